Source: an optimization exercise on an open RTL-to-GDS flow (aim: small area, a short achievable clock period and few clock cycles per item). Production flows keep margins and buffers that such runs may drop.
Function was checked by simulation only, so behaviour that the tests miss may differ from the original.
The runs stand in the order in which they began. Some may have run side by side, so a run need not build on the results above it, and the first need not be the original design.
Not every run is shown, and edits may drop behaviour that the tests do not exercise.

[run.sh]
#!/bin/bash
# synth_recipe.tcl (not shown) runs the flow's synth.tcl, then flattens the netlist and writes it again
# the make line also repeats each setting of config.mk as NAME=value (left out here)
make -C /OpenROAD-flow-scripts/flow DESIGN_CONFIG=/design/flow/config.mk WORK_HOME=/design/flow/orfs CLKGATE_MAP_FILE= SYNTH_SCRIPT=/design/flow/synth_recipe.tcl finish
[config.mk]
export PLATFORM = sky130hd
export DESIGN_NAME = geo_corr
export DESIGN_NICKNAME = geo_corr
export VERILOG_FILES = /design/flow/design.v
export SDC_FILE = /design/flow/constraint.sdc
export NUM_CORES = 8
export LEC_CHECK = 0
export CAP_MARGIN = 20
export CORE_MARGIN = 2
export CORE_UTILIZATION = 40
export PLACE_DENSITY = 0.6
export SLEW_MARGIN = 20
[constraint.sdc]
create_clock -name core_clock -period 22.0 [get_ports {clk}]
set_input_delay 4.4000 -clock core_clock [delete_from_list [all_inputs] [get_ports {clk}]]
set_output_delay 4.4000 -clock core_clock [all_outputs]
set_load 0.01 [all_outputs]
[design.v]
module geo_weights (
    input  wire [15:0]        f,
    input  wire [31:0]        f2,       
    output wire signed [31:0] wm1,
    output wire signed [31:0] w0,
    output wire signed [31:0] w1,
    output wire signed [31:0] w2
);
    wire signed [52:0] sf   = {37'd0, f};
    wire signed [52:0] sf2  = {21'd0, f2};
    wire signed [52:0] sf3  = sf2 * sf;
    wire signed [52:0] n_m1 = -sf3 + (sf2 <<< 17) - (sf <<< 32);
    wire signed [52:0] n_0  = 53'sd3 * sf3 - 53'sd5 * (sf2 <<< 16) + (53'sd1 <<< 49);
    wire signed [52:0] n_1  = -(53'sd3 * sf3) + (sf2 <<< 18) + (sf <<< 32);
    wire signed [52:0] n_2  = sf3 - (sf2 <<< 16);
    wire [52:0] m_m1 = n_m1[52] ? -n_m1 : n_m1;
    wire [52:0] m_0  = n_0[52]  ? -n_0  : n_0;
    wire [52:0] m_1  = n_1[52]  ? -n_1  : n_1;
    wire [52:0] m_2  = n_2[52]  ? -n_2  : n_2;
    wire [52:0] q_m1 = (m_m1 + 53'd262144) >> 19;
    wire [52:0] q_0  = (m_0  + 53'd262144) >> 19;
    wire [52:0] q_1  = (m_1  + 53'd262144) >> 19;
    wire [52:0] q_2  = (m_2  + 53'd262144) >> 19;
    assign wm1 = n_m1[52] ? -q_m1[31:0] : q_m1[31:0];
    assign w0  = n_0[52]  ? -q_0[31:0]  : q_0[31:0];
    assign w1  = n_1[52]  ? -q_1[31:0]  : q_1[31:0];
    assign w2  = n_2[52]  ? -q_2[31:0]  : q_2[31:0];
endmodule
module geo_corr (
    input  wire         clk,
    input  wire         rst,           
    input  wire [31:0]  a0, a1, a2,
    input  wire [31:0]  b0, b1, b2,
    input  wire [31:0]  zofs, zgain,
    input  wire [31:0]  fxmin, fymin, fxmax, fymax,
    input  wire         in_valid,
    output wire         in_ready,
    input  wire [31:0]  in_x, in_y, in_z,
    output reg          out_valid,
    output reg  [31:0]  out_x, out_y, out_z,
    output reg  [2:0]   out_sat,       
    output reg          mem_req,
    output reg  [12:0]  mem_addr,
    input  wire [95:0]  mem_rdata
);
    localparam [3:0] S_IDLE = 4'd0, S_DIV = 4'd1, S_SQ = 4'd2, S_WGT = 4'd3,
                     S_NODE = 4'd4, S_COL = 4'd5, S_AFF1 = 4'd6, S_AFF2 = 4'd7,
                     S_FIN = 4'd8;
    reg [3:0] state;
    reg [4:0] cnt;
    assign in_ready = (state == S_IDLE);
    reg signed [31:0] xr, yr, zr;
    wire signed [32:0] dx_in = $signed({in_x[31], in_x}) - $signed({fxmin[31], fxmin});
    wire signed [32:0] dy_in = $signed({in_y[31], in_y}) - $signed({fymin[31], fymin});
    wire signed [32:0] wx_f  = $signed({fxmax[31], fxmax}) - $signed({fxmin[31], fxmin});
    wire signed [32:0] wy_f  = $signed({fymax[31], fymax}) - $signed({fymin[31], fymin});
    reg [1:0]  modex, modey;             
    reg [32:0] remx, remy;
    reg [21:0] qx, qy;
    wire [33:0] tx = {remx, 1'b0};
    wire [33:0] ty = {remy, 1'b0};
    wire        gex = tx >= {1'b0, wx_f};
    wire        gey = ty >= {1'b0, wy_f};
    wire [22:0] sx = (modex == 2'd1) ? 23'd0 : (modex == 2'd2) ? 23'd4194304 : {1'b0, qx};
    wire [22:0] sy = (modey == 2'd1) ? 23'd0 : (modey == 2'd2) ? 23'd4194304 : {1'b0, qy};
    wire [6:0]  ix = sx[22:16];
    wire [6:0]  iy = sy[22:16];
    wire [15:0] fx = sx[15:0];
    wire [15:0] fy = sy[15:0];
    reg [31:0] f2x, f2y;
    wire signed [31:0] wxm1, wx0, wx1, wx2, wym1, wy0, wy1, wy2;
    geo_weights u_wx (.f(fx), .f2(f2x), .wm1(wxm1), .w0(wx0), .w1(wx1), .w2(wx2));
    geo_weights u_wy (.f(fy), .f2(f2y), .wm1(wym1), .w0(wy0), .w1(wy1), .w2(wy2));
    reg [127:0] wxr, wyr;                
    wire [1:0] k_iss = cnt[1:0];
    wire [1:0] l_iss = cnt[3:2];
    wire signed [8:0] col_raw = $signed({2'b00, ix}) + $signed({7'd0, k_iss}) - 9'sd1;
    wire signed [8:0] row_raw = $signed({2'b00, iy}) + $signed({7'd0, l_iss}) - 9'sd1;
    wire [6:0] col = col_raw < 0 ? 7'd0 : (col_raw > 64 ? 7'd64 : col_raw[6:0]);
    wire [6:0] row = row_raw < 0 ? 7'd0 : (row_raw > 64 ? 7'd64 : row_raw[6:0]);
    wire [4:0] cnt_d = cnt - 5'd1;      
    wire [1:0] k_acc = cnt_d[1:0];
    wire [1:0] l_acc = cnt_d[3:2];
    localparam signed [65:0] HALF30 = 66'sd1 <<< 29;
    localparam signed [65:0] HALF28 = 66'sd1 <<< 27;
    wire signed [31:0] wx_acc = wxr[32*k_acc +: 32];
    wire signed [31:0] wy_col = wyr[32*cnt[1:0] +: 32];
    wire [95:0] tot_flat;                 
    wire [2:0]  sat_flag;
    genvar g;
    generate
        for (g = 0; g < 3; g = g + 1) begin : g_lane
            wire signed [31:0] node = mem_rdata[32*g +: 32];
            wire signed [31:0] coef1 = (g == 0) ? a1 : (g == 1) ? b1 : zgain;
            wire signed [31:0] coef2 = (g == 0) ? a2 : (g == 1) ? b2 : 32'sd0;
            wire signed [31:0] val1  = (g == 2) ? zr : xr;
            wire signed [31:0] offs  = (g == 0) ? a0 : (g == 1) ? b0 : zofs;
            reg signed [65:0] racc;           
            reg signed [33:0] rrow0, rrow1, rrow2, rrow3;    
            reg signed [65:0] gacc;           
            reg signed [65:0] pacc;           
            reg signed [31:0] ma;
            reg signed [33:0] mb;
            always @(*) begin
                ma = 32'sd0;
                mb = 34'sd0;
                case (state)
                    S_NODE: begin ma = wx_acc; mb = {{2{node[31]}}, node}; end
                    S_COL: begin
                        ma = wy_col;
                        case (cnt[1:0])
                            2'd0: mb = rrow0;
                            2'd1: mb = rrow1;
                            2'd2: mb = rrow2;
                            default: mb = rrow3;
                        endcase
                    end
                    S_AFF1: begin ma = coef1; mb = {{2{val1[31]}}, val1}; end
                    S_AFF2: begin ma = coef2; mb = {{2{yr[31]}}, yr}; end
                    default: ;
                endcase
            end
            wire signed [65:0] prod = ma * mb;
            wire signed [65:0] rsum  = ((k_acc == 2'd0) ? 66'sd0 : racc) + prod;
            wire signed [65:0] rrnd  = (rsum + HALF30) >>> 30;
            wire signed [65:0] gsum  = (gacc + HALF30) >>> 30;
            wire signed [65:0] asum  = (pacc + HALF28) >>> 28;
            wire signed [65:0] tot   = $signed({{34{offs[31]}}, offs}) + asum + gsum;
            wire hi = tot > 66'sd2147483647;
            wire lo = tot < -66'sd2147483648;
            assign tot_flat[32*g +: 32] = hi ? 32'h7FFF_FFFF : lo ? 32'h8000_0000 : tot[31:0];
            assign sat_flag[g] = hi | lo;
            always @(posedge clk) begin
                case (state)
                    S_NODE: if (cnt != 5'd0) begin
                        racc <= rsum;
                        if (k_acc == 2'd3) begin
                            case (l_acc)
                                2'd0: rrow0 <= rrnd[33:0];
                                2'd1: rrow1 <= rrnd[33:0];
                                2'd2: rrow2 <= rrnd[33:0];
                                default: rrow3 <= rrnd[33:0];
                            endcase
                        end
                    end
                    S_COL:  gacc <= ((cnt[1:0] == 2'd0) ? 66'sd0 : gacc) + prod;
                    S_AFF1: pacc <= prod;
                    S_AFF2: pacc <= pacc + prod;
                    default: ;
                endcase
            end
        end
    endgenerate
    always @(*) begin
        mem_req  = (state == S_NODE) && (cnt < 5'd16);
        mem_addr = row * 13'd65 + {6'd0, col};
    end
    always @(posedge clk) begin
        if (rst) begin
            state     <= S_IDLE;
            cnt       <= 5'd0;
            out_valid <= 1'b0;
        end else begin
            out_valid <= 1'b0;
            case (state)
                S_IDLE: begin
                    if (in_valid) begin
                        xr <= in_x;
                        yr <= in_y;
                        zr <= in_z;
                        qx <= 22'd0;
                        qy <= 22'd0;
                        remx <= dx_in;
                        remy <= dy_in;
                        if (wx_f == 33'sd0 || dx_in < 0) modex <= 2'd1;
                        else if (dx_in >= wx_f)          modex <= 2'd2;
                        else                             modex <= 2'd0;
                        if (wy_f == 33'sd0 || dy_in < 0) modey <= 2'd1;
                        else if (dy_in >= wy_f)          modey <= 2'd2;
                        else                             modey <= 2'd0;
                        cnt   <= 5'd0;
                        state <= S_DIV;
                    end
                end
                S_DIV: begin
                    if (gex) begin remx <= tx[32:0] - wx_f; qx <= {qx[20:0], 1'b1}; end
                    else     begin remx <= tx[32:0];        qx <= {qx[20:0], 1'b0}; end
                    if (gey) begin remy <= ty[32:0] - wy_f; qy <= {qy[20:0], 1'b1}; end
                    else     begin remy <= ty[32:0];        qy <= {qy[20:0], 1'b0}; end
                    cnt <= cnt + 5'd1;
                    if (cnt == 5'd21) state <= S_SQ;
                end
                S_SQ: begin
                    f2x   <= fx * fx;
                    f2y   <= fy * fy;
                    state <= S_WGT;
                end
                S_WGT: begin
                    wxr   <= {wx2, wx1, wx0, wxm1};
                    wyr   <= {wy2, wy1, wy0, wym1};
                    cnt   <= 5'd0;
                    state <= S_NODE;
                end
                S_NODE: begin
                    if (cnt == 5'd16) begin
                        cnt   <= 5'd0;
                        state <= S_COL;
                    end else begin
                        cnt <= cnt + 5'd1;
                    end
                end
                S_COL: begin
                    cnt <= cnt + 5'd1;
                    if (cnt == 5'd3) state <= S_AFF1;
                end
                S_AFF1: state <= S_AFF2;
                S_AFF2: state <= S_FIN;
                S_FIN: begin
                    out_x     <= tot_flat[31:0];
                    out_y     <= tot_flat[63:32];
                    out_z     <= tot_flat[95:64];
                    out_sat   <= sat_flag;
                    out_valid <= 1'b1;
                    state     <= S_IDLE;
                end
                default: state <= S_IDLE;
            endcase
        end
    end
endmodule
==> impl_metrics.tcl, run 1 <==
set metrics [dict create \
    finalHoldViolCount 0 \
    rr_startpoint "modey[1]" \
    clkLatencyLatePin_ns 1.08 \
    ys_async_sr_fraction 0 \
    yosys_warnings 1 \
    vias 279000 \
    cp-end-kind "register" \
    place.gp.congestion 1.01 \
    worst_slew_pin_slew_ns 1.27 \
    synth_edf_count 1623 \
    status "no timing/DRC/antenna violations" \
    clockBufferDepth 4 \
    synth_seq_cells 1633 \
    cts-resized-gates 0 \
    die_w_microns 914 \
    post_cts_buffers 0 \
    setup_tns_ns 0 \
    antenna_found_initial 136 \
    grt_pass1_vias 282000 \
    grt_first_pass_wirelength_mm 1910 \
    rsz0062_at_grt "no" \
    drv_cap 0 \
    crit_arrival_ns 19.92 \
    drc 0 \
    routed_wl_mm 1310 \
    cts_sinks 1633 \
    grt_usage 0.308 \
    dp_hpwl_mm 1080 \
    yosysSeqAreaShare 0.148 \
    drv_slew 0 \
    cp_max_fo 39 \
    die-area_sq_mm 0.835 \
    drt_iter0_markers 25300 \
    pin_count 694 \
    fp-row-count 334 \
    htree_levels 4 \
    overflow 0 \
    max_stage_delay_ns 0.73 \
    worstHoldStart "qy[2]" \
    cts_root_buf "clkbuf_16" \
    synth_flop_cell "edfxtp_1" \
    synthCells 37700 \
    cts_buffers 205 \
    cp-startpoint "modey[1]" \
    path_class "register to register" \
    io_buffers 693 \
    core_sq_mm 0.826 \
    max_freq_mhz 51.9 \
    postCtsHoldBufs 0 \
    whs_ns 0.530 \
    drt-pass1-iter-count 8 \
    cp-start-kind "register" \
    initial_utilization 0.401 \
    synthesis.area_sq_mm 0.331 \
    crit_path_top_delay_cell "clkinv_1" \
    fin_nets 46100 \
    fin_crit_sh 0.875 \
    syn_to_final_growth_pct 8.89 \
    drt-vias-per-instance 5.68 \
    cts_tree "done" \
    synth_cell_type_count 149 \
    report.final.setup_viol 0 \
    hold_path_class "register to register" \
    period_needed_ns 19.26 \
    wire_per_inst_microns 26.7 \
    avgSynthCellArea_sq_um 8.79 \
    max-slew-margin-rel 0.154 \
    cp_common_cell "fa_1" \
    crit_required_ns 22.66 \
    ant_nets 0 \
    finClkSkew_ns 0.185 \
    die_y_microns 914 \
    clk_pin_slew_worst_paths_ns 0.09 \
    drive_above_1_share 0.0453 \
    grt_start_max_net_pins 103 \
]
-- final timing paths --
path / endpoint / slack (ns) / cells past startpoint
worst max-delay path: wyr[92] / 2.74 / 63
worst min-delay path: qy[3] / 0.53 / 1
worst max register to register: wyr[92] / 2.74 / 63
worst min register to register: qy[3] / 0.53 / 1
-- critical path, delay by kind of cell, from the launching register on --
| family | cells | cell delay, ns |
|---|---|---|
| xor gates and xnor gates | 5 | 1.37 |
| DFF | 1 | 0.44 |
| and+or+nand+nor | 17 | 4.50 |
| muxes | 1 | 0.28 |
| adders and majority gates | 12 | 5.06 |
| AOI/OAI and AO/OA | 20 | 5.32 |
| buffers and inverters | 8 | 1.88 |
-- state kept, by name (all words and copies together) (netlist names), 31 cells and up --
name	flops
wxr	128
g_lane.rrow2	102
yr	32
remy	33
g_lane.pacc	198
g_lane.racc	192
f2y	31
g_lane.rrow1	102
g_lane.gacc	198
remx	33
f2x	31
out_y	32
zr	32
wyr	128
g_lane.rrow3	102
xr	32
out_z	32
g_lane.rrow0	102
out_x	32
-- layer usage --
layer / part of all wire / GRT usage
met5: 0.00017 / 0
met1: 0.40 / 0.397
met2: 0.44 / 0.478
met4: 0.067 / 0.169
met3: 0.091 / 0.0719
-- synth_stat cells (620+ instances only) --
library cell,n,area [sq um]
fa_1,4774,95600
ha_1,2836,35500
edfxtp_1,1623,48700
xnor2_1,1674,14700
nand2_1,4761,17900
inv_1,6291,23600
clkbuf_1,1256,4710
nor2_1,2474,9290
nand3_1,620,3100
o21ai_0,1161,5810
a21oi_1,1840,9210
a21o_1,799,6000
nor2b_1,812,5080
xor2_1,876,7670
-- area by class of cell --
class	instances	area (sq um)
clock inverter	152	2020
tap	10900	13700
sequential	1633	48900
fill	81200	465000
clock buffer	227	5220
inverter	6316	23700
multi-input combinational	28400	254000
timing repair buffer	1397	12400
antenna	97	243
-- kinds of logic after synthesis --
kind of cell	Yosys count	synth area share
XOR/XNOR	2567	0.0685
AO/OA/AOI/OAI	6471	0.130
flip-flops	1633	0.148
AND/OR/NAND/NOR	11500	0.162
buffers and inverters	7714	0.0881
other	2	0.0000227
multiplexers	192	0.00842
adder cells (fa/ha/maj)	7610	0.396
-- placed cells by master, fill, tap and decap left out, types with 382 or more instances in the layout --
cell and count:
inv_1 6282, fa_1 4774, nand2_1 4759, ha_1 2831
nor2_1 2462, a21oi_1 1821, xnor2_1 1635, edfxtp_1 1623
o21ai_0 1147, xor2_1 868, nor2b_1 811, a21o_1 779
clkdlybuf4s50_1 690, buf_4 686, nand3_1 620, nor3_1 536
and2_1 382
-- metrics by stage --
step	instances	worst slack, ns	utilization	instance area (sq um)
6_report	49100	2.74	0.436	360000
5_1_grt	49000	1.57	0.436	360000
3_5_place_dp	48600	2.79	0.427	353000
3_3_place_gp	48600	2.75	0.427	353000
4_1_cts	49000	2.96	0.436	360000
2_1_floorplan	37700	1.65	-	331000
Testbench counts, summed over its fixed seeds: cycles 100,416, items 2,048.
Power of run 1 is not shown: default switching activity piles up to over one toggle a cycle in this logic, so the estimate is an artifact.
==> run 2: too many edits to list; what changed since run 1 <==
design.v: 230 -> 9155 lines; modules unchanged: 0
  geo_booth_enc: new, 14 lines
  geo_lane_tree: new, 1902 lines, shown in part
  geo_lane_sum: new, 409 lines, not shown
  geo_col_tree: new, 1843 lines, not shown
  geo_col_sum: new, 465 lines, not shown
  geo_sq: new, 684 lines, not shown
  geo_cube: new, 1195 lines, not shown
  geo_combo: new, 838 lines, not shown
  geo_div2: new, 454 lines, not shown
  geo_sub33: new, 228 lines
  geo_aff2: new, 497 lines, not shown
  geo_aff1: new, 390 lines
  geo_corr: edited, 202 -> 236 lines
  removed: geo_weights
==> module geo_booth_enc as of run 2 <==
module geo_booth_enc (
    input  wire [31:0] w,
    output wire [15:0] one,
    output wire [15:0] two,
    output wire [15:0] neg
);
    wire [32:0] y = {w, 1'b0};
    genvar i;
    generate for (i = 0; i < 16; i = i + 1) begin : g_d
        assign one[i] = y[2*i+1] ^ y[2*i];
        assign two[i] = (y[2*i+2] & ~y[2*i+1] & ~y[2*i]) | (~y[2*i+2] & y[2*i+1] & y[2*i]);
        assign neg[i] = y[2*i+2];
    end endgenerate
endmodule
==> module geo_lane_tree as of run 2, first 36 of 1902 lines <==
module geo_lane_tree (
    input wire [15:0] one,
    input wire [15:0] two,
    input wire [15:0] neg,
    input wire [31:0] n,
    input wire [63:0] as_,
    input wire [63:0] ac_,
    input wire first,
    output wire [63:0] s,
    output wire [63:0] c
);
    wire l1 = (one[0] & n[0]) ^ neg[0];
    wire l2 = ((one[0] & n[1]) | (two[0] & n[0])) ^ neg[0];
    wire l3 = ((one[0] & n[2]) | (two[0] & n[1])) ^ neg[0];
    wire l4 = ((one[0] & n[3]) | (two[0] & n[2])) ^ neg[0];
    wire l5 = ((one[0] & n[4]) | (two[0] & n[3])) ^ neg[0];
    wire l6 = ((one[0] & n[5]) | (two[0] & n[4])) ^ neg[0];
    wire l7 = ((one[0] & n[6]) | (two[0] & n[5])) ^ neg[0];
    wire l8 = ((one[0] & n[7]) | (two[0] & n[6])) ^ neg[0];
    wire l9 = ((one[0] & n[8]) | (two[0] & n[7])) ^ neg[0];
    wire l10 = ((one[0] & n[9]) | (two[0] & n[8])) ^ neg[0];
    wire l11 = ((one[0] & n[10]) | (two[0] & n[9])) ^ neg[0];
    wire l12 = ((one[0] & n[11]) | (two[0] & n[10])) ^ neg[0];
    wire l13 = ((one[0] & n[12]) | (two[0] & n[11])) ^ neg[0];
    wire l14 = ((one[0] & n[13]) | (two[0] & n[12])) ^ neg[0];
    wire l15 = ((one[0] & n[14]) | (two[0] & n[13])) ^ neg[0];
    wire l16 = ((one[0] & n[15]) | (two[0] & n[14])) ^ neg[0];
    wire l17 = ((one[0] & n[16]) | (two[0] & n[15])) ^ neg[0];
    wire l18 = ((one[0] & n[17]) | (two[0] & n[16])) ^ neg[0];
    wire l19 = ((one[0] & n[18]) | (two[0] & n[17])) ^ neg[0];
    wire l20 = ((one[0] & n[19]) | (two[0] & n[18])) ^ neg[0];
    wire l21 = ((one[0] & n[20]) | (two[0] & n[19])) ^ neg[0];
    wire l22 = ((one[0] & n[21]) | (two[0] & n[20])) ^ neg[0];
    wire l23 = ((one[0] & n[22]) | (two[0] & n[21])) ^ neg[0];
    wire l24 = ((one[0] & n[23]) | (two[0] & n[22])) ^ neg[0];
    wire l25 = ((one[0] & n[24]) | (two[0] & n[23])) ^ neg[0];
==> module geo_sub33 as of run 2 <==
module geo_sub33 (
    input wire [31:0] a,
    input wire [31:0] b,
    output wire [32:0] v
);
    wire [32:0] ax = {a[31], a};
    wire [32:0] nb = ~{b[31], b};
    wire s1 = ax[0] ^ nb[0];
    wire s2 = ax[0] & nb[0];
    wire s3 = ax[1] ^ nb[1];
    wire s4 = ax[1] & nb[1];
    wire s5 = ax[2] ^ nb[2];
    wire s6 = ax[2] & nb[2];
    wire s7 = ax[3] ^ nb[3];
    wire s8 = ax[3] & nb[3];
    wire s9 = ax[4] ^ nb[4];
    wire s10 = ax[4] & nb[4];
    wire s11 = ax[5] ^ nb[5];
    wire s12 = ax[5] & nb[5];
    wire s13 = ax[6] ^ nb[6];
    wire s14 = ax[6] & nb[6];
    wire s15 = ax[7] ^ nb[7];
    wire s16 = ax[7] & nb[7];
    wire s17 = ax[8] ^ nb[8];
    wire s18 = ax[8] & nb[8];
    wire s19 = ax[9] ^ nb[9];
    wire s20 = ax[9] & nb[9];
    wire s21 = ax[10] ^ nb[10];
    wire s22 = ax[10] & nb[10];
    wire s23 = ax[11] ^ nb[11];
    wire s24 = ax[11] & nb[11];
    wire s25 = ax[12] ^ nb[12];
    wire s26 = ax[12] & nb[12];
    wire s27 = ax[13] ^ nb[13];
    wire s28 = ax[13] & nb[13];
    wire s29 = ax[14] ^ nb[14];
    wire s30 = ax[14] & nb[14];
    wire s31 = ax[15] ^ nb[15];
    wire s32 = ax[15] & nb[15];
    wire s33 = ax[16] ^ nb[16];
    wire s34 = ax[16] & nb[16];
    wire s35 = ax[17] ^ nb[17];
    wire s36 = ax[17] & nb[17];
    wire s37 = ax[18] ^ nb[18];
    wire s38 = ax[18] & nb[18];
    wire s39 = ax[19] ^ nb[19];
    wire s40 = ax[19] & nb[19];
    wire s41 = ax[20] ^ nb[20];
    wire s42 = ax[20] & nb[20];
    wire s43 = ax[21] ^ nb[21];
    wire s44 = ax[21] & nb[21];
    wire s45 = ax[22] ^ nb[22];
    wire s46 = ax[22] & nb[22];
    wire s47 = ax[23] ^ nb[23];
    wire s48 = ax[23] & nb[23];
    wire s49 = ax[24] ^ nb[24];
    wire s50 = ax[24] & nb[24];
    wire s51 = ax[25] ^ nb[25];
    wire s52 = ax[25] & nb[25];
    wire s53 = ax[26] ^ nb[26];
    wire s54 = ax[26] & nb[26];
    wire s55 = ax[27] ^ nb[27];
    wire s56 = ax[27] & nb[27];
    wire s57 = ax[28] ^ nb[28];
    wire s58 = ax[28] & nb[28];
    wire s59 = ax[29] ^ nb[29];
    wire s60 = ax[29] & nb[29];
    wire s61 = ax[30] ^ nb[30];
    wire s62 = ax[30] & nb[30];
    wire s63 = ax[31] ^ nb[31];
    wire s64 = ax[31] & nb[31];
    wire s65 = ax[32] ^ nb[32];
    wire s66 = ax[32] & nb[32];
    wire s67 = s2 | (s1 & 1'b1);
    wire s68 = s1 & 1'b0;
    wire s69 = s6 | (s5 & s4);
    wire s70 = s5 & s3;
    wire s71 = s10 | (s9 & s8);
    wire s72 = s9 & s7;
    wire s73 = s14 | (s13 & s12);
    wire s74 = s13 & s11;
    wire s75 = s18 | (s17 & s16);
    wire s76 = s17 & s15;
    wire s77 = s22 | (s21 & s20);
    wire s78 = s21 & s19;
    wire s79 = s26 | (s25 & s24);
    wire s80 = s25 & s23;
    wire s81 = s30 | (s29 & s28);
    wire s82 = s29 & s27;
    wire s83 = s34 | (s33 & s32);
    wire s84 = s33 & s31;
    wire s85 = s38 | (s37 & s36);
    wire s86 = s37 & s35;
    wire s87 = s42 | (s41 & s40);
    wire s88 = s41 & s39;
    wire s89 = s46 | (s45 & s44);
    wire s90 = s45 & s43;
    wire s91 = s50 | (s49 & s48);
    wire s92 = s49 & s47;
    wire s93 = s54 | (s53 & s52);
    wire s94 = s53 & s51;
    wire s95 = s58 | (s57 & s56);
    wire s96 = s57 & s55;
    wire s97 = s62 | (s61 & s60);
    wire s98 = s61 & s59;
    wire s99 = s66 | (s65 & s64);
    wire s100 = s65 & s63;
    wire s101 = s69 | (s70 & s67);
    wire s102 = s70 & s68;
    wire s103 = s73 | (s74 & s71);
    wire s104 = s74 & s72;
    wire s105 = s77 | (s78 & s75);
    wire s106 = s78 & s76;
    wire s107 = s81 | (s82 & s79);
    wire s108 = s82 & s80;
    wire s109 = s85 | (s86 & s83);
    wire s110 = s86 & s84;
    wire s111 = s89 | (s90 & s87);
    wire s112 = s90 & s88;
    wire s113 = s93 | (s94 & s91);
    wire s114 = s94 & s92;
    wire s115 = s97 | (s98 & s95);
    wire s116 = s98 & s96;
    wire s117 = s103 | (s104 & s101);
    wire s118 = s104 & s102;
    wire s119 = s107 | (s108 & s105);
    wire s120 = s108 & s106;
    wire s121 = s111 | (s112 & s109);
    wire s122 = s112 & s110;
    wire s123 = s115 | (s116 & s113);
    wire s124 = s116 & s114;
    wire s125 = s119 | (s120 & s117);
    wire s126 = s120 & s118;
    wire s127 = s123 | (s124 & s121);
    wire s128 = s124 & s122;
    wire s129 = s127 | (s128 & s125);
    wire s130 = s128 & s126;
    wire s131 = s121 | (s122 & s125);
    wire s132 = s122 & s126;
    wire s133 = s105 | (s106 & s117);
    wire s134 = s106 & s118;
    wire s135 = s109 | (s110 & s125);
    wire s136 = s110 & s126;
    wire s137 = s113 | (s114 & s131);
    wire s138 = s114 & s132;
    wire s139 = s71 | (s72 & s101);
    wire s140 = s72 & s102;
    wire s141 = s75 | (s76 & s117);
    wire s142 = s76 & s118;
    wire s143 = s79 | (s80 & s133);
    wire s144 = s80 & s134;
    wire s145 = s83 | (s84 & s125);
    wire s146 = s84 & s126;
    wire s147 = s87 | (s88 & s135);
    wire s148 = s88 & s136;
    wire s149 = s91 | (s92 & s131);
    wire s150 = s92 & s132;
    wire s151 = s95 | (s96 & s137);
    wire s152 = s96 & s138;
    wire s153 = s99 | (s100 & s129);
    wire s154 = s100 & s130;
    wire s155 = s4 | (s3 & s67);
    wire s156 = s3 & s68;
    wire s157 = s8 | (s7 & s101);
    wire s158 = s7 & s102;
    wire s159 = s12 | (s11 & s139);
    wire s160 = s11 & s140;
    wire s161 = s16 | (s15 & s117);
    wire s162 = s15 & s118;
    wire s163 = s20 | (s19 & s141);
    wire s164 = s19 & s142;
    wire s165 = s24 | (s23 & s133);
    wire s166 = s23 & s134;
    wire s167 = s28 | (s27 & s143);
    wire s168 = s27 & s144;
    wire s169 = s32 | (s31 & s125);
    wire s170 = s31 & s126;
    wire s171 = s36 | (s35 & s145);
    wire s172 = s35 & s146;
    wire s173 = s40 | (s39 & s135);
    wire s174 = s39 & s136;
    wire s175 = s44 | (s43 & s147);
    wire s176 = s43 & s148;
    wire s177 = s48 | (s47 & s131);
    wire s178 = s47 & s132;
    wire s179 = s52 | (s51 & s149);
    wire s180 = s51 & s150;
    wire s181 = s56 | (s55 & s137);
    wire s182 = s55 & s138;
    wire s183 = s60 | (s59 & s151);
    wire s184 = s59 & s152;
    wire s185 = s64 | (s63 & s129);
    wire s186 = s63 & s130;
    wire s187 = s1 ^ 1'b1;
    wire s188 = s3 ^ s67;
    wire s189 = s5 ^ s155;
    wire s190 = s7 ^ s101;
    wire s191 = s9 ^ s157;
    wire s192 = s11 ^ s139;
    wire s193 = s13 ^ s159;
    wire s194 = s15 ^ s117;
    wire s195 = s17 ^ s161;
    wire s196 = s19 ^ s141;
    wire s197 = s21 ^ s163;
    wire s198 = s23 ^ s133;
    wire s199 = s25 ^ s165;
    wire s200 = s27 ^ s143;
    wire s201 = s29 ^ s167;
    wire s202 = s31 ^ s125;
    wire s203 = s33 ^ s169;
    wire s204 = s35 ^ s145;
    wire s205 = s37 ^ s171;
    wire s206 = s39 ^ s135;
    wire s207 = s41 ^ s173;
    wire s208 = s43 ^ s147;
    wire s209 = s45 ^ s175;
    wire s210 = s47 ^ s131;
    wire s211 = s49 ^ s177;
    wire s212 = s51 ^ s149;
    wire s213 = s53 ^ s179;
    wire s214 = s55 ^ s137;
    wire s215 = s57 ^ s181;
    wire s216 = s59 ^ s151;
    wire s217 = s61 ^ s183;
    wire s218 = s63 ^ s129;
    wire s219 = s65 ^ s185;
    assign v = {s219, s218, s217, s216, s215, s214, s213, s212, s211, s210, s209, s208, s207, s206, s205, s204, s203, s202, s201, s200, s199, s198, s197, s196, s195, s194, s193, s192, s191, s190, s189, s188, s187};
endmodule
==> module geo_aff1 as of run 2 <==
module geo_aff1 (
    input wire [35:0] h,
    input wire clr,
    input wire [2:0] d1,
    input wire [31:0] m1,
    output wire [35:0] v
);
    wire o1 = d1[1] ^ d1[0];
    wire w1 = (d1[2] & ~d1[1] & ~d1[0]) | (~d1[2] & d1[1] & d1[0]);
    wire n1 = d1[2];
    wire f1 = (o1 & m1[0]) ^ n1;
    wire f2 = ((o1 & m1[1]) | (w1 & m1[0])) ^ n1;
    wire f3 = ((o1 & m1[2]) | (w1 & m1[1])) ^ n1;
    wire f4 = ((o1 & m1[3]) | (w1 & m1[2])) ^ n1;
    wire f5 = ((o1 & m1[4]) | (w1 & m1[3])) ^ n1;
    wire f6 = ((o1 & m1[5]) | (w1 & m1[4])) ^ n1;
    wire f7 = ((o1 & m1[6]) | (w1 & m1[5])) ^ n1;
    wire f8 = ((o1 & m1[7]) | (w1 & m1[6])) ^ n1;
    wire f9 = ((o1 & m1[8]) | (w1 & m1[7])) ^ n1;
    wire f10 = ((o1 & m1[9]) | (w1 & m1[8])) ^ n1;
    wire f11 = ((o1 & m1[10]) | (w1 & m1[9])) ^ n1;
    wire f12 = ((o1 & m1[11]) | (w1 & m1[10])) ^ n1;
    wire f13 = ((o1 & m1[12]) | (w1 & m1[11])) ^ n1;
    wire f14 = ((o1 & m1[13]) | (w1 & m1[12])) ^ n1;
    wire f15 = ((o1 & m1[14]) | (w1 & m1[13])) ^ n1;
    wire f16 = ((o1 & m1[15]) | (w1 & m1[14])) ^ n1;
    wire f17 = ((o1 & m1[16]) | (w1 & m1[15])) ^ n1;
    wire f18 = ((o1 & m1[17]) | (w1 & m1[16])) ^ n1;
    wire f19 = ((o1 & m1[18]) | (w1 & m1[17])) ^ n1;
    wire f20 = ((o1 & m1[19]) | (w1 & m1[18])) ^ n1;
    wire f21 = ((o1 & m1[20]) | (w1 & m1[19])) ^ n1;
    wire f22 = ((o1 & m1[21]) | (w1 & m1[20])) ^ n1;
    wire f23 = ((o1 & m1[22]) | (w1 & m1[21])) ^ n1;
    wire f24 = ((o1 & m1[23]) | (w1 & m1[22])) ^ n1;
    wire f25 = ((o1 & m1[24]) | (w1 & m1[23])) ^ n1;
    wire f26 = ((o1 & m1[25]) | (w1 & m1[24])) ^ n1;
    wire f27 = ((o1 & m1[26]) | (w1 & m1[25])) ^ n1;
    wire f28 = ((o1 & m1[27]) | (w1 & m1[26])) ^ n1;
    wire f29 = ((o1 & m1[28]) | (w1 & m1[27])) ^ n1;
    wire f30 = ((o1 & m1[29]) | (w1 & m1[28])) ^ n1;
    wire f31 = ((o1 & m1[30]) | (w1 & m1[29])) ^ n1;
    wire f32 = ((o1 & m1[31]) | (w1 & m1[30])) ^ n1;
    wire f33 = ((o1 & m1[31]) | (w1 & m1[31])) ^ n1;
    wire f34 = ~f33;
    wire f35 = h[0] & ~clr;
    wire f36 = h[1] & ~clr;
    wire f37 = h[2] & ~clr;
    wire f38 = h[3] & ~clr;
    wire f39 = h[4] & ~clr;
    wire f40 = h[5] & ~clr;
    wire f41 = h[6] & ~clr;
    wire f42 = h[7] & ~clr;
    wire f43 = h[8] & ~clr;
    wire f44 = h[9] & ~clr;
    wire f45 = h[10] & ~clr;
    wire f46 = h[11] & ~clr;
    wire f47 = h[12] & ~clr;
    wire f48 = h[13] & ~clr;
    wire f49 = h[14] & ~clr;
    wire f50 = h[15] & ~clr;
    wire f51 = h[16] & ~clr;
    wire f52 = h[17] & ~clr;
    wire f53 = h[18] & ~clr;
    wire f54 = h[19] & ~clr;
    wire f55 = h[20] & ~clr;
    wire f56 = h[21] & ~clr;
    wire f57 = h[22] & ~clr;
    wire f58 = h[23] & ~clr;
    wire f59 = h[24] & ~clr;
    wire f60 = h[25] & ~clr;
    wire f61 = h[26] & ~clr;
    wire f62 = h[27] & ~clr;
    wire f63 = h[28] & ~clr;
    wire f64 = h[29] & ~clr;
    wire f65 = h[30] & ~clr;
    wire f66 = h[31] & ~clr;
    wire f67 = h[32] & ~clr;
    wire f68 = h[33] & ~clr;
    wire f69 = h[34] & ~clr;
    wire f70 = h[35] & ~clr;
    wire f71 = f1 ^ n1;
    wire f72 = f1 & n1;
    wire f73 = f2 ^ f36;
    wire f74 = f2 & f36;
    wire f75 = f3 ^ f37;
    wire f76 = f3 & f37;
    wire f77 = f4 ^ f38;
    wire f78 = f4 & f38;
    wire f79 = f5 ^ f39;
    wire f80 = f5 & f39;
    wire f81 = f6 ^ f40;
    wire f82 = f6 & f40;
    wire f83 = f7 ^ f41;
    wire f84 = f7 & f41;
    wire f85 = f8 ^ f42;
    wire f86 = f8 & f42;
    wire f87 = f9 ^ f43;
    wire f88 = f9 & f43;
    wire f89 = f10 ^ f44;
    wire f90 = f10 & f44;
    wire f91 = f11 ^ f45;
    wire f92 = f11 & f45;
    wire f93 = f12 ^ f46;
    wire f94 = f12 & f46;
    wire f95 = f13 ^ f47;
    wire f96 = f13 & f47;
    wire f97 = f14 ^ f48;
    wire f98 = f14 & f48;
    wire f99 = f15 ^ f49;
    wire f100 = f15 & f49;
    wire f101 = f16 ^ f50;
    wire f102 = f16 & f50;
    wire f103 = f17 ^ f51;
    wire f104 = f17 & f51;
    wire f105 = f18 ^ f52;
    wire f106 = f18 & f52;
    wire f107 = f19 ^ f53;
    wire f108 = f19 & f53;
    wire f109 = f20 ^ f54;
    wire f110 = f20 & f54;
    wire f111 = f21 ^ f55;
    wire f112 = f21 & f55;
    wire f113 = f22 ^ f56;
    wire f114 = f22 & f56;
    wire f115 = f23 ^ f57;
    wire f116 = f23 & f57;
    wire f117 = f24 ^ f58;
    wire f118 = f24 & f58;
    wire f119 = f25 ^ f59;
    wire f120 = f25 & f59;
    wire f121 = f26 ^ f60;
    wire f122 = f26 & f60;
    wire f123 = f27 ^ f61;
    wire f124 = f27 & f61;
    wire f125 = f28 ^ f62;
    wire f126 = f28 & f62;
    wire f127 = f29 ^ f63;
    wire f128 = f29 & f63;
    wire f129 = f30 ^ f64;
    wire f130 = f30 & f64;
    wire f131 = f31 ^ f65;
    wire f132 = f31 & f65;
    wire f133 = f32 ^ f66;
    wire f134 = f32 & f66;
    wire f135 = f34 ^ f67 ^ 1'b1;
    wire f136 = (f34 & f67) | (1'b1 & (f34 ^ f67));
    wire f137 = f68 ^ 1'b1;
    wire f138 = f68 & 1'b1;
    wire f139 = f69 ^ 1'b1;
    wire f140 = f69 & 1'b1;
    wire f141 = f70 ^ 1'b1;
    wire f142 = f70 & 1'b1;
    wire f143 = f71 ^ f35;
    wire f144 = f71 & f35;
    wire f145 = f73 ^ f72;
    wire f146 = f73 & f72;
    wire f147 = f75 ^ f74;
    wire f148 = f75 & f74;
    wire f149 = f77 ^ f76;
    wire f150 = f77 & f76;
    wire f151 = f79 ^ f78;
    wire f152 = f79 & f78;
    wire f153 = f81 ^ f80;
    wire f154 = f81 & f80;
    wire f155 = f83 ^ f82;
    wire f156 = f83 & f82;
    wire f157 = f85 ^ f84;
    wire f158 = f85 & f84;
    wire f159 = f87 ^ f86;
    wire f160 = f87 & f86;
    wire f161 = f89 ^ f88;
    wire f162 = f89 & f88;
    wire f163 = f91 ^ f90;
    wire f164 = f91 & f90;
    wire f165 = f93 ^ f92;
    wire f166 = f93 & f92;
    wire f167 = f95 ^ f94;
    wire f168 = f95 & f94;
    wire f169 = f97 ^ f96;
    wire f170 = f97 & f96;
    wire f171 = f99 ^ f98;
    wire f172 = f99 & f98;
    wire f173 = f101 ^ f100;
    wire f174 = f101 & f100;
    wire f175 = f103 ^ f102;
    wire f176 = f103 & f102;
    wire f177 = f105 ^ f104;
    wire f178 = f105 & f104;
    wire f179 = f107 ^ f106;
    wire f180 = f107 & f106;
    wire f181 = f109 ^ f108;
    wire f182 = f109 & f108;
    wire f183 = f111 ^ f110;
    wire f184 = f111 & f110;
    wire f185 = f113 ^ f112;
    wire f186 = f113 & f112;
    wire f187 = f115 ^ f114;
    wire f188 = f115 & f114;
    wire f189 = f117 ^ f116;
    wire f190 = f117 & f116;
    wire f191 = f119 ^ f118;
    wire f192 = f119 & f118;
    wire f193 = f121 ^ f120;
    wire f194 = f121 & f120;
    wire f195 = f123 ^ f122;
    wire f196 = f123 & f122;
    wire f197 = f125 ^ f124;
    wire f198 = f125 & f124;
    wire f199 = f127 ^ f126;
    wire f200 = f127 & f126;
    wire f201 = f129 ^ f128;
    wire f202 = f129 & f128;
    wire f203 = f131 ^ f130;
    wire f204 = f131 & f130;
    wire f205 = f133 ^ f132;
    wire f206 = f133 & f132;
    wire f207 = f135 ^ f134;
    wire f208 = f135 & f134;
    wire f209 = f137 ^ f136;
    wire f210 = f137 & f136;
    wire f211 = f139 ^ f138;
    wire f212 = f139 & f138;
    wire f213 = f141 ^ f140;
    wire f214 = f141 & f140;
    wire f215 = f146 | (f145 & f144);
    wire f216 = f145 & f143;
    wire f217 = f150 | (f149 & f148);
    wire f218 = f149 & f147;
    wire f219 = f154 | (f153 & f152);
    wire f220 = f153 & f151;
    wire f221 = f158 | (f157 & f156);
    wire f222 = f157 & f155;
    wire f223 = f162 | (f161 & f160);
    wire f224 = f161 & f159;
    wire f225 = f166 | (f165 & f164);
    wire f226 = f165 & f163;
    wire f227 = f170 | (f169 & f168);
    wire f228 = f169 & f167;
    wire f229 = f174 | (f173 & f172);
    wire f230 = f173 & f171;
    wire f231 = f178 | (f177 & f176);
    wire f232 = f177 & f175;
    wire f233 = f182 | (f181 & f180);
    wire f234 = f181 & f179;
    wire f235 = f186 | (f185 & f184);
    wire f236 = f185 & f183;
    wire f237 = f190 | (f189 & f188);
    wire f238 = f189 & f187;
    wire f239 = f194 | (f193 & f192);
    wire f240 = f193 & f191;
    wire f241 = f198 | (f197 & f196);
    wire f242 = f197 & f195;
    wire f243 = f202 | (f201 & f200);
    wire f244 = f201 & f199;
    wire f245 = f206 | (f205 & f204);
    wire f246 = f205 & f203;
    wire f247 = f210 | (f209 & f208);
    wire f248 = f209 & f207;
    wire f249 = f214 | (f213 & f212);
    wire f250 = f213 & f211;
    wire f251 = f217 | (f218 & f215);
    wire f252 = f218 & f216;
    wire f253 = f221 | (f222 & f219);
    wire f254 = f222 & f220;
    wire f255 = f225 | (f226 & f223);
    wire f256 = f226 & f224;
    wire f257 = f229 | (f230 & f227);
    wire f258 = f230 & f228;
    wire f259 = f233 | (f234 & f231);
    wire f260 = f234 & f232;
    wire f261 = f237 | (f238 & f235);
    wire f262 = f238 & f236;
    wire f263 = f241 | (f242 & f239);
    wire f264 = f242 & f240;
    wire f265 = f245 | (f246 & f243);
    wire f266 = f246 & f244;
    wire f267 = f249 | (f250 & f247);
    wire f268 = f250 & f248;
    wire f269 = f253 | (f254 & f251);
    wire f270 = f254 & f252;
    wire f271 = f257 | (f258 & f255);
    wire f272 = f258 & f256;
    wire f273 = f261 | (f262 & f259);
    wire f274 = f262 & f260;
    wire f275 = f265 | (f266 & f263);
    wire f276 = f266 & f264;
    wire f277 = f271 | (f272 & f269);
    wire f278 = f272 & f270;
    wire f279 = f275 | (f276 & f273);
    wire f280 = f276 & f274;
    wire f281 = f279 | (f280 & f277);
    wire f282 = f280 & f278;
    wire f283 = f273 | (f274 & f277);
    wire f284 = f274 & f278;
    wire f285 = f255 | (f256 & f269);
    wire f286 = f256 & f270;
    wire f287 = f259 | (f260 & f277);
    wire f288 = f260 & f278;
    wire f289 = f263 | (f264 & f283);
    wire f290 = f264 & f284;
    wire f291 = f267 | (f268 & f281);
    wire f292 = f268 & f282;
    wire f293 = f219 | (f220 & f251);
    wire f294 = f220 & f252;
    wire f295 = f223 | (f224 & f269);
    wire f296 = f224 & f270;
    wire f297 = f227 | (f228 & f285);
    wire f298 = f228 & f286;
    wire f299 = f231 | (f232 & f277);
    wire f300 = f232 & f278;
    wire f301 = f235 | (f236 & f287);
    wire f302 = f236 & f288;
    wire f303 = f239 | (f240 & f283);
    wire f304 = f240 & f284;
    wire f305 = f243 | (f244 & f289);
    wire f306 = f244 & f290;
    wire f307 = f247 | (f248 & f281);
    wire f308 = f248 & f282;
    wire f309 = f148 | (f147 & f215);
    wire f310 = f147 & f216;
    wire f311 = f152 | (f151 & f251);
    wire f312 = f151 & f252;
    wire f313 = f156 | (f155 & f293);
    wire f314 = f155 & f294;
    wire f315 = f160 | (f159 & f269);
    wire f316 = f159 & f270;
    wire f317 = f164 | (f163 & f295);
    wire f318 = f163 & f296;
    wire f319 = f168 | (f167 & f285);
    wire f320 = f167 & f286;
    wire f321 = f172 | (f171 & f297);
    wire f322 = f171 & f298;
    wire f323 = f176 | (f175 & f277);
    wire f324 = f175 & f278;
    wire f325 = f180 | (f179 & f299);
    wire f326 = f179 & f300;
    wire f327 = f184 | (f183 & f287);
    wire f328 = f183 & f288;
    wire f329 = f188 | (f187 & f301);
    wire f330 = f187 & f302;
    wire f331 = f192 | (f191 & f283);
    wire f332 = f191 & f284;
    wire f333 = f196 | (f195 & f303);
    wire f334 = f195 & f304;
    wire f335 = f200 | (f199 & f289);
    wire f336 = f199 & f290;
    wire f337 = f204 | (f203 & f305);
    wire f338 = f203 & f306;
    wire f339 = f208 | (f207 & f281);
    wire f340 = f207 & f282;
    wire f341 = f212 | (f211 & f307);
    wire f342 = f211 & f308;
    wire f343 = f143 ^ 1'b0;
    wire f344 = f145 ^ f144;
    wire f345 = f147 ^ f215;
    wire f346 = f149 ^ f309;
    wire f347 = f151 ^ f251;
    wire f348 = f153 ^ f311;
    wire f349 = f155 ^ f293;
    wire f350 = f157 ^ f313;
    wire f351 = f159 ^ f269;
    wire f352 = f161 ^ f315;
    wire f353 = f163 ^ f295;
    wire f354 = f165 ^ f317;
    wire f355 = f167 ^ f285;
    wire f356 = f169 ^ f319;
    wire f357 = f171 ^ f297;
    wire f358 = f173 ^ f321;
    wire f359 = f175 ^ f277;
    wire f360 = f177 ^ f323;
    wire f361 = f179 ^ f299;
    wire f362 = f181 ^ f325;
    wire f363 = f183 ^ f287;
    wire f364 = f185 ^ f327;
    wire f365 = f187 ^ f301;
    wire f366 = f189 ^ f329;
    wire f367 = f191 ^ f283;
    wire f368 = f193 ^ f331;
    wire f369 = f195 ^ f303;
    wire f370 = f197 ^ f333;
    wire f371 = f199 ^ f289;
    wire f372 = f201 ^ f335;
    wire f373 = f203 ^ f305;
    wire f374 = f205 ^ f337;
    wire f375 = f207 ^ f281;
    wire f376 = f209 ^ f339;
    wire f377 = f211 ^ f307;
    wire f378 = f213 ^ f341;
    assign v = {f378, f377, f376, f375, f374, f373, f372, f371, f370, f369, f368, f367, f366, f365, f364, f363, f362, f361, f360, f359, f358, f357, f356, f355, f354, f353, f352, f351, f350, f349, f348, f347, f346, f345, f344, f343};
endmodule
==> module geo_corr as of run 2 <==
module geo_corr (
    input  wire         clk,
    input  wire         rst,
    input  wire [31:0]  a0, a1, a2,
    input  wire [31:0]  b0, b1, b2,
    input  wire [31:0]  zofs, zgain,
    input  wire [31:0]  fxmin, fymin, fxmax, fymax,
    input  wire         in_valid,
    output reg          in_ready,
    input  wire [31:0]  in_x, in_y, in_z,
    output reg          out_valid,
    output reg  [31:0]  out_x, out_y, out_z,
    output reg  [2:0]   out_sat,
    output wire         mem_req,
    output wire [12:0]  mem_addr,
    input  wire [95:0]  mem_rdata
);
    localparam HL = 37;
    reg [HL:1] h;
    wire acc = in_valid & in_ready;
    always @(posedge clk) begin
        if (rst) begin
            h <= 0;
            in_ready <= 1'b1;
        end else begin
            h <= {h[HL-1:1], acc};
            in_ready <= ~acc & ~|h[14:1];
        end
    end
    reg [31:0] a0r, a1r, a2r, b0r, b1r, b2r, zofsr, zgainr;
    reg [31:0] fxminr, fyminr, fxmaxr, fymaxr;
    always @(posedge clk) begin
        a0r <= a0; a1r <= a1; a2r <= a2; b0r <= b0; b1r <= b1; b2r <= b2;
        zofsr <= zofs; zgainr <= zgain;
        fxminr <= fxmin; fyminr <= fymin; fxmaxr <= fxmax; fymaxr <= fymax;
    end
    reg [31:0] xr, yr, zr;
    reg xp, yp, zp;                      
    always @(posedge clk) begin
        if (acc) begin
            xr <= in_x; yr <= in_y; zr <= in_z;
            xp <= 1'b0; yp <= 1'b0; zp <= 1'b0;
        end else begin
            xr <= {{2{xr[31]}}, xr[31:2]}; yr <= {{2{yr[31]}}, yr[31:2]}; zr <= {{2{zr[31]}}, zr[31:2]};
            xp <= xr[1]; yp <= yr[1]; zp <= zr[1];
        end
    end
    wire [32:0] wxn, wyn, nxn, nyn;
    geo_sub33 u_wx (.a(fxmaxr), .b(fxminr), .v(wxn));
    geo_sub33 u_wy (.a(fymaxr), .b(fyminr), .v(wyn));
    geo_sub33 u_nx (.a(xr), .b(fxminr), .v(nxn));
    geo_sub33 u_ny (.a(yr), .b(fyminr), .v(nyn));
    reg [31:0] wxr, wyr;                
    always @(posedge clk) begin
        wxr <= wxn[31:0];
        wyr <= wyn[31:0];
    end
    reg [31:0] remx, remy;
    reg [23:0] qx, qy;                   
    reg nx_neg, ny_neg, zx, zy;
    wire [31:0] r2x, r2y;
    wire b1x, b2x, b1y, b2y;
    geo_div2 u_dx (.rem(remx), .d(wxr), .first(h[2]), .r(r2x), .b1(b1x), .b2(b2x));
    geo_div2 u_dy (.rem(remy), .d(wyr), .first(h[2]), .r(r2y), .b1(b1y), .b2(b2y));
    always @(posedge clk) begin
        if (h[1]) begin
            remx <= nxn[31:0]; remy <= nyn[31:0];
            nx_neg <= nxn[32]; ny_neg <= nyn[32];
        end else begin
            remx <= r2x; remy <= r2y;
        end
        if (h[2]) begin
            zx <= nx_neg | (wxr == 32'd0);
            zy <= ny_neg | (wyr == 32'd0);
        end
        if (|h[13:2]) begin
            qx <= {qx[21:0], b1x, b2x};
            qy <= {qy[21:0], b1y, b2y};
        end
    end
    wire [6:0]  ix = zx ? 7'd0 : qx[23] ? 7'd64 : {1'b0, qx[22:17]};
    wire [6:0]  iy = zy ? 7'd0 : qy[23] ? 7'd64 : {1'b0, qy[22:17]};
    wire [15:0] fx = (zx | qx[23]) ? 16'd0 : qx[16:1];
    wire [15:0] fy = (zy | qy[23]) ? 16'd0 : qy[16:1];
    reg [35:0] hsx, hsy, hsz;
    reg [5:0] lox, loy, loz;
    wire [35:0] nsx, nsy, nsz;
    geo_aff2 u_ax (.h(hsx), .clr(h[1]), .d1({xr[1:0], xp}), .m1(a1r), .d2({yr[1:0], yp}), .m2(a2r), .v(nsx));
    geo_aff2 u_ay (.h(hsy), .clr(h[1]), .d1({xr[1:0], xp}), .m1(b1r), .d2({yr[1:0], yp}), .m2(b2r), .v(nsy));
    geo_aff1 u_az (.h(hsz), .clr(h[1]), .d1({zr[1:0], zp}), .m1(zgainr), .v(nsz));
    always @(posedge clk) begin
        hsx <= {{2{nsx[35]}}, nsx[35:2]}; lox <= {nsx[1:0], lox[5:2]};
        hsy <= {{2{nsy[35]}}, nsy[35:2]}; loy <= {nsy[1:0], loy[5:2]};
        hsz <= {{2{nsz[35]}}, nsz[35:2]}; loz <= {nsz[1:0], loz[5:2]};
    end
    reg [38:0] hox, hoy, hoz;
    always @(posedge clk) begin
        if (h[17]) begin
            hox <= {hsx[33:0], lox[5:1]};
            hoy <= {hsy[33:0], loy[5:1]};
            hoz <= {hsz[33:0], loz[5:1]};
        end
    end
    reg [3:0] rc;
    reg signed [7:0] cx0, cx, cy;
    reg rd_on;
    reg [12:0] ma;
    reg mrq;
    wire signed [7:0] cxn = h[14] ? $signed({1'b0, ix}) - 8'sd1 :
                            (rc[1:0] == 2'd3) ? cx0 : cx + 8'sd1;
    wire signed [7:0] cyn = h[14] ? $signed({1'b0, iy}) - 8'sd1 :
                            (rc[1:0] == 2'd3) ? cy + 8'sd1 : cy;
    wire [6:0] colc = cxn < 0 ? 7'd0 : cxn > 64 ? 7'd64 : cxn[6:0];
    wire [6:0] rowc = cyn < 0 ? 7'd0 : cyn > 64 ? 7'd64 : cyn[6:0];
    always @(posedge clk) begin
        if (rst) begin
            mrq <= 1'b0;
            rd_on <= 1'b0;
        end else begin
            if (h[14]) begin
                rd_on <= 1'b1; mrq <= 1'b1;
            end else if (rd_on && rc == 4'd15) begin
                rd_on <= 1'b0; mrq <= 1'b0;
            end
        end
        rc <= h[14] ? 4'd0 : rc + 4'd1;
        if (h[14]) cx0 <= cxn;
        cx <= cxn; cy <= cyn;
        ma <= {rowc, 6'd0} + {6'd0, rowc} + {6'd0, colc};
    end
    assign mem_req = mrq;
    assign mem_addr = {ma[12], ma[11:8] & {4{~ma[12]}}, ma[7], ma[6:0] & {7{~(ma[12] & ma[7])}}};
    wire [15:0] fsel = h[18] ? fy : fx;
    wire [31:0] sqv;
    geo_sq u_sq (.f(fsel), .v(sqv));
    reg [15:0] sq_f;  reg [31:0] sq_v;
    always @(posedge clk) begin
        sq_f <= fsel;
        sq_v <= sqv;
    end
    wire [47:0] cuv;
    geo_cube u_cu (.f(sq_f), .q(sq_v), .v(cuv));
    reg [15:0] pw_f;  reg [31:0] pw_2;  reg [47:0] pw_3;
    reg [1:0] ck;
    always @(posedge clk) begin
        if (h[15] | h[19]) begin
            pw_f <= sq_f; pw_2 <= sq_v; pw_3 <= cuv;
        end
        ck <= (h[15] | h[19]) ? 2'd0 : ck + 2'd1;
    end
    wire [31:0] cwn;
    geo_combo u_cb (.ck(ck), .f3(pw_3), .f2(pw_2), .f(pw_f), .w(cwn));
    reg [31:0] cw;                       
    always @(posedge clk) cw <= cwn;
    reg [31:0] wring [0:3];
    reg [3:0] pc;
    wire [31:0] wuse = (pc < 4'd4) ? cw : wring[3];
    always @(posedge clk) begin
        pc <= h[16] ? 4'd0 : pc + 4'd1;
        wring[0] <= wuse; wring[1] <= wring[0]; wring[2] <= wring[1]; wring[3] <= wring[2];
    end
    reg [31:0] wy [0:3];
    always @(posedge clk) begin
        if (h[21]) wy[0] <= cw;
        if (h[22]) wy[1] <= cw;
        if (h[23]) wy[2] <= cw;
        if (h[24]) wy[3] <= cw;
    end
    reg [95:0] nreg;
    always @(posedge clk) nreg <= mem_rdata;
    wire [15:0] lone, ltwo, lneg;
    geo_booth_enc u_le (.w(wuse), .one(lone), .two(ltwo), .neg(lneg));
    wire first = (pc[1:0] == 2'd0);
    wire rdone = h[21] | h[25] | h[29] | h[33];
    reg [33:0] rr0, rr1, rr2;            
    wire [33:0] rn0, rn1, rn2;
    genvar g;
    generate for (g = 0; g < 3; g = g + 1) begin : g_lane
        reg [63:0] las, lac;
        wire [63:0] ts, tc;
        wire [33:0] rn;
        geo_lane_tree u_t (.one(lone), .two(ltwo), .neg(lneg), .n(nreg[32*g +: 32]),
                           .as_(las), .ac_(lac), .first(first), .s(ts), .c(tc));
        geo_lane_sum u_s (.s(las), .c(lac), .r(rn));
        always @(posedge clk) begin
            las <= ts; lac <= tc;
        end
        if (g == 0) assign rn0 = rn;
        if (g == 1) assign rn1 = rn;
        if (g == 2) assign rn2 = rn;
    end endgenerate
    always @(posedge clk) begin
        rr0 <= rdone ? rn0 : rr1;
        rr1 <= rdone ? rn1 : rr2;
        rr2 <= rn2;
    end
    reg [1:0] cs, cl;
    always @(posedge clk) begin
        cs <= h[21] ? 2'd0 : cs + 2'd1;
        if (h[21]) cl <= 2'd0; else if (cs == 2'd3) cl <= cl + 2'd1;
    end
    wire cfirst = (cl == 2'd0);
    wire [15:0] cone, ctwo, cneg;
    geo_booth_enc u_ce (.w(wy[cl]), .one(cone), .two(ctwo), .neg(cneg));
    wire [38:0] hoc = (cs == 2'd0) ? hox : (cs == 2'd1) ? hoy : hoz;
    wire [31:0] oc  = (cs == 2'd0) ? a0r : (cs == 2'd1) ? b0r : zofsr;
    reg [67:0] gd1, gd2, gd3;            
    wire [67:0] grow = cfirst ? {hoc[38:1], 30'd0} : gd3;
    wire [67:0] ccs, ccc;
    geo_col_tree u_ct (.one(cone), .two(ctwo), .neg(cneg), .r(rr0), .g(grow), .oc(oc),
                       .hb0(hoc[0]), .first(cfirst), .s(ccs), .c(ccc));
    reg [67:0] csr, ccr;
    wire [67:0] csum;
    geo_col_sum u_cs (.s(csr), .c(ccr), .v(csum));
    always @(posedge clk) begin
        csr <= ccs; ccr <= ccc;
        gd1 <= csum; gd2 <= gd1; gd3 <= gd2;
    end
    function [32:0] satf(input [67:0] v);
        begin
            if (v[67] == 1'b0 && v[66:61] != 6'd0)
                satf = {1'b1, 32'h7FFF_FFFF};
            else if (v[67] == 1'b1 && v[66:61] != 6'h3F)
                satf = {1'b1, 32'h8000_0000};
            else
                satf = {1'b0, v[61:30]};
        end
    endfunction
    wire [32:0] sxo = satf(gd2), syo = satf(gd1), szo = satf(csum);
    always @(posedge clk) begin
        if (rst) out_valid <= 1'b0;
        else out_valid <= h[37];
        out_x <= sxo[31:0]; out_y <= syo[31:0]; out_z <= szo[31:0];
        out_sat <= {szo[32], syo[32], sxo[32]};
    end
endmodule
--- a/config.mk
+++ b/config.mk
@@ -5,6 +5,7 @@
 export SDC_FILE = /design/flow/constraint.sdc
 export NUM_CORES = 8
 export LEC_CHECK = 0
+export ABC_AREA = 1
 export CAP_MARGIN = 20
 export CORE_MARGIN = 2
 export CORE_UTILIZATION = 40
==> run 2 against run 1 <==
Against the previous run:
- synthesized area is 34% lower
- utilization is 0.78 points higher
- largest cell class unchanged
- register-to-register slack better by 9.9 ns
- setup slack better by 9.9 ns
- synthesized cell count is 39% lower
- hold slack worse by 0.25 ns
- global-route usage is 4.3 points lower
- die area is 34% lower
- non-clock buffer count is 341 lower
- critical path depth is 40 lower
- critical endpoint is now g_lane[2].las[37]
- first-iteration DRC count is 37% lower
- clock skew is 0.10 ns lower
==> impl_metrics.tcl, run 2 <==
set metrics [dict create \
    die_y_microns 741 \
    max_freq_mhz 107 \
    drv_slew 0 \
    cts_root_buf "clkbuf_16" \
    rsz0062_at_grt "no" \
    vias 166000 \
    htree_levels 5 \
    max_stage_delay_ns 0.80 \
    crit_arrival_ns 10.20 \
    drt-pass1-iter-count 7 \
    yosysSeqAreaShare 0.243 \
    largestRegisters "g_lane.lac x192, g_lane.las x192" \
    synth_flop_cell "dfxtp_1" \
    setup_tns_ns 0 \
    core_sq_mm 0.541 \
    crit_path_cell_trace "nor2_4 -> buf_4 -> inv_2 -> or2_1 -> o21ai_4 -> buf_4 -> inv_2 -> nand2_2 -> nand2_1 -> nand2_4 -> buf_4 -> buf_4 -> o22ai_1 -> xor2_1 -> fa_1 -> fa_1 -> inv_1 -> fa_1 -> inv_1 -> fa_1 -> inv_1 -> fa_1 -> fa_1" \
    ys_async_sr_fraction 0 \
    avgSynthCellArea_sq_um 9.49 \
    io_buffers 693 \
    clk_pin_slew_worst_paths_ns 0.06 \
    ant_nets 0 \
    grt_first_pass_wirelength_mm 1110 \
    synth.top_cells.by_area "fa_1 (27%), dfxtp_1 (19%), xor2_1 (11%), ha_1 (7.2%), inv_1 (7.0%)" \
    initial_utilization 0.402 \
    cp-end-kind "register" \
    synthCells 22900 \
    cts_tree "done" \
    synth.most_common_cell "inv_1" \
    crit_required_ns 22.81 \
    synth_cell_type_count 65 \
    post_cts_buffers 0 \
    report.final.setup_viol 0 \
    place_ws_ns 12.94 \
    cp-start-kind "register" \
    fp-row-count 270 \
    synth_common_cells "inv_1 (4032), fa_1 (2933), xor2_1 (2745)" \
    cts_sinks 2437 \
    drv_cap 0 \
    hold_path_class "register to register" \
    fillers 51700 \
    status "no timing/DRC/antenna violations" \
    postCtsHoldBufs 0 \
    placed_cell_area_sq_mm 0.230 \
    drive_above_1_share 0.0672 \
    cts_buffers 290 \
    worst_slew_pin_slew_ns 1.24 \
    layout_commonest_cell "inv_1" \
    yosys.area.top_type "fa_1" \
    mostFrequentLayoutCells "inv_1 (4006), fa_1 (2933), xor2_1 (2745), nand2_1 (2374), o22ai_1 (2097)" \
    clkLatencyLatePin_ns 1.00 \
    whs_ns 0.284 \
    finalHoldViolCount 0 \
    drt_iter0_markers 15900 \
    die-area_sq_mm 0.549 \
    synth_edf_count 402 \
    overflow 0 \
    max-slew-margin-rel 0.160 \
    pin_count 694 \
    drc 0 \
    routed_wl_mm 739 \
    grt_start_max_net_pins 122 \
    crit_path_top_delay_cell "buf_4" \
    wire_per_inst_microns 24.5 \
    path_class "register to register" \
    cts-resized-gates 0 \
    dp_hpwl_mm 507 \
    grt_usage 0.265 \
    cp_common_cell "fa_1" \
    cp_max_fo 38 \
    synthesis.area_sq_mm 0.217 \
    period_needed_ns 9.38 \
    fin_ws_ns 12.62 \
    antenna_found_initial 62 \
    yosys.area.top_type_share 0.270 \
    die_w_microns 741 \
    final_area_sq_mm 0.240 \
    synth_seq_cells 2437 \
    syn_to_final_growth_pct 10.6 \
    yosys_warnings 5 \
    clockBufferDepth 4 \
    fin_nets 27500 \
    fin_crit_sh 0.426 \
    place.gp.congestion 0.921 \
    drt-vias-per-instance 5.49 \
    finClkSkew_ns 0.0831 \
    grt_pass1_vias 172000 \
]
run 2: cell types whose count changed in the layout (fill, tap and decap cells not counted), moves of 811 or more:
cell / before / now
nand2_1: 4759 / 2374
inv_1: 6282 / 4006
o22ai_1: 47 / 2097
dfxtp_1: 8 / 2025
xor2_1: 868 / 2745
fa_1: 4774 / 2933
nor2_1: 2462 / 768
ha_1: 2831 / 1237
a21oi_1: 1821 / 427
xnor2_1: 1635 / 248
edfxtp_1: 1623 / 402
nor2b_1: 811 / 0
run 2: cells by family (layout without fill, tap and decap cells):
logic type,Yosys count,count (layout),share of synthesized area
buffers and inverters,5609,5660,0.102
AO/OA/AOI/OAI,3883,3883,0.122
multiplexers,3,3,0.000138
flip-flops,2437,2437,0.243
adder cells (fa/ha/maj),4176,4176,0.342
other,0,22,0
XOR/XNOR,2994,2994,0.121
AND/OR/NAND/NOR,3783,3783,0.0704
run 2: per-stage QoR:
stage,instances,utilization
5_1_grt,30200,0.444
4_1_cts,30100,0.444
6_report,30200,0.444
2_1_floorplan,22900,-
3_3_place_gp,29600,0.425
3_5_place_dp,29600,0.426
run 2: final cells by class:
type / instances / area [sq um] / share of cell area
clock inverters: 128 / 1760 / 0.00734
clock buffers: 393 / 8280 / 0.0344
flip-flops and latches: 2437 / 52800 / 0.220
multi-input cells: 14800 / 143000 / 0.596
diodes: 22 / 55.1 / 0.000229
inverters: 4083 / 15400 / 0.0639
well taps: 7208 / 9020 / 0.0375
repair buffers: 1056 / 9870 / 0.0411
run 2: critical path, delay by kind of cell, from the launching register on:
kind                       cells  cell delay [ns]
AOI/OAI and AO/OA              2             0.22
xor gates and xnor gates       1             0.24
adders and majority gates      6             3.13
buffers and inverters          9             3.69
DFF                            1             0.36
and+or+nand+nor                5             1.39
run 2: final timing paths:
kind	depth (start not counted)	slack, ns	from	to
worst min-delay path	0	0.28	gd1[24]	gd2[24]
worst max-delay path	23	12.62	pc[2]	g_lane[2].las[37]
worst max register to register	23	12.62	pc[2]	g_lane[2].las[37]
worst min register to register	0	0.28	gd1[24]	gd2[24]
run 2: per-layer routing:
layer	part of all wire	track usage
met2	0.45	0.421
met4	0.057	0.125
met3	0.10	0.0668
met1	0.39	0.338
met5	0.00033	0
Testbench counts for the RTL of run 2, summed over its fixed seeds: cycles 33,536, items 2,048.
Power of run 2 is left out for the same reason.
## Run 3: large edit since run 2, in outline
design.v: 9155 -> 9204 lines; modules unchanged: 8
  geo_pmul: new, 1275 lines, shown in part
  geo_combo: edited, 838 -> 936 lines
  geo_div2: edited, 454 -> 999 lines, not shown
  geo_corr: edited, 236 -> 246 lines
  removed: geo_sq, geo_cube
==> module geo_pmul as of run 3, first 40 of 1275 lines <==
module geo_pmul (
    input wire [15:0] d,
    input wire [31:0] m,
    output wire [47:0] v
);
    wire u1 = d[0] ^ 1'b0;
    wire u2 = (d[1] & ~d[0] & ~1'b0) | (~d[1] & d[0] & 1'b0);
    wire u3 = d[1];
    wire u4 = (u1 & m[0]) ^ u3;
    wire u5 = ((u1 & m[1]) | (u2 & m[0])) ^ u3;
    wire u6 = ((u1 & m[2]) | (u2 & m[1])) ^ u3;
    wire u7 = ((u1 & m[3]) | (u2 & m[2])) ^ u3;
    wire u8 = ((u1 & m[4]) | (u2 & m[3])) ^ u3;
    wire u9 = ((u1 & m[5]) | (u2 & m[4])) ^ u3;
    wire u10 = ((u1 & m[6]) | (u2 & m[5])) ^ u3;
    wire u11 = ((u1 & m[7]) | (u2 & m[6])) ^ u3;
    wire u12 = ((u1 & m[8]) | (u2 & m[7])) ^ u3;
    wire u13 = ((u1 & m[9]) | (u2 & m[8])) ^ u3;
    wire u14 = ((u1 & m[10]) | (u2 & m[9])) ^ u3;
    wire u15 = ((u1 & m[11]) | (u2 & m[10])) ^ u3;
    wire u16 = ((u1 & m[12]) | (u2 & m[11])) ^ u3;
    wire u17 = ((u1 & m[13]) | (u2 & m[12])) ^ u3;
    wire u18 = ((u1 & m[14]) | (u2 & m[13])) ^ u3;
    wire u19 = ((u1 & m[15]) | (u2 & m[14])) ^ u3;
    wire u20 = ((u1 & m[16]) | (u2 & m[15])) ^ u3;
    wire u21 = ((u1 & m[17]) | (u2 & m[16])) ^ u3;
    wire u22 = ((u1 & m[18]) | (u2 & m[17])) ^ u3;
    wire u23 = ((u1 & m[19]) | (u2 & m[18])) ^ u3;
    wire u24 = ((u1 & m[20]) | (u2 & m[19])) ^ u3;
    wire u25 = ((u1 & m[21]) | (u2 & m[20])) ^ u3;
    wire u26 = ((u1 & m[22]) | (u2 & m[21])) ^ u3;
    wire u27 = ((u1 & m[23]) | (u2 & m[22])) ^ u3;
    wire u28 = ((u1 & m[24]) | (u2 & m[23])) ^ u3;
    wire u29 = ((u1 & m[25]) | (u2 & m[24])) ^ u3;
    wire u30 = ((u1 & m[26]) | (u2 & m[25])) ^ u3;
    wire u31 = ((u1 & m[27]) | (u2 & m[26])) ^ u3;
    wire u32 = ((u1 & m[28]) | (u2 & m[27])) ^ u3;
    wire u33 = ((u1 & m[29]) | (u2 & m[28])) ^ u3;
    wire u34 = ((u1 & m[30]) | (u2 & m[29])) ^ u3;
    wire u35 = ((u1 & m[31]) | (u2 & m[30])) ^ u3;
==> module geo_combo, changes in run 3 <==
@@ -660,179 +660,277 @@
     wire kt651 = kt594 & kt592;
     wire kt652 = kt599 | (kt598 & kt597);
     wire kt653 = kt598 & kt596;
-    wire kt654 = kt602 | (kt603 & kt600);
-    wire kt655 = kt603 & kt601;
-    wire kt656 = kt606 | (kt607 & kt604);
-    wire kt657 = kt607 & kt605;
-    wire kt658 = kt610 | (kt611 & kt608);
-    wire kt659 = kt611 & kt609;
-    wire kt660 = kt614 | (kt615 & kt612);
-    wire kt661 = kt615 & kt613;
-    wire kt662 = kt618 | (kt619 & kt616);
-    wire kt663 = kt619 & kt617;
-    wire kt664 = kt622 | (kt623 & kt620);
-    wire kt665 = kt623 & kt621;
-    wire kt666 = kt626 | (kt627 & kt624);
-    wire kt667 = kt627 & kt625;
-    wire kt668 = kt630 | (kt631 & kt628);
-    wire kt669 = kt631 & kt629;
-    wire kt670 = kt634 | (kt635 & kt632);
-    wire kt671 = kt635 & kt633;
-    wire kt672 = kt638 | (kt639 & kt636);
-    wire kt673 = kt639 & kt637;
-    wire kt674 = kt642 | (kt643 & kt640);
-    wire kt675 = kt643 & kt641;
-    wire kt676 = kt646 | (kt647 & kt644);
-    wire kt677 = kt647 & kt645;
-    wire kt678 = kt650 | (kt651 & kt648);
-    wire kt679 = kt651 & kt649;
-    wire kt680 = kt656 | (kt657 & kt654);
-    wire kt681 = kt657 & kt655;
-    wire kt682 = kt660 | (kt661 & kt658);
-    wire kt683 = kt661 & kt659;
-    wire kt684 = kt664 | (kt665 & kt662);
-    wire kt685 = kt665 & kt663;
-    wire kt686 = kt668 | (kt669 & kt666);
-    wire kt687 = kt669 & kt667;
-    wire kt688 = kt672 | (kt673 & kt670);
-    wire kt689 = kt673 & kt671;
-    wire kt690 = kt676 | (kt677 & kt674);
-    wire kt691 = kt677 & kt675;
-    wire kt692 = kt682 | (kt683 & kt680);
-    wire kt693 = kt683 & kt681;
-    wire kt694 = kt686 | (kt687 & kt684);
-    wire kt695 = kt687 & kt685;
-    wire kt696 = kt690 | (kt691 & kt688);
-    wire kt697 = kt691 & kt689;
-    wire kt698 = kt694 | (kt695 & kt692);
-    wire kt699 = kt695 & kt693;
-    wire kt700 = kt696 | (kt697 & kt698);
-    wire kt701 = kt697 & kt699;
-    wire kt702 = kt684 | (kt685 & kt692);
-    wire kt703 = kt685 & kt693;
-    wire kt704 = kt688 | (kt689 & kt698);
-    wire kt705 = kt689 & kt699;
-    wire kt706 = kt658 | (kt659 & kt680);
-    wire kt707 = kt659 & kt681;
-    wire kt708 = kt662 | (kt663 & kt692);
-    wire kt709 = kt663 & kt693;
-    wire kt710 = kt666 | (kt667 & kt702);
-    wire kt711 = kt667 & kt703;
-    wire kt712 = kt670 | (kt671 & kt698);
-    wire kt713 = kt671 & kt699;
-    wire kt714 = kt674 | (kt675 & kt704);
-    wire kt715 = kt675 & kt705;
-    wire kt716 = kt678 | (kt679 & kt700);
-    wire kt717 = kt679 & kt701;
-    wire kt718 = kt604 | (kt605 & kt654);
-    wire kt719 = kt605 & kt655;
-    wire kt720 = kt608 | (kt609 & kt680);
-    wire kt721 = kt609 & kt681;
-    wire kt722 = kt612 | (kt613 & kt706);
-    wire kt723 = kt613 & kt707;
-    wire kt724 = kt616 | (kt617 & kt692);
-    wire kt725 = kt617 & kt693;
-    wire kt726 = kt620 | (kt621 & kt708);
-    wire kt727 = kt621 & kt709;
-    wire kt728 = kt624 | (kt625 & kt702);
-    wire kt729 = kt625 & kt703;
-    wire kt730 = kt628 | (kt629 & kt710);
-    wire kt731 = kt629 & kt711;
-    wire kt732 = kt632 | (kt633 & kt698);
-    wire kt733 = kt633 & kt699;
-    wire kt734 = kt636 | (kt637 & kt712);
-    wire kt735 = kt637 & kt713;
-    wire kt736 = kt640 | (kt641 & kt704);
-    wire kt737 = kt641 & kt705;
-    wire kt738 = kt644 | (kt645 & kt714);
-    wire kt739 = kt645 & kt715;
-    wire kt740 = kt648 | (kt649 & kt700);
-    wire kt741 = kt649 & kt701;
-    wire kt742 = kt652 | (kt653 & kt716);
-    wire kt743 = kt653 & kt717;
-    wire kt744 = kt497 | (kt496 & kt600);
-    wire kt745 = kt496 & kt601;
-    wire kt746 = kt501 | (kt500 & kt654);
-    wire kt747 = kt500 & kt655;
-    wire kt748 = kt505 | (kt504 & kt718);
-    wire kt749 = kt504 & kt719;
-    wire kt750 = kt509 | (kt508 & kt680);
-    wire kt751 = kt508 & kt681;
-    wire kt752 = kt513 | (kt512 & kt720);
-    wire kt753 = kt512 & kt721;
-    wire kt754 = kt517 | (kt516 & kt706);
-    wire kt755 = kt516 & kt707;
-    wire kt756 = kt521 | (kt520 & kt722);
-    wire kt757 = kt520 & kt723;
-    wire kt758 = kt525 | (kt524 & kt692);
-    wire kt759 = kt524 & kt693;
-    wire kt760 = kt529 | (kt528 & kt724);
-    wire kt761 = kt528 & kt725;
-    wire kt762 = kt533 | (kt532 & kt708);
-    wire kt763 = kt532 & kt709;
-    wire kt764 = kt537 | (kt536 & kt726);
-    wire kt765 = kt536 & kt727;
-    wire kt766 = kt541 | (kt540 & kt702);
-    wire kt767 = kt540 & kt703;
-    wire kt768 = kt545 | (kt544 & kt728);
-    wire kt769 = kt544 & kt729;
-    wire kt770 = kt549 | (kt548 & kt710);
-    wire kt771 = kt548 & kt711;
-    wire kt772 = kt553 | (kt552 & kt730);
-    wire kt773 = kt552 & kt731;
-    wire kt774 = kt557 | (kt556 & kt698);
-    wire kt775 = kt556 & kt699;
-    wire kt776 = kt561 | (kt560 & kt732);
-    wire kt777 = kt560 & kt733;
-    wire kt778 = kt565 | (kt564 & kt712);
-    wire kt779 = kt564 & kt713;
-    wire kt780 = kt569 | (kt568 & kt734);
-    wire kt781 = kt568 & kt735;
-    wire kt782 = kt573 | (kt572 & kt704);
-    wire kt783 = kt572 & kt705;
-    wire kt784 = kt577 | (kt576 & kt736);
-    wire kt785 = kt576 & kt737;
-    wire kt786 = kt581 | (kt580 & kt714);
-    wire kt787 = kt580 & kt715;
-    wire kt788 = kt585 | (kt584 & kt738);
-    wire kt789 = kt584 & kt739;
-    wire kt790 = kt589 | (kt588 & kt700);
-    wire kt791 = kt588 & kt701;
-    wire kt792 = kt593 | (kt592 & kt740);
-    wire kt793 = kt592 & kt741;
-    wire kt794 = kt597 | (kt596 & kt716);
-    wire kt795 = kt596 & kt717;
-    wire kt796 = kt530 ^ kt760;
-    wire kt797 = kt532 ^ kt708;
-    wire kt798 = kt534 ^ kt762;
-    wire kt799 = kt536 ^ kt726;
-    wire kt800 = kt538 ^ kt764;
-    wire kt801 = kt540 ^ kt702;
-    wire kt802 = kt542 ^ kt766;
-    wire kt803 = kt544 ^ kt728;
-    wire kt804 = kt546 ^ kt768;
-    wire kt805 = kt548 ^ kt710;
-    wire kt806 = kt550 ^ kt770;
-    wire kt807 = kt552 ^ kt730;
-    wire kt808 = kt554 ^ kt772;
-    wire kt809 = kt556 ^ kt698;
-    wire kt810 = kt558 ^ kt774;
-    wire kt811 = kt560 ^ kt732;
-    wire kt812 = kt562 ^ kt776;
-    wire kt813 = kt564 ^ kt712;
-    wire kt814 = kt566 ^ kt778;
-    wire kt815 = kt568 ^ kt734;
-    wire kt816 = kt570 ^ kt780;
-    wire kt817 = kt572 ^ kt704;
-    wire kt818 = kt574 ^ kt782;
-    wire kt819 = kt576 ^ kt736;
-    wire kt820 = kt578 ^ kt784;
-    wire kt821 = kt580 ^ kt714;
-    wire kt822 = kt582 ^ kt786;
-    wire kt823 = kt584 ^ kt738;
-    wire kt824 = kt586 ^ kt788;
-    wire kt825 = kt588 ^ kt700;
-    wire kt826 = kt590 ^ kt790;
-    wire kt827 = kt592 ^ kt740;
-    assign w = {kt827, kt826, kt825, kt824, kt823, kt822, kt821, kt820, kt819, kt818, kt817, kt816, kt815, kt814, kt813, kt812, kt811, kt810, kt809, kt808, kt807, kt806, kt805, kt804, kt803, kt802, kt801, kt800, kt799, kt798, kt797, kt796};
+    wire kt654 = kt497 | (kt496 & kt600);
+    wire kt655 = kt496 & kt601;
+    wire kt656 = kt602 | (kt603 & kt600);
+    wire kt657 = kt603 & kt601;
+    wire kt658 = kt505 | (kt504 & kt604);
+    wire kt659 = kt504 & kt605;
+    wire kt660 = kt606 | (kt607 & kt604);
+    wire kt661 = kt607 & kt605;
+    wire kt662 = kt513 | (kt512 & kt608);
+    wire kt663 = kt512 & kt609;
+    wire kt664 = kt610 | (kt611 & kt608);
+    wire kt665 = kt611 & kt609;
+    wire kt666 = kt521 | (kt520 & kt612);
+    wire kt667 = kt520 & kt613;
+    wire kt668 = kt614 | (kt615 & kt612);
+    wire kt669 = kt615 & kt613;
+    wire kt670 = kt529 | (kt528 & kt616);
+    wire kt671 = kt528 & kt617;
+    wire kt672 = kt618 | (kt619 & kt616);
+    wire kt673 = kt619 & kt617;
+    wire kt674 = kt537 | (kt536 & kt620);
+    wire kt675 = kt536 & kt621;
+    wire kt676 = kt622 | (kt623 & kt620);
+    wire kt677 = kt623 & kt621;
+    wire kt678 = kt545 | (kt544 & kt624);
+    wire kt679 = kt544 & kt625;
+    wire kt680 = kt626 | (kt627 & kt624);
+    wire kt681 = kt627 & kt625;
+    wire kt682 = kt553 | (kt552 & kt628);
+    wire kt683 = kt552 & kt629;
+    wire kt684 = kt630 | (kt631 & kt628);
+    wire kt685 = kt631 & kt629;
+    wire kt686 = kt561 | (kt560 & kt632);
+    wire kt687 = kt560 & kt633;
+    wire kt688 = kt634 | (kt635 & kt632);
+    wire kt689 = kt635 & kt633;
+    wire kt690 = kt569 | (kt568 & kt636);
+    wire kt691 = kt568 & kt637;
+    wire kt692 = kt638 | (kt639 & kt636);
+    wire kt693 = kt639 & kt637;
+    wire kt694 = kt577 | (kt576 & kt640);
+    wire kt695 = kt576 & kt641;
+    wire kt696 = kt642 | (kt643 & kt640);
+    wire kt697 = kt643 & kt641;
+    wire kt698 = kt585 | (kt584 & kt644);
+    wire kt699 = kt584 & kt645;
+    wire kt700 = kt646 | (kt647 & kt644);
+    wire kt701 = kt647 & kt645;
+    wire kt702 = kt593 | (kt592 & kt648);
+    wire kt703 = kt592 & kt649;
+    wire kt704 = kt650 | (kt651 & kt648);
+    wire kt705 = kt651 & kt649;
+    wire kt706 = kt501 | (kt500 & kt656);
+    wire kt707 = kt500 & kt657;
+    wire kt708 = kt604 | (kt605 & kt656);
+    wire kt709 = kt605 & kt657;
+    wire kt710 = kt658 | (kt659 & kt656);
+    wire kt711 = kt659 & kt657;
+    wire kt712 = kt660 | (kt661 & kt656);
+    wire kt713 = kt661 & kt657;
+    wire kt714 = kt517 | (kt516 & kt664);
+    wire kt715 = kt516 & kt665;
+    wire kt716 = kt612 | (kt613 & kt664);
+    wire kt717 = kt613 & kt665;
+    wire kt718 = kt666 | (kt667 & kt664);
+    wire kt719 = kt667 & kt665;
+    wire kt720 = kt668 | (kt669 & kt664);
+    wire kt721 = kt669 & kt665;
+    wire kt722 = kt533 | (kt532 & kt672);
+    wire kt723 = kt532 & kt673;
+    wire kt724 = kt620 | (kt621 & kt672);
+    wire kt725 = kt621 & kt673;
+    wire kt726 = kt674 | (kt675 & kt672);
+    wire kt727 = kt675 & kt673;
+    wire kt728 = kt676 | (kt677 & kt672);
+    wire kt729 = kt677 & kt673;
+    wire kt730 = kt549 | (kt548 & kt680);
+    wire kt731 = kt548 & kt681;
+    wire kt732 = kt628 | (kt629 & kt680);
+    wire kt733 = kt629 & kt681;
+    wire kt734 = kt682 | (kt683 & kt680);
+    wire kt735 = kt683 & kt681;
+    wire kt736 = kt684 | (kt685 & kt680);
+    wire kt737 = kt685 & kt681;
+    wire kt738 = kt565 | (kt564 & kt688);
+    wire kt739 = kt564 & kt689;
+    wire kt740 = kt636 | (kt637 & kt688);
+    wire kt741 = kt637 & kt689;
+    wire kt742 = kt690 | (kt691 & kt688);
+    wire kt743 = kt691 & kt689;
+    wire kt744 = kt692 | (kt693 & kt688);
+    wire kt745 = kt693 & kt689;
+    wire kt746 = kt581 | (kt580 & kt696);
+    wire kt747 = kt580 & kt697;
+    wire kt748 = kt644 | (kt645 & kt696);
+    wire kt749 = kt645 & kt697;
+    wire kt750 = kt698 | (kt699 & kt696);
+    wire kt751 = kt699 & kt697;
+    wire kt752 = kt700 | (kt701 & kt696);
+    wire kt753 = kt701 & kt697;
+    wire kt754 = kt597 | (kt596 & kt704);
+    wire kt755 = kt596 & kt705;
+    wire kt756 = kt652 | (kt653 & kt704);
+    wire kt757 = kt653 & kt705;
+    wire kt758 = kt509 | (kt508 & kt712);
+    wire kt759 = kt508 & kt713;
+    wire kt760 = kt608 | (kt609 & kt712);
+    wire kt761 = kt609 & kt713;
+    wire kt762 = kt662 | (kt663 & kt712);
+    wire kt763 = kt663 & kt713;
+    wire kt764 = kt664 | (kt665 & kt712);
+    wire kt765 = kt665 & kt713;
+    wire kt766 = kt714 | (kt715 & kt712);
+    wire kt767 = kt715 & kt713;
+    wire kt768 = kt716 | (kt717 & kt712);
+    wire kt769 = kt717 & kt713;
+    wire kt770 = kt718 | (kt719 & kt712);
+    wire kt771 = kt719 & kt713;
+    wire kt772 = kt720 | (kt721 & kt712);
+    wire kt773 = kt721 & kt713;
+    wire kt774 = kt541 | (kt540 & kt728);
+    wire kt775 = kt540 & kt729;
+    wire kt776 = kt624 | (kt625 & kt728);
+    wire kt777 = kt625 & kt729;
+    wire kt778 = kt678 | (kt679 & kt728);
+    wire kt779 = kt679 & kt729;
+    wire kt780 = kt680 | (kt681 & kt728);
+    wire kt781 = kt681 & kt729;
+    wire kt782 = kt730 | (kt731 & kt728);
+    wire kt783 = kt731 & kt729;
+    wire kt784 = kt732 | (kt733 & kt728);
+    wire kt785 = kt733 & kt729;
+    wire kt786 = kt734 | (kt735 & kt728);
+    wire kt787 = kt735 & kt729;
+    wire kt788 = kt736 | (kt737 & kt728);
+    wire kt789 = kt737 & kt729;
+    wire kt790 = kt573 | (kt572 & kt744);
+    wire kt791 = kt572 & kt745;
+    wire kt792 = kt640 | (kt641 & kt744);
+    wire kt793 = kt641 & kt745;
+    wire kt794 = kt694 | (kt695 & kt744);
+    wire kt795 = kt695 & kt745;
+    wire kt796 = kt696 | (kt697 & kt744);
+    wire kt797 = kt697 & kt745;
+    wire kt798 = kt746 | (kt747 & kt744);
+    wire kt799 = kt747 & kt745;
+    wire kt800 = kt748 | (kt749 & kt744);
+    wire kt801 = kt749 & kt745;
+    wire kt802 = kt750 | (kt751 & kt744);
+    wire kt803 = kt751 & kt745;
+    wire kt804 = kt752 | (kt753 & kt744);
+    wire kt805 = kt753 & kt745;
+    wire kt806 = kt525 | (kt524 & kt772);
+    wire kt807 = kt524 & kt773;
+    wire kt808 = kt616 | (kt617 & kt772);
+    wire kt809 = kt617 & kt773;
+    wire kt810 = kt670 | (kt671 & kt772);
+    wire kt811 = kt671 & kt773;
+    wire kt812 = kt672 | (kt673 & kt772);
+    wire kt813 = kt673 & kt773;
+    wire kt814 = kt722 | (kt723 & kt772);
+    wire kt815 = kt723 & kt773;
+    wire kt816 = kt724 | (kt725 & kt772);
+    wire kt817 = kt725 & kt773;
+    wire kt818 = kt726 | (kt727 & kt772);
+    wire kt819 = kt727 & kt773;
+    wire kt820 = kt728 | (kt729 & kt772);
+    wire kt821 = kt729 & kt773;
+    wire kt822 = kt774 | (kt775 & kt772);
+    wire kt823 = kt775 & kt773;
+    wire kt824 = kt776 | (kt777 & kt772);
+    wire kt825 = kt777 & kt773;
+    wire kt826 = kt778 | (kt779 & kt772);
+    wire kt827 = kt779 & kt773;
+    wire kt828 = kt780 | (kt781 & kt772);
+    wire kt829 = kt781 & kt773;
+    wire kt830 = kt782 | (kt783 & kt772);
+    wire kt831 = kt783 & kt773;
+    wire kt832 = kt784 | (kt785 & kt772);
+    wire kt833 = kt785 & kt773;
+    wire kt834 = kt786 | (kt787 & kt772);
+    wire kt835 = kt787 & kt773;
+    wire kt836 = kt788 | (kt789 & kt772);
+    wire kt837 = kt789 & kt773;
+    wire kt838 = kt589 | (kt588 & kt804);
+    wire kt839 = kt588 & kt805;
+    wire kt840 = kt648 | (kt649 & kt804);
+    wire kt841 = kt649 & kt805;
+    wire kt842 = kt702 | (kt703 & kt804);
+    wire kt843 = kt703 & kt805;
+    wire kt844 = kt704 | (kt705 & kt804);
+    wire kt845 = kt705 & kt805;
+    wire kt846 = kt754 | (kt755 & kt804);
+    wire kt847 = kt755 & kt805;
+    wire kt848 = kt756 | (kt757 & kt804);
+    wire kt849 = kt757 & kt805;
+    wire kt850 = kt557 | (kt556 & kt836);
+    wire kt851 = kt556 & kt837;
+    wire kt852 = kt632 | (kt633 & kt836);
+    wire kt853 = kt633 & kt837;
+    wire kt854 = kt686 | (kt687 & kt836);
+    wire kt855 = kt687 & kt837;
+    wire kt856 = kt688 | (kt689 & kt836);
+    wire kt857 = kt689 & kt837;
+    wire kt858 = kt738 | (kt739 & kt836);
+    wire kt859 = kt739 & kt837;
+    wire kt860 = kt740 | (kt741 & kt836);
+    wire kt861 = kt741 & kt837;
+    wire kt862 = kt742 | (kt743 & kt836);
+    wire kt863 = kt743 & kt837;
+    wire kt864 = kt744 | (kt745 & kt836);
+    wire kt865 = kt745 & kt837;
+    wire kt866 = kt790 | (kt791 & kt836);
+    wire kt867 = kt791 & kt837;
+    wire kt868 = kt792 | (kt793 & kt836);
+    wire kt869 = kt793 & kt837;
+    wire kt870 = kt794 | (kt795 & kt836);
+    wire kt871 = kt795 & kt837;
+    wire kt872 = kt796 | (kt797 & kt836);
+    wire kt873 = kt797 & kt837;
+    wire kt874 = kt798 | (kt799 & kt836);
+    wire kt875 = kt799 & kt837;
+    wire kt876 = kt800 | (kt801 & kt836);
+    wire kt877 = kt801 & kt837;
+    wire kt878 = kt802 | (kt803 & kt836);
+    wire kt879 = kt803 & kt837;
+    wire kt880 = kt804 | (kt805 & kt836);
+    wire kt881 = kt805 & kt837;
+    wire kt882 = kt838 | (kt839 & kt836);
+    wire kt883 = kt839 & kt837;
+    wire kt884 = kt840 | (kt841 & kt836);
+    wire kt885 = kt841 & kt837;
+    wire kt886 = kt842 | (kt843 & kt836);
+    wire kt887 = kt843 & kt837;
+    wire kt888 = kt844 | (kt845 & kt836);
+    wire kt889 = kt845 & kt837;
+    wire kt890 = kt846 | (kt847 & kt836);
+    wire kt891 = kt847 & kt837;
+    wire kt892 = kt848 | (kt849 & kt836);
+    wire kt893 = kt849 & kt837;
+    wire kt894 = kt530 ^ kt810;
+    wire kt895 = kt532 ^ kt812;
+    wire kt896 = kt534 ^ kt814;
+    wire kt897 = kt536 ^ kt816;
+    wire kt898 = kt538 ^ kt818;
+    wire kt899 = kt540 ^ kt820;
+    wire kt900 = kt542 ^ kt822;
+    wire kt901 = kt544 ^ kt824;
+    wire kt902 = kt546 ^ kt826;
+    wire kt903 = kt548 ^ kt828;
+    wire kt904 = kt550 ^ kt830;
+    wire kt905 = kt552 ^ kt832;
+    wire kt906 = kt554 ^ kt834;
+    wire kt907 = kt556 ^ kt836;
+    wire kt908 = kt558 ^ kt850;
+    wire kt909 = kt560 ^ kt852;
+    wire kt910 = kt562 ^ kt854;
+    wire kt911 = kt564 ^ kt856;
+    wire kt912 = kt566 ^ kt858;
+    wire kt913 = kt568 ^ kt860;
+    wire kt914 = kt570 ^ kt862;
+    wire kt915 = kt572 ^ kt864;
+    wire kt916 = kt574 ^ kt866;
+    wire kt917 = kt576 ^ kt868;
+    wire kt918 = kt578 ^ kt870;
+    wire kt919 = kt580 ^ kt872;
+    wire kt920 = kt582 ^ kt874;
+    wire kt921 = kt584 ^ kt876;
+    wire kt922 = kt586 ^ kt878;
+    wire kt923 = kt588 ^ kt880;
+    wire kt924 = kt590 ^ kt882;
+    wire kt925 = kt592 ^ kt884;
+    assign w = {kt925, kt924, kt923, kt922, kt921, kt920, kt919, kt918, kt917, kt916, kt915, kt914, kt913, kt912, kt911, kt910, kt909, kt908, kt907, kt906, kt905, kt904, kt903, kt902, kt901, kt900, kt899, kt898, kt897, kt896, kt895, kt894};
 endmodule
==> module geo_corr as of run 3 <==
module geo_corr (
    input  wire         clk,
    input  wire         rst,
    input  wire [31:0]  a0, a1, a2,
    input  wire [31:0]  b0, b1, b2,
    input  wire [31:0]  zofs, zgain,
    input  wire [31:0]  fxmin, fymin, fxmax, fymax,
    input  wire         in_valid,
    output reg          in_ready,
    input  wire [31:0]  in_x, in_y, in_z,
    output reg          out_valid,
    output reg  [31:0]  out_x, out_y, out_z,
    output reg  [2:0]   out_sat,
    output wire         mem_req,
    output wire [12:0]  mem_addr,
    input  wire [95:0]  mem_rdata
);
    localparam HL = 38;
    reg [HL:1] h;
    wire acc = in_valid & in_ready;
    always @(posedge clk) begin
        if (rst) begin
            h <= 0;
            in_ready <= 1'b1;
        end else begin
            h <= {h[HL-1:1], acc};
            in_ready <= ~acc & ~|h[14:1];
        end
    end
    reg [31:0] a0r, a1r, a2r, b0r, b1r, b2r, zofsr, zgainr;
    reg [31:0] fxminr, fyminr, fxmaxr, fymaxr;
    always @(posedge clk) begin
        a0r <= a0; a1r <= a1; a2r <= a2; b0r <= b0; b1r <= b1; b2r <= b2;
        zofsr <= zofs; zgainr <= zgain;
        fxminr <= fxmin; fyminr <= fymin; fxmaxr <= fxmax; fymaxr <= fymax;
    end
    reg [31:0] xr, yr, zr;
    reg xp, yp, zp;                      
    always @(posedge clk) begin
        if (acc) begin
            xr <= in_x; yr <= in_y; zr <= in_z;
            xp <= 1'b0; yp <= 1'b0; zp <= 1'b0;
        end else begin
            xr <= {{2{xr[31]}}, xr[31:2]}; yr <= {{2{yr[31]}}, yr[31:2]}; zr <= {{2{zr[31]}}, zr[31:2]};
            xp <= xr[1]; yp <= yr[1]; zp <= zr[1];
        end
    end
    wire [32:0] wxn, wyn, nxn, nyn, fxn, fyn;
    geo_sub33 u_wx (.a(fxmaxr), .b(fxminr), .v(wxn));
    geo_sub33 u_wy (.a(fymaxr), .b(fyminr), .v(wyn));
    geo_sub33 u_nx (.a(xr), .b(fxminr), .v(nxn));
    geo_sub33 u_ny (.a(yr), .b(fyminr), .v(nyn));
    geo_sub33 u_fx (.a(xr), .b(fxmaxr), .v(fxn));
    geo_sub33 u_fy (.a(yr), .b(fymaxr), .v(fyn));
    reg [31:0] wxr, wyr;                
    always @(posedge clk) begin
        wxr <= wxn[31:0];
        wyr <= wyn[31:0];
    end
    reg [31:0] remx, remy;
    reg [21:0] qx, qy;
    reg nx_neg, ny_neg, zx, zy, fux, fuy;
    wire [31:0] r2x, r2y;
    wire b1x, b2x, b1y, b2y;
    geo_div2 u_dx (.rem(remx), .d(wxr), .r(r2x), .b1(b1x), .b2(b2x));
    geo_div2 u_dy (.rem(remy), .d(wyr), .r(r2y), .b1(b1y), .b2(b2y));
    always @(posedge clk) begin
        if (h[1]) begin
            remx <= nxn[31:0]; remy <= nyn[31:0];
            nx_neg <= nxn[32]; ny_neg <= nyn[32];
            fux <= ~fxn[32]; fuy <= ~fyn[32];
        end else begin
            remx <= r2x; remy <= r2y;
        end
        if (h[2]) begin
            zx <= nx_neg | (wxr == 32'd0);
            zy <= ny_neg | (wyr == 32'd0);
        end
        if (|h[12:2]) begin
            qx <= {qx[19:0], b1x, b2x};
            qy <= {qy[19:0], b1y, b2y};
        end
    end
    wire [6:0]  ix = zx ? 7'd0 : fux ? 7'd64 : {1'b0, qx[21:16]};
    wire [6:0]  iy = zy ? 7'd0 : fuy ? 7'd64 : {1'b0, qy[21:16]};
    wire [15:0] fx = (zx | fux) ? 16'd0 : qx[15:0];
    wire [15:0] fy = (zy | fuy) ? 16'd0 : qy[15:0];
    reg [35:0] hsx, hsy, hsz;
    reg [5:0] lox, loy, loz;
    wire [35:0] nsx, nsy, nsz;
    geo_aff2 u_ax (.h(hsx), .clr(h[1]), .d1({xr[1:0], xp}), .m1(a1r), .d2({yr[1:0], yp}), .m2(a2r), .v(nsx));
    geo_aff2 u_ay (.h(hsy), .clr(h[1]), .d1({xr[1:0], xp}), .m1(b1r), .d2({yr[1:0], yp}), .m2(b2r), .v(nsy));
    geo_aff1 u_az (.h(hsz), .clr(h[1]), .d1({zr[1:0], zp}), .m1(zgainr), .v(nsz));
    always @(posedge clk) begin
        hsx <= {{2{nsx[35]}}, nsx[35:2]}; lox <= {nsx[1:0], lox[5:2]};
        hsy <= {{2{nsy[35]}}, nsy[35:2]}; loy <= {nsy[1:0], loy[5:2]};
        hsz <= {{2{nsz[35]}}, nsz[35:2]}; loz <= {nsz[1:0], loz[5:2]};
    end
    reg [38:0] hox, hoy, hoz;
    always @(posedge clk) begin
        if (h[17]) begin
            hox <= {hsx[33:0], lox[5:1]};
            hoy <= {hsy[33:0], loy[5:1]};
            hoz <= {hsz[33:0], loz[5:1]};
        end
    end
    reg [3:0] rc;
    reg signed [7:0] cx0, cx, cy;
    reg rd_on;
    reg [12:0] ma;
    reg mrq;
    wire signed [7:0] cxn = h[15] ? $signed({1'b0, ix}) - 8'sd1 :
                            (rc[1:0] == 2'd3) ? cx0 : cx + 8'sd1;
    wire signed [7:0] cyn = h[15] ? $signed({1'b0, iy}) - 8'sd1 :
                            (rc[1:0] == 2'd3) ? cy + 8'sd1 : cy;
    wire [6:0] colc = cxn < 0 ? 7'd0 : cxn > 64 ? 7'd64 : cxn[6:0];
    wire [6:0] rowc = cyn < 0 ? 7'd0 : cyn > 64 ? 7'd64 : cyn[6:0];
    always @(posedge clk) begin
        if (rst) begin
            mrq <= 1'b0;
            rd_on <= 1'b0;
        end else begin
            if (h[15]) begin
                rd_on <= 1'b1; mrq <= 1'b1;
            end else if (rd_on && rc == 4'd15) begin
                rd_on <= 1'b0; mrq <= 1'b0;
            end
        end
        rc <= h[15] ? 4'd0 : rc + 4'd1;
        if (h[15]) cx0 <= cxn;
        cx <= cxn; cy <= cyn;
        ma <= {rowc, 6'd0} + {6'd0, rowc} + {6'd0, colc};
    end
    assign mem_req = mrq;
    assign mem_addr = {ma[12], ma[11:8] & {4{~ma[12]}}, ma[7], ma[6:0] & {7{~(ma[12] & ma[7])}}};
    reg  [15:0] pm_d;  reg [31:0] pm_m;
    wire [47:0] pmv;
    geo_pmul u_pm (.d(pm_d), .m(pm_m), .v(pmv));
    always @(posedge clk) begin
        if (h[13] | h[17]) begin
            pm_d <= h[17] ? fy : fx;
            pm_m <= {16'd0, h[17] ? fy : fx};
        end else begin
            pm_m <= pmv[31:0];
        end
    end
    reg [15:0] pw_f;  reg [31:0] pw_2;  reg [47:0] pw_3;
    reg [1:0] ck;
    always @(posedge clk) begin
        if (h[15] | h[19]) begin
            pw_f <= pm_d; pw_2 <= pm_m; pw_3 <= pmv;
        end
        ck <= (h[15] | h[19]) ? 2'd0 : ck + 2'd1;
    end
    wire [31:0] cwn;
    geo_combo u_cb (.ck(ck), .f3(pw_3), .f2(pw_2), .f(pw_f), .w(cwn));
    reg [31:0] cw;                       
    always @(posedge clk) cw <= cwn;
    reg [31:0] wring [0:3];
    reg [3:0] pc;
    wire [31:0] wuse = (pc < 4'd4) ? cw : wring[3];
    wire [15:0] lone_n, ltwo_n, lneg_n;
    geo_booth_enc u_le (.w(wuse), .one(lone_n), .two(ltwo_n), .neg(lneg_n));
    reg [15:0] lone, ltwo, lneg;
    reg first;                           
    always @(posedge clk) begin
        pc <= h[16] ? 4'd0 : pc + 4'd1;
        wring[0] <= wuse; wring[1] <= wring[0]; wring[2] <= wring[1]; wring[3] <= wring[2];
        lone <= lone_n; ltwo <= ltwo_n; lneg <= lneg_n;
        first <= (pc[1:0] == 2'd0);
    end
    reg [31:0] wy [0:3];
    always @(posedge clk) begin
        if (h[21]) wy[0] <= cw;
        if (h[22]) wy[1] <= cw;
        if (h[23]) wy[2] <= cw;
        if (h[24]) wy[3] <= cw;
    end
    reg [95:0] nreg;
    always @(posedge clk) nreg <= mem_rdata;
    wire rdone = h[22] | h[26] | h[30] | h[34];
    reg [33:0] rr0, rr1, rr2;            
    wire [33:0] rn0, rn1, rn2;
    genvar g;
    generate for (g = 0; g < 3; g = g + 1) begin : g_lane
        reg [63:0] las, lac;
        wire [63:0] ts, tc;
        wire [33:0] rn;
        geo_lane_tree u_t (.one(lone), .two(ltwo), .neg(lneg), .n(nreg[32*g +: 32]),
                           .as_(las), .ac_(lac), .first(first), .s(ts), .c(tc));
        geo_lane_sum u_s (.s(las), .c(lac), .r(rn));
        always @(posedge clk) begin
            las <= ts; lac <= tc;
        end
        if (g == 0) assign rn0 = rn;
        if (g == 1) assign rn1 = rn;
        if (g == 2) assign rn2 = rn;
    end endgenerate
    always @(posedge clk) begin
        rr0 <= rdone ? rn0 : rr1;
        rr1 <= rdone ? rn1 : rr2;
        rr2 <= rn2;
    end
    reg [1:0] cs, cl;
    wire [1:0] cl_n = h[22] ? 2'd0 : (cs == 2'd3) ? cl + 2'd1 : cl;
    wire [15:0] cone_n, ctwo_n, cneg_n;
    geo_booth_enc u_ce (.w(wy[cl_n]), .one(cone_n), .two(ctwo_n), .neg(cneg_n));
    reg [15:0] cone, ctwo, cneg;         
    always @(posedge clk) begin
        cs <= h[22] ? 2'd0 : cs + 2'd1;
        cl <= cl_n;
        cone <= cone_n; ctwo <= ctwo_n; cneg <= cneg_n;
    end
    wire cfirst = (cl == 2'd0);
    wire [38:0] hoc = (cs == 2'd0) ? hox : (cs == 2'd1) ? hoy : hoz;
    wire [31:0] oc  = (cs == 2'd0) ? a0r : (cs == 2'd1) ? b0r : zofsr;
    reg [67:0] gd1, gd2, gd3;            
    wire [67:0] grow = cfirst ? {hoc[38:1], 30'd0} : gd3;
    wire [67:0] ccs, ccc;
    geo_col_tree u_ct (.one(cone), .two(ctwo), .neg(cneg), .r(rr0), .g(grow), .oc(oc),
                       .hb0(hoc[0]), .first(cfirst), .s(ccs), .c(ccc));
    reg [67:0] csr, ccr;
    wire [67:0] csum;
    geo_col_sum u_cs (.s(csr), .c(ccr), .v(csum));
    always @(posedge clk) begin
        csr <= ccs; ccr <= ccc;
        gd1 <= csum; gd2 <= gd1; gd3 <= gd2;
    end
    function [32:0] satf(input [67:0] v);
        begin
            if (v[67] == 1'b0 && v[66:61] != 6'd0)
                satf = {1'b1, 32'h7FFF_FFFF};
            else if (v[67] == 1'b1 && v[66:61] != 6'h3F)
                satf = {1'b1, 32'h8000_0000};
            else
                satf = {1'b0, v[61:30]};
        end
    endfunction
    wire [32:0] sxo = satf(gd2), syo = satf(gd1), szo = satf(csum);
    always @(posedge clk) begin
        if (rst) out_valid <= 1'b0;
        else out_valid <= h[38];
        out_x <= sxo[31:0]; out_y <= syo[31:0]; out_z <= szo[31:0];
        out_sat <= {szo[32], syo[32], sxo[32]};
    end
endmodule
==> run 3 against run 2 <==
Against the previous run:
- hold slack improved by 0.016 ns
- critical path depth is 2 higher
- largest cell class unchanged
- final cell count up 3.2%
- still clean
- first-iteration DRC count is 9.8% higher
==> impl_metrics.tcl, run 3 <==
set metrics [dict create \
    synthesis.area_sq_mm 0.217 \
    finClkSkew_ns 0.0948 \
    grt_usage 0.274 \
    cts_tree "done" \
    worst_r2r_endpoint "pw_3[33]" \
    fin_cells 31100 \
    whs_ns 0.301 \
    dp_hpwl_mm 525 \
    status "no timing/DRC/antenna violations" \
    core_sq_mm 0.540 \
    drt-vias-per-instance 5.54 \
    crit_end "pw_3[33]" \
    routed_wl_mm 766 \
    cts_root_buf "clkbuf_16" \
    antenna_found_initial 36 \
    setup_tns_ns 0 \
    cp.depth 25 \
    critPathBufInv 8 \
    cts_sinks 2518 \
    report.final.setup_viol 0 \
    cts_buffers 305 \
    io_buffers 693 \
    die_w_microns 740 \
    wire_per_inst_microns 24.6 \
    synthCells 23800 \
    max-slew-margin-rel 0.124 \
    yosys.area.top_type_share 0.254 \
    finalHoldViolCount 0 \
    cp-startpoint "pm_d[1]" \
    cp-end-kind "register" \
    initial_utilization 0.401 \
    synth.top_cells.by_area "fa_1 (25%), dfxtp_1 (19%), xor2_1 (11%), ha_1 (7.5%), inv_1 (7.3%)" \
    max_freq_mhz 140 \
    place.gp.congestion 0.942 \
    worst_slew_pin_slew_ns 1.31 \
    rr_startpoint "pm_d[1]" \
    fp-row-count 270 \
    yosys.area.top_type "fa_1" \
    ant_nets 0 \
    layout_commonest_cell "inv_1" \
    synth_flop_cell "dfxtp_1" \
    yosysSeqAreaShare 0.252 \
    drv_slew 0 \
    synth.most_common_cell "inv_1" \
    path_class "register to register" \
    overflow 0 \
    drive_above_1_share 0.0485 \
    pin_count 694 \
    largestRegisters "g_lane.lac x192, g_lane.las x192, wy x128" \
    crit_required_ns 22.74 \
    crit_family "adder cells" \
    r2r_cells 25 \
    clkLatencyLatePin_ns 1.02 \
    clockBufferDepth 4 \
    hold_path_class "register to register" \
    die-area_sq_mm 0.548 \
    rsz0062_at_grt "no" \
    fin_nets 28300 \
    avgSynthCellArea_sq_um 9.13 \
    grt_start_max_net_pins 94 \
    htree_levels 5 \
    crit_path_top_delay_cell "fa_1" \
    drc 0 \
    period_needed_ns 7.15 \
    synth_common_cells "inv_1 (4230), xor2_1 (2809), fa_1 (2756)" \
    postCtsHoldBufs 0 \
    synth_edf_count 417 \
    ys_async_sr_fraction 0 \
    grt_first_pass_wirelength_mm 1140 \
    drt-pass1-iter-count 7 \
    cp_max_fo 19 \
    clk_pin_slew_worst_paths_ns 0.06 \
    drt_iter0_markers 17400 \
    yosys_warnings 5 \
    vias 173000 \
    syn_to_final_growth_pct 11.1 \
    max_stage_delay_ns 0.56 \
    mostFrequentLayoutCells "inv_1 (4129), xor2_1 (2809), fa_1 (2756), nand2_1 (2570), o22ai_1 (2416)" \
    post_cts_buffers 0 \
    fin_crit_sh 0.325 \
    fillers 52000 \
    cp-start-kind "register" \
    place_inst 30500 \
    synth_cell_type_count 72 \
    synth_seq_cells 2518 \
    cts-resized-gates 0 \
    die_y_microns 740 \
    grt_pass1_vias 179000 \
    drv_cap 0 \
    crit_arrival_ns 7.89 \
    worst-r2r-setup-slack_ns 14.85 \
]
[run 3: cell types whose count changed after synthesis, moves of 143 or more]
cell / delta
o22ai_1: +307
clkbuf_1: +445
nor2_1: +143
o22ai_2: -409
inv_1: +198
fa_1: -177
nand3_1: +230
buf_2: -321
nand2_1: +167
a21oi_1: +167
[run 3: area by class of cell]
type / instances / area (sq um) / share of cell area
repair buffers: 1068 / 9820 / 0.0408
inverters: 4280 / 16200 / 0.0671
clock buffers: 404 / 8570 / 0.0356
flip-flops and latches: 2518 / 54600 / 0.227
well taps: 7208 / 9020 / 0.0374
diodes: 24 / 60.1 / 0.000249
multi-input cells: 15500 / 141000 / 0.584
clock inverters: 151 / 2060 / 0.00854
[run 3: routing by layer]
metal | global-route usage | vias up | share of wire
li1 | - | 75500 | -
met1 | 0.349 | 84700 | 0.39
met2 | 0.426 | 9523 | 0.44
met3 | 0.0707 | 2688 | 0.10
met4 | 0.146 | 32 | 0.064
met5 | 0.00148 | - | 0.00034
[run 3: cells by family (layout without fill, tap and decap cells)]
group,count (synthesis),after routing,share of synthesized area
XOR/XNOR,3030,3030,0.122
multiplexers,17,17,0.000877
other,0,24,0
AND/OR/NAND/NOR,4326,4326,0.0815
adder cells (fa/ha/maj),4051,4051,0.329
buffers and inverters,5767,5903,0.101
AO/OA/AOI/OAI,4047,4047,0.113
flip-flops,2518,2518,0.252
[run 3: how the worst min path moves through the flow]
stage	depth (start not counted)	start	to	slack [ns]
CTS	0	gd2[45]	gd3[45]	0.28
finish	0	gd2[29]	gd3[29]	0.30
global placement	0	gd2[4]	gd3[4]	0.31
detailed placement	0	gd1[7]	gd2[7]	0.31
floorplan	0	gd1[0]	gd2[0]	0.31
global route	0	wring[1][23]	wring[2][23]	0.30
[run 3: worst register-to-register path, cell delays in order, from the launching register on]
cell and delay, ns:
edfxtp_1 0.33, buf_4 0.32, buf_4 0.40, nand2_1 0.45, buf_4 0.38, o22ai_1 0.17
xor2_1 0.10, ha_1 0.29, inv_1 0.05, fa_1 0.50, fa_1 0.53, fa_1 0.53
fa_1 0.56, inv_1 0.04, ha_1 0.30, inv_1 0.06, nor3_1 0.46, nand2_1 0.14
nor2_1 0.12, inv_1 0.06, nor2_1 0.13, nand2_1 0.08, nand2_2 0.29, inv_1 0.11
fa_1 0.40, xnor2_1 0.14
[run 3: per-stage QoR]
stage / utilization / worst slack, ns / cell area [sq um]
global placement: 0.426 / 14.83 / 230000
global route: 0.446 / 14.31 / 241000
floorplan: - / 15.80 / 217000
detailed placement: 0.426 / 14.88 / 230000
finish: 0.446 / 14.85 / 241000
CTS: 0.446 / 14.91 / 241000
Testbench counts for the RTL of run 3, summed over its fixed seeds: cycles 33,568, items 2,048.
Power of run 3 is left out for the same reason.
==> run 4: changes to the inputs <==
==> flow/run.sh (new file) <==
#!/bin/bash
# Layout: the standard ORFS flow (standard.sh: unchanged synthesis and steps, the design's
# clock and constraints), with two optimisation settings passed to it:
#  - the buffers that buffer_ports puts on every input and output port are
#    sky130_fd_sc_hd__buf_2 instead of the flow's default (a 10 um2 delay buffer);
#  - repair_timing aims for 16 ns of setup slack, so that it shortens the critical paths
#    (the clock period stays the design's).
set -euo pipefail
export BUFFER_PORTS_ARGS="-buffer_cell sky130_fd_sc_hd__buf_2"
export SETUP_SLACK_MARGIN=16
bash standard.sh > standard.log 2>&1
==> standard.sh (new file) <==
#!/bin/bash
# synth_recipe.tcl (not shown) runs the flow's synth.tcl, then flattens the netlist and writes it again
# the make line also repeats each setting of config.mk as NAME=value (left out here)
make -C /OpenROAD-flow-scripts/flow DESIGN_CONFIG=/design/flow/config.mk WORK_HOME=/design/flow/orfs CLKGATE_MAP_FILE= SYNTH_SCRIPT=/design/flow/synth_recipe.tcl "${@:-finish}"
removed: run.sh
==> run 4 against run 3 <==
Against the previous run:
- utilization is 0.31 points lower
- global-route usage is 0.27 points lower
- clock skew is 0.0016 ns lower
- synthesized cell count stayed put
- first-iteration DRC count is 2.3% higher
- count of clock-buffer cells in the layout is 16 lower
- critical path depth is 21 lower
- fmax is 17% higher
- register-to-register slack better by 1.1 ns
- setup slack better by 1.1 ns
- wire length is 0.77% lower
- highest routed layer unchanged
==> impl_metrics.tcl, run 4 <==
set metrics [dict create \
    status "no timing/DRC/antenna violations" \
    drc 0 \
    cts_tree "done" \
    layout_commonest_cell "inv_1" \
    drive_above_1_share 0.0859 \
    initial_utilization 0.401 \
    finClkSkew_ns 0.0932 \
    ys_async_sr_fraction 0 \
    crit_required_ns 17.60 \
    grt_pass1_vias 179000 \
    yosys.area.top_type_share 0.254 \
    postCtsHoldBufs 0 \
    drv_cap 0 \
    worst_slew_pin_slew_ns 1.30 \
    worst_r2r_endpoint "pw_3[32]" \
    overflow 0 \
    place_inst 30500 \
    fillers 52100 \
    setup_tns_ns 0 \
    cts_root_buf "clkbuf_16" \
    max_freq_mhz 164 \
    clk_pin_slew_worst_paths_ns 0.05 \
    die-area_sq_mm 0.548 \
    grt_start_max_net_pins 79 \
    crit_path_cell_trace "nand2_4 -> inv_8 -> nor2_4 -> buf_2" \
    grt_usage 0.271 \
    cts_buffers 298 \
    htree_levels 5 \
    yosys.area.top_type "fa_1" \
    fin_crit_sh 0.277 \
    fin_nets 28400 \
    mostFrequentLayoutCells "inv_1 (4119), xor2_1 (2806), fa_1 (2743), nand2_1 (2563), o22ai_1 (2404)" \
    yosysSeqAreaShare 0.252 \
    clockBufferDepth 4 \
    die_w_microns 740 \
    syn_to_final_growth_pct 10.3 \
    fp-row-count 270 \
    synthCells 23800 \
    io_buffers 693 \
    synth_edf_count 417 \
    synth_seq_cells 2518 \
    synth.most_common_cell "inv_1" \
    yosys_warnings 5 \
    dp_hpwl_mm 521 \
    clkLatencyLatePin_ns 1.03 \
    core_sq_mm 0.540 \
    cp-start-kind "register" \
    drv_slew 0 \
    synthesis.area_sq_mm 0.217 \
    path_class "register to primary output" \
    synth_common_cells "inv_1 (4230), xor2_1 (2809), fa_1 (2756)" \
    drt-vias-per-instance 5.53 \
    grt_first_pass_wirelength_mm 1130 \
    rr_startpoint "pm_d[1]" \
    report.final.setup_viol 0 \
    largestRegisters "g_lane.lac x192, g_lane.las x192, wy x128" \
    cp_max_fo 7 \
    crit_path_top_delay_cell "dfxtp_4" \
    synth_cell_type_count 72 \
    vias 173000 \
    cp-end-kind "primary output" \
    synth.top_cells.by_area "fa_1 (25%), dfxtp_1 (19%), xor2_1 (11%), ha_1 (7.5%), inv_1 (7.3%)" \
    synth_flop_cell "dfxtp_1" \
    cp-startpoint "ma[12]" \
    finalHoldViolCount 0 \
    place.gp.congestion 0.944 \
    worst-r2r-setup-slack_ns 15.96 \
    antenna_found_initial 33 \
    fin_cells 31200 \
    drt-pass1-iter-count 7 \
    pin_count 694 \
    cts_sinks 2518 \
    rsz0062_at_grt "yes" \
    max_stage_delay_ns 0.36 \
    crit_arrival_ns 1.69 \
    drt_iter0_markers 17800 \
    hold_path_class "register to register" \
    avgSynthCellArea_sq_um 9.13 \
    max-slew-margin-rel 0.135 \
    r2r_cells 27 \
    routed_wl_mm 760 \
    ant_nets 0 \
    crit_end "mem_addr[1]" \
    die_y_microns 740 \
    wire_per_inst_microns 24.4 \
    period_needed_ns 6.09 \
]
## run 4: changes by cell type in the layout (fill, tap and decap cells not counted), moves of 13 or more
cell,before,now
nor2_4,3,17
buf_4,370,392
ha_4,1,15
ha_1,1290,1273
clkdlybuf4s50_1,692,0
clkinv_2,82,68
nor2_1,910,887
buf_6,0,53
buf_12,4,17
buf_2,1,674
clkbuf_1,50,30
dfxtp_1,2080,2066
fa_2,0,13
fa_1,2756,2743
## run 4: metrics by stage
stage / hold WS, ns / setup WS, ns / util / cell area [sq um]
2_1_floorplan: 0.310 / 16.01 / - / 217000
3_3_place_gp: 0.310 / 14.59 / 0.420 / 227000
3_5_place_dp: 0.312 / 14.58 / 0.420 / 227000
4_1_cts: 0.295 / 15.84 / 0.441 / 238000
5_1_grt: 0.298 / 15.78 / 0.443 / 239000
6_report: 0.280 / 15.91 / 0.443 / 239000
## run 4: logic make-up (layout without fill, tap and decap cells)
| kind of cell | Yosys count | after routing | synth area share |
|---|---|---|---|
| AOI/OAI and AO/OA | 4047 | 4047 | 0.113 |
| adders and majority gates | 4051 | 4051 | 0.329 |
| muxes | 17 | 17 | 0.000877 |
| other | 0 | 23 | 0 |
| buffers and inverters | 5767 | 5973 | 0.101 |
| xor gates and xnor gates | 3030 | 3030 | 0.122 |
| DFF | 2518 | 2518 | 0.252 |
| and+or+nand+nor | 4326 | 4328 | 0.0815 |
## run 4: cell type report
type | count | area (sq um) | share of cell area
Clock buffer | 388 | 8460 | 0.0354
Sequential cell | 2518 | 54700 | 0.229
Inverter | 4280 | 16200 | 0.0678
Tap cell | 7208 | 9020 | 0.0377
Multi-Input combinational cell | 15500 | 141000 | 0.591
Timing Repair Buffer | 1152 | 7600 | 0.0318
Antenna cell | 23 | 57.6 | 0.000241
Clock inverter | 153 | 1910 | 0.00800
## run 4: worst min path at each step
stage                            start            to  cells past startpoint
after floorplan                 gd1[0]        gd2[0]                      0
after global placement    wring[2][31]  wring[3][31]                      0
after detailed placement       gd2[11]       gd3[11]                      0
after CTS                      gd1[21]       gd2[21]                      0
after global routing           gd1[21]       gd2[21]                      0
final                          gd1[21]       gd2[21]                      0
## run 4: metal layers
layer  up-vias  track usage  wire length [microns]
met5         -      0.00105                    133
met4        14        0.133                  45400
met3      2612       0.0693                  78500
met2      9759        0.427                 338000
met1     84500        0.347                 298000
li1      75700            -                      -
## run 4: worst max-delay path, delay by kind of cell (launching register included)
| kind | cells | cell delay, ns |
|---|---|---|
| buffers and inverters | 2 | 0.19 |
| and+or+nand+nor | 2 | 0.18 |
| DFF | 1 | 0.36 |
## run 4: repair_timing
| item | in CTS | in global routing |
|---|---|---|
| pin swaps | 42 | 77 |
| gates resized for setup | 142 | 158 |
| endpoints found under the setup margin | 182 | 196 |
| gates cloned | 7 | 1 |
| setup buffers | 55 | 19 |
Power of run 4 is left out for the same reason.
==> run 5: changes to the inputs <==
--- a/design.v
+++ b/design.v
@@ -4631,1290 +4631,15 @@
     wire q458 = q135 ^ q389;
     assign v = {q458, q457, q456, q455, q454, q453, q452, q451, q450, q449, q448, q447, q446, q445, q444, q443, q442, q441, q440, q439, q438, q437, q436, q435, q434, q433, q432, q431, q430, q429, q428, q427, q426, q425, q424, q423, q422, q421, q420, q419, q418, q417, q416, q415, q414, q413, q412, q411, q410, q409, q408, q407, q406, q405, q404, q403, q402, q401, q400, q399, q398, q397, q396, q395, q394, q393, q392, q391};
 endmodule
-module geo_pmul (
-    input wire [15:0] d,
-    input wire [31:0] m,
-    output wire [47:0] v
-);
-    wire u1 = d[0] ^ 1'b0;
-    wire u2 = (d[1] & ~d[0] & ~1'b0) | (~d[1] & d[0] & 1'b0);
-    wire u3 = d[1];
-    wire u4 = (u1 & m[0]) ^ u3;
-    wire u5 = ((u1 & m[1]) | (u2 & m[0])) ^ u3;
-    wire u6 = ((u1 & m[2]) | (u2 & m[1])) ^ u3;
-    wire u7 = ((u1 & m[3]) | (u2 & m[2])) ^ u3;
-    wire u8 = ((u1 & m[4]) | (u2 & m[3])) ^ u3;
-    wire u9 = ((u1 & m[5]) | (u2 & m[4])) ^ u3;
-    wire u10 = ((u1 & m[6]) | (u2 & m[5])) ^ u3;
-    wire u11 = ((u1 & m[7]) | (u2 & m[6])) ^ u3;
-    wire u12 = ((u1 & m[8]) | (u2 & m[7])) ^ u3;
-    wire u13 = ((u1 & m[9]) | (u2 & m[8])) ^ u3;
-    wire u14 = ((u1 & m[10]) | (u2 & m[9])) ^ u3;
-    wire u15 = ((u1 & m[11]) | (u2 & m[10])) ^ u3;
-    wire u16 = ((u1 & m[12]) | (u2 & m[11])) ^ u3;
-    wire u17 = ((u1 & m[13]) | (u2 & m[12])) ^ u3;
-    wire u18 = ((u1 & m[14]) | (u2 & m[13])) ^ u3;
-    wire u19 = ((u1 & m[15]) | (u2 & m[14])) ^ u3;
-    wire u20 = ((u1 & m[16]) | (u2 & m[15])) ^ u3;
-    wire u21 = ((u1 & m[17]) | (u2 & m[16])) ^ u3;
-    wire u22 = ((u1 & m[18]) | (u2 & m[17])) ^ u3;
-    wire u23 = ((u1 & m[19]) | (u2 & m[18])) ^ u3;
-    wire u24 = ((u1 & m[20]) | (u2 & m[19])) ^ u3;
-    wire u25 = ((u1 & m[21]) | (u2 & m[20])) ^ u3;
-    wire u26 = ((u1 & m[22]) | (u2 & m[21])) ^ u3;
-    wire u27 = ((u1 & m[23]) | (u2 & m[22])) ^ u3;
-    wire u28 = ((u1 & m[24]) | (u2 & m[23])) ^ u3;
-    wire u29 = ((u1 & m[25]) | (u2 & m[24])) ^ u3;
-    wire u30 = ((u1 & m[26]) | (u2 & m[25])) ^ u3;
-    wire u31 = ((u1 & m[27]) | (u2 & m[26])) ^ u3;
-    wire u32 = ((u1 & m[28]) | (u2 & m[27])) ^ u3;
-    wire u33 = ((u1 & m[29]) | (u2 & m[28])) ^ u3;
-    wire u34 = ((u1 & m[30]) | (u2 & m[29])) ^ u3;
-    wire u35 = ((u1 & m[31]) | (u2 & m[30])) ^ u3;
-    wire u36 = ((u1 & 1'b0) | (u2 & m[31])) ^ u3;
-    wire u37 = ((u1 & 1'b0) | (u2 & 1'b0)) ^ u3;
-    wire u38 = ~u37;
-    wire u39 = d[2] ^ d[1];
-    wire u40 = (d[3] & ~d[2] & ~d[1]) | (~d[3] & d[2] & d[1]);
-    wire u41 = d[3];
-    wire u42 = (u39 & m[0]) ^ u41;
-    wire u43 = ((u39 & m[1]) | (u40 & m[0])) ^ u41;
-    wire u44 = ((u39 & m[2]) | (u40 & m[1])) ^ u41;
-    wire u45 = ((u39 & m[3]) | (u40 & m[2])) ^ u41;
-    wire u46 = ((u39 & m[4]) | (u40 & m[3])) ^ u41;
-    wire u47 = ((u39 & m[5]) | (u40 & m[4])) ^ u41;
-    wire u48 = ((u39 & m[6]) | (u40 & m[5])) ^ u41;
-    wire u49 = ((u39 & m[7]) | (u40 & m[6])) ^ u41;
-    wire u50 = ((u39 & m[8]) | (u40 & m[7])) ^ u41;
-    wire u51 = ((u39 & m[9]) | (u40 & m[8])) ^ u41;
-    wire u52 = ((u39 & m[10]) | (u40 & m[9])) ^ u41;
-    wire u53 = ((u39 & m[11]) | (u40 & m[10])) ^ u41;
-    wire u54 = ((u39 & m[12]) | (u40 & m[11])) ^ u41;
-    wire u55 = ((u39 & m[13]) | (u40 & m[12])) ^ u41;
-    wire u56 = ((u39 & m[14]) | (u40 & m[13])) ^ u41;
-    wire u57 = ((u39 & m[15]) | (u40 & m[14])) ^ u41;
-    wire u58 = ((u39 & m[16]) | (u40 & m[15])) ^ u41;
-    wire u59 = ((u39 & m[17]) | (u40 & m[16])) ^ u41;
-    wire u60 = ((u39 & m[18]) | (u40 & m[17])) ^ u41;
-    wire u61 = ((u39 & m[19]) | (u40 & m[18])) ^ u41;
-    wire u62 = ((u39 & m[20]) | (u40 & m[19])) ^ u41;
-    wire u63 = ((u39 & m[21]) | (u40 & m[20])) ^ u41;
-    wire u64 = ((u39 & m[22]) | (u40 & m[21])) ^ u41;
-    wire u65 = ((u39 & m[23]) | (u40 & m[22])) ^ u41;
-    wire u66 = ((u39 & m[24]) | (u40 & m[23])) ^ u41;
-    wire u67 = ((u39 & m[25]) | (u40 & m[24])) ^ u41;
-    wire u68 = ((u39 & m[26]) | (u40 & m[25])) ^ u41;
-    wire u69 = ((u39 & m[27]) | (u40 & m[26])) ^ u41;
-    wire u70 = ((u39 & m[28]) | (u40 & m[27])) ^ u41;
-    wire u71 = ((u39 & m[29]) | (u40 & m[28])) ^ u41;
-    wire u72 = ((u39 & m[30]) | (u40 & m[29])) ^ u41;
-    wire u73 = ((u39 & m[31]) | (u40 & m[30])) ^ u41;
-    wire u74 = ((u39 & 1'b0) | (u40 & m[31])) ^ u41;
-    wire u75 = ((u39 & 1'b0) | (u40 & 1'b0)) ^ u41;
-    wire u76 = ~u75;
-    wire u77 = d[4] ^ d[3];
-    wire u78 = (d[5] & ~d[4] & ~d[3]) | (~d[5] & d[4] & d[3]);
-    wire u79 = d[5];
-    wire u80 = (u77 & m[0]) ^ u79;
-    wire u81 = ((u77 & m[1]) | (u78 & m[0])) ^ u79;
-    wire u82 = ((u77 & m[2]) | (u78 & m[1])) ^ u79;
-    wire u83 = ((u77 & m[3]) | (u78 & m[2])) ^ u79;
-    wire u84 = ((u77 & m[4]) | (u78 & m[3])) ^ u79;
-    wire u85 = ((u77 & m[5]) | (u78 & m[4])) ^ u79;
-    wire u86 = ((u77 & m[6]) | (u78 & m[5])) ^ u79;
-    wire u87 = ((u77 & m[7]) | (u78 & m[6])) ^ u79;
-    wire u88 = ((u77 & m[8]) | (u78 & m[7])) ^ u79;
-    wire u89 = ((u77 & m[9]) | (u78 & m[8])) ^ u79;
-    wire u90 = ((u77 & m[10]) | (u78 & m[9])) ^ u79;
-    wire u91 = ((u77 & m[11]) | (u78 & m[10])) ^ u79;
-    wire u92 = ((u77 & m[12]) | (u78 & m[11])) ^ u79;
-    wire u93 = ((u77 & m[13]) | (u78 & m[12])) ^ u79;
-    wire u94 = ((u77 & m[14]) | (u78 & m[13])) ^ u79;
-    wire u95 = ((u77 & m[15]) | (u78 & m[14])) ^ u79;
-    wire u96 = ((u77 & m[16]) | (u78 & m[15])) ^ u79;
-    wire u97 = ((u77 & m[17]) | (u78 & m[16])) ^ u79;
-    wire u98 = ((u77 & m[18]) | (u78 & m[17])) ^ u79;
-    wire u99 = ((u77 & m[19]) | (u78 & m[18])) ^ u79;
-    wire u100 = ((u77 & m[20]) | (u78 & m[19])) ^ u79;
-    wire u101 = ((u77 & m[21]) | (u78 & m[20])) ^ u79;
-    wire u102 = ((u77 & m[22]) | (u78 & m[21])) ^ u79;
-    wire u103 = ((u77 & m[23]) | (u78 & m[22])) ^ u79;
-    wire u104 = ((u77 & m[24]) | (u78 & m[23])) ^ u79;
-    wire u105 = ((u77 & m[25]) | (u78 & m[24])) ^ u79;
-    wire u106 = ((u77 & m[26]) | (u78 & m[25])) ^ u79;
-    wire u107 = ((u77 & m[27]) | (u78 & m[26])) ^ u79;
-    wire u108 = ((u77 & m[28]) | (u78 & m[27])) ^ u79;
-    wire u109 = ((u77 & m[29]) | (u78 & m[28])) ^ u79;
-    wire u110 = ((u77 & m[30]) | (u78 & m[29])) ^ u79;
-    wire u111 = ((u77 & m[31]) | (u78 & m[30])) ^ u79;
-    wire u112 = ((u77 & 1'b0) | (u78 & m[31])) ^ u79;
-    wire u113 = ((u77 & 1'b0) | (u78 & 1'b0)) ^ u79;
-    wire u114 = ~u113;
-    wire u115 = d[6] ^ d[5];
-    wire u116 = (d[7] & ~d[6] & ~d[5]) | (~d[7] & d[6] & d[5]);
-    wire u117 = d[7];
-    wire u118 = (u115 & m[0]) ^ u117;
-    wire u119 = ((u115 & m[1]) | (u116 & m[0])) ^ u117;
-    wire u120 = ((u115 & m[2]) | (u116 & m[1])) ^ u117;
-    wire u121 = ((u115 & m[3]) | (u116 & m[2])) ^ u117;
-    wire u122 = ((u115 & m[4]) | (u116 & m[3])) ^ u117;
-    wire u123 = ((u115 & m[5]) | (u116 & m[4])) ^ u117;
-    wire u124 = ((u115 & m[6]) | (u116 & m[5])) ^ u117;
-    wire u125 = ((u115 & m[7]) | (u116 & m[6])) ^ u117;
-    wire u126 = ((u115 & m[8]) | (u116 & m[7])) ^ u117;
-    wire u127 = ((u115 & m[9]) | (u116 & m[8])) ^ u117;
-    wire u128 = ((u115 & m[10]) | (u116 & m[9])) ^ u117;
-    wire u129 = ((u115 & m[11]) | (u116 & m[10])) ^ u117;
-    wire u130 = ((u115 & m[12]) | (u116 & m[11])) ^ u117;
-    wire u131 = ((u115 & m[13]) | (u116 & m[12])) ^ u117;
-    wire u132 = ((u115 & m[14]) | (u116 & m[13])) ^ u117;
-    wire u133 = ((u115 & m[15]) | (u116 & m[14])) ^ u117;
-    wire u134 = ((u115 & m[16]) | (u116 & m[15])) ^ u117;
-    wire u135 = ((u115 & m[17]) | (u116 & m[16])) ^ u117;
-    wire u136 = ((u115 & m[18]) | (u116 & m[17])) ^ u117;
-    wire u137 = ((u115 & m[19]) | (u116 & m[18])) ^ u117;
-    wire u138 = ((u115 & m[20]) | (u116 & m[19])) ^ u117;
-    wire u139 = ((u115 & m[21]) | (u116 & m[20])) ^ u117;
-    wire u140 = ((u115 & m[22]) | (u116 & m[21])) ^ u117;
-    wire u141 = ((u115 & m[23]) | (u116 & m[22])) ^ u117;
-    wire u142 = ((u115 & m[24]) | (u116 & m[23])) ^ u117;
-    wire u143 = ((u115 & m[25]) | (u116 & m[24])) ^ u117;
-    wire u144 = ((u115 & m[26]) | (u116 & m[25])) ^ u117;
-    wire u145 = ((u115 & m[27]) | (u116 & m[26])) ^ u117;
-    wire u146 = ((u115 & m[28]) | (u116 & m[27])) ^ u117;
-    wire u147 = ((u115 & m[29]) | (u116 & m[28])) ^ u117;
-    wire u148 = ((u115 & m[30]) | (u116 & m[29])) ^ u117;
-    wire u149 = ((u115 & m[31]) | (u116 & m[30])) ^ u117;
-    wire u150 = ((u115 & 1'b0) | (u116 & m[31])) ^ u117;
-    wire u151 = ((u115 & 1'b0) | (u116 & 1'b0)) ^ u117;
-    wire u152 = ~u151;
-    wire u153 = d[8] ^ d[7];
-    wire u154 = (d[9] & ~d[8] & ~d[7]) | (~d[9] & d[8] & d[7]);
-    wire u155 = d[9];
-    wire u156 = (u153 & m[0]) ^ u155;
-    wire u157 = ((u153 & m[1]) | (u154 & m[0])) ^ u155;
-    wire u158 = ((u153 & m[2]) | (u154 & m[1])) ^ u155;
-    wire u159 = ((u153 & m[3]) | (u154 & m[2])) ^ u155;
-    wire u160 = ((u153 & m[4]) | (u154 & m[3])) ^ u155;
-    wire u161 = ((u153 & m[5]) | (u154 & m[4])) ^ u155;
-    wire u162 = ((u153 & m[6]) | (u154 & m[5])) ^ u155;
-    wire u163 = ((u153 & m[7]) | (u154 & m[6])) ^ u155;
-    wire u164 = ((u153 & m[8]) | (u154 & m[7])) ^ u155;
-    wire u165 = ((u153 & m[9]) | (u154 & m[8])) ^ u155;
-    wire u166 = ((u153 & m[10]) | (u154 & m[9])) ^ u155;
-    wire u167 = ((u153 & m[11]) | (u154 & m[10])) ^ u155;
-    wire u168 = ((u153 & m[12]) | (u154 & m[11])) ^ u155;
-    wire u169 = ((u153 & m[13]) | (u154 & m[12])) ^ u155;
-    wire u170 = ((u153 & m[14]) | (u154 & m[13])) ^ u155;
-    wire u171 = ((u153 & m[15]) | (u154 & m[14])) ^ u155;
-    wire u172 = ((u153 & m[16]) | (u154 & m[15])) ^ u155;
-    wire u173 = ((u153 & m[17]) | (u154 & m[16])) ^ u155;
-    wire u174 = ((u153 & m[18]) | (u154 & m[17])) ^ u155;
-    wire u175 = ((u153 & m[19]) | (u154 & m[18])) ^ u155;
-    wire u176 = ((u153 & m[20]) | (u154 & m[19])) ^ u155;
-    wire u177 = ((u153 & m[21]) | (u154 & m[20])) ^ u155;
-    wire u178 = ((u153 & m[22]) | (u154 & m[21])) ^ u155;
-    wire u179 = ((u153 & m[23]) | (u154 & m[22])) ^ u155;
-    wire u180 = ((u153 & m[24]) | (u154 & m[23])) ^ u155;
-    wire u181 = ((u153 & m[25]) | (u154 & m[24])) ^ u155;
-    wire u182 = ((u153 & m[26]) | (u154 & m[25])) ^ u155;
-    wire u183 = ((u153 & m[27]) | (u154 & m[26])) ^ u155;
-    wire u184 = ((u153 & m[28]) | (u154 & m[27])) ^ u155;
-    wire u185 = ((u153 & m[29]) | (u154 & m[28])) ^ u155;
-    wire u186 = ((u153 & m[30]) | (u154 & m[29])) ^ u155;
-    wire u187 = ((u153 & m[31]) | (u154 & m[30])) ^ u155;
-    wire u188 = ((u153 & 1'b0) | (u154 & m[31])) ^ u155;
-    wire u189 = ((u153 & 1'b0) | (u154 & 1'b0)) ^ u155;
-    wire u190 = ~u189;
-    wire u191 = d[10] ^ d[9];
-    wire u192 = (d[11] & ~d[10] & ~d[9]) | (~d[11] & d[10] & d[9]);
-    wire u193 = d[11];
-    wire u194 = (u191 & m[0]) ^ u193;
-    wire u195 = ((u191 & m[1]) | (u192 & m[0])) ^ u193;
-    wire u196 = ((u191 & m[2]) | (u192 & m[1])) ^ u193;
-    wire u197 = ((u191 & m[3]) | (u192 & m[2])) ^ u193;
-    wire u198 = ((u191 & m[4]) | (u192 & m[3])) ^ u193;
-    wire u199 = ((u191 & m[5]) | (u192 & m[4])) ^ u193;
-    wire u200 = ((u191 & m[6]) | (u192 & m[5])) ^ u193;
-    wire u201 = ((u191 & m[7]) | (u192 & m[6])) ^ u193;
-    wire u202 = ((u191 & m[8]) | (u192 & m[7])) ^ u193;
-    wire u203 = ((u191 & m[9]) | (u192 & m[8])) ^ u193;
-    wire u204 = ((u191 & m[10]) | (u192 & m[9])) ^ u193;
-    wire u205 = ((u191 & m[11]) | (u192 & m[10])) ^ u193;
-    wire u206 = ((u191 & m[12]) | (u192 & m[11])) ^ u193;
-    wire u207 = ((u191 & m[13]) | (u192 & m[12])) ^ u193;
-    wire u208 = ((u191 & m[14]) | (u192 & m[13])) ^ u193;
-    wire u209 = ((u191 & m[15]) | (u192 & m[14])) ^ u193;
-    wire u210 = ((u191 & m[16]) | (u192 & m[15])) ^ u193;
-    wire u211 = ((u191 & m[17]) | (u192 & m[16])) ^ u193;
-    wire u212 = ((u191 & m[18]) | (u192 & m[17])) ^ u193;
-    wire u213 = ((u191 & m[19]) | (u192 & m[18])) ^ u193;
-    wire u214 = ((u191 & m[20]) | (u192 & m[19])) ^ u193;
-    wire u215 = ((u191 & m[21]) | (u192 & m[20])) ^ u193;
-    wire u216 = ((u191 & m[22]) | (u192 & m[21])) ^ u193;
-    wire u217 = ((u191 & m[23]) | (u192 & m[22])) ^ u193;
-    wire u218 = ((u191 & m[24]) | (u192 & m[23])) ^ u193;
-    wire u219 = ((u191 & m[25]) | (u192 & m[24])) ^ u193;
-    wire u220 = ((u191 & m[26]) | (u192 & m[25])) ^ u193;
-    wire u221 = ((u191 & m[27]) | (u192 & m[26])) ^ u193;
-    wire u222 = ((u191 & m[28]) | (u192 & m[27])) ^ u193;
-    wire u223 = ((u191 & m[29]) | (u192 & m[28])) ^ u193;
-    wire u224 = ((u191 & m[30]) | (u192 & m[29])) ^ u193;
-    wire u225 = ((u191 & m[31]) | (u192 & m[30])) ^ u193;
-    wire u226 = ((u191 & 1'b0) | (u192 & m[31])) ^ u193;
-    wire u227 = ((u191 & 1'b0) | (u192 & 1'b0)) ^ u193;
-    wire u228 = ~u227;
-    wire u229 = d[12] ^ d[11];
-    wire u230 = (d[13] & ~d[12] & ~d[11]) | (~d[13] & d[12] & d[11]);
-    wire u231 = d[13];
-    wire u232 = (u229 & m[0]) ^ u231;
-    wire u233 = ((u229 & m[1]) | (u230 & m[0])) ^ u231;
-    wire u234 = ((u229 & m[2]) | (u230 & m[1])) ^ u231;
-    wire u235 = ((u229 & m[3]) | (u230 & m[2])) ^ u231;
-    wire u236 = ((u229 & m[4]) | (u230 & m[3])) ^ u231;
-    wire u237 = ((u229 & m[5]) | (u230 & m[4])) ^ u231;
-    wire u238 = ((u229 & m[6]) | (u230 & m[5])) ^ u231;
-    wire u239 = ((u229 & m[7]) | (u230 & m[6])) ^ u231;
-    wire u240 = ((u229 & m[8]) | (u230 & m[7])) ^ u231;
-    wire u241 = ((u229 & m[9]) | (u230 & m[8])) ^ u231;
-    wire u242 = ((u229 & m[10]) | (u230 & m[9])) ^ u231;
-    wire u243 = ((u229 & m[11]) | (u230 & m[10])) ^ u231;
-    wire u244 = ((u229 & m[12]) | (u230 & m[11])) ^ u231;
-    wire u245 = ((u229 & m[13]) | (u230 & m[12])) ^ u231;
-    wire u246 = ((u229 & m[14]) | (u230 & m[13])) ^ u231;
-    wire u247 = ((u229 & m[15]) | (u230 & m[14])) ^ u231;
-    wire u248 = ((u229 & m[16]) | (u230 & m[15])) ^ u231;
-    wire u249 = ((u229 & m[17]) | (u230 & m[16])) ^ u231;
-    wire u250 = ((u229 & m[18]) | (u230 & m[17])) ^ u231;
-    wire u251 = ((u229 & m[19]) | (u230 & m[18])) ^ u231;
-    wire u252 = ((u229 & m[20]) | (u230 & m[19])) ^ u231;
-    wire u253 = ((u229 & m[21]) | (u230 & m[20])) ^ u231;
-    wire u254 = ((u229 & m[22]) | (u230 & m[21])) ^ u231;
-    wire u255 = ((u229 & m[23]) | (u230 & m[22])) ^ u231;
-    wire u256 = ((u229 & m[24]) | (u230 & m[23])) ^ u231;
-    wire u257 = ((u229 & m[25]) | (u230 & m[24])) ^ u231;
-    wire u258 = ((u229 & m[26]) | (u230 & m[25])) ^ u231;
-    wire u259 = ((u229 & m[27]) | (u230 & m[26])) ^ u231;
-    wire u260 = ((u229 & m[28]) | (u230 & m[27])) ^ u231;
-    wire u261 = ((u229 & m[29]) | (u230 & m[28])) ^ u231;
-    wire u262 = ((u229 & m[30]) | (u230 & m[29])) ^ u231;
-    wire u263 = ((u229 & m[31]) | (u230 & m[30])) ^ u231;
-    wire u264 = ((u229 & 1'b0) | (u230 & m[31])) ^ u231;
-    wire u265 = ((u229 & 1'b0) | (u230 & 1'b0)) ^ u231;
-    wire u266 = ~u265;
-    wire u267 = d[14] ^ d[13];
-    wire u268 = (d[15] & ~d[14] & ~d[13]) | (~d[15] & d[14] & d[13]);
-    wire u269 = d[15];
-    wire u270 = (u267 & m[0]) ^ u269;
-    wire u271 = ((u267 & m[1]) | (u268 & m[0])) ^ u269;
-    wire u272 = ((u267 & m[2]) | (u268 & m[1])) ^ u269;
-    wire u273 = ((u267 & m[3]) | (u268 & m[2])) ^ u269;
-    wire u274 = ((u267 & m[4]) | (u268 & m[3])) ^ u269;
-    wire u275 = ((u267 & m[5]) | (u268 & m[4])) ^ u269;
-    wire u276 = ((u267 & m[6]) | (u268 & m[5])) ^ u269;
-    wire u277 = ((u267 & m[7]) | (u268 & m[6])) ^ u269;
-    wire u278 = ((u267 & m[8]) | (u268 & m[7])) ^ u269;
-    wire u279 = ((u267 & m[9]) | (u268 & m[8])) ^ u269;
-    wire u280 = ((u267 & m[10]) | (u268 & m[9])) ^ u269;
-    wire u281 = ((u267 & m[11]) | (u268 & m[10])) ^ u269;
-    wire u282 = ((u267 & m[12]) | (u268 & m[11])) ^ u269;
-    wire u283 = ((u267 & m[13]) | (u268 & m[12])) ^ u269;
-    wire u284 = ((u267 & m[14]) | (u268 & m[13])) ^ u269;
-    wire u285 = ((u267 & m[15]) | (u268 & m[14])) ^ u269;
-    wire u286 = ((u267 & m[16]) | (u268 & m[15])) ^ u269;
-    wire u287 = ((u267 & m[17]) | (u268 & m[16])) ^ u269;
-    wire u288 = ((u267 & m[18]) | (u268 & m[17])) ^ u269;
-    wire u289 = ((u267 & m[19]) | (u268 & m[18])) ^ u269;
-    wire u290 = ((u267 & m[20]) | (u268 & m[19])) ^ u269;
-    wire u291 = ((u267 & m[21]) | (u268 & m[20])) ^ u269;
-    wire u292 = ((u267 & m[22]) | (u268 & m[21])) ^ u269;
-    wire u293 = ((u267 & m[23]) | (u268 & m[22])) ^ u269;
-    wire u294 = ((u267 & m[24]) | (u268 & m[23])) ^ u269;
-    wire u295 = ((u267 & m[25]) | (u268 & m[24])) ^ u269;
-    wire u296 = ((u267 & m[26]) | (u268 & m[25])) ^ u269;
-    wire u297 = ((u267 & m[27]) | (u268 & m[26])) ^ u269;
-    wire u298 = ((u267 & m[28]) | (u268 & m[27])) ^ u269;
-    wire u299 = ((u267 & m[29]) | (u268 & m[28])) ^ u269;
-    wire u300 = ((u267 & m[30]) | (u268 & m[29])) ^ u269;
-    wire u301 = ((u267 & m[31]) | (u268 & m[30])) ^ u269;
-    wire u302 = ((u267 & 1'b0) | (u268 & m[31])) ^ u269;
-    wire u303 = ((u267 & 1'b0) | (u268 & 1'b0)) ^ u269;
-    wire u304 = ~u303;
-    wire u305 = 1'b0 ^ d[15];
-    wire u306 = (1'b0 & ~1'b0 & ~d[15]) | (~1'b0 & 1'b0 & d[15]);
-    wire u307 = 1'b0;
-    wire u308 = (u305 & m[0]) ^ u307;
-    wire u309 = ((u305 & m[1]) | (u306 & m[0])) ^ u307;
-    wire u310 = ((u305 & m[2]) | (u306 & m[1])) ^ u307;
-    wire u311 = ((u305 & m[3]) | (u306 & m[2])) ^ u307;
-    wire u312 = ((u305 & m[4]) | (u306 & m[3])) ^ u307;
-    wire u313 = ((u305 & m[5]) | (u306 & m[4])) ^ u307;
-    wire u314 = ((u305 & m[6]) | (u306 & m[5])) ^ u307;
-    wire u315 = ((u305 & m[7]) | (u306 & m[6])) ^ u307;
-    wire u316 = ((u305 & m[8]) | (u306 & m[7])) ^ u307;
-    wire u317 = ((u305 & m[9]) | (u306 & m[8])) ^ u307;
-    wire u318 = ((u305 & m[10]) | (u306 & m[9])) ^ u307;
-    wire u319 = ((u305 & m[11]) | (u306 & m[10])) ^ u307;
-    wire u320 = ((u305 & m[12]) | (u306 & m[11])) ^ u307;
-    wire u321 = ((u305 & m[13]) | (u306 & m[12])) ^ u307;
-    wire u322 = ((u305 & m[14]) | (u306 & m[13])) ^ u307;
-    wire u323 = ((u305 & m[15]) | (u306 & m[14])) ^ u307;
-    wire u324 = ((u305 & m[16]) | (u306 & m[15])) ^ u307;
-    wire u325 = ((u305 & m[17]) | (u306 & m[16])) ^ u307;
-    wire u326 = ((u305 & m[18]) | (u306 & m[17])) ^ u307;
-    wire u327 = ((u305 & m[19]) | (u306 & m[18])) ^ u307;
-    wire u328 = ((u305 & m[20]) | (u306 & m[19])) ^ u307;
-    wire u329 = ((u305 & m[21]) | (u306 & m[20])) ^ u307;
-    wire u330 = ((u305 & m[22]) | (u306 & m[21])) ^ u307;
-    wire u331 = ((u305 & m[23]) | (u306 & m[22])) ^ u307;
-    wire u332 = ((u305 & m[24]) | (u306 & m[23])) ^ u307;
-    wire u333 = ((u305 & m[25]) | (u306 & m[24])) ^ u307;
-    wire u334 = ((u305 & m[26]) | (u306 & m[25])) ^ u307;
-    wire u335 = ((u305 & m[27]) | (u306 & m[26])) ^ u307;
-    wire u336 = ((u305 & m[28]) | (u306 & m[27])) ^ u307;
-    wire u337 = ((u305 & m[29]) | (u306 & m[28])) ^ u307;
-    wire u338 = ((u305 & m[30]) | (u306 & m[29])) ^ u307;
-    wire u339 = ((u305 & m[31]) | (u306 & m[30])) ^ u307;
-    wire u340 = ((u305 & 1'b0) | (u306 & m[31])) ^ u307;
-    wire u341 = ((u305 & 1'b0) | (u306 & 1'b0)) ^ u307;
-    wire u342 = ~u341;
-    wire u343 = u20 ^ u56;
-    wire u344 = u20 & u56;
-    wire u345 = u21 ^ u57;
-    wire u346 = u21 & u57;
-    wire u347 = u22 ^ u58;
-    wire u348 = u22 & u58;
-    wire u349 = u23 ^ u59;
-    wire u350 = u23 & u59;
-    wire u351 = u24 ^ u60;
-    wire u352 = u24 & u60;
-    wire u353 = u25 ^ u61;
-    wire u354 = u25 & u61;
-    wire u355 = u26 ^ u62;
-    wire u356 = u26 & u62;
-    wire u357 = u27 ^ u63;
-    wire u358 = u27 & u63;
-    wire u359 = u28 ^ u64;
-    wire u360 = u28 & u64;
-    wire u361 = u29 ^ u65;
-    wire u362 = u29 & u65;
-    wire u363 = u30 ^ u66;
-    wire u364 = u30 & u66;
-    wire u365 = u31 ^ u67;
-    wire u366 = u31 & u67;
-    wire u367 = u32 ^ u68;
-    wire u368 = u32 & u68;
-    wire u369 = u33 ^ u69;
-    wire u370 = u33 & u69;
-    wire u371 = u34 ^ u70;
-    wire u372 = u34 & u70;
-    wire u373 = u35 ^ u71;
-    wire u374 = u35 & u71;
-    wire u375 = u36 ^ u72;
-    wire u376 = u36 & u72;
-    wire u377 = u38 ^ u73 ^ u109;
-    wire u378 = (u38 & u73) | (u109 & (u38 ^ u73));
-    wire u379 = u74 ^ u110;
-    wire u380 = u74 & u110;
-    wire u381 = u14 ^ u50;
-    wire u382 = u14 & u50;
-    wire u383 = u15 ^ u51;
-    wire u384 = u15 & u51;
-    wire u385 = u16 ^ u52 ^ u88;
-    wire u386 = (u16 & u52) | (u88 & (u16 ^ u52));
-    wire u387 = u124 ^ u160;
-    wire u388 = u124 & u160;
-    wire u389 = u17 ^ u53 ^ u89;
-    wire u390 = (u17 & u53) | (u89 & (u17 ^ u53));
-    wire u391 = u125 ^ u161;
-    wire u392 = u125 & u161;
-    wire u393 = u18 ^ u54 ^ u90;
-    wire u394 = (u18 & u54) | (u90 & (u18 ^ u54));
-    wire u395 = u126 ^ u162 ^ u198;
-    wire u396 = (u126 & u162) | (u198 & (u126 ^ u162));
-    wire u397 = u234 ^ u270;
-    wire u398 = u234 & u270;
-    wire u399 = u19 ^ u55 ^ u91;
-    wire u400 = (u19 & u55) | (u91 & (u19 ^ u55));
-    wire u401 = u127 ^ u163 ^ u199;
-    wire u402 = (u127 & u163) | (u199 & (u127 ^ u163));
-    wire u403 = u235 ^ u271;
-    wire u404 = u235 & u271;
-    wire u405 = u343 ^ u92 ^ u128;
-    wire u406 = (u343 & u92) | (u128 & (u343 ^ u92));
-    wire u407 = u164 ^ u200 ^ u236;
-    wire u408 = (u164 & u200) | (u236 & (u164 ^ u200));
-    wire u409 = u272 ^ u308 ^ u307;
-    wire u410 = (u272 & u308) | (u307 & (u272 ^ u308));
-    wire u411 = u345 ^ u93 ^ u129;
-    wire u412 = (u345 & u93) | (u129 & (u345 ^ u93));
-    wire u413 = u165 ^ u201 ^ u237;
-    wire u414 = (u165 & u201) | (u237 & (u165 ^ u201));
-    wire u415 = u273 ^ u309 ^ u344;
-    wire u416 = (u273 & u309) | (u344 & (u273 ^ u309));
-    wire u417 = u347 ^ u94 ^ u130;
-    wire u418 = (u347 & u94) | (u130 & (u347 ^ u94));
-    wire u419 = u166 ^ u202 ^ u238;
-    wire u420 = (u166 & u202) | (u238 & (u166 ^ u202));
-    wire u421 = u274 ^ u310 ^ u346;
-    wire u422 = (u274 & u310) | (u346 & (u274 ^ u310));
-    wire u423 = u349 ^ u95 ^ u131;
-    wire u424 = (u349 & u95) | (u131 & (u349 ^ u95));
-    wire u425 = u167 ^ u203 ^ u239;
-    wire u426 = (u167 & u203) | (u239 & (u167 ^ u203));
-    wire u427 = u275 ^ u311 ^ u348;
-    wire u428 = (u275 & u311) | (u348 & (u275 ^ u311));
-    wire u429 = u351 ^ u96 ^ u132;
-    wire u430 = (u351 & u96) | (u132 & (u351 ^ u96));
-    wire u431 = u168 ^ u204 ^ u240;
-    wire u432 = (u168 & u204) | (u240 & (u168 ^ u204));
-    wire u433 = u276 ^ u312 ^ u350;
-    wire u434 = (u276 & u312) | (u350 & (u276 ^ u312));
-    wire u435 = u353 ^ u97 ^ u133;
-    wire u436 = (u353 & u97) | (u133 & (u353 ^ u97));
-    wire u437 = u169 ^ u205 ^ u241;
-    wire u438 = (u169 & u205) | (u241 & (u169 ^ u205));
-    wire u439 = u277 ^ u313 ^ u352;
-    wire u440 = (u277 & u313) | (u352 & (u277 ^ u313));
-    wire u441 = u355 ^ u98 ^ u134;
-    wire u442 = (u355 & u98) | (u134 & (u355 ^ u98));
-    wire u443 = u170 ^ u206 ^ u242;
-    wire u444 = (u170 & u206) | (u242 & (u170 ^ u206));
-    wire u445 = u278 ^ u314 ^ u354;
-    wire u446 = (u278 & u314) | (u354 & (u278 ^ u314));
-    wire u447 = u357 ^ u99 ^ u135;
-    wire u448 = (u357 & u99) | (u135 & (u357 ^ u99));
-    wire u449 = u171 ^ u207 ^ u243;
-    wire u450 = (u171 & u207) | (u243 & (u171 ^ u207));
-    wire u451 = u279 ^ u315 ^ u356;
-    wire u452 = (u279 & u315) | (u356 & (u279 ^ u315));
-    wire u453 = u359 ^ u100 ^ u136;
-    wire u454 = (u359 & u100) | (u136 & (u359 ^ u100));
-    wire u455 = u172 ^ u208 ^ u244;
-    wire u456 = (u172 & u208) | (u244 & (u172 ^ u208));
-    wire u457 = u280 ^ u316 ^ u358;
-    wire u458 = (u280 & u316) | (u358 & (u280 ^ u316));
-    wire u459 = u361 ^ u101 ^ u137;
-    wire u460 = (u361 & u101) | (u137 & (u361 ^ u101));
-    wire u461 = u173 ^ u209 ^ u245;
-    wire u462 = (u173 & u209) | (u245 & (u173 ^ u209));
-    wire u463 = u281 ^ u317 ^ u360;
-    wire u464 = (u281 & u317) | (u360 & (u281 ^ u317));
-    wire u465 = u363 ^ u102 ^ u138;
-    wire u466 = (u363 & u102) | (u138 & (u363 ^ u102));
-    wire u467 = u174 ^ u210 ^ u246;
-    wire u468 = (u174 & u210) | (u246 & (u174 ^ u210));
-    wire u469 = u282 ^ u318 ^ u362;
-    wire u470 = (u282 & u318) | (u362 & (u282 ^ u318));
-    wire u471 = u365 ^ u103 ^ u139;
-    wire u472 = (u365 & u103) | (u139 & (u365 ^ u103));
-    wire u473 = u175 ^ u211 ^ u247;
-    wire u474 = (u175 & u211) | (u247 & (u175 ^ u211));
-    wire u475 = u283 ^ u319 ^ u364;
-    wire u476 = (u283 & u319) | (u364 & (u283 ^ u319));
-    wire u477 = u367 ^ u104 ^ u140;
-    wire u478 = (u367 & u104) | (u140 & (u367 ^ u104));
-    wire u479 = u176 ^ u212 ^ u248;
-    wire u480 = (u176 & u212) | (u248 & (u176 ^ u212));
-    wire u481 = u284 ^ u320 ^ u366;
-    wire u482 = (u284 & u320) | (u366 & (u284 ^ u320));
-    wire u483 = u369 ^ u105 ^ u141;
-    wire u484 = (u369 & u105) | (u141 & (u369 ^ u105));
-    wire u485 = u177 ^ u213 ^ u249;
-    wire u486 = (u177 & u213) | (u249 & (u177 ^ u213));
-    wire u487 = u285 ^ u321 ^ u368;
-    wire u488 = (u285 & u321) | (u368 & (u285 ^ u321));
-    wire u489 = u371 ^ u106 ^ u142;
-    wire u490 = (u371 & u106) | (u142 & (u371 ^ u106));
-    wire u491 = u178 ^ u214 ^ u250;
-    wire u492 = (u178 & u214) | (u250 & (u178 ^ u214));
-    wire u493 = u286 ^ u322 ^ u370;
-    wire u494 = (u286 & u322) | (u370 & (u286 ^ u322));
-    wire u495 = u373 ^ u107 ^ u143;
-    wire u496 = (u373 & u107) | (u143 & (u373 ^ u107));
-    wire u497 = u179 ^ u215 ^ u251;
-    wire u498 = (u179 & u215) | (u251 & (u179 ^ u215));
-    wire u499 = u287 ^ u323 ^ u372;
-    wire u500 = (u287 & u323) | (u372 & (u287 ^ u323));
-    wire u501 = u375 ^ u108 ^ u144;
-    wire u502 = (u375 & u108) | (u144 & (u375 ^ u108));
-    wire u503 = u180 ^ u216 ^ u252;
-    wire u504 = (u180 & u216) | (u252 & (u180 ^ u216));
-    wire u505 = u288 ^ u324 ^ u374;
-    wire u506 = (u288 & u324) | (u374 & (u288 ^ u324));
-    wire u507 = u377 ^ u145 ^ u181;
-    wire u508 = (u377 & u145) | (u181 & (u377 ^ u145));
-    wire u509 = u217 ^ u253 ^ u289;
-    wire u510 = (u217 & u253) | (u289 & (u217 ^ u253));
-    wire u511 = u325 ^ 1'b1 ^ u376;
-    wire u512 = (u325 & 1'b1) | (u376 & (u325 ^ 1'b1));
-    wire u513 = u379 ^ u146 ^ u182;
-    wire u514 = (u379 & u146) | (u182 & (u379 ^ u146));
-    wire u515 = u218 ^ u254 ^ u290;
-    wire u516 = (u218 & u254) | (u290 & (u218 ^ u254));
-    wire u517 = u326 ^ 1'b1 ^ u378;
-    wire u518 = (u326 & 1'b1) | (u378 & (u326 ^ 1'b1));
-    wire u519 = u76 ^ u111 ^ u147;
-    wire u520 = (u76 & u111) | (u147 & (u76 ^ u111));
-    wire u521 = u183 ^ u219 ^ u255;
-    wire u522 = (u183 & u219) | (u255 & (u183 ^ u219));
-    wire u523 = u291 ^ u327 ^ u380;
-    wire u524 = (u291 & u327) | (u380 & (u291 ^ u327));
-    wire u525 = u112 ^ u148 ^ u184;
-    wire u526 = (u112 & u148) | (u184 & (u112 ^ u148));
-    wire u527 = u220 ^ u256 ^ u292;
-    wire u528 = (u220 & u256) | (u292 & (u220 ^ u256));
-    wire u529 = u328 ^ 1'b1;
-    wire u530 = u328 & 1'b1;
-    wire u531 = u114 ^ u149 ^ u185;
-    wire u532 = (u114 & u149) | (u185 & (u114 ^ u149));
-    wire u533 = u221 ^ u257 ^ u293;
-    wire u534 = (u221 & u257) | (u293 & (u221 ^ u257));
-    wire u535 = u150 ^ u186 ^ u222;
-    wire u536 = (u150 & u186) | (u222 & (u150 ^ u186));
-    wire u537 = u258 ^ u294;
-    wire u538 = u258 & u294;
-    wire u539 = u152 ^ u187 ^ u223;
-    wire u540 = (u152 & u187) | (u223 & (u152 ^ u187));
-    wire u541 = u188 ^ u224;
-    wire u542 = u188 & u224;
-    wire u543 = u10 ^ u46;
-    wire u544 = u10 & u46;
-    wire u545 = u11 ^ u47;
-    wire u546 = u11 & u47;
-    wire u547 = u12 ^ u48 ^ u84;
-    wire u548 = (u12 & u48) | (u84 & (u12 ^ u48));
-    wire u549 = u120 ^ u156;
-    wire u550 = u120 & u156;
-    wire u551 = u13 ^ u49 ^ u85;
-    wire u552 = (u13 & u49) | (u85 & (u13 ^ u49));
-    wire u553 = u121 ^ u157;
-    wire u554 = u121 & u157;
-    wire u555 = u381 ^ u86 ^ u122;
-    wire u556 = (u381 & u86) | (u122 & (u381 ^ u86));
-    wire u557 = u158 ^ u194 ^ u193;
-    wire u558 = (u158 & u194) | (u193 & (u158 ^ u194));
-    wire u559 = u383 ^ u87 ^ u123;
-    wire u560 = (u383 & u87) | (u123 & (u383 ^ u87));
-    wire u561 = u159 ^ u195 ^ u382;
-    wire u562 = (u159 & u195) | (u382 & (u159 ^ u195));
-    wire u563 = u385 ^ u387 ^ u196;
-    wire u564 = (u385 & u387) | (u196 & (u385 ^ u387));
-    wire u565 = u232 ^ u231 ^ u384;
-    wire u566 = (u232 & u231) | (u384 & (u232 ^ u231));
-    wire u567 = u389 ^ u391 ^ u197;
-    wire u568 = (u389 & u391) | (u197 & (u389 ^ u391));
-    wire u569 = u233 ^ u386 ^ u388;
-    wire u570 = (u233 & u386) | (u388 & (u233 ^ u386));
-    wire u571 = u393 ^ u395 ^ u397;
-    wire u572 = (u393 & u395) | (u397 & (u393 ^ u395));
-    wire u573 = u269 ^ u390 ^ u392;
-    wire u574 = (u269 & u390) | (u392 & (u269 ^ u390));
-    wire u575 = u399 ^ u401 ^ u403;
-    wire u576 = (u399 & u401) | (u403 & (u399 ^ u401));
-    wire u577 = u394 ^ u396 ^ u398;
-    wire u578 = (u394 & u396) | (u398 & (u394 ^ u396));
-    wire u579 = u405 ^ u407 ^ u409;
-    wire u580 = (u405 & u407) | (u409 & (u405 ^ u407));
-    wire u581 = u400 ^ u402 ^ u404;
-    wire u582 = (u400 & u402) | (u404 & (u400 ^ u402));
-    wire u583 = u411 ^ u413 ^ u415;
-    wire u584 = (u411 & u413) | (u415 & (u411 ^ u413));
-    wire u585 = u406 ^ u408 ^ u410;
-    wire u586 = (u406 & u408) | (u410 & (u406 ^ u408));
-    wire u587 = u417 ^ u419 ^ u421;
-    wire u588 = (u417 & u419) | (u421 & (u417 ^ u419));
-    wire u589 = u412 ^ u414 ^ u416;
-    wire u590 = (u412 & u414) | (u416 & (u412 ^ u414));
-    wire u591 = u423 ^ u425 ^ u427;
-    wire u592 = (u423 & u425) | (u427 & (u423 ^ u425));
-    wire u593 = u418 ^ u420 ^ u422;
-    wire u594 = (u418 & u420) | (u422 & (u418 ^ u420));
-    wire u595 = u429 ^ u431 ^ u433;
-    wire u596 = (u429 & u431) | (u433 & (u429 ^ u431));
-    wire u597 = u424 ^ u426 ^ u428;
-    wire u598 = (u424 & u426) | (u428 & (u424 ^ u426));
-    wire u599 = u435 ^ u437 ^ u439;
-    wire u600 = (u435 & u437) | (u439 & (u435 ^ u437));
-    wire u601 = u430 ^ u432 ^ u434;
-    wire u602 = (u430 & u432) | (u434 & (u430 ^ u432));
-    wire u603 = u441 ^ u443 ^ u445;
-    wire u604 = (u441 & u443) | (u445 & (u441 ^ u443));
-    wire u605 = u436 ^ u438 ^ u440;
-    wire u606 = (u436 & u438) | (u440 & (u436 ^ u438));
-    wire u607 = u447 ^ u449 ^ u451;
-    wire u608 = (u447 & u449) | (u451 & (u447 ^ u449));
-    wire u609 = u442 ^ u444 ^ u446;
-    wire u610 = (u442 & u444) | (u446 & (u442 ^ u444));
-    wire u611 = u453 ^ u455 ^ u457;
-    wire u612 = (u453 & u455) | (u457 & (u453 ^ u455));
-    wire u613 = u448 ^ u450 ^ u452;
-    wire u614 = (u448 & u450) | (u452 & (u448 ^ u450));
-    wire u615 = u459 ^ u461 ^ u463;
-    wire u616 = (u459 & u461) | (u463 & (u459 ^ u461));
-    wire u617 = u454 ^ u456 ^ u458;
-    wire u618 = (u454 & u456) | (u458 & (u454 ^ u456));
-    wire u619 = u465 ^ u467 ^ u469;
-    wire u620 = (u465 & u467) | (u469 & (u465 ^ u467));
-    wire u621 = u460 ^ u462 ^ u464;
-    wire u622 = (u460 & u462) | (u464 & (u460 ^ u462));
-    wire u623 = u471 ^ u473 ^ u475;
-    wire u624 = (u471 & u473) | (u475 & (u471 ^ u473));
-    wire u625 = u466 ^ u468 ^ u470;
-    wire u626 = (u466 & u468) | (u470 & (u466 ^ u468));
-    wire u627 = u477 ^ u479 ^ u481;
-    wire u628 = (u477 & u479) | (u481 & (u477 ^ u479));
-    wire u629 = u472 ^ u474 ^ u476;
-    wire u630 = (u472 & u474) | (u476 & (u472 ^ u474));
-    wire u631 = u483 ^ u485 ^ u487;
-    wire u632 = (u483 & u485) | (u487 & (u483 ^ u485));
-    wire u633 = u478 ^ u480 ^ u482;
-    wire u634 = (u478 & u480) | (u482 & (u478 ^ u480));
-    wire u635 = u489 ^ u491 ^ u493;
-    wire u636 = (u489 & u491) | (u493 & (u489 ^ u491));
-    wire u637 = u484 ^ u486 ^ u488;
-    wire u638 = (u484 & u486) | (u488 & (u484 ^ u486));
-    wire u639 = u495 ^ u497 ^ u499;
-    wire u640 = (u495 & u497) | (u499 & (u495 ^ u497));
-    wire u641 = u490 ^ u492 ^ u494;
-    wire u642 = (u490 & u492) | (u494 & (u490 ^ u492));
-    wire u643 = u501 ^ u503 ^ u505;
-    wire u644 = (u501 & u503) | (u505 & (u501 ^ u503));
-    wire u645 = u496 ^ u498 ^ u500;
-    wire u646 = (u496 & u498) | (u500 & (u496 ^ u498));
-    wire u647 = u507 ^ u509 ^ u511;
-    wire u648 = (u507 & u509) | (u511 & (u507 ^ u509));
-    wire u649 = u502 ^ u504 ^ u506;
-    wire u650 = (u502 & u504) | (u506 & (u502 ^ u504));
-    wire u651 = u513 ^ u515 ^ u517;
-    wire u652 = (u513 & u515) | (u517 & (u513 ^ u515));
-    wire u653 = u508 ^ u510 ^ u512;
-    wire u654 = (u508 & u510) | (u512 & (u508 ^ u510));
-    wire u655 = u519 ^ u521 ^ u523;
-    wire u656 = (u519 & u521) | (u523 & (u519 ^ u521));
-    wire u657 = u514 ^ u516 ^ u518;
-    wire u658 = (u514 & u516) | (u518 & (u514 ^ u516));
-    wire u659 = u525 ^ u527 ^ u529;
-    wire u660 = (u525 & u527) | (u529 & (u525 ^ u527));
-    wire u661 = u520 ^ u522 ^ u524;
-    wire u662 = (u520 & u522) | (u524 & (u520 ^ u522));
-    wire u663 = u531 ^ u533 ^ u329;
-    wire u664 = (u531 & u533) | (u329 & (u531 ^ u533));
-    wire u665 = u526 ^ u528 ^ u530;
-    wire u666 = (u526 & u528) | (u530 & (u526 ^ u528));
-    wire u667 = u535 ^ u537 ^ u330;
-    wire u668 = (u535 & u537) | (u330 & (u535 ^ u537));
-    wire u669 = 1'b1 ^ u532 ^ u534;
-    wire u670 = (1'b1 & u532) | (u534 & (1'b1 ^ u532));
-    wire u671 = u539 ^ u259 ^ u295;
-    wire u672 = (u539 & u259) | (u295 & (u539 ^ u259));
-    wire u673 = u331 ^ u536 ^ u538;
-    wire u674 = (u331 & u536) | (u538 & (u331 ^ u536));
-    wire u675 = u541 ^ u260 ^ u296;
-    wire u676 = (u541 & u260) | (u296 & (u541 ^ u260));
-    wire u677 = u332 ^ 1'b1 ^ u540;
-    wire u678 = (u332 & 1'b1) | (u540 & (u332 ^ 1'b1));
-    wire u679 = u190 ^ u225 ^ u261;
-    wire u680 = (u190 & u225) | (u261 & (u190 ^ u225));
-    wire u681 = u297 ^ u333 ^ u542;
-    wire u682 = (u297 & u333) | (u542 & (u297 ^ u333));
-    wire u683 = u226 ^ u262 ^ u298;
-    wire u684 = (u226 & u262) | (u298 & (u226 ^ u262));
-    wire u685 = u334 ^ 1'b1;
-    wire u686 = u334 & 1'b1;
-    wire u687 = u228 ^ u263 ^ u299;
-    wire u688 = (u228 & u263) | (u299 & (u228 ^ u263));
-    wire u689 = u264 ^ u300;
-    wire u690 = u264 & u300;
-    wire u691 = u8 ^ u44;
-    wire u692 = u8 & u44;
-    wire u693 = u9 ^ u45;
-    wire u694 = u9 & u45;
-    wire u695 = u543 ^ u82 ^ u118;
-    wire u696 = (u543 & u82) | (u118 & (u543 ^ u82));
-    wire u697 = u545 ^ u83 ^ u119;
-    wire u698 = (u545 & u83) | (u119 & (u545 ^ u83));
-    wire u699 = u547 ^ u549 ^ u155;
-    wire u700 = (u547 & u549) | (u155 & (u547 ^ u549));
-    wire u701 = u551 ^ u553 ^ u548;
-    wire u702 = (u551 & u553) | (u548 & (u551 ^ u553));
-    wire u703 = u555 ^ u557 ^ u552;
-    wire u704 = (u555 & u557) | (u552 & (u555 ^ u557));
-    wire u705 = u559 ^ u561 ^ u556;
-    wire u706 = (u559 & u561) | (u556 & (u559 ^ u561));
-    wire u707 = u563 ^ u565 ^ u560;
-    wire u708 = (u563 & u565) | (u560 & (u563 ^ u565));
-    wire u709 = u567 ^ u569 ^ u564;
-    wire u710 = (u567 & u569) | (u564 & (u567 ^ u569));
-    wire u711 = u571 ^ u573 ^ u568;
-    wire u712 = (u571 & u573) | (u568 & (u571 ^ u573));
-    wire u713 = u575 ^ u577 ^ u572;
-    wire u714 = (u575 & u577) | (u572 & (u575 ^ u577));
-    wire u715 = u579 ^ u581 ^ u576;
-    wire u716 = (u579 & u581) | (u576 & (u579 ^ u581));
-    wire u717 = u583 ^ u585 ^ u580;
-    wire u718 = (u583 & u585) | (u580 & (u583 ^ u585));
-    wire u719 = u587 ^ u589 ^ u584;
-    wire u720 = (u587 & u589) | (u584 & (u587 ^ u589));
-    wire u721 = u591 ^ u593 ^ u588;
-    wire u722 = (u591 & u593) | (u588 & (u591 ^ u593));
-    wire u723 = u595 ^ u597 ^ u592;
-    wire u724 = (u595 & u597) | (u592 & (u595 ^ u597));
-    wire u725 = u599 ^ u601 ^ u596;
-    wire u726 = (u599 & u601) | (u596 & (u599 ^ u601));
-    wire u727 = u603 ^ u605 ^ u600;
-    wire u728 = (u603 & u605) | (u600 & (u603 ^ u605));
-    wire u729 = u607 ^ u609 ^ u604;
-    wire u730 = (u607 & u609) | (u604 & (u607 ^ u609));
-    wire u731 = u611 ^ u613 ^ u608;
-    wire u732 = (u611 & u613) | (u608 & (u611 ^ u613));
-    wire u733 = u615 ^ u617 ^ u612;
-    wire u734 = (u615 & u617) | (u612 & (u615 ^ u617));
-    wire u735 = u619 ^ u621 ^ u616;
-    wire u736 = (u619 & u621) | (u616 & (u619 ^ u621));
-    wire u737 = u623 ^ u625 ^ u620;
-    wire u738 = (u623 & u625) | (u620 & (u623 ^ u625));
-    wire u739 = u627 ^ u629 ^ u624;
-    wire u740 = (u627 & u629) | (u624 & (u627 ^ u629));
-    wire u741 = u631 ^ u633 ^ u628;
-    wire u742 = (u631 & u633) | (u628 & (u631 ^ u633));
-    wire u743 = u635 ^ u637 ^ u632;
-    wire u744 = (u635 & u637) | (u632 & (u635 ^ u637));
-    wire u745 = u639 ^ u641 ^ u636;
-    wire u746 = (u639 & u641) | (u636 & (u639 ^ u641));
-    wire u747 = u643 ^ u645 ^ u640;
-    wire u748 = (u643 & u645) | (u640 & (u643 ^ u645));
-    wire u749 = u647 ^ u649 ^ u644;
-    wire u750 = (u647 & u649) | (u644 & (u647 ^ u649));
-    wire u751 = u651 ^ u653 ^ u648;
-    wire u752 = (u651 & u653) | (u648 & (u651 ^ u653));
-    wire u753 = u655 ^ u657 ^ u652;
-    wire u754 = (u655 & u657) | (u652 & (u655 ^ u657));
-    wire u755 = u659 ^ u661 ^ u656;
-    wire u756 = (u659 & u661) | (u656 & (u659 ^ u661));
-    wire u757 = u663 ^ u665 ^ u660;
-    wire u758 = (u663 & u665) | (u660 & (u663 ^ u665));
-    wire u759 = u667 ^ u669 ^ u664;
-    wire u760 = (u667 & u669) | (u664 & (u667 ^ u669));
-    wire u761 = u671 ^ u673 ^ u668;
-    wire u762 = (u671 & u673) | (u668 & (u671 ^ u673));
-    wire u763 = u675 ^ u677 ^ u672;
-    wire u764 = (u675 & u677) | (u672 & (u675 ^ u677));
-    wire u765 = u679 ^ u681 ^ u676;
-    wire u766 = (u679 & u681) | (u676 & (u679 ^ u681));
-    wire u767 = u683 ^ u685 ^ u680;
-    wire u768 = (u683 & u685) | (u680 & (u683 ^ u685));
-    wire u769 = u687 ^ u335 ^ u684;
-    wire u770 = (u687 & u335) | (u684 & (u687 ^ u335));
-    wire u771 = u689 ^ u336 ^ 1'b1;
-    wire u772 = (u689 & u336) | (1'b1 & (u689 ^ u336));
-    wire u773 = u266 ^ u301 ^ u337;
-    wire u774 = (u266 & u301) | (u337 & (u266 ^ u301));
-    wire u775 = u302 ^ u338;
-    wire u776 = u302 & u338;
-    wire u777 = u6 ^ u42;
-    wire u778 = u6 & u42;
-    wire u779 = u7 ^ u43;
-    wire u780 = u7 & u43;
-    wire u781 = u691 ^ u80 ^ u79;
-    wire u782 = (u691 & u80) | (u79 & (u691 ^ u80));
-    wire u783 = u693 ^ u81 ^ u692;
-    wire u784 = (u693 & u81) | (u692 & (u693 ^ u81));
-    wire u785 = u695 ^ u117 ^ u694;
-    wire u786 = (u695 & u117) | (u694 & (u695 ^ u117));
-    wire u787 = u697 ^ u544 ^ u696;
-    wire u788 = (u697 & u544) | (u696 & (u697 ^ u544));
-    wire u789 = u699 ^ u546 ^ u698;
-    wire u790 = (u699 & u546) | (u698 & (u699 ^ u546));
-    wire u791 = u701 ^ u550 ^ u700;
-    wire u792 = (u701 & u550) | (u700 & (u701 ^ u550));
-    wire u793 = u703 ^ u554 ^ u702;
-    wire u794 = (u703 & u554) | (u702 & (u703 ^ u554));
-    wire u795 = u705 ^ u558 ^ u704;
-    wire u796 = (u705 & u558) | (u704 & (u705 ^ u558));
-    wire u797 = u707 ^ u562 ^ u706;
-    wire u798 = (u707 & u562) | (u706 & (u707 ^ u562));
-    wire u799 = u709 ^ u566 ^ u708;
-    wire u800 = (u709 & u566) | (u708 & (u709 ^ u566));
-    wire u801 = u711 ^ u570 ^ u710;
-    wire u802 = (u711 & u570) | (u710 & (u711 ^ u570));
-    wire u803 = u713 ^ u574 ^ u712;
-    wire u804 = (u713 & u574) | (u712 & (u713 ^ u574));
-    wire u805 = u715 ^ u578 ^ u714;
-    wire u806 = (u715 & u578) | (u714 & (u715 ^ u578));
-    wire u807 = u717 ^ u582 ^ u716;
-    wire u808 = (u717 & u582) | (u716 & (u717 ^ u582));
-    wire u809 = u719 ^ u586 ^ u718;
-    wire u810 = (u719 & u586) | (u718 & (u719 ^ u586));
-    wire u811 = u721 ^ u590 ^ u720;
-    wire u812 = (u721 & u590) | (u720 & (u721 ^ u590));
-    wire u813 = u723 ^ u594 ^ u722;
-    wire u814 = (u723 & u594) | (u722 & (u723 ^ u594));
-    wire u815 = u725 ^ u598 ^ u724;
-    wire u816 = (u725 & u598) | (u724 & (u725 ^ u598));
-    wire u817 = u727 ^ u602 ^ u726;
-    wire u818 = (u727 & u602) | (u726 & (u727 ^ u602));
-    wire u819 = u729 ^ u606 ^ u728;
-    wire u820 = (u729 & u606) | (u728 & (u729 ^ u606));
-    wire u821 = u731 ^ u610 ^ u730;
-    wire u822 = (u731 & u610) | (u730 & (u731 ^ u610));
-    wire u823 = u733 ^ u614 ^ u732;
-    wire u824 = (u733 & u614) | (u732 & (u733 ^ u614));
-    wire u825 = u735 ^ u618 ^ u734;
-    wire u826 = (u735 & u618) | (u734 & (u735 ^ u618));
-    wire u827 = u737 ^ u622 ^ u736;
-    wire u828 = (u737 & u622) | (u736 & (u737 ^ u622));
-    wire u829 = u739 ^ u626 ^ u738;
-    wire u830 = (u739 & u626) | (u738 & (u739 ^ u626));
-    wire u831 = u741 ^ u630 ^ u740;
-    wire u832 = (u741 & u630) | (u740 & (u741 ^ u630));
-    wire u833 = u743 ^ u634 ^ u742;
-    wire u834 = (u743 & u634) | (u742 & (u743 ^ u634));
-    wire u835 = u745 ^ u638 ^ u744;
-    wire u836 = (u745 & u638) | (u744 & (u745 ^ u638));
-    wire u837 = u747 ^ u642 ^ u746;
-    wire u838 = (u747 & u642) | (u746 & (u747 ^ u642));
-    wire u839 = u749 ^ u646 ^ u748;
-    wire u840 = (u749 & u646) | (u748 & (u749 ^ u646));
-    wire u841 = u751 ^ u650 ^ u750;
-    wire u842 = (u751 & u650) | (u750 & (u751 ^ u650));
-    wire u843 = u753 ^ u654 ^ u752;
-    wire u844 = (u753 & u654) | (u752 & (u753 ^ u654));
-    wire u845 = u755 ^ u658 ^ u754;
-    wire u846 = (u755 & u658) | (u754 & (u755 ^ u658));
-    wire u847 = u757 ^ u662 ^ u756;
-    wire u848 = (u757 & u662) | (u756 & (u757 ^ u662));
-    wire u849 = u759 ^ u666 ^ u758;
-    wire u850 = (u759 & u666) | (u758 & (u759 ^ u666));
-    wire u851 = u761 ^ u670 ^ u760;
-    wire u852 = (u761 & u670) | (u760 & (u761 ^ u670));
-    wire u853 = u763 ^ u674 ^ u762;
-    wire u854 = (u763 & u674) | (u762 & (u763 ^ u674));
-    wire u855 = u765 ^ u678 ^ u764;
-    wire u856 = (u765 & u678) | (u764 & (u765 ^ u678));
-    wire u857 = u767 ^ u682 ^ u766;
-    wire u858 = (u767 & u682) | (u766 & (u767 ^ u682));
-    wire u859 = u769 ^ u686 ^ u768;
-    wire u860 = (u769 & u686) | (u768 & (u769 ^ u686));
-    wire u861 = u771 ^ u688 ^ u770;
-    wire u862 = (u771 & u688) | (u770 & (u771 ^ u688));
-    wire u863 = u773 ^ u690 ^ u772;
-    wire u864 = (u773 & u690) | (u772 & (u773 ^ u690));
-    wire u865 = u775 ^ 1'b1 ^ u774;
-    wire u866 = (u775 & 1'b1) | (u774 & (u775 ^ 1'b1));
-    wire u867 = u304 ^ u339 ^ u776;
-    wire u868 = (u304 & u339) | (u776 & (u304 ^ u339));
-    wire u869 = u4 ^ u3;
-    wire u870 = u4 & u3;
-    wire u871 = u5 ^ 1'b0;
-    wire u872 = u5 & 1'b0;
-    wire u873 = u777 ^ u41;
-    wire u874 = u777 & u41;
-    wire u875 = u779 ^ u778;
-    wire u876 = u779 & u778;
-    wire u877 = u781 ^ u780;
-    wire u878 = u781 & u780;
-    wire u879 = u783 ^ u782;
-    wire u880 = u783 & u782;
-    wire u881 = u785 ^ u784;
-    wire u882 = u785 & u784;
-    wire u883 = u787 ^ u786;
-    wire u884 = u787 & u786;
-    wire u885 = u789 ^ u788;
-    wire u886 = u789 & u788;
-    wire u887 = u791 ^ u790;
-    wire u888 = u791 & u790;
-    wire u889 = u793 ^ u792;
-    wire u890 = u793 & u792;
-    wire u891 = u795 ^ u794;
-    wire u892 = u795 & u794;
-    wire u893 = u797 ^ u796;
-    wire u894 = u797 & u796;
-    wire u895 = u799 ^ u798;
-    wire u896 = u799 & u798;
-    wire u897 = u801 ^ u800;
-    wire u898 = u801 & u800;
-    wire u899 = u803 ^ u802;
-    wire u900 = u803 & u802;
-    wire u901 = u805 ^ u804;
-    wire u902 = u805 & u804;
-    wire u903 = u807 ^ u806;
-    wire u904 = u807 & u806;
-    wire u905 = u809 ^ u808;
-    wire u906 = u809 & u808;
-    wire u907 = u811 ^ u810;
-    wire u908 = u811 & u810;
-    wire u909 = u813 ^ u812;
-    wire u910 = u813 & u812;
-    wire u911 = u815 ^ u814;
-    wire u912 = u815 & u814;
-    wire u913 = u817 ^ u816;
-    wire u914 = u817 & u816;
-    wire u915 = u819 ^ u818;
-    wire u916 = u819 & u818;
-    wire u917 = u821 ^ u820;
-    wire u918 = u821 & u820;
-    wire u919 = u823 ^ u822;
-    wire u920 = u823 & u822;
-    wire u921 = u825 ^ u824;
-    wire u922 = u825 & u824;
-    wire u923 = u827 ^ u826;
-    wire u924 = u827 & u826;
-    wire u925 = u829 ^ u828;
-    wire u926 = u829 & u828;
-    wire u927 = u831 ^ u830;
-    wire u928 = u831 & u830;
-    wire u929 = u833 ^ u832;
-    wire u930 = u833 & u832;
-    wire u931 = u835 ^ u834;
-    wire u932 = u835 & u834;
-    wire u933 = u837 ^ u836;
-    wire u934 = u837 & u836;
-    wire u935 = u839 ^ u838;
-    wire u936 = u839 & u838;
-    wire u937 = u841 ^ u840;
-    wire u938 = u841 & u840;
-    wire u939 = u843 ^ u842;
-    wire u940 = u843 & u842;
-    wire u941 = u845 ^ u844;
-    wire u942 = u845 & u844;
-    wire u943 = u847 ^ u846;
-    wire u944 = u847 & u846;
-    wire u945 = u849 ^ u848;
-    wire u946 = u849 & u848;
-    wire u947 = u851 ^ u850;
-    wire u948 = u851 & u850;
-    wire u949 = u853 ^ u852;
-    wire u950 = u853 & u852;
-    wire u951 = u855 ^ u854;
-    wire u952 = u855 & u854;
-    wire u953 = u857 ^ u856;
-    wire u954 = u857 & u856;
-    wire u955 = u859 ^ u858;
-    wire u956 = u859 & u858;
-    wire u957 = u861 ^ u860;
-    wire u958 = u861 & u860;
-    wire u959 = u863 ^ u862;
-    wire u960 = u863 & u862;
-    wire u961 = u865 ^ u864;
-    wire u962 = u865 & u864;
-    wire u963 = u867 ^ u866;
-    wire u964 = u867 & u866;
-    wire u965 = u872 | (u871 & u870);
-    wire u966 = u871 & u869;
-    wire u967 = u876 | (u875 & u874);
-    wire u968 = u875 & u873;
-    wire u969 = u880 | (u879 & u878);
-    wire u970 = u879 & u877;
-    wire u971 = u884 | (u883 & u882);
-    wire u972 = u883 & u881;
-    wire u973 = u888 | (u887 & u886);
-    wire u974 = u887 & u885;
-    wire u975 = u892 | (u891 & u890);
-    wire u976 = u891 & u889;
-    wire u977 = u896 | (u895 & u894);
-    wire u978 = u895 & u893;
-    wire u979 = u900 | (u899 & u898);
-    wire u980 = u899 & u897;
-    wire u981 = u904 | (u903 & u902);
-    wire u982 = u903 & u901;
-    wire u983 = u908 | (u907 & u906);
-    wire u984 = u907 & u905;
-    wire u985 = u912 | (u911 & u910);
-    wire u986 = u911 & u909;
-    wire u987 = u916 | (u915 & u914);
-    wire u988 = u915 & u913;
-    wire u989 = u920 | (u919 & u918);
-    wire u990 = u919 & u917;
-    wire u991 = u924 | (u923 & u922);
-    wire u992 = u923 & u921;
-    wire u993 = u928 | (u927 & u926);
-    wire u994 = u927 & u925;
-    wire u995 = u932 | (u931 & u930);
-    wire u996 = u931 & u929;
-    wire u997 = u936 | (u935 & u934);
-    wire u998 = u935 & u933;
-    wire u999 = u940 | (u939 & u938);
-    wire u1000 = u939 & u937;
-    wire u1001 = u944 | (u943 & u942);
-    wire u1002 = u943 & u941;
-    wire u1003 = u948 | (u947 & u946);
-    wire u1004 = u947 & u945;
-    wire u1005 = u952 | (u951 & u950);
-    wire u1006 = u951 & u949;
-    wire u1007 = u956 | (u955 & u954);
-    wire u1008 = u955 & u953;
-    wire u1009 = u960 | (u959 & u958);
-    wire u1010 = u959 & u957;
-    wire u1011 = u964 | (u963 & u962);
-    wire u1012 = u963 & u961;
-    wire u1013 = u874 | (u873 & u965);
-    wire u1014 = u873 & u966;
-    wire u1015 = u967 | (u968 & u965);
-    wire u1016 = u968 & u966;
-    wire u1017 = u882 | (u881 & u969);
-    wire u1018 = u881 & u970;
-    wire u1019 = u971 | (u972 & u969);
-    wire u1020 = u972 & u970;
-    wire u1021 = u890 | (u889 & u973);
-    wire u1022 = u889 & u974;
-    wire u1023 = u975 | (u976 & u973);
-    wire u1024 = u976 & u974;
-    wire u1025 = u898 | (u897 & u977);
-    wire u1026 = u897 & u978;
-    wire u1027 = u979 | (u980 & u977);
-    wire u1028 = u980 & u978;
-    wire u1029 = u906 | (u905 & u981);
-    wire u1030 = u905 & u982;
-    wire u1031 = u983 | (u984 & u981);
-    wire u1032 = u984 & u982;
-    wire u1033 = u914 | (u913 & u985);
-    wire u1034 = u913 & u986;
-    wire u1035 = u987 | (u988 & u985);
-    wire u1036 = u988 & u986;
-    wire u1037 = u922 | (u921 & u989);
-    wire u1038 = u921 & u990;
-    wire u1039 = u991 | (u992 & u989);
-    wire u1040 = u992 & u990;
-    wire u1041 = u930 | (u929 & u993);
-    wire u1042 = u929 & u994;
-    wire u1043 = u995 | (u996 & u993);
-    wire u1044 = u996 & u994;
-    wire u1045 = u938 | (u937 & u997);
-    wire u1046 = u937 & u998;
-    wire u1047 = u999 | (u1000 & u997);
-    wire u1048 = u1000 & u998;
-    wire u1049 = u946 | (u945 & u1001);
-    wire u1050 = u945 & u1002;
-    wire u1051 = u1003 | (u1004 & u1001);
-    wire u1052 = u1004 & u1002;
-    wire u1053 = u954 | (u953 & u1005);
-    wire u1054 = u953 & u1006;
-    wire u1055 = u1007 | (u1008 & u1005);
-    wire u1056 = u1008 & u1006;
-    wire u1057 = u962 | (u961 & u1009);
-    wire u1058 = u961 & u1010;
-    wire u1059 = u1011 | (u1012 & u1009);
-    wire u1060 = u1012 & u1010;
-    wire u1061 = u878 | (u877 & u1015);
-    wire u1062 = u877 & u1016;
-    wire u1063 = u969 | (u970 & u1015);
-    wire u1064 = u970 & u1016;
-    wire u1065 = u1017 | (u1018 & u1015);
-    wire u1066 = u1018 & u1016;
-    wire u1067 = u1019 | (u1020 & u1015);
-    wire u1068 = u1020 & u1016;
-    wire u1069 = u894 | (u893 & u1023);
-    wire u1070 = u893 & u1024;
-    wire u1071 = u977 | (u978 & u1023);
-    wire u1072 = u978 & u1024;
-    wire u1073 = u1025 | (u1026 & u1023);
-    wire u1074 = u1026 & u1024;
-    wire u1075 = u1027 | (u1028 & u1023);
-    wire u1076 = u1028 & u1024;
-    wire u1077 = u910 | (u909 & u1031);
-    wire u1078 = u909 & u1032;
-    wire u1079 = u985 | (u986 & u1031);
-    wire u1080 = u986 & u1032;
-    wire u1081 = u1033 | (u1034 & u1031);
-    wire u1082 = u1034 & u1032;
-    wire u1083 = u1035 | (u1036 & u1031);
-    wire u1084 = u1036 & u1032;
-    wire u1085 = u926 | (u925 & u1039);
-    wire u1086 = u925 & u1040;
-    wire u1087 = u993 | (u994 & u1039);
-    wire u1088 = u994 & u1040;
-    wire u1089 = u1041 | (u1042 & u1039);
-    wire u1090 = u1042 & u1040;
-    wire u1091 = u1043 | (u1044 & u1039);
-    wire u1092 = u1044 & u1040;
-    wire u1093 = u942 | (u941 & u1047);
-    wire u1094 = u941 & u1048;
-    wire u1095 = u1001 | (u1002 & u1047);
-    wire u1096 = u1002 & u1048;
-    wire u1097 = u1049 | (u1050 & u1047);
-    wire u1098 = u1050 & u1048;
-    wire u1099 = u1051 | (u1052 & u1047);
-    wire u1100 = u1052 & u1048;
-    wire u1101 = u958 | (u957 & u1055);
-    wire u1102 = u957 & u1056;
-    wire u1103 = u1009 | (u1010 & u1055);
-    wire u1104 = u1010 & u1056;
-    wire u1105 = u1057 | (u1058 & u1055);
-    wire u1106 = u1058 & u1056;
-    wire u1107 = u1059 | (u1060 & u1055);
-    wire u1108 = u1060 & u1056;
-    wire u1109 = u886 | (u885 & u1067);
-    wire u1110 = u885 & u1068;
-    wire u1111 = u973 | (u974 & u1067);
-    wire u1112 = u974 & u1068;
-    wire u1113 = u1021 | (u1022 & u1067);
-    wire u1114 = u1022 & u1068;
-    wire u1115 = u1023 | (u1024 & u1067);
-    wire u1116 = u1024 & u1068;
-    wire u1117 = u1069 | (u1070 & u1067);
-    wire u1118 = u1070 & u1068;
-    wire u1119 = u1071 | (u1072 & u1067);
-    wire u1120 = u1072 & u1068;
-    wire u1121 = u1073 | (u1074 & u1067);
-    wire u1122 = u1074 & u1068;
-    wire u1123 = u1075 | (u1076 & u1067);
-    wire u1124 = u1076 & u1068;
-    wire u1125 = u918 | (u917 & u1083);
-    wire u1126 = u917 & u1084;
-    wire u1127 = u989 | (u990 & u1083);
-    wire u1128 = u990 & u1084;
-    wire u1129 = u1037 | (u1038 & u1083);
-    wire u1130 = u1038 & u1084;
-    wire u1131 = u1039 | (u1040 & u1083);
-    wire u1132 = u1040 & u1084;
-    wire u1133 = u1085 | (u1086 & u1083);
-    wire u1134 = u1086 & u1084;
-    wire u1135 = u1087 | (u1088 & u1083);
-    wire u1136 = u1088 & u1084;
-    wire u1137 = u1089 | (u1090 & u1083);
-    wire u1138 = u1090 & u1084;
-    wire u1139 = u1091 | (u1092 & u1083);
-    wire u1140 = u1092 & u1084;
-    wire u1141 = u950 | (u949 & u1099);
-    wire u1142 = u949 & u1100;
-    wire u1143 = u1005 | (u1006 & u1099);
-    wire u1144 = u1006 & u1100;
-    wire u1145 = u1053 | (u1054 & u1099);
-    wire u1146 = u1054 & u1100;
-    wire u1147 = u1055 | (u1056 & u1099);
-    wire u1148 = u1056 & u1100;
-    wire u1149 = u1101 | (u1102 & u1099);
-    wire u1150 = u1102 & u1100;
-    wire u1151 = u1103 | (u1104 & u1099);
-    wire u1152 = u1104 & u1100;
-    wire u1153 = u1105 | (u1106 & u1099);
-    wire u1154 = u1106 & u1100;
-    wire u1155 = u1107 | (u1108 & u1099);
-    wire u1156 = u1108 & u1100;
-    wire u1157 = u902 | (u901 & u1123);
-    wire u1158 = u901 & u1124;
-    wire u1159 = u981 | (u982 & u1123);
-    wire u1160 = u982 & u1124;
-    wire u1161 = u1029 | (u1030 & u1123);
-    wire u1162 = u1030 & u1124;
-    wire u1163 = u1031 | (u1032 & u1123);
-    wire u1164 = u1032 & u1124;
-    wire u1165 = u1077 | (u1078 & u1123);
-    wire u1166 = u1078 & u1124;
-    wire u1167 = u1079 | (u1080 & u1123);
-    wire u1168 = u1080 & u1124;
-    wire u1169 = u1081 | (u1082 & u1123);
-    wire u1170 = u1082 & u1124;
-    wire u1171 = u1083 | (u1084 & u1123);
-    wire u1172 = u1084 & u1124;
-    wire u1173 = u1125 | (u1126 & u1123);
-    wire u1174 = u1126 & u1124;
-    wire u1175 = u1127 | (u1128 & u1123);
-    wire u1176 = u1128 & u1124;
-    wire u1177 = u1129 | (u1130 & u1123);
-    wire u1178 = u1130 & u1124;
-    wire u1179 = u1131 | (u1132 & u1123);
-    wire u1180 = u1132 & u1124;
-    wire u1181 = u1133 | (u1134 & u1123);
-    wire u1182 = u1134 & u1124;
-    wire u1183 = u1135 | (u1136 & u1123);
-    wire u1184 = u1136 & u1124;
-    wire u1185 = u1137 | (u1138 & u1123);
-    wire u1186 = u1138 & u1124;
-    wire u1187 = u1139 | (u1140 & u1123);
-    wire u1188 = u1140 & u1124;
-    wire u1189 = u934 | (u933 & u1187);
-    wire u1190 = u933 & u1188;
-    wire u1191 = u997 | (u998 & u1187);
-    wire u1192 = u998 & u1188;
-    wire u1193 = u1045 | (u1046 & u1187);
-    wire u1194 = u1046 & u1188;
-    wire u1195 = u1047 | (u1048 & u1187);
-    wire u1196 = u1048 & u1188;
-    wire u1197 = u1093 | (u1094 & u1187);
-    wire u1198 = u1094 & u1188;
-    wire u1199 = u1095 | (u1096 & u1187);
-    wire u1200 = u1096 & u1188;
-    wire u1201 = u1097 | (u1098 & u1187);
-    wire u1202 = u1098 & u1188;
-    wire u1203 = u1099 | (u1100 & u1187);
-    wire u1204 = u1100 & u1188;
-    wire u1205 = u1141 | (u1142 & u1187);
-    wire u1206 = u1142 & u1188;
-    wire u1207 = u1143 | (u1144 & u1187);
-    wire u1208 = u1144 & u1188;
-    wire u1209 = u1145 | (u1146 & u1187);
-    wire u1210 = u1146 & u1188;
-    wire u1211 = u1147 | (u1148 & u1187);
-    wire u1212 = u1148 & u1188;
-    wire u1213 = u1149 | (u1150 & u1187);
-    wire u1214 = u1150 & u1188;
-    wire u1215 = u1151 | (u1152 & u1187);
-    wire u1216 = u1152 & u1188;
-    wire u1217 = u1153 | (u1154 & u1187);
-    wire u1218 = u1154 & u1188;
-    wire u1219 = u1155 | (u1156 & u1187);
-    wire u1220 = u1156 & u1188;
-    wire u1221 = u869 ^ 1'b0;
-    wire u1222 = u871 ^ u870;
-    wire u1223 = u873 ^ u965;
-    wire u1224 = u875 ^ u1013;
-    wire u1225 = u877 ^ u1015;
-    wire u1226 = u879 ^ u1061;
-    wire u1227 = u881 ^ u1063;
-    wire u1228 = u883 ^ u1065;
-    wire u1229 = u885 ^ u1067;
-    wire u1230 = u887 ^ u1109;
-    wire u1231 = u889 ^ u1111;
-    wire u1232 = u891 ^ u1113;
-    wire u1233 = u893 ^ u1115;
-    wire u1234 = u895 ^ u1117;
-    wire u1235 = u897 ^ u1119;
-    wire u1236 = u899 ^ u1121;
-    wire u1237 = u901 ^ u1123;
-    wire u1238 = u903 ^ u1157;
-    wire u1239 = u905 ^ u1159;
-    wire u1240 = u907 ^ u1161;
-    wire u1241 = u909 ^ u1163;
-    wire u1242 = u911 ^ u1165;
-    wire u1243 = u913 ^ u1167;
-    wire u1244 = u915 ^ u1169;
-    wire u1245 = u917 ^ u1171;
-    wire u1246 = u919 ^ u1173;
-    wire u1247 = u921 ^ u1175;
-    wire u1248 = u923 ^ u1177;
-    wire u1249 = u925 ^ u1179;
-    wire u1250 = u927 ^ u1181;
-    wire u1251 = u929 ^ u1183;
-    wire u1252 = u931 ^ u1185;
-    wire u1253 = u933 ^ u1187;
-    wire u1254 = u935 ^ u1189;
-    wire u1255 = u937 ^ u1191;
-    wire u1256 = u939 ^ u1193;
-    wire u1257 = u941 ^ u1195;
-    wire u1258 = u943 ^ u1197;
-    wire u1259 = u945 ^ u1199;
-    wire u1260 = u947 ^ u1201;
-    wire u1261 = u949 ^ u1203;
-    wire u1262 = u951 ^ u1205;
-    wire u1263 = u953 ^ u1207;
-    wire u1264 = u955 ^ u1209;
-    wire u1265 = u957 ^ u1211;
-    wire u1266 = u959 ^ u1213;
-    wire u1267 = u961 ^ u1215;
-    wire u1268 = u963 ^ u1217;
-    assign v = {u1268, u1267, u1266, u1265, u1264, u1263, u1262, u1261, u1260, u1259, u1258, u1257, u1256, u1255, u1254, u1253, u1252, u1251, u1250, u1249, u1248, u1247, u1246, u1245, u1244, u1243, u1242, u1241, u1240, u1239, u1238, u1237, u1236, u1235, u1234, u1233, u1232, u1231, u1230, u1229, u1228, u1227, u1226, u1225, u1224, u1223, u1222, u1221};
-endmodule
 module geo_combo (
-    input wire [1:0] ck,
+    input wire [7:0] kd,
     input wire [47:0] f3,
     input wire [31:0] f2,
     input wire [15:0] f,
     output wire [31:0] w
 );
-    wire k0 = ck == 2'd0; wire k1 = ck == 2'd1; wire k2 = ck == 2'd2; wire k3 = ck == 2'd3;
-    wire ng3 = k0 | k2; wire e2 = k1 | k2; wire e4 = k1 | k3; wire ng_c = k0 | k3; wire e5 = k0 | k2;
+    wire k0 = kd[0]; wire k1 = kd[1]; wire k2 = kd[2]; wire k3 = kd[3];
+    wire ng3 = kd[4]; wire e2 = kd[5]; wire e4 = kd[6]; wire ng_c = kd[7]; wire e5 = kd[4];
     wire kt1 = f3[0] ^ ng3;
     wire kt2 = f3[1] ^ ng3;
     wire kt3 = f3[2] ^ ng3;
@@ -8078,8 +6803,8 @@
     input wire [31:0] m2,
     output wire [35:0] v
 );
-    wire o1 = d1[1] ^ d1[0];
-    wire w1 = (d1[2] & ~d1[1] & ~d1[0]) | (~d1[2] & d1[1] & d1[0]);
+    wire o1 = d1[0];
+    wire w1 = d1[1];
     wire n1 = d1[2];
     wire f1 = (o1 & m1[0]) ^ n1;
     wire f2 = ((o1 & m1[1]) | (w1 & m1[0])) ^ n1;
@@ -8115,8 +6840,8 @@
     wire f32 = ((o1 & m1[31]) | (w1 & m1[30])) ^ n1;
     wire f33 = ((o1 & m1[31]) | (w1 & m1[31])) ^ n1;
     wire f34 = ~f33;
-    wire o2 = d2[1] ^ d2[0];
-    wire w2 = (d2[2] & ~d2[1] & ~d2[0]) | (~d2[2] & d2[1] & d2[0]);
+    wire o2 = d2[0];
+    wire w2 = d2[1];
     wire n2 = d2[2];
     wire f35 = (o2 & m2[0]) ^ n2;
     wire f36 = ((o2 & m2[1]) | (w2 & m2[0])) ^ n2;
@@ -8573,8 +7298,8 @@
     input wire [31:0] m1,
     output wire [35:0] v
 );
-    wire o1 = d1[1] ^ d1[0];
-    wire w1 = (d1[2] & ~d1[1] & ~d1[0]) | (~d1[2] & d1[1] & d1[0]);
+    wire o1 = d1[0];
+    wire w1 = d1[1];
     wire n1 = d1[2];
     wire f1 = (o1 & m1[0]) ^ n1;
     wire f2 = ((o1 & m1[1]) | (w1 & m1[0])) ^ n1;
@@ -8973,8 +7698,9 @@
     output wire [12:0]  mem_addr,
     input  wire [95:0]  mem_rdata
 );
-    localparam HL = 38;
+    localparam HL = 46;
     reg [HL:1] h;
+    reg [1:0] ph;                        
     wire acc = in_valid & in_ready;
     always @(posedge clk) begin
         if (rst) begin
@@ -8982,8 +7708,9 @@
             in_ready <= 1'b1;
         end else begin
             h <= {h[HL-1:1], acc};
-            in_ready <= ~acc & ~|h[14:1];
+            in_ready <= ~acc & ~|h[14:1] & ((ph == 2'd3) | ~|h[HL-1:15]);
         end
+        ph <= acc ? 2'd1 : ph + 2'd1;
     end
     reg [31:0] a0r, a1r, a2r, b0r, b1r, b2r, zofsr, zgainr;
     reg [31:0] fxminr, fyminr, fxmaxr, fymaxr;
@@ -8993,14 +7720,21 @@
         fxminr <= fxmin; fyminr <= fymin; fxmaxr <= fxmax; fymaxr <= fymax;
     end
     reg [31:0] xr, yr, zr;
-    reg xp, yp, zp;                      
+    reg [2:0] dxr, dyr, dzr;
+    function [2:0] bdec(input [2:0] y);      
+        bdec = {y[2], (y[2] & ~y[1] & ~y[0]) | (~y[2] & y[1] & y[0]), y[1] ^ y[0]};
+    endfunction
     always @(posedge clk) begin
         if (acc) begin
             xr <= in_x; yr <= in_y; zr <= in_z;
-            xp <= 1'b0; yp <= 1'b0; zp <= 1'b0;
+            dxr <= bdec({in_x[1:0], 1'b0});
+            dyr <= bdec({in_y[1:0], 1'b0});
+            dzr <= bdec({in_z[1:0], 1'b0});
         end else begin
             xr <= {{2{xr[31]}}, xr[31:2]}; yr <= {{2{yr[31]}}, yr[31:2]}; zr <= {{2{zr[31]}}, zr[31:2]};
-            xp <= xr[1]; yp <= yr[1]; zp <= zr[1];
+            dxr <= bdec(xr[3:1]);
+            dyr <= bdec(yr[3:1]);
+            dzr <= bdec(zr[3:1]);
         end
     end
     wire [32:0] wxn, wyn, nxn, nyn, fxn, fyn;
@@ -9043,12 +7777,19 @@
     wire [6:0]  iy = zy ? 7'd0 : fuy ? 7'd64 : {1'b0, qy[21:16]};
     wire [15:0] fx = (zx | fux) ? 16'd0 : qx[15:0];
     wire [15:0] fy = (zy | fuy) ? 16'd0 : qy[15:0];
+    reg  [6:0]  ixr, iyr;
+    reg  [15:0] fxr, fyr;
+    always @(posedge clk) begin
+        if (h[13]) begin
+            ixr <= ix; iyr <= iy; fxr <= fx; fyr <= fy;
+        end
+    end
     reg [35:0] hsx, hsy, hsz;
     reg [5:0] lox, loy, loz;
     wire [35:0] nsx, nsy, nsz;
-    geo_aff2 u_ax (.h(hsx), .clr(h[1]), .d1({xr[1:0], xp}), .m1(a1r), .d2({yr[1:0], yp}), .m2(a2r), .v(nsx));
-    geo_aff2 u_ay (.h(hsy), .clr(h[1]), .d1({xr[1:0], xp}), .m1(b1r), .d2({yr[1:0], yp}), .m2(b2r), .v(nsy));
-    geo_aff1 u_az (.h(hsz), .clr(h[1]), .d1({zr[1:0], zp}), .m1(zgainr), .v(nsz));
+    geo_aff2 u_ax (.h(hsx), .clr(h[1]), .d1(dxr), .m1(a1r), .d2(dyr), .m2(a2r), .v(nsx));
+    geo_aff2 u_ay (.h(hsy), .clr(h[1]), .d1(dxr), .m1(b1r), .d2(dyr), .m2(b2r), .v(nsy));
+    geo_aff1 u_az (.h(hsz), .clr(h[1]), .d1(dzr), .m1(zgainr), .v(nsz));
     always @(posedge clk) begin
         hsx <= {{2{nsx[35]}}, nsx[35:2]}; lox <= {nsx[1:0], lox[5:2]};
         hsy <= {{2{nsy[35]}}, nsy[35:2]}; loy <= {nsy[1:0], loy[5:2]};
@@ -9067,9 +7808,9 @@
     reg rd_on;
     reg [12:0] ma;
     reg mrq;
-    wire signed [7:0] cxn = h[15] ? $signed({1'b0, ix}) - 8'sd1 :
+    wire signed [7:0] cxn = h[23] ? $signed({1'b0, ixr}) - 8'sd1 :
                             (rc[1:0] == 2'd3) ? cx0 : cx + 8'sd1;
-    wire signed [7:0] cyn = h[15] ? $signed({1'b0, iy}) - 8'sd1 :
+    wire signed [7:0] cyn = h[23] ? $signed({1'b0, iyr}) - 8'sd1 :
                             (rc[1:0] == 2'd3) ? cy + 8'sd1 : cy;
     wire [6:0] colc = cxn < 0 ? 7'd0 : cxn > 64 ? 7'd64 : cxn[6:0];
     wire [6:0] rowc = cyn < 0 ? 7'd0 : cyn > 64 ? 7'd64 : cyn[6:0];
@@ -9078,42 +7819,84 @@
             mrq <= 1'b0;
             rd_on <= 1'b0;
         end else begin
-            if (h[15]) begin
+            if (h[23]) begin
                 rd_on <= 1'b1; mrq <= 1'b1;
             end else if (rd_on && rc == 4'd15) begin
                 rd_on <= 1'b0; mrq <= 1'b0;
             end
         end
-        rc <= h[15] ? 4'd0 : rc + 4'd1;
-        if (h[15]) cx0 <= cxn;
+        rc <= h[23] ? 4'd0 : rc + 4'd1;
+        if (h[23]) cx0 <= cxn;
         cx <= cxn; cy <= cyn;
         ma <= {rowc, 6'd0} + {6'd0, rowc} + {6'd0, colc};
     end
     assign mem_req = mrq;
     assign mem_addr = {ma[12], ma[11:8] & {4{~ma[12]}}, ma[7], ma[6:0] & {7{~(ma[12] & ma[7])}}};
-    reg  [15:0] pm_d;  reg [31:0] pm_m;
-    wire [47:0] pmv;
-    geo_pmul u_pm (.d(pm_d), .m(pm_m), .v(pmv));
+    reg [33:0] rr0, rr1, rr2;            
+    wire [33:0] rn0, rn1, rn2;
+    wire rdone = h[30] | h[34] | h[38] | h[42];
+    wire pload = h[13] | h[17] | h[21] | h[25];
+    wire pslot = h[14] | h[18] | h[22] | h[26];
+    reg [31:0] f2x, f2y;                 
+    wire [31:0] pmop = h[13] ? {16'd0, fx} : h[17] ? {16'd0, fyr} : h[21] ? f2x : f2y;
+    wire [15:0] pmdg = h[13] ? fx : (h[17] | h[25]) ? fyr : fxr;
     always @(posedge clk) begin
-        if (h[13] | h[17]) begin
-            pm_d <= h[17] ? fy : fx;
-            pm_m <= {16'd0, h[17] ? fy : fx};
-        end else begin
-            pm_m <= pmv[31:0];
-        end
+        rr0 <= pload ? {2'b00, pmop} : rdone ? rn0 : rr1;
+        rr1 <= rdone ? rn1 : rr2;
+        rr2 <= rn2;
+    end
+    reg [1:0] cs, cl;
+    wire [1:0] cl_n = h[30] ? 2'd0 : (cs == 2'd3) ? cl + 2'd1 : cl;
+    reg [31:0] wy [0:3];
+    wire [15:0] cone_n, ctwo_n, cneg_n;
+    geo_booth_enc u_ce (.w(pload ? {16'd0, pmdg} : wy[cl_n]), .one(cone_n), .two(ctwo_n), .neg(cneg_n));
+    reg [15:0] cone, ctwo, cneg;         
+    reg cfirst, cpm;
+    always @(posedge clk) begin
+        cs <= h[30] ? 2'd0 : cs + 2'd1;
+        cl <= cl_n;
+        cone <= cone_n; ctwo <= ctwo_n; cneg <= cneg_n;
+        cfirst <= (cl_n == 2'd0) & ~pload;
+        cpm <= pload;
+    end
+    wire [38:0] hoc = (cs == 2'd0) ? hox : (cs == 2'd1) ? hoy : hoz;
+    wire [31:0] oc  = (cs == 2'd0) ? a0r : (cs == 2'd1) ? b0r : zofsr;
+    reg [67:0] gd1, gd2, gd3;            
+    wire [67:0] grow = cpm ? 68'd0 : cfirst ? {hoc[38:1], 30'd0} : gd3;
+    wire [67:0] ccs, ccc;
+    geo_col_tree u_ct (.one(cone), .two(ctwo), .neg(cneg), .r(rr0), .g(grow), .oc(oc),
+                       .hb0(hoc[0]), .first(cfirst), .s(ccs), .c(ccc));
+    reg [67:0] csr, ccr;
+    wire [67:0] csum;
+    geo_col_sum u_cs (.s(csr), .c(ccr), .v(csum));
+    always @(posedge clk) begin
+        csr <= ccs; ccr <= ccc;
+        gd1 <= csum; gd2 <= gd1; gd3 <= gd2;
+        if (h[15]) f2x <= csum[31:0];
+        if (h[19]) f2y <= csum[31:0];
     end
     reg [15:0] pw_f;  reg [31:0] pw_2;  reg [47:0] pw_3;
     reg [1:0] ck;
+    reg [7:0] kd;                        
+    wire [1:0] ck_n = (h[23] | h[27]) ? 2'd0 : ck + 2'd1;
     always @(posedge clk) begin
-        if (h[15] | h[19]) begin
-            pw_f <= pm_d; pw_2 <= pm_m; pw_3 <= pmv;
+        if (h[23] | h[27]) begin
+            pw_f <= h[27] ? fyr : fxr; pw_2 <= h[27] ? f2y : f2x; pw_3 <= csum[47:0];
         end
-        ck <= (h[15] | h[19]) ? 2'd0 : ck + 2'd1;
+        ck <= ck_n;
+        kd <= {ck_n == 2'd0 || ck_n == 2'd3, ck_n == 2'd1 || ck_n == 2'd3, ck_n == 2'd1 || ck_n == 2'd2,
+               ck_n == 2'd0 || ck_n == 2'd2, ck_n == 2'd3, ck_n == 2'd2, ck_n == 2'd1, ck_n == 2'd0};
     end
     wire [31:0] cwn;
-    geo_combo u_cb (.ck(ck), .f3(pw_3), .f2(pw_2), .f(pw_f), .w(cwn));
+    geo_combo u_cb (.kd(kd), .f3(pw_3), .f2(pw_2), .f(pw_f), .w(cwn));
     reg [31:0] cw;                       
     always @(posedge clk) cw <= cwn;
+    always @(posedge clk) begin
+        if (h[29]) wy[0] <= cw;
+        if (h[30]) wy[1] <= cw;
+        if (h[31]) wy[2] <= cw;
+        if (h[32]) wy[3] <= cw;
+    end
     reg [31:0] wring [0:3];
     reg [3:0] pc;
     wire [31:0] wuse = (pc < 4'd4) ? cw : wring[3];
@@ -9122,23 +7905,13 @@
     reg [15:0] lone, ltwo, lneg;
     reg first;                           
     always @(posedge clk) begin
-        pc <= h[16] ? 4'd0 : pc + 4'd1;
+        pc <= h[24] ? 4'd0 : pc + 4'd1;
         wring[0] <= wuse; wring[1] <= wring[0]; wring[2] <= wring[1]; wring[3] <= wring[2];
         lone <= lone_n; ltwo <= ltwo_n; lneg <= lneg_n;
         first <= (pc[1:0] == 2'd0);
     end
-    reg [31:0] wy [0:3];
-    always @(posedge clk) begin
-        if (h[21]) wy[0] <= cw;
-        if (h[22]) wy[1] <= cw;
-        if (h[23]) wy[2] <= cw;
-        if (h[24]) wy[3] <= cw;
-    end
     reg [95:0] nreg;
     always @(posedge clk) nreg <= mem_rdata;
-    wire rdone = h[22] | h[26] | h[30] | h[34];
-    reg [33:0] rr0, rr1, rr2;            
-    wire [33:0] rn0, rn1, rn2;
     genvar g;
     generate for (g = 0; g < 3; g = g + 1) begin : g_lane
         reg [63:0] las, lac;
@@ -9154,36 +7927,6 @@
         if (g == 1) assign rn1 = rn;
         if (g == 2) assign rn2 = rn;
     end endgenerate
-    always @(posedge clk) begin
-        rr0 <= rdone ? rn0 : rr1;
-        rr1 <= rdone ? rn1 : rr2;
-        rr2 <= rn2;
-    end
-    reg [1:0] cs, cl;
-    wire [1:0] cl_n = h[22] ? 2'd0 : (cs == 2'd3) ? cl + 2'd1 : cl;
-    wire [15:0] cone_n, ctwo_n, cneg_n;
-    geo_booth_enc u_ce (.w(wy[cl_n]), .one(cone_n), .two(ctwo_n), .neg(cneg_n));
-    reg [15:0] cone, ctwo, cneg;         
-    always @(posedge clk) begin
-        cs <= h[22] ? 2'd0 : cs + 2'd1;
-        cl <= cl_n;
-        cone <= cone_n; ctwo <= ctwo_n; cneg <= cneg_n;
-    end
-    wire cfirst = (cl == 2'd0);
-    wire [38:0] hoc = (cs == 2'd0) ? hox : (cs == 2'd1) ? hoy : hoz;
-    wire [31:0] oc  = (cs == 2'd0) ? a0r : (cs == 2'd1) ? b0r : zofsr;
-    reg [67:0] gd1, gd2, gd3;            
-    wire [67:0] grow = cfirst ? {hoc[38:1], 30'd0} : gd3;
-    wire [67:0] ccs, ccc;
-    geo_col_tree u_ct (.one(cone), .two(ctwo), .neg(cneg), .r(rr0), .g(grow), .oc(oc),
-                       .hb0(hoc[0]), .first(cfirst), .s(ccs), .c(ccc));
-    reg [67:0] csr, ccr;
-    wire [67:0] csum;
-    geo_col_sum u_cs (.s(csr), .c(ccr), .v(csum));
-    always @(posedge clk) begin
-        csr <= ccs; ccr <= ccc;
-        gd1 <= csum; gd2 <= gd1; gd3 <= gd2;
-    end
     function [32:0] satf(input [67:0] v);
         begin
             if (v[67] == 1'b0 && v[66:61] != 6'd0)
@@ -9197,7 +7940,7 @@
     wire [32:0] sxo = satf(gd2), syo = satf(gd1), szo = satf(csum);
     always @(posedge clk) begin
         if (rst) out_valid <= 1'b0;
-        else out_valid <= h[38];
+        else out_valid <= h[46];
         out_x <= sxo[31:0]; out_y <= syo[31:0]; out_z <= szo[31:0];
         out_sat <= {szo[32], syo[32], sxo[32]};
     end
--- a/config.mk
+++ b/config.mk
@@ -9,5 +9,7 @@
 export CAP_MARGIN = 20
 export CORE_MARGIN = 2
 export CORE_UTILIZATION = 40
+export CTS_CLUSTER_DIAMETER = 150
+export CTS_CLUSTER_SIZE = 20
 export PLACE_DENSITY = 0.6
 export SLEW_MARGIN = 20
==> run 5 against run 4 <==
Against the previous run:
- clock skew increased by 0.060 ns
- synthesized cell count decreased by 4.5%
- wire length decreased by 1.2%
- fmax decreased by 1.1%
- register-to-register slack improved by 0.04 ns
- critical path depth unchanged
- final area decreased by 6.4%
- via count decreased by 4.5%
- critical endpoint is now mem_addr[5]
- synthesized area decreased by 3.7%
- die area decreased by 3.6%
==> impl_metrics.tcl, run 5 <==
set metrics [dict create \
    drt-vias-per-instance 5.57 \
    cts_root_buf "clkbuf_16" \
    cts_buffers 161 \
    grt_first_pass_wirelength_mm 1110 \
    routed_wl_mm 751 \
    grt_start_max_net_pins 120 \
    vias 165000 \
    ys_async_sr_fraction 0 \
    synth.most_common_cell "inv_1" \
    cts_sinks 2600 \
    drt_iter0_markers 18100 \
    fin_nets 26800 \
    max_stage_delay_ns 0.38 \
    finalHoldViolCount 0 \
    clockBufferDepth 4 \
    period_needed_ns 6.16 \
    die_w_microns 727 \
    dp_hpwl_mm 535 \
    drt-pass1-iter-count 7 \
    rsz0062_at_grt "yes" \
    cp_max_fo 7 \
    largestRegisters "g_lane.lac x192, g_lane.las x192, wy x128" \
    fin_cells 29600 \
    drv_cap 0 \
    clk_pin_slew_worst_paths_ns 0.10 \
    status "no timing/DRC/antenna violations" \
    synth.top_cells.by_area "fa_1 (24%), dfxtp_1 (20%), xor2_1 (11%), edfxtp_1 (7.3%), ha_1 (7.2%)" \
    max-slew-margin-rel 0.148 \
    synth_edf_count 511 \
    postCtsHoldBufs 0 \
    mostFrequentLayoutCells "inv_1 (3854), nand2_1 (2705), xor2_1 (2551), fa_1 (2538), o22ai_1 (2163)" \
    cts_tree "done" \
    io_buffers 693 \
    die-area_sq_mm 0.528 \
    grt_pass1_vias 168000 \
    synth_common_cells "inv_1 (3945), nand2_1 (2707), xor2_1 (2551)" \
    synth_seq_cells 2600 \
    place_inst 29300 \
    yosys.area.top_type "fa_1" \
    cp-end-kind "primary output" \
    crit_required_ns 17.60 \
    yosys_warnings 3 \
    syn_to_final_growth_pct 7.16 \
    setup_tns_ns 0 \
    synth_flop_cell "dfxtp_1" \
    critPathBufInv 2 \
    path_class "register to primary output" \
    drc 0 \
    wire_per_inst_microns 25.4 \
    synthesis.area_sq_mm 0.209 \
    drive_above_1_share 0.0694 \
    synthCells 22700 \
    max_freq_mhz 162 \
    fp-row-count 265 \
    avgSynthCellArea_sq_um 9.20 \
    overflow 0 \
    crit_arrival_ns 1.76 \
    synth_cell_type_count 77 \
    htree_levels 4 \
    place.gp.congestion 0.955 \
    cp-start-kind "register" \
    grt_usage 0.279 \
    ant_nets 0 \
    fin_crit_sh 0.280 \
    finClkSkew_ns 0.153 \
    core_sq_mm 0.521 \
    yosysSeqAreaShare 0.274 \
    report.final.setup_viol 0 \
    hold_path_class "register to register" \
    layout_commonest_cell "inv_1" \
    antenna_found_initial 40 \
    pin_count 694 \
    worst_slew_pin_slew_ns 1.28 \
    crit_path_top_delay_cell "dfxtp_4" \
    drv_slew 0 \
    initial_utilization 0.401 \
    clkLatencyLatePin_ns 1.01 \
    die_y_microns 727 \
    crit_path_cell_trace "nand2_4 -> inv_8 -> nor2_4 -> buf_6" \
    crit_family "flip-flops" \
    yosys.area.top_type_share 0.243 \
]
run 5: cell types whose count changed after synthesis, sizes merged, moves of 28 or more:
cell    change
nand3      -33
edfxtp     +94
inv       -281
clkbuf     -86
xor2      -258
ha         -90
a22oi      +28
fa        -218
a21oi      -93
nand2     +121
o22ai     -253
run 5: final timing paths:
kind              startpoint                end  slack, ns  cells after the start
setup reg to reg     ltwo[6]  g_lane[2].las[29]      16.00                     14
hold / removal        gd2[0]             gd3[0]       0.21                      0
setup / recovery      ma[12]        mem_addr[5]      15.84                      4
hold reg to reg       gd2[0]             gd3[0]       0.21                      0
run 5: worst register-to-register path, cell delays in order, from the launching register on:
cell and delay (ns):
dfxtp_1 0.42, clkinv_2 0.07, buf_4 0.80, buf_4 0.84, o22ai_1 0.27, xor2_1 0.22
fa_1 0.50, fa_1 0.53, inv_1 0.06, fa_1 0.54, inv_1 0.06, fa_1 0.52
inv_1 0.06, fa_1 0.53, fa_1 0.50
run 5: final cells by class:
cell class	count	area [sq um]
Clock buffer	230	4420
Fill cell	51000	297000
Multi-Input combinational cell	14700	131000
Tap cell	6942	8690
Antenna cell	20	50.0
Sequential cell	2600	57300
Inverter	4006	15100
Timing Repair Buffer	1059	6440
Clock inverter	25	337
run 5: cell families after synthesis:
kind of cell	share of synthesized area
DFF	0.274
and+or+nand+nor	0.0865
buffers and inverters	0.0979
muxes	0.00105
AOI/OAI and AO/OA	0.110
xor gates and xnor gates	0.116
adders and majority gates	0.315
run 5: per-layer routing:
layer	vias up	routed length, microns	GRT usage
met2	9398	328000	0.432
met1	80900	289000	0.354
met5	-	300	0
met3	2471	82500	0.0757
met4	20	50700	0.152
li1	71900	-	-
run 5: what timing repair did:
| action | CTS | global route |
|---|---|---|
| cloned | 0 | 0 |
| setup buffers | 2 | 2 |
| endpoints found under the setup margin | 45 | 80 |
| pin swaps | 3 | 7 |
| resized for setup | 66 | 36 |
run 5: per-stage QoR:
stage	hold slack [ns]	setup slack (ns)	util	area, sq um
6_report	0.213	15.84	0.430	224000
5_1_grt	0.244	15.79	0.430	224000
4_1_cts	0.219	15.75	0.430	224000
3_5_place_dp	0.312	15.79	0.420	219000
3_3_place_gp	0.310	15.82	0.420	219000
2_1_floorplan	0.310	16.67	-	209000
Testbench counts for the RTL of run 5, summed over its fixed seeds: cycles 33,824, items 2,048.
Power of run 5 is left out for the same reason.
==> run 6: changes to the inputs <==
--- a/config.mk
+++ b/config.mk
@@ -8,8 +8,8 @@
 export ABC_AREA = 1
 export CAP_MARGIN = 20
 export CORE_MARGIN = 2
-export CORE_UTILIZATION = 40
+export CORE_UTILIZATION = 55
 export CTS_CLUSTER_DIAMETER = 150
 export CTS_CLUSTER_SIZE = 20
-export PLACE_DENSITY = 0.6
+export PLACE_DENSITY = 0.7
 export SLEW_MARGIN = 20
==> run 6 against run 5 <==
Against the previous run:
- fmax increased by 1.8%
- synthesized cell count is the same
- critical endpoint is now g_lane[0].las[34]
- final cell count decreased by 6.5%
- clock skew is 0.052 ns lower
- global-route usage rose by 9.2 points
- wire length is 4.2% lower
- final area down 1.2%
- synthesized area unchanged
- critical path depth up 9
- first-iteration DRC count rose by 12%
- non-clock buffer count rose by 6
- sequential share of layout area rose by 0.30 points
==> impl_metrics.tcl, run 6 <==
set metrics [dict create \
    min_path_cells 0 \
    pin_count 694 \
    clk_pin_slew_worst_paths_ns 0.10 \
    worstHoldStart "wring[1][28]" \
    grt_first_pass_wirelength_mm 1060 \
    fin_nets 26800 \
    drv_slew 0 \
    rr_startpoint "lone[2]" \
    critPathBufInv 5 \
    synth_common_cells "inv_1 (3945), nand2_1 (2707), xor2_1 (2551)" \
    cts_sinks 2600 \
    route.met3.wl_mm 96.7 \
    rsz0062_at_grt "yes" \
    cp_max_fo 48 \
    syn_to_final_growth_pct 5.87 \
    postCtsHoldBufs 0 \
    grt_usage 0.370 \
    crit_arrival_ns 6.90 \
    fillers 32900 \
    place.gp.congestion 0.965 \
    drt-pass1-iter-count 13 \
    crit_required_ns 22.86 \
    antenna_found_initial 58 \
    die-area_sq_mm 0.385 \
    report.final.setup_viol 0 \
    core_sq_mm 0.379 \
    finClkSkew_ns 0.102 \
    drive_above_1_share 0.0666 \
    synthesis.area_sq_mm 0.209 \
    routed_wl_mm 720 \
    hold_path_class "register to register" \
    max-slew-margin-rel 0.116 \
    drt-vias-per-instance 6.03 \
    vias 167000 \
    drv_cap 0 \
    synthCells 22700 \
    cp_common_cell "fa_1" \
    yosys.area.top_type_share 0.243 \
    yosys.area.top_type "fa_1" \
    path_class "register to register" \
    cts_buffers 155 \
    grt_start_max_net_pins 115 \
    worst-r2r-setup-slack_ns 15.95 \
    crit_path_cell_trace "clkinv_2 -> buf_4 -> buf_4 -> o22ai_1 -> xor2_1 -> fa_1 -> inv_1 -> fa_1 -> fa_1 -> fa_1 -> inv_1 -> fa_1 -> fa_1" \
    initial_utilization 0.552 \
    synth_cell_type_count 77 \
    cp-start-kind "register" \
    r2r_cells 13 \
    crit_family "adder cells" \
    cp-end-kind "register" \
    wl_met1_mm 263 \
    overflow 0 \
    drc 0 \
    fin_crit_sh 0.275 \
    synth.most_common_cell "inv_1" \
    crit_path_top_delay_cell "buf_4" \
    synth_edf_count 511 \
    yosysSeqAreaShare 0.274 \
    fp-row-count 226 \
    finalHoldViolCount 0 \
    synth.top_cells.by_area "fa_1 (24%), dfxtp_1 (20%), xor2_1 (11%), edfxtp_1 (7.3%), ha_1 (7.2%)" \
    die_w_microns 620 \
    largestRegisters "g_lane.lac x192, g_lane.las x192, wy x128" \
    synth_seq_cells 2600 \
    max_stage_delay_ns 0.76 \
    cts_tree "done" \
    worst_r2r_endpoint "g_lane[0].las[34]" \
    dp_hpwl_mm 499 \
    synth_flop_cell "dfxtp_1" \
    maxUsedRoutingLayer "met5" \
    status "no timing/DRC/antenna violations" \
    die_y_microns 620 \
    htree_levels 4 \
    clkLatencyLatePin_ns 1.01 \
    worst_slew_pin_slew_ns 1.31 \
    mostFrequentLayoutCells "inv_1 (3863), nand2_1 (2705), xor2_1 (2551), fa_1 (2538), o22ai_1 (2163)" \
    max_freq_mhz 165 \
    setup_tns_ns 0 \
    period_needed_ns 6.05 \
    ys_async_sr_fraction 0 \
    clockBufferDepth 4 \
    avgSynthCellArea_sq_um 9.20 \
    yosys_warnings 3 \
    grt_pass1_vias 168000 \
    cts_root_buf "clkbuf_16" \
    io_buffers 693 \
    worstHoldEndpoint "wring[2][28]" \
    wire_per_inst_microns 26.0 \
    drt_iter0_markers 20200 \
    ant_nets 0 \
    dr_wl_met2_mm 301 \
    layout_commonest_cell "inv_1" \
]
[run 6: cells by family (layout without fill, tap and decap cells)]
| kind of cell | after synthesis | after routing | synth area share |
|---|---|---|---|
| buffers and inverters | 5410 | 5315 | 0.0979 |
| and+or+nand+nor | 4432 | 4432 | 0.0865 |
| adders and majority gates | 3743 | 3743 | 0.315 |
| AOI/OAI and AO/OA | 3735 | 3735 | 0.110 |
| xor gates and xnor gates | 2757 | 2757 | 0.116 |
| DFF | 2600 | 2600 | 0.274 |
| muxes | 20 | 20 | 0.00105 |
| other | 0 | 43 | 0 |
[run 6: worst max-delay path by stage]
stage	start	to	slack, ns	cells after the start
after detailed placement	in_valid	dxr[0]	15.05	8
after global placement	in_valid	dxr[0]	14.44	7
final	lone[2]	g_lane[0].las[34]	15.95	13
after floorplan	in_valid	zr[29]	16.67	6
after global routing	ma[12]	mem_addr[0]	15.93	4
after CTS	ma[12]	mem_addr[2]	15.96	4
[run 6: worst register-to-register path: cells and delay by family, from the launching register on]
kind,cells,cell delay (ns)
AOI/OAI and AO/OA,1,0.23
DFF,1,0.61
xor gates and xnor gates,1,0.20
buffers and inverters,5,1.73
adders and majority gates,6,3.21
[run 6: timing repair]
action / CTS / global route
resized for setup: 16 / 37
setup buffers: 0 / 1
endpoints found under the setup margin: 59 / 122
[run 6: layer usage]
metal	track usage	up-vias
met1	0.463	80000
met2	0.542	11500
li1	-	71900
met5	0.00404	-
met4	0.241	32
met3	0.131	3497
[run 6: through the flow]
step / area (sq um) / std cells / util / hold slack [ns] / setup WS [ns]
after detailed placement: 216000 / 27400 / 0.571 / 0.312 / 15.05
after floorplan: 209000 / 22700 / - / 0.310 / 16.67
after CTS: 221000 / 27600 / 0.583 / 0.259 / 15.96
after global routing: 221000 / 27600 / 0.584 / 0.281 / 15.93
final: 221000 / 27700 / 0.584 / 0.295 / 15.95
after global placement: 216000 / 27400 / 0.571 / 0.310 / 14.44
[run 6: area by class of cell]
cell class	count	area (sq um)	area share
diodes	43	108	0.000487
clock buffers	224	4200	0.0190
clock inverters	20	339	0.00153
inverters	4006	15200	0.0686
multi-input cells	14700	131000	0.594
flip-flops and latches	2600	57200	0.259
well taps	5016	6280	0.0284
repair buffers	1065	6420	0.0291
Power of run 6 is left out for the same reason.
==> run 7: changes to the inputs <==
--- a/design.v
+++ b/design.v
@@ -7807,6 +7807,7 @@
     reg signed [7:0] cx0, cx, cy;
     reg rd_on;
     reg [12:0] ma;
+    reg ma_z;                            
     reg mrq;
     wire signed [7:0] cxn = h[23] ? $signed({1'b0, ixr}) - 8'sd1 :
                             (rc[1:0] == 2'd3) ? cx0 : cx + 8'sd1;
@@ -7828,10 +7829,12 @@
         rc <= h[23] ? 4'd0 : rc + 4'd1;
         if (h[23]) cx0 <= cxn;
         cx <= cxn; cy <= cyn;
-        ma <= {rowc, 6'd0} + {6'd0, rowc} + {6'd0, colc};
+        ma <= man;
+        ma_z <= man[12] & man[7];
     end
+    wire [12:0] man = {rowc, 6'd0} + {6'd0, rowc} + {6'd0, colc};
     assign mem_req = mrq;
-    assign mem_addr = {ma[12], ma[11:8] & {4{~ma[12]}}, ma[7], ma[6:0] & {7{~(ma[12] & ma[7])}}};
+    assign mem_addr = {ma[12], ma[11:8] & {4{~ma[12]}}, ma[7] & (~ma[12] | ma_z), ma[6:0] & {7{~ma_z}}};
     reg [33:0] rr0, rr1, rr2;            
     wire [33:0] rn0, rn1, rn2;
     wire rdone = h[30] | h[34] | h[38] | h[42];
--- a/config.mk
+++ b/config.mk
@@ -8,8 +8,8 @@
 export ABC_AREA = 1
 export CAP_MARGIN = 20
 export CORE_MARGIN = 2
-export CORE_UTILIZATION = 55
-export CTS_CLUSTER_DIAMETER = 150
-export CTS_CLUSTER_SIZE = 20
-export PLACE_DENSITY = 0.7
+export CORE_UTILIZATION = 40
+export CTS_CLUSTER_DIAMETER = 120
+export CTS_CLUSTER_SIZE = 18
+export PLACE_DENSITY = 0.6
 export SLEW_MARGIN = 20
==> run 7 against run 6 <==
Against the previous run:
- critical path type is now register to primary output
- fmax shrank 1.7%
- global-route usage shrank 9.0 points
- first-iteration DRC count shrank 16%
- final area grew 1.5%
- die area grew 37%
- count of clock-buffer cells in the layout grew 29
- synthesized cell count is essentially flat
- register-to-register slack is essentially flat
==> impl_metrics.tcl, run 7 <==
set metrics [dict create \
    crit_path_top_delay_cell "dfxtp_4" \
    hold_path_class "register to register" \
    avgSynthCellArea_sq_um 9.20 \
    wire_per_inst_microns 25.5 \
    crit_required_ns 17.60 \
    report.final.setup_viol 0 \
    cp-end-kind "primary output" \
    drt_iter0_markers 17000 \
    dr_wl_met2_mm 338 \
    multi_input_area_sq_mm 0.131 \
    worstHoldStart "gd2[13]" \
    crit_family "flip-flops" \
    drive_above_1_share 0.0713 \
    yosys_warnings 3 \
    io_buffers 693 \
    synth_cell_type_count 73 \
    grt_pass1_vias 169000 \
    routed_wl_mm 757 \
    core_sq_mm 0.520 \
    cp_max_fo 8 \
    overflow 0 \
    mostFrequentLayoutCells "inv_1 (3861), nand2_1 (2687), xor2_1 (2562), fa_1 (2538), o22ai_1 (2164)" \
    synth.most_common_cell "inv_1" \
    max-slew-margin-rel 0.172 \
    ant_nets 0 \
    place_inst 29300 \
    rsz0062_at_grt "yes" \
    syn_to_final_growth_pct 7.53 \
    whs_ns 0.254 \
    synth_edf_count 511 \
    finalHoldViolCount 0 \
    grt_usage 0.281 \
    final_area_sq_mm 0.224 \
    cts_sinks 2601 \
    route.met3.wl_mm 81.6 \
    placed_cell_area_sq_mm 0.219 \
    cp-start-kind "register" \
    die_w_microns 726 \
    drv_slew 0 \
    synthesis.area_sq_mm 0.209 \
    fin_crit_sh 0.280 \
    yosys.area.top_type_share 0.243 \
    clockBufferDepth 4 \
    drc 0 \
    wl_met1_mm 288 \
    yosysSeqAreaShare 0.274 \
    drt-pass1-iter-count 11 \
    yosys.area.top_type "fa_1" \
    fin_nets 26900 \
    layout_commonest_cell "inv_1" \
    synth_common_cells "inv_1 (3947), nand2_1 (2688), xor2_1 (2562)" \
    pin_count 694 \
    crit_path_cell_trace "buf_4 -> nor2_4 -> buf_6" \
    worst_slew_pin_slew_ns 1.24 \
    register_area_sq_mm 0.0573 \
    clkLatencyLatePin_ns 1.01 \
    cp-startpoint "ma_z" \
    die_y_microns 726 \
    dp_hpwl_mm 532 \
    finClkSkew_ns 0.173 \
    rr_startpoint "lone[8]" \
    initial_utilization 0.401 \
    status "no timing/DRC/antenna violations" \
    synthCells 22700 \
    grt_first_pass_wirelength_mm 1110 \
    synth_flop_cell "dfxtp_1" \
    drt-vias-per-instance 5.59 \
    die-area_sq_mm 0.528 \
    largestRegisters "g_lane.lac x192, g_lane.las x192, wy x128" \
    synth_seq_cells 2601 \
    critPathBufInv 2 \
    fin_cells 29600 \
    grt_start_max_net_pins 94 \
    htree_levels 4 \
    drv_cap 0 \
    max_freq_mhz 163 \
    period_needed_ns 6.15 \
    clk_pin_slew_worst_paths_ns 0.09 \
    vias 165000 \
    synth.top_cells.by_area "fa_1 (24%), dfxtp_1 (20%), xor2_1 (11%), edfxtp_1 (7.4%), ha_1 (7.2%)" \
    path_class "register to primary output" \
    cts_root_buf "clkbuf_16" \
    maxUsedRoutingLayer "met5" \
    fillers 50700 \
    antenna_found_initial 61 \
    setup_tns_ns 0 \
    place.gp.congestion 0.951 \
    cts_buffers 182 \
    max_stage_delay_ns 0.39 \
    cts_tree "done" \
    fp-row-count 265 \
    ys_async_sr_fraction 0 \
    crit_arrival_ns 1.75 \
]
-- run 7: logic make-up (layout without fill, tap and decap cells) --
group | Yosys count | in the layout | share of synthesized area
xor gates and xnor gates | 2756 | 2756 | 0.116
DFF | 2601 | 2601 | 0.274
other | 0 | 27 | 0
adders and majority gates | 3743 | 3743 | 0.316
AOI/OAI and AO/OA | 3754 | 3754 | 0.111
buffers and inverters | 5413 | 5384 | 0.0980
muxes | 22 | 22 | 0.00114
and+or+nand+nor | 4391 | 4391 | 0.0851
-- run 7: routing by layer --
metal,GRT usage,vias up
li1,-,72000
met2,0.445,9520
met1,0.351,81400
met4,0.145,26
met5,0.00209,-
met3,0.0749,2572
-- run 7: cell type report --
cell class	count	share of cell area
Sequential cell	2601	0.255
Multi-Input combinational cell	14700	0.585
Tap cell	6942	0.0387
Inverter	4013	0.0675
Antenna cell	27	0.000301
Clock buffer	253	0.0217
Timing Repair Buffer	1074	0.0290
Clock inverter	44	0.00264
-- run 7: path summary, 6_finish.rpt --
kind	endpoint	depth (start not counted)	slack (ns)
worst max-delay path	mem_addr[1]	3	15.85
worst min-delay path	gd3[13]	0	0.25
worst max register to register	g_lane[0].las[38]	13	15.96
worst min register to register	gd3[13]	0	0.25
-- run 7: metrics by stage --
stage	worst slack [ns]	util
after CTS	15.77	0.431
after floorplan	16.67	-
after detailed placement	15.77	0.420
after global routing	15.78	0.431
after global placement	15.80	0.420
final	15.85	0.432
-- run 7: timing repair --
action,4_1_cts,5_1_grt
endpoints found under the setup margin,34,100
pin swaps,10,1
gates resized for setup,68,24
hold buffers,0,0
setup buffers,5,1
-- run 7: worst reg2reg max path, cell delays in order, from the launching register on --
cell	delay, ns
dfxtp_1	0.31
buf_4	0.20
clkinv_2	0.42
buf_4	0.67
buf_6	0.53
o22ai_1	0.23
xor2_1	0.27
fa_1	0.47
fa_1	0.55
fa_1	0.53
fa_1	0.58
inv_1	0.06
fa_1	0.53
fa_1	0.48
Testbench counts for the RTL of run 7, summed over its fixed seeds: cycles 33,824, items 2,048.
Power of run 7 is left out for the same reason.
==> run 8: changes to the inputs <==
--- a/design.v
+++ b/design.v
@@ -7807,7 +7807,7 @@
     reg signed [7:0] cx0, cx, cy;
     reg rd_on;
     reg [12:0] ma;
-    reg ma_z;                            
+    reg ma_ok;                           
     reg mrq;
     wire signed [7:0] cxn = h[23] ? $signed({1'b0, ixr}) - 8'sd1 :
                             (rc[1:0] == 2'd3) ? cx0 : cx + 8'sd1;
@@ -7830,11 +7830,11 @@
         if (h[23]) cx0 <= cxn;
         cx <= cxn; cy <= cyn;
         ma <= man;
-        ma_z <= man[12] & man[7];
+        ma_ok <= ~(man[12] & man[7]);
     end
     wire [12:0] man = {rowc, 6'd0} + {6'd0, rowc} + {6'd0, colc};
     assign mem_req = mrq;
-    assign mem_addr = {ma[12], ma[11:8] & {4{~ma[12]}}, ma[7] & (~ma[12] | ma_z), ma[6:0] & {7{~ma_z}}};
+    assign mem_addr = {ma[12], ma[11:8] & {4{~ma[12]}}, ma[7] & ~(ma[12] & ma_ok), ma[6:0] & {7{ma_ok}}};
     reg [33:0] rr0, rr1, rr2;            
     wire [33:0] rn0, rn1, rn2;
     wire rdone = h[30] | h[34] | h[38] | h[42];
@@ -7905,13 +7905,14 @@
     wire [31:0] wuse = (pc < 4'd4) ? cw : wring[3];
     wire [15:0] lone_n, ltwo_n, lneg_n;
     geo_booth_enc u_le (.w(wuse), .one(lone_n), .two(ltwo_n), .neg(lneg_n));
-    reg [15:0] lone, ltwo, lneg;
-    reg first;                           
+    reg [15:0] lone0, ltwo0, lneg0, lone1, ltwo1, lneg1;
+    reg first0, first1;                  
+    wire firstn = (pc[1:0] == 2'd0);
     always @(posedge clk) begin
         pc <= h[24] ? 4'd0 : pc + 4'd1;
         wring[0] <= wuse; wring[1] <= wring[0]; wring[2] <= wring[1]; wring[3] <= wring[2];
-        lone <= lone_n; ltwo <= ltwo_n; lneg <= lneg_n;
-        first <= (pc[1:0] == 2'd0);
+        lone0 <= lone_n;  ltwo0 <= ltwo_n;  lneg0 <= lneg_n;  first0 <= firstn;
+        lone1 <= ~lone_n; ltwo1 <= ~ltwo_n; lneg1 <= ~lneg_n; first1 <= ~firstn;
     end
     reg [95:0] nreg;
     always @(posedge clk) nreg <= mem_rdata;
@@ -7920,8 +7921,12 @@
         reg [63:0] las, lac;
         wire [63:0] ts, tc;
         wire [33:0] rn;
-        geo_lane_tree u_t (.one(lone), .two(ltwo), .neg(lneg), .n(nreg[32*g +: 32]),
-                           .as_(las), .ac_(lac), .first(first), .s(ts), .c(tc));
+        wire [15:0] one = (g == 0) ? lone0 : ~lone1;
+        wire [15:0] two = (g == 0) ? ltwo0 : ~ltwo1;
+        wire [15:0] neg = (g == 0) ? lneg0 : ~lneg1;
+        wire        fst = (g == 0) ? first0 : ~first1;
+        geo_lane_tree u_t (.one(one), .two(two), .neg(neg), .n(nreg[32*g +: 32]),
+                           .as_(las), .ac_(lac), .first(fst), .s(ts), .c(tc));
         geo_lane_sum u_s (.s(las), .c(lac), .r(rn));
         always @(posedge clk) begin
             las <= ts; lac <= tc;
==> run 8 against run 7 <==
Against the previous run:
- wire length fell by 2.4%
- count of clock-buffer cells in the layout rose by 8
- sequential share of layout area rose by 0.33 points
- synthesized cell count rose by 0.47%
- final area rose by 0.51%
- die area rose by 0.57%
- synthesized area rose by 0.57%
- via count barely moved
- final cell count rose by 0.47%
- setup slack improved by 0.21 ns
- hold slack improved by 0.00070 ns
- flip-flop and latch count rose by 49
==> impl_metrics.tcl, run 8 <==
set metrics [dict create \
    grt_usage 0.272 \
    die-area_sq_mm 0.531 \
    drv_cap 0 \
    register_area_sq_mm 0.0583 \
    wire_per_inst_microns 24.8 \
    synthesis.area_sq_mm 0.210 \
    hold_path_class "register to register" \
    ant_nets 0 \
    finClkSkew_ns 0.139 \
    cts_root_buf "clkbuf_16" \
    layout_commonest_cell "inv_1" \
    worst_slew_pin_slew_ns 1.27 \
    synth_edf_count 511 \
    antenna_found_initial 43 \
    core_sq_mm 0.524 \
    crit_arrival_ns 1.54 \
    synthCells 22800 \
    fillers 51300 \
    synth_flop_cell "dfxtp_1" \
    rr_startpoint "lneg1[5]" \
    place.gp.congestion 0.962 \
    cp_max_fo 1 \
    grt_pass1_vias 168000 \
    die_y_microns 728 \
    io_buffers 693 \
    clockBufferDepth 4 \
    fin_crit_sh 0.270 \
    dp_hpwl_mm 516 \
    drive_above_1_share 0.0700 \
    crit_path_cell_trace "buf_4" \
    clk_pin_slew_worst_paths_ns 0.08 \
    crit_required_ns 17.60 \
    crit_end "out_y[31]" \
    syn_to_final_growth_pct 7.47 \
    yosys.area.top_type "fa_1" \
    crit_family "flip-flops" \
    routed_wl_mm 739 \
    drv_slew 0 \
    multi_input_area_sq_mm 0.131 \
    cts_buffers 183 \
    busiest_layer "met2" \
    path_class "register to primary output" \
    yosys.area.top_type_share 0.242 \
    drt_iter0_markers 17700 \
    fp-row-count 266 \
    pin_count 694 \
    gr-usage-met2 0.426 \
    cp.depth 1 \
    max_freq_mhz 168 \
    drt-vias-per-instance 5.56 \
    synth_cell_type_count 77 \
    synth.most_common_cell "inv_1" \
    synth_seq_cells 2650 \
    overflow 0 \
    synth.top_cells.by_area "fa_1 (24%), dfxtp_1 (20%), xor2_1 (11%), edfxtp_1 (7.3%), ha_1 (7.2%)" \
    max_stage_delay_ns 0.36 \
    period_needed_ns 5.94 \
    report.final.setup_viol 0 \
    clkLatencyLatePin_ns 1.02 \
    max-slew-margin-rel 0.153 \
    setup_tns_ns 0 \
    grtUsageMet3 0.0727 \
    ys_async_sr_fraction 0 \
    mostFrequentLayoutCells "inv_1 (3933), nand2_1 (2808), xor2_1 (2547), fa_1 (2538), o22ai_1 (2163)" \
    worstHoldStart "wring[1][30]" \
    drc 0 \
    synth_common_cells "inv_1 (3989), nand2_1 (2812), xor2_1 (2548)" \
    yosys_warnings 3 \
    critPathBufInv 1 \
    grt_first_pass_wirelength_mm 1090 \
    worst_r2r_endpoint "g_lane[1].las[40]" \
    grt.met1_usage 0.345 \
    r2r_cells 11 \
    cp-start-kind "register" \
    cts_sinks 2650 \
    cts_tree "done" \
    htree_levels 4 \
    worst-r2r-setup-slack_ns 16.13 \
    vias 165000 \
    initial_utilization 0.401 \
    crit_path_top_delay_cell "dfxtp_1" \
    status "no timing/DRC/antenna violations" \
    drt-pass1-iter-count 9 \
    finalHoldViolCount 0 \
    yosysSeqAreaShare 0.277 \
    grt_start_max_net_pins 139 \
    avgSynthCellArea_sq_um 9.21 \
    fin_nets 27000 \
    cp-startpoint "out_y[31]" \
    die_w_microns 728 \
    rsz0062_at_grt "yes" \
    cp-end-kind "primary output" \
    largestRegisters "g_lane.lac x192, g_lane.las x192, wy x128" \
]
run 8: repair_timing:
action                     4_1_cts  5_1_grt
gates cloned                     0        0
hold buffers                     0        0
setup endpoints to repair       15       19
pin swaps                        5        2
setup buffers                    0        0
hold endpoints to repair         0        0
gates resized for setup         10       13
run 8: routing by layer:
| layer | share of wire | up-vias |
|---|---|---|
| met5 | 0.00032 | - |
| met4 | 0.066 | 30 |
| met3 | 0.11 | 2421 |
| met2 | 0.44 | 9651 |
| met1 | 0.38 | 81000 |
| li1 | - | 72200 |
run 8: worst min path at each step:
stage	end	cells after the start
after global routing	wring[3][24]	0
after CTS	wring[2][30]	0
after floorplan	gd2[0]	0
final	wring[2][30]	0
after detailed placement	gd2[21]	0
after global placement	gd3[24]	0
run 8: cell families after synthesis:
kind of cell | Yosys count | synth area share
simple gates | 4381 | 0.0852
flops | 2650 | 0.277
mux | 23 | 0.00111
compound gates | 3806 | 0.111
fa+ha+maj | 3741 | 0.314
buf+inv | 5451 | 0.0981
xor+xnor | 2734 | 0.114
run 8: per-stage QoR:
| step | cells | setup WS, ns | hold slack, ns | utilization | instance area (sq um) |
|---|---|---|---|---|---|
| CTS | 29700 | 15.97 | 0.252 | 0.430 | 225000 |
| global placement | 29400 | 15.61 | 0.310 | 0.420 | 220000 |
| detailed placement | 29400 | 15.57 | 0.312 | 0.420 | 220000 |
| floorplan | 22800 | 16.67 | 0.310 | - | 210000 |
| finish | 29800 | 16.06 | 0.255 | 0.431 | 226000 |
| global route | 29700 | 15.95 | 0.259 | 0.431 | 226000 |
run 8: cell type report:
type,count,share of cell area
antenna,19,0.000211
clock buffer,261,0.0220
clock inverter,38,0.00258
inverter,4066,0.0677
multi-input combinational,14700,0.582
sequential,2650,0.258
tap,6968,0.0386
timing repair buffer,1072,0.0283
Testbench counts for the RTL of run 8, summed over its fixed seeds: cycles 33,824, items 2,048.
Power of run 8 is left out for the same reason.
==> run 9: changes to the inputs <==
==> run.sh (new file) <==
#!/bin/bash
# synth_recipe.tcl (not shown) runs the flow's synth.tcl, then flattens the netlist and writes it again
# the make line also repeats each setting of config.mk as NAME=value (left out here)
make -C /OpenROAD-flow-scripts/flow DESIGN_CONFIG=/design/flow/config.mk WORK_HOME=/design/flow/orfs CLKGATE_MAP_FILE= SYNTH_SCRIPT=/design/flow/synth_recipe.tcl finish
removed: flow/run.sh
removed: standard.sh
==> run 9 against run 8 <==
Against the previous run:
- still clean on timing, DRC and antenna
- via count about the same
- synthesized cell count stayed put
- clock skew fell by 0.041 ns
- synthesized area unchanged
- hold slack improved by 0.011 ns
- critical endpoint is now mem_addr[7]
==> impl_metrics.tcl, run 9 <==
set metrics [dict create \
    placed_cell_area_sq_mm 0.224 \
    synth_fa_ha_area_frac 0.314 \
    synth.top_cells.by_area "fa_1 (24%), dfxtp_1 (20%), xor2_1 (11%), edfxtp_1 (7.3%), ha_1 (7.2%)" \
    drive_above_1_share 0.0398 \
    grt_usage 0.276 \
    grt_pass1_vias 169000 \
    period_needed_ns 6.44 \
    place.gp.congestion 0.948 \
    crit_required_ns 17.60 \
    wire_per_inst_microns 25.1 \
    final_area_sq_mm 0.229 \
    grt_first_pass_wirelength_mm 1100 \
    synthCells 22800 \
    clockBufferDepth 4 \
    synth_edf_count 511 \
    drt_iter0_markers 17400 \
    synth_flop_cell "dfxtp_1" \
    synth.most_common_cell "inv_1" \
    worstHoldEndpoint "wring[1][24]" \
    hold_path_class "register to register" \
    finClkSkew_ns 0.0977 \
    synthesis.area_sq_mm 0.210 \
    cts_tree "done" \
    synth_comb_area_leader "adder cells" \
    cts_buffers 183 \
    cp-end-kind "primary output" \
    cp-start-kind "register" \
    rsz0062_at_grt "no" \
    synth_mux_area_frac 0.00111 \
    synth_seq_cells 2650 \
    overflow 0 \
    status "no timing/DRC/antenna violations" \
    fp-row-count 266 \
    fin_nets 27000 \
    crit_arrival_ns 2.04 \
    avgSynthCellArea_sq_um 9.21 \
    worstHoldStart "wring[0][24]" \
    initial_utilization 0.401 \
    path_class "register to primary output" \
    grt_start_max_net_pins 89 \
    ys_async_sr_fraction 0 \
    yosysSeqAreaShare 0.277 \
    setup_tns_ns 0 \
    synth_common_cells "inv_1 (3989), nand2_1 (2812), xor2_1 (2548)" \
    io_buffers 693 \
    min_path_cells 0 \
    ant_nets 0 \
    dp_hpwl_mm 521 \
    max-slew-margin-rel 0.125 \
    rr_startpoint "cs[1]" \
    worst-r2r-setup-slack_ns 15.90 \
    vias 165000 \
    syn_to_final_growth_pct 9.10 \
    drv_cap 0 \
    die_w_microns 728 \
    clk_pin_slew_worst_paths_ns 0.07 \
    synth-xor-area-share 0.114 \
    fin_crit_sh 0.293 \
    worst_r2r_endpoint "csr[33]" \
    postCtsHoldBufs 0 \
    synth-simple-area-share 0.0852 \
    yosys.area.top_type "fa_1" \
    die-area_sq_mm 0.531 \
    synth_compound_area_frac 0.111 \
    yosys.area.top_type_share 0.242 \
    cts_root_buf "clkbuf_16" \
    fillers 51100 \
    antenna_found_initial 37 \
    worst_slew_pin_slew_ns 1.30 \
    drt-vias-per-instance 5.55 \
    htree_levels 4 \
    core_sq_mm 0.524 \
    max_freq_mhz 155 \
    largestRegisters "g_lane.lac x192, g_lane.las x192, wy x128" \
    pin_count 694 \
    cp_max_fo 8 \
    post_cts_buffers 0 \
    r2r_cells 16 \
    finalHoldViolCount 0 \
    yosys_warnings 3 \
    layout_commonest_cell "inv_1" \
    mostFrequentLayoutCells "inv_1 (3929), nand2_1 (2811), xor2_1 (2548), fa_1 (2538), o22ai_1 (2163)" \
    cts_sinks 2650 \
    die_y_microns 728 \
    synth_cell_type_count 77 \
    drc 0 \
    routed_wl_mm 746 \
    report.final.setup_viol 0 \
    clkLatencyLatePin_ns 1.01 \
    cts-resized-gates 0 \
    drv_slew 0 \
    drt-pass1-iter-count 9 \
    utilization 0.437 \
]
-- run 9: cell counts after synthesis --
No cell type changed its count.
-- run 9: stage by stage --
stage	worst slack (ns)	std cells	hold WS, ns
after CTS	15.45	29800	0.270
after floorplan	16.67	22800	0.310
final	15.56	29800	0.266
after detailed placement	15.19	29500	0.312
after global placement	15.21	29500	0.310
after global routing	15.37	29800	0.251
-- run 9: layer usage --
layer  vias to the layer above  track usage  wire length, microns
met3                      2360       0.0686                 78300
met2                      9264        0.435                332000
met5                         -     0.000363                   105
met4                        16        0.146                 49100
met1                     81400        0.348                287000
li1                      72300            -                     -
-- run 9: worst max-delay path by stage --
stage                     cells after the start          end  startpoint  slack [ns]
after global placement                        7     in_ready    in_valid       15.21
final                                         2  mem_addr[7]       ma_ok       15.56
after detailed placement                      7       dzr[1]    in_valid       15.19
after global routing                          3  mem_addr[3]       ma_ok       15.37
after CTS                                     2  mem_addr[7]       ma_ok       15.45
after floorplan                               6       yr[29]    in_valid       16.67
-- run 9: cells by family after synthesis --
kind of cell,count (synthesis)
flops,2650
fa+ha+maj,3741
simple gates,4381
buf+inv,5451
compound gates,3806
mux,23
xor+xnor,2734
-- run 9: critical path, stage by stage (launching register included) --
cell	delay [ns]
dfxtp_1	0.37
a21boi_0	0.18
clkdlybuf4s50_1	0.56
-- run 9: layout make-up --
type / count / area (sq um) / share of cell area
clock buffer: 261 / 4940 / 0.0216
clock inverter: 38 / 541 / 0.00236
timing repair buffer: 1088 / 9940 / 0.0434
inverter: 4066 / 15300 / 0.0667
multi-input combinational: 14700 / 131000 / 0.573
sequential: 2650 / 58300 / 0.255
tap: 6968 / 8720 / 0.0381
antenna: 12 / 30.0 / 0.000131
Power of run 9 is left out for the same reason.
==> run 10: changes to the inputs <==
==> flow/run.sh (new file) <==
#!/bin/bash
# Layout: the standard ORFS flow (standard.sh: unchanged synthesis and steps, the design's
# clock and constraints), with two optimisation settings passed to it:
#  - the buffers that buffer_ports puts on every input and output port are
#    sky130_fd_sc_hd__buf_2 instead of the flow's default (a 10 um2 delay buffer);
#  - repair_timing aims for 16.3 ns of setup slack, so that it shortens the critical paths
#    (the clock period stays the design's).
set -euo pipefail
export BUFFER_PORTS_ARGS="-buffer_cell sky130_fd_sc_hd__buf_2"
export SETUP_SLACK_MARGIN=16.3
bash standard.sh > standard.log 2>&1
==> standard.sh (new file) <==
#!/bin/bash
# synth_recipe.tcl (not shown) runs the flow's synth.tcl, then flattens the netlist and writes it again
# the make line also repeats each setting of config.mk as NAME=value (left out here)
make -C /OpenROAD-flow-scripts/flow DESIGN_CONFIG=/design/flow/config.mk WORK_HOME=/design/flow/orfs CLKGATE_MAP_FILE= SYNTH_SCRIPT=/design/flow/synth_recipe.tcl "${@:-finish}"
removed: run.sh
==> run 10 against run 9 <==
Against the previous run:
- critical path depth is 1 higher
- count of clock-buffer cells in the layout stayed put
- global-route usage is 0.32 points lower
- hold slack worse by 0.016 ns
- utilization is 0.52 points lower
- synthesized cell count stayed put
- die area stayed put
- fmax is 8.6% higher
- critical endpoint is now mem_addr[5]
==> impl_metrics.tcl, run 10 <==
set metrics [dict create \
    synth.top_cells.by_area "fa_1 (24%), dfxtp_1 (20%), xor2_1 (11%), edfxtp_1 (7.3%), ha_1 (7.2%)" \
    finalHoldViolCount 0 \
    finClkSkew_ns 0.146 \
    routed_wl_mm 739 \
    pin_count 694 \
    fin_nets 27000 \
    crit_arrival_ns 1.54 \
    cp-end-kind "primary output" \
    die_w_microns 728 \
    path_class "register to primary output" \
    clockBufferDepth 4 \
    fin_crit_sh 0.270 \
    synthesis.area_sq_mm 0.210 \
    largestRegisters "g_lane.lac x192, g_lane.las x192, wy x128" \
    hold_path_class "register to register" \
    clk_pin_slew_worst_paths_ns 0.07 \
    cts_tree "done" \
    die_y_microns 728 \
    drt_iter0_markers 18000 \
    worst-r2r-setup-slack_ns 16.34 \
    vias 165000 \
    yosys.area.top_type "fa_1" \
    synth.most_common_cell "inv_1" \
    grt_usage 0.272 \
    report.final.setup_viol 0 \
    cp-start-kind "register" \
    layout_commonest_cell "inv_1" \
    yosys.area.top_type_share 0.242 \
    max-slew-margin-rel 0.164 \
    cts_root_buf "clkbuf_16" \
    htree_levels 4 \
    die-area_sq_mm 0.531 \
    synth_edf_count 511 \
    ys_async_sr_fraction 0 \
    grt_pass1_vias 168000 \
    overflow 0 \
    cts_sinks 2650 \
    antenna_found_initial 42 \
    yosys_warnings 3 \
    status "no timing/DRC/antenna violations" \
    initial_utilization 0.401 \
    synth_seq_cells 2650 \
    fp-row-count 266 \
    drc 0 \
    wire_per_inst_microns 24.8 \
    cts_buffers 183 \
    avgSynthCellArea_sq_um 9.21 \
    clkLatencyLatePin_ns 1.03 \
    drt-pass1-iter-count 9 \
    drv_slew 0 \
    setup_tns_ns 0 \
    grt_first_pass_wirelength_mm 1090 \
    worst_slew_pin_slew_ns 1.25 \
    core_sq_mm 0.524 \
    mostFrequentLayoutCells "inv_1 (3932), nand2_1 (2808), xor2_1 (2547), fa_1 (2538), o22ai_1 (2163)" \
    io_buffers 693 \
    synth_flop_cell "dfxtp_1" \
    synth_common_cells "inv_1 (3989), nand2_1 (2812), xor2_1 (2548)" \
    drv_cap 0 \
    postCtsHoldBufs 0 \
    cp_max_fo 8 \
    drive_above_1_share 0.0739 \
    place.gp.congestion 0.962 \
    period_needed_ns 5.94 \
    max_freq_mhz 168 \
    synth_cell_type_count 77 \
    synthCells 22800 \
    rsz0062_at_grt "yes" \
    grt_start_max_net_pins 139 \
    drt-vias-per-instance 5.56 \
    crit_required_ns 17.60 \
    syn_to_final_growth_pct 7.80 \
    ant_nets 0 \
    dp_hpwl_mm 516 \
    yosysSeqAreaShare 0.277 \
]
==> run 10: cell counts after synthesis <==
No cell type changed its count.
==> run 10: kinds of logic after synthesis <==
logic type      share of synthesized area
compound gates                      0.111
buf+inv                            0.0981
mux                               0.00111
simple gates                       0.0852
xor+xnor                            0.114
flops                               0.277
fa+ha+maj                           0.314
==> run 10: per-layer routing <==
layer	global-route usage	part of all wire	up-vias
li1	-	-	72200
met1	0.345	0.38	81200
met2	0.427	0.44	9431
met3	0.0727	0.11	2450
met4	0.142	0.066	30
met5	0.00218	0.00034	-
==> run 10: cell type report <==
type | instances | area, sq um
diodes | 18 | 45.0
clock buffers | 261 | 4960
clock inverters | 38 | 582
fillers | 51200 | 298000
inverters | 4066 | 15300
multi-input cells | 14700 | 131000
flip-flops and latches | 2650 | 58400
well taps | 6968 | 8720
repair buffers | 1073 | 6940
==> run 10: worst max-delay path, stage by stage, from the launching register on <==
cell and delay [ns]:
dfxtp_4 0.40, nand2_1 0.07, inv_1 0.05, buf_2 0.11
==> run 10: timing repair <==
item | in CTS | in global routing
setup endpoints to repair | 121 | 167
pin swaps | 5 | 5
setup buffers | 0 | 2
gates cloned | 0 | 1
resized for setup | 184 | 59
==> run 10: path summary, 6_finish.rpt <==
path,endpoint,start,cells past startpoint
setup reg to reg,csr[31],cs[0],14
hold reg to reg,wring[2][30],wring[1][30],0
setup / recovery,mem_addr[5],ma_ok,3
hold / removal,wring[2][30],wring[1][30],0
==> run 10: metrics by stage <==
| step | area (sq um) | setup slack [ns] | util | hold slack (ns) | cells |
|---|---|---|---|---|---|
| CTS | 226000 | 15.97 | 0.431 | 0.252 | 29700 |
| global route | 226000 | 15.95 | 0.432 | 0.259 | 29700 |
| detailed placement | 220000 | 15.57 | 0.420 | 0.312 | 29400 |
| floorplan | 210000 | 16.67 | - | 0.310 | 22800 |
| finish | 226000 | 16.06 | 0.432 | 0.250 | 29800 |
| global placement | 220000 | 15.61 | 0.420 | 0.310 | 29400 |
Power of run 10 is left out for the same reason.
==> run 11: changes to the inputs <==
--- a/design.v
+++ b/design.v
@@ -7768,10 +7768,8 @@
             zx <= nx_neg | (wxr == 32'd0);
             zy <= ny_neg | (wyr == 32'd0);
         end
-        if (|h[12:2]) begin
-            qx <= {qx[19:0], b1x, b2x};
-            qy <= {qy[19:0], b1y, b2y};
-        end
+        qx <= {qx[19:0], b1x, b2x};
+        qy <= {qy[19:0], b1y, b2y};
     end
     wire [6:0]  ix = zx ? 7'd0 : fux ? 7'd64 : {1'b0, qx[21:16]};
     wire [6:0]  iy = zy ? 7'd0 : fuy ? 7'd64 : {1'b0, qy[21:16]};
@@ -7805,7 +7803,6 @@
     end
     reg [3:0] rc;
     reg signed [7:0] cx0, cx, cy;
-    reg rd_on;
     reg [12:0] ma;
     reg ma_ok;                           
     reg mrq;
@@ -7818,13 +7815,11 @@
     always @(posedge clk) begin
         if (rst) begin
             mrq <= 1'b0;
-            rd_on <= 1'b0;
         end else begin
-            if (h[23]) begin
-                rd_on <= 1'b1; mrq <= 1'b1;
-            end else if (rd_on && rc == 4'd15) begin
-                rd_on <= 1'b0; mrq <= 1'b0;
-            end
+            if (h[23])
+                mrq <= 1'b1;
+            else if (mrq && rc == 4'd15)
+                mrq <= 1'b0;
         end
         rc <= h[23] ? 4'd0 : rc + 4'd1;
         if (h[23]) cx0 <= cxn;
@@ -7849,14 +7844,16 @@
         rr2 <= rn2;
     end
     reg [1:0] cs, cl;
+    wire [1:0] cs_n = h[30] ? 2'd0 : cs + 2'd1;
     wire [1:0] cl_n = h[30] ? 2'd0 : (cs == 2'd3) ? cl + 2'd1 : cl;
     reg [31:0] wy [0:3];
+    wire [1:0] wyi = cs_n - cl_n;
     wire [15:0] cone_n, ctwo_n, cneg_n;
-    geo_booth_enc u_ce (.w(pload ? {16'd0, pmdg} : wy[cl_n]), .one(cone_n), .two(ctwo_n), .neg(cneg_n));
+    geo_booth_enc u_ce (.w(pload ? {16'd0, pmdg} : wy[wyi]), .one(cone_n), .two(ctwo_n), .neg(cneg_n));
     reg [15:0] cone, ctwo, cneg;         
     reg cfirst, cpm;
     always @(posedge clk) begin
-        cs <= h[30] ? 2'd0 : cs + 2'd1;
+        cs <= cs_n;
         cl <= cl_n;
         cone <= cone_n; ctwo <= ctwo_n; cneg <= cneg_n;
         cfirst <= (cl_n == 2'd0) & ~pload;
@@ -7895,10 +7892,8 @@
     reg [31:0] cw;                       
     always @(posedge clk) cw <= cwn;
     always @(posedge clk) begin
-        if (h[29]) wy[0] <= cw;
-        if (h[30]) wy[1] <= cw;
-        if (h[31]) wy[2] <= cw;
-        if (h[32]) wy[3] <= cw;
+        wy[0] <= (h[29] | h[30] | h[31] | h[32]) ? cw : wy[3];
+        wy[1] <= wy[0]; wy[2] <= wy[1]; wy[3] <= wy[2];
     end
     reg [31:0] wring [0:3];
     reg [3:0] pc;
==> flow/run.sh (replaced) <==
#!/bin/bash
# Layout: the standard ORFS flow (standard.sh: unchanged synthesis and steps, the design's
# clock and constraints), with two optimisation settings passed to it:
#  - the buffers that buffer_ports puts on every input and output port are
#    sky130_fd_sc_hd__buf_2 instead of the flow's default (a 10 um2 delay buffer);
#  - repair_timing aims for 16 ns of setup slack, so that it shortens the critical paths
#    (the clock period stays the design's).
set -euo pipefail
export BUFFER_PORTS_ARGS="-buffer_cell sky130_fd_sc_hd__buf_2"
export SETUP_SLACK_MARGIN=16
bash standard.sh > standard.log 2>&1
==> run 11 against run 10 <==
Against the previous run:
- final cell count increased by 0.36%
- setup slack improved by 0.016 ns
- final area decreased by 0.85%
- flip-flop and latch count unchanged
- via count increased by 0.47%
- critical path depth decreased by 2
- synthesized area decreased by 0.52%
- wire length increased by 1.0%
- clock skew increased by 0.0025 ns
- register-to-register slack got worse by 0.24 ns
- synthesized cell count increased by 0.63%
- largest cell class unchanged
==> impl_metrics.tcl, run 11 <==
set metrics [dict create \
    status "no timing/DRC/antenna violations" \
    synth_cell_type_count 75 \
    synth_seq_cells 2650 \
    antenna_found_initial 51 \
    pin_count 694 \
    cp_max_fo 1 \
    layout_commonest_cell "inv_1" \
    synth_comb_area_leader "adder cells" \
    die_w_microns 727 \
    synth-xor-area-share 0.115 \
    setup_tns_ns 0 \
    synth_edf_count 339 \
    finalHoldViolCount 0 \
    ys_async_sr_fraction 0 \
    htree_levels 4 \
    cts_sinks 2650 \
    finClkSkew_ns 0.149 \
    clk_pin_slew_worst_paths_ns 0.08 \
    initial_utilization 0.401 \
    max_stage_delay_ns 0.44 \
    synth_compound_area_frac 0.111 \
    drt_iter0_markers 17600 \
    crit_arrival_ns 1.52 \
    crit_family "flip-flops" \
    grt_first_pass_wirelength_mm 1100 \
    period_needed_ns 5.92 \
    synthesis.area_sq_mm 0.209 \
    overflow 0 \
    cts_tree "done" \
    io_buffers 693 \
    synth.top_cells.by_area "fa_1 (24%), dfxtp_1 (22%), xor2_1 (11%), ha_1 (7.2%), inv_1 (7.1%)" \
    syn_to_final_growth_pct 7.45 \
    synth.most_common_cell "inv_1" \
    max_freq_mhz 169 \
    drt-pass1-iter-count 10 \
    worst_slew_pin_slew_ns 1.34 \
    largestRegisters "g_lane.lac x192, g_lane.las x192, wy x128" \
    grtUsageMet3 0.0689 \
    grt_start_max_net_pins 135 \
    yosys.area.top_type_share 0.243 \
    report.final.setup_viol 0 \
    grt.met1_usage 0.349 \
    critPathBufInv 1 \
    synthCells 22900 \
    synth-simple-area-share 0.0891 \
    drt-vias-per-instance 5.56 \
    fin_crit_sh 0.269 \
    grt_usage 0.277 \
    yosys.area.top_type "fa_1" \
    cp-end-kind "primary output" \
    wire_per_inst_microns 25.0 \
    yosysSeqAreaShare 0.270 \
    rsz0062_at_grt "yes" \
    routed_wl_mm 747 \
    fin_nets 27100 \
    whs_ns 0.201 \
    die-area_sq_mm 0.528 \
    synth_flop_cell "dfxtp_1" \
    drive_above_1_share 0.0714 \
    busiest_layer "met2" \
    dp_hpwl_mm 525 \
    clkLatencyLatePin_ns 1.05 \
    cp-start-kind "register" \
    synth_common_cells "inv_1 (3977), nand2_1 (2852), fa_1 (2538), xor2_1 (2538), dfxtp_1 (2311)" \
    clockBufferDepth 4 \
    drv_cap 0 \
    core_sq_mm 0.521 \
    fp-row-count 265 \
    postCtsHoldBufs 0 \
    mostFrequentLayoutCells "inv_1 (3920), nand2_1 (2851), fa_1 (2538), xor2_1 (2537), dfxtp_1 (2243)" \
    yosys_warnings 3 \
    grt_pass1_vias 169000 \
    path_class "register to primary output" \
    cts_root_buf "clkbuf_16" \
    crit_required_ns 17.60 \
    avgSynthCellArea_sq_um 9.11 \
    drv_slew 0 \
    hold_path_class "register to register" \
    crit_path_cell_trace "buf_6" \
    die_y_microns 727 \
    gr-usage-met2 0.434 \
    crit_path_top_delay_cell "dfxtp_4" \
    drc 0 \
    max-slew-margin-rel 0.108 \
    synth_mux_area_frac 0.000443 \
    fin_cells 29900 \
    synth_fa_ha_area_frac 0.315 \
    place.gp.congestion 0.933 \
    vias 166000 \
    ant_nets 0 \
    cts_buffers 187 \
    place_inst 29500 \
]
## run 11: what timing repair did
| action | in CTS | in global routing |
|---|---|---|
| pin swaps | 1 | 0 |
| endpoints found under the setup margin | 12 | 20 |
| setup buffers | 1 | 0 |
| gates resized for setup | 9 | 6 |
## run 11: final cells by class
| type | instances | area [sq um] |
|---|---|---|
| inverters | 4065 | 15300 |
| clock buffers | 252 | 5000 |
| repair buffers | 1071 | 6360 |
| multi-input cells | 14800 | 132000 |
| fillers | 51000 | 296000 |
| flip-flops and latches | 2650 | 56600 |
| well taps | 6942 | 8690 |
| clock inverters | 42 | 642 |
| diodes | 32 | 80.1 |
## run 11: cell families (layout without fill, tap and decap cells)
family,Yosys count,in the layout
AND/OR/NAND/NOR,4542,4542
AO/OA/AOI/OAI,3785,3785
XOR/XNOR,2735,2735
buffers and inverters,5466,5430
other,0,32
flip-flops,2650,2650
multiplexers,9,9
adder cells (fa/ha/maj),3742,3742
## run 11: metal layers
| metal | part of all wire | up-vias |
|---|---|---|
| met5 | 0.00044 | - |
| met4 | 0.069 | 10 |
| met3 | 0.10 | 2596 |
| met2 | 0.44 | 9431 |
| met1 | 0.38 | 81700 |
| li1 | - | 72400 |
## run 11: worst paths after layout
kind                      from                end  slack (ns)  cells past startpoint
hold reg to reg   wring[2][16]       wring[3][16]        0.20                      0
setup / recovery     out_valid          out_valid       16.08                      1
setup reg to reg      lneg1[5]  g_lane[2].las[38]       16.10                     12
hold / removal    wring[2][16]       wring[3][16]        0.20                      0
## run 11: stage by stage
step | utilization | cell area [sq um] | setup slack, ns
floorplan | - | 209000 | 16.67
global placement | 0.420 | 219000 | 15.50
detailed placement | 0.420 | 219000 | 15.45
CTS | 0.431 | 224000 | 15.88
global route | 0.431 | 224000 | 15.97
finish | 0.431 | 224000 | 16.08
Testbench counts for the RTL of run 11, summed over its fixed seeds: cycles 33,824, items 2,048.
Power of run 11 is left out for the same reason.
==> run 12: changes to the inputs <==
--- a/design.v
+++ b/design.v
@@ -7830,7 +7830,7 @@
     wire [12:0] man = {rowc, 6'd0} + {6'd0, rowc} + {6'd0, colc};
     assign mem_req = mrq;
     assign mem_addr = {ma[12], ma[11:8] & {4{~ma[12]}}, ma[7] & ~(ma[12] & ma_ok), ma[6:0] & {7{ma_ok}}};
-    reg [33:0] rr0, rr1, rr2;            
+    reg [33:0] rr0, rr1;                 
     wire [33:0] rn0, rn1, rn2;
     wire rdone = h[30] | h[34] | h[38] | h[42];
     wire pload = h[13] | h[17] | h[21] | h[25];
@@ -7840,8 +7840,7 @@
     wire [15:0] pmdg = h[13] ? fx : (h[17] | h[25]) ? fyr : fxr;
     always @(posedge clk) begin
         rr0 <= pload ? {2'b00, pmop} : rdone ? rn0 : rr1;
-        rr1 <= rdone ? rn1 : rr2;
-        rr2 <= rn2;
+        rr1 <= rdone ? rn1 : rn2;        
     end
     reg [1:0] cs, cl;
     wire [1:0] cs_n = h[30] ? 2'd0 : cs + 2'd1;
@@ -7900,27 +7899,33 @@
     wire [31:0] wuse = (pc < 4'd4) ? cw : wring[3];
     wire [15:0] lone_n, ltwo_n, lneg_n;
     geo_booth_enc u_le (.w(wuse), .one(lone_n), .two(ltwo_n), .neg(lneg_n));
-    reg [15:0] lone0, ltwo0, lneg0, lone1, ltwo1, lneg1;
-    reg first0, first1;                  
+    reg [15:0] lone0, ltwo0, lneg0, lone1, ltwo1, lneg1, lone2, ltwo2, lneg2;
+    reg first0, first1, first2;          
     wire firstn = (pc[1:0] == 2'd0);
     always @(posedge clk) begin
         pc <= h[24] ? 4'd0 : pc + 4'd1;
         wring[0] <= wuse; wring[1] <= wring[0]; wring[2] <= wring[1]; wring[3] <= wring[2];
         lone0 <= lone_n;  ltwo0 <= ltwo_n;  lneg0 <= lneg_n;  first0 <= firstn;
         lone1 <= ~lone_n; ltwo1 <= ~ltwo_n; lneg1 <= ~lneg_n; first1 <= ~firstn;
+        lone2 <= lone0;   ltwo2 <= ltwo0;   lneg2 <= lneg0;   first2 <= first0;
     end
     reg [95:0] nreg;
-    always @(posedge clk) nreg <= mem_rdata;
+    reg [31:0] n2d;                      
+    always @(posedge clk) begin
+        nreg <= mem_rdata;
+        n2d <= nreg[95:64];
+    end
     genvar g;
     generate for (g = 0; g < 3; g = g + 1) begin : g_lane
         reg [63:0] las, lac;
         wire [63:0] ts, tc;
         wire [33:0] rn;
-        wire [15:0] one = (g == 0) ? lone0 : ~lone1;
-        wire [15:0] two = (g == 0) ? ltwo0 : ~ltwo1;
-        wire [15:0] neg = (g == 0) ? lneg0 : ~lneg1;
-        wire        fst = (g == 0) ? first0 : ~first1;
-        geo_lane_tree u_t (.one(one), .two(two), .neg(neg), .n(nreg[32*g +: 32]),
+        wire [15:0] one = (g == 0) ? lone0 : (g == 1) ? ~lone1 : lone2;
+        wire [15:0] two = (g == 0) ? ltwo0 : (g == 1) ? ~ltwo1 : ltwo2;
+        wire [15:0] neg = (g == 0) ? lneg0 : (g == 1) ? ~lneg1 : lneg2;
+        wire        fst = (g == 0) ? first0 : (g == 1) ? ~first1 : first2;
+        wire [31:0] nd  = (g == 2) ? n2d : nreg[32*g +: 32];
+        geo_lane_tree u_t (.one(one), .two(two), .neg(neg), .n(nd),
                            .as_(las), .ac_(lac), .first(fst), .s(ts), .c(tc));
         geo_lane_sum u_s (.s(las), .c(lac), .r(rn));
         always @(posedge clk) begin
==> run 12 against run 11 <==
Against the previous run:
- non-clock buffer count grew 8
- still clean
- critical endpoint is now mem_addr[7]
- setup slack lost 0.065 ns
- utilization is essentially flat
- clock skew shrank 0.047 ns
- fmax shrank 1.1%
==> impl_metrics.tcl, run 12 <==
set metrics [dict create \
    grt_first_pass_wirelength_mm 1070 \
    drv_slew 0 \
    path_class "register to primary output" \
    drt-pass1-iter-count 9 \
    avgSynthCellArea_sq_um 9.13 \
    min_path_cells 0 \
    grt_pass1_vias 167000 \
    grt_usage 0.268 \
    synth_seq_cells 2680 \
    ant_nets 0 \
    die-area_sq_mm 0.530 \
    layout_commonest_cell "inv_1" \
    pin_count 694 \
    synthCells 22900 \
    cp-startpoint "ma_ok" \
    max-slew-margin-rel 0.201 \
    overflow 0 \
    yosys_warnings 3 \
    drt_iter0_markers 17700 \
    io_buffers 693 \
    worst_r2r_endpoint "g_lane[0].las[30]" \
    worst_slew_pin_slew_ns 1.20 \
    syn_to_final_growth_pct 7.37 \
    cts_root_buf "clkbuf_16" \
    finClkSkew_ns 0.102 \
    yosys.area.top_type_share 0.243 \
    crit_arrival_ns 1.58 \
    fin_nets 27200 \
    drv_cap 0 \
    htree_levels 4 \
    crit_required_ns 17.60 \
    clockBufferDepth 4 \
    wire_per_inst_microns 24.3 \
    mostFrequentLayoutCells "inv_1 (3957), nand2_1 (2781), xor2_1 (2539), fa_1 (2538), dfxtp_1 (2298)" \
    status "no timing/DRC/antenna violations" \
    clk_pin_slew_worst_paths_ns 0.08 \
    fillers 50900 \
    drt-vias-per-instance 5.48 \
    rsz0062_at_grt "yes" \
    routed_wl_mm 725 \
    report.final.setup_viol 0 \
    postCtsHoldBufs 0 \
    ys_async_sr_fraction 0 \
    dp_hpwl_mm 530 \
    synth.most_common_cell "inv_1" \
    cts_sinks 2680 \
    grt_start_max_net_pins 81 \
    yosysSeqAreaShare 0.272 \
    finalHoldViolCount 0 \
    whs_ns 0.285 \
    synth_common_cells "inv_1 (4009), nand2_1 (2788), xor2_1 (2540)" \
    yosys.area.top_type "fa_1" \
    worstHoldStart "wring[1][20]" \
    hold_path_class "register to register" \
    synth.top_cells.by_area "fa_1 (24%), dfxtp_1 (22%), xor2_1 (11%), ha_1 (7.2%), inv_1 (7.2%)" \
    vias 164000 \
    clkLatencyLatePin_ns 0.98 \
    cts_buffers 181 \
    antenna_found_initial 61 \
    fin_crit_sh 0.272 \
    synthesis.area_sq_mm 0.210 \
    largestRegisters "g_lane.lac x192, g_lane.las x192, wy x128" \
    core_sq_mm 0.521 \
    cts_tree "done" \
    max_freq_mhz 167 \
    rr_startpoint "lone0[9]" \
    setup_tns_ns 0 \
    cp-end-kind "primary output" \
    fp-row-count 265 \
    utilization 0.432 \
    synth_flop_cell "dfxtp_1" \
    synth_cell_type_count 82 \
    initial_utilization 0.402 \
    drc 0 \
    drive_above_1_share 0.0708 \
    synth_edf_count 339 \
    die_y_microns 728 \
    cp-start-kind "register" \
    place.gp.congestion 0.947 \
    worst-r2r-setup-slack_ns 16.18 \
    worstHoldEndpoint "wring[2][20]" \
    cp_max_fo 8 \
    r2r_cells 11 \
    period_needed_ns 5.98 \
    die_w_microns 728 \
]
run 12: worst max path at each step:
stage | to | slack [ns] | cells after the start
CTS | in_ready | 15.94 | 1
global placement | dxr[1] | 15.10 | 7
finish | mem_addr[7] | 16.02 | 2
global route | in_ready | 15.93 | 1
floorplan | yr[29] | 16.66 | 6
detailed placement | dxr[1] | 15.08 | 7
run 12: area by class of cell:
cell class,count,area (sq um),area share
Multi-Input combinational cell,14800,132000,0.586
Sequential cell,2680,57100,0.254
Inverter,4097,15400,0.0685
Tap cell,6942,8690,0.0386
Timing Repair Buffer,1079,6470,0.0288
Clock buffer,251,4910,0.0218
Clock inverter,30,477,0.00212
Antenna cell,17,42.5,0.000189
Timing Repair inverter,1,5.00,0.0000222
run 12: kinds of logic after synthesis:
| family | Yosys count | synth area share |
|---|---|---|
| mux | 11 | 0.000549 |
| compound gates | 3810 | 0.111 |
| fa+ha+maj | 3741 | 0.314 |
| xor+xnor | 2744 | 0.115 |
| simple gates | 4484 | 0.0878 |
| flops | 2680 | 0.272 |
| buf+inv | 5470 | 0.0993 |
run 12: worst max-delay path: stages (launching register included):
cell,delay [ns]
dfxtp_4,0.38
a21boi_1,0.14
buf_2,0.14
run 12: repair_timing:
action                     CTS  global route
cloned                       0             1
setup endpoints to repair   15            47
resized for setup           15            20
pin swaps                    1             2
setup buffers                1             0
run 12: routing by layer:
| layer | up-vias | wire length, microns | track usage | share of wire |
|---|---|---|---|---|
| li1 | 72500 | - | - | - |
| met1 | 80200 | 291000 | 0.354 | 0.40 |
| met2 | 8801 | 314000 | 0.410 | 0.43 |
| met3 | 2173 | 76800 | 0.0696 | 0.11 |
| met4 | 30 | 42400 | 0.126 | 0.058 |
| met5 | - | 306 | 0.00127 | 0.00042 |
run 12: metrics by stage:
stage          setup WS (ns)  std cells  cell area [sq um]
2_1_floorplan          16.66      22900             210000
3_3_place_gp           15.10      29600             219000
3_5_place_dp           15.08      29600             219000
4_1_cts                15.94      29900             225000
5_1_grt                15.93      29900             225000
6_report               16.02      29900             225000
Testbench counts for the RTL of run 12, summed over its fixed seeds: cycles 33,824, items 2,048.
Power of run 12 is left out for the same reason.
==> run 13: changes to the inputs <==
--- a/design.v
+++ b/design.v
@@ -7701,14 +7701,18 @@
     localparam HL = 46;
     reg [HL:1] h;
     reg [1:0] ph;                        
-    wire acc = in_valid & in_ready;
+    reg rdy_n;                           
+    wire acc = in_valid & ~rdy_n;
+    wire rdy_next = ~acc & ~|h[14:1] & ((ph == 2'd3) | ~|h[HL-1:15]);
     always @(posedge clk) begin
         if (rst) begin
             h <= 0;
             in_ready <= 1'b1;
+            rdy_n <= 1'b0;
         end else begin
             h <= {h[HL-1:1], acc};
-            in_ready <= ~acc & ~|h[14:1] & ((ph == 2'd3) | ~|h[HL-1:15]);
+            in_ready <= rdy_next;
+            rdy_n <= ~rdy_next;
         end
         ph <= acc ? 2'd1 : ph + 2'd1;
     end
==> run 13 against run 12 <==
Against the previous run:
- register-to-register slack better by 0.16 ns
- highest routed layer unchanged
- still clean on timing, DRC and antenna
- final cell count up 0.25%
- largest cell class unchanged
- die area about the same
- critical path depth stayed put
- utilization grew 0.057 points
- global-route usage up 0.26 points
- via count is 0.56% higher
- count of clock-buffer cells in the layout down 10
==> impl_metrics.tcl, run 13 <==
set metrics [dict create \
    status "no timing/DRC/antenna violations" \
    synth_seq_cells 2681 \
    fp-row-count 265 \
    dr_wl_met2_mm 324 \
    pin_count 694 \
    drt-pass1-iter-count 9 \
    rsz0062_at_grt "yes" \
    cts_tree "done" \
    period_needed_ns 5.98 \
    worstHoldStart "wring[1][20]" \
    max-slew-margin-rel 0.164 \
    cts_root_buf "clkbuf_16" \
    die_w_microns 728 \
    whs_ns 0.288 \
    route.met3.wl_mm 77.6 \
    routed_wl_mm 732 \
    crit_family "flip-flops" \
    report.final.setup_viol 0 \
    synth.top_cells.by_area "fa_1 (24%), dfxtp_1 (22%), xor2_1 (11%), inv_1 (7.3%), ha_1 (7.2%)" \
    cp-startpoint "ma_ok" \
    fin_nets 27200 \
    grt_start_max_net_pins 88 \
    synth_common_cells "inv_1 (4056), nand2_1 (2811), xor2_1 (2541)" \
    place_ws_ns 14.88 \
    synth_cell_type_count 80 \
    mostFrequentLayoutCells "inv_1 (3991), nand2_1 (2811), xor2_1 (2541), fa_1 (2538), dfxtp_1 (2294)" \
    finalHoldViolCount 0 \
    worst_slew_pin_slew_ns 1.24 \
    maxUsedRoutingLayer "met5" \
    crit_path_top_delay_cell "dfxtp_4" \
    hold_path_class "register to register" \
    io_buffers 693 \
    drv_cap 0 \
    fin_ws_ns 16.02 \
    wire_per_inst_microns 24.4 \
    cts_sinks 2681 \
    postCtsHoldBufs 0 \
    clk_pin_slew_worst_paths_ns 0.08 \
    htree_levels 4 \
    ys_async_sr_fraction 0 \
    synth_flop_cell "dfxtp_1" \
    wl_met1_mm 287 \
    ant_nets 0 \
    finClkSkew_ns 0.0692 \
    drt-vias-per-instance 5.49 \
    yosys.area.top_type_share 0.242 \
    yosysSeqAreaShare 0.272 \
    die_y_microns 728 \
    post_cts_buffers 0 \
    antenna_found_initial 64 \
    crit_required_ns 17.60 \
    synth_edf_count 339 \
    register_area_sq_mm 0.0571 \
    fillers 51100 \
    syn_to_final_growth_pct 7.49 \
    grt_usage 0.271 \
    yosys_warnings 3 \
    grt_first_pass_wirelength_mm 1080 \
    synth.most_common_cell "inv_1" \
    clockBufferDepth 4 \
    synthCells 23000 \
    place.gp.congestion 0.954 \
    drv_slew 0 \
    vias 165000 \
    clkLatencyLatePin_ns 0.98 \
    layout_commonest_cell "inv_1" \
    drive_above_1_share 0.0699 \
    max_freq_mhz 167 \
    max_stage_delay_ns 0.37 \
    rr_startpoint "n2d[31]" \
    cts_buffers 187 \
    cp-end-kind "primary output" \
    yosys.area.top_type "fa_1" \
    fin_crit_sh 0.272 \
    core_sq_mm 0.521 \
    drc 0 \
    avgSynthCellArea_sq_um 9.11 \
    largestRegisters "g_lane.lac x192, g_lane.las x192, wy x128" \
    initial_utilization 0.402 \
    path_class "register to primary output" \
    dp_hpwl_mm 529 \
    critPathBufInv 1 \
    drt_iter0_markers 16800 \
    setup_tns_ns 0 \
    synthesis.area_sq_mm 0.210 \
    overflow 0 \
    cp_max_fo 8 \
    cp-start-kind "register" \
    crit_arrival_ns 1.58 \
    multi_input_area_sq_mm 0.132 \
    grt_pass1_vias 168000 \
    crit_path_cell_trace "a21boi_1 -> buf_2" \
    die-area_sq_mm 0.530 \
]
run 13: cell count changes in the layout (fill, tap and decap cells not counted), sizes merged, moves of 14 or more:
cell | previous run | this run
nor3 | 81 | 66
o211ai | 143 | 128
inv | 4071 | 4102
a21oi | 547 | 561
o21ai | 580 | 599
clkinv | 51 | 69
run 13: final timing paths:
path | end | slack [ns] | cells after the start
worst max-delay path | mem_addr[7] | 16.02 | 2
worst min-delay path | wring[2][20] | 0.29 | 0
worst max register to register | g_lane[2].las[37] | 16.34 | 12
worst min register to register | wring[2][20] | 0.29 | 0
run 13: metal layers:
metal	track usage	vias up
met5	0.000726	-
met4	0.132	42
met3	0.0731	2310
met2	0.424	8798
met1	0.347	80700
li1	-	72700
run 13: layout make-up:
class | instances | area share
Tap cell | 6942 | 0.0386
Timing Repair Buffer | 1090 | 0.0288
Clock inverter | 44 | 0.00298
Clock buffer | 241 | 0.0219
Sequential cell | 2681 | 0.254
Antenna cell | 23 | 0.000256
Inverter | 4134 | 0.0690
Multi-Input combinational cell | 14800 | 0.585
run 13: timing repair:
action	in CTS	in global routing
setup endpoints to repair	24	25
pin swaps	6	3
gates resized for setup	12	12
cloned	0	0
run 13: logic make-up after synthesis:
| group | Yosys count | synth area share |
|---|---|---|
| mux | 11 | 0.000549 |
| compound gates | 3835 | 0.111 |
| simple gates | 4483 | 0.0871 |
| buf+inv | 5506 | 0.0999 |
| flops | 2681 | 0.272 |
| xor+xnor | 2737 | 0.114 |
| fa+ha+maj | 3741 | 0.314 |
run 13: stage by stage:
stage | util | std cells | instance area [sq um]
CTS | 0.432 | 29900 | 225000
global placement | 0.421 | 29700 | 219000
global route | 0.432 | 29900 | 225000
detailed placement | 0.421 | 29700 | 219000
floorplan | - | 23000 | 210000
finish | 0.432 | 30000 | 225000
Testbench counts for the RTL of run 13, summed over its fixed seeds: cycles 33,824, items 2,048.
Power of run 13 is left out for the same reason.
==> run 14: changes to the inputs <==
==> flow/run.sh (replaced) <==
#!/bin/bash
# Layout: the standard ORFS flow (standard.sh: unchanged synthesis and steps, the design's
# clock and constraints), with two optimisation settings passed to it:
#  - the buffers that buffer_ports puts on every input and output port are
#    sky130_fd_sc_hd__buf_2 instead of the flow's default (a 10 um2 delay buffer);
#  - repair_timing aims for 16.3 ns of setup slack, so that it shortens the critical paths
#    (the clock period stays the design's).
set -euo pipefail
export BUFFER_PORTS_ARGS="-buffer_cell sky130_fd_sc_hd__buf_2"
export SETUP_SLACK_MARGIN=16.3
bash standard.sh > standard.log 2>&1
==> run 14 against run 13 <==
Against the previous run:
- utilization is 0.16 points higher
- synthesized cell count stayed put
- first-iteration DRC count is 1.1% lower
- synthesized area stayed put
- final cell count hardly changed
- global-route usage hardly changed
==> impl_metrics.tcl, run 14 <==
set metrics [dict create \
    synth-simple-area-share 0.0871 \
    drt-pass1-iter-count 8 \
    crit_required_ns 17.60 \
    clkLatencyLatePin_ns 0.98 \
    die_w_microns 728 \
    dp_hpwl_mm 529 \
    synth_compound_area_frac 0.111 \
    synth_edf_count 339 \
    vias 165000 \
    routed_wl_mm 733 \
    report.final.setup_viol 0 \
    setup_tns_ns 0 \
    fin_cells 30000 \
    rsz0062_at_grt "yes" \
    synth-xor-area-share 0.114 \
    drv_slew 0 \
    yosys.area.top_type "fa_1" \
    fillers 51000 \
    die_y_microns 728 \
    wire_per_inst_microns 24.5 \
    layout_commonest_cell "inv_1" \
    synth_fa_ha_area_frac 0.314 \
    synth_seq_cells 2681 \
    max-slew-margin-rel 0.203 \
    place_inst 29700 \
    cp-end-kind "primary output" \
    crit_arrival_ns 1.59 \
    drc 0 \
    finClkSkew_ns 0.0670 \
    synthesis.area_sq_mm 0.210 \
    worst_slew_pin_slew_ns 1.19 \
    htree_levels 4 \
    grt_pass1_vias 169000 \
    syn_to_final_growth_pct 7.88 \
    core_sq_mm 0.521 \
    cts_root_buf "clkbuf_16" \
    cp_max_fo 6 \
    initial_utilization 0.402 \
    status "no timing/DRC/antenna violations" \
    drt-vias-per-instance 5.50 \
    synth_flop_cell "dfxtp_1" \
    period_needed_ns 5.99 \
    synth_cell_type_count 80 \
    io_buffers 693 \
    ys_async_sr_fraction 0 \
    antenna_found_initial 65 \
    cts_tree "done" \
    fin_crit_sh 0.272 \
    drv_cap 0 \
    crit_path_cell_trace "a21boi_1 -> buf_2" \
    grt_usage 0.271 \
    cts_buffers 187 \
    cts_sinks 2681 \
    yosys.area.top_type_share 0.242 \
    avgSynthCellArea_sq_um 9.11 \
    largestRegisters "g_lane.lac x192, g_lane.las x192, wy x128" \
    overflow 0 \
    die-area_sq_mm 0.530 \
    grt_start_max_net_pins 88 \
    synth_mux_area_frac 0.000549 \
    clockBufferDepth 4 \
    yosys_warnings 3 \
    drive_above_1_share 0.0742 \
    postCtsHoldBufs 0 \
    hold_path_class "register to register" \
    mostFrequentLayoutCells "inv_1 (3990), nand2_1 (2811), xor2_1 (2541), fa_1 (2538), dfxtp_1 (2202)" \
    drt_iter0_markers 16600 \
    synth.most_common_cell "inv_1" \
    synth.top_cells.by_area "fa_1 (24%), dfxtp_1 (22%), xor2_1 (11%), inv_1 (7.3%), ha_1 (7.2%)" \
    clk_pin_slew_worst_paths_ns 0.08 \
    place.gp.congestion 0.954 \
    fp-row-count 265 \
    synth_comb_area_leader "adder cells" \
    yosysSeqAreaShare 0.272 \
    max_freq_mhz 167 \
    finalHoldViolCount 0 \
    cp-start-kind "register" \
    synthCells 23000 \
    ant_nets 0 \
    grt_first_pass_wirelength_mm 1080 \
    crit_path_top_delay_cell "dfxtp_4" \
    synth_common_cells "inv_1 (4056), nand2_1 (2811), xor2_1 (2541)" \
    path_class "register to primary output" \
    fin_nets 27200 \
    max_stage_delay_ns 0.36 \
    pin_count 694 \
]
run 14: path summary, 6_finish.rpt:
kind / cells past startpoint / endpoint / slack (ns) / startpoint
setup / recovery: 2 / mem_addr[7] / 16.01 / ma[12]
hold / removal: 0 / wring[2][20] / 0.29 / wring[1][20]
setup reg to reg: 11 / csr[39] / 16.44 / cneg[3]
hold reg to reg: 0 / wring[2][20] / 0.29 / wring[1][20]
run 14: area by class of cell:
type / count / area, sq um / area share
tap: 6942 / 8690 / 0.0384
clock buffer: 241 / 4940 / 0.0219
multi-input combinational: 14800 / 132000 / 0.583
antenna: 23 / 57.6 / 0.000255
timing repair buffer: 1095 / 7150 / 0.0316
clock inverter: 44 / 672 / 0.00297
sequential: 2681 / 57300 / 0.253
inverter: 4134 / 15600 / 0.0688
run 14: cell families (layout without fill, tap and decap cells):
| logic type | Yosys count | count (layout) |
|---|---|---|
| muxes | 11 | 11 |
| buffers and inverters | 5506 | 5514 |
| other | 0 | 23 |
| and+or+nand+nor | 4483 | 4483 |
| DFF | 2681 | 2681 |
| AOI/OAI and AO/OA | 3835 | 3835 |
| xor gates and xnor gates | 2737 | 2737 |
| adders and majority gates | 3741 | 3741 |
run 14: timing repair:
item                                    in CTS  in global routing
endpoints found under the setup margin     165                171
setup buffers                                1                  4
endpoints found under the hold margin        0                  0
pin swaps                                    6                  2
resized for setup                          236                 37
run 14: critical path: cells and delay by family, from the launching register on:
kind	cells	cell delay (ns)
buf+inv	1	0.14
flops	1	0.36
compound gates	1	0.13
run 14: stage by stage:
step	hold WS (ns)	cell area [sq um]	util	setup slack, ns
6_report	0.289	226000	0.434	16.01
5_1_grt	0.327	226000	0.434	15.93
4_1_cts	0.310	226000	0.433	15.92
3_5_place_dp	0.312	219000	0.421	14.88
3_3_place_gp	0.310	219000	0.421	14.85
2_1_floorplan	0.310	210000	-	16.42
run 14: metal layers:
layer	part of all wire	track usage	vias to the layer above
met2	0.44	0.424	8844
li1	-	-	72700
met3	0.11	0.0729	2341
met4	0.060	0.131	42
met1	0.39	0.347	80800
met5	0.00042	0.000726	-
Power of run 14 is left out for the same reason.

[port drivers added, routing unchanged]
Ports are ideal in the flow. The routed layouts listed here were re-timed in OpenROAD. Step 1 sets driving cells, clkbuf_16 on the clock port and buf_2 on the other inputs (assumed; they add their load-dependent delay and slew). Step 2 times the ports against the registers' clock, not the clock port: input delays grow and output delays shrink by t, the midpoint of the rising clock arrivals with the driver on. a / b / c = no drivers / after step 1 / after step 2; a / b = the first two.
| run | t, ns | setup slack, ns | hold WS [ns] | worst setup path at the end |
|---|---|---|---|---|
| run 1 | 1.137 | 2.741 / 2.741 / 2.656 | 0.530 / 0.530 / 0.530 | input to register |
| run 2 | 1.077 | 12.618 / 12.618 / 12.618 | 0.284 / 0.284 / 0.284 | register to register |
| run 3 | 1.114 | 14.852 / 14.852 / 14.852 | 0.301 / 0.301 / 0.301 | register to register |
| run 4 | 1.127 | 15.911 / 15.767 / 15.684 | 0.280 / 0.280 / 0.280 | input to register |
| run 5 | 1.046 | 15.843 / 15.717 / 15.789 | 0.213 / 0.213 / 0.213 | input to register |
| run 6 | 1.066 | 15.952 / 15.892 / 15.300 | 0.295 / 0.295 / 0.295 | input to register |
| run 7 | 1.056 | 15.846 / 15.726 / 15.766 | 0.254 / 0.254 / 0.254 | input to register |
| run 8 | 1.090 | 16.058 / 15.929 / 15.552 | 0.255 / 0.255 / 0.255 | input to register |
| run 9 | 1.094 | 15.557 / 15.425 / 15.208 | 0.266 / 0.266 / 0.266 | input to register |
| run 10 | 1.091 | 16.065 / 15.935 / 15.547 | 0.250 / 0.250 / 0.250 | input to register |
| run 11 | 1.087 | 16.081 / 15.963 / 15.370 | 0.201 / 0.201 / 0.201 | input to register |
| run 12 | 1.061 | 16.016 / 15.879 / 15.336 | 0.285 / 0.285 / 0.285 | input to register |
| run 13 | 1.075 | 16.018 / 15.892 / 15.227 | 0.288 / 0.288 / 0.288 | input to register |
| run 14 | 1.073 | 16.015 / 15.887 / 15.365 | 0.289 / 0.289 / 0.289 | input to register |
After both steps every run listed still meets setup and hold. For run 13, which loses most, drivers alone change the setup slack by -0.126 ns; drivers and shift together by -0.791 ns.
